Background: an optimization exercise with open tools, aiming at small area. Do not read the settings as production practice.
RTL that was checked went through simulation tests only; none was proved equivalent to the original.
Order is by start time. A run may have started before the one above it ended, and the first run may already hold edits.
The series may have gaps, and a smaller design here may also do less where the tests do not look.
The RTL of runs 1, 3 to 8, 14, 22 to 25, 29, 33 and 35 to 37 was laid out without a check of its function.
Power and IR drop assume default switching activity.

==> flow/design.v <==
module chk_channel #(
    parameter [3:0] CH = 4'd0
) (
    input  wire        clk,
    input  wire        rst,
    input  wire        wr_en,
    input  wire [3:0]  wr_reg,
    input  wire [31:0] wr_data,
    input  wire [2:0]  req_src,
    input  wire [2:0]  req_jet,
    output wire        wr_denied,
    input  wire [3:0]  rd_reg,
    output reg  [31:0] rd_data,
    input  wire [7:0]  fold_addr,
    input  wire        tick_ms,
    input  wire        jet_stop,
    input  wire [2:0]  jet_stop_id,
    input  wire        steward_stop,
    input  wire        lockout,
    output reg         mismatch
);
    localparam PRIV = (CH < 4);
    localparam [3:0] R_CFG  = 4'd0, R_SEQ  = 4'd1, R_FSRC = 4'd2, R_FCNT = 4'd3,
                     R_CTL  = 4'd4, R_DATA = 4'd5, R_BYTE = 4'd6, R_RES  = 4'd7,
                     R_CMP  = 4'd8, R_STAT = 4'd9;
    localparam [2:0] SRC_JET = 3'd1, SRC_STEWARD = 3'd4;
    function [31:0] crc_byte;
        input [1:0]  poly;
        input [31:0] c;
        input [7:0]  b;
        integer i;
        reg [31:0] x;
        begin
            case (poly)
                2'd0: begin
                    x = {16'h0000, c[15:0] ^ {b, 8'h00}};
                    for (i = 0; i < 8; i = i + 1)
                        x = {16'h0000, x[15] ? ({x[14:0], 1'b0} ^ 16'h1021) : {x[14:0], 1'b0}};
                end
                2'd1: begin
                    x = c ^ {24'h000000, b};
                    for (i = 0; i < 8; i = i + 1)
                        x = x[0] ? ((x >> 1) ^ 32'h82F6_3B78) : (x >> 1);
                end
                2'd2: begin
                    x = c ^ {24'h000000, b};
                    for (i = 0; i < 8; i = i + 1)
                        x = x[0] ? ((x >> 1) ^ 32'hEDB8_8320) : (x >> 1);
                end
                default: begin
                    x = {24'h000000, c[7:0] ^ b};
                    for (i = 0; i < 8; i = i + 1)
                        x = {24'h000000, x[7] ? ({x[6:0], 1'b0} ^ 8'h1D) : {x[6:0], 1'b0}};
                end
            endcase
            crc_byte = x;
        end
    endfunction
    function [31:0] crc_init;
        input [1:0] poly;
        begin
            case (poly)
                2'd0:    crc_init = 32'h0000_FFFF;
                2'd3:    crc_init = 32'h0000_00FF;
                default: crc_init = 32'hFFFF_FFFF;
            endcase
        end
    endfunction
    function [31:0] crc_final;
        input [1:0]  poly;
        input [31:0] c;
        begin
            case (poly)
                2'd0:    crc_final = {16'h0000, c[15:0]};
                2'd3:    crc_final = {24'h000000, c[7:0] ^ 8'hFF};
                default: crc_final = ~c;
            endcase
        end
    endfunction
    function [31:0] crc_mask;
        input [1:0] poly;
        begin
            case (poly)
                2'd0:    crc_mask = 32'h0000_FFFF;
                2'd3:    crc_mask = 32'h0000_00FF;
                default: crc_mask = 32'hFFFF_FFFF;
            endcase
        end
    endfunction
    reg        cfg_cmp_en, cfg_seq_auto, cfg_swap;
    reg [1:0]  cfg_cnt_w, cfg_poly;
    reg        act_cmp_en, act_seq_auto, act_swap;
    reg [1:0]  act_cnt_w, act_poly;
    reg [15:0] seq;
    reg [1:0]  fsrc_src;
    reg [27:0] fsrc_low;
    reg [12:0] fcnt;
    reg [31:0] crc;
    reg [31:0] res;
    reg [31:0] cmp;
    reg        active;
    reg [2:0]  owner;
    reg [2:0]  owner_jet;
    reg        mm_flag;
    reg [1:0]  last_end;
    reg [1:0]  feed_st;
    reg [7:0]  cnt_used;
    reg [7:0]  alive;
    reg [6:0]  idle_cnt;
    wire is_owner  = active && (owner == req_src) && (req_src != SRC_JET || owner_jet == req_jet);
    wire prot_reg  = (wr_reg <= R_DATA + 4'd1) || (wr_reg == R_CMP);    
    assign wr_denied = (PRIV && req_src == SRC_JET) || (active && !is_owner && prot_reg);
    wire wr_ok     = wr_en && !wr_denied;
    reg        n_cfg_cmp_en, n_cfg_seq_auto, n_cfg_swap;
    reg [1:0]  n_cfg_cnt_w, n_cfg_poly;
    reg        n_act_cmp_en, n_act_seq_auto, n_act_swap;
    reg [1:0]  n_act_cnt_w, n_act_poly;
    reg [15:0] n_seq;
    reg [1:0]  n_fsrc_src;
    reg [27:0] n_fsrc_low;
    reg [12:0] n_fcnt;
    reg [31:0] n_crc, n_res, n_cmp;
    reg        n_active;
    reg [2:0]  n_owner, n_owner_jet;
    reg        n_mm_flag;
    reg [1:0]  n_last_end, n_feed_st;
    reg [7:0]  n_cnt_used, n_alive;
    reg [6:0]  n_idle_cnt;
    reg        n_mismatch;
    reg        touched;
    reg [7:0]  cbyte;
    reg [31:0] fin;
    reg [7:0]  b0, b1, b2, b3;
    always @(*) begin
        n_cfg_cmp_en = cfg_cmp_en;  n_cfg_seq_auto = cfg_seq_auto;  n_cfg_swap = cfg_swap;
        n_cfg_cnt_w  = cfg_cnt_w;   n_cfg_poly     = cfg_poly;
        n_act_cmp_en = act_cmp_en;  n_act_seq_auto = act_seq_auto;  n_act_swap = act_swap;
        n_act_cnt_w  = act_cnt_w;   n_act_poly     = act_poly;
        n_seq = seq;  n_fsrc_src = fsrc_src;  n_fsrc_low = fsrc_low;  n_fcnt = fcnt;
        n_crc = crc;  n_res = res;  n_cmp = cmp;
        n_active = active;  n_owner = owner;  n_owner_jet = owner_jet;
        n_mm_flag = mm_flag;  n_last_end = last_end;  n_feed_st = feed_st;
        n_cnt_used = cnt_used;  n_alive = alive;  n_idle_cnt = idle_cnt;
        n_mismatch = 1'b0;
        touched = 1'b0;
        cbyte = 8'h00;
        fin = 32'h0;
        b0 = 8'h00; b1 = 8'h00; b2 = 8'h00; b3 = 8'h00;
        if (wr_ok) begin
            if (is_owner) touched = 1'b1;
            case (wr_reg)
                R_CFG: begin
                    n_cfg_cmp_en = wr_data[16];
                    n_cfg_swap   = wr_data[4];
                    n_cfg_poly   = wr_data[1:0];
                    if (PRIV) n_cfg_seq_auto = wr_data[12];
                    else      n_cfg_cnt_w    = wr_data[9:8];
                end
                R_SEQ:  if (PRIV) n_seq = wr_data[15:0];
                R_FSRC: begin
                    n_fsrc_src = wr_data[31:30];
                    n_fsrc_low = wr_data[27:0];
                end
                R_FCNT: n_fcnt = wr_data[12:0];
                R_CMP:  n_cmp = wr_data;
                R_STAT: if (wr_data[23]) n_mm_flag = 1'b0;
                R_DATA: if (active) begin
                    if (act_swap) begin
                        b0 = wr_data[7:0];   b1 = wr_data[15:8];
                        b2 = wr_data[23:16]; b3 = wr_data[31:24];
                    end else begin
                        b0 = wr_data[31:24]; b1 = wr_data[23:16];
                        b2 = wr_data[15:8];  b3 = wr_data[7:0];
                    end
                    n_crc = crc_byte(act_poly, crc, b0);
                    n_crc = crc_byte(act_poly, n_crc, b1);
                    n_crc = crc_byte(act_poly, n_crc, b2);
                    n_crc = crc_byte(act_poly, n_crc, b3);
                end
                R_BYTE: if (active) n_crc = crc_byte(act_poly, crc, wr_data[7:0]);
                R_CTL: begin
                    if (wr_data[31]) begin
                        n_active       = 1'b1;
                        n_owner        = req_src;
                        n_owner_jet    = (req_src == SRC_JET) ? req_jet : 3'd0;
                        n_act_cmp_en   = cfg_cmp_en;
                        n_act_seq_auto = cfg_seq_auto;
                        n_act_swap     = cfg_swap;
                        n_act_cnt_w    = cfg_cnt_w;
                        n_act_poly     = cfg_poly;
                        n_crc          = crc_init(cfg_poly);
                        n_idle_cnt     = 7'd0;
                        touched        = 1'b1;
                        if (PRIV) begin
                            n_crc = crc_byte(cfg_poly, n_crc, fold_addr);
                            n_crc = crc_byte(cfg_poly, n_crc, seq[15:8]);
                            n_crc = crc_byte(cfg_poly, n_crc, seq[7:0]);
                        end
                    end
                    if (wr_data[28]) begin
                        if (n_active) begin
                            n_active    = 1'b0;
                            n_owner     = 3'd0;
                            n_owner_jet = 3'd0;
                            n_last_end  = 2'd2;
                        end
                    end else if (wr_data[30]) begin
                        if (n_active) n_feed_st = 2'd2;
                    end else if (wr_data[29]) begin
                        if (n_active) begin
                            if (!PRIV && n_act_cnt_w != 2'd0) begin
                                cbyte = (n_act_cnt_w == 2'd1) ? {4'h0, alive[3:0]} : alive;
                                n_crc = crc_byte(n_act_poly, n_crc, cbyte);
                                n_cnt_used = cbyte;
                                n_alive = (n_act_cnt_w == 2'd1) ? {4'h0, alive[3:0] + 4'd1}
                                                                : alive + 8'd1;
                            end
                            fin = crc_final(n_act_poly, n_crc);
                            n_res = fin;
                            if (n_act_cmp_en && fin != (cmp & crc_mask(n_act_poly))) begin
                                n_mm_flag  = 1'b1;
                                n_mismatch = 1'b1;
                            end
                            if (PRIV && n_act_seq_auto) n_seq = seq + 16'd1;
                            n_active    = 1'b0;
                            n_owner     = 3'd0;
                            n_owner_jet = 3'd0;
                            n_last_end  = 2'd1;
                        end
                    end
                end
                default: ;
            endcase
        end
        if (n_active) begin
            if (touched) begin
                n_idle_cnt = 7'd0;
            end else if (tick_ms) begin
                if (idle_cnt == 7'd99) begin
                    n_active    = 1'b0;
                    n_owner     = 3'd0;
                    n_owner_jet = 3'd0;
                    n_last_end  = 2'd3;
                end else begin
                    n_idle_cnt = idle_cnt + 7'd1;
                end
            end
        end
        if (n_active && (lockout ||
                         (jet_stop && n_owner == SRC_JET && n_owner_jet == jet_stop_id) ||
                         (steward_stop && n_owner == SRC_STEWARD))) begin
            n_active    = 1'b0;
            n_owner     = 3'd0;
            n_owner_jet = 3'd0;
            n_last_end  = 2'd3;
        end
    end
    always @(posedge clk) begin
        if (rst) begin
            cfg_cmp_en <= 1'b0;  cfg_seq_auto <= 1'b0;  cfg_swap <= 1'b0;
            cfg_cnt_w  <= 2'd0;  cfg_poly     <= 2'd1;
            act_cmp_en <= 1'b0;  act_seq_auto <= 1'b0;  act_swap <= 1'b0;
            act_cnt_w  <= 2'd0;  act_poly     <= 2'd1;
            seq <= 16'h0000;  fsrc_src <= 2'd0;  fsrc_low <= 28'h0;  fcnt <= 13'h0;
            crc <= 32'h0;  res <= 32'h0;  cmp <= 32'h0;
            active <= 1'b0;  owner <= 3'd0;  owner_jet <= 3'd0;
            mm_flag <= 1'b0;  last_end <= 2'd0;  feed_st <= 2'd0;
            cnt_used <= 8'h00;  alive <= 8'h00;  idle_cnt <= 7'd0;
            mismatch <= 1'b0;
        end else begin
            cfg_cmp_en <= n_cfg_cmp_en;  cfg_seq_auto <= n_cfg_seq_auto;  cfg_swap <= n_cfg_swap;
            cfg_cnt_w  <= n_cfg_cnt_w;   cfg_poly     <= n_cfg_poly;
            act_cmp_en <= n_act_cmp_en;  act_seq_auto <= n_act_seq_auto;  act_swap <= n_act_swap;
            act_cnt_w  <= n_act_cnt_w;   act_poly     <= n_act_poly;
            seq <= n_seq;  fsrc_src <= n_fsrc_src;  fsrc_low <= n_fsrc_low;  fcnt <= n_fcnt;
            crc <= n_crc;  res <= n_res;  cmp <= n_cmp;
            active <= n_active;  owner <= n_owner;  owner_jet <= n_owner_jet;
            mm_flag <= n_mm_flag;  last_end <= n_last_end;  feed_st <= n_feed_st;
            cnt_used <= n_cnt_used;  alive <= n_alive;  idle_cnt <= n_idle_cnt;
            mismatch <= n_mismatch;
        end
    end
    always @(*) begin
        case (rd_reg)
            R_CFG:  rd_data = {15'h0, cfg_cmp_en, 3'h0, cfg_seq_auto, 2'h0, cfg_cnt_w,
                               3'h0, cfg_swap, 2'h0, cfg_poly};
            R_SEQ:  rd_data = {16'h0000, seq};
            R_FSRC: rd_data = {fsrc_src, 2'b00, fsrc_low};
            R_FCNT: rd_data = {19'h0, fcnt};
            R_RES:  rd_data = res;
            R_CMP:  rd_data = cmp;
            R_STAT: rd_data = {active ? 2'd1 : 2'd0, owner, owner_jet, mm_flag,
                               1'b0, last_end, 1'b0, 1'b0, feed_st, cnt_used, 8'h00};
            default: rd_data = 32'h0;
        endcase
    end
endmodule
module chk_unit (
    input  wire        clk,
    input  wire        rst,
    input  wire        req_valid,
    input  wire        req_write,
    input  wire [6:0]  req_addr,
    input  wire [31:0] req_wdata,
    input  wire [2:0]  req_src,
    input  wire [2:0]  req_jet,
    output reg         rsp_valid,
    output reg         rsp_denied,
    output reg  [31:0] rsp_rdata,
    input  wire [7:0]  fold_addr,
    input  wire        tick_ms,
    input  wire        jet_stop,
    input  wire [2:0]  jet_stop_id,
    input  wire        steward_stop,
    input  wire        lockout,
    output wire        mismatch_evt,
    output reg  [2:0]  mismatch_ch
);
    wire [2:0] sel_ch  = req_addr[6:4];
    wire [3:0] sel_reg = req_addr[3:0];
    wire [31:0] ch_rdata  [0:7];
    wire [7:0]  ch_denied;
    wire [7:0]  ch_mismatch;
    genvar g;
    generate
        for (g = 0; g < 8; g = g + 1) begin : chan
            chk_channel #(.CH(g)) u_ch (
                .clk          (clk),
                .rst          (rst),
                .wr_en        (req_valid && req_write && sel_ch == g),
                .wr_reg       (sel_reg),
                .wr_data      (req_wdata),
                .req_src      (req_src),
                .req_jet      (req_jet),
                .wr_denied    (ch_denied[g]),
                .rd_reg       (sel_reg),
                .rd_data      (ch_rdata[g]),
                .fold_addr    (fold_addr),
                .tick_ms      (tick_ms),
                .jet_stop     (jet_stop),
                .jet_stop_id  (jet_stop_id),
                .steward_stop (steward_stop),
                .lockout      (lockout),
                .mismatch     (ch_mismatch[g])
            );
        end
    endgenerate
    always @(posedge clk) begin
        if (rst) begin
            rsp_valid  <= 1'b0;
            rsp_denied <= 1'b0;
            rsp_rdata  <= 32'h0;
        end else begin
            rsp_valid  <= req_valid;
            rsp_denied <= req_valid && req_write && ch_denied[sel_ch];
            rsp_rdata  <= (req_valid && !req_write) ? ch_rdata[sel_ch] : 32'h0;
        end
    end
    assign mismatch_evt = |ch_mismatch;
    integer i;
    always @(*) begin
        mismatch_ch = 3'd0;
        for (i = 0; i < 8; i = i + 1)
            if (ch_mismatch[i]) mismatch_ch = i[2:0];
    end
endmodule
==> flow/run.sh <==
#!/bin/bash
# synth_recipe.tcl (not shown) runs the flow's synth.tcl, then flattens the netlist and writes it again
# the make line also repeats each setting of config.mk as NAME=value (left out here)
make -C /OpenROAD-flow-scripts/flow DESIGN_CONFIG=/design/flow/config.mk WORK_HOME=/design/flow/orfs CLKGATE_MAP_FILE= SYNTH_SCRIPT=/design/flow/synth_recipe.tcl finish
==> flow/config.mk <==
export PLATFORM = sky130hd
export DESIGN_NAME = chk_unit
export DESIGN_NICKNAME = chk_unit
export VERILOG_FILES = /design/flow/design.v
export SDC_FILE = /design/flow/constraint.sdc
export NUM_CORES = 8
export LEC_CHECK = 0
export CAP_MARGIN = 20
export CORE_MARGIN = 2
export CORE_UTILIZATION = 30
export SLEW_MARGIN = 20
==> flow/constraint.sdc <==
create_clock -name core_clock -period 13.0 [get_ports {clk}]
set_input_delay 2.6000 -clock core_clock [delete_from_list [all_inputs] [get_ports {clk}]]
set_output_delay 2.6000 -clock core_clock [all_outputs]
set_load 0.01 [all_outputs]
==> results.cfg, run 1 <==
[sta]
slew_violations = 0
timing.slew.headroom_pct = 12.2
tightest_slew_ns = 1.30
finalSetupViolCount = 0
final_hold_viol_count = 0
period_share_pct = 92.8
clock_skew_ns = 0.0738
fin_crit_ns = 12.07
rsz0062_at_grt = false
tns_ns = 0
fmax_mhz = 82.9

[global_routing]
grt_pass1_wl_um = 1500000
track_usage_pct = 30.1
grt_max_degree = 188
antenna_found_initial = 84
grt_overflow = 0
grt_pass1_vias = 188000

[layout]
area_growth_pct = 9.76
fillers = 70600
layout_common_cells = 5368 x xnor2_1, 2575 x nand2_1, 2019 x a21oi_1
layout_commonest_cell = xnor2_1
drive_gt1_share_pct = 9.01
final_nets = 24500

[route]
detail-route-antenna-nets = 0
drt_iter0_markers = 31700
via_per_inst = 6.07
post-route-drc-count = 0
drt-wirelength-per-cell_um = 32.2
wirelength_um = 1080000
via_count = 203000
firstDrtPassIters = 9

[clock_network]
post_cts_buffers = 0
cts_tree = built
clk_pin_slew_ns = 0.06
cts_buffer_depth = 4
clk_latency_ns = 0.93
ctsResizeCount = 0
cts_root_buffer = clkbuf_16
htreeDepth = 4
hold_buffers = 0
cts-buffers-inserted = 180
clock-sinks = 1514

[floorplan]
io_pins = 102
rows = 300
start_util_pct = 30.1
core_area_sq_mm = 0.667
die_h_um = 822
die_w_um = 822
dieArea_sq_mm = 0.676

[yosys]
synth_seq_area_share_pct = 15.1
syn_inst = 25000
synth_seq_cells = 1514
ys_async_sr_fraction_pct = 0
synth_ff_type = dfxtp_1
syn_avg_cell_area_sq_um = 8.02
synth-edff-count = 0
ys_types = 129
syn_nets = 25200
syn_area_sq_mm = 0.201
synth_warnings = 9

[placed_design]
gp_congestion = 1.05
io_buffer_count = 101
dp_hpwl_um = 795000

[worst_setup_path]
crit_path_end_kind = register
crit_type = primary input to register
r2r_slack_ns = 2.03
required_ns = 13.74
r2r-start = chan[5].u_ch.act_swap
crit_path_start_kind = primary input
r2r_cells = 23
worstPathMaxFanout = 20
r2r_end = chan[5].u_ch.crc[2]
cp_data_arrival_time_ns = 12.81
startpoint = req_wdata[2]

[min_path]
holdPathStages = 2
hold_start = chan[3].u_ch.fsrc_low[11]
hold_end = chan[3].u_ch.fsrc_low[11]
hold_path_class = register to register

[run_status]
status = finished clean

[job]
cap_violations = 0
registers in the layout, summed over array words and instances, names as in the netlist, 16 cells and up:
signal               cells
chan.u_ch.cmp          256
chan.u_ch.fsrc_low     224
rsp_rdata               32
chan.u_ch.idle_cnt      56
chan.u_ch.owner         24
chan.u_ch.crc          256
chan.u_ch.cnt_used      32
chan.u_ch.owner_jet     24
chan.u_ch.seq           64
chan.u_ch.fcnt         104
chan.u_ch.cfg_poly      16
chan.u_ch.fsrc_src      16
chan.u_ch.alive         32
chan.u_ch.last_end      16
chan.u_ch.res          256
chan.u_ch.act_poly      16
cells in the mapped netlist, types with 65 or more instances:
library cell | number | area [sq um]
nor4_1 | 82 | 513
o22ai_1 | 656 | 4100
and3_1 | 111 | 694
a221oi_1 | 404 | 3540
o22a_1 | 70 | 613
xnor2_2 | 185 | 3010
xnor3_1 | 672 | 15100
a221o_1 | 99 | 991
nor2_1 | 1873 | 7030
a22oi_1 | 644 | 4830
xor3_1 | 76 | 1810
a22o_1 | 192 | 1680
clkbuf_1 | 1531 | 5750
nor3_1 | 294 | 1470
or3_1 | 79 | 494
a31oi_1 | 115 | 719
xnor2_1 | 5392 | 47200
o221ai_1 | 186 | 1630
nand2b_1 | 65 | 407
inv_1 | 186 | 698
dfxtp_1 | 1514 | 30300
xor2_1 | 2007 | 17600
a211oi_1 | 300 | 2250
o21ai_0 | 872 | 4360
mux2i_1 | 447 | 4470
nand2_1 | 2593 | 9730
buf_1 | 297 | 1110
a222oi_1 | 153 | 1530
o211ai_1 | 149 | 1120
nand3_1 | 263 | 1320
a21oi_1 | 2022 | 10100
and2_1 | 82 | 513
buf_2 | 106 | 531
layer usage:
metal | global-route usage [%] | wire length [um] | vias up
li1 | - | - | 86200
met4 | 23.2 | 101000 | 49
met1 | 38.1 | 408000 | 98600
met5 | 0 | 613 | -
met2 | 43.6 | 443000 | 14900
met3 | 7.32 | 125000 | 3572
metrics by stage:
step	instance area, sq um	worst slack [ns]	instances	utilization [%]	hold WS (ns)
final	220000	0.933	33500	33.0	0.453
after global routing	220000	0.828	33500	33.0	0.467
after CTS	220000	1.23	33400	33.0	0.452
after detailed placement	214000	0.296	33100	32.1	0.444
after global placement	214000	-0.371	33100	32.0	0.438
after floorplan	201000	2.67	25000	-	0.425
kinds of logic after synthesis:
kind of cell             share of synthesized area [%]
flip-flops                                        15.1
adder cells (fa/ha/maj)                          0.374
XOR/XNOR                                          43.5
AO/OA/AOI/OAI                                     21.4
multiplexers                                      2.89
buffers and inverters                             4.61
AND/OR/NAND/NOR                                   12.1
worst max-delay path: stages:
cell	delay (ns)
buf_6	0.49
buf_4	0.38
mux2i_2	0.19
xnor2_2	0.71
xnor2_1	0.37
xnor3_1	0.51
xor2_1	0.39
mux2i_1	0.61
a211o_1	0.26
and2_1	0.47
xnor3_1	0.53
a22oi_1	0.59
xnor2_2	0.40
xnor2_1	0.69
xor3_1	0.44
nand2_1	0.08
o221ai_1	0.24
xor2_2	0.69
xnor2_1	0.44
xnor2_2	0.30
xnor2_1	0.48
o221a_2	0.27
a21oi_1	0.06
nor4_1	0.51
worst max path at each step:
stage	to	slack, ns
2_1_floorplan	chan[6].u_ch.mm_flag	2.67
3_3_place_gp	chan[2].u_ch.crc[24]	-0.37
3_5_place_dp	chan[5].u_ch.crc[2]	0.30
4_1_cts	chan[5].u_ch.crc[2]	1.23
5_1_grt	chan[1].u_ch.crc[23]	0.83
6_report	chan[5].u_ch.crc[2]	0.93
final cells by class:
cell class,instances,area (sq um),area share (%)
Multi-Input combinational cell,21300,162000,73.6
Sequential cell,1514,30300,13.8
Tap cell,8909,11100,5.06
Timing Repair Buffer,1205,9520,4.32
Clock buffer,222,4890,2.22
Clock inverter,93,1260,0.572
Inverter,204,771,0.350
Antenna cell,84,210,0.0954
Power of run 1 is left out: the tool's default activity adds up to more than one toggle a clock period on the data nets, which glitch-free logic cannot reach.
==> run 2: changes to the inputs <==
==> flow/design.v (replaced) <==
module chk_channel #(
    parameter [3:0] CH = 4'd0
) (
    input  wire        clk,
    input  wire        rst,
    input  wire        sel,
    input  wire        w_cfg,
    input  wire        w_seq,
    input  wire        w_fsrc,
    input  wire        w_fcnt,
    input  wire        w_cmp,
    input  wire        w_crc,
    input  wire        w_start,      
    input  wire        w_ctl,        
    input  wire        w_res,        
    input  wire        w_cnt,        
    input  wire        w_le,         
    input  wire        w_fd,         
    input  wire        w_mm,         
    input  wire        w_touch,      
    input  wire [5:0]  d_cfg,        
    input  wire [15:0] d_seq,
    input  wire [29:0] d_fsrc,
    input  wire [12:0] d_fcnt,
    input  wire [31:0] d_cmp,
    input  wire [31:0] d_crc,
    input  wire [31:0] d_res,
    input  wire [7:0]  d_alive,
    input  wire [1:0]  d_cuf,
    input  wire [1:0]  d_le,
    input  wire        d_mm,
    input  wire [3:0]  d_own,
    input  wire [6:0]  d_stamp,
    input  wire        tick_ms,
    input  wire        tick_due,     
    input  wire [6:0]  t_due,
    input  wire        jet_stop,
    input  wire [2:0]  jet_stop_id,
    input  wire        steward_stop,
    input  wire        lockout,
    output wire [5:0]  q_cfg,
    output wire [5:0]  q_act,
    output wire [15:0] q_seq,
    output wire [29:0] q_fsrc,
    output wire [12:0] q_fcnt,
    output wire [31:0] q_cmp,
    output wire [31:0] q_crc,
    output wire [31:0] q_res,
    output wire [7:0]  q_alive,
    output wire [1:0]  q_cuf,
    output wire [1:0]  q_le,
    output wire        q_fd,
    output wire        q_mm,
    output wire [3:0]  q_own
);
    localparam PRIV = (CH < 4);
    localparam [3:0] IDLE = 4'b0001;
    reg        cfg_cmp_en, cfg_swap;
    reg [1:0]  cfg_poly;
    reg        cfg_x0;
    reg        act_cmp_en, act_swap;
    reg [1:0]  act_poly;
    reg        act_x0;
    reg [15:0] seq;
    reg [29:0] fsrc;
    reg [12:0] fcnt;
    reg [31:0] cmp, crc, res;
    reg [7:0]  alive;
    reg [1:0]  cuf;
    reg [1:0]  last_end;
    reg        feed_st, mm_flag;
    reg [3:0]  own;
    reg [6:0]  stamp;
    wire [1:0] cfg_x, act_x;
    wire [3:0] own_w  = (sel && w_ctl) ? d_own : own;
    wire       act_w  = (own_w != IDLE);
    wire       rel    = act_w && (lockout ||
                                  (jet_stop && own_w == {1'b1, jet_stop_id}) ||
                                  (steward_stop && own_w == 4'b0100) ||
                                  (tick_due && !(sel && w_touch) && stamp == t_due));
    always @(posedge clk) begin
        if (rst || (sel && w_cfg)) begin
            cfg_cmp_en <= d_cfg[5];
            cfg_swap   <= d_cfg[4];
            cfg_poly   <= d_cfg[3:2];
            cfg_x0     <= d_cfg[0];
        end
        if (sel && w_start) begin
            act_cmp_en <= cfg_cmp_en;
            act_swap   <= cfg_swap;
            act_poly   <= cfg_poly;
            act_x0     <= cfg_x0;
        end
        if (rst || (sel && w_fsrc)) fsrc <= d_fsrc;
        if (rst || (sel && w_fcnt)) fcnt <= d_fcnt;
        if (rst || (sel && w_cmp))  cmp  <= d_cmp;
        if (sel && w_crc)           crc  <= d_crc;
        if (rst || (sel && w_res))  res  <= d_res;
        if (rst || (sel && w_mm))   mm_flag <= d_mm;
        if (rst || (sel && w_fd))   feed_st <= !rst;
        if (rst || rel || (sel && w_le))
            last_end <= rst ? 2'd0 : rel ? 2'd3 : d_le;
        if (rst || rel || (sel && w_ctl))
            own <= (rst || rel) ? IDLE : d_own;
        if (sel && w_touch) stamp <= d_stamp;
    end
    generate
        if (PRIV) begin : g_seq
            always @(posedge clk)
                if (rst || (sel && w_seq)) seq <= d_seq;
            assign cfg_x   = {1'b0, cfg_x0};
            assign act_x   = {1'b0, act_x0};
            assign q_seq   = seq;
            assign q_alive = 8'h00;
            assign q_cuf   = 2'd0;
        end else begin : g_alive
            reg cfg_x1, act_x1;
            always @(posedge clk) begin
                if (rst || (sel && w_cfg)) cfg_x1 <= d_cfg[1];
                if (sel && w_start)        act_x1 <= cfg_x1;
                if (rst || (sel && w_cnt)) begin
                    alive <= d_alive;
                    cuf   <= d_cuf;
                end
            end
            assign cfg_x   = {cfg_x1, cfg_x0};
            assign act_x   = {act_x1, act_x0};
            assign q_seq   = 16'h0000;
            assign q_alive = alive;
            assign q_cuf   = cuf;
        end
    endgenerate
    assign q_cfg  = {cfg_cmp_en, cfg_swap, cfg_poly, cfg_x};
    assign q_act  = {act_cmp_en, act_swap, act_poly, act_x};
    assign q_fsrc = fsrc;
    assign q_fcnt = fcnt;
    assign q_cmp  = cmp;
    assign q_crc  = crc;
    assign q_res  = res;
    assign q_le   = last_end;
    assign q_fd   = feed_st;
    assign q_mm   = mm_flag;
    assign q_own  = own;
endmodule
module chk_unit (
    input  wire        clk,
    input  wire        rst,
    input  wire        req_valid,
    input  wire        req_write,
    input  wire [6:0]  req_addr,
    input  wire [31:0] req_wdata,
    input  wire [2:0]  req_src,
    input  wire [2:0]  req_jet,
    output reg         rsp_valid,
    output reg         rsp_denied,
    output reg  [31:0] rsp_rdata,
    input  wire [7:0]  fold_addr,
    input  wire        tick_ms,
    input  wire        jet_stop,
    input  wire [2:0]  jet_stop_id,
    input  wire        steward_stop,
    input  wire        lockout,
    output reg         mismatch_evt,
    output wire [2:0]  mismatch_ch
);
    localparam [3:0] R_CFG  = 4'd0, R_SEQ  = 4'd1, R_FSRC = 4'd2, R_FCNT = 4'd3,
                     R_CTL  = 4'd4, R_DATA = 4'd5, R_BYTE = 4'd6, R_RES  = 4'd7,
                     R_CMP  = 4'd8, R_STAT = 4'd9;
    localparam [3:0] IDLE = 4'b0001;
    wire [2:0]  c  = req_addr[6:4];
    wire [3:0]  r  = req_addr[3:0];
    wire [31:0] wd = req_wdata;
    wire        priv = !c[2];
    wire [3:0]  id = (req_src == 3'd1) ? {1'b1, req_jet} : {1'b0, req_src};
    wire [5:0]  q_cfg   [0:7];
    wire [5:0]  q_act   [0:7];
    wire [15:0] q_seq   [0:7];
    wire [29:0] q_fsrc  [0:7];
    wire [12:0] q_fcnt  [0:7];
    wire [31:0] q_cmp   [0:7];
    wire [31:0] q_crc   [0:7];
    wire [31:0] q_res   [0:7];
    wire [7:0]  q_alive [0:7];
    wire [1:0]  q_cuf   [0:7];
    wire [1:0]  q_le    [0:7];
    wire [7:0]  q_fd, q_mm;
    wire [3:0]  q_own   [0:7];
    wire [5:0]  cfg_c   = q_cfg[c];
    wire [5:0]  act_c   = q_act[c];
    wire [15:0] seq_c   = q_seq[c];
    wire [31:0] cmp_c   = q_cmp[c];
    wire [31:0] crc_c   = q_crc[c];
    wire [7:0]  alive_c = q_alive[c];
    wire [3:0]  own_c   = q_own[c];
    wire [1:0]  le_c    = q_le[c];
    wire active_c = (own_c != IDLE);
    wire owner_c  = (own_c == id);
    wire prot     = (r <= R_BYTE) || (r == R_CMP);
    wire denied   = (priv && req_src == 3'd1) || (active_c && !owner_c && prot);
    wire ok       = req_valid && req_write && !denied;
    wire is_ctl = (r == R_CTL);
    wire b_start  = wd[31], b_feed = wd[30], b_finish = wd[29], b_abort = wd[28];
    wire start    = is_ctl && b_start;
    wire act1     = b_start || active_c;
    wire fin      = is_ctl && act1 && !b_abort && !b_feed && b_finish;
    wire feed     = is_ctl && act1 && !b_abort && b_feed;
    wire ends     = is_ctl && act1 && (b_abort || (!b_feed && b_finish));
    wire [5:0] cf      = start ? cfg_c : act_c;
    wire       cmp_en  = cf[5];
    wire [1:0] poly    = cf[3:2];
    wire [1:0] cnt_w   = cf[1:0];
    wire       seq_inc = fin && priv && cf[0];
    wire       cnt     = fin && !priv && (cnt_w != 2'd0);
    wire       cnt4    = (cnt_w == 2'd1);
    reg [31:0] x0;
    always @(*) begin
        if (start) begin
            case ({priv, poly})
                3'b000: x0 = 32'h0000_FFFF;
                3'b011: x0 = 32'h0000_00FF;
                3'b100: x0 = 32'h0000_1E0C;
                3'b101: x0 = 32'hA942_E6BC;
                3'b110: x0 = 32'hF095_8FD9;
                3'b111: x0 = 32'h0000_007E;
                default: x0 = 32'hFFFF_FFFF;
            endcase
        end else begin
            x0 = crc_c;
        end
    end
    wire [7:0]  cbyte = cnt4 ? {4'h0, alive_c[3:0]} : alive_c;
    wire [31:0] dsw   = {wd[7:0], wd[15:8], wd[23:16], wd[31:24]};
    wire        swap  = act_c[4];
    wire [31:0] edata = is_ctl ? (priv ? {8'h00, fold_addr, seq_c} : {24'h0, cbyte})
                               : ((r == R_DATA && swap) ? dsw : wd);
    wire        one   = (r == R_BYTE) || (is_ctl && !priv && cnt);
    wire        none  = is_ctl && !(priv && start) && !cnt;
    wire [31:0] y;
    chk_crc u_crc (.poly(poly), .x(x0), .d(edata), .one(one), .none(none), .y(y));
    reg [31:0] fin_v, mask;
    always @(*) begin
        case (poly)
            2'd0:    begin fin_v = {16'h0000, y[15:0]};       mask = 32'h0000_FFFF; end
            2'd3:    begin fin_v = {24'h000000, ~y[7:0]};      mask = 32'h0000_00FF; end
            default: begin fin_v = ~y;                         mask = 32'hFFFF_FFFF; end
        endcase
    end
    wire mism = cmp_en && (fin_v != (cmp_c & mask));
    wire [3:0] own_s = start ? id : own_c;
    wire [3:0] d_own = (b_abort || (!b_feed && b_finish)) ? IDLE : own_s;
    reg  [6:0] tcnt;
    wire [6:0] tnext = tcnt + {6'd0, tick_ms};
    wire [6:0] t_due = tcnt - 7'd99;
    wire [5:0]  d_cfg   = rst ? 6'b000100
                              : {wd[16], wd[4], wd[1:0], priv ? {1'b0, wd[12]} : wd[9:8]};
    wire [15:0] d_seq   = rst ? 16'h0 : (r == R_SEQ) ? wd[15:0] : seq_c + 16'd1;
    wire [29:0] d_fsrc  = rst ? 30'h0 : {wd[31:30], wd[27:0]};
    wire [12:0] d_fcnt  = rst ? 13'h0 : wd[12:0];
    wire [31:0] d_cmp   = rst ? 32'h0 : wd;
    wire [31:0] d_res   = rst ? 32'h0 : fin_v;
    wire [7:0]  d_alive = rst ? 8'h0 : cnt4 ? {4'h0, alive_c[3:0] + 4'd1} : alive_c + 8'd1;
    wire [1:0]  d_cuf   = rst ? 2'd0 : {1'b1, cnt4};
    wire [1:0]  d_le    = b_abort ? 2'd2 : 2'd1;
    wire        d_mm    = !rst && is_ctl;
    wire w_cfg   = (r == R_CFG);
    wire w_seq   = (r == R_SEQ) || seq_inc;
    wire w_fsrc  = (r == R_FSRC);
    wire w_fcnt  = (r == R_FCNT);
    wire w_cmp   = (r == R_CMP);
    wire w_crc   = (r == R_CTL) || (r == R_DATA) || (r == R_BYTE);
    wire w_mm    = ((r == R_STAT) && wd[23]) || (fin && mism);
    wire w_touch = owner_c || start;
    genvar g;
    generate
        for (g = 0; g < 8; g = g + 1) begin : chan
            chk_channel #(.CH(g)) u_ch (
                .clk(clk), .rst(rst),
                .sel(ok && c == g),
                .w_cfg(w_cfg), .w_seq(w_seq), .w_fsrc(w_fsrc), .w_fcnt(w_fcnt),
                .w_cmp(w_cmp), .w_crc(w_crc), .w_start(start), .w_ctl(is_ctl),
                .w_res(fin), .w_cnt(cnt), .w_le(ends), .w_fd(feed), .w_mm(w_mm),
                .w_touch(w_touch),
                .d_cfg(d_cfg), .d_seq(d_seq), .d_fsrc(d_fsrc), .d_fcnt(d_fcnt),
                .d_cmp(d_cmp), .d_crc(y), .d_res(d_res), .d_alive(d_alive),
                .d_cuf(d_cuf), .d_le(d_le), .d_mm(d_mm), .d_own(d_own),
                .d_stamp(tnext),
                .tick_ms(tick_ms), .tick_due(tick_ms), .t_due(t_due),
                .jet_stop(jet_stop), .jet_stop_id(jet_stop_id),
                .steward_stop(steward_stop), .lockout(lockout),
                .q_cfg(q_cfg[g]), .q_act(q_act[g]), .q_seq(q_seq[g]),
                .q_fsrc(q_fsrc[g]), .q_fcnt(q_fcnt[g]), .q_cmp(q_cmp[g]),
                .q_crc(q_crc[g]), .q_res(q_res[g]), .q_alive(q_alive[g]),
                .q_cuf(q_cuf[g]), .q_le(q_le[g]), .q_fd(q_fd[g]), .q_mm(q_mm[g]),
                .q_own(q_own[g])
            );
        end
    endgenerate
    reg [6:0] ra;           
    reg [3:0] ra_own;       
    reg [1:0] ra_le;
    always @(posedge clk) begin
        if (rst) begin
            rsp_valid    <= 1'b0;
            mismatch_evt <= 1'b0;
            tcnt         <= 7'd0;
        end else begin
            rsp_valid    <= req_valid;
            mismatch_evt <= ok && fin && mism;
            tcnt         <= tnext;
        end
        rsp_denied <= req_write && denied;
        ra         <= req_addr;
        ra_own     <= own_c;
        ra_le      <= le_c;
    end
    assign mismatch_ch = ra[6:4];
    wire [2:0] rc = ra[6:4];
    wire [5:0] rcfg   = q_cfg[rc];
    wire [7:0] ralive = q_alive[rc];
    wire [1:0] rcuf   = q_cuf[rc];
    wire [7:0] cnt_used = !rcuf[1] ? 8'h00
                        : rcuf[0] ? {4'h0, ralive[3:0] - 4'd1} : ralive - 8'd1;
    wire [2:0] owner  = (ra_own == IDLE) ? 3'd0 : ra_own[3] ? 3'd1 : ra_own[2:0];
    wire [2:0] ojet   = ra_own[3] ? ra_own[2:0] : 3'd0;
    always @(*) begin
        case (ra[3:0])
            R_CFG:  rsp_rdata = {15'h0, rcfg[5], 3'h0, !rc[2] & rcfg[0], 2'h0,
                                 rc[2] ? rcfg[1:0] : 2'b00, 3'h0, rcfg[4], 2'h0, rcfg[3:2]};
            R_SEQ:  rsp_rdata = {16'h0000, q_seq[rc]};
            R_FSRC: rsp_rdata = {q_fsrc[rc][29:28], 2'b00, q_fsrc[rc][27:0]};
            R_FCNT: rsp_rdata = {19'h0, q_fcnt[rc]};
            R_RES:  rsp_rdata = q_res[rc];
            R_CMP:  rsp_rdata = q_cmp[rc];
            R_STAT: rsp_rdata = {(ra_own != IDLE) ? 2'd1 : 2'd0, owner, ojet, q_mm[rc],
                                 1'b0, ra_le, 1'b0, 1'b0, q_fd[rc], 1'b0,
                                 cnt_used, 8'h00};
            default: rsp_rdata = 32'h0;
        endcase
    end
endmodule
module chk_crc (
    input  wire [1:0]  poly,
    input  wire [31:0] x,
    input  wire [31:0] d,
    input  wire        one,
    input  wire        none,
    output wire [31:0] y
);
    function [31:0] crc_byte;
        input [1:0]  p;
        input [31:0] c;
        input [7:0]  b;
        integer i;
        reg [31:0] t;
        begin
            case (p)
                2'd0: begin
                    t = {16'h0000, c[15:0] ^ {b, 8'h00}};
                    for (i = 0; i < 8; i = i + 1)
                        t = {16'h0000, t[15] ? ({t[14:0], 1'b0} ^ 16'h1021) : {t[14:0], 1'b0}};
                end
                2'd1: begin
                    t = c ^ {24'h000000, b};
                    for (i = 0; i < 8; i = i + 1)
                        t = t[0] ? ((t >> 1) ^ 32'h82F6_3B78) : (t >> 1);
                end
                2'd2: begin
                    t = c ^ {24'h000000, b};
                    for (i = 0; i < 8; i = i + 1)
                        t = t[0] ? ((t >> 1) ^ 32'hEDB8_8320) : (t >> 1);
                end
                default: begin
                    t = {24'h000000, c[7:0] ^ b};
                    for (i = 0; i < 8; i = i + 1)
                        t = {24'h000000, t[7] ? ({t[6:0], 1'b0} ^ 8'h1D) : {t[6:0], 1'b0}};
                end
            endcase
            crc_byte = t;
        end
    endfunction
    wire [31:0] yp [0:3];
    genvar g;
    generate
        for (g = 0; g < 4; g = g + 1) begin : alg
            wire [31:0] s3 = crc_byte(g, crc_byte(g, crc_byte(g, x, d[31:24]), d[23:16]), d[15:8]);
            wire [31:0] s1 = crc_byte(g, one ? x : s3, d[7:0]);
            assign yp[g] = none ? x : s1;
        end
    endgenerate
    assign y = yp[poly];
endmodule
==> results.cfg, run 2 <==
[route]
via_count = 54700
firstDrtPassIters = 7
drt_iter0_markers = 8265
via_per_inst = 5.74
drt-wirelength-per-cell_um = 32.0
post-route-drc-count = 0
detail-route-antenna-nets = 0
wirelength_um = 305000

[worst_setup_path]
crit_type = primary input to register
worstPathMaxFanout = 10
r2r_slack_ns = 2.87
r2r_end = chan[5].u_ch.mm_flag
max_stage_delay_ns = 0.83
cp_data_arrival_time_ns = 12.61
path_common_cell = xnor3_1
r2r-start = chan[3].u_ch.cfg_poly[1]
crit_path_start_kind = primary input
r2r_cells = 34
cp_slowest_cell = a31oi_1
crit_path_end_kind = register
required_ns = 13.54

[clock_network]
post_cts_buffers = 0
cts_tree = built
cts-buffers-inserted = 149
htreeDepth = 4
cts_buffer_depth = 3
hold_buffers = 0
ctsResizeCount = 0
cts_root_buffer = clkbuf_16
clk_pin_slew_ns = 0.07
clk_latency_ns = 0.83
clock-sinks = 1447

[yosys]
yosysMostFrequentCell = edfxtp_1
synth_ff_type = edfxtp_1
synth_common_cells = 1424 x edfxtp_1, 550 x xnor2_1, 432 x o21ai_0
synth_seq_area_share_pct = 57.2
syn_nets = 5915
syn_avg_cell_area_sq_um = 12.9
synth_top_area_share_pct = 56.6
synth.area.top_cells = edfxtp_1 57%, xnor2_1 6.4%, xnor3_1 3.3%, mux2i_1 3.0%, o21ai_0 2.9%
synth-edff-count = 1424
ys_async_sr_fraction_pct = 0
syn_inst = 5838
ys_types = 117
synth_seq_cells = 1447
syn_area_sq_mm = 0.0756
synth.largest_area_cell = edfxtp_1
synth_warnings = 10

[global_routing]
track_usage_pct = 23.0
grt_max_degree = 76
grt_overflow = 0
grt_pass1_vias = 52200
grt_pass1_wl_um = 421000
antenna_found_initial = 27

[layout]
layout_commonest_cell = edfxtp_1
instances_no_fill = 9526
multiInputGateArea_sq_mm = 0.0313
fin_area_sq_mm = 0.0874
drive_gt1_share_pct = 15.2
largest_registers = chan.u_ch.cmp: 256 flops, chan.u_ch.crc: 256 flops, chan.u_ch.res: 256 flops
register_area_sq_mm = 0.0432
fillers = 24400
final_nets = 6135
area_growth_pct = 15.7
layout_common_cells = 1424 x edfxtp_1, 539 x xnor2_1, 391 x o21ai_0

[sta]
fin_crit_ns = 12.07
timing.slew.headroom_pct = 8.87
slew_violations = 0
final_hold_viol_count = 0
fmax_mhz = 82.8
clock_skew_ns = 0.0666
period_share_pct = 92.9
tightest_slew_ns = 1.36
finalSetupViolCount = 0
tns_ns = 0
rsz0062_at_grt = false

[min_path]
hold_end = chan[5].u_ch.act_swap
holdPathStages = 0
hold_start = chan[5].u_ch.cfg_swap
hold_path_class = register to register

[job]
cap_violations = 0

[placed_design]
gp_congestion = 0.987
io_buffer_count = 101
dp_cells = 9255
dp_hpwl_um = 213000
placed_cell_area_sq_mm = 0.0826

[floorplan]
rows = 184
core_area_sq_mm = 0.251
dieArea_sq_mm = 0.256
die_w_um = 506
start_util_pct = 30.1
io_pins = 102
die_h_um = 506

[run_status]
status = finished clean
## run 2: worst max-delay path by stage
| stage | cells past startpoint | startpoint | end | slack [ns] |
|---|---|---|---|---|
| after floorplan | 48 | req_addr[5] | chan[3].u_ch.mm_flag | 0.02 |
| after global placement | 35 | req_addr[0] | chan[0].u_ch.mm_flag | 0.21 |
| after detailed placement | 35 | req_addr[0] | chan[1].u_ch.mm_flag | 0.20 |
| after CTS | 35 | req_addr[0] | chan[1].u_ch.mm_flag | 1.04 |
| after global routing | 34 | req_addr[0] | chan[7].u_ch.mm_flag | 0.51 |
| final | 31 | req_addr[0] | chan[5].u_ch.mm_flag | 0.93 |
## run 2: cell families (layout without fill, tap and decap cells)
| family | after synthesis | after routing | synth area share [%] |
|---|---|---|---|
| AO/OA/AOI/OAI | 1509 | 1509 | 13.1 |
| flip-flops | 1447 | 1447 | 57.2 |
| AND/OR/NAND/NOR | 1130 | 1130 | 6.80 |
| XOR/XNOR | 928 | 928 | 13.8 |
| buffers and inverters | 438 | 773 | 2.43 |
| multiplexers | 373 | 373 | 6.39 |
| adder cells (fa/ha/maj) | 13 | 13 | 0.235 |
| other | 0 | 5 | 0 |
## run 2: cell type report
class | count | share of cell area (%)
timing repair buffer | 445 | 4.18
clock buffer | 187 | 4.46
clock inverter | 79 | 1.03
sequential | 1447 | 49.4
tap | 3348 | 4.79
inverter | 62 | 0.278
antenna | 5 | 0.0143
multi-input combinational | 3953 | 35.8
## run 2: worst max-delay path, delay by kind of cell
kind	cells	cell delay, ns
AO/OA/AOI/OAI	7	1.71
buffers and inverters	2	0.59
adder cells (fa/ha/maj)	1	0.37
multiplexers	1	0.34
XOR/XNOR	10	3.86
AND/OR/NAND/NOR	10	3.10
## run 2: metal layers
layer  global-route usage (%)  part of all wire (%)  vias up
li1                         -                     -    22700
met1                     30.8                    39    27800
met2                     35.5                    44     3566
met4                     10.9                   5.7       16
met3                     4.98                    11      678
met5                        0                 0.041        -
## run 2: stage by stage
| step | utilization [%] | setup slack [ns] | hold slack [ns] |
|---|---|---|---|
| after floorplan | - | 0.0226 | 0.420 |
| after global placement | 32.9 | 0.208 | 0.432 |
| after detailed placement | 32.9 | 0.201 | 0.437 |
| after CTS | 34.8 | 1.04 | 0.454 |
| after global routing | 34.8 | 0.513 | 0.459 |
| final | 34.8 | 0.928 | 0.460 |
Power of run 2 is left out for the same reason.
==> run 3: changes to the inputs <==
--- a/flow/design.v
+++ b/flow/design.v
@@ -31,7 +31,7 @@
     input  wire        d_mm,
     input  wire [3:0]  d_own,
     input  wire [6:0]  d_stamp,
-    input  wire        tick_ms,
+    input  wire        rel_w,        
     input  wire        tick_due,     
     input  wire [6:0]  t_due,
     input  wire        jet_stop,
@@ -72,12 +72,11 @@
     reg [3:0]  own;
     reg [6:0]  stamp;
     wire [1:0] cfg_x, act_x;
-    wire [3:0] own_w  = (sel && w_ctl) ? d_own : own;
-    wire       act_w  = (own_w != IDLE);
-    wire       rel    = act_w && (lockout ||
-                                  (jet_stop && own_w == {1'b1, jet_stop_id}) ||
-                                  (steward_stop && own_w == 4'b0100) ||
+    wire       rel_q  = (own != IDLE) && (lockout ||
+                                  (jet_stop && own == {1'b1, jet_stop_id}) ||
+                                  (steward_stop && own == 4'b0100) ||
                                   (tick_due && !(sel && w_touch) && stamp == t_due));
+    wire       rel    = (sel && w_ctl) ? rel_w : rel_q;
     always @(posedge clk) begin
         if (rst || (sel && w_cfg)) begin
             cfg_cmp_en <= d_cfg[5];
@@ -142,6 +141,431 @@
     assign q_mm   = mm_flag;
     assign q_own  = own;
 endmodule
+module chk_crc (
+    input  wire [1:0]  poly,
+    input  wire [31:0] x,
+    input  wire [31:0] d,
+    input  wire        one,
+    input  wire        none,
+    output wire [31:0] y
+);
+    wire [15:0] t0, m0, s0;
+    wire [31:0] t1, m1, s1;
+    wire [31:0] t2, m2, s2;
+    wire [7:0]  t3, m3, s3;
+    wire a0 = x[15] ^ d[23];
+    wire a1 = x[0] ^ d[24];
+    wire a2 = x[14] ^ d[22];
+    wire a3 = x[7] ^ d[31];
+    wire a4 = x[1] ^ d[25];
+    wire a5 = x[2] ^ d[26];
+    wire a6 = x[3] ^ d[27];
+    wire a7 = x[5] ^ d[29];
+    wire a8 = x[4] ^ d[28];
+    wire a9 = x[6] ^ d[30];
+    wire a10 = x[12] ^ d[20];
+    wire a11 = x[13] ^ d[21];
+    wire a12 = x[17] ^ d[9];
+    wire a13 = x[9] ^ d[17];
+    wire a14 = x[18] ^ d[10];
+    wire a15 = x[11] ^ d[19];
+    wire a16 = x[8] ^ d[16];
+    wire a17 = x[10] ^ d[18];
+    wire a18 = x[19] ^ d[11];
+    wire a19 = x[23] ^ d[15];
+    wire a20 = x[22] ^ d[14];
+    wire a21 = x[21] ^ d[13];
+    wire a22 = x[20] ^ d[12];
+    wire a23 = x[16] ^ d[8];
+    wire a24 = a0 ^ a16;
+    wire a25 = a2 ^ a3;
+    wire a26 = a5 ^ a14;
+    wire a27 = a12 ^ a20;
+    wire a28 = a8 ^ a10;
+    wire a29 = a4 ^ a13;
+    wire a30 = a7 ^ a11;
+    wire a31 = a6 ^ a18;
+    wire a32 = a9 ^ a15;
+    wire a33 = a21 ^ a22;
+    wire a34 = a17 ^ a19;
+    wire a35 = a1 ^ a23;
+    wire a36 = a1 ^ a24;
+    wire a37 = a2 ^ a17;
+    wire a38 = a0 ^ a25;
+    wire a39 = a23 ^ a27;
+    wire a40 = a11 ^ a26;
+    wire a41 = a7 ^ a19;
+    wire a42 = a10 ^ a29;
+    wire a43 = a15 ^ a28;
+    wire a44 = a5 ^ a6;
+    wire a45 = a4 ^ a22;
+    wire a46 = a12 ^ a13;
+    wire a47 = a8 ^ a34;
+    wire a48 = d[8] ^ d[12];
+    wire a49 = a14 ^ a30;
+    wire a50 = a18 ^ a32;
+    wire a51 = a24 ^ a33;
+    wire a52 = d[13] ^ a1;
+    wire a53 = a3 ^ a9;
+    wire a54 = a28 ^ a30;
+    wire a55 = a27 ^ a31;
+    wire a56 = a23 ^ a24;
+    wire a57 = a25 ^ a32;
+    wire a58 = a22 ^ a31;
+    wire a59 = d[10] ^ d[14];
+    wire a60 = d[22] ^ d[11];
+    wire a61 = a18 ^ a40;
+    wire a62 = a26 ^ a50;
+    wire a63 = a21 ^ a34;
+    wire a64 = a12 ^ a45;
+    wire a65 = a35 ^ a46;
+    wire a66 = a1 ^ a37;
+    wire a67 = a0 ^ a21;
+    wire a68 = a3 ^ a36;
+    wire a69 = a15 ^ a19;
+    wire a70 = d[15] ^ a44;
+    wire a71 = a7 ^ a63;
+    wire a72 = a7 ^ a66;
+    wire a73 = a8 ^ a16;
+    wire a74 = a17 ^ a38;
+    wire a75 = a5 ^ a29;
+    wire a76 = d[20] ^ d[21];
+    wire a77 = a35 ^ a38;
+    wire a78 = d[30] ^ a48;
+    wire a79 = a4 ^ a5;
+    wire a80 = x[15] ^ d[9];
+    wire a81 = a13 ^ a20;
+    wire a82 = a14 ^ a29;
+    wire a83 = a4 ^ a49;
+    wire a84 = d[19] ^ d[9];
+    wire a85 = a0 ^ a20;
+    wire a86 = a25 ^ a47;
+    wire a87 = a9 ^ a37;
+    wire a88 = d[31] ^ a80;
+    wire a89 = a2 ^ a30;
+    wire a90 = d[18] ^ a48;
+    wire a91 = a10 ^ a14;
+    wire a92 = a9 ^ a42;
+    wire a93 = d[23] ^ a60;
+    wire a94 = x[14] ^ a78;
+    wire a95 = a27 ^ a36;
+    wire a96 = a9 ^ a51;
+    wire a97 = a6 ^ a67;
+    wire a98 = d[17] ^ a93;
+    wire a99 = a1 ^ a50;
+    wire a100 = a26 ^ a32;
+    wire a101 = a29 ^ a33;
+    wire a102 = a33 ^ a55;
+    wire a103 = d[12] ^ a68;
+    wire a104 = a25 ^ a26;
+    wire a105 = a41 ^ a43;
+    wire a106 = a54 ^ a88;
+    wire a107 = a39 ^ a40;
+    wire a108 = a3 ^ a34;
+    wire a109 = a16 ^ a27;
+    wire a110 = a5 ^ a41;
+    wire a111 = d[13] ^ a106;
+    wire a112 = a4 ^ a19;
+    wire a113 = a47 ^ a62;
+    wire a114 = a22 ^ a43;
+    wire a115 = a65 ^ a73;
+    wire a116 = a8 ^ a39;
+    wire a117 = d[21] ^ a52;
+    wire a118 = a6 ^ a94;
+    wire a119 = a28 ^ a31;
+    wire a120 = a21 ^ a53;
+    wire a121 = d[11] ^ d[15];
+    wire a122 = a43 ^ a118;
+    wire a123 = a28 ^ a55;
+    wire a124 = a8 ^ a31;
+    wire a125 = a8 ^ a84;
+    wire a126 = x[24] ^ a91;
+    wire a127 = a10 ^ a45;
+    wire a128 = a9 ^ a38;
+    wire a129 = a7 ^ a76;
+    wire a130 = d[16] ^ a90;
+    wire a131 = a72 ^ a82;
+    wire a132 = d[22] ^ d[14];
+    wire a133 = a31 ^ a53;
+    wire a134 = a33 ^ a61;
+    wire a135 = a16 ^ a29;
+    wire a136 = a23 ^ a81;
+    wire a137 = a6 ^ a33;
+    wire a138 = a17 ^ a75;
+    wire a139 = a42 ^ a57;
+    wire a140 = a30 ^ a64;
+    wire a141 = a11 ^ a21;
+    wire a142 = a20 ^ a21;
+    wire a143 = d[18] ^ a9;
+    wire a144 = a83 ^ a87;
+    wire a145 = a35 ^ a51;
+    assign t0[0] = x[0] ^ d[16] ^ a122;
+    assign t0[1] = x[1] ^ d[17] ^ a111;
+    assign t0[2] = x[2] ^ a59 ^ a89 ^ a143;
+    assign t0[3] = x[3] ^ d[19] ^ a121 ^ a128;
+    assign t0[4] = x[4] ^ d[20] ^ a103;
+    assign t0[5] = x[5] ^ a117 ^ a122 ^ a135;
+    assign t0[6] = x[6] ^ a111 ^ a132 ^ a138;
+    assign t0[7] = x[7] ^ d[23] ^ a30 ^ a32 ^ a37 ^ a59 ^ a70;
+    assign t0[8] = a6 ^ a28 ^ a36 ^ a57 ^ a121;
+    assign t0[9] = a29 ^ a54 ^ a103;
+    assign t0[10] = x[8] ^ d[24] ^ d[13] ^ a30 ^ a75 ^ a87;
+    assign t0[11] = x[9] ^ d[25] ^ d[14] ^ a32 ^ a44 ^ a74;
+    assign t0[12] = x[10] ^ d[26] ^ d[15] ^ a68 ^ a94;
+    assign t0[13] = x[11] ^ d[27] ^ a52 ^ a88 ^ a135;
+    assign t0[14] = x[12] ^ d[28] ^ a59 ^ a138;
+    assign t0[15] = x[13] ^ d[29] ^ d[11] ^ a15 ^ a17 ^ a70;
+    assign t1[0] = a56 ^ a64 ^ a126 ^ a133;
+    assign t1[1] = x[25] ^ a3 ^ a115 ^ a134;
+    assign t1[2] = x[26] ^ a16 ^ a102 ^ a131;
+    assign t1[3] = x[27] ^ a1 ^ a85 ^ a101 ^ a113;
+    assign t1[4] = x[28] ^ a71 ^ a95 ^ a100;
+    assign t1[5] = x[29] ^ a13 ^ a22 ^ a69 ^ a95;
+    assign t1[6] = x[30] ^ a33 ^ a34 ^ a36 ^ a46 ^ a133;
+    assign t1[7] = x[31] ^ a13 ^ a17 ^ a32 ^ a67 ^ a123;
+    assign t1[8] = a20 ^ a23 ^ a49 ^ a108 ^ a114;
+    assign t1[9] = a69 ^ a77 ^ a83 ^ a137;
+    assign t1[10] = a8 ^ a20 ^ a104 ^ a137;
+    assign t1[11] = a24 ^ a41 ^ a124 ^ a142;
+    assign t1[12] = a41 ^ a68 ^ a82 ^ a123;
+    assign t1[13] = a0 ^ a44 ^ a46 ^ a54 ^ a108;
+    assign t1[14] = a18 ^ a43 ^ a74 ^ a140;
+    assign t1[15] = a10 ^ a89 ^ a100 ^ a145;
+    assign t1[16] = a55 ^ a77 ^ a92 ^ a141;
+    assign t1[17] = a24 ^ a45 ^ a86 ^ a107;
+    assign t1[18] = a33 ^ a110 ^ a139;
+    assign t1[19] = a4 ^ a17 ^ a39 ^ a134;
+    assign t1[20] = a2 ^ a26 ^ a69 ^ a102;
+    assign t1[21] = a39 ^ a73 ^ a112 ^ a120;
+    assign t1[22] = a35 ^ a58 ^ a85 ^ a92 ^ a110;
+    assign t1[23] = a24 ^ a28 ^ a61 ^ a63;
+    assign t1[24] = a49 ^ a95 ^ a139;
+    assign t1[25] = a25 ^ a34 ^ a56 ^ a61 ^ a92;
+    assign t1[26] = a32 ^ a40 ^ a42 ^ a66;
+    assign t1[27] = a10 ^ a11 ^ a15 ^ a31 ^ a74 ^ a79;
+    assign t1[28] = a2 ^ a11 ^ a44 ^ a56 ^ a114;
+    assign t1[29] = a2 ^ a54 ^ a65 ^ a97;
+    assign t1[30] = a0 ^ a116 ^ a144;
+    assign t1[31] = a12 ^ a41 ^ a62 ^ a77;
+    assign t2[0] = a2 ^ a36 ^ a126;
+    assign t2[1] = x[25] ^ a0 ^ a11 ^ a18 ^ a29 ^ a35;
+    assign t2[2] = x[26] ^ a5 ^ a35 ^ a37 ^ a64;
+    assign t2[3] = x[27] ^ a4 ^ a12 ^ a15 ^ a26 ^ a97;
+    assign t2[4] = x[28] ^ a20 ^ a26 ^ a35 ^ a119;
+    assign t2[5] = x[29] ^ a1 ^ a19 ^ a124 ^ a140;
+    assign t2[6] = x[30] ^ a7 ^ a28 ^ a79 ^ a96;
+    assign t2[7] = x[31] ^ a30 ^ a44 ^ a120 ^ a136;
+    assign t2[8] = a6 ^ a9 ^ a86 ^ a109;
+    assign t2[9] = a1 ^ a13 ^ a25 ^ a105;
+    assign t2[10] = a144;
+    assign t2[11] = a5 ^ a38 ^ a99;
+    assign t2[12] = a3 ^ a6 ^ a56 ^ a127;
+    assign t2[13] = a5 ^ a115 ^ a141;
+    assign t2[14] = a6 ^ a27 ^ a131;
+    assign t2[15] = a0 ^ a4 ^ a113;
+    assign t2[16] = a7 ^ a15 ^ a56 ^ a58 ^ a104;
+    assign t2[17] = a65 ^ a96 ^ a119;
+    assign t2[18] = a3 ^ a17 ^ a49 ^ a101 ^ a116;
+    assign t2[19] = a2 ^ a62 ^ a71 ^ a109;
+    assign t2[20] = a16 ^ a19 ^ a57 ^ a58 ^ a81;
+    assign t2[21] = a13 ^ a14 ^ a33 ^ a86;
+    assign t2[22] = a15 ^ a18 ^ a72 ^ a91 ^ a142;
+    assign t2[23] = a11 ^ a19 ^ a85 ^ a99 ^ a127;
+    assign t2[24] = a3 ^ a40 ^ a112 ^ a145;
+    assign t2[25] = a26 ^ a31 ^ a39 ^ a42 ^ a67;
+    assign t2[26] = a47 ^ a58 ^ a107;
+    assign t2[27] = a12 ^ a31 ^ a51 ^ a105;
+    assign t2[28] = a8 ^ a89 ^ a96 ^ a136;
+    assign t2[29] = a13 ^ a39 ^ a71 ^ a128;
+    assign t2[30] = a10 ^ a34 ^ a39 ^ a57;
+    assign t2[31] = a11 ^ a12 ^ a25 ^ a69;
+    assign t3[0] = d[23] ^ d[14] ^ a4 ^ a90 ^ a117;
+    assign t3[1] = d[15] ^ a52 ^ a79 ^ a84 ^ a132;
+    assign t3[2] = d[10] ^ a52 ^ a70 ^ a76 ^ a130;
+    assign t3[3] = a1 ^ a6 ^ a98 ^ a125 ^ a130;
+    assign t3[4] = d[17] ^ d[8] ^ a59 ^ a125 ^ a129;
+    assign t3[5] = d[9] ^ d[10] ^ d[15] ^ a60 ^ a129 ^ a143;
+    assign t3[6] = d[16] ^ d[19] ^ d[21] ^ d[10] ^ d[12] ^ a53 ^ a93;
+    assign t3[7] = d[20] ^ d[12] ^ a3 ^ a52 ^ a98;
+    wire b0_0 = m0[12] ^ d[4];
+    wire b0_1 = m0[13] ^ d[5];
+    wire b0_2 = m0[14] ^ d[6];
+    wire b0_3 = m0[15] ^ d[7];
+    wire b0_4 = d[0] ^ b0_0;
+    wire b0_5 = m0[10] ^ d[2];
+    wire b0_6 = b0_2 ^ b0_5;
+    wire b0_7 = m0[11] ^ d[3];
+    wire b0_8 = m0[9] ^ d[1];
+    wire b0_9 = b0_3 ^ b0_7;
+    wire b0_10 = m0[8] ^ b0_4;
+    wire b0_11 = b0_1 ^ b0_8;
+    assign s0[0] = b0_10;
+    assign s0[1] = b0_11;
+    assign s0[2] = b0_6;
+    assign s0[3] = b0_9;
+    assign s0[4] = b0_0;
+    assign s0[5] = b0_1 ^ b0_10;
+    assign s0[6] = b0_2 ^ b0_11;
+    assign s0[7] = b0_3 ^ b0_6;
+    assign s0[8] = m0[0] ^ b0_9;
+    assign s0[9] = m0[1] ^ b0_0;
+    assign s0[10] = m0[2] ^ b0_1;
+    assign s0[11] = m0[3] ^ b0_2;
+    assign s0[12] = m0[4] ^ b0_3 ^ b0_10;
+    assign s0[13] = m0[5] ^ b0_11;
+    assign s0[14] = m0[6] ^ b0_6;
+    assign s0[15] = m0[7] ^ b0_9;
+    wire b1_0 = m1[2] ^ d[2];
+    wire b1_1 = m1[1] ^ d[1];
+    wire b1_2 = m1[7] ^ d[7];
+    wire b1_3 = m1[6] ^ d[6];
+    wire b1_4 = m1[4] ^ d[4];
+    wire b1_5 = m1[3] ^ d[3];
+    wire b1_6 = m1[5] ^ d[5];
+    wire b1_7 = m1[0] ^ d[0];
+    wire b1_8 = b1_1 ^ b1_3;
+    wire b1_9 = b1_0 ^ b1_4;
+    wire b1_10 = b1_5 ^ b1_6;
+    wire b1_11 = b1_2 ^ b1_7;
+    wire b1_12 = b1_8 ^ b1_10;
+    wire b1_13 = b1_0 ^ b1_8;
+    wire b1_14 = b1_7 ^ b1_9;
+    wire b1_15 = b1_2 ^ b1_10;
+    wire b1_16 = b1_3 ^ b1_9;
+    wire b1_17 = b1_5 ^ b1_11;
+    wire b1_18 = b1_2 ^ b1_13;
+    wire b1_19 = b1_0 ^ b1_17;
+    wire b1_20 = b1_1 ^ b1_4;
+    wire b1_21 = b1_6 ^ b1_11;
+    wire b1_22 = b1_9 ^ b1_12;
+    wire b1_23 = b1_2 ^ b1_4;
+    wire b1_24 = b1_1 ^ b1_14;
+    assign s1[0] = m1[8] ^ b1_5 ^ b1_24;
+    assign s1[1] = m1[9] ^ b1_10 ^ b1_24;
+    assign s1[2] = m1[10] ^ b1_22;
+    assign s1[3] = m1[11] ^ b1_15 ^ b1_16;
+    assign s1[4] = m1[12] ^ b1_6 ^ b1_18;
+    assign s1[5] = m1[13] ^ b1_8 ^ b1_23;
+    assign s1[6] = m1[14] ^ b1_15 ^ b1_20;
+    assign s1[7] = m1[15] ^ b1_12;
+    assign s1[8] = m1[16] ^ b1_11 ^ b1_16;
+    assign s1[9] = m1[17] ^ b1_9 ^ b1_21;
+    assign s1[10] = m1[18] ^ b1_6 ^ b1_16;
+    assign s1[11] = m1[19] ^ b1_3 ^ b1_15;
+    assign s1[12] = m1[20] ^ b1_5 ^ b1_18;
+    assign s1[13] = m1[21] ^ b1_1 ^ b1_2;
+    assign s1[14] = m1[22] ^ b1_5 ^ b1_20;
+    assign s1[15] = m1[23] ^ b1_6 ^ b1_14;
+    assign s1[16] = m1[24] ^ b1_7 ^ b1_12;
+    assign s1[17] = m1[25] ^ b1_8 ^ b1_9 ^ b1_11;
+    assign s1[18] = m1[26] ^ b1_6 ^ b1_23;
+    assign s1[19] = m1[27] ^ b1_12 ^ b1_14;
+    assign s1[20] = m1[28] ^ b1_2 ^ b1_22;
+    assign s1[21] = m1[29] ^ b1_8 ^ b1_21;
+    assign s1[22] = m1[30] ^ b1_3 ^ b1_4 ^ b1_17;
+    assign s1[23] = m1[31] ^ b1_0 ^ b1_15;
+    assign s1[24] = b1_13;
+    assign s1[25] = b1_19;
+    assign s1[26] = b1_0;
+    assign s1[27] = b1_5;
+    assign s1[28] = b1_4 ^ b1_7;
+    assign s1[29] = b1_1 ^ b1_6 ^ b1_7;
+    assign s1[30] = b1_7 ^ b1_13;
+    assign s1[31] = b1_1 ^ b1_19;
+    wire b2_0 = m2[0] ^ d[0];
+    wire b2_1 = m2[1] ^ d[1];
+    wire b2_2 = m2[7] ^ d[7];
+    wire b2_3 = m2[6] ^ d[6];
+    wire b2_4 = m2[2] ^ d[2];
+    wire b2_5 = m2[3] ^ d[3];
+    wire b2_6 = m2[4] ^ d[4];
+    wire b2_7 = m2[5] ^ d[5];
+    wire b2_8 = b2_0 ^ b2_7;
+    wire b2_9 = b2_1 ^ b2_2;
+    wire b2_10 = b2_4 ^ b2_5;
+    wire b2_11 = b2_3 ^ b2_9;
+    wire b2_12 = b2_5 ^ b2_6;
+    wire b2_13 = b2_3 ^ b2_8;
+    wire b2_14 = b2_0 ^ b2_6;
+    wire b2_15 = b2_4 ^ b2_6;
+    wire b2_16 = b2_1 ^ b2_13;
+    wire b2_17 = b2_1 ^ b2_8;
+    wire b2_18 = b2_10 ^ b2_11;
+    wire b2_19 = b2_2 ^ b2_12;
+    wire b2_20 = b2_2 ^ b2_15;
+    wire b2_21 = b2_3 ^ b2_19;
+    wire b2_22 = b2_3 ^ b2_10;
+    wire b2_23 = b2_9 ^ b2_12;
+    wire b2_24 = b2_1 ^ b2_4;
+    assign s2[0] = m2[8] ^ b2_4;
+    assign s2[1] = m2[9] ^ b2_0 ^ b2_5;
+    assign s2[2] = m2[10] ^ b2_1 ^ b2_14;
+    assign s2[3] = m2[11] ^ b2_7 ^ b2_24;
+    assign s2[4] = m2[12] ^ b2_0 ^ b2_22;
+    assign s2[5] = m2[13] ^ b2_23;
+    assign s2[6] = m2[14] ^ b2_6 ^ b2_7;
+    assign s2[7] = m2[15] ^ b2_13;
+    assign s2[8] = m2[16] ^ b2_11;
+    assign s2[9] = m2[17] ^ b2_2;
+    assign s2[10] = m2[18] ^ b2_4;
+    assign s2[11] = m2[19] ^ b2_5;
+    assign s2[12] = m2[20] ^ b2_14;
+    assign s2[13] = m2[21] ^ b2_17;
+    assign s2[14] = m2[22] ^ b2_3 ^ b2_24;
+    assign s2[15] = m2[23] ^ b2_2 ^ b2_10;
+    assign s2[16] = m2[24] ^ b2_10 ^ b2_14;
+    assign s2[17] = m2[25] ^ b2_12 ^ b2_17;
+    assign s2[18] = m2[26] ^ b2_15 ^ b2_16;
+    assign s2[19] = m2[27] ^ b2_7 ^ b2_18;
+    assign s2[20] = m2[28] ^ b2_21;
+    assign s2[21] = m2[29] ^ b2_7 ^ b2_20;
+    assign s2[22] = m2[30] ^ b2_7 ^ b2_22;
+    assign s2[23] = m2[31] ^ b2_21;
+    assign s2[24] = b2_8 ^ b2_20;
+    assign s2[25] = b2_10 ^ b2_16;
+    assign s2[26] = b2_14 ^ b2_18;
+    assign s2[27] = b2_7 ^ b2_23;
+    assign s2[28] = b2_6 ^ b2_13;
+    assign s2[29] = b2_8 ^ b2_11;
+    assign s2[30] = b2_0 ^ b2_11;
+    assign s2[31] = b2_9;
+    wire b3_0 = m3[4] ^ d[4];
+    wire b3_1 = m3[1] ^ d[1];
+    wire b3_2 = m3[5] ^ d[5];
+    wire b3_3 = m3[0] ^ d[0];
+    wire b3_4 = m3[2] ^ d[2];
+    wire b3_5 = m3[3] ^ d[3];
+    wire b3_6 = m3[6] ^ d[6];
+    wire b3_7 = b3_0 ^ b3_3;
+    wire b3_8 = m3[7] ^ d[7];
+    wire b3_9 = b3_4 ^ b3_8;
+    wire b3_10 = b3_2 ^ b3_7;
+    wire b3_11 = b3_1 ^ b3_6;
+    wire b3_12 = b3_0 ^ b3_5;
+    wire b3_13 = b3_1 ^ b3_5;
+    assign s3[0] = b3_6 ^ b3_10;
+    assign s3[1] = b3_2 ^ b3_8 ^ b3_11;
+    assign s3[2] = b3_9 ^ b3_10;
+    assign s3[3] = b3_7 ^ b3_13;
+    assign s3[4] = b3_3 ^ b3_4 ^ b3_11;
+    assign s3[5] = b3_9 ^ b3_13;
+    assign s3[6] = b3_4 ^ b3_12;
+    assign s3[7] = b3_2 ^ b3_12;
+    assign m0 = one ? x[15:0] : t0;
+    assign m1 = one ? x : t1;
+    assign m2 = one ? x : t2;
+    assign m3 = one ? x[7:0] : t3;
+    reg [31:0] ys;
+    always @(*) begin
+        case (poly)
+            2'd0:    ys = {16'h0000, s0};
+            2'd1:    ys = s1;
+            2'd2:    ys = s2;
+            default: ys = {24'h000000, s3};
+        endcase
+    end
+    assign y = none ? x : ys;
+endmodule
 module chk_unit (
     input  wire        clk,
     input  wire        rst,
@@ -161,7 +585,7 @@
     input  wire        steward_stop,
     input  wire        lockout,
     output reg         mismatch_evt,
-    output wire [2:0]  mismatch_ch
+    output reg  [2:0]  mismatch_ch
 );
     localparam [3:0] R_CFG  = 4'd0, R_SEQ  = 4'd1, R_FSRC = 4'd2, R_FCNT = 4'd3,
                      R_CTL  = 4'd4, R_DATA = 4'd5, R_BYTE = 4'd6, R_RES  = 4'd7,
@@ -172,27 +596,27 @@
     wire [31:0] wd = req_wdata;
     wire        priv = !c[2];
     wire [3:0]  id = (req_src == 3'd1) ? {1'b1, req_jet} : {1'b0, req_src};
-    wire [5:0]  q_cfg   [0:7];
-    wire [5:0]  q_act   [0:7];
-    wire [15:0] q_seq   [0:7];
-    wire [29:0] q_fsrc  [0:7];
-    wire [12:0] q_fcnt  [0:7];
-    wire [31:0] q_cmp   [0:7];
-    wire [31:0] q_crc   [0:7];
-    wire [31:0] q_res   [0:7];
-    wire [7:0]  q_alive [0:7];
-    wire [1:0]  q_cuf   [0:7];
-    wire [1:0]  q_le    [0:7];
-    wire [7:0]  q_fd, q_mm;
-    wire [3:0]  q_own   [0:7];
-    wire [5:0]  cfg_c   = q_cfg[c];
-    wire [5:0]  act_c   = q_act[c];
-    wire [15:0] seq_c   = q_seq[c];
-    wire [31:0] cmp_c   = q_cmp[c];
-    wire [31:0] crc_c   = q_crc[c];
-    wire [7:0]  alive_c = q_alive[c];
-    wire [3:0]  own_c   = q_own[c];
-    wire [1:0]  le_c    = q_le[c];
+    localparam NB = 32 + 32 + 32 + 30 + 13 + 16 + 6 + 6 + 8 + 2 + 4 + 2 + 1 + 1;
+    wire [NB-1:0] q_all [0:7];
+    wire [7:0]    oh_c = 8'd1 << c;
+    reg [NB-1:0] s_all;
+    integer n;
+    always @(*) begin
+        s_all = {NB{1'b0}};
+        for (n = 0; n < 8; n = n + 1)
+            s_all = s_all | (q_all[n] & {NB{oh_c[n]}});
+    end
+    wire [31:0] crc_c, res_c, cmp_c;
+    wire [29:0] fsrc_c;
+    wire [12:0] fcnt_c;
+    wire [15:0] seq_c;
+    wire [5:0]  cfg_c, act_c;
+    wire [7:0]  alive_c;
+    wire [1:0]  cuf_c, le_c;
+    wire [3:0]  own_c;
+    wire        mm_c, fd_c;
+    assign {crc_c, res_c, cmp_c, fsrc_c, fcnt_c, seq_c, cfg_c, act_c,
+            alive_c, cuf_c, own_c, le_c, mm_c, fd_c} = s_all;
     wire active_c = (own_c != IDLE);
     wire owner_c  = (own_c == id);
     wire prot     = (r <= R_BYTE) || (r == R_CMP);
@@ -248,6 +672,9 @@
     wire mism = cmp_en && (fin_v != (cmp_c & mask));
     wire [3:0] own_s = start ? id : own_c;
     wire [3:0] d_own = (b_abort || (!b_feed && b_finish)) ? IDLE : own_s;
+    wire       rel_w = (d_own != IDLE) && (lockout ||
+                                           (jet_stop && d_own == {1'b1, jet_stop_id}) ||
+                                           (steward_stop && d_own == 4'b0100));
     reg  [6:0] tcnt;
     wire [6:0] tnext = tcnt + {6'd0, tick_ms};
     wire [6:0] t_due = tcnt - 7'd99;
@@ -273,9 +700,18 @@
     genvar g;
     generate
         for (g = 0; g < 8; g = g + 1) begin : chan
+            wire [5:0]  q_cfg, q_act;
+            wire [15:0] q_seq;
+            wire [29:0] q_fsrc;
+            wire [12:0] q_fcnt;
+            wire [31:0] q_cmp, q_crc, q_res;
+            wire [7:0]  q_alive;
+            wire [1:0]  q_cuf, q_le;
+            wire        q_fd, q_mm;
+            wire [3:0]  q_own;
             chk_channel #(.CH(g)) u_ch (
                 .clk(clk), .rst(rst),
-                .sel(ok && c == g),
+                .sel(ok && oh_c[g]),
                 .w_cfg(w_cfg), .w_seq(w_seq), .w_fsrc(w_fsrc), .w_fcnt(w_fcnt),
                 .w_cmp(w_cmp), .w_crc(w_crc), .w_start(start), .w_ctl(is_ctl),
                 .w_res(fin), .w_cnt(cnt), .w_le(ends), .w_fd(feed), .w_mm(w_mm),
@@ -284,20 +720,38 @@
                 .d_cmp(d_cmp), .d_crc(y), .d_res(d_res), .d_alive(d_alive),
                 .d_cuf(d_cuf), .d_le(d_le), .d_mm(d_mm), .d_own(d_own),
                 .d_stamp(tnext),
-                .tick_ms(tick_ms), .tick_due(tick_ms), .t_due(t_due),
+                .rel_w(rel_w), .tick_due(tick_ms), .t_due(t_due),
                 .jet_stop(jet_stop), .jet_stop_id(jet_stop_id),
                 .steward_stop(steward_stop), .lockout(lockout),
-                .q_cfg(q_cfg[g]), .q_act(q_act[g]), .q_seq(q_seq[g]),
-                .q_fsrc(q_fsrc[g]), .q_fcnt(q_fcnt[g]), .q_cmp(q_cmp[g]),
-                .q_crc(q_crc[g]), .q_res(q_res[g]), .q_alive(q_alive[g]),
-                .q_cuf(q_cuf[g]), .q_le(q_le[g]), .q_fd(q_fd[g]), .q_mm(q_mm[g]),
-                .q_own(q_own[g])
+                .q_cfg(q_cfg), .q_act(q_act), .q_seq(q_seq),
+                .q_fsrc(q_fsrc), .q_fcnt(q_fcnt), .q_cmp(q_cmp),
+                .q_crc(q_crc), .q_res(q_res), .q_alive(q_alive),
+                .q_cuf(q_cuf), .q_le(q_le), .q_fd(q_fd), .q_mm(q_mm),
+                .q_own(q_own)
             );
+            assign q_all[g] = {q_crc, q_res, q_cmp, q_fsrc, q_fcnt, q_seq, q_cfg, q_act,
+                               q_alive, q_cuf, q_own, q_le, q_mm, q_fd};
         end
     endgenerate
-    reg [6:0] ra;           
-    reg [3:0] ra_own;       
-    reg [1:0] ra_le;
+    wire [7:0] cnt_used = !cuf_c[1] ? 8'h00
+                        : cuf_c[0] ? {4'h0, alive_c[3:0] - 4'd1} : alive_c - 8'd1;
+    wire [2:0] owner    = !active_c ? 3'd0 : own_c[3] ? 3'd1 : own_c[2:0];
+    wire [2:0] ojet     = own_c[3] ? own_c[2:0] : 3'd0;
+    reg [31:0] rdata;
+    always @(*) begin
+        case (r)
+            R_CFG:  rdata = {15'h0, cfg_c[5], 3'h0, priv & cfg_c[0], 2'h0,
+                             priv ? 2'b00 : cfg_c[1:0], 3'h0, cfg_c[4], 2'h0, cfg_c[3:2]};
+            R_SEQ:  rdata = {16'h0000, seq_c};
+            R_FSRC: rdata = {fsrc_c[29:28], 2'b00, fsrc_c[27:0]};
+            R_FCNT: rdata = {19'h0, fcnt_c};
+            R_RES:  rdata = res_c;
+            R_CMP:  rdata = cmp_c;
+            R_STAT: rdata = {active_c ? 2'd1 : 2'd0, owner, ojet, mm_c,
+                             1'b0, le_c, 1'b0, 1'b0, fd_c, 1'b0, cnt_used, 8'h00};
+            default: rdata = 32'h0;
+        endcase
+    end
     always @(posedge clk) begin
         if (rst) begin
             rsp_valid    <= 1'b0;
@@ -308,84 +762,8 @@
             mismatch_evt <= ok && fin && mism;
             tcnt         <= tnext;
         end
-        rsp_denied <= req_write && denied;
-        ra         <= req_addr;
-        ra_own     <= own_c;
-        ra_le      <= le_c;
+        rsp_denied  <= req_write && denied;
+        rsp_rdata   <= rdata;
+        mismatch_ch <= c;
     end
-    assign mismatch_ch = ra[6:4];
-    wire [2:0] rc = ra[6:4];
-    wire [5:0] rcfg   = q_cfg[rc];
-    wire [7:0] ralive = q_alive[rc];
-    wire [1:0] rcuf   = q_cuf[rc];
-    wire [7:0] cnt_used = !rcuf[1] ? 8'h00
-                        : rcuf[0] ? {4'h0, ralive[3:0] - 4'd1} : ralive - 8'd1;
-    wire [2:0] owner  = (ra_own == IDLE) ? 3'd0 : ra_own[3] ? 3'd1 : ra_own[2:0];
-    wire [2:0] ojet   = ra_own[3] ? ra_own[2:0] : 3'd0;
-    always @(*) begin
-        case (ra[3:0])
-            R_CFG:  rsp_rdata = {15'h0, rcfg[5], 3'h0, !rc[2] & rcfg[0], 2'h0,
-                                 rc[2] ? rcfg[1:0] : 2'b00, 3'h0, rcfg[4], 2'h0, rcfg[3:2]};
-            R_SEQ:  rsp_rdata = {16'h0000, q_seq[rc]};
-            R_FSRC: rsp_rdata = {q_fsrc[rc][29:28], 2'b00, q_fsrc[rc][27:0]};
-            R_FCNT: rsp_rdata = {19'h0, q_fcnt[rc]};
-            R_RES:  rsp_rdata = q_res[rc];
-            R_CMP:  rsp_rdata = q_cmp[rc];
-            R_STAT: rsp_rdata = {(ra_own != IDLE) ? 2'd1 : 2'd0, owner, ojet, q_mm[rc],
-                                 1'b0, ra_le, 1'b0, 1'b0, q_fd[rc], 1'b0,
-                                 cnt_used, 8'h00};
-            default: rsp_rdata = 32'h0;
-        endcase
-    end
-endmodule
-module chk_crc (
-    input  wire [1:0]  poly,
-    input  wire [31:0] x,
-    input  wire [31:0] d,
-    input  wire        one,
-    input  wire        none,
-    output wire [31:0] y
-);
-    function [31:0] crc_byte;
-        input [1:0]  p;
-        input [31:0] c;
-        input [7:0]  b;
-        integer i;
-        reg [31:0] t;
-        begin
-            case (p)
-                2'd0: begin
-                    t = {16'h0000, c[15:0] ^ {b, 8'h00}};
-                    for (i = 0; i < 8; i = i + 1)
-                        t = {16'h0000, t[15] ? ({t[14:0], 1'b0} ^ 16'h1021) : {t[14:0], 1'b0}};
-                end
-                2'd1: begin
-                    t = c ^ {24'h000000, b};
-                    for (i = 0; i < 8; i = i + 1)
-                        t = t[0] ? ((t >> 1) ^ 32'h82F6_3B78) : (t >> 1);
-                end
-                2'd2: begin
-                    t = c ^ {24'h000000, b};
-                    for (i = 0; i < 8; i = i + 1)
-                        t = t[0] ? ((t >> 1) ^ 32'hEDB8_8320) : (t >> 1);
-                end
-                default: begin
-                    t = {24'h000000, c[7:0] ^ b};
-                    for (i = 0; i < 8; i = i + 1)
-                        t = {24'h000000, t[7] ? ({t[6:0], 1'b0} ^ 8'h1D) : {t[6:0], 1'b0}};
-                end
-            endcase
-            crc_byte = t;
-        end
-    endfunction
-    wire [31:0] yp [0:3];
-    genvar g;
-    generate
-        for (g = 0; g < 4; g = g + 1) begin : alg
-            wire [31:0] s3 = crc_byte(g, crc_byte(g, crc_byte(g, x, d[31:24]), d[23:16]), d[15:8]);
-            wire [31:0] s1 = crc_byte(g, one ? x : s3, d[7:0]);
-            assign yp[g] = none ? x : s1;
-        end
-    endgenerate
-    assign y = yp[poly];
 endmodule
--- a/flow/config.mk
+++ b/flow/config.mk
@@ -7,5 +7,6 @@
 export LEC_CHECK = 0
 export CAP_MARGIN = 20
 export CORE_MARGIN = 2
-export CORE_UTILIZATION = 30
+export CORE_UTILIZATION = 60
+export CTS_BUF_LIST = sky130_fd_sc_hd__clkbuf_4 sky130_fd_sc_hd__clkbuf_8
 export SLEW_MARGIN = 20
==> results.cfg, run 3 <==
[clock_network]
clk_pin_slew_ns = 0.07
clock-sinks = 1469
cts-buffers-inserted = 224
hold_buffers = 0
cts_buffer_depth = 3
cts_root_buffer = clkbuf_8
htreeDepth = 4
ctsResizeCount = 0
cts_tree = built
clk_latency_ns = 1.00
post_cts_buffers = 0

[placed_design]
dp_hpwl_um = 170000
io_buffer_count = 101
placed_cell_area_sq_mm = 0.0748
gp_congestion = 1.04

[yosys]
synth_seq_area_share_pct = 61.8
yosysMostFrequentCell = edfxtp_1
synth_common_cells = 1424 x edfxtp_1, 435 x xnor2_1, 265 x nor2_1
synth_warnings = 10
syn_avg_cell_area_sq_um = 14.3
syn_area_sq_mm = 0.0707
ys_types = 120
synth.largest_area_cell = edfxtp_1
synth-edff-count = 1424
synth_top_area_share_pct = 60.5
synth_seq_cells = 1469
ys_async_sr_fraction_pct = 0
syn_nets = 5013
synth.area.top_cells = edfxtp_1 60%, xnor2_1 5.4%, xnor3_1 3.3%, a22oi_1 2.7%, mux2i_1 2.0%
synth_ff_type = edfxtp_1
syn_inst = 4936

[global_routing]
grt_overflow = 0
grt_max_degree = 88
grt_pass1_wl_um = 347000
antenna_found_initial = 20
track_usage_pct = 41.1
grt_pass1_vias = 44900

[sta]
slew_violations = 0
tightest_slew_ns = 1.25
tns_ns = 0
finalSetupViolCount = 0
rsz0062_at_grt = false
period_share_pct = 91.1
timing.slew.headroom_pct = 16.1
fmax_mhz = 84.4
fin_crit_ns = 11.85
clock_skew_ns = 0.0726
whs_ns = 0.418
final_hold_viol_count = 0

[layout]
layout_commonest_cell = edfxtp_1
layout_common_cells = 1424 x edfxtp_1, 434 x xnor2_1, 263 x buf_4
fin_area_sq_mm = 0.0793
area_growth_pct = 12.2
largest_registers = chan.u_ch.cmp: 256 flops, chan.u_ch.crc: 256 flops, chan.u_ch.res: 256 flops
drive_gt1_share_pct = 17.0
final_nets = 5294

[route]
firstDrtPassIters = 7
post-route-drc-count = 0
drt-wirelength-per-cell_um = 36.0
via_per_inst = 6.99
detail-route-antenna-nets = 0
drt_iter0_markers = 7489
wirelength_um = 250000
via_count = 48500

[floorplan]
io_pins = 102
start_util_pct = 60.7
die_w_um = 347
core_area_sq_mm = 0.117
dieArea_sq_mm = 0.121
die_h_um = 347
rows = 125

[worst_setup_path]
cp_data_arrival_time_ns = 12.56
worstPathMaxFanout = 23
cp_slowest_cell = nor2_1
max_stage_delay_ns = 0.65
crit_path_end_kind = register
crit_type = primary input to register
required_ns = 13.71
crit_path_start_kind = primary input

[job]
cap_violations = 0

[run_status]
status = finished clean

[min_path]
hold_path_class = register to register
-- run 3: final timing paths --
check                                 from                    end  slack (ns)  cells past startpoint
hold / removal       chan[6].u_ch.cfg_swap  chan[6].u_ch.act_swap        0.42                      0
setup / recovery               req_addr[1]   chan[7].u_ch.mm_flag        1.15                     30
hold reg to reg      chan[6].u_ch.cfg_swap  chan[6].u_ch.act_swap        0.42                      0
setup reg to reg  chan[2].u_ch.cfg_poly[0]   chan[7].u_ch.mm_flag        3.22                     26
-- run 3: cell families after synthesis --
logic type,count (synthesis),share of synthesized area [%]
DFF,1469,61.8
xor gates and xnor gates,769,12.8
buffers and inverters,347,2.26
muxes,233,4.18
and+or+nand+nor,931,6.56
AOI/OAI and AO/OA,1174,12.2
adders and majority gates,13,0.251
-- run 3: per-stage QoR --
| step | util [%] | setup WS (ns) | std cells |
|---|---|---|---|
| floorplan | - | 0.184 | 4936 |
| global placement | 64.2 | 0.606 | 6515 |
| detailed placement | 64.2 | 0.481 | 6515 |
| CTS | 68.0 | 1.49 | 6930 |
| global route | 68.1 | 0.925 | 6932 |
| finish | 68.1 | 1.15 | 6940 |
-- run 3: cell type report --
cell class / instances / area, sq um
Timing Repair Buffer: 371 / 3150
Tap cell: 1524 / 1910
Multi-Input combinational cell: 3120 / 26000
Clock inverter: 86 / 538
Sequential cell: 1469 / 43700
Inverter: 31 / 120
Fill cell: 8153 / 37200
Antenna cell: 10 / 25.0
Clock buffer: 329 / 3950
-- run 3: critical path, delay by kind of cell --
kind	cells	cell delay, ns
AO/OA/AOI/OAI	6	2.12
XOR/XNOR	7	2.85
adder cells (fa/ha/maj)	1	0.25
buffers and inverters	7	1.83
AND/OR/NAND/NOR	9	2.86
-- run 3: routing by layer --
metal  vias to the layer above  wire [um]  global-route usage, %
met4                        20      14900                   20.4
met3                       729      33700                   11.6
met2                      3621     110000                   61.0
met1                     24300      91100                   56.2
li1                      19900          -                      -
met5                         -        129                      0
Power of run 3 is not shown: the default activity estimate is doubtful for this run.
==> run 4: changes to the inputs <==
--- a/flow/config.mk
+++ b/flow/config.mk
@@ -7,6 +7,5 @@
 export LEC_CHECK = 0
 export CAP_MARGIN = 20
 export CORE_MARGIN = 2
-export CORE_UTILIZATION = 60
-export CTS_BUF_LIST = sky130_fd_sc_hd__clkbuf_4 sky130_fd_sc_hd__clkbuf_8
+export CORE_UTILIZATION = 30
 export SLEW_MARGIN = 20
==> results.cfg, run 4 <==
[run_status]
status = finished clean

[yosys]
syn_area_sq_mm = 0.0707
synth-edff-count = 1424
synth_seq_area_share_pct = 61.8
synth_ff_type = edfxtp_1
ys_async_sr_fraction_pct = 0
syn_nets = 5013
syn_inst = 4936
synth_warnings = 10
synth.area.top_cells = edfxtp_1 60%, xnor2_1 5.4%, xnor3_1 3.3%, a22oi_1 2.7%, mux2i_1 2.0%
ys_types = 120
yosysMostFrequentCell = edfxtp_1
synth_common_cells = 1424 x edfxtp_1, 435 x xnor2_1, 265 x nor2_1
syn_avg_cell_area_sq_um = 14.3
synth_seq_cells = 1469
synth.largest_area_cell = edfxtp_1
synth_top_area_share_pct = 60.5

[sta]
period_share_pct = 94.0
final_hold_viol_count = 0
whs_ns = 0.452
fmax_mhz = 81.9
clock_skew_ns = 0.0747
fin_crit_ns = 12.22
rsz0062_at_grt = false
slew_violations = 0
finalSetupViolCount = 0
tightest_slew_ns = 1.23
timing.slew.headroom_pct = 16.9
tns_ns = 0

[route]
firstDrtPassIters = 6
via_per_inst = 5.66
drt-wirelength-per-cell_um = 31.8
via_count = 47600
drt_iter0_markers = 7105
detail-route-antenna-nets = 0
wirelength_um = 268000
post-route-drc-count = 0

[layout]
area_growth_pct = 15.5
layout_common_cells = 1424 x edfxtp_1, 434 x xnor2_1, 274 x buf_4
fin_area_sq_mm = 0.0816
instances_no_fill = 8420
final_nets = 5230
drive_gt1_share_pct = 14.6
largest_registers = chan.u_ch.cmp: 256 flops, chan.u_ch.crc: 256 flops, chan.u_ch.res: 256 flops
layout_commonest_cell = edfxtp_1

[worst_setup_path]
crit_path_start_kind = primary input
path_common_cell = xnor2_1
worst_path_dominant_cell_family = compound AO/OA/AOI/OAI gates
max_stage_delay_ns = 0.76
path_buf_inv = 4
crit_type = primary input to register
required_ns = 13.54
worstPathMaxFanout = 10
cp_data_arrival_time_ns = 12.76
cp_slowest_cell = xnor3_1
crit_path_end_kind = register

[global_routing]
grt_overflow = 0
grt_max_degree = 80
track_usage_pct = 21.8
grt_pass1_wl_um = 365000
antenna_found_initial = 24
grt_pass1_vias = 44800

[placed_design]
io_buffer_count = 101
dp_hpwl_um = 184000
placed_cell_area_sq_mm = 0.0769
dp_cells = 8152
gp_congestion = 0.999

[clock_network]
clk_latency_ns = 0.84
cts_buffer_depth = 3
cts-buffers-inserted = 149
hold_buffers = 0
cts_tree = built
ctsResizeCount = 0
htreeDepth = 4
cts_root_buffer = clkbuf_16
clk_pin_slew_ns = 0.06
clock-sinks = 1469
post_cts_buffers = 0

[floorplan]
io_pins = 102
rows = 178
die_h_um = 489
core_area_sq_mm = 0.235
dieArea_sq_mm = 0.240
start_util_pct = 30.1
die_w_um = 489

[min_path]
hold_path_class = register to register

[job]
cap_violations = 0
-- run 4: cell types whose count changed in the layout (fill, tap and decap cells not counted), moves of 4 or more --
cell / previous run / this run
buf_4: 263 / 274
bufinv_16: 2 / 6
clkbuf_8: 239 / 1
clkbuf_4: 92 / 0
clkbuf_16: 0 / 150
clkbuf_1: 0 / 32
o21ai_2: 7 / 16
clkinv_16: 1 / 8
clkinv_1: 54 / 35
o21ai_1: 24 / 14
-- run 4: final cells by class --
type,count,area (sq um)
Antenna cell,9,22.5
Clock buffer,182,3870
Clock inverter,77,763
Fill cell,22600,153000
Inverter,31,120
Multi-Input combinational cell,3120,26000
Sequential cell,1469,43700
Tap cell,3150,3940
Timing Repair Buffer,382,3230
-- run 4: per-stage QoR --
step                util, %  worst slack, ns
finish                 34.8            0.785
detailed placement     32.8            0.366
CTS                    34.7             1.20
global route           34.8            0.569
floorplan                 -            0.184
global placement       32.8            0.491
-- run 4: path summary, 6_finish.rpt --
kind / start / end / slack [ns] / cells past startpoint
setup reg to reg: chan[1].u_ch.cfg_poly[0] / chan[1].u_ch.mm_flag / 3.00 / 28
setup / recovery: req_addr[1] / chan[1].u_ch.mm_flag / 0.78 / 29
hold / removal: chan[5].u_ch.cfg_swap / chan[5].u_ch.act_swap / 0.45 / 0
hold reg to reg: chan[5].u_ch.cfg_swap / chan[5].u_ch.act_swap / 0.45 / 0
-- run 4: logic make-up (layout without fill, tap and decap cells) --
group / Yosys count / after routing / share of synthesized area (%)
flops: 1469 / 1469 / 61.8
compound gates: 1174 / 1174 / 12.2
simple gates: 931 / 931 / 6.56
xor+xnor: 769 / 769 / 12.8
buf+inv: 347 / 672 / 2.26
mux: 233 / 233 / 4.18
fa+ha+maj: 13 / 13 / 0.251
other cells: 0 / 9 / 0
-- run 4: layer usage --
layer / wire length, um / up-vias / track usage [%] / share of wire, %
met5: 142 / - / 0 / 0.053
met2: 119000 / 3054 / 33.1 / 45
met3: 27800 / 649 / 4.96 / 10
met1: 103000 / 24200 / 28.5 / 39
li1: - / 19700 / - / -
met4: 17400 / 20 / 12.3 / 6.5
-- run 4: worst register-to-register path: cells and delay by family, from the launching register on --
family | cells | cell delay, ns
AO/OA/AOI/OAI | 11 | 4.00
XOR/XNOR | 7 | 2.71
adder cells (fa/ha/maj) | 1 | 0.23
buffers and inverters | 2 | 0.38
flip-flops | 1 | 0.37
multiplexers | 2 | 0.55
AND/OR/NAND/NOR | 5 | 1.52
Power of run 4 is not shown: the default activity estimate is doubtful for this run.
==> run 5: changes to the inputs <==
--- a/flow/config.mk
+++ b/flow/config.mk
@@ -7,5 +7,8 @@
 export LEC_CHECK = 0
 export CAP_MARGIN = 20
 export CORE_MARGIN = 2
-export CORE_UTILIZATION = 30
+export CORE_UTILIZATION = 70
+export CTS_BUF_LIST = sky130_fd_sc_hd__clkbuf_4
+export CTS_CLUSTER_SIZE = 16
+export PLACE_DENSITY = 0.75
 export SLEW_MARGIN = 20
==> results.cfg, run 5 <==
[run_status]
status = finished clean

[layout]
multiInputGateArea_sq_mm = 0.0260
layout_commonest_cell = edfxtp_1
area_growth_pct = 11.7
layout_common_cells = 1424 x edfxtp_1, 506 x clkbuf_4, 435 x xnor2_1
register_area_sq_mm = 0.0437
drive_gt1_share_pct = 19.6
largest_registers = chan.u_ch.cmp: 256 flops, chan.u_ch.crc: 256 flops, chan.u_ch.res: 256 flops
fillers = 5580
post-route-util_pct = 78.8
final_nets = 5438
instances_no_fill = 6904

[worst_setup_path]
required_ns = 13.95
worstPathMaxFanout = 9
crit_type = primary input to register
crit_path_start_kind = primary input
r2r_slack_ns = 3.15
crit_path_end_kind = register
path_common_cell = nor2_1
r2r_end = chan[6].u_ch.mm_flag
r2r-start = chan[7].u_ch.act_poly[1]
cp_slowest_cell = or4b_2
cp_data_arrival_time_ns = 12.29
r2r_cells = 27
max_stage_delay_ns = 0.83

[min_path]
hold_start = chan[7].u_ch.g_alive.cfg_x1
holdPathStages = 0
hold_path_class = register to register
hold_end = chan[7].u_ch.g_alive.act_x1

[route]
drt-wirelength-per-cell_um = 36.9
detail-route-antenna-nets = 0
via_per_inst = 7.47
via_count = 51600
firstDrtPassIters = 10
drt_iter0_markers = 10100
wirelength_um = 255000
post-route-drc-count = 0

[clock_network]
cts_tree = built
clk_pin_slew_ns = 0.07
cts-buffers-inserted = 362
clk_latency_ns = 1.29
cts_buffer_depth = 4
htreeDepth = 5
clock-sinks = 1469
hold_buffers = 0
cts_root_buffer = clkbuf_4
post_cts_buffers = 0
ctsResizeCount = 0

[yosys]
synth_top_area_share_pct = 60.5
syn_area_sq_mm = 0.0707
synth_common_cells = 1424 x edfxtp_1, 435 x xnor2_1, 265 x nor2_1
syn_nets = 5013
synth_seq_area_share_pct = 61.8
ys_types = 120
syn_inst = 4936
yosysMostFrequentCell = edfxtp_1
syn_avg_cell_area_sq_um = 14.3
synth_ff_type = edfxtp_1
synth_warnings = 10
ys_async_sr_fraction_pct = 0
synth.area.top_cells = edfxtp_1 60%, xnor2_1 5.4%, xnor3_1 3.3%, a22oi_1 2.7%, mux2i_1 2.0%
synth-edff-count = 1424
synth.largest_area_cell = edfxtp_1
synth_seq_cells = 1469

[global_routing]
grt_pass1_wl_um = 356000
track_usage_pct = 49.4
antenna_found_initial = 18
grt_overflow = 0
grt_max_degree = 84
grt_pass1_vias = 49600

[placed_design]
dp_hpwl_um = 166000
dp_cells = 6292
io_buffer_count = 101
gp_congestion = 1.05

[sta]
timing.slew.headroom_pct = 4.20
clock_skew_ns = 0.158
fin_crit_ns = 11.34
fmax_mhz = 88.1
tns_ns = 0
tightest_slew_ns = 1.44
rsz0062_at_grt = false
finalSetupViolCount = 0
final_hold_viol_count = 0
period_share_pct = 87.3
slew_violations = 0
whs_ns = 0.427

[floorplan]
die_w_um = 322
dieArea_sq_mm = 0.104
start_util_pct = 70.6
io_pins = 102
die_h_um = 322
core_area_sq_mm = 0.100
rows = 116

[job]
cap_violations = 0
## run 5: cell counts after synthesis
No cell type changed its count.
## run 5: cell type report
cell class / count / share of cell area (%)
clock inverter: 82 / 0.590
inverter: 31 / 0.152
sequential: 1469 / 55.3
clock buffer: 506 / 4.81
tap: 1298 / 2.06
multi-input combinational: 3120 / 32.9
antenna: 21 / 0.0666
timing repair buffer: 377 / 4.07
## run 5: metrics by stage
step	worst slack (ns)	instance area [sq um]
6_report	1.66	78900
5_1_grt	1.48	78900
4_1_cts	2.12	78800
3_5_place_dp	0.829	74500
3_3_place_gp	0.840	74400
2_1_floorplan	0.184	70700
## run 5: how the worst max path moves through the flow
stage / from / to / slack [ns] / depth (start not counted)
6_report: req_addr[1] / chan[6].u_ch.mm_flag / 1.66 / 26
5_1_grt: req_addr[1] / chan[3].u_ch.mm_flag / 1.48 / 28
4_1_cts: req_addr[1] / chan[6].u_ch.mm_flag / 2.12 / 26
3_5_place_dp: req_addr[1] / chan[7].u_ch.mm_flag / 0.83 / 26
3_3_place_gp: req_addr[1] / chan[1].u_ch.mm_flag / 0.84 / 26
2_1_floorplan: req_addr[4] / chan[1].u_ch.mm_flag / 0.18 / 40
## run 5: per-layer routing
layer | part of all wire, % | global-route usage (%) | wire length [um] | vias up
li1 | - | - | - | 20300
met1 | 32 | 62.4 | 80800 | 24600
met2 | 43 | 70.4 | 109000 | 5337
met3 | 17 | 19.0 | 42900 | 1316
met4 | 8.6 | 35.0 | 21800 | 16
met5 | 0.054 | 0.284 | 138 | -
## run 5: worst max-delay path, delay by kind of cell
| family | cells | cell delay [ns] |
|---|---|---|
| xor gates and xnor gates | 7 | 3.13 |
| AOI/OAI and AO/OA | 7 | 2.07 |
| and+or+nand+nor | 9 | 3.26 |
| adders and majority gates | 1 | 0.42 |
| buffers and inverters | 2 | 0.79 |
## run 5: logic make-up after synthesis
logic type | Yosys count | share of synthesized area, %
compound gates | 1174 | 12.2
xor+xnor | 769 | 12.8
fa+ha+maj | 13 | 0.251
buf+inv | 347 | 2.26
flops | 1469 | 61.8
mux | 233 | 4.18
simple gates | 931 | 6.56
Power of run 5 is not shown: the default activity estimate is doubtful for this run.
==> run 6: changes to the inputs <==
==> flow/flow/run.sh (new file) <==
#!/bin/bash
# Own layout flow. Synthesis is the standard one (standard.sh synth); its
# combinational logic is then mapped again by ABC for area, keeping every
# register cell as it is. The layout is the standard ORFS flow, with clock
# tree and port buffer settings of our own. Each tool's output goes to a log
# of its own in this folder.
set -euo pipefail
W=$(pwd)
R=$W/orfs/results/$FLOW_PLATFORM/chk_unit/base

# 1. the standard synthesis
bash standard.sh synth > 1_standard_synth.log 2>&1

# 2. re-map the logic between the registers
cp $R/1_2_yosys.v $W/standard_synth.v
PLATFORM_DIR=$FLOW_HOME/platforms/$FLOW_PLATFORM
(
  export LIB_FILES=$PLATFORM_DIR/lib/sky130_fd_sc_hd__tt_025C_1v80.lib
  export DESIGN_NAME=$FLOW_TOP
  export DONT_USE_CELLS="sky130_fd_sc_hd__probe_p_8 sky130_fd_sc_hd__probec_p_8 sky130_fd_sc_hd__lpflow_*"
  export TIEHI_CELL_AND_PORT="sky130_fd_sc_hd__conb_1 HI"
  export TIELO_CELL_AND_PORT="sky130_fd_sc_hd__conb_1 LO"
  export MIN_BUF_CELL_AND_PORTS="sky130_fd_sc_hd__buf_4 A X"
  export REMAP_ABC="strash;dc2;dch,-f;amap"
  export REMAP_IN=$W/standard_synth.v
  export REMAP_TMP=$W/remap_abc.v
  export REMAP_OUT=$W/remap.v
  export REMAP_STAT=$W/remap_stat.txt
  YOSYS=$FLOW_HOME/../tools/install/yosys/bin/yosys
  [[ -x $YOSYS ]] || YOSYS=yosys
  REMAP_STEP=1 $YOSYS -c flow/remap.tcl > 2_remap_abc.log 2>&1
  REMAP_STEP=2 $YOSYS -c flow/remap.tcl > 2_remap_finish.log 2>&1
)
cp $W/remap.v $R/1_2_yosys.v

# 3. the layout
bash standard.sh \
  "CTS_ARGS=-sink_clustering_enable -repair_clock_nets -sink_clustering_size 18 -sink_clustering_max_diameter 60 -buf_list sky130_fd_sc_hd__clkbuf_8 -dont_use_dummy_load" \
  "BUFFER_PORTS_ARGS=-buffer_cell sky130_fd_sc_hd__buf_1" \
  finish > 3_layout.log 2>&1
==> flow/flow/remap.tcl (new file) <==
# Re-map the combinational logic of the standard synthesis for area.
# The registers stay as they are: every flip-flop cell of the standard
# netlist is kept as a black box, so its instance, name and cell type do
# not change; only the logic between them is mapped again by ABC.
set lib [lindex $::env(LIB_FILES) 0]

# cells kept as they are: registers, latches and special cells
set keep {*__*df* *__*dl* *__*lpflow* *__*probe* *__*ebuf* *__*einv* *__*diode*
          *__*tap* *__*decap* *__macro* *__ha_* *__fa_*}

if {$::env(REMAP_STEP) == 1} {
  # every other cell becomes its logic function, which ABC maps again
  yosys read_liberty -ignore_miss_func $lib
  yosys blackbox {*}$keep
  yosys read_verilog $::env(REMAP_IN)
  yosys hierarchy -top $::env(DESIGN_NAME)
  yosys flatten
  yosys delete t:\$scopeinfo
  yosys opt -purge
  set dont_use {}
  foreach c $::env(DONT_USE_CELLS) { lappend dont_use -dont_use $c }
  yosys abc -liberty $lib {*}$dont_use -script "+$::env(REMAP_ABC)"
  yosys opt_clean -purge
  yosys delete sky130_fd_sc_hd__*
  yosys write_verilog -noattr -nohex -nodec $::env(REMAP_TMP)
} elseif {$::env(REMAP_STEP) == 2} {
  # finish as the standard synthesis does: tie cells, buffered pass-throughs
  yosys read_liberty -lib $lib
  yosys read_verilog $::env(REMAP_TMP)
  yosys hierarchy -check -top $::env(DESIGN_NAME)
  yosys hilomap -singleton -hicell {*}$::env(TIEHI_CELL_AND_PORT) -locell {*}$::env(TIELO_CELL_AND_PORT)
  yosys insbuf -buf {*}$::env(MIN_BUF_CELL_AND_PORTS)
  yosys splitnets
  yosys opt_clean -purge
  yosys check -assert -mapped
  yosys tee -o $::env(REMAP_STAT) stat -liberty $lib
  yosys write_verilog -noattr -nohex -nodec $::env(REMAP_OUT)
} else {
  yosys read_liberty -ignore_miss_func $lib
  yosys blackbox {*}$keep
  yosys read_verilog $::env(REMAP_IN)
  yosys rename $::env(DESIGN_NAME) gold
  yosys read_verilog $::env(REMAP_OUT)
  yosys rename $::env(DESIGN_NAME) gate
  yosys hierarchy -check
  yosys flatten gold gate
  yosys delete t:\$scopeinfo
  yosys opt_clean -purge
  yosys equiv_make gold gate equiv
  yosys hierarchy -top equiv
  yosys equiv_simple -undef
  yosys equiv_induct -undef
  yosys equiv_status -assert
}
==> flow/standard.sh (new file) <==
#!/bin/bash
# synth_recipe.tcl (not shown) runs the flow's synth.tcl, then flattens the netlist and writes it again
# the make line also repeats each setting of config.mk as NAME=value (left out here)
make -C /OpenROAD-flow-scripts/flow DESIGN_CONFIG=/design/flow/config.mk WORK_HOME=/design/flow/orfs CLKGATE_MAP_FILE= SYNTH_SCRIPT=/design/flow/synth_recipe.tcl "${@:-finish}"
--- a/flow/config.mk
+++ b/flow/config.mk
@@ -7,8 +7,6 @@
 export LEC_CHECK = 0
 export CAP_MARGIN = 20
 export CORE_MARGIN = 2
-export CORE_UTILIZATION = 70
-export CTS_BUF_LIST = sky130_fd_sc_hd__clkbuf_4
-export CTS_CLUSTER_SIZE = 16
-export PLACE_DENSITY = 0.75
+export CORE_UTILIZATION = 60
+export GPL_TIMING_DRIVEN = 0
 export SLEW_MARGIN = 20
removed: flow/run.sh
==> results.cfg, run 6 <==
[floorplan]
core_area_sq_mm = 0.107
die_w_um = 332
start_util_pct = 60.3
dieArea_sq_mm = 0.110
io_pins = 102
rows = 120
die_h_um = 332

[yosys]
syn_avg_cell_area_sq_um = 12.5
syn_inst = 5149
syn_nets = 5226
synth_warnings = 10
syn_area_sq_mm = 0.0644

[route]
drt_iter0_markers = 11600
detail-route-antenna-nets = 0
wirelength_um = 276000
firstDrtPassIters = 17
drt-wirelength-per-cell_um = 38.9
via_per_inst = 7.70
post-route-drc-count = 0
via_count = 54700

[layout]
post-route-util_pct = 71.2
layout_common_cells = 1424 x edfxtp_1, 571 x nor2_1, 350 x nand2_1
area_growth_pct = 18.0
fin_area_sq_mm = 0.0760
drive_gt1_share_pct = 16.3
largest_registers = chan.u_ch.cmp: 256 flops, chan.u_ch.crc: 256 flops, chan.u_ch.res: 256 flops
final_nets = 5768
layout_commonest_cell = edfxtp_1

[clock_network]
cts-buffers-inserted = 102
cts_buffer_depth = 3
hold_buffers = 0
clock-sinks = 1469
cts_tree = built
clk_pin_slew_ns = 0.12
htreeDepth = 3
clk_latency_ns = 0.93
cts_root_buffer = clkbuf_8

[worst_setup_path]
crit_path_end_kind = register
max_stage_delay_ns = 0.72
worstPathMaxFanout = 28
path_common_cell = buf_12
cp_data_arrival_time_ns = 13.70
crit_path_start_kind = primary input
cp_slowest_cell = a21oi_1
required_ns = 13.53
crit_type = primary input to register

[power_and_ir_drop]
pwr-share-comb_pct = 35.3
p_int_mw = 7.64
switchingPower_mw = 4.62
leakagePower_nw = 23.9
p_per_area_mw_per_mm2 = 161
clockPowerShare_pct = 17.2
peakVddDrop_uv = 129
switching_share_pct = 37.7
seqPwrFrac_pct = 47.5

[sta]
final_hold_viol_count = 0
finalSetupViolCount = 9
slew_violations = 0
fmax_mhz = 75.9
timing.slew.headroom_pct = 5.21
fin_crit_ns = 13.17
setup_ws_ns = -0.168
tightest_slew_ns = 1.42
clock_skew_ns = 0.237
period_share_pct = 101

[placed_design]
gp_congestion = 1.06
io_buffer_count = 101
placed_cell_area_sq_mm = 0.0711
dp_hpwl_um = 191000

[global_routing]
grt_pass1_wl_um = 378000
antenna_found_initial = 26
track_usage_pct = 49.3
grt_overflow = 0
grt_pass1_vias = 49400
grt_max_degree = 82

[run_status]
status = complete, but fails checks
violations = negative setup slack

[job]
cap_violations = 0

[min_path]
hold_path_class = register to register
[run 6: cell types whose count changed in the layout (fill, tap and decap cells not counted), sizes merged, moves of 129 or more]
cell	before	now
xnor2	463	7
clkinv	69	396
a222oi	15	193
o22ai	45	407
clkbuf	510	105
nand2	225	354
a22oi	264	115
nor2	268	685
a21oi	179	355
buf	276	428
mux2i	144	0
xor2	174	8
[run 6: cell type report]
type / count / area (sq um)
sequential: 1469 / 43700
fill: 7203 / 30800
multi-input combinational: 3241 / 22000
timing repair buffer: 433 / 5120
inverter: 442 / 1960
tap: 1403 / 1760
clock buffer: 102 / 1400
antenna: 15 / 37.5
timing repair inverter: 2 / 32.5
[run 6: path summary, 6_finish.rpt]
check                                                 start                           to  slack [ns]  depth (start not counted)
worst max-delay path                            req_addr[5]         chan[6].u_ch.mm_flag       -0.17                         43
worst min register to register  chan[7].u_ch.g_alive.cfg_x1  chan[7].u_ch.g_alive.act_x1        0.44                          0
worst min-delay path            chan[7].u_ch.g_alive.cfg_x1  chan[7].u_ch.g_alive.act_x1        0.44                          0
worst max register to register     chan[0].u_ch.cfg_poly[0]         chan[3].u_ch.mm_flag        2.09                         44
[run 6: timing repair]
action / CTS / global route
gates resized for setup: 299 / 155
pin swaps: 65 / 44
setup buffers: 93 / 52
gates cloned: 6 / 0
setup endpoints to repair: 521 / 17
[run 6: power by group through the flow]
stage	registers, mW	logic, mW	clock network [mW]
CTS	5.82	3.79	2.06
global route	5.84	4.39	2.21
finish	5.82	4.33	2.11
floorplan	5.90	1.97	0
global placement	5.93	3.30	0
detailed placement	5.93	3.50	0
[run 6: per-layer routing]
layer / GRT usage, % / up-vias / wire, um
li1: - / 22000 / -
met5: 1.30 / - / 552
met2: 69.4 / 5630 / 113000
met3: 21.0 / 1361 / 49900
met1: 62.8 / 25700 / 88600
met4: 31.6 / 32 / 24000
[run 6: critical path: cells and delay by family]
family	cells	cell delay (ns)
simple gates	12	2.10
compound gates	16	5.49
buf+inv	15	3.38
[run 6: through the flow]
| stage | hold WS, ns | setup TNS, ns | power (mW) | cells | setup WS, ns |
|---|---|---|---|---|---|
| after floorplan | 0.419 | 0 | 7.87 | 5149 | 0.00717 |
| after global placement | 0.428 | - | 9.24 | 6653 | -17.50 |
| after detailed placement | 0.433 | -2477.86 | 9.43 | 6834 | -7.87 |
| after CTS | 0.429 | 0 | 11.7 | 7035 | 0.00967 |
| after global routing | 0.435 | -0.909 | 12.4 | 7098 | -0.142 |
| final | 0.437 | -1.23 | 12.3 | 7107 | -0.168 |
==> run 7: changes to the inputs <==
--- a/flow/design.v
+++ b/flow/design.v
@@ -16,7 +16,8 @@
     input  wire        w_cnt,        
     input  wire        w_le,         
     input  wire        w_fd,         
-    input  wire        w_mm,         
+    input  wire        w_mmclr,      
+    input  wire        mm_set,       
     input  wire        w_touch,      
     input  wire [5:0]  d_cfg,        
     input  wire [15:0] d_seq,
@@ -28,7 +29,6 @@
     input  wire [7:0]  d_alive,
     input  wire [1:0]  d_cuf,
     input  wire [1:0]  d_le,
-    input  wire        d_mm,
     input  wire [3:0]  d_own,
     input  wire [6:0]  d_stamp,
     input  wire        rel_w,        
@@ -95,7 +95,8 @@
         if (rst || (sel && w_cmp))  cmp  <= d_cmp;
         if (sel && w_crc)           crc  <= d_crc;
         if (rst || (sel && w_res))  res  <= d_res;
-        if (rst || (sel && w_mm))   mm_flag <= d_mm;
+        if (rst || (sel && w_mmclr) || mm_set)
+            mm_flag <= !rst && !(sel && w_mmclr);
         if (rst || (sel && w_fd))   feed_st <= !rst;
         if (rst || rel || (sel && w_le))
             last_end <= rst ? 2'd0 : rel ? 2'd3 : d_le;
@@ -584,7 +585,7 @@
     input  wire [2:0]  jet_stop_id,
     input  wire        steward_stop,
     input  wire        lockout,
-    output reg         mismatch_evt,
+    output wire        mismatch_evt,
     output reg  [2:0]  mismatch_ch
 );
     localparam [3:0] R_CFG  = 4'd0, R_SEQ  = 4'd1, R_FSRC = 4'd2, R_FCNT = 4'd3,
@@ -669,7 +670,17 @@
             default: begin fin_v = ~y;                         mask = 32'hFFFF_FFFF; end
         endcase
     end
-    wire mism = cmp_en && (fin_v != (cmp_c & mask));
+    wire [31:0] diff = fin_v ^ (cmp_c & mask);
+    reg  [7:0]  mm_part;
+    reg         mm_pend;
+    integer k;
+    always @(posedge clk) begin
+        for (k = 0; k < 8; k = k + 1)
+            mm_part[k] <= |diff[4*k +: 4];
+        mm_pend <= !rst && ok && fin && cmp_en;
+    end
+    assign mismatch_evt = mm_pend && (mm_part != 8'h00);
+    wire [7:0] mm_set = {8{mismatch_evt}} & (8'd1 << mismatch_ch);
     wire [3:0] own_s = start ? id : own_c;
     wire [3:0] d_own = (b_abort || (!b_feed && b_finish)) ? IDLE : own_s;
     wire       rel_w = (d_own != IDLE) && (lockout ||
@@ -688,14 +699,13 @@
     wire [7:0]  d_alive = rst ? 8'h0 : cnt4 ? {4'h0, alive_c[3:0] + 4'd1} : alive_c + 8'd1;
     wire [1:0]  d_cuf   = rst ? 2'd0 : {1'b1, cnt4};
     wire [1:0]  d_le    = b_abort ? 2'd2 : 2'd1;
-    wire        d_mm    = !rst && is_ctl;
     wire w_cfg   = (r == R_CFG);
     wire w_seq   = (r == R_SEQ) || seq_inc;
     wire w_fsrc  = (r == R_FSRC);
     wire w_fcnt  = (r == R_FCNT);
     wire w_cmp   = (r == R_CMP);
     wire w_crc   = (r == R_CTL) || (r == R_DATA) || (r == R_BYTE);
-    wire w_mm    = ((r == R_STAT) && wd[23]) || (fin && mism);
+    wire w_mmclr = (r == R_STAT) && wd[23];
     wire w_touch = owner_c || start;
     genvar g;
     generate
@@ -714,11 +724,11 @@
                 .sel(ok && oh_c[g]),
                 .w_cfg(w_cfg), .w_seq(w_seq), .w_fsrc(w_fsrc), .w_fcnt(w_fcnt),
                 .w_cmp(w_cmp), .w_crc(w_crc), .w_start(start), .w_ctl(is_ctl),
-                .w_res(fin), .w_cnt(cnt), .w_le(ends), .w_fd(feed), .w_mm(w_mm),
+                .w_res(fin), .w_cnt(cnt), .w_le(ends), .w_fd(feed), .w_mmclr(w_mmclr), .mm_set(mm_set[g]),
                 .w_touch(w_touch),
                 .d_cfg(d_cfg), .d_seq(d_seq), .d_fsrc(d_fsrc), .d_fcnt(d_fcnt),
                 .d_cmp(d_cmp), .d_crc(y), .d_res(d_res), .d_alive(d_alive),
-                .d_cuf(d_cuf), .d_le(d_le), .d_mm(d_mm), .d_own(d_own),
+                .d_cuf(d_cuf), .d_le(d_le), .d_own(d_own),
                 .d_stamp(tnext),
                 .rel_w(rel_w), .tick_due(tick_ms), .t_due(t_due),
                 .jet_stop(jet_stop), .jet_stop_id(jet_stop_id),
@@ -747,7 +757,7 @@
             R_FCNT: rdata = {19'h0, fcnt_c};
             R_RES:  rdata = res_c;
             R_CMP:  rdata = cmp_c;
-            R_STAT: rdata = {active_c ? 2'd1 : 2'd0, owner, ojet, mm_c,
+            R_STAT: rdata = {active_c ? 2'd1 : 2'd0, owner, ojet, mm_c | mm_set[c],
                              1'b0, le_c, 1'b0, 1'b0, fd_c, 1'b0, cnt_used, 8'h00};
             default: rdata = 32'h0;
         endcase
@@ -755,11 +765,9 @@
     always @(posedge clk) begin
         if (rst) begin
             rsp_valid    <= 1'b0;
-            mismatch_evt <= 1'b0;
             tcnt         <= 7'd0;
         end else begin
             rsp_valid    <= req_valid;
-            mismatch_evt <= ok && fin && mism;
             tcnt         <= tnext;
         end
         rsp_denied  <= req_write && denied;
--- a/flow/flow/run.sh
+++ b/flow/flow/run.sh
@@ -35,6 +35,6 @@
 
 # 3. the layout
 bash standard.sh \
-  "CTS_ARGS=-sink_clustering_enable -repair_clock_nets -sink_clustering_size 18 -sink_clustering_max_diameter 60 -buf_list sky130_fd_sc_hd__clkbuf_8 -dont_use_dummy_load" \
+  "CTS_ARGS=-sink_clustering_enable -repair_clock_nets -sink_clustering_size 12 -sink_clustering_max_diameter 50 -buf_list sky130_fd_sc_hd__clkbuf_8 -dont_use_dummy_load" \
   "BUFFER_PORTS_ARGS=-buffer_cell sky130_fd_sc_hd__buf_1" \
   finish > 3_layout.log 2>&1
--- a/flow/config.mk
+++ b/flow/config.mk
@@ -8,5 +8,4 @@
 export CAP_MARGIN = 20
 export CORE_MARGIN = 2
 export CORE_UTILIZATION = 60
-export GPL_TIMING_DRIVEN = 0
 export SLEW_MARGIN = 20
==> results.cfg, run 7 <==
[worst_setup_path]
path_common_cell = nor2_1
r2r_cells = 40
crit_type = primary input to register
max_stage_delay_ns = 0.68
worst_path_dominant_cell_family = compound AO/OA/AOI/OAI gates
cp.depth = 45
r2r_slack_ns = 2.64
worstPathMaxFanout = 18
endpoint = chan[2].u_ch.res[3]
crit_path_end_kind = register
path_buf_inv = 11
r2r-start = chan[1].u_ch.cfg_poly[1]
startpoint = req_addr[4]
cp_data_arrival_time_ns = 13.12
required_ns = 13.51
crit_path_start_kind = primary input
cp_slowest_cell = o22ai_1
r2r_end = chan[2].u_ch.res[3]

[clock_network]
cts-buffers-inserted = 146
clk_pin_slew_ns = 0.08
clk_latency_ns = 0.90
cts_root_buffer = clkbuf_8
clock-sinks = 1477
post_cts_buffers = 0
cts_buffer_depth = 3
hold_buffers = 0
cts_tree = built
htreeDepth = 4
ctsResizeCount = 0

[sta]
finalSetupViolCount = 0
rsz0062_at_grt = false
fin_crit_ns = 12.61
timing.slew.headroom_pct = 16.4
slew_violations = 0
fmax_mhz = 79.3
final_hold_viol_count = 0
tightest_slew_ns = 1.25
period_share_pct = 97.0
clock_skew_ns = 0.104
setup_ws_ns = 0.390
whs_ns = 0.453
tns_ns = 0

[layout]
area_growth_pct = 12.3
instances_no_fill = 7250
fillers = 7616
layout_commonest_cell = edfxtp_1
register_area_sq_mm = 0.0438
fin_area_sq_mm = 0.0724
post-route-util_pct = 67.8
largest_registers = chan.u_ch.cmp: 256 flops, chan.u_ch.crc: 256 flops, chan.u_ch.res: 256 flops
layout_common_cells = 1424 x edfxtp_1, 637 x nor2_1, 408 x clkinv_1, 408 x buf_4, 399 x o22ai_1
final_nets = 5905
drive_gt1_share_pct = 11.4
multiInputGateArea_sq_mm = 0.0196

[floorplan]
rows = 120
die_w_um = 332
core_area_sq_mm = 0.107
start_util_pct = 60.4
dieArea_sq_mm = 0.110
die_h_um = 332
io_pins = 102

[yosys]
synth_warnings = 10
syn_area_sq_mm = 0.0645
syn_nets = 5245
syn_inst = 5168
syn_avg_cell_area_sq_um = 12.5

[power_and_ir_drop]
pwr-share-comb_pct = 30.8
leakagePower_nw = 23.2
switching_share_pct = 34.7
fin_total_pwr_mw = 12.0
peakVddDrop_uv = 144
switchingPower_mw = 4.18
seqPwrFrac_pct = 48.9
p_int_mw = 7.85
p_per_area_mw_per_mm2 = 166
clockPowerShare_pct = 20.4

[global_routing]
antenna_found_initial = 24
grt_max_degree = 100
grt_pass1_wl_um = 368000
grt_pass1_vias = 49500
grt_overflow = 0
track_usage_pct = 47.7

[route]
detail-route-antenna-nets = 0
post-route-drc-count = 0
via_count = 54300
via_per_inst = 7.50
firstDrtPassIters = 14
drt_iter0_markers = 11300
drt-wirelength-per-cell_um = 36.8
wirelength_um = 267000

[run_status]
status = finished clean

[placed_design]
dp_cells = 7081
place_worst_setup_slack_ns = -0.120
dp_hpwl_um = 183000
io_buffer_count = 101
placed_cell_area_sq_mm = 0.0703
gp_congestion = 1.13

[job]
cap_violations = 0

[min_path]
hold_path_class = register to register
holdPathStages = 0
-- run 7: area by class of cell --
type | count | share of cell area, %
flip-flops and latches | 1477 | 60.5
repair buffers | 515 | 4.89
multi-input cells | 3272 | 27.1
diodes | 21 | 0.0726
inverters | 416 | 2.21
clock buffers | 146 | 2.77
well taps | 1403 | 2.42
-- run 7: power by group through the flow --
stage               combinational, mW  clock, mW  sequential, mW
floorplan                        1.87          0            5.94
global placement                 3.49          0            5.96
detailed placement               3.49          0            5.98
CTS                              3.51       2.42            5.87
global route                     3.84       2.58            5.90
finish                           3.70       2.45            5.88
-- run 7: routing by layer --
layer / share of wire, % / track usage (%) / up-vias
li1: - / - / 22100
met1: 33 / 61.8 / 25400
met2: 42 / 67.8 / 5627
met3: 17 / 17.9 / 1244
met4: 8.0 / 30.6 / 14
met5: 0.095 / 0 / -
-- run 7: worst min path at each step --
| stage | slack (ns) | startpoint | end |
|---|---|---|---|
| 2_1_floorplan | 0.42 | chan[5].u_ch.cfg_cmp_en | chan[5].u_ch.act_cmp_en |
| 3_3_place_gp | 0.42 | chan[5].u_ch.cfg_cmp_en | chan[5].u_ch.act_cmp_en |
| 3_5_place_dp | 0.43 | chan[5].u_ch.g_alive.cfg_x1 | chan[5].u_ch.g_alive.act_x1 |
| 4_1_cts | 0.44 | chan[5].u_ch.g_alive.cfg_x1 | chan[5].u_ch.g_alive.act_x1 |
| 5_1_grt | 0.46 | chan[5].u_ch.g_alive.cfg_x1 | chan[5].u_ch.g_alive.act_x1 |
| 6_report | 0.45 | chan[5].u_ch.g_alive.cfg_x1 | chan[5].u_ch.g_alive.act_x1 |
-- run 7: worst reg2reg max path: cells and delay by family, from the launching register on --
family / cells / cell delay, ns
adders and majority gates: 1 / 0.30
buffers and inverters: 8 / 1.87
and+or+nand+nor: 12 / 1.31
DFF: 1 / 0.46
AOI/OAI and AO/OA: 19 / 6.03
==> run 8: changes to the inputs <==
--- a/flow/config.mk
+++ b/flow/config.mk
@@ -8,4 +8,5 @@
 export CAP_MARGIN = 20
 export CORE_MARGIN = 2
 export CORE_UTILIZATION = 60
+export GPL_TIMING_DRIVEN = 0
 export SLEW_MARGIN = 20
==> results.cfg, run 8 <==
[run_status]
status = complete, but fails checks
violations = negative setup slack

[yosys]
syn_nets = 5245
syn_inst = 5168
syn_avg_cell_area_sq_um = 12.5
syn_area_sq_mm = 0.0645
synth_warnings = 10

[sta]
timing.slew.headroom_pct = 6.17
setup_ws_ns = -0.0541
tightest_slew_ns = 1.40
period_share_pct = 100
clock_skew_ns = 0.0727
slew_violations = 0
fmax_mhz = 76.6
finalSetupViolCount = 1
whs_ns = 0.438
rsz0062_at_grt = true
final_hold_viol_count = 0
fin_crit_ns = 13.05
tns_ns = -0.0541

[power_and_ir_drop]
pwr-share-comb_pct = 32.0
clockPowerShare_pct = 20.2
switchingPower_mw = 4.36
leakagePower_nw = 23.7
switching_share_pct = 35.5
p_per_area_mw_per_mm2 = 163
p_int_mw = 7.91
peakVddDrop_uv = 119
seqPwrFrac_pct = 47.8

[route]
detail-route-antenna-nets = 0
via_per_inst = 7.56
drt_iter0_markers = 11100
post-route-drc-count = 0
via_count = 53600
firstDrtPassIters = 12
wirelength_um = 262000
drt-wirelength-per-cell_um = 37.0

[global_routing]
antenna_found_initial = 18
track_usage_pct = 46.8
grt_max_degree = 79
grt_overflow = 0
grt_pass1_vias = 48900
grt_pass1_wl_um = 363000

[worst_setup_path]
crit_type = primary input to register
path_buf_inv = 10
worst_path_dominant_cell_family = simple AND/OR/NAND/NOR gates
worstPathMaxFanout = 29
crit_path_end_kind = register
crit_path_start_kind = primary input
cp_data_arrival_time_ns = 13.78
max_stage_delay_ns = 1.12
startpoint = req_addr[6]
required_ns = 13.73
cp_slowest_cell = nor3_1
r2r-start = chan[4].u_ch.cfg_poly[1]

[clock_network]
cts_tree = built
clock-sinks = 1477
cts_root_buffer = clkbuf_8
hold_buffers = 0
cts_buffer_depth = 3
clk_pin_slew_ns = 0.08
clk_latency_ns = 0.88
cts-buffers-inserted = 147
htreeDepth = 4

[layout]
layout_common_cells = 1424 x edfxtp_1, 596 x nor2_1, 371 x nand2_1
final_nets = 5761
layout_commonest_cell = edfxtp_1
area_growth_pct = 17.1
drive_gt1_share_pct = 14.4
largest_registers = chan.u_ch.cmp: 256 flops, chan.u_ch.crc: 256 flops, chan.u_ch.res: 256 flops
fin_area_sq_mm = 0.0755

[placed_design]
io_buffer_count = 101
placed_cell_area_sq_mm = 0.0709
dp_hpwl_um = 184000
gp_congestion = 1.03
place_worst_setup_slack_ns = -7.88

[floorplan]
core_area_sq_mm = 0.107
start_util_pct = 60.4
die_h_um = 332
die_w_um = 332
rows = 120
io_pins = 102
dieArea_sq_mm = 0.110

[job]
cap_violations = 0

[min_path]
hold_path_class = register to register
hold_start = chan[5].u_ch.cfg_x0
## run 8: cell type report
type / count / area [sq um]
sequential: 1477 / 43800
buffer: 3 / 22.5
tap: 1403 / 1760
clock buffer: 147 / 2020
timing repair buffer: 363 / 4450
multi-input combinational: 3276 / 21600
inverter: 416 / 1760
fill: 7137 / 31300
antenna: 5 / 12.5
## run 8: path summary, 6_finish.rpt
path / slack [ns] / depth (start not counted) / end
max: -0.05 / 29 / mm_part[3]
min: 0.44 / 0 / chan[5].u_ch.act_x0
max reg2reg: 3.32 / 40 / chan[2].u_ch.res[7]
min reg2reg: 0.44 / 0 / chan[5].u_ch.act_x0
## run 8: worst reg2reg max path: cells and delay by family, from the launching register on
family / cells / cell delay (ns)
fa+ha+maj: 1 / 0.32
simple gates: 7 / 1.37
compound gates: 16 / 4.49
flops: 1 / 0.39
buf+inv: 15 / 2.81
xor+xnor: 1 / 0.13
## run 8: layer usage
metal	wire (um)	track usage [%]	up-vias
met5	417	1.43	-
met4	20700	28.2	26
met3	44700	17.9	1259
met2	110000	67.3	5250
met1	86600	60.4	25200
li1	-	-	21800
## run 8: timing repair
item / CTS / global route
gates cloned: 4 / 0
setup endpoints to repair: 520 / 389
resized for setup: 242 / 135
pin swaps: 37 / 17
setup buffers: 50 / 36
## run 8: power groups by stage
stage / combinational (mW) / clock [mW] / sequential [mW]
6_report: 3.93 / 2.47 / 5.87
5_1_grt: 4.08 / 2.59 / 5.89
4_1_cts: 3.54 / 2.43 / 5.87
3_5_place_dp: 3.22 / 0 / 5.97
3_3_place_gp: 3.06 / 0 / 5.98
2_1_floorplan: 1.87 / 0 / 5.94
## run 8: through the flow
stage / power [mW] / cells / utilization (%)
finish: 12.3 / 7090 / 70.7
global route: 12.6 / 7087 / 70.7
CTS: 11.8 / 7047 / 69.8
detailed placement: 9.20 / 6846 / 66.4
global placement: 9.04 / 6672 / 62.6
floorplan: 7.81 / 5168 / -
## Run 9: large edit since run 8, in outline
flow/design.v: 777 -> 770 lines; modules unchanged: 1
  chk_crc: edited, 425 -> 418 lines, shown in part
  chk_unit: edited, 208 -> 208 lines
==> module chk_crc, changes in run 9, first 61 of 777 lines <==
@@ -11,403 +11,396 @@
     wire [31:0] t2, m2, s2;
     wire [7:0]  t3, m3, s3;
     wire a0 = x[15] ^ d[23];
-    wire a1 = x[0] ^ d[24];
-    wire a2 = x[14] ^ d[22];
-    wire a3 = x[7] ^ d[31];
+    wire a1 = x[14] ^ d[22];
+    wire a2 = x[0] ^ d[24];
+    wire a3 = x[2] ^ d[26];
     wire a4 = x[1] ^ d[25];
-    wire a5 = x[2] ^ d[26];
-    wire a6 = x[3] ^ d[27];
-    wire a7 = x[5] ^ d[29];
-    wire a8 = x[4] ^ d[28];
-    wire a9 = x[6] ^ d[30];
-    wire a10 = x[12] ^ d[20];
-    wire a11 = x[13] ^ d[21];
-    wire a12 = x[17] ^ d[9];
-    wire a13 = x[9] ^ d[17];
-    wire a14 = x[18] ^ d[10];
-    wire a15 = x[11] ^ d[19];
-    wire a16 = x[8] ^ d[16];
-    wire a17 = x[10] ^ d[18];
-    wire a18 = x[19] ^ d[11];
-    wire a19 = x[23] ^ d[15];
-    wire a20 = x[22] ^ d[14];
-    wire a21 = x[21] ^ d[13];
-    wire a22 = x[20] ^ d[12];
+    wire a5 = x[7] ^ d[31];
+    wire a6 = x[4] ^ d[28];
+    wire a7 = x[6] ^ d[30];
+    wire a8 = x[5] ^ d[29];
+    wire a9 = x[3] ^ d[27];
+    wire a10 = x[17] ^ d[9];
+    wire a11 = x[12] ^ d[20];
+    wire a12 = x[13] ^ d[21];
+    wire a13 = x[10] ^ d[18];
+    wire a14 = x[11] ^ d[19];
+    wire a15 = x[18] ^ d[10];
+    wire a16 = x[9] ^ d[17];
+    wire a17 = x[8] ^ d[16];
+    wire a18 = x[22] ^ d[14];
+    wire a19 = x[20] ^ d[12];
+    wire a20 = x[21] ^ d[13];
+    wire a21 = x[19] ^ d[11];
+    wire a22 = x[23] ^ d[15];
     wire a23 = x[16] ^ d[8];
-    wire a24 = a0 ^ a16;
-    wire a25 = a2 ^ a3;
-    wire a26 = a5 ^ a14;
-    wire a27 = a12 ^ a20;
-    wire a28 = a8 ^ a10;
-    wire a29 = a4 ^ a13;
-    wire a30 = a7 ^ a11;
-    wire a31 = a6 ^ a18;
-    wire a32 = a9 ^ a15;
-    wire a33 = a21 ^ a22;
-    wire a34 = a17 ^ a19;
-    wire a35 = a1 ^ a23;
-    wire a36 = a1 ^ a24;
==> module chk_unit, changes in run 9 <==
@@ -89,7 +89,7 @@
     wire        swap  = act_c[4];
     wire [31:0] edata = is_ctl ? (priv ? {8'h00, fold_addr, seq_c} : {24'h0, cbyte})
                                : ((r == R_DATA && swap) ? dsw : wd);
-    wire        one   = (r == R_BYTE) || (is_ctl && !priv && cnt);
+    wire        one   = (r == R_BYTE) || (is_ctl && !priv);
     wire        none  = is_ctl && !(priv && start) && !cnt;
     wire [31:0] y;
     chk_crc u_crc (.poly(poly), .x(x0), .d(edata), .one(one), .none(none), .y(y));
removed: flow/flow/remap.tcl
==> flow/flow/run.sh (replaced) <==
#!/bin/bash
# Own layout flow.
# 1. The standard synthesis (standard.sh synth).
# 2. The same synthesis again with an area-oriented ABC mapping script
#    (area_synth.tcl, abc_area_map.script, bias_lib.py); its netlist replaces
#    the standard one only if it holds exactly the same registers (names and
#    cell types).
# 3. The standard ORFS layout steps, with clock tree and port buffer
#    settings of our own.
# Each tool's output goes to a log of its own in this folder.
set -euo pipefail
W=$(pwd)
R=$W/orfs/results/$FLOW_PLATFORM/chk_unit/base
A=$W/orfs_area/results/$FLOW_PLATFORM/chk_unit/base

bash standard.sh synth > 1_standard_synth.log 2>&1
cp $R/1_2_yosys.v $W/standard_synth.v

python3 flow/bias_lib.py $FLOW_HOME/platforms/$FLOW_PLATFORM/lib/sky130_fd_sc_hd__tt_025C_1v80.lib \
  $W/abc_bias.lib 5.0 > 2_bias_lib.log 2>&1
if bash standard.sh WORK_HOME=$W/orfs_area SYNTH_SCRIPT=$W/flow/area_synth.tcl synth \
     > 2_area_synth.log 2>&1 \
   && python3 flow/regs_match.py $W/standard_synth.v $A/1_2_yosys.v > 2_regs_match.log 2>&1; then
  cp $A/1_2_yosys.v $R/1_2_yosys.v
  touch $R/1_2_yosys.v
fi

bash standard.sh \
  "CTS_ARGS=-sink_clustering_enable -repair_clock_nets -sink_clustering_size 12 -sink_clustering_max_diameter 50 -buf_list sky130_fd_sc_hd__clkbuf_8 -dont_use_dummy_load" \
  "BUFFER_PORTS_ARGS=-buffer_cell sky130_fd_sc_hd__buf_1" \
  finish > 3_layout.log 2>&1
==> flow/flow/abc_area_map.script (new file) <==
strash
dc2
dch -f
amap
==> flow/flow/area_synth.tcl (new file) <==
set ::area_dir [file dirname [file normalize [info script]]]
set ::area_abc_script [file join $::area_dir abc_area_map.script]
# the library ABC maps with (written by run.sh with bias_lib.py)
set ::area_abc_lib [file join [file dirname $::area_dir] abc_bias.lib]
proc synth {args} { yosys synth -nofsm -noshare {*}$args }
proc abc {args} {
  set i [lsearch -exact $args -script]
  if {$i >= 0} {
    set args [lreplace $args [expr {$i + 1}] [expr {$i + 1}] $::area_abc_script]
  }
  set l [lsearch -exact $args -liberty]
  if {$l >= 0 && [file exists $::area_abc_lib]} {
    set args [lreplace $args [expr {$l + 1}] [expr {$l + 1}] $::area_abc_lib]
  }
  set j [lsearch -exact $args -D]
  if {$j >= 0} {
    set args [lreplace $args $j [expr {$j + 1}]]
  }
  yosys abc {*}$args
}
# no half or full adder cells: ABC maps that logic together with the rest
proc extract_fa {args} {}
source $::env(SCRIPTS_DIR)/synth.tcl
# left out here: clear keep_hierarchy, flatten, clean up, hide names made inside functions, write 1_2_yosys.v
==> flow/flow/bias_lib.py (new file) <==
#!/usr/bin/env python3
"""Writes a copy of a liberty file in which the two-input XOR and XNOR cells
are given a smaller area. Used only to steer ABC's area mapping towards
those cells (which are faster than the NAND/OAI structures it would
otherwise build an XOR from); every later step reads the real library.
Usage: bias_lib.py IN.lib OUT.lib AREA"""
import re, sys

src, dst, area = sys.argv[1], sys.argv[2], sys.argv[3]
text = open(src).read()
for cell in ("sky130_fd_sc_hd__xor2_1", "sky130_fd_sc_hd__xnor2_1"):
    start = text.index('cell ("%s")' % cell)
    at = text.index("area", start)
    end = text.index(";", at)
    text = text[:at] + "area : " + area + text[end:]
open(dst, "w").write(text)
==> flow/flow/regs_match.py (new file) <==
#!/usr/bin/env python3
"""Checks that two netlists hold the same registers: the same instance names,
each of the same cell type. Usage: regs_match.py STANDARD.v OTHER.v"""
import re, sys

def regs(path):
    text = open(path).read()
    out = {}
    for m in re.finditer(r'^\s*(sky130_fd_sc_hd__\w+)\s+(\\\S+|\w+)\s*\(', text, re.M):
        cell, name = m.group(1), m.group(2)
        if re.search(r'__(e|s|se)?df|__dl', cell):
            out[name] = cell
    return out

a, b = regs(sys.argv[1]), regs(sys.argv[2])
if a != b:
    print("registers differ: %d vs %d, %d names only in the first, %d only in the second, %d of another type"
          % (len(a), len(b), len(set(a) - set(b)), len(set(b) - set(a)),
             sum(1 for k in set(a) & set(b) if a[k] != b[k])))
    sys.exit(1)
print("registers match: %d" % len(a))
--- a/flow/config.mk
+++ b/flow/config.mk
@@ -8,5 +8,4 @@
 export CAP_MARGIN = 20
 export CORE_MARGIN = 2
 export CORE_UTILIZATION = 60
-export GPL_TIMING_DRIVEN = 0
 export SLEW_MARGIN = 20
==> results.cfg, run 9 <==
[run_status]
status = finished clean

[clock_network]
clk_pin_slew_ns = 0.08
clock-sinks = 1477
clk_latency_ns = 0.86
cts_buffer_depth = 3
cts-buffers-inserted = 150
cts_tree = built
hold_buffers = 0
htreeDepth = 4
cts_root_buffer = clkbuf_8

[floorplan]
core_area_sq_mm = 0.105
start_util_pct = 60.3
die_w_um = 329
dieArea_sq_mm = 0.108
rows = 119
die_h_um = 329
io_pins = 102

[worst_setup_path]
crit_type = primary input to register
cp_slowest_cell = xor2_2
crit_path_start_kind = primary input
worstPathMaxFanout = 14
r2r_slack_ns = 3.27
path_common_cell = xor2_1
max_stage_delay_ns = 0.52
crit_path_end_kind = register
r2r_cells = 34
r2r-start = chan[2].u_ch.cfg_poly[0]
required_ns = 13.55
cp_data_arrival_time_ns = 12.51
r2r_end = chan[6].u_ch.res[10]

[min_path]
hold_end = chan[1].u_ch.act_cmp_en
holdPathStages = 0
hold_start = chan[1].u_ch.cfg_cmp_en
hold_path_class = register to register

[power_and_ir_drop]
p_int_mw = 10.8
clockPowerShare_pct = 13.4
peakVddDrop_uv = 315
p_per_area_mw_per_mm2 = 265
leakagePower_nw = 23.0
switchingPower_mw = 7.79
pwr-share-comb_pct = 48.9
fin_total_pwr_mw = 18.6
switching_share_pct = 42.0
seqPwrFrac_pct = 37.7

[yosys]
syn_avg_cell_area_sq_um = 14.7
syn_area_sq_mm = 0.0633
syn_nets = 4375
synth_warnings = 10
syn_inst = 4311

[route]
detail-route-antenna-nets = 0
wirelength_um = 214000
post-route-drc-count = 0
firstDrtPassIters = 8
drt-wirelength-per-cell_um = 34.6
via_per_inst = 6.99
drt_iter0_markers = 7328
via_count = 43300

[global_routing]
grt_max_degree = 80
busiest_layer = met2
grt_overflow = 0
grt_use_met1_pct = 56.8
grt.met3_usage_pct = 9.59
track_usage_pct = 39.6
antenna_found_initial = 13
grt_pass1_vias = 40800
grtUsageMet2_pct = 58.4
grt_pass1_wl_um = 301000

[sta]
rsz0062_at_grt = false
clock_skew_ns = 0.108
fin_crit_ns = 11.97
tns_ns = 0
tightest_slew_ns = 1.16
setup_ws_ns = 1.03
timing.slew.headroom_pct = 22.2
period_share_pct = 92.0
slew_violations = 0
fmax_mhz = 83.6
whs_ns = 0.454
finalSetupViolCount = 0
final_hold_viol_count = 0

[placed_design]
gp_congestion = 1.01
place_worst_setup_slack_ns = 0.0536
dp_hpwl_um = 143000
dp_cells = 6042
placed_cell_area_sq_mm = 0.0679
io_buffer_count = 101

[layout]
layout_common_cells = 1424 x edfxtp_1, 506 x xor2_1, 246 x nand2_1
area_growth_pct = 10.6
drive_gt1_share_pct = 9.83
fin_area_sq_mm = 0.0700
instances_no_fill = 6199
post-route-util_pct = 66.7
final_nets = 4867
multiInputGateArea_sq_mm = 0.0192
fillers = 7702
layout_commonest_cell = edfxtp_1
register_area_sq_mm = 0.0438
largest_registers = chan.u_ch.cmp: 256 flops, chan.u_ch.crc: 256 flops, chan.u_ch.res: 256 flops

[job]
cap_violations = 0
-- run 9: worst max-delay path, delay by kind of cell --
kind	cells	cell delay, ns
buffers and inverters	9	2.35
AND/OR/NAND/NOR	10	2.02
XOR/XNOR	10	3.15
AO/OA/AOI/OAI	8	2.37
-- run 9: what timing repair did --
item,4_1_cts,5_1_grt
resized for setup,0,1
setup endpoints to repair,0,2
setup buffers,0,0
-- run 9: worst max path at each step --
stage	endpoint	cells after the start	slack [ns]	from
finish	chan[6].u_ch.res[10]	37	1.03	req_addr[5]
global route	chan[6].u_ch.res[10]	38	0.36	req_addr[4]
CTS	mm_part[2]	40	0.92	req_addr[4]
detailed placement	mm_part[2]	40	0.05	req_addr[4]
global placement	mm_part[2]	40	0.23	req_addr[4]
floorplan	mm_part[2]	34	-0.001	req_addr[6]
-- run 9: metal layers --
layer	vias up	wire length (um)
met3	512	28700
met5	-	54
met1	21500	81100
met4	8	9990
li1	18100	-
met2	3259	94400
-- run 9: power by group through the flow --
stage          registers (mW)  clock network (mW)  logic [mW]
2_1_floorplan            7.06                   0        5.90
3_3_place_gp             7.09                   0        8.81
3_5_place_dp             7.11                   0        8.81
4_1_cts                  7.01                2.50        8.84
5_1_grt                  7.06                2.66        9.65
6_report                 7.01                2.49        9.08
-- run 9: final cells by class --
cell class,count,area share [%]
Sequential cell,1477,62.6
Multi-Input combinational cell,2615,27.5
Timing Repair Buffer,340,3.24
Clock buffer,150,2.95
Tap cell,1391,2.49
Inverter,219,1.18
Antenna cell,7,0.0250
==> run 10: changes to the inputs <==
--- a/flow/config.mk
+++ b/flow/config.mk
@@ -7,5 +7,5 @@
 export LEC_CHECK = 0
 export CAP_MARGIN = 20
 export CORE_MARGIN = 2
-export CORE_UTILIZATION = 60
+export CORE_UTILIZATION = 70
 export SLEW_MARGIN = 20
==> results.cfg, run 10 <==
[route]
firstDrtPassIters = 14
detail-route-antenna-nets = 0
via_per_inst = 7.60
post-route-drc-count = 0
drt_iter0_markers = 10000
drt-wirelength-per-cell_um = 36.7
via_count = 45800
wirelength_um = 221000

[placed_design]
placed_cell_area_sq_mm = 0.0678
dp_cells = 5856
io_buffer_count = 101
dp_hpwl_um = 147000
gp_congestion = 1.12

[min_path]
hold_path_class = register to register
hold_end = chan[6].u_ch.g_alive.act_x1
hold_start = chan[6].u_ch.g_alive.cfg_x1
holdPathStages = 0

[clock_network]
htreeDepth = 4
clock-sinks = 1477
cts_root_buffer = clkbuf_8
cts-buffers-inserted = 146
clk_latency_ns = 0.93
cts_tree = built
ctsResizeCount = 0
cts_buffer_depth = 3
post_cts_buffers = 0
hold_buffers = 0
clk_pin_slew_ns = 0.08

[global_routing]
grt_pass1_wl_um = 311000
antenna_found_initial = 20
grt_overflow = 0
grt_max_degree = 107
grt_pass1_vias = 43500
track_usage_pct = 47.5

[yosys]
syn_avg_cell_area_sq_um = 14.7
syn_inst = 4311
synth_warnings = 10
syn_nets = 4375
syn_area_sq_mm = 0.0633

[worst_setup_path]
crit_type = primary input to register
cp_data_arrival_time_ns = 13.07
crit_path_end_kind = register
max_stage_delay_ns = 0.88
worstPathMaxFanout = 11
r2r_end = mm_part[2]
r2r_slack_ns = 3.62
crit_path_start_kind = primary input
r2r-start = chan[2].u_ch.cfg_poly[0]
r2r_cells = 36
path_common_cell = xor2_1
required_ns = 13.74
cp_slowest_cell = a32oi_1

[sta]
fmax_mhz = 81.1
timing.slew.headroom_pct = 14.0
clock_skew_ns = 0.119
tns_ns = 0
fin_crit_ns = 12.32
slew_violations = 0
period_share_pct = 94.8
rsz0062_at_grt = false
final_hold_viol_count = 0
finalSetupViolCount = 0
tightest_slew_ns = 1.29

[layout]
layout_commonest_cell = edfxtp_1
drive_gt1_share_pct = 10.3
instances_no_fill = 6020
final_nets = 4892
layout_common_cells = 1424 x edfxtp_1, 505 x xor2_1, 264 x buf_4
area_growth_pct = 10.5
largest_registers = chan.u_ch.cmp: 256 flops, chan.u_ch.crc: 256 flops, chan.u_ch.res: 256 flops
fin_area_sq_mm = 0.0699

[job]
cap_violations = 0

[floorplan]
die_w_um = 305
dieArea_sq_mm = 0.0928
start_util_pct = 70.5
die_h_um = 305
rows = 110
core_area_sq_mm = 0.0897
io_pins = 102

[run_status]
status = finished clean
==> run 10: critical path: cells and delay by family <==
kind,cells,cell delay [ns]
buffers and inverters,9,2.37
AND/OR/NAND/NOR,9,2.26
AO/OA/AOI/OAI,9,3.15
XOR/XNOR,10,2.65
==> run 10: final cells by class <==
class | count | area [sq um]
diodes | 18 | 45.0
clock buffers | 146 | 2010
fillers | 5003 | 19900
inverters | 219 | 827
multi-input cells | 2615 | 19300
flip-flops and latches | 1477 | 43800
well taps | 1176 | 1470
repair buffers | 369 | 2440
==> run 10: metal layers <==
metal | part of all wire (%) | up-vias | track usage (%) | wire [um]
li1 | - | 18200 | - | -
met1 | 32 | 21700 | 60.8 | 69700
met2 | 44 | 4817 | 70.4 | 96800
met3 | 16 | 1103 | 16.2 | 35900
met4 | 8.4 | 18 | 29.8 | 18500
met5 | 0.052 | - | 0 | 115
==> run 10: how the worst max path moves through the flow <==
stage,startpoint,endpoint,slack (ns),depth (start not counted)
global placement,req_addr[4],mm_part[2],0.62,40
global route,req_addr[6],mm_part[2],0.53,39
floorplan,req_addr[6],mm_part[2],-0.001,34
finish,req_addr[6],mm_part[2],0.68,37
CTS,req_addr[4],mm_part[2],1.31,41
detailed placement,req_addr[4],mm_part[2],0.48,41
==> run 10: per-stage QoR <==
stage	utilization (%)	setup slack [ns]	hold slack [ns]
after detailed placement	75.5	0.479	0.433
after global placement	75.5	0.620	0.429
after floorplan	-	-0.00106	0.418
after global routing	77.8	0.527	0.441
after CTS	77.8	1.31	0.411
final	77.9	0.677	0.419
Power of run 10 is not shown: the default activity estimate is doubtful for this run.
==> run 11: changes to the inputs <==
--- a/flow/flow/run.sh
+++ b/flow/flow/run.sh
@@ -26,6 +26,6 @@
 fi
 
 bash standard.sh \
-  "CTS_ARGS=-sink_clustering_enable -repair_clock_nets -sink_clustering_size 12 -sink_clustering_max_diameter 50 -buf_list sky130_fd_sc_hd__clkbuf_8 -dont_use_dummy_load" \
+  "CTS_ARGS=-sink_clustering_enable -repair_clock_nets -sink_clustering_size 16 -sink_clustering_max_diameter 60 -buf_list sky130_fd_sc_hd__clkbuf_8 -dont_use_dummy_load" \
   "BUFFER_PORTS_ARGS=-buffer_cell sky130_fd_sc_hd__buf_1" \
   finish > 3_layout.log 2>&1
--- a/flow/config.mk
+++ b/flow/config.mk
@@ -7,5 +7,5 @@
 export LEC_CHECK = 0
 export CAP_MARGIN = 20
 export CORE_MARGIN = 2
-export CORE_UTILIZATION = 70
+export CORE_UTILIZATION = 60
 export SLEW_MARGIN = 20
==> results.cfg, run 11 <==
[worst_setup_path]
worst_path_dominant_cell_family = XOR/XNOR gates
cp_data_arrival_time_ns = 12.64
max_stage_delay_ns = 0.65
crit_path_end_kind = register
path_common_cell = xor2_1
r2r-start = chan[2].u_ch.cfg_poly[0]
required_ns = 13.54
r2r_cells = 34
crit_type = primary input to register
crit_path_start_kind = primary input
r2r_slack_ns = 3.19
path_buf_inv = 9
worstPathMaxFanout = 40
cp_slowest_cell = buf_4
r2r_end = chan[2].u_ch.res[10]

[route]
highest_layer = met5
m1WireLength_um = 81500
dr_wl_met3_um = 28500
via_count = 43100
drt-wirelength-per-cell_um = 34.7
drt_iter0_markers = 7672
post-route-drc-count = 0
via_per_inst = 6.98
wirelength_um = 214000
detail-route-antenna-nets = 0
firstDrtPassIters = 8
dr_wl_met2_um = 94600

[clock_network]
hold_buffers = 0
htreeDepth = 3
cts_buffer_depth = 3
cts-buffers-inserted = 114
cts_tree = built
cts_root_buffer = clkbuf_8
clk_latency_ns = 0.85
clk_pin_slew_ns = 0.09
clock-sinks = 1477

[power_and_ir_drop]
switchingPower_mw = 7.75
p_per_area_mw_per_mm2 = 263
pwr-share-comb_pct = 49.7
peakVddDrop_uv = 315
switching_share_pct = 42.4
clockPowerShare_pct = 12.0
fin_total_pwr_mw = 18.3
seqPwrFrac_pct = 38.3
leakagePower_nw = 22.7
p_int_mw = 10.5

[global_routing]
antenna_found_initial = 16
grt_pass1_wl_um = 300000
grt_max_degree = 80
grt_overflow = 0
track_usage_pct = 39.4
grt_pass1_vias = 40400

[sta]
slew_violations = 0
rsz0062_at_grt = false
timing.slew.headroom_pct = 22.3
clock_skew_ns = 0.157
fmax_mhz = 82.6
final_hold_viol_count = 0
period_share_pct = 93.1
finalSetupViolCount = 0
tightest_slew_ns = 1.17
fin_crit_ns = 12.10

[min_path]
hold_path_class = register to register
holdPathStages = 0
hold_end = chan[5].u_ch.act_swap
hold_start = chan[5].u_ch.cfg_swap

[placed_design]
gp_congestion = 1.01
io_buffer_count = 101
dp_cells = 6042
placed_cell_area_sq_mm = 0.0679
dp_hpwl_um = 143000

[floorplan]
io_pins = 102
dieArea_sq_mm = 0.108
core_area_sq_mm = 0.105
start_util_pct = 60.3
rows = 119
die_w_um = 329
die_h_um = 329

[yosys]
syn_area_sq_mm = 0.0633
synth_warnings = 10
syn_nets = 4375
syn_inst = 4311
syn_avg_cell_area_sq_um = 14.7

[job]
cap_violations = 0

[layout]
layout_commonest_cell = edfxtp_1
largest_registers = chan.u_ch.cmp: 256 flops, chan.u_ch.crc: 256 flops, chan.u_ch.res: 256 flops
instances_no_fill = 6169
drive_gt1_share_pct = 9.15
final_nets = 4831
area_growth_pct = 9.87
layout_common_cells = 1424 x edfxtp_1, 506 x xor2_1, 246 x nand2_1
fin_area_sq_mm = 0.0695

[run_status]
status = finished clean
==> run 11: worst register-to-register path, delay by kind of cell (launching register included) <==
| kind | cells | cell delay (ns) |
|---|---|---|
| compound gates | 9 | 3.21 |
| xor+xnor | 10 | 3.17 |
| buf+inv | 8 | 1.62 |
| simple gates | 7 | 1.08 |
| flops | 1 | 0.44 |
==> run 11: metal layers <==
layer	global-route usage [%]	up-vias
met5	0	-
met2	58.2	3239
met4	15.4	6
met1	57.3	21400
li1	-	18000
met3	8.78	438
==> run 11: timing repair <==
item	CTS	global route
resized for setup	0	1
setup endpoints to repair	0	8
setup buffers	0	0
==> run 11: worst max-delay path by stage <==
stage	startpoint	endpoint	slack [ns]	cells past startpoint
6_report	req_addr[5]	chan[2].u_ch.res[10]	0.90	36
5_1_grt	req_addr[4]	chan[2].u_ch.res[10]	0.35	38
4_1_cts	req_addr[4]	mm_part[2]	0.86	40
3_5_place_dp	req_addr[4]	mm_part[2]	0.05	40
3_3_place_gp	req_addr[4]	mm_part[2]	0.23	40
2_1_floorplan	req_addr[6]	mm_part[2]	-0.001	34
==> run 11: metrics by stage <==
stage                     setup TNS [ns]  hold slack, ns  util [%]  setup WS, ns
after floorplan                 -0.00106           0.418         -      -0.00106
after global placement                 0           0.427      64.7         0.227
after detailed placement               0           0.431      64.7        0.0536
after CTS                              0           0.396      66.2         0.856
after global routing                   0           0.436      66.2         0.354
final                                  0           0.439      66.2         0.897
==> run 11: power by group through the flow <==
stage	registers, mW	clock network [mW]	logic, mW
6_report	7.01	2.19	9.09
4_1_cts	7.00	2.18	8.84
5_1_grt	7.06	2.33	9.65
3_5_place_dp	7.11	0	8.81
2_1_floorplan	7.06	0	5.90
3_3_place_gp	7.09	0	8.81
==> run 11: layout make-up <==
| cell class | instances | area (sq um) |
|---|---|---|
| Fill cell | 7722 | 35500 |
| Timing Repair Buffer | 340 | 2270 |
| Tap cell | 1391 | 1740 |
| Sequential cell | 1477 | 43800 |
| Inverter | 219 | 827 |
| Antenna cell | 13 | 32.5 |
| Multi-Input combinational cell | 2615 | 19200 |
| Clock buffer | 114 | 1570 |
==> run 12: changes to the inputs <==
--- a/flow/flow/run.sh
+++ b/flow/flow/run.sh
@@ -26,6 +26,6 @@
 fi
 
 bash standard.sh \
-  "CTS_ARGS=-sink_clustering_enable -repair_clock_nets -sink_clustering_size 16 -sink_clustering_max_diameter 60 -buf_list sky130_fd_sc_hd__clkbuf_8 -dont_use_dummy_load" \
+  "CTS_ARGS=-sink_clustering_enable -repair_clock_nets -sink_clustering_size 18 -sink_clustering_max_diameter 55 -buf_list sky130_fd_sc_hd__clkbuf_8 -dont_use_dummy_load" \
   "BUFFER_PORTS_ARGS=-buffer_cell sky130_fd_sc_hd__buf_1" \
   finish > 3_layout.log 2>&1
==> results.cfg, run 12 <==
[placed_design]
place_worst_setup_slack_ns = 0.0536
dp_hpwl_um = 143000
placed_cell_area_sq_mm = 0.0679
gp_congestion = 1.01
io_buffer_count = 101

[power_and_ir_drop]
p_int_mw = 10.5
peakVddDrop_uv = 317
leakagePower_nw = 22.7
p_per_area_mw_per_mm2 = 263
fin_total_pwr_mw = 18.3
switchingPower_mw = 7.74
clockPowerShare_pct = 11.9
seqPwrFrac_pct = 38.4
pwr-share-comb_pct = 49.7
switching_share_pct = 42.3

[layout]
fillers = 7708
layout_common_cells = 1424 x edfxtp_1, 506 x xor2_1, 246 x nand2_1
largest_registers = chan.u_ch.cmp: 256 flops, chan.u_ch.crc: 256 flops, chan.u_ch.res: 256 flops
register_area_sq_mm = 0.0438
fin_area_sq_mm = 0.0695
layout_commonest_cell = edfxtp_1
final_nets = 4831
area_growth_pct = 9.87
drive_gt1_share_pct = 9.15
multiInputGateArea_sq_mm = 0.0193

[route]
firstDrtPassIters = 7
detail-route-antenna-nets = 0
via_count = 43100
wirelength_um = 214000
post-route-drc-count = 0
via_per_inst = 6.99
drt-wirelength-per-cell_um = 34.7
drt_iter0_markers = 7271

[sta]
tightest_slew_ns = 1.12
tns_ns = 0
timing.slew.headroom_pct = 25.1
slew_violations = 0
clock_skew_ns = 0.121
period_share_pct = 95.5
rsz0062_at_grt = false
fmax_mhz = 80.5
final_hold_viol_count = 0
setup_ws_ns = 0.579
finalSetupViolCount = 0
fin_crit_ns = 12.42

[clock_network]
clock-sinks = 1477
post_cts_buffers = 0
cts-buffers-inserted = 114
cts_root_buffer = clkbuf_8
htreeDepth = 3
cts_buffer_depth = 3
cts_tree = built
hold_buffers = 0
clk_latency_ns = 0.86
ctsResizeCount = 0
clk_pin_slew_ns = 0.08

[worst_setup_path]
worstPathMaxFanout = 10
cp_data_arrival_time_ns = 13.13
required_ns = 13.71
crit_path_end_kind = register
startpoint = req_addr[4]
path_common_cell = clkinv_1
crit_path_start_kind = primary input
crit_type = primary input to register
max_stage_delay_ns = 0.60
cp_slowest_cell = a2111oi_0
r2r-start = chan[2].u_ch.cfg_poly[0]
r2r_cells = 36

[floorplan]
die_w_um = 329
dieArea_sq_mm = 0.108
start_util_pct = 60.3
rows = 119
die_h_um = 329
io_pins = 102
core_area_sq_mm = 0.105

[run_status]
status = finished clean

[yosys]
syn_avg_cell_area_sq_um = 14.7
syn_inst = 4311
synth_warnings = 10
syn_nets = 4375
syn_area_sq_mm = 0.0633

[global_routing]
grt_max_degree = 80
antenna_found_initial = 11
grt_pass1_vias = 40400
track_usage_pct = 39.4
grt_pass1_wl_um = 300000
grt_overflow = 0

[min_path]
hold_path_class = register to register
hold_start = chan[4].u_ch.cfg_x0
holdPathStages = 0

[job]
cap_violations = 0
==> run 12: cell count changes in the layout (fill, tap and decap cells not counted), sizes merged <==
cell | previous run | this run
diode | 13 | 12
clkbuf | 117 | 116
buf | 337 | 338
==> run 12: worst paths after layout <==
path / slack [ns] / to
max: 0.58 / mm_part[2]
min: 0.42 / chan[4].u_ch.act_x0
min reg2reg: 0.42 / chan[4].u_ch.act_x0
max reg2reg: 3.12 / mm_part[2]
==> run 12: worst max-delay path, delay by kind of cell <==
family | cells | cell delay [ns]
AOI/OAI and AO/OA | 10 | 3.41
buffers and inverters | 10 | 2.48
and+or+nand+nor | 10 | 1.53
xor gates and xnor gates | 10 | 3.07
==> run 12: metal layers <==
metal	part of all wire [%]	GRT usage, %	wire, um	vias to the layer above
met4	4.3	15.2	9150	6
met2	44	58.7	94800	3363
met5	0.019	0	41	-
met1	38	57.0	80600	21300
met3	14	8.88	29400	467
li1	-	-	-	18000
==> run 12: power by group through the flow <==
stage	logic, mW	registers, mW	clock network (mW)
3_5_place_dp	8.81	7.11	0
2_1_floorplan	5.90	7.06	0
4_1_cts	8.84	7.01	2.17
5_1_grt	9.65	7.06	2.33
6_report	9.09	7.01	2.17
3_3_place_gp	8.81	7.09	0
==> run 12: cell type report <==
class | instances | area share, %
Tap cell | 1391 | 2.50
Antenna cell | 12 | 0.0432
Sequential cell | 1477 | 63.0
Timing Repair Buffer | 340 | 3.26
Inverter | 219 | 1.19
Clock buffer | 114 | 2.26
Multi-Input combinational cell | 2615 | 27.7
==> run 12: stage by stage <==
| step | instances | hold slack (ns) | util (%) |
|---|---|---|---|
| final | 6168 | 0.420 | 66.2 |
| after global placement | 6041 | 0.427 | 64.7 |
| after CTS | 6156 | 0.388 | 66.2 |
| after global routing | 6160 | 0.400 | 66.2 |
| after detailed placement | 6042 | 0.431 | 64.7 |
| after floorplan | 4311 | 0.418 | - |
==> run 13: changes to the inputs <==
--- a/flow/flow/run.sh
+++ b/flow/flow/run.sh
@@ -26,6 +26,6 @@
 fi
 
 bash standard.sh \
-  "CTS_ARGS=-sink_clustering_enable -repair_clock_nets -sink_clustering_size 18 -sink_clustering_max_diameter 55 -buf_list sky130_fd_sc_hd__clkbuf_8 -dont_use_dummy_load" \
+  "CTS_ARGS=-sink_clustering_enable -repair_clock_nets -sink_clustering_size 28 -sink_clustering_max_diameter 60 -buf_list sky130_fd_sc_hd__clkbuf_16 -dont_use_dummy_load" \
   "BUFFER_PORTS_ARGS=-buffer_cell sky130_fd_sc_hd__buf_1" \
   finish > 3_layout.log 2>&1
==> results.cfg, run 13 <==
[run_status]
status = finished clean

[clock_network]
clk_pin_slew_ns = 0.10
cts-buffers-inserted = 101
cts_buffer_depth = 3
cts_root_buffer = clkbuf_16
clock-sinks = 1477
clk_latency_ns = 0.74
htreeDepth = 3
cts_tree = built

[layout]
fin_area_sq_mm = 0.0705
fillers = 7587
layout_common_cells = 1424 x edfxtp_1, 506 x xor2_1, 246 x nand2_1
layout_commonest_cell = edfxtp_1
drive_gt1_share_pct = 8.94
largest_registers = chan.u_ch.cmp: 256 flops, chan.u_ch.crc: 256 flops, chan.u_ch.res: 256 flops
area_growth_pct = 11.4
final_nets = 4818

[route]
via_count = 43300
via_per_inst = 7.03
wirelength_um = 214000
drt_iter0_markers = 7306
post-route-drc-count = 0
detail-route-antenna-nets = 0
firstDrtPassIters = 10
drt-wirelength-per-cell_um = 34.8

[floorplan]
die_w_um = 329
io_pins = 102
die_h_um = 329
dieArea_sq_mm = 0.108
core_area_sq_mm = 0.105
start_util_pct = 60.3
rows = 119

[power_and_ir_drop]
seqPwrFrac_pct = 37.0
peakVddDrop_uv = 314
p_per_area_mw_per_mm2 = 269
switchingPower_mw = 7.85
leakagePower_nw = 23.1
p_int_mw = 11.1
pwr-share-comb_pct = 48.0
switching_share_pct = 41.4
clockPowerShare_pct = 15.0

[placed_design]
dp_hpwl_um = 143000
io_buffer_count = 101
place_worst_setup_slack_ns = 0.0536
gp_congestion = 1.01
placed_cell_area_sq_mm = 0.0679

[yosys]
syn_area_sq_mm = 0.0633
syn_inst = 4311
synth_warnings = 10
syn_nets = 4375
syn_avg_cell_area_sq_um = 14.7

[worst_setup_path]
max_stage_delay_ns = 0.52
cp_slowest_cell = buf_1
cp_data_arrival_time_ns = 12.78
crit_path_end_kind = register
path_common_cell = xor2_1
worstPathMaxFanout = 14
crit_type = primary input to register
required_ns = 13.57
crit_path_start_kind = primary input

[sta]
setup_ws_ns = 0.789
finalSetupViolCount = 0
clock_skew_ns = 0.107
period_share_pct = 93.9
fmax_mhz = 81.9
rsz0062_at_grt = false
tns_ns = 0
timing.slew.headroom_pct = 21.6
final_hold_viol_count = 0
fin_crit_ns = 12.21
tightest_slew_ns = 1.18
slew_violations = 0

[global_routing]
grt_pass1_wl_um = 301000
grt_max_degree = 80
antenna_found_initial = 14
grt_overflow = 0
track_usage_pct = 39.4
grt_pass1_vias = 40500

[job]
cap_violations = 0

[min_path]
hold_path_class = register to register
-- run 13: cell count changes in the layout (fill, tap and decap cells not counted) --
cell,change
buf_1,-1
nor2_1,-1
clkbuf_2,+1
diode_2,-3
nor2_2,+1
clkbuf_16,+101
clkbuf_8,-114
-- run 13: power by group through the flow --
stage / logic, mW / registers (mW) / clock network, mW
final: 9.11 / 7.01 / 2.85
after global routing: 9.66 / 7.06 / 3.00
after CTS: 8.84 / 7.01 / 2.84
after detailed placement: 8.81 / 7.11 / 0
after global placement: 8.81 / 7.09 / 0
after floorplan: 5.90 / 7.06 / 0
-- run 13: through the flow --
step	cells	util, %	hold slack (ns)	power (mW)
3_5_place_dp	6042	64.7	0.431	15.9
3_3_place_gp	6041	64.7	0.427	15.9
5_1_grt	6147	67.1	0.379	19.7
2_1_floorplan	4311	-	0.418	13.0
4_1_cts	6143	67.1	0.371	18.7
6_report	6152	67.1	0.385	19.0
-- run 13: routing by layer --
metal	up-vias	routed length [um]	GRT usage [%]
li1	18000	-	-
met5	-	53	0
met1	21600	81400	56.8
met3	446	28200	9.17
met4	10	8670	14.8
met2	3194	96000	59.0
-- run 13: worst paths after layout --
path | depth (start not counted) | slack [ns] | start | end
hold reg to reg | 0 | 0.39 | chan[4].u_ch.cfg_x0 | chan[4].u_ch.act_x0
hold / removal | 0 | 0.39 | chan[4].u_ch.cfg_x0 | chan[4].u_ch.act_x0
setup reg to reg | 36 | 3.19 | chan[2].u_ch.cfg_poly[0] | mm_part[2]
setup / recovery | 39 | 0.79 | req_addr[5] | mm_part[2]
-- run 13: cell type report --
type	count	area, sq um	area share [%]
Sequential cell	1477	43800	62.2
Multi-Input combinational cell	2615	19300	27.3
Inverter	219	827	1.17
Clock buffer	101	2530	3.59
Antenna cell	9	22.5	0.0320
Timing Repair Buffer	340	2270	3.22
Tap cell	1391	1740	2.47
-- run 13: what timing repair did --
item | 4_1_cts | 5_1_grt
endpoints found under the setup margin | 0 | 10
resized for setup | 0 | 1
hold buffers | 0 | 0
setup buffers | 0 | 0
-- run 13: critical path: cells and delay by family --
kind / cells / cell delay, ns
and+or+nand+nor: 11 / 2.09
buffers and inverters: 9 / 2.41
AOI/OAI and AO/OA: 9 / 2.56
xor gates and xnor gates: 10 / 3.06
==> run 14: changes to the inputs <==
--- a/flow/design.v
+++ b/flow/design.v
@@ -663,13 +663,13 @@
             default: begin fin_v = ~y;                         mask = 32'hFFFF_FFFF; end
         endcase
     end
-    wire [31:0] diff = fin_v ^ (cmp_c & mask);
+    wire [31:0] diff = fin_v ^ cmp_c;
     reg  [7:0]  mm_part;
     reg         mm_pend;
     integer k;
     always @(posedge clk) begin
         for (k = 0; k < 8; k = k + 1)
-            mm_part[k] <= |diff[4*k +: 4];
+            mm_part[k] <= mask[4*k] && (|diff[4*k +: 4]);
         mm_pend <= !rst && ok && fin && cmp_en;
     end
     assign mismatch_evt = mm_pend && (mm_part != 8'h00);
--- a/flow/flow/run.sh
+++ b/flow/flow/run.sh
@@ -26,6 +26,6 @@
 fi
 
 bash standard.sh \
-  "CTS_ARGS=-sink_clustering_enable -repair_clock_nets -sink_clustering_size 28 -sink_clustering_max_diameter 60 -buf_list sky130_fd_sc_hd__clkbuf_16 -dont_use_dummy_load" \
+  "CTS_ARGS=-sink_clustering_enable -repair_clock_nets -sink_clustering_size 16 -sink_clustering_max_diameter 60 -buf_list sky130_fd_sc_hd__clkbuf_8 -dont_use_dummy_load" \
   "BUFFER_PORTS_ARGS=-buffer_cell sky130_fd_sc_hd__buf_1" \
   finish > 3_layout.log 2>&1
==> results.cfg, run 14 <==
[run_status]
status = finished clean

[layout]
layout_commonest_cell = edfxtp_1
fin_area_sq_mm = 0.0695
layout_common_cells = 1424 x edfxtp_1, 515 x xor2_1, 278 x nand2_1
drive_gt1_share_pct = 9.07
area_growth_pct = 9.86
final_nets = 4871
largest_registers = chan.u_ch.cmp: 256 flops, chan.u_ch.crc: 256 flops, chan.u_ch.res: 256 flops

[sta]
tns_ns = 0
timing.slew.headroom_pct = 18.1
final_hold_viol_count = 0
rsz0062_at_grt = false
finalSetupViolCount = 0
clock_skew_ns = 0.170
whs_ns = 0.446
period_share_pct = 91.6
fmax_mhz = 84.0
setup_ws_ns = 1.10
tightest_slew_ns = 1.22
fin_crit_ns = 11.90
slew_violations = 0

[global_routing]
antenna_found_initial = 22
track_usage_pct = 40.1
grt_pass1_wl_um = 304000
grt_overflow = 0
grt_max_degree = 95
grt_pass1_vias = 40000

[clock_network]
cts_buffer_depth = 3
htreeDepth = 3
post_cts_buffers = 0
clk_pin_slew_ns = 0.09
ctsResizeCount = 0
hold_buffers = 0
clk_latency_ns = 0.84
cts_root_buffer = clkbuf_8
cts-buffers-inserted = 113
cts_tree = built
clock-sinks = 1477

[floorplan]
dieArea_sq_mm = 0.108
start_util_pct = 60.3
io_pins = 102
rows = 119
core_area_sq_mm = 0.105
die_h_um = 329
die_w_um = 329

[yosys]
syn_nets = 4396
syn_avg_cell_area_sq_um = 14.6
syn_inst = 4332
syn_area_sq_mm = 0.0633
synth_warnings = 10

[worst_setup_path]
cp_slowest_cell = xor2_1
worstPathMaxFanout = 33
required_ns = 13.52
max_stage_delay_ns = 0.79
path_common_cell = xor2_1
crit_path_end_kind = register
crit_type = primary input to register
worst_path_dominant_cell_family = XOR/XNOR gates
path_buf_inv = 8
cp_data_arrival_time_ns = 12.42
crit_path_start_kind = primary input

[placed_design]
gp_congestion = 1.03
io_buffer_count = 101
dp_hpwl_um = 148000
placed_cell_area_sq_mm = 0.0679
place_worst_setup_slack_ns = 0.614

[route]
via_per_inst = 7.00
firstDrtPassIters = 10
drt_iter0_markers = 7346
drt-wirelength-per-cell_um = 35.2
detail-route-antenna-nets = 0
via_count = 43400
post-route-drc-count = 0
wirelength_um = 218000

[job]
cap_violations = 0

[min_path]
hold_path_class = register to register
## run 14: cell types whose count changed in the layout (fill, tap and decap cells not counted), sizes merged, moves of 9 or more
cell,change
nand2,+32
a22oi,-24
nand3,-22
buf,+21
nor2,+16
or3,+16
a222oi,+14
nor4,+12
or4,-12
clkbuf,+11
o21ai,+11
a22o,-9
## run 14: final timing paths
path                                     from                          end  slack, ns  cells past startpoint
setup / recovery                  req_addr[6]          chan[5].u_ch.res[7]       1.10                     27
hold / removal    chan[5].u_ch.g_alive.cfg_x1  chan[5].u_ch.g_alive.act_x1       0.45                      0
setup reg to reg     chan[5].u_ch.cfg_poly[1]          chan[5].u_ch.res[7]       3.42                     30
hold reg to reg   chan[5].u_ch.g_alive.cfg_x1  chan[5].u_ch.g_alive.act_x1       0.45                      0
## run 14: cell type report
class,count,area (sq um)
flip-flops and latches,1477,43800
inverters,222,837
diodes,11,27.5
well taps,1391,1740
multi-input cells,2633,19100
clock buffers,113,1560
fillers,7638,35500
repair buffers,360,2420
## run 14: stage by stage
step                util (%)  cells
finish                  66.2   6207
CTS                     66.2   6194
global route            66.2   6198
global placement        64.6   6079
floorplan                  -   4332
detailed placement      64.7   6081
## run 14: metal layers
metal  vias up  part of all wire (%)  track usage (%)
li1      18100                     -                -
met1     21600                    38             57.8
met2      3291                    44             59.1
met3       494                    13             9.96
met4        14                   4.8             15.6
met5         -                 0.042                0
Power of run 14 is not shown: the default activity estimate is doubtful for this run.
==> run 15: changes to the inputs <==
--- a/flow/design.v
+++ b/flow/design.v
@@ -157,235 +157,238 @@
     wire a0 = x[15] ^ d[23];
     wire a1 = x[14] ^ d[22];
     wire a2 = x[0] ^ d[24];
-    wire a3 = x[2] ^ d[26];
+    wire a3 = x[7] ^ d[31];
     wire a4 = x[1] ^ d[25];
-    wire a5 = x[7] ^ d[31];
-    wire a6 = x[4] ^ d[28];
-    wire a7 = x[6] ^ d[30];
-    wire a8 = x[5] ^ d[29];
-    wire a9 = x[3] ^ d[27];
-    wire a10 = x[17] ^ d[9];
-    wire a11 = x[12] ^ d[20];
-    wire a12 = x[13] ^ d[21];
-    wire a13 = x[10] ^ d[18];
-    wire a14 = x[11] ^ d[19];
-    wire a15 = x[18] ^ d[10];
-    wire a16 = x[9] ^ d[17];
-    wire a17 = x[8] ^ d[16];
+    wire a5 = x[2] ^ d[26];
+    wire a6 = x[3] ^ d[27];
+    wire a7 = x[5] ^ d[29];
+    wire a8 = x[6] ^ d[30];
+    wire a9 = x[4] ^ d[28];
+    wire a10 = x[12] ^ d[20];
+    wire a11 = x[13] ^ d[21];
+    wire a12 = x[17] ^ d[9];
+    wire a13 = x[9] ^ d[17];
+    wire a14 = x[18] ^ d[10];
+    wire a15 = x[11] ^ d[19];
+    wire a16 = x[8] ^ d[16];
+    wire a17 = x[10] ^ d[18];
     wire a18 = x[22] ^ d[14];
     wire a19 = x[20] ^ d[12];
     wire a20 = x[21] ^ d[13];
-    wire a21 = x[19] ^ d[11];
-    wire a22 = x[23] ^ d[15];
+    wire a21 = x[23] ^ d[15];
+    wire a22 = x[19] ^ d[11];
     wire a23 = x[16] ^ d[8];
-    wire a24 = a0 ^ a17;
-    wire a25 = a1 ^ a7;
-    wire a26 = a3 ^ a15;
-    wire a27 = a10 ^ a18;
-    wire a28 = a8 ^ a12;
-    wire a29 = a2 ^ a4;
-    wire a30 = a6 ^ a11;
-    wire a31 = a5 ^ a22;
-    wire a32 = a9 ^ a21;
-    wire a33 = a19 ^ a23;
-    wire a34 = a16 ^ a20;
-    wire a35 = a13 ^ a14;
-    wire a36 = a24 ^ a33;
-    wire a37 = a13 ^ a27;
-    wire a38 = a16 ^ a29;
-    wire a39 = a20 ^ a26;
-    wire a40 = a25 ^ a28;
-    wire a41 = a28 ^ a30;
-    wire a42 = a0 ^ a21;
-    wire a43 = a2 ^ a24;
-    wire a44 = a3 ^ a9;
-    wire a45 = a25 ^ a31;
-    wire a46 = a3 ^ a4;
-    wire a47 = a32 ^ a34;
-    wire a48 = a1 ^ a15;
-    wire a49 = a14 ^ a19;
-    wire a50 = d[8] ^ d[12];
-    wire a51 = a22 ^ a32;
-    wire a52 = a5 ^ a25;
-    wire a53 = a11 ^ a12;
-    wire a54 = a0 ^ a23;
-    wire a55 = a2 ^ a10;
-    wire a56 = a9 ^ a14;
-    wire a57 = a4 ^ a6;
-    wire a58 = a13 ^ a16;
-    wire a59 = d[22] ^ d[11];
-    wire a60 = a7 ^ a22;
-    wire a61 = a6 ^ a18;
-    wire a62 = d[12] ^ a5;
-    wire a63 = d[10] ^ d[14];
-    wire a64 = a27 ^ a35;
-    wire a65 = d[9] ^ d[13];
-    wire a66 = a24 ^ a30;
-    wire a67 = a1 ^ a14;
-    wire a68 = a8 ^ a20;
-    wire a69 = a23 ^ a26;
-    wire a70 = a1 ^ a5;
-    wire a71 = d[31] ^ a65;
-    wire a72 = a5 ^ a34;
-    wire a73 = a12 ^ a33;
-    wire a74 = a4 ^ a11;
-    wire a75 = d[21] ^ a50;
-    wire a76 = a30 ^ a56;
-    wire a77 = x[15] ^ a71;
-    wire a78 = d[23] ^ a59;
-    wire a79 = a10 ^ a31;
-    wire a80 = a5 ^ a36;
-    wire a81 = a26 ^ a35;
-    wire a82 = a46 ^ a58;
-    wire a83 = d[13] ^ a75;
-    wire a84 = d[11] ^ d[15];
-    wire a85 = x[14] ^ d[30];
-    wire a86 = a42 ^ a60;
-    wire a87 = a35 ^ a44;
-    wire a88 = a6 ^ a17;
-    wire a89 = a37 ^ a54;
-    wire a90 = a12 ^ a67;
-    wire a91 = d[18] ^ d[15];
-    wire a92 = a15 ^ a57;
-    wire a93 = d[17] ^ a6;
-    wire a94 = a41 ^ a77;
-    wire a95 = a11 ^ a45;
-    wire a96 = a45 ^ a69;
-    wire a97 = a18 ^ a32;
-    wire a98 = a6 ^ a19;
-    wire a99 = d[19] ^ d[9];
-    wire a100 = a2 ^ a78;
-    wire a101 = a39 ^ a64;
-    wire a102 = a37 ^ a73;
-    wire a103 = d[20] ^ d[21];
-    wire a104 = d[22] ^ d[14];
-    wire a105 = a18 ^ a35;
-    wire a106 = a51 ^ a68;
-    wire a107 = a14 ^ a42;
-    wire a108 = a93 ^ a99;
-    wire a109 = a2 ^ a11;
-    wire a110 = a28 ^ a33;
-    wire a111 = a50 ^ a85;
-    wire a112 = a27 ^ a31;
-    wire a113 = a19 ^ a70;
-    wire a114 = a2 ^ a30;
-    wire a115 = a16 ^ a49;
-    wire a116 = a34 ^ a61;
-    wire a117 = a4 ^ a10;
-    wire a118 = x[30] ^ a7;
-    wire a119 = a8 ^ a67;
-    wire a120 = a12 ^ a23;
-    wire a121 = d[10] ^ a7;
-    wire a122 = a7 ^ a18;
-    wire a123 = a9 ^ a37;
-    wire a124 = a52 ^ a84;
-    wire a125 = d[20] ^ a62;
-    wire a126 = a55 ^ a88;
-    wire a127 = a27 ^ a54;
-    wire a128 = a30 ^ a47;
-    wire a129 = a21 ^ a22;
-    wire a130 = a36 ^ a40;
-    wire a131 = a47 ^ a127;
-    wire a132 = a17 ^ a38;
-    wire a133 = a81 ^ a86;
-    wire a134 = a12 ^ a39;
-    wire a135 = a8 ^ a17;
-    wire a136 = a8 ^ a34;
-    wire a137 = a31 ^ a48;
-    wire a138 = a3 ^ a29;
-    wire a139 = a0 ^ a56;
-    wire a140 = a8 ^ a103;
-    wire a141 = a40 ^ a63;
-    wire a142 = a29 ^ a53;
-    wire a143 = a4 ^ a21;
-    assign t0[0] = (a76 ^ ((d[16] ^ x[0]) ^ a111));
-    assign t0[1] = ((d[17] ^ x[1]) ^ a94);
-    assign t0[2] = ((d[18] ^ x[2]) ^ a141);
+    wire a24 = a0 ^ a16;
+    wire a25 = a1 ^ a8;
+    wire a26 = a12 ^ a18;
+    wire a27 = a5 ^ a14;
+    wire a28 = a2 ^ a4;
+    wire a29 = a9 ^ a10;
+    wire a30 = a7 ^ a11;
+    wire a31 = a3 ^ a21;
+    wire a32 = a6 ^ a22;
+    wire a33 = a19 ^ a20;
+    wire a34 = a15 ^ a17;
+    wire a35 = a13 ^ a23;
+    wire a36 = a13 ^ a28;
+    wire a37 = a17 ^ a26;
+    wire a38 = a2 ^ a24;
+    wire a39 = a19 ^ a23;
+    wire a40 = a25 ^ a30;
+    wire a41 = a11 ^ a27;
+    wire a42 = a5 ^ a6;
+    wire a43 = a29 ^ a30;
+    wire a44 = a25 ^ a31;
+    wire a45 = a0 ^ a22;
+    wire a46 = a4 ^ a10;
+    wire a47 = a0 ^ a20;
+    wire a48 = d[8] ^ d[12];
+    wire a49 = a13 ^ a17;
+    wire a50 = a9 ^ a33;
+    wire a51 = a21 ^ a32;
+    wire a52 = a1 ^ a15;
+    wire a53 = a1 ^ a14;
+    wire a54 = a24 ^ a29;
+    wire a55 = a3 ^ a24;
+    wire a56 = a3 ^ a25;
+    wire a57 = a7 ^ a27;
+    wire a58 = a2 ^ a12;
+    wire a59 = a4 ^ a9;
+    wire a60 = a8 ^ a21;
+    wire a61 = a7 ^ a33;
+    wire a62 = d[22] ^ d[9];
+    wire a63 = a26 ^ a32;
+    wire a64 = d[10] ^ d[14];
+    wire a65 = a6 ^ a15;
+    wire a66 = a23 ^ a33;
+    wire a67 = a35 ^ a47;
+    wire a68 = d[11] ^ d[15];
+    wire a69 = a22 ^ a41;
+    wire a70 = a4 ^ a5;
+    wire a71 = a45 ^ a60;
+    wire a72 = d[30] ^ a48;
+    wire a73 = d[13] ^ d[14];
+    wire a74 = a39 ^ a55;
+    wire a75 = a18 ^ a20;
+    wire a76 = a14 ^ a31;
+    wire a77 = d[20] ^ d[21];
+    wire a78 = a29 ^ a65;
+    wire a79 = a35 ^ a50;
+    wire a80 = d[18] ^ a48;
+    wire a81 = a26 ^ a34;
+    wire a82 = a14 ^ a40;
+    wire a83 = a12 ^ a31;
+    wire a84 = a5 ^ a28;
+    wire a85 = a8 ^ a35;
+    wire a86 = d[23] ^ d[11];
+    wire a87 = a15 ^ a19;
+    wire a88 = a18 ^ a27;
+    wire a89 = a16 ^ a20;
+    wire a90 = a11 ^ a28;
+    wire a91 = x[14] ^ a72;
+    wire a92 = x[15] ^ d[31];
+    wire a93 = a16 ^ a36;
+    wire a94 = d[12] ^ a3;
+    wire a95 = a34 ^ a42;
+    wire a96 = a1 ^ a3;
+    wire a97 = a9 ^ a51;
+    wire a98 = a49 ^ a70;
+    wire a99 = x[30] ^ a8;
+    wire a100 = d[16] ^ d[10];
+    wire a101 = a50 ^ a88;
+    wire a102 = a15 ^ a61;
+    wire a103 = a78 ^ a91;
+    wire a104 = a39 ^ a41;
+    wire a105 = a34 ^ a71;
+    wire a106 = a2 ^ a7;
+    wire a107 = a4 ^ a37;
+    wire a108 = a33 ^ a38;
+    wire a109 = a37 ^ a53;
+    wire a110 = a4 ^ a12;
+    wire a111 = a32 ^ a108;
+    wire a112 = a7 ^ a77;
+    wire a113 = a10 ^ a18;
+    wire a114 = a10 ^ a34;
+    wire a115 = d[13] ^ a93;
+    wire a116 = a63 ^ a67;
+    wire a117 = a34 ^ a96;
+    wire a118 = a23 ^ a44;
+    wire a119 = a32 ^ a74;
+    wire a120 = d[17] ^ a86;
+    wire a121 = a57 ^ a81;
+    wire a122 = a6 ^ a9;
+    wire a123 = a10 ^ a15;
+    wire a124 = a56 ^ a68;
+    wire a125 = d[13] ^ a2;
+    wire a126 = a62 ^ a73;
+    wire a127 = a37 ^ a44;
+    wire a128 = a24 ^ a31;
+    wire a129 = a43 ^ a92;
+    wire a130 = a17 ^ a69;
+    wire a131 = a49 ^ a83;
+    wire a132 = a40 ^ a64;
+    wire a133 = a28 ^ a30;
+    wire a134 = a36 ^ a55;
+    wire a135 = a11 ^ a52;
+    wire a136 = a37 ^ a104;
+    wire a137 = a13 ^ a29;
+    wire a138 = d[22] ^ a94;
+    wire a139 = a13 ^ a87;
+    wire a140 = a23 ^ a59;
+    wire a141 = a5 ^ a11;
+    wire a142 = a3 ^ a79;
+    wire a143 = a44 ^ a46;
+    wire a144 = a7 ^ a36;
+    wire a145 = a15 ^ a45;
+    wire a146 = d[17] ^ d[9];
+    assign t0[0] = ((d[16] ^ x[0]) ^ a103);
+    assign t0[1] = (((d[13] ^ a146) ^ x[1]) ^ a129);
+    assign t0[2] = ((d[18] ^ x[2]) ^ a132);
     assign t0[3] = ((a0 ^ (d[19] ^ x[3])) ^ a124);
-    assign t0[4] = (a125 ^ (x[4] ^ a43));
-    assign t0[5] = (a132 ^ ((a85 ^ (a83 ^ x[5])) ^ a76));
-    assign t0[6] = (a94 ^ ((a104 ^ x[6]) ^ a82));
-    assign t0[7] = (a141 ^ (((d[23] ^ d[15]) ^ x[7]) ^ a87));
-    assign t0[8] = (a124 ^ (a43 ^ a76));
-    assign t0[9] = ((a24 ^ a62) ^ (a38 ^ a41));
-    assign t0[10] = (a82 ^ (((d[24] ^ d[13]) ^ x[8]) ^ a40));
-    assign t0[11] = (a87 ^ ((a0 ^ ((d[25] ^ d[14]) ^ x[9])) ^ a52));
-    assign t0[12] = (a43 ^ (a111 ^ (a5 ^ ((d[26] ^ d[15]) ^ x[10]))));
-    assign t0[13] = ((a77 ^ (d[27] ^ x[11])) ^ a132);
-    assign t0[14] = (((d[28] ^ a63) ^ x[12]) ^ a82);
-    assign t0[15] = (((d[29] ^ a84) ^ x[13]) ^ a87);
-    assign t1[0] = (a80 ^ ((a32 ^ a74) ^ ((x[24] ^ a7) ^ (a10 ^ a15))));
-    assign t1[1] = ((a72 ^ a73) ^ (a126 ^ (a26 ^ (x[25] ^ a21))));
-    assign t1[2] = ((a37 ^ a47) ^ ((a29 ^ a48) ^ (a135 ^ (x[26] ^ a19))));
-    assign t1[3] = (a133 ^ (a116 ^ (a29 ^ (x[27] ^ a19))));
-    assign t1[4] = (a101 ^ (a43 ^ (a60 ^ (x[28] ^ a8))));
-    assign t1[5] = ((a27 ^ (x[29] ^ a22)) ^ (a43 ^ a115));
-    assign t1[6] = ((a43 ^ a47) ^ (a79 ^ (a118 ^ (a13 ^ a19))));
-    assign t1[7] = (a128 ^ (a64 ^ (a7 ^ (x[31] ^ a0))));
-    assign t1[8] = ((a33 ^ a41) ^ (a105 ^ (a15 ^ a31)));
-    assign t1[9] = ((a110 ^ a137) ^ (a139 ^ (a20 ^ a29)));
-    assign t1[10] = ((a9 ^ a61) ^ (a39 ^ a113));
-    assign t1[11] = ((a24 ^ a61) ^ a106);
-    assign t1[12] = ((a38 ^ a66) ^ (a112 ^ (a32 ^ (a8 ^ a15))));
-    assign t1[13] = ((a58 ^ a41) ^ (a79 ^ (a0 ^ a44)));
-    assign t1[14] = ((a117 ^ a41) ^ (a113 ^ (a35 ^ a42)));
-    assign t1[15] = (a130 ^ (a39 ^ (a14 ^ a109)));
-    assign t1[16] = (a131 ^ (a52 ^ a142));
-    assign t1[17] = ((a36 ^ a37) ^ ((a26 ^ a31) ^ (a57 ^ (a1 ^ a12))));
-    assign t1[18] = (a95 ^ (a136 ^ (a46 ^ a49)));
-    assign t1[19] = (a102 ^ (a143 ^ a39));
-    assign t1[20] = ((a49 ^ a39) ^ (a51 ^ (a1 ^ a27)));
-    assign t1[21] = ((a57 ^ (a7 ^ a17)) ^ ((a20 ^ a23) ^ a112));
-    assign t1[22] = ((a38 ^ a51) ^ ((a33 ^ a122) ^ ((a0 ^ a3) ^ (a8 ^ a11))));
-    assign t1[23] = (a134 ^ (a66 ^ (a13 ^ a129)));
-    assign t1[24] = ((a38 ^ a40) ^ ((a24 ^ a27) ^ ((a5 ^ a11) ^ (a14 ^ a15))));
-    assign t1[25] = (a96 ^ ((a24 ^ a53) ^ (a58 ^ a143)));
-    assign t1[26] = ((a25 ^ a53) ^ (a38 ^ a81));
-    assign t1[27] = ((a53 ^ a70) ^ ((a0 ^ a32) ^ (a35 ^ a46)));
-    assign t1[28] = ((a30 ^ a44) ^ (a36 ^ a90));
-    assign t1[29] = ((a55 ^ (a1 ^ a9)) ^ (a41 ^ (a34 ^ a54)));
-    assign t1[30] = (a89 ^ (a40 ^ a92));
-    assign t1[31] = (a96 ^ (a107 ^ (a8 ^ a55)));
-    assign t2[0] = (a43 ^ (a48 ^ (x[24] ^ a11)));
-    assign t2[1] = ((x[25] ^ a42) ^ (a120 ^ a38));
-    assign t2[2] = ((a33 ^ (x[26] ^ a1)) ^ ((a10 ^ a13) ^ a138));
-    assign t2[3] = ((x[27] ^ a117) ^ (a39 ^ a139));
-    assign t2[4] = ((x[28] ^ a69) ^ (a97 ^ a114));
-    assign t2[5] = ((a98 ^ (x[29] ^ a10)) ^ (a51 ^ (a28 ^ a29)));
-    assign t2[6] = ((a68 ^ a118) ^ (a66 ^ (a19 ^ a46)));
-    assign t2[7] = ((a122 ^ (x[31] ^ a23)) ^ (a72 ^ (a28 ^ a44)));
-    assign t2[8] = (a123 ^ (a88 ^ a45));
-    assign t2[9] = ((a16 ^ a31) ^ (a114 ^ a119));
-    assign t2[10] = (a40 ^ (a15 ^ (a4 ^ a13)));
-    assign t2[11] = (a107 ^ ((a2 ^ a3) ^ a52));
-    assign t2[12] = ((a9 ^ a74) ^ a80);
-    assign t2[13] = ((a3 ^ a34) ^ (a120 ^ a126));
-    assign t2[14] = (a123 ^ (a38 ^ (a8 ^ a48)));
-    assign t2[15] = (a57 ^ a133);
-    assign t2[16] = (a80 ^ (a119 ^ (a26 ^ a32)));
-    assign t2[17] = (a128 ^ (a36 ^ (a7 ^ a55)));
-    assign t2[18] = ((a37 ^ a72) ^ (a92 ^ a110));
-    assign t2[19] = (a101 ^ (a135 ^ (a25 ^ a129)));
-    assign t2[20] = ((a17 ^ a45) ^ (a97 ^ a115));
-    assign t2[21] = ((a13 ^ a34) ^ (a98 ^ a137));
-    assign t2[22] = ((a68 ^ a109) ^ (a105 ^ (a21 ^ a48)));
-    assign t2[23] = ((a18 ^ a49) ^ (a86 ^ a142));
-    assign t2[24] = (a134 ^ (a36 ^ (a29 ^ a31)));
-    assign t2[25] = ((a26 ^ a74) ^ a131);
-    assign t2[26] = (a102 ^ (a51 ^ (a6 ^ a26)));
-    assign t2[27] = (a106 ^ (a66 ^ (a10 ^ a49)));
-    assign t2[28] = (a116 ^ a130);
-    assign t2[29] = (a89 ^ (a45 ^ a136));
-    assign t2[30] = (a95 ^ (a23 ^ a64));
-    assign t2[31] = (a79 ^ a90);
-    assign t3[0] = (((d[14] ^ (d[18] ^ d[23])) ^ a83) ^ a29);
-    assign t3[1] = (((d[19] ^ d[15]) ^ (a65 ^ a104)) ^ a138);
-    assign t3[2] = (a44 ^ ((a83 ^ ((d[16] ^ d[20]) ^ (d[10] ^ a91))) ^ a2));
-    assign t3[3] = (a108 ^ (a100 ^ ((a50 ^ (d[16] ^ d[18])) ^ a9)));
-    assign t3[4] = (a108 ^ ((d[8] ^ a63) ^ a140));
-    assign t3[5] = (a140 ^ ((a91 ^ (d[9] ^ a59)) ^ a121));
-    assign t3[6] = (a121 ^ ((a78 ^ (d[21] ^ (d[16] ^ d[19]))) ^ a62));
-    assign t3[7] = (a125 ^ ((d[17] ^ d[13]) ^ a100));
+    assign t0[4] = (a38 ^ ((d[20] ^ x[4]) ^ a94));
+    assign t0[5] = (a115 ^ ((d[21] ^ x[5]) ^ a103));
+    assign t0[6] = (a129 ^ ((a126 ^ x[6]) ^ a98));
+    assign t0[7] = (a132 ^ (((d[23] ^ d[15]) ^ x[7]) ^ a95));
+    assign t0[8] = (a124 ^ (a38 ^ a78));
+    assign t0[9] = (a134 ^ (d[12] ^ a43));
+    assign t0[10] = (a98 ^ (((d[24] ^ d[13]) ^ x[8]) ^ a40));
+    assign t0[11] = (a95 ^ ((a0 ^ ((d[25] ^ d[14]) ^ x[9])) ^ a56));
+    assign t0[12] = (a38 ^ (((d[26] ^ d[15]) ^ x[10]) ^ (a3 ^ a91)));
+    assign t0[13] = ((a92 ^ ((d[27] ^ d[9]) ^ x[11])) ^ a115);
+    assign t0[14] = (((d[28] ^ a64) ^ x[12]) ^ a98);
+    assign t0[15] = (((d[29] ^ a68) ^ x[13]) ^ a95);
+    assign t1[0] = (((a12 ^ a14) ^ (a46 ^ (x[24] ^ a8))) ^ a119);
+    assign t1[1] = (a142 ^ ((a58 ^ (x[25] ^ a16)) ^ a69));
+    assign t1[2] = ((a61 ^ (x[26] ^ a32)) ^ (a93 ^ a109));
+    assign t1[3] = ((x[27] ^ a36) ^ (a101 ^ a105));
+    assign t1[4] = (a121 ^ (a38 ^ (a60 ^ (x[28] ^ a20))));
+    assign t1[5] = ((a26 ^ (x[29] ^ a21)) ^ (a38 ^ a139));
+    assign t1[6] = (a111 ^ (a99 ^ a131));
+    assign t1[7] = (((x[31] ^ a8) ^ a63) ^ (a137 ^ (a34 ^ a47)));
+    assign t1[8] = ((a39 ^ a43) ^ (a76 ^ (a18 ^ a34)));
+    assign t1[9] = ((a66 ^ a76) ^ (a133 ^ (a52 ^ (a0 ^ a6))));
+    assign t1[10] = ((a6 ^ a96) ^ a101);
+    assign t1[11] = (a97 ^ (a75 ^ (a7 ^ a24)));
+    assign t1[12] = ((a54 ^ a63) ^ (a76 ^ a144));
+    assign t1[13] = (a131 ^ (a43 ^ (a0 ^ a42)));
+    assign t1[14] = ((a110 ^ a43) ^ (a117 ^ (a19 ^ a45)));
+    assign t1[15] = ((a38 ^ a40) ^ (a66 ^ (a27 ^ a123)));
+    assign t1[16] = ((a10 ^ a56) ^ (a90 ^ a116));
+    assign t1[17] = ((a128 ^ (a1 ^ a59)) ^ a136);
+    assign t1[18] = (a143 ^ ((a5 ^ a13) ^ a102));
+    assign t1[19] = (a107 ^ (a66 ^ a69));
+    assign t1[20] = ((a33 ^ a52) ^ (a51 ^ (a26 ^ a27)));
+    assign t1[21] = ((a31 ^ a89) ^ (a140 ^ (a8 ^ a26)));
+    assign t1[22] = ((a84 ^ a85) ^ ((a19 ^ a113) ^ ((a0 ^ a7) ^ a51)));
+    assign t1[23] = (((a20 ^ a21) ^ a54) ^ a130);
+    assign t1[24] = (a134 ^ ((a26 ^ a123) ^ a82));
+    assign t1[25] = (a130 ^ ((a24 ^ a35) ^ a143));
+    assign t1[26] = ((a25 ^ a36) ^ (a41 ^ a114));
+    assign t1[27] = ((a46 ^ a141) ^ (a117 ^ (a0 ^ a32)));
+    assign t1[28] = ((a39 ^ a42) ^ (a54 ^ a135));
+    assign t1[29] = ((a58 ^ (a1 ^ a6)) ^ (a43 ^ a67));
+    assign t1[30] = ((a0 ^ a37) ^ (a140 ^ a82));
+    assign t1[31] = ((a58 ^ a57) ^ (a145 ^ a118));
+    assign t2[0] = (a38 ^ (a53 ^ (x[24] ^ a10)));
+    assign t2[1] = ((x[25] ^ a35) ^ (a45 ^ a90));
+    assign t2[2] = ((a39 ^ (x[26] ^ a1)) ^ ((a12 ^ a17) ^ a84));
+    assign t2[3] = ((a47 ^ a65) ^ (a110 ^ (x[27] ^ a27)));
+    assign t2[4] = ((a32 ^ (x[28] ^ a2)) ^ (a88 ^ (a23 ^ a29)));
+    assign t2[5] = (a97 ^ (a133 ^ (a19 ^ (x[29] ^ a12))));
+    assign t2[6] = ((a70 ^ a99) ^ (a54 ^ a61));
+    assign t2[7] = ((a75 ^ (x[31] ^ a3)) ^ (a85 ^ (a30 ^ a42)));
+    assign t2[8] = ((a16 ^ a122) ^ a127);
+    assign t2[9] = ((a31 ^ a52) ^ (a106 ^ a137));
+    assign t2[10] = ((a4 ^ a17) ^ a82);
+    assign t2[11] = (a145 ^ ((a2 ^ a5) ^ a56));
+    assign t2[12] = ((a6 ^ a46) ^ a74);
+    assign t2[13] = ((a58 ^ a89) ^ (a141 ^ (a9 ^ a35)));
+    assign t2[14] = (a144 ^ (a6 ^ a109));
+    assign t2[15] = ((a27 ^ a59) ^ a105);
+    assign t2[16] = ((a52 ^ a57) ^ a119);
+    assign t2[17] = ((a85 ^ (a12 ^ a29)) ^ a111);
+    assign t2[18] = (a142 ^ ((a14 ^ a30) ^ a107));
+    assign t2[19] = (a121 ^ ((a21 ^ a22) ^ (a25 ^ a89)));
+    assign t2[20] = ((a32 ^ (a16 ^ a18)) ^ (a44 ^ a139));
+    assign t2[21] = ((a31 ^ a49) ^ (a53 ^ a50));
+    assign t2[22] = ((a75 ^ a106) ^ (a114 ^ (a22 ^ a53)));
+    assign t2[23] = ((a87 ^ a113) ^ (a71 ^ a90));
+    assign t2[24] = ((a28 ^ a41) ^ (a66 ^ a128));
+    assign t2[25] = ((a27 ^ a46) ^ a116);
+    assign t2[26] = (a97 ^ a136);
+    assign t2[27] = ((a12 ^ a51) ^ (a54 ^ a102));
+    assign t2[28] = (a79 ^ (a40 ^ (a18 ^ a24)));
+    assign t2[29] = (a127 ^ (a7 ^ a67));
+    assign t2[30] = (a118 ^ (a10 ^ a81));
+    assign t2[31] = (a83 ^ a135);
+    assign t3[0] = ((a80 ^ (a73 ^ (d[21] ^ d[23]))) ^ a28);
+    assign t3[1] = (((d[19] ^ d[15]) ^ a126) ^ a84);
+    assign t3[2] = (a125 ^ (((d[15] ^ a77) ^ (a100 ^ a80)) ^ a42));
+    assign t3[3] = (a122 ^ (((a62 ^ (d[16] ^ d[19])) ^ (a80 ^ a120)) ^ a2));
+    assign t3[4] = (a112 ^ (((d[19] ^ d[8]) ^ (a64 ^ a146)) ^ a9));
+    assign t3[5] = (a112 ^ (((d[18] ^ d[10]) ^ (a62 ^ a68)) ^ a8));
+    assign t3[6] = ((((d[19] ^ d[21]) ^ (a86 ^ a100)) ^ a8) ^ a138);
+    assign t3[7] = (a138 ^ ((d[20] ^ a120) ^ a125));
     wire b0_0 = m0[13] ^ d[5];
     wire b0_1 = m0[15] ^ d[7];
     wire b0_2 = m0[12] ^ d[4];
==> results.cfg, run 15 <==
[run_status]
status = finished clean

[floorplan]
die_h_um = 328
io_pins = 102
start_util_pct = 60.7
dieArea_sq_mm = 0.108
rows = 118
die_w_um = 328
core_area_sq_mm = 0.104

[route]
highest_layer = met5
drt_iter0_markers = 8022
dr_wl_met3_um = 30300
dr_wl_met2_um = 93600
detail-route-antenna-nets = 0
wirelength_um = 217000
via_per_inst = 7.09
firstDrtPassIters = 10
via_count = 43300
m1WireLength_um = 81800
post-route-drc-count = 0
drt-wirelength-per-cell_um = 35.5

[layout]
drive_gt1_share_pct = 8.58
multiInputGateArea_sq_mm = 0.0190
register_area_sq_mm = 0.0438
fillers = 7621
largest_registers = chan.u_ch.cmp: 256 flops, chan.u_ch.crc: 256 flops, chan.u_ch.res: 256 flops
area_growth_pct = 9.45
layout_commonest_cell = edfxtp_1
final_nets = 4786
layout_common_cells = 1424 x edfxtp_1, 492 x xor2_1, 256 x a222oi_1

[clock_network]
clk_latency_ns = 0.86
post_cts_buffers = 0
clk_pin_slew_ns = 0.09
cts_root_buffer = clkbuf_8
cts-buffers-inserted = 113
htreeDepth = 3
ctsResizeCount = 0
clock-sinks = 1477
cts_buffer_depth = 3
cts_tree = built
hold_buffers = 0

[sta]
fmax_mhz = 82.6
whs_ns = 0.383
final_hold_viol_count = 0
clock_skew_ns = 0.194
fin_crit_ns = 12.11
rsz0062_at_grt = false
tns_ns = 0
timing.slew.headroom_pct = 16.4
finalSetupViolCount = 0
slew_violations = 0
tightest_slew_ns = 1.25
period_share_pct = 93.1

[worst_setup_path]
cp_slowest_cell = a32oi_1
r2r_slack_ns = 3.18
max_stage_delay_ns = 0.82
crit_type = primary input to register
crit_path_end_kind = register
path_common_cell = clkinv_1
crit_path_start_kind = primary input
r2r_end = chan[4].u_ch.res[6]
worstPathMaxFanout = 10
required_ns = 13.46
endpoint = chan[4].u_ch.res[6]
cp_data_arrival_time_ns = 12.56
startpoint = req_addr[2]
r2r-start = chan[6].u_ch.act_swap
r2r_cells = 25

[yosys]
syn_area_sq_mm = 0.0631
syn_inst = 4284
syn_nets = 4348
syn_avg_cell_area_sq_um = 14.7
synth_warnings = 10

[global_routing]
antenna_found_initial = 13
grt_overflow = 0
grt_max_degree = 91
track_usage_pct = 39.9
grt_pass1_wl_um = 303000
grt_pass1_vias = 40300

[placed_design]
gp_congestion = 1.02
io_buffer_count = 101
dp_hpwl_um = 145000

[job]
cap_violations = 0

[min_path]
hold_path_class = register to register
## run 15: area by class of cell
class                           count  share of cell area [%]
Antenna cell                        7                  0.0254
Clock buffer                      113                    2.25
Inverter                          221                    1.21
Multi-Input combinational cell   2586                    27.5
Sequential cell                  1477                    63.4
Tap cell                         1380                    2.50
Timing Repair Buffer              323                    3.10
## run 15: stage by stage
stage	cell area, sq um	std cells	setup slack (ns)	util (%)
floorplan	63200	4284	0.0453	-
global placement	67500	5986	0.418	64.9
detailed placement	67500	5987	0.460	64.9
CTS	69000	6100	1.24	66.4
global route	69100	6103	0.140	66.5
finish	69100	6107	0.894	66.5
## run 15: layer usage
layer | GRT usage, % | vias up
met4 | 16.5 | 8
met1 | 57.9 | 21600
met3 | 9.90 | 483
met5 | 0 | -
li1 | - | 17900
met2 | 58.1 | 3328
## run 15: worst min-delay path by stage
stage / startpoint / to / slack [ns] / cells after the start
after floorplan: chan[6].u_ch.cfg_swap / chan[6].u_ch.act_swap / 0.42 / 0
after global placement: chan[6].u_ch.cfg_swap / chan[6].u_ch.act_swap / 0.42 / 0
after detailed placement: chan[6].u_ch.cfg_swap / chan[6].u_ch.act_swap / 0.43 / 0
after CTS: chan[6].u_ch.cfg_x0 / chan[6].u_ch.act_x0 / 0.37 / 0
after global routing: chan[2].u_ch.cfg_x0 / chan[2].u_ch.act_x0 / 0.39 / 0
final: chan[7].u_ch.cfg_poly[0] / chan[7].u_ch.act_poly[0] / 0.38 / 0
## run 15: critical path, delay by kind of cell
family,cells,cell delay (ns)
xor gates and xnor gates,9,3.24
AOI/OAI and AO/OA,7,2.62
buffers and inverters,11,2.05
and+or+nand+nor,8,2.04
Power of run 15 is not shown: the default activity estimate is doubtful for this run.
==> run 16: changes to the inputs <==
--- a/flow/flow/run.sh
+++ b/flow/flow/run.sh
@@ -28,4 +28,5 @@
 bash standard.sh \
   "CTS_ARGS=-sink_clustering_enable -repair_clock_nets -sink_clustering_size 16 -sink_clustering_max_diameter 60 -buf_list sky130_fd_sc_hd__clkbuf_8 -dont_use_dummy_load" \
   "BUFFER_PORTS_ARGS=-buffer_cell sky130_fd_sc_hd__buf_1" \
+  "RECOVER_POWER=100" \
   finish > 3_layout.log 2>&1
==> results.cfg, run 16 <==
[layout]
fin_area_sq_mm = 0.0686
area_growth_pct = 8.74
fillers = 7716
post-route-util_pct = 66.0
layout_common_cells = 1424 x edfxtp_1, 492 x xor2_1, 256 x a222oi_1
final_nets = 4786
largest_registers = chan.u_ch.cmp: 256 flops, chan.u_ch.crc: 256 flops, chan.u_ch.res: 256 flops
drive_gt1_share_pct = 6.23
layout_commonest_cell = edfxtp_1

[worst_setup_path]
path_common_cell = xor2_1
cp_slowest_cell = clkbuf_1
worstPathMaxFanout = 39
max_stage_delay_ns = 1.86
cp.depth = 25
crit_path_start_kind = primary input
r2r-start = chan[6].u_ch.act_swap
r2r_cells = 25
crit_path_end_kind = register
cp_data_arrival_time_ns = 12.88
crit_type = primary input to register
r2r_slack_ns = 3.11
path_buf_inv = 6
required_ns = 13.31
r2r_end = chan[4].u_ch.res[6]
worst_path_dominant_cell_family = buffers and inverters

[yosys]
syn_avg_cell_area_sq_um = 14.7
syn_nets = 4348
syn_area_sq_mm = 0.0631
syn_inst = 4284
synth_warnings = 10

[min_path]
holdPathStages = 0
hold_end = chan[7].u_ch.act_poly[0]
hold_start = chan[7].u_ch.cfg_poly[0]
hold_path_class = register to register

[run_status]
status = complete, but fails checks
violations = max-capacitance violations, max-slew violations

[placed_design]
placed_cell_area_sq_mm = 0.0675
dp_hpwl_um = 145000
gp_congestion = 1.02
io_buffer_count = 101

[route]
firstDrtPassIters = 12
wirelength_um = 217000
via_per_inst = 7.08
drt_iter0_markers = 8153
detail-route-antenna-nets = 0
via_count = 43200
post-route-drc-count = 0
drt-wirelength-per-cell_um = 35.5

[job]
cap_violations = 52

[sta]
slew_violations = 1474
finalSetupViolCount = 0
tns_ns = 0
fmax_mhz = 79.6
rsz0062_at_grt = false
clock_skew_ns = 0.192
timing.slew.headroom_pct = -145
fin_crit_ns = 12.57
final_hold_viol_count = 0
tightest_slew_ns = 3.67
whs_ns = 0.384
period_share_pct = 96.7

[floorplan]
rows = 118
io_pins = 102
die_w_um = 328
dieArea_sq_mm = 0.108
die_h_um = 328
start_util_pct = 60.7
core_area_sq_mm = 0.104

[global_routing]
antenna_found_initial = 14
grt_pass1_vias = 40300
track_usage_pct = 39.9
grt_max_degree = 91
grt_pass1_wl_um = 303000
grt_overflow = 0

[clock_network]
cts_buffer_depth = 3
clock-sinks = 1477
hold_buffers = 0
ctsResizeCount = 0
cts_root_buffer = clkbuf_8
clk_pin_slew_ns = 0.09
cts-buffers-inserted = 113
post_cts_buffers = 0
cts_tree = built
htreeDepth = 3
clk_latency_ns = 0.86
-- run 16: cell count changes in the layout (fill, tap and decap cells not counted), sizes merged --
cell / delta
inv: -1
clkbuf: +105
buf: -105
clkinvlp: +1
diode: -1
-- run 16: per-layer routing --
layer	track usage, %	wire, um
met1	57.9	81600
met5	0	70
met3	9.90	30400
met2	58.1	94000
met4	16.5	10700
-- run 16: cell type report --
type	count	area, sq um	share of cell area, %
Sequential cell	1477	43800	63.9
Multi-Input combinational cell	2586	18900	27.6
Inverter	221	832	1.21
Tap cell	1380	1730	2.52
Antenna cell	6	15.0	0.0219
Clock buffer	113	1560	2.27
Timing Repair Buffer	323	1760	2.56
-- run 16: worst register-to-register path, delay by kind of cell, from the launching register on --
family	cells	cell delay, ns
and+or+nand+nor	2	0.79
xor gates and xnor gates	9	3.50
buffers and inverters	7	1.82
AOI/OAI and AO/OA	7	3.03
DFF	1	0.38
-- run 16: stage by stage --
step / instances / worst slack, ns
2_1_floorplan: 4284 / 0.0453
3_3_place_gp: 5986 / 0.418
3_5_place_dp: 5987 / 0.460
4_1_cts: 6100 / 1.24
5_1_grt: 6103 / 0.0961
6_report: 6106 / 0.431
-- run 16: worst max-delay path by stage --
stage	startpoint	end	slack, ns
final	req_addr[5]	chan[1].u_ch.res[15]	0.43
after global routing	req_addr[5]	chan[2].u_ch.res[15]	0.1
after CTS	req_addr[2]	chan[4].u_ch.res[6]	1.24
after detailed placement	req_addr[2]	chan[4].u_ch.res[6]	0.46
after global placement	req_addr[4]	chan[4].u_ch.res[6]	0.42
after floorplan	req_addr[6]	mm_part[0]	0.05
Power of run 16 is not shown: the default activity estimate is doubtful for this run.
==> run 17: changes to the inputs <==
--- a/flow/flow/run.sh
+++ b/flow/flow/run.sh
@@ -29,4 +29,5 @@
   "CTS_ARGS=-sink_clustering_enable -repair_clock_nets -sink_clustering_size 16 -sink_clustering_max_diameter 60 -buf_list sky130_fd_sc_hd__clkbuf_8 -dont_use_dummy_load" \
   "BUFFER_PORTS_ARGS=-buffer_cell sky130_fd_sc_hd__buf_1" \
   "RECOVER_POWER=100" \
+  "POST_GLOBAL_ROUTE_TCL=$W/flow/post_grt.tcl" \
   finish > 3_layout.log 2>&1
==> flow/flow/post_grt.tcl (new file) <==
# Hook run at the end of the global route step (POST_GLOBAL_ROUTE_TCL):
# the power recovery before it downsizes cells wherever slack allows, which
# can leave slew or capacitance above the library limits; repair those, as
# the step itself does before its timing repair, and repair timing again.
log_cmd estimate_parasitics -global_routing
repair_design_helper
log_cmd global_route -start_incremental
log_cmd detailed_placement
log_cmd global_route -end_incremental
log_cmd estimate_parasitics -global_routing
repair_timing_helper
log_cmd global_route -start_incremental
log_cmd detailed_placement
log_cmd global_route -end_incremental
==> results.cfg, run 17 <==
[run_status]
status = finished clean

[sta]
final_hold_viol_count = 0
slew_violations = 0
fmax_mhz = 81.9
period_share_pct = 93.9
timing.slew.headroom_pct = 15.4
finalSetupViolCount = 0
tns_ns = 0
fin_crit_ns = 12.20
tightest_slew_ns = 1.27
clock_skew_ns = 0.191
setup_ws_ns = 0.796

[worst_setup_path]
worstPathMaxFanout = 10
crit_type = primary input to register
r2r_cells = 25
required_ns = 13.43
max_stage_delay_ns = 0.81
r2r-start = chan[6].u_ch.act_swap
r2r_slack_ns = 3.15
crit_path_start_kind = primary input
r2r_end = chan[4].u_ch.res[6]
cp_data_arrival_time_ns = 12.63
crit_path_end_kind = register
path_common_cell = clkinv_1
cp_slowest_cell = o22ai_1

[route]
detail-route-antenna-nets = 0
firstDrtPassIters = 9
wirelength_um = 217000
drt_iter0_markers = 7928
via_count = 43500
via_per_inst = 7.08
drt-wirelength-per-cell_um = 35.3
post-route-drc-count = 0

[layout]
layout_common_cells = 1424 x edfxtp_1, 492 x xor2_1, 256 x a222oi_1
instances_no_fill = 6139
largest_registers = chan.u_ch.cmp: 256 flops, chan.u_ch.crc: 256 flops, chan.u_ch.res: 256 flops
area_growth_pct = 9.99
final_nets = 4818
post-route-util_pct = 66.8
drive_gt1_share_pct = 8.23
layout_commonest_cell = edfxtp_1

[global_routing]
grt_pass1_wl_um = 303000
track_usage_pct = 39.9
grt_pass1_vias = 40300
antenna_found_initial = 14
grt_max_degree = 91
grt_overflow = 0

[clock_network]
hold_buffers = 0
cts_tree = built
clk_latency_ns = 0.86
cts-buffers-inserted = 113
cts_root_buffer = clkbuf_8
clock-sinks = 1477
ctsResizeCount = 0
post_cts_buffers = 0
htreeDepth = 3
clk_pin_slew_ns = 0.09
cts_buffer_depth = 3

[yosys]
synth_warnings = 10
syn_area_sq_mm = 0.0631
syn_nets = 4348
syn_avg_cell_area_sq_um = 14.7
syn_inst = 4284

[min_path]
hold_end = chan[7].u_ch.act_poly[0]
holdPathStages = 0
hold_start = chan[7].u_ch.cfg_poly[0]
hold_path_class = register to register

[floorplan]
io_pins = 102
core_area_sq_mm = 0.104
rows = 118
start_util_pct = 60.7
die_h_um = 328
die_w_um = 328
dieArea_sq_mm = 0.108

[placed_design]
gp_congestion = 1.02
place_worst_setup_slack_ns = 0.460
dp_cells = 5987
dp_hpwl_um = 145000
io_buffer_count = 101

[job]
cap_violations = 0
-- run 17: through the flow --
stage               hold WS [ns]  cell area, sq um
CTS                        0.368             69000
finish                     0.377             69400
global placement           0.422             67500
floorplan                  0.418             63200
detailed placement         0.432             67500
-- run 17: worst max-delay path by stage --
stage	startpoint	to	slack [ns]
finish	req_addr[2]	chan[4].u_ch.res[15]	0.80
CTS	req_addr[2]	chan[4].u_ch.res[6]	1.24
detailed placement	req_addr[2]	chan[4].u_ch.res[6]	0.46
global placement	req_addr[4]	chan[4].u_ch.res[6]	0.42
floorplan	req_addr[6]	mm_part[0]	0.05
-- run 17: final cells by class --
cell class,instances,area [sq um]
diodes,7,17.5
multi-input cells,2586,18900
clock buffers,113,1560
well taps,1380,1730
inverters,221,835
repair buffers,355,2510
fillers,7618,34500
flip-flops and latches,1477,43800
-- run 17: metal layers --
metal  track usage, %  routed length (um)
met3             9.90               31000
met4             16.5               10600
met5                0                  49
met2             58.1               94200
met1             57.9               81100
-- run 17: worst max-delay path, delay by kind of cell --
kind	cells	cell delay, ns
XOR/XNOR	8	2.33
buffers and inverters	12	2.82
AND/OR/NAND/NOR	8	1.75
AO/OA/AOI/OAI	9	3.10
Power of run 17 is not shown: the default activity estimate is doubtful for this run.
==> run 18: changes to the inputs <==
--- a/flow/flow/run.sh
+++ b/flow/flow/run.sh
@@ -28,6 +28,5 @@
 bash standard.sh \
   "CTS_ARGS=-sink_clustering_enable -repair_clock_nets -sink_clustering_size 16 -sink_clustering_max_diameter 60 -buf_list sky130_fd_sc_hd__clkbuf_8 -dont_use_dummy_load" \
   "BUFFER_PORTS_ARGS=-buffer_cell sky130_fd_sc_hd__buf_1" \
-  "RECOVER_POWER=100" \
-  "POST_GLOBAL_ROUTE_TCL=$W/flow/post_grt.tcl" \
+  "GLOBAL_PLACEMENT_ARGS=-timing_driven_repair_tns_end_percent 0" \
   finish > 3_layout.log 2>&1
removed: flow/flow/post_grt.tcl
==> results.cfg, run 18 <==
[sta]
period_share_pct = 93.1
tns_ns = 0
fin_crit_ns = 12.11
finalSetupViolCount = 0
tightest_slew_ns = 1.25
clock_skew_ns = 0.194
timing.slew.headroom_pct = 16.4
setup_ws_ns = 0.894
fmax_mhz = 82.6
final_hold_viol_count = 0
slew_violations = 0
rsz0062_at_grt = false

[placed_design]
placed_cell_area_sq_mm = 0.0675
dp_cells = 5987
gp_congestion = 1.02
dp_hpwl_um = 145000
io_buffer_count = 101
place_worst_setup_slack_ns = 0.460

[clock_network]
hold_buffers = 0
cts_buffer_depth = 3
post_cts_buffers = 0
cts_root_buffer = clkbuf_8
clk_latency_ns = 0.86
htreeDepth = 3
cts_tree = built
clk_pin_slew_ns = 0.09
ctsResizeCount = 0
cts-buffers-inserted = 113
clock-sinks = 1477

[global_routing]
grt_pass1_vias = 40300
track_usage_pct = 39.9
grt_max_degree = 91
grt_pass1_wl_um = 303000
antenna_found_initial = 13
grt_overflow = 0

[route]
detail-route-antenna-nets = 0
via_count = 43300
drt_iter0_markers = 8022
firstDrtPassIters = 10
wirelength_um = 217000
via_per_inst = 7.09
post-route-drc-count = 0
drt-wirelength-per-cell_um = 35.5

[worst_setup_path]
cp_slowest_cell = a32oi_1
path_common_cell = clkinv_1
crit_type = primary input to register
crit_path_end_kind = register
r2r-start = chan[6].u_ch.act_swap
r2r_end = chan[4].u_ch.res[6]
max_stage_delay_ns = 0.82
worst_path_dominant_cell_family = XOR/XNOR gates
crit_path_start_kind = primary input
required_ns = 13.46
r2r_slack_ns = 3.18
r2r_cells = 25
worstPathMaxFanout = 10
cp.depth = 35
startpoint = req_addr[2]
cp_data_arrival_time_ns = 12.56
endpoint = chan[4].u_ch.res[6]
path_buf_inv = 11

[layout]
instances_no_fill = 6107
layout_commonest_cell = edfxtp_1
fin_area_sq_mm = 0.0691
area_growth_pct = 9.45
drive_gt1_share_pct = 8.58
layout_common_cells = 1424 x edfxtp_1, 492 x xor2_1, 256 x a222oi_1
final_nets = 4786
largest_registers = chan.u_ch.cmp: 256 flops, chan.u_ch.crc: 256 flops, chan.u_ch.res: 256 flops

[floorplan]
die_h_um = 328
rows = 118
core_area_sq_mm = 0.104
dieArea_sq_mm = 0.108
start_util_pct = 60.7
io_pins = 102
die_w_um = 328

[job]
cap_violations = 0

[yosys]
syn_inst = 4284
syn_area_sq_mm = 0.0631
syn_avg_cell_area_sq_um = 14.7
synth_warnings = 10
syn_nets = 4348

[min_path]
hold_path_class = register to register

[run_status]
status = finished clean
==> run 18: area by class of cell <==
cell class | instances | area [sq um]
inverter | 221 | 833
multi-input combinational | 2586 | 19000
sequential | 1477 | 43800
clock buffer | 113 | 1560
tap | 1380 | 1730
antenna | 7 | 17.5
timing repair buffer | 323 | 2140
fill | 7621 | 34900
==> run 18: metal layers <==
metal,vias to the layer above,GRT usage [%],part of all wire (%)
li1,17900,-,-
met1,21600,57.9,38
met2,3328,58.1,43
met3,483,9.90,14
met4,8,16.5,5.0
met5,-,0,0.024
==> run 18: through the flow <==
stage               hold WS (ns)  util, %
floorplan                  0.418        -
global placement           0.422     64.9
detailed placement         0.432     64.9
CTS                        0.368     66.4
global route               0.392     66.5
finish                     0.383     66.5
==> run 18: worst min-delay path by stage <==
stage               depth (start not counted)                        to                startpoint  slack (ns)
global route                                0       chan[2].u_ch.act_x0       chan[2].u_ch.cfg_x0        0.39
global placement                            0     chan[6].u_ch.act_swap     chan[6].u_ch.cfg_swap        0.42
detailed placement                          0     chan[6].u_ch.act_swap     chan[6].u_ch.cfg_swap        0.43
finish                                      0  chan[7].u_ch.act_poly[0]  chan[7].u_ch.cfg_poly[0]        0.38
CTS                                         0       chan[6].u_ch.act_x0       chan[6].u_ch.cfg_x0        0.37
floorplan                                   0     chan[6].u_ch.act_swap     chan[6].u_ch.cfg_swap        0.42
Power of run 18 is not shown: the default activity estimate is doubtful for this run.
==> run 19: changes to the inputs <==
--- a/flow/flow/run.sh
+++ b/flow/flow/run.sh
@@ -28,5 +28,4 @@
 bash standard.sh \
   "CTS_ARGS=-sink_clustering_enable -repair_clock_nets -sink_clustering_size 16 -sink_clustering_max_diameter 60 -buf_list sky130_fd_sc_hd__clkbuf_8 -dont_use_dummy_load" \
   "BUFFER_PORTS_ARGS=-buffer_cell sky130_fd_sc_hd__buf_1" \
-  "GLOBAL_PLACEMENT_ARGS=-timing_driven_repair_tns_end_percent 0" \
   finish > 3_layout.log 2>&1
--- a/flow/config.mk
+++ b/flow/config.mk
@@ -5,7 +5,7 @@
 export SDC_FILE = /design/flow/constraint.sdc
 export NUM_CORES = 8
 export LEC_CHECK = 0
-export CAP_MARGIN = 20
+export CAP_MARGIN = 10
 export CORE_MARGIN = 2
 export CORE_UTILIZATION = 60
-export SLEW_MARGIN = 20
+export SLEW_MARGIN = 10
==> results.cfg, run 19 <==
[global_routing]
grt_max_degree = 91
track_usage_pct = 39.9
antenna_found_initial = 14
grt_pass1_vias = 40200
grt_overflow = 0
grt_pass1_wl_um = 302000

[clock_network]
htreeDepth = 3
ctsResizeCount = 0
cts-buffers-inserted = 111
clk_latency_ns = 0.86
cts_tree = built
cts_root_buffer = clkbuf_8
post_cts_buffers = 0
clk_pin_slew_ns = 0.09
clock-sinks = 1477
cts_buffer_depth = 3
hold_buffers = 0

[worst_setup_path]
crit_type = primary input to register
cp_slowest_cell = a32oi_1
worstPathMaxFanout = 10
path_common_cell = clkinv_1
crit_path_start_kind = primary input
required_ns = 13.50
crit_path_end_kind = register
max_stage_delay_ns = 0.83
cp_data_arrival_time_ns = 12.65

[route]
drt-wirelength-per-cell_um = 35.5
via_per_inst = 7.09
drt_iter0_markers = 8680
wirelength_um = 217000
detail-route-antenna-nets = 0
post-route-drc-count = 0
via_count = 43300
firstDrtPassIters = 10

[layout]
instances_no_fill = 6104
fin_area_sq_mm = 0.0690
final_nets = 4784
layout_common_cells = 1424 x edfxtp_1, 493 x xor2_1, 256 x a222oi_1
multiInputGateArea_sq_mm = 0.0190
fillers = 7572
drive_gt1_share_pct = 8.41
largest_registers = chan.u_ch.cmp: 256 flops, chan.u_ch.crc: 256 flops, chan.u_ch.res: 256 flops
area_growth_pct = 9.35
layout_commonest_cell = edfxtp_1
register_area_sq_mm = 0.0438

[sta]
tns_ns = 0
tightest_slew_ns = 1.40
fin_crit_ns = 12.15
timing.slew.headroom_pct = 5.86
rsz0062_at_grt = false
fmax_mhz = 82.3
final_hold_viol_count = 0
period_share_pct = 93.4
clock_skew_ns = 0.190
finalSetupViolCount = 0
slew_violations = 0

[yosys]
synth_warnings = 10
syn_avg_cell_area_sq_um = 14.7
syn_inst = 4284
syn_nets = 4348
syn_area_sq_mm = 0.0631

[placed_design]
placed_cell_area_sq_mm = 0.0675
io_buffer_count = 101
dp_hpwl_um = 145000
dp_cells = 5987
gp_congestion = 1.02

[run_status]
status = finished clean

[floorplan]
core_area_sq_mm = 0.104
die_h_um = 328
start_util_pct = 60.7
dieArea_sq_mm = 0.108
rows = 118
io_pins = 102
die_w_um = 328

[job]
cap_violations = 0

[min_path]
hold_path_class = register to register
==> run 19: area by class of cell <==
type,count,share of cell area (%)
antenna,6,0.0218
sequential,1477,63.5
tap,1380,2.50
clock buffer,111,2.21
inverter,221,1.21
multi-input combinational,2586,27.5
timing repair buffer,323,3.10
==> run 19: path summary, 6_finish.rpt <==
| check | startpoint | end | slack, ns | cells after the start |
|---|---|---|---|---|
| worst min register to register | chan[5].u_ch.cfg_swap | chan[5].u_ch.act_swap | 0.38 | 0 |
| worst max-delay path | req_addr[2] | chan[6].u_ch.res[6] | 0.85 | 35 |
| worst min-delay path | chan[5].u_ch.cfg_swap | chan[5].u_ch.act_swap | 0.38 | 0 |
| worst max register to register | chan[6].u_ch.act_swap | chan[6].u_ch.res[6] | 3.19 | 25 |
==> run 19: critical path, delay by kind of cell <==
kind	cells	cell delay [ns]
XOR/XNOR	9	3.30
buffers and inverters	11	2.06
AO/OA/AOI/OAI	7	2.65
AND/OR/NAND/NOR	8	2.02
==> run 19: per-stage QoR <==
step                      setup slack, ns  hold WS, ns  utilization (%)
after detailed placement            0.408        0.432             64.9
final                               0.854        0.382             66.4
after global placement              0.418        0.422             64.9
after global routing                0.224        0.386             66.4
after floorplan                    0.0453        0.418                -
after CTS                            1.22        0.388             66.4
==> run 19: routing by layer <==
metal,part of all wire [%],vias up,wire length [um],GRT usage (%)
li1,-,17900,-,-
met1,37,21500,81000,57.0
met2,44,3318,95100,58.8
met3,14,517,30200,10.1
met4,4.8,8,10400,16.3
met5,0.023,-,49,0
Power of run 19 is not shown: the default activity estimate is doubtful for this run.
==> run 20: changes to the inputs <==
--- a/flow/config.mk
+++ b/flow/config.mk
@@ -7,5 +7,5 @@
 export LEC_CHECK = 0
 export CAP_MARGIN = 10
 export CORE_MARGIN = 2
-export CORE_UTILIZATION = 60
+export CORE_UTILIZATION = 50
 export SLEW_MARGIN = 10
==> results.cfg, run 20 <==
[run_status]
status = finished clean

[global_routing]
grt_pass1_wl_um = 315000
track_usage_pct = 34.4
antenna_found_initial = 13
grt_max_degree = 118
grt_pass1_vias = 40300
grt_overflow = 0

[placed_design]
io_buffer_count = 101
placed_cell_area_sq_mm = 0.0681
place_worst_setup_slack_ns = 0.503
dp_hpwl_um = 154000
gp_congestion = 1.02
dp_cells = 6293

[worst_setup_path]
startpoint = req_addr[2]
worstPathMaxFanout = 13
crit_path_start_kind = primary input
crit_type = primary input to register
crit_path_end_kind = register
r2r_cells = 36
r2r_end = mm_part[1]
r2r_slack_ns = 3.82
required_ns = 13.70
max_stage_delay_ns = 0.58
cp_data_arrival_time_ns = 12.47
r2r-start = chan[4].u_ch.cfg_poly[1]
cp_slowest_cell = a41oi_1
endpoint = mm_part[1]

[sta]
fin_crit_ns = 11.77
final_hold_viol_count = 0
tns_ns = 0
rsz0062_at_grt = false
clock_skew_ns = 0.131
fmax_mhz = 85.0
finalSetupViolCount = 0
slew_violations = 0
setup_ws_ns = 1.23
tightest_slew_ns = 1.26
period_share_pct = 90.5
timing.slew.headroom_pct = 15.6

[route]
drt-wirelength-per-cell_um = 35.3
via_per_inst = 6.70
wirelength_um = 226000
drt_iter0_markers = 7190
post-route-drc-count = 0
firstDrtPassIters = 9
via_count = 43000
detail-route-antenna-nets = 0

[clock_network]
cts-buffers-inserted = 115
cts_tree = built
clk_latency_ns = 0.90
cts_root_buffer = clkbuf_8
htreeDepth = 3
ctsResizeCount = 0
clock-sinks = 1477
cts_buffer_depth = 3
post_cts_buffers = 0
clk_pin_slew_ns = 0.09
hold_buffers = 0

[floorplan]
die_h_um = 359
die_w_um = 359
io_pins = 102
rows = 130
core_area_sq_mm = 0.125
dieArea_sq_mm = 0.129
start_util_pct = 50.3

[yosys]
syn_area_sq_mm = 0.0631
syn_inst = 4284
synth_warnings = 10
syn_avg_cell_area_sq_um = 14.7
syn_nets = 4348

[min_path]
hold_start = chan[5].u_ch.cfg_poly[1]
hold_path_class = register to register

[layout]
layout_common_cells = 1424 x edfxtp_1, 493 x xor2_1, 256 x a222oi_1
drive_gt1_share_pct = 9.33
layout_commonest_cell = edfxtp_1
largest_registers = chan.u_ch.cmp: 256 flops, chan.u_ch.crc: 256 flops, chan.u_ch.res: 256 flops
instances_no_fill = 6414
area_growth_pct = 10.4
final_nets = 4824
fin_area_sq_mm = 0.0697

[job]
cap_violations = 0
[run 20: how the worst min path moves through the flow]
stage	slack [ns]	end	cells past startpoint
finish	0.43	chan[5].u_ch.act_poly[1]	0
global route	0.41	chan[1].u_ch.act_poly[0]	0
CTS	0.40	chan[2].u_ch.act_poly[0]	0
detailed placement	0.43	chan[0].u_ch.act_cmp_en	0
global placement	0.43	chan[3].u_ch.act_x0	0
floorplan	0.42	chan[6].u_ch.act_swap	0
[run 20: layout make-up]
cell class                 count  area (sq um)
fill                       10300         55700
inverter                     221           833
antenna                        6          15.0
multi-input combinational   2586         19000
sequential                  1477         43800
timing repair buffer         359          2390
tap                         1650          2060
clock buffer                 115          1580
[run 20: layer usage]
metal | routed length, um | share of wire [%] | GRT usage, % | vias up
li1 | - | - | - | 18000
met1 | 88700 | 39 | 48.7 | 21800
met2 | 102000 | 45 | 52.5 | 2763
met3 | 24100 | 11 | 6.20 | 454
met4 | 11100 | 4.9 | 14.9 | 6
met5 | 45 | 0.020 | 0 | -
[run 20: metrics by stage]
stage / hold WS, ns / util, %
after floorplan: 0.418 / -
after global placement: 0.429 / 54.3
after detailed placement: 0.433 / 54.3
after CTS: 0.396 / 55.5
after global routing: 0.410 / 55.6
final: 0.434 / 55.6
[run 20: critical path, delay by kind of cell]
kind	cells	cell delay (ns)
xor gates and xnor gates	12	3.19
buffers and inverters	15	2.68
AOI/OAI and AO/OA	6	2.24
and+or+nand+nor	8	1.72
Power of run 20 is not shown: the default activity estimate is doubtful for this run.
==> run 21: changes to the inputs <==
--- a/flow/flow/run.sh
+++ b/flow/flow/run.sh
@@ -17,7 +17,7 @@
 cp $R/1_2_yosys.v $W/standard_synth.v
 
 python3 flow/bias_lib.py $FLOW_HOME/platforms/$FLOW_PLATFORM/lib/sky130_fd_sc_hd__tt_025C_1v80.lib \
-  $W/abc_bias.lib 5.0 > 2_bias_lib.log 2>&1
+  $W/abc_bias.lib 3.0 > 2_bias_lib.log 2>&1
 if bash standard.sh WORK_HOME=$W/orfs_area SYNTH_SCRIPT=$W/flow/area_synth.tcl synth \
      > 2_area_synth.log 2>&1 \
    && python3 flow/regs_match.py $W/standard_synth.v $A/1_2_yosys.v > 2_regs_match.log 2>&1; then
--- a/flow/config.mk
+++ b/flow/config.mk
@@ -7,5 +7,5 @@
 export LEC_CHECK = 0
 export CAP_MARGIN = 10
 export CORE_MARGIN = 2
-export CORE_UTILIZATION = 50
+export CORE_UTILIZATION = 60
 export SLEW_MARGIN = 10
==> results.cfg, run 21 <==
[clock_network]
post_cts_buffers = 0
cts_root_buffer = clkbuf_8
clk_latency_ns = 0.87
clock-sinks = 1477
cts-buffers-inserted = 109
clk_pin_slew_ns = 0.11
ctsResizeCount = 0
cts_buffer_depth = 3
cts_tree = built
hold_buffers = 0
htreeDepth = 3

[sta]
whs_ns = 0.384
period_share_pct = 93.4
final_hold_viol_count = 0
timing.slew.headroom_pct = 13.7
fmax_mhz = 82.4
tightest_slew_ns = 1.28
rsz0062_at_grt = false
clock_skew_ns = 0.149
tns_ns = 0
fin_crit_ns = 12.14
slew_violations = 0
finalSetupViolCount = 0

[yosys]
synth_warnings = 10
syn_nets = 4336
syn_inst = 4272
syn_area_sq_mm = 0.0631
syn_avg_cell_area_sq_um = 14.8

[layout]
layout_common_cells = 1424 x edfxtp_1, 493 x xor2_1, 258 x xnor2_1
area_growth_pct = 9.46
fillers = 7531
final_nets = 4785
layout_commonest_cell = edfxtp_1
largest_registers = chan.u_ch.cmp: 256 flops, chan.u_ch.crc: 256 flops, chan.u_ch.res: 256 flops
drive_gt1_share_pct = 8.67

[placed_design]
dp_hpwl_um = 144000
gp_congestion = 1.05
io_buffer_count = 101

[floorplan]
die_w_um = 328
dieArea_sq_mm = 0.108
start_util_pct = 60.7
core_area_sq_mm = 0.104
rows = 118
io_pins = 102
die_h_um = 328

[route]
post-route-drc-count = 0
via_count = 43100
drt-wirelength-per-cell_um = 35.1
detail-route-antenna-nets = 0
via_per_inst = 7.06
firstDrtPassIters = 9
wirelength_um = 214000
drt_iter0_markers = 8223

[global_routing]
grt_pass1_vias = 40500
track_usage_pct = 39.5
antenna_found_initial = 16
grt_overflow = 0
grt_max_degree = 94
grt_pass1_wl_um = 301000

[worst_setup_path]
crit_path_end_kind = register
cp_slowest_cell = xor2_1
path_common_cell = xor2_1
crit_type = primary input to register
crit_path_start_kind = primary input
worstPathMaxFanout = 41
required_ns = 13.70
cp_data_arrival_time_ns = 12.83
max_stage_delay_ns = 0.72
r2r_cells = 34

[run_status]
status = finished clean

[job]
cap_violations = 0

[min_path]
holdPathStages = 0
hold_path_class = register to register
[run 21: area by class of cell]
| class | instances | area, sq um | share of cell area [%] |
|---|---|---|---|
| diodes | 12 | 30.0 | 0.0435 |
| clock buffers | 109 | 1500 | 2.17 |
| inverters | 219 | 826 | 1.20 |
| multi-input cells | 2576 | 18900 | 27.4 |
| flip-flops and latches | 1477 | 43800 | 63.4 |
| well taps | 1380 | 1730 | 2.50 |
| repair buffers | 338 | 2230 | 3.22 |
[run 21: critical path: cells and delay by family]
family / cells / cell delay (ns)
and+or+nand+nor: 5 / 1.05
xor gates and xnor gates: 9 / 3.22
buffers and inverters: 10 / 2.82
AOI/OAI and AO/OA: 9 / 3.11
[run 21: metrics by stage]
step / area (sq um) / setup slack (ns) / utilization (%) / instances
floorplan: 63200 / 0.163 / - / 4272
global placement: 67500 / 0.273 / 65.0 / 5989
detailed placement: 67500 / 0.325 / 65.0 / 5989
CTS: 69000 / 1.12 / 66.4 / 6098
global route: 69100 / 0.427 / 66.4 / 6106
finish: 69100 / 0.864 / 66.5 / 6111
[run 21: worst paths after layout]
| check | endpoint | slack (ns) | start |
|---|---|---|---|
| worst min-delay path | chan[2].u_ch.act_poly[0] | 0.38 | chan[2].u_ch.cfg_poly[0] |
| worst max-delay path | mm_part[2] | 0.86 | req_addr[6] |
| worst min register to register | chan[2].u_ch.act_poly[0] | 0.38 | chan[2].u_ch.cfg_poly[0] |
| worst max register to register | mm_part[2] | 3.28 | chan[4].u_ch.cfg_poly[1] |
[run 21: layer usage]
metal  part of all wire (%)  vias to the layer above  GRT usage (%)
li1                       -                    17900              -
met1                     36                    21200           55.4
met2                     44                     3378           58.1
met3                     14                      550           10.3
met4                    5.6                       10           18.9
met5                  0.028                        -              0
Power of run 21 is not shown: the default activity estimate is doubtful for this run.
==> run 22: changes to the inputs <==
--- a/flow/design.v
+++ b/flow/design.v
@@ -150,10 +150,11 @@
     input  wire        none,
     output wire [31:0] y
 );
-    wire [15:0] t0, m0, s0;
-    wire [31:0] t1, m1, s1;
-    wire [31:0] t2, m2, s2;
-    wire [7:0]  t3, m3, s3;
+    wire [15:0] t0, s0;
+    wire [31:0] t1, s1;
+    wire [31:0] t2, s2;
+    wire [7:0]  t3, s3;
+    reg  [31:0] m;
     wire a0 = x[15] ^ d[23];
     wire a1 = x[14] ^ d[22];
     wire a2 = x[0] ^ d[24];
@@ -389,169 +390,152 @@
     assign t3[5] = (a112 ^ (((d[18] ^ d[10]) ^ (a62 ^ a68)) ^ a8));
     assign t3[6] = ((((d[19] ^ d[21]) ^ (a86 ^ a100)) ^ a8) ^ a138);
     assign t3[7] = (a138 ^ ((d[20] ^ a120) ^ a125));
-    wire b0_0 = m0[13] ^ d[5];
-    wire b0_1 = m0[15] ^ d[7];
-    wire b0_2 = m0[12] ^ d[4];
-    wire b0_3 = m0[14] ^ d[6];
-    wire b0_4 = d[2] ^ b0_3;
-    wire b0_5 = d[1] ^ b0_0;
-    wire b0_6 = m0[9] ^ b0_5;
-    wire b0_7 = m0[11] ^ d[3];
-    wire b0_8 = m0[8] ^ d[0];
-    wire b0_9 = b0_2 ^ b0_8;
-    wire b0_10 = m0[10] ^ b0_4;
-    wire b0_11 = b0_1 ^ b0_7;
-    assign s0[0] = b0_9;
-    assign s0[1] = b0_6;
-    assign s0[2] = b0_10;
-    assign s0[3] = b0_11;
-    assign s0[4] = b0_2;
-    assign s0[5] = (b0_0 ^ b0_9);
-    assign s0[6] = (b0_3 ^ b0_6);
-    assign s0[7] = (b0_1 ^ b0_10);
-    assign s0[8] = (m0[0] ^ b0_11);
-    assign s0[9] = (m0[1] ^ b0_2);
-    assign s0[10] = (m0[2] ^ b0_0);
-    assign s0[11] = (m0[3] ^ b0_3);
-    assign s0[12] = (b0_9 ^ (m0[4] ^ b0_1));
-    assign s0[13] = (m0[5] ^ b0_6);
-    assign s0[14] = (m0[6] ^ b0_10);
-    assign s0[15] = (m0[7] ^ b0_11);
-    wire b1_0 = m1[2] ^ d[2];
-    wire b1_1 = m1[1] ^ d[1];
-    wire b1_2 = m1[6] ^ d[6];
-    wire b1_3 = m1[7] ^ d[7];
-    wire b1_4 = m1[5] ^ d[5];
-    wire b1_5 = m1[4] ^ d[4];
-    wire b1_6 = m1[3] ^ d[3];
-    wire b1_7 = m1[0] ^ d[0];
-    wire b1_8 = b1_1 ^ b1_2;
-    wire b1_9 = b1_0 ^ b1_5;
-    wire b1_10 = b1_4 ^ b1_6;
-    wire b1_11 = b1_3 ^ b1_7;
-    wire b1_12 = b1_8 ^ b1_10;
-    wire b1_13 = b1_0 ^ b1_8;
-    wire b1_14 = b1_3 ^ b1_10;
-    wire b1_15 = b1_1 ^ b1_7;
-    wire b1_16 = b1_4 ^ b1_9;
-    wire b1_17 = b1_6 ^ b1_11;
-    wire b1_18 = b1_3 ^ b1_5;
-    wire b1_19 = b1_8 ^ b1_11;
-    wire b1_20 = b1_9 ^ b1_15;
-    wire b1_21 = b1_1 ^ b1_5;
-    assign s1[0] = ((m1[8] ^ b1_6) ^ b1_20);
-    assign s1[1] = (b1_20 ^ (m1[9] ^ b1_10));
-    assign s1[2] = (b1_12 ^ (m1[10] ^ b1_9));
-    assign s1[3] = (b1_14 ^ (b1_9 ^ (m1[11] ^ b1_2)));
-    assign s1[4] = (b1_13 ^ (b1_4 ^ (m1[12] ^ b1_3)));
-    assign s1[5] = (b1_18 ^ (m1[13] ^ b1_8));
-    assign s1[6] = (b1_14 ^ (m1[14] ^ b1_21));
-    assign s1[7] = (m1[15] ^ b1_12);
-    assign s1[8] = ((m1[16] ^ b1_2) ^ (b1_9 ^ b1_11));
-    assign s1[9] = (b1_16 ^ (m1[17] ^ b1_11));
-    assign s1[10] = ((m1[18] ^ b1_2) ^ b1_16);
-    assign s1[11] = ((m1[19] ^ b1_2) ^ b1_14);
-    assign s1[12] = (b1_13 ^ (b1_6 ^ (m1[20] ^ b1_3)));
-    assign s1[13] = (b1_3 ^ (m1[21] ^ b1_1));
-    assign s1[14] = (b1_21 ^ (m1[22] ^ b1_6));
-    assign s1[15] = ((m1[23] ^ b1_7) ^ b1_16);
-    assign s1[16] = ((m1[24] ^ b1_7) ^ b1_12);
-    assign s1[17] = (b1_19 ^ (m1[25] ^ b1_9));
-    assign s1[18] = (b1_18 ^ (m1[26] ^ b1_4));
-    assign s1[19] = (b1_12 ^ (b1_9 ^ (m1[27] ^ b1_7)));
-    assign s1[20] = (b1_12 ^ (b1_9 ^ (m1[28] ^ b1_3)));
-    assign s1[21] = ((m1[29] ^ b1_4) ^ b1_19);
-    assign s1[22] = (b1_17 ^ (b1_5 ^ (m1[30] ^ b1_2)));
-    assign s1[23] = ((m1[31] ^ b1_0) ^ b1_14);
-    assign s1[24] = b1_13;
-    assign s1[25] = (b1_0 ^ b1_17);
-    assign s1[26] = b1_0;
-    assign s1[27] = b1_6;
-    assign s1[28] = (b1_5 ^ b1_7);
-    assign s1[29] = (b1_4 ^ b1_15);
-    assign s1[30] = (b1_7 ^ b1_13);
-    assign s1[31] = ((b1_0 ^ b1_1) ^ b1_17);
-    wire b2_0 = m2[0] ^ d[0];
-    wire b2_1 = m2[1] ^ d[1];
-    wire b2_2 = m2[4] ^ d[4];
-    wire b2_3 = m2[7] ^ d[7];
-    wire b2_4 = m2[2] ^ d[2];
-    wire b2_5 = m2[5] ^ d[5];
-    wire b2_6 = m2[3] ^ d[3];
-    wire b2_7 = m2[6] ^ d[6];
-    wire b2_8 = b2_1 ^ b2_3;
-    wire b2_9 = b2_0 ^ b2_5;
-    wire b2_10 = b2_4 ^ b2_6;
-    wire b2_11 = b2_7 ^ b2_9;
-    wire b2_12 = b2_2 ^ b2_6;
-    wire b2_13 = b2_0 ^ b2_2;
-    wire b2_14 = b2_7 ^ b2_8;
-    wire b2_15 = b2_1 ^ b2_4;
-    wire b2_16 = b2_3 ^ b2_12;
-    wire b2_17 = b2_3 ^ b2_4;
-    wire b2_18 = b2_2 ^ b2_17;
-    wire b2_19 = b2_10 ^ b2_13;
-    wire b2_20 = b2_1 ^ b2_9;
-    wire b2_21 = b2_8 ^ b2_12;
-    wire b2_22 = b2_7 ^ b2_10;
-    assign s2[0] = (m2[8] ^ b2_4);
-    assign s2[1] = (b2_6 ^ (m2[9] ^ b2_0));
-    assign s2[2] = (b2_13 ^ (m2[10] ^ b2_1));
-    assign s2[3] = (b2_15 ^ (m2[11] ^ b2_5));
-    assign s2[4] = ((m2[12] ^ b2_0) ^ b2_22);
-    assign s2[5] = (m2[13] ^ b2_21);
-    assign s2[6] = (b2_5 ^ (m2[14] ^ b2_2));
-    assign s2[7] = (m2[15] ^ b2_11);
-    assign s2[8] = (m2[16] ^ b2_14);
-    assign s2[9] = (m2[17] ^ b2_3);
-    assign s2[10] = (m2[18] ^ b2_4);
-    assign s2[11] = (m2[19] ^ b2_6);
-    assign s2[12] = (m2[20] ^ b2_13);
-    assign s2[13] = (m2[21] ^ b2_20);
-    assign s2[14] = (b2_15 ^ (m2[22] ^ b2_7));
-    assign s2[15] = (b2_10 ^ (m2[23] ^ b2_3));
-    assign s2[16] = (m2[24] ^ b2_19);
-    assign s2[17] = (b2_20 ^ (m2[25] ^ b2_12));
-    assign s2[18] = (b2_11 ^ (b2_15 ^ (m2[26] ^ b2_2)));
-    assign s2[19] = (b2_14 ^ (b2_10 ^ (m2[27] ^ b2_5)));
-    assign s2[20] = ((m2[28] ^ b2_7) ^ b2_16);
-    assign s2[21] = ((m2[29] ^ b2_5) ^ b2_18);
-    assign s2[22] = ((m2[30] ^ b2_5) ^ b2_22);
-    assign s2[23] = ((m2[31] ^ b2_7) ^ b2_16);
-    assign s2[24] = (b2_9 ^ b2_18);
-    assign s2[25] = (b2_11 ^ (b2_1 ^ b2_10));
-    assign s2[26] = (b2_14 ^ b2_19);
-    assign s2[27] = (b2_5 ^ b2_21);
-    assign s2[28] = (b2_2 ^ b2_11);
-    assign s2[29] = (b2_8 ^ b2_11);
-    assign s2[30] = (b2_0 ^ b2_14);
-    assign s2[31] = b2_8;
-    wire b3_0 = m3[4] ^ d[4];
-    wire b3_1 = m3[2] ^ d[2];
-    wire b3_2 = m3[5] ^ d[5];
-    wire b3_3 = m3[3] ^ d[3];
-    wire b3_4 = m3[0] ^ d[0];
-    wire b3_5 = m3[1] ^ d[1];
-    wire b3_6 = m3[6] ^ d[6];
-    wire b3_7 = b3_0 ^ b3_4;
-    wire b3_8 = m3[7] ^ d[7];
-    wire b3_9 = b3_1 ^ b3_8;
-    wire b3_10 = b3_0 ^ b3_3;
-    wire b3_11 = b3_5 ^ b3_6;
-    wire b3_12 = b3_2 ^ b3_7;
-    wire b3_13 = b3_3 ^ b3_5;
-    assign s3[0] = (b3_6 ^ b3_12);
-    assign s3[1] = (b3_11 ^ (b3_2 ^ b3_8));
-    assign s3[2] = (b3_9 ^ b3_12);
-    assign s3[3] = (b3_7 ^ b3_13);
-    assign s3[4] = (b3_11 ^ (b3_1 ^ b3_4));
-    assign s3[5] = (b3_9 ^ b3_13);
-    assign s3[6] = (b3_1 ^ b3_10);
-    assign s3[7] = (b3_2 ^ b3_10);
-    assign m0 = one ? x[15:0] : t0;
-    assign m1 = one ? x : t1;
-    assign m2 = one ? x : t2;
-    assign m3 = one ? x[7:0] : t3;
+    wire b0 = m[1] ^ d[1];
+    wire b1 = m[4] ^ d[4];
+    wire b2 = m[2] ^ d[2];
+    wire b3 = m[5] ^ d[5];
+    wire b4 = m[3] ^ d[3];
+    wire b5 = m[6] ^ d[6];
+    wire b6 = m[7] ^ d[7];
+    wire b7 = m[0] ^ d[0];
+    wire b8 = b0 ^ b5;
+    wire b9 = b1 ^ b7;
+    wire b10 = b2 ^ b4;
+    wire b11 = b3 ^ b6;
+    wire b12 = b1 ^ b4;
+    wire b13 = b2 ^ b8;
+    wire b14 = b8 ^ b10;
+    wire b15 = b3 ^ b5;
+    wire b16 = b2 ^ b9;
+    wire b17 = b0 ^ b3;
+    wire b18 = b0 ^ b6;
+    wire b19 = m[14] ^ d[6];
+    wire b20 = b5 ^ b6;
+    wire b21 = m[15] ^ d[7];
+    wire b22 = b7 ^ b8;
+    wire b23 = m[12] ^ d[4];
+    wire b24 = m[13] ^ d[5];
+    wire b25 = b9 ^ b10;
+    wire b26 = m[9] ^ d[1];
+    wire b27 = b7 ^ b10;
+    wire b28 = m[11] ^ d[3];
+    wire b29 = b0 ^ b12;
+    wire b30 = m[10] ^ d[2];
+    wire b31 = m[8] ^ d[0];
+    wire b32 = b4 ^ b9;
+    wire b33 = b24 ^ b26;
+    wire b34 = m[29] ^ b11;
+    wire b35 = b3 ^ b4;
+    wire b36 = b10 ^ b11;
+    wire b37 = b9 ^ b15;
+    wire b38 = b1 ^ b3;
+    wire b39 = m[19] ^ b4;
+    wire b40 = b23 ^ b31;
+    wire b41 = b21 ^ b28;
+    wire b42 = b7 ^ b17;
+    wire b43 = b1 ^ b2;
+    wire b44 = b7 ^ b13;
+    wire b45 = b19 ^ b30;
+    wire b46 = b12 ^ b20;
+    wire b47 = b6 ^ b8;
+    assign s0[0] = b40;
+    assign s0[1] = b33;
+    assign s0[2] = b45;
+    assign s0[3] = b41;
+    assign s0[4] = b23;
+    assign s0[5] = (b24 ^ b40);
+    assign s0[6] = (b19 ^ b33);
+    assign s0[7] = (b21 ^ b45);
+    assign s0[8] = (m[0] ^ b41);
+    assign s0[9] = (m[1] ^ b23);
+    assign s0[10] = (m[2] ^ b24);
+    assign s0[11] = (m[3] ^ b19);
+    assign s0[12] = ((m[12] ^ b1) ^ (b21 ^ b31));
+    assign s0[13] = (b26 ^ (m[13] ^ b3));
+    assign s0[14] = (b30 ^ (m[14] ^ b5));
+    assign s0[15] = (b28 ^ (m[15] ^ b6));
+    assign s1[0] = ((m[8] ^ b0) ^ b25);
+    assign s1[1] = (b25 ^ (m[9] ^ b17));
+    assign s1[2] = (b14 ^ (m[10] ^ b38));
+    assign s1[3] = (b36 ^ (b5 ^ (m[11] ^ b1)));
+    assign s1[4] = (b13 ^ (m[12] ^ b11));
+    assign s1[5] = ((m[13] ^ b1) ^ b47);
+    assign s1[6] = (b29 ^ (m[14] ^ b11));
+    assign s1[7] = (b35 ^ (m[15] ^ b8));
+    assign s1[8] = (b16 ^ (m[16] ^ b20));
+    assign s1[9] = (b16 ^ (m[17] ^ b11));
+    assign s1[10] = (b43 ^ (m[18] ^ b15));
+    assign s1[11] = (b39 ^ (b5 ^ b11));
+    assign s1[12] = ((m[20] ^ b6) ^ b14);
+    assign s1[13] = (m[21] ^ b18);
+    assign s1[14] = (m[22] ^ b29);
+    assign s1[15] = ((m[23] ^ b3) ^ b16);
+    assign s1[16] = (b22 ^ (m[24] ^ b35));
+    assign s1[17] = (b13 ^ (b9 ^ (m[25] ^ b6)));
+    assign s1[18] = (b11 ^ (m[26] ^ b1));
+    assign s1[19] = (b14 ^ (b9 ^ (m[27] ^ b3)));
+    assign s1[20] = (b14 ^ (b11 ^ (m[28] ^ b1)));
+    assign s1[21] = (b22 ^ b34);
+    assign s1[22] = (b32 ^ (m[30] ^ b20));
+    assign s1[23] = (m[31] ^ b36);
+    assign s1[24] = b13;
+    assign s1[25] = (b6 ^ b27);
+    assign s1[26] = b2;
+    assign s1[27] = b4;
+    assign s1[28] = b9;
+    assign s1[29] = b42;
+    assign s1[30] = b44;
+    assign s1[31] = (b18 ^ b27);
+    assign s2[0] = (m[8] ^ b2);
+    assign s2[1] = (b7 ^ (m[9] ^ b4));
+    assign s2[2] = (b9 ^ (m[10] ^ b0));
+    assign s2[3] = (b17 ^ (m[11] ^ b2));
+    assign s2[4] = ((m[12] ^ b5) ^ b27);
+    assign s2[5] = (b18 ^ (m[13] ^ b12));
+    assign s2[6] = (m[14] ^ b38);
+    assign s2[7] = (b15 ^ (m[15] ^ b7));
+    assign s2[8] = (m[16] ^ b47);
+    assign s2[9] = (m[17] ^ b6);
+    assign s2[10] = (m[18] ^ b2);
+    assign s2[11] = b39;
+    assign s2[12] = (m[20] ^ b9);
+    assign s2[13] = (m[21] ^ b42);
+    assign s2[14] = (m[22] ^ b13);
+    assign s2[15] = (b10 ^ (m[23] ^ b6));
+    assign s2[16] = (m[24] ^ b25);
+    assign s2[17] = (b32 ^ (m[25] ^ b17));
+    assign s2[18] = (b13 ^ (b9 ^ (m[26] ^ b3)));
+    assign s2[19] = (b14 ^ (m[27] ^ b11));
+    assign s2[20] = (m[28] ^ b46);
+    assign s2[21] = (b43 ^ b34);
+    assign s2[22] = (b15 ^ (m[30] ^ b10));
+    assign s2[23] = (m[31] ^ b46);
+    assign s2[24] = (b11 ^ b16);
+    assign s2[25] = ((b3 ^ b7) ^ b14);
+    assign s2[26] = (b14 ^ (b6 ^ b9));
+    assign s2[27] = (b11 ^ b29);
+    assign s2[28] = b37;
+    assign s2[29] = (b11 ^ b22);
+    assign s2[30] = (b6 ^ b22);
+    assign s2[31] = b18;
+    assign s3[0] = b37;
+    assign s3[1] = (b8 ^ b11);
+    assign s3[2] = (b11 ^ b16);
+    assign s3[3] = (b0 ^ b32);
+    assign s3[4] = b44;
+    assign s3[5] = (b10 ^ b18);
+    assign s3[6] = (b1 ^ b10);
+    assign s3[7] = (b3 ^ b12);
+    always @(*) begin
+        if (one)
+            m = x;
+        else case (poly)
+            2'd0:    m = {16'h0000, t0};
+            2'd1:    m = t1;
+            2'd2:    m = t2;
+            default: m = {24'h000000, t3};
+        endcase
+    end
     reg [31:0] ys;
     always @(*) begin
         case (poly)
--- a/flow/flow/run.sh
+++ b/flow/flow/run.sh
@@ -17,7 +17,7 @@
 cp $R/1_2_yosys.v $W/standard_synth.v
 
 python3 flow/bias_lib.py $FLOW_HOME/platforms/$FLOW_PLATFORM/lib/sky130_fd_sc_hd__tt_025C_1v80.lib \
-  $W/abc_bias.lib 3.0 > 2_bias_lib.log 2>&1
+  $W/abc_bias.lib 5.0 > 2_bias_lib.log 2>&1
 if bash standard.sh WORK_HOME=$W/orfs_area SYNTH_SCRIPT=$W/flow/area_synth.tcl synth \
      > 2_area_synth.log 2>&1 \
    && python3 flow/regs_match.py $W/standard_synth.v $A/1_2_yosys.v > 2_regs_match.log 2>&1; then
==> results.cfg, run 22 <==
[layout]
fillers = 7549
post-route-util_pct = 66.7
area_growth_pct = 10.1
final_nets = 4824
largest_registers = chan.u_ch.cmp: 256 flops, chan.u_ch.crc: 256 flops, chan.u_ch.res: 256 flops
fin_area_sq_mm = 0.0692
drive_gt1_share_pct = 9.63
layout_common_cells = 1424 x edfxtp_1, 474 x xor2_1, 261 x buf_4
layout_commonest_cell = edfxtp_1

[sta]
clock_skew_ns = 0.149
fmax_mhz = 81.8
final_hold_viol_count = 0
timing.slew.headroom_pct = 9.86
fin_crit_ns = 12.22
period_share_pct = 94.0
slew_violations = 0
rsz0062_at_grt = false
tightest_slew_ns = 1.34
finalSetupViolCount = 0

[clock_network]
post_cts_buffers = 0
cts_tree = built
ctsResizeCount = 0
cts_root_buffer = clkbuf_8
hold_buffers = 0
cts-buffers-inserted = 113
clock-sinks = 1477
htreeDepth = 3
clk_latency_ns = 0.88
cts_buffer_depth = 3
clk_pin_slew_ns = 0.10

[worst_setup_path]
crit_path_start_kind = primary input
max_stage_delay_ns = 0.62
worstPathMaxFanout = 33
cp_slowest_cell = o21ai_0
cp_data_arrival_time_ns = 12.75
crit_type = primary input to register
required_ns = 13.53
crit_path_end_kind = register
path_common_cell = xor2_1

[route]
via_per_inst = 7.06
wirelength_um = 212000
drt-wirelength-per-cell_um = 34.5
detail-route-antenna-nets = 0
post-route-drc-count = 0
firstDrtPassIters = 9
drt_iter0_markers = 7925
via_count = 43400

[placed_design]
dp_hpwl_um = 140000
gp_congestion = 1.04
io_buffer_count = 101
placed_cell_area_sq_mm = 0.0676

[floorplan]
die_h_um = 328
dieArea_sq_mm = 0.107
rows = 118
die_w_um = 328
start_util_pct = 60.6
io_pins = 102
core_area_sq_mm = 0.104

[global_routing]
track_usage_pct = 39.1
grt_pass1_wl_um = 298000
antenna_found_initial = 13
grt_overflow = 0
grt_max_degree = 93
grt_pass1_vias = 40300

[min_path]
hold_path_class = register to register

[power_and_ir_drop]
p_per_area_mw_per_mm2 = 214
peakVddDrop_uv = 161
leakagePower_nw = 22.6

[yosys]
syn_area_sq_mm = 0.0628
synth_warnings = 10
syn_inst = 4277
syn_nets = 4341
syn_avg_cell_area_sq_um = 14.7

[run_status]
status = finished clean

[job]
cap_violations = 0
run 22: cell types whose count changed in the layout (fill, tap and decap cells not counted), moves of 10 or more:
cell       previous run  this run
xnor2_1             258       173
nor2_1              207       255
o21ai_0             154       115
buf_4               232       261
a21oi_1              52        77
a22o_1               43        66
xor2_1              493       474
a31oi_1              46        62
o21a_1               15         0
a2111oi_0             9        22
a41oi_1              26        14
a222oi_1            255       244
a211oi_1             13        23
run 22: worst paths after layout:
check / to / cells past startpoint / slack, ns / start
worst max-delay path: chan[1].u_ch.res[3] / 30 / 0.78 / req_addr[6]
worst min-delay path: chan[2].u_ch.act_swap / 0 / 0.41 / chan[2].u_ch.cfg_swap
worst max register to register: chan[1].u_ch.res[3] / 31 / 3.16 / chan[5].u_ch.cfg_poly[1]
worst min register to register: chan[2].u_ch.act_swap / 0 / 0.41 / chan[2].u_ch.cfg_swap
run 22: critical path: cells and delay by family:
family | cells | cell delay [ns]
xor+xnor | 11 | 3.54
simple gates | 2 | 0.70
compound gates | 8 | 3.22
buf+inv | 9 | 2.63
run 22: power by group:
group	switching (mW)	total (mW)	internal, mW
clock network	1.40	2.17	0.771
logic	4.25	6.10	1.85
registers	0.149	6.52	6.37
total	5.79	14.8	8.99
run 22: area by class of cell:
cell class              count  area, sq um  area share [%]
diodes                      8         20.0          0.0289
clock buffers             113         1560            2.25
inverters                 223          847            1.22
multi-input cells        2577        18700            27.1
flip-flops and latches   1477        43800            63.4
well taps                1380         1730            2.50
repair buffers            368         2460            3.56
run 22: layer usage:
| layer | wire length [um] | track usage [%] | vias up |
|---|---|---|---|
| met2 | 94700 | 58.9 | 3421 |
| met3 | 28000 | 8.32 | 556 |
| li1 | - | - | 18100 |
| met5 | 50 | 0 | - |
| met1 | 77600 | 54.8 | 21300 |
| met4 | 11700 | 18.5 | 8 |
run 22: stage by stage:
step	instances	TNS (ns)	hold slack (ns)	total power [mW]	setup WS (ns)
floorplan	4277	-0.0115	0.422	10.2	-0.0115
global placement	6025	0	0.434	12.5	0.535
detailed placement	6025	0	0.435	12.5	0.617
CTS	6138	0	0.411	14.6	1.40
global route	6140	0	0.421	15.3	0.571
finish	6146	0	0.414	14.8	0.782
==> run 23: changes to the inputs <==
--- a/flow/flow/run.sh
+++ b/flow/flow/run.sh
@@ -26,6 +26,6 @@
 fi
 
 bash standard.sh \
-  "CTS_ARGS=-sink_clustering_enable -repair_clock_nets -sink_clustering_size 16 -sink_clustering_max_diameter 60 -buf_list sky130_fd_sc_hd__clkbuf_8 -dont_use_dummy_load" \
+  "CTS_ARGS=-sink_clustering_enable -repair_clock_nets -sink_clustering_size 18 -sink_clustering_max_diameter 60 -buf_list sky130_fd_sc_hd__clkbuf_8 -dont_use_dummy_load" \
   "BUFFER_PORTS_ARGS=-buffer_cell sky130_fd_sc_hd__buf_1" \
   finish > 3_layout.log 2>&1
==> results.cfg, run 23 <==
[worst_setup_path]
r2r-start = chan[5].u_ch.cfg_poly[1]
cp_data_arrival_time_ns = 12.56
crit_type = primary input to register
cp_slowest_cell = a221oi_1
r2r_end = chan[6].u_ch.res[3]
crit_path_end_kind = register
crit_path_start_kind = primary input
path_common_cell = xor2_1
r2r_cells = 31
worstPathMaxFanout = 33
r2r_slack_ns = 3.20
required_ns = 13.51
max_stage_delay_ns = 0.60

[route]
detail-route-antenna-nets = 0
via_per_inst = 7.05
post-route-drc-count = 0
drt_iter0_markers = 7882
wirelength_um = 212000
drt-wirelength-per-cell_um = 34.5
via_count = 43300
firstDrtPassIters = 7

[min_path]
hold_path_class = register to register
hold_start = chan[6].u_ch.cfg_swap
hold_end = chan[6].u_ch.act_swap
holdPathStages = 0

[floorplan]
core_area_sq_mm = 0.104
rows = 118
dieArea_sq_mm = 0.107
io_pins = 102
start_util_pct = 60.6
die_h_um = 328
die_w_um = 328

[global_routing]
grt_overflow = 0
grt_max_degree = 93
grt_pass1_wl_um = 297000
track_usage_pct = 39.0
antenna_found_initial = 13
grt_pass1_vias = 40100

[clock_network]
post_cts_buffers = 0
clk_pin_slew_ns = 0.11
cts_buffer_depth = 3
clk_latency_ns = 0.86
htreeDepth = 3
cts-buffers-inserted = 108
cts_root_buffer = clkbuf_8
ctsResizeCount = 0
clock-sinks = 1477
cts_tree = built
hold_buffers = 0

[power_and_ir_drop]
fin_total_pwr_mw = 14.7
p_per_area_mw_per_mm2 = 213
peakVddDrop_uv = 160
leakagePower_nw = 22.6

[placed_design]
io_buffer_count = 101
gp_congestion = 1.04
dp_hpwl_um = 140000
placed_cell_area_sq_mm = 0.0676

[layout]
multiInputGateArea_sq_mm = 0.0187
area_growth_pct = 10.0
largest_registers = chan.u_ch.cmp: 256 flops, chan.u_ch.crc: 256 flops, chan.u_ch.res: 256 flops
fillers = 7571
drive_gt1_share_pct = 9.53
final_nets = 4819
register_area_sq_mm = 0.0438
fin_area_sq_mm = 0.0691
layout_common_cells = 1424 x edfxtp_1, 474 x xor2_1, 261 x buf_4
post-route-util_pct = 66.7
layout_commonest_cell = edfxtp_1

[sta]
finalSetupViolCount = 0
tightest_slew_ns = 1.29
fmax_mhz = 83.0
final_hold_viol_count = 0
fin_crit_ns = 12.05
slew_violations = 0
rsz0062_at_grt = false
clock_skew_ns = 0.205
period_share_pct = 92.7
timing.slew.headroom_pct = 13.0

[job]
cap_violations = 0

[yosys]
syn_inst = 4277
synth_warnings = 10
syn_area_sq_mm = 0.0628
syn_nets = 4341
syn_avg_cell_area_sq_um = 14.7

[run_status]
status = finished clean
[run 23: final cells by class]
| cell class | count | area share (%) |
|---|---|---|
| Antenna cell | 12 | 0.0435 |
| Clock buffer | 108 | 2.15 |
| Inverter | 223 | 1.23 |
| Multi-Input combinational cell | 2577 | 27.1 |
| Sequential cell | 1477 | 63.4 |
| Tap cell | 1380 | 2.50 |
| Timing Repair Buffer | 368 | 3.57 |
[run 23: metal layers]
metal	vias up	wire length, um	track usage, %
met5	-	29	0
met1	21400	78000	54.9
met2	3336	95400	59.2
met4	4	11000	17.3
li1	18100	-	-
met3	501	27400	8.11
[run 23: worst max path at each step]
stage                            to  slack, ns         from  cells after the start
3_5_place_dp   chan[1].u_ch.res[13]       0.62  req_addr[6]                     35
5_1_grt        chan[1].u_ch.res[13]       0.56  req_addr[6]                     36
2_1_floorplan            mm_part[1]      -0.01  req_addr[6]                     35
3_3_place_gp   chan[6].u_ch.res[13]       0.54  req_addr[6]                     35
4_1_cts        chan[6].u_ch.res[13]       1.36  req_addr[6]                     35
6_report        chan[6].u_ch.res[3]       0.95  req_addr[6]                     30
[run 23: through the flow]
step	TNS, ns	instances	worst slack [ns]	hold WS, ns
after global routing	0	6135	0.563	0.384
after detailed placement	0	6025	0.617	0.435
after floorplan	-0.0115	4277	-0.0115	0.422
after CTS	0	6133	1.36	0.352
after global placement	0	6025	0.535	0.434
final	0	6145	0.949	0.370
[run 23: power breakdown]
part | switching [mW] | internal [mW] | total, mW
clock | 1.38 | 0.739 | 2.12
combinational | 4.25 | 1.85 | 6.10
sequential | 0.149 | 6.37 | 6.52
[run 23: worst max-delay path, delay by kind of cell]
family	cells	cell delay (ns)
buffers and inverters	9	2.58
AOI/OAI and AO/OA	8	3.11
xor gates and xnor gates	11	3.46
and+or+nand+nor	2	0.73
==> run 24: changes to the inputs <==
--- a/flow/flow/run.sh
+++ b/flow/flow/run.sh
@@ -17,7 +17,7 @@
 cp $R/1_2_yosys.v $W/standard_synth.v
 
 python3 flow/bias_lib.py $FLOW_HOME/platforms/$FLOW_PLATFORM/lib/sky130_fd_sc_hd__tt_025C_1v80.lib \
-  $W/abc_bias.lib 5.0 > 2_bias_lib.log 2>&1
+  $W/abc_bias.lib 3.0 > 2_bias_lib.log 2>&1
 if bash standard.sh WORK_HOME=$W/orfs_area SYNTH_SCRIPT=$W/flow/area_synth.tcl synth \
      > 2_area_synth.log 2>&1 \
    && python3 flow/regs_match.py $W/standard_synth.v $A/1_2_yosys.v > 2_regs_match.log 2>&1; then
@@ -26,6 +26,6 @@
 fi
 
 bash standard.sh \
-  "CTS_ARGS=-sink_clustering_enable -repair_clock_nets -sink_clustering_size 18 -sink_clustering_max_diameter 60 -buf_list sky130_fd_sc_hd__clkbuf_8 -dont_use_dummy_load" \
+  "CTS_ARGS=-sink_clustering_enable -repair_clock_nets -sink_clustering_size 16 -sink_clustering_max_diameter 60 -buf_list sky130_fd_sc_hd__clkbuf_8 -dont_use_dummy_load" \
   "BUFFER_PORTS_ARGS=-buffer_cell sky130_fd_sc_hd__buf_1" \
   finish > 3_layout.log 2>&1
==> results.cfg, run 24 <==
[global_routing]
grt_max_degree = 82
track_usage_pct = 39.2
antenna_found_initial = 10
grt_pass1_vias = 40500
grt_pass1_wl_um = 299000
grt_overflow = 0

[route]
dr_wl_met3_um = 26500
dr_wl_met2_um = 95500
via_count = 43300
via_per_inst = 7.04
highest_layer = met5
m1WireLength_um = 77800
firstDrtPassIters = 8
detail-route-antenna-nets = 0
wirelength_um = 212000
post-route-drc-count = 0
drt-wirelength-per-cell_um = 34.5
drt_iter0_markers = 7618

[floorplan]
die_h_um = 328
dieArea_sq_mm = 0.107
core_area_sq_mm = 0.104
die_w_um = 328
start_util_pct = 60.6
rows = 118
io_pins = 102

[placed_design]
io_buffer_count = 101
dp_hpwl_um = 141000
gp_congestion = 1.04
place_worst_setup_slack_ns = 0.148
dp_cells = 6036
placed_cell_area_sq_mm = 0.0677

[layout]
instances_no_fill = 6147
largest_registers = chan.u_ch.cmp: 256 flops, chan.u_ch.crc: 256 flops, chan.u_ch.res: 256 flops
final_nets = 4830
area_growth_pct = 10.0
fin_area_sq_mm = 0.0692
drive_gt1_share_pct = 9.63
fillers = 7582
layout_commonest_cell = edfxtp_1
layout_common_cells = 1424 x edfxtp_1, 463 x xor2_1, 271 x buf_4

[sta]
final_hold_viol_count = 0
fin_crit_ns = 12.31
slew_violations = 0
setup_ws_ns = 0.692
fmax_mhz = 81.2
tightest_slew_ns = 1.38
timing.slew.headroom_pct = 5.44
rsz0062_at_grt = false
clock_skew_ns = 0.101
finalSetupViolCount = 0
period_share_pct = 94.7

[yosys]
syn_avg_cell_area_sq_um = 14.7
syn_inst = 4281
syn_nets = 4345
syn_area_sq_mm = 0.0629
synth_warnings = 10

[clock_network]
clock-sinks = 1477
htreeDepth = 3
cts_root_buffer = clkbuf_8
ctsResizeCount = 0
cts-buffers-inserted = 108
clk_latency_ns = 0.84
post_cts_buffers = 0
cts_tree = built
cts_buffer_depth = 3
hold_buffers = 0
clk_pin_slew_ns = 0.10

[run_status]
status = finished clean

[worst_setup_path]
worstPathMaxFanout = 9
path_common_cell = clkinv_1
cp_slowest_cell = o21ai_0
cp_data_arrival_time_ns = 12.86
crit_path_start_kind = primary input
max_stage_delay_ns = 0.73
crit_type = primary input to register
required_ns = 13.56
r2r_slack_ns = 2.96
crit_path_end_kind = register

[job]
cap_violations = 0

[power_and_ir_drop]
fin_total_pwr_mw = 14.8
leakagePower_nw = 22.6
p_per_area_mw_per_mm2 = 215
peakVddDrop_uv = 171

[min_path]
hold_path_class = register to register
[run 24: worst max-delay path: cells and delay by family]
kind / cells / cell delay [ns]
XOR/XNOR: 10 / 4.05
AO/OA/AOI/OAI: 8 / 3.05
AND/OR/NAND/NOR: 7 / 1.07
buffers and inverters: 11 / 2.05
[run 24: cell type report]
type                    count  area, sq um  share of cell area [%]
inverters                 229          872                    1.26
multi-input cells        2575        18800                    27.1
clock buffers             108         1490                    2.15
diodes                      3         7.51                  0.0109
well taps                1380         1730                    2.50
repair buffers            375         2480                    3.58
flip-flops and latches   1477        43800                    63.4
[run 24: worst paths after layout]
check / start / to / depth (start not counted)
max: req_addr[5] / chan[2].u_ch.res[6] / 36
min: chan[1].u_ch.cfg_x0 / chan[1].u_ch.act_x0 / 0
max reg2reg: chan[5].u_ch.cfg_poly[1] / chan[2].u_ch.res[6] / 32
min reg2reg: chan[1].u_ch.cfg_x0 / chan[1].u_ch.act_x0 / 0
[run 24: metal layers]
| layer | up-vias | track usage (%) |
|---|---|---|
| met4 | 2 | 19.3 |
| met3 | 533 | 6.74 |
| met1 | 21400 | 55.6 |
| li1 | 18100 | - |
| met5 | - | 0 |
| met2 | 3300 | 59.3 |
[run 24: through the flow]
| stage | TNS [ns] | hold slack, ns | util, % |
|---|---|---|---|
| after floorplan | -0.0264 | 0.422 | - |
| after global placement | 0 | 0.432 | 65.2 |
| after detailed placement | 0 | 0.434 | 65.2 |
| after CTS | 0 | 0.456 | 66.6 |
| after global routing | 0 | 0.460 | 66.6 |
| final | 0 | 0.452 | 66.6 |
[run 24: power breakdown]
part,internal (mW),total (mW),switching [mW]
clock,0.740,2.13,1.39
sequential,6.40,6.56,0.153
combinational,1.94,6.16,4.21
## Run 25: large edit since run 24, in outline
flow/design.v: 757 -> 754 lines; modules unchanged: 2
  chk_crc: edited, 405 -> 402 lines, shown in part
==> module chk_crc, changes in run 25, first 62 of 462 lines <==
@@ -14,238 +14,235 @@
     wire a0 = x[15] ^ d[23];
     wire a1 = x[14] ^ d[22];
     wire a2 = x[0] ^ d[24];
-    wire a3 = x[7] ^ d[31];
+    wire a3 = x[2] ^ d[26];
     wire a4 = x[1] ^ d[25];
-    wire a5 = x[2] ^ d[26];
-    wire a6 = x[3] ^ d[27];
-    wire a7 = x[5] ^ d[29];
-    wire a8 = x[6] ^ d[30];
-    wire a9 = x[4] ^ d[28];
-    wire a10 = x[12] ^ d[20];
-    wire a11 = x[13] ^ d[21];
-    wire a12 = x[17] ^ d[9];
-    wire a13 = x[9] ^ d[17];
-    wire a14 = x[18] ^ d[10];
-    wire a15 = x[11] ^ d[19];
-    wire a16 = x[8] ^ d[16];
-    wire a17 = x[10] ^ d[18];
+    wire a5 = x[7] ^ d[31];
+    wire a6 = x[4] ^ d[28];
+    wire a7 = x[6] ^ d[30];
+    wire a8 = x[5] ^ d[29];
+    wire a9 = x[3] ^ d[27];
+    wire a10 = x[17] ^ d[9];
+    wire a11 = x[12] ^ d[20];
+    wire a12 = x[13] ^ d[21];
+    wire a13 = x[10] ^ d[18];
+    wire a14 = x[11] ^ d[19];
+    wire a15 = x[18] ^ d[10];
+    wire a16 = x[9] ^ d[17];
+    wire a17 = x[8] ^ d[16];
     wire a18 = x[22] ^ d[14];
     wire a19 = x[20] ^ d[12];
     wire a20 = x[21] ^ d[13];
-    wire a21 = x[23] ^ d[15];
-    wire a22 = x[19] ^ d[11];
+    wire a21 = x[19] ^ d[11];
+    wire a22 = x[23] ^ d[15];
     wire a23 = x[16] ^ d[8];
-    wire a24 = a0 ^ a16;
-    wire a25 = a1 ^ a8;
-    wire a26 = a12 ^ a18;
-    wire a27 = a5 ^ a14;
-    wire a28 = a2 ^ a4;
-    wire a29 = a9 ^ a10;
-    wire a30 = a7 ^ a11;
-    wire a31 = a3 ^ a21;
-    wire a32 = a6 ^ a22;
-    wire a33 = a19 ^ a20;
-    wire a34 = a15 ^ a17;
-    wire a35 = a13 ^ a23;
-    wire a36 = a13 ^ a28;
-    wire a37 = a17 ^ a26;
-    wire a38 = a2 ^ a24;
-    wire a39 = a19 ^ a23;
-    wire a40 = a25 ^ a30;
-    wire a41 = a11 ^ a27;
-    wire a42 = a5 ^ a6;
-    wire a43 = a29 ^ a30;
-    wire a44 = a25 ^ a31;
--- a/flow/flow/run.sh
+++ b/flow/flow/run.sh
@@ -17,7 +17,7 @@
 cp $R/1_2_yosys.v $W/standard_synth.v
 
 python3 flow/bias_lib.py $FLOW_HOME/platforms/$FLOW_PLATFORM/lib/sky130_fd_sc_hd__tt_025C_1v80.lib \
-  $W/abc_bias.lib 3.0 > 2_bias_lib.log 2>&1
+  $W/abc_bias.lib 5.0 > 2_bias_lib.log 2>&1
 if bash standard.sh WORK_HOME=$W/orfs_area SYNTH_SCRIPT=$W/flow/area_synth.tcl synth \
      > 2_area_synth.log 2>&1 \
    && python3 flow/regs_match.py $W/standard_synth.v $A/1_2_yosys.v > 2_regs_match.log 2>&1; then
==> results.cfg, run 25 <==
[sta]
tightest_slew_ns = 1.35
finalSetupViolCount = 0
period_share_pct = 96.8
final_hold_viol_count = 0
fmax_mhz = 79.4
clock_skew_ns = 0.152
timing.slew.headroom_pct = 10.1
whs_ns = 0.451
tns_ns = 0
fin_crit_ns = 12.59
rsz0062_at_grt = false
setup_ws_ns = 0.413
slew_violations = 0

[floorplan]
core_area_sq_mm = 0.104
rows = 118
start_util_pct = 60.6
die_h_um = 328
dieArea_sq_mm = 0.107
io_pins = 102
die_w_um = 328

[worst_setup_path]
worstPathMaxFanout = 19
r2r_end = chan[4].u_ch.res[0]
r2r-start = chan[7].u_ch.act_poly[1]
crit_path_start_kind = primary input
cp_data_arrival_time_ns = 13.16
r2r_cells = 38
cp_slowest_cell = o32ai_2
worst_path_dominant_cell_family = XOR/XNOR gates
path_common_cell = xor2_1
r2r_slack_ns = 3.07
required_ns = 13.57
startpoint = req_addr[4]
path_buf_inv = 11
max_stage_delay_ns = 0.78
crit_type = primary input to register
crit_path_end_kind = register

[global_routing]
grtUsageMet2_pct = 59.6
track_usage_pct = 39.5
grt_overflow = 0
grt_pass1_vias = 41100
grt_pass1_wl_um = 301000
grt.met3_usage_pct = 7.34
antenna_found_initial = 8
grt_max_degree = 68
busiest_layer = met2
grt_use_met1_pct = 56.3

[route]
drt_iter0_markers = 8410
post-route-drc-count = 0
detail-route-antenna-nets = 0
firstDrtPassIters = 9
wirelength_um = 213000
drt-wirelength-per-cell_um = 34.7
via_per_inst = 7.14
via_count = 43900

[layout]
area_growth_pct = 10.3
layout_common_cells = 1424 x edfxtp_1, 455 x xor2_1, 284 x buf_4
final_nets = 4838
layout_commonest_cell = edfxtp_1
largest_registers = chan.u_ch.cmp: 256 flops, chan.u_ch.crc: 256 flops, chan.u_ch.res: 256 flops
instances_no_fill = 6158
fin_area_sq_mm = 0.0694
fillers = 7450
drive_gt1_share_pct = 10.3

[run_status]
status = finished clean

[clock_network]
htreeDepth = 3
clock-sinks = 1477
cts_root_buffer = clkbuf_8
cts_tree = built
cts_buffer_depth = 3
clk_pin_slew_ns = 0.10
cts-buffers-inserted = 111
clk_latency_ns = 0.87

[power_and_ir_drop]
peakVddDrop_uv = 165
leakagePower_nw = 22.8
p_per_area_mw_per_mm2 = 216

[placed_design]
dp_cells = 6041
gp_congestion = 1.06
dp_hpwl_um = 143000
placed_cell_area_sq_mm = 0.0678
place_worst_setup_slack_ns = -0.106
io_buffer_count = 101

[yosys]
synth_warnings = 10
syn_nets = 4338
syn_area_sq_mm = 0.0629
syn_avg_cell_area_sq_um = 14.7
syn_inst = 4274

[min_path]
hold_end = chan[0].u_ch.act_x0
hold_start = chan[0].u_ch.cfg_x0
hold_path_class = register to register
holdPathStages = 0

[job]
cap_violations = 0
## run 25: changes by cell type in the layout (fill, tap and decap cells not counted), sizes merged, moves of 10 or more
cell,change
a2111oi,-15
a211oi,+19
a21oi,-10
a221oi,+13
a222oi,+13
a22oi,-13
a31oi,-17
buf,+12
clkinv,-22
nand2,+25
nor2,-24
nor4,-12
o22ai,+18
## run 25: cell type report
type | count | area (sq um) | area share [%]
flip-flops and latches | 1477 | 43800 | 63.1
multi-input cells | 2589 | 19000 | 27.3
repair buffers | 387 | 2550 | 3.68
well taps | 1380 | 1730 | 2.49
clock buffers | 111 | 1530 | 2.20
inverters | 208 | 802 | 1.16
diodes | 6 | 15.0 | 0.0216
## run 25: repair_timing
action                                  in CTS  in global routing
setup buffers                                0                  0
endpoints found under the setup margin       0                 42
gates resized for setup                      0                  5
hold endpoints to repair                     0                  0
hold buffers                                 0                  0
## run 25: how the worst max path moves through the flow
stage / endpoint / slack, ns / depth (start not counted)
after floorplan: mm_part[1] / 0.008 / 36
after global placement: chan[1].u_ch.res[2] / -0.02 / 42
after detailed placement: chan[4].u_ch.res[2] / -0.11 / 41
after CTS: chan[2].u_ch.res[2] / 0.76 / 41
after global routing: chan[7].u_ch.res[12] / 0.08 / 39
final: chan[4].u_ch.res[0] / 0.41 / 38
## run 25: worst register-to-register path, delay by kind of cell, from the launching register on
| family | cells | cell delay, ns |
|---|---|---|
| flip-flops | 1 | 0.38 |
| XOR/XNOR | 10 | 3.15 |
| buffers and inverters | 12 | 2.19 |
| AO/OA/AOI/OAI | 9 | 2.46 |
| AND/OR/NAND/NOR | 7 | 1.48 |
## run 25: metrics by stage
step / power [mW] / utilization, %
2_1_floorplan: 10.4 / -
3_3_place_gp: 12.7 / 65.3
3_5_place_dp: 12.7 / 65.4
4_1_cts: 14.8 / 66.8
5_1_grt: 15.5 / 66.9
6_report: 15.0 / 66.9
## run 25: power breakdown
part / switching [mW] / internal [mW] / total (mW)
logic: 4.35 / 2.00 / 6.35
clock network: 1.40 / 0.758 / 2.16
registers: 0.150 / 6.37 / 6.52
## run 25: layer usage
layer | wire, um | vias up | share of wire [%]
li1 | - | 18100 | -
met1 | 77800 | 21700 | 36
met2 | 95100 | 3538 | 45
met3 | 28900 | 568 | 14
met4 | 11600 | 6 | 5.4
met5 | 38 | - | 0.018
==> run 26: changes to the inputs <==
==> flow/design.v: back to that of run 15 <==
--- a/flow/flow/run.sh
+++ b/flow/flow/run.sh
@@ -26,6 +26,7 @@
 fi
 
 bash standard.sh \
-  "CTS_ARGS=-sink_clustering_enable -repair_clock_nets -sink_clustering_size 16 -sink_clustering_max_diameter 60 -buf_list sky130_fd_sc_hd__clkbuf_8 -dont_use_dummy_load" \
+  "CTS_ARGS=-sink_clustering_enable -repair_clock_nets -sink_clustering_size 10 -sink_clustering_max_diameter 40 -buf_list sky130_fd_sc_hd__clkbuf_4 -dont_use_dummy_load" \
   "BUFFER_PORTS_ARGS=-buffer_cell sky130_fd_sc_hd__buf_1" \
+  "GLOBAL_PLACEMENT_ARGS=-keep_resize_below_overflow 0.5" \
   finish > 3_layout.log 2>&1
==> results.cfg, run 26 <==
[clock_network]
clk_pin_slew_ns = 0.10
hold_buffers = 0
cts_root_buffer = clkbuf_4
ctsResizeCount = 0
clk_latency_ns = 1.21
cts_buffer_depth = 3
cts_tree = built
htreeDepth = 4
clock-sinks = 1477
cts-buffers-inserted = 178
post_cts_buffers = 0

[route]
via_count = 46000
firstDrtPassIters = 9
detail-route-antenna-nets = 0
wirelength_um = 225000
drt-wirelength-per-cell_um = 33.7
via_per_inst = 6.88
post-route-drc-count = 0
drt_iter0_markers = 8363

[floorplan]
die_w_um = 328
io_pins = 102
start_util_pct = 60.7
dieArea_sq_mm = 0.108
rows = 118
core_area_sq_mm = 0.104
die_h_um = 328

[worst_setup_path]
worstPathMaxFanout = 72
path_common_cell = nor2_1
r2r_cells = 30
cp_data_arrival_time_ns = 11.67
r2r-start = chan[1].u_ch.act_poly[1]
crit_path_start_kind = primary input
cp_slowest_cell = clkinv_1
max_stage_delay_ns = 1.11
crit_type = primary input to register
required_ns = 13.90
r2r_end = mm_part[0]
r2r_slack_ns = 5.20
crit_path_end_kind = register
crit_chain = buf_1 -> nand2_1 -> nor2_4 -> buf_12 -> clkinv_1 -> nor2_1 -> a2111oi_2 -> buf_2 -> nor3_1 -> nor2_1 -> nor2_1 -> nor4_1 -> buf_4 -> o211ai_1 -> nand2_1 -> nor2_1 -> clkinv_1 -> nand2_1 -> a31o_1 -> o21ai_0 -> a21oi_1 -> buf_4 -> nor2_1 -> buf_4

[sta]
final_hold_viol_count = 0
whs_ns = 0.412
fmax_mhz = 92.8
fin_crit_ns = 10.77
tns_ns = 0
clock_skew_ns = 0.173
period_share_pct = 82.9
slew_violations = 0
setup_ws_ns = 2.23
tightest_slew_ns = 1.32
finalSetupViolCount = 0
timing.slew.headroom_pct = 12.3
rsz0062_at_grt = false

[global_routing]
grt_pass1_wl_um = 315000
grtUsageMet2_pct = 60.1
grt.met3_usage_pct = 11.6
grt_overflow = 0
track_usage_pct = 41.6
antenna_found_initial = 21
grt_pass1_vias = 42800
grt_max_degree = 97
busiest_layer = met2
grt_use_met1_pct = 58.9

[layout]
instances_no_fill = 6685
layout_commonest_cell = edfxtp_1
drive_gt1_share_pct = 18.8
final_nets = 5354
multiInputGateArea_sq_mm = 0.0190
largest_registers = chan.u_ch.cmp: 256 flops, chan.u_ch.crc: 256 flops, chan.u_ch.res: 256 flops
register_area_sq_mm = 0.0438
area_growth_pct = 15.3
fillers = 7295
layout_common_cells = 1424 x edfxtp_1, 711 x buf_4, 493 x xor2_1

[min_path]
hold_end = chan[4].u_ch.act_cmp_en
holdPathStages = 0
hold_start = chan[4].u_ch.cfg_cmp_en
hold_path_class = register to register

[placed_design]
io_buffer_count = 101
dp_cells = 6490
gp_congestion = 1.00
dp_hpwl_um = 155000
place_worst_setup_slack_ns = 1.59

[run_status]
status = finished clean

[yosys]
synth_warnings = 10
syn_avg_cell_area_sq_um = 14.7
syn_nets = 4348
syn_area_sq_mm = 0.0631
syn_inst = 4284

[job]
cap_violations = 0
-- run 26: final cells by class --
cell class / count / share of cell area [%]
clock buffers: 178 / 1.84
repair buffers: 826 / 8.22
inverters: 221 / 1.14
well taps: 1380 / 2.37
diodes: 17 / 0.0584
multi-input cells: 2586 / 26.2
flip-flops and latches: 1477 / 60.2
-- run 26: how the worst max path moves through the flow --
stage | from | end | cells after the start
after floorplan | req_addr[6] | mm_part[0] | 33
after global placement | req_addr[4] | chan[7].u_ch.res[12] | 26
after detailed placement | req_addr[4] | mm_part[1] | 24
after CTS | req_addr[4] | chan[5].u_ch.res[12] | 24
final | req_addr[4] | chan[5].u_ch.res[12] | 24
after global routing | req_addr[5] | mm_part[7] | 27
-- run 26: worst max-delay path, delay by kind of cell --
family / cells / cell delay (ns)
and+or+nand+nor: 11 / 3.95
buffers and inverters: 8 / 3.55
AOI/OAI and AO/OA: 5 / 1.49
-- run 26: routing by layer --
layer  vias to the layer above  wire, um
met1                     22300     82100
met3                       658     33200
li1                      19100         -
met5                         -       159
met2                      3889     96900
met4                        18     12700
-- run 26: stage by stage --
stage	cell area, sq um	utilization [%]
final	72800	70.0
after global routing	72800	70.0
after CTS	72800	70.0
after detailed placement	71400	68.7
after global placement	71400	68.7
after floorplan	63200	-
Power of run 26 is not shown: the default activity estimate is doubtful for this run.
==> run 27: changes to the inputs <==
--- a/flow/flow/run.sh
+++ b/flow/flow/run.sh
@@ -28,5 +28,5 @@
 bash standard.sh \
   "CTS_ARGS=-sink_clustering_enable -repair_clock_nets -sink_clustering_size 10 -sink_clustering_max_diameter 40 -buf_list sky130_fd_sc_hd__clkbuf_4 -dont_use_dummy_load" \
   "BUFFER_PORTS_ARGS=-buffer_cell sky130_fd_sc_hd__buf_1" \
-  "GLOBAL_PLACEMENT_ARGS=-keep_resize_below_overflow 0.5" \
+  "GLOBAL_PLACEMENT_ARGS=-keep_resize_below_overflow 0.3" \
   finish > 3_layout.log 2>&1
==> results.cfg, run 27 <==
[worst_setup_path]
worstPathMaxFanout = 72
r2r_slack_ns = 5.20
cp_data_arrival_time_ns = 11.67
crit_chain = buf_1 -> nand2_1 -> nor2_4 -> buf_12 -> clkinv_1 -> nor2_1 -> a2111oi_2 -> buf_2 -> nor3_1 -> nor2_1 -> nor2_1 -> nor4_1 -> buf_4 -> o211ai_1 -> nand2_1 -> nor2_1 -> clkinv_1 -> nand2_1 -> a31o_1 -> o21ai_0 -> a21oi_1 -> buf_4 -> nor2_1 -> buf_4
r2r_cells = 30
crit_path_start_kind = primary input
path_common_cell = nor2_1
required_ns = 13.90
max_stage_delay_ns = 1.11
crit_path_end_kind = register
cp_slowest_cell = clkinv_1
crit_type = primary input to register

[sta]
timing.slew.headroom_pct = 12.3
fmax_mhz = 92.8
period_share_pct = 82.9
fin_crit_ns = 10.77
clock_skew_ns = 0.173
final_hold_viol_count = 0
tightest_slew_ns = 1.32
finalSetupViolCount = 0
setup_ws_ns = 2.23
rsz0062_at_grt = false
tns_ns = 0
slew_violations = 0

[floorplan]
core_area_sq_mm = 0.104
die_h_um = 328
rows = 118
io_pins = 102
dieArea_sq_mm = 0.108
start_util_pct = 60.7
die_w_um = 328

[layout]
layout_common_cells = 1424 x edfxtp_1, 711 x buf_4, 493 x xor2_1
final_nets = 5354
layout_commonest_cell = edfxtp_1
drive_gt1_share_pct = 18.8
largest_registers = chan.u_ch.cmp: 256 flops, chan.u_ch.crc: 256 flops, chan.u_ch.res: 256 flops
area_growth_pct = 15.3

[yosys]
syn_area_sq_mm = 0.0631
syn_inst = 4284
syn_nets = 4348
synth_warnings = 10
syn_avg_cell_area_sq_um = 14.7

[clock_network]
cts_root_buffer = clkbuf_4
cts_tree = built
clock-sinks = 1477
hold_buffers = 0
cts_buffer_depth = 3
clk_latency_ns = 1.21
htreeDepth = 4
ctsResizeCount = 0
post_cts_buffers = 0
cts-buffers-inserted = 178
clk_pin_slew_ns = 0.10

[route]
wirelength_um = 225000
drt_iter0_markers = 8363
drt-wirelength-per-cell_um = 33.7
post-route-drc-count = 0
detail-route-antenna-nets = 0
dr_wl_met2_um = 96900
via_per_inst = 6.88
dr_wl_met3_um = 33200
highest_layer = met5
firstDrtPassIters = 9
m1WireLength_um = 82100
via_count = 46000

[placed_design]
io_buffer_count = 101
dp_hpwl_um = 155000
place_worst_setup_slack_ns = 1.59
gp_congestion = 1.00

[run_status]
status = finished clean

[job]
cap_violations = 0

[global_routing]
track_usage_pct = 41.6
grt_pass1_wl_um = 315000
grt_max_degree = 97
antenna_found_initial = 21
grt_overflow = 0
grt_pass1_vias = 42800

[min_path]
holdPathStages = 0
hold_path_class = register to register
## run 27: layer usage
metal | up-vias | GRT usage (%)
met5 | - | 0.266
met2 | 3889 | 60.1
li1 | 19100 | -
met4 | 18 | 19.8
met3 | 658 | 11.6
met1 | 22300 | 58.9
## run 27: worst paths after layout
kind | from | to
worst max-delay path | req_addr[4] | chan[5].u_ch.res[12]
worst min-delay path | chan[4].u_ch.cfg_cmp_en | chan[4].u_ch.act_cmp_en
worst max register to register | chan[1].u_ch.act_poly[1] | mm_part[0]
worst min register to register | chan[4].u_ch.cfg_cmp_en | chan[4].u_ch.act_cmp_en
## run 27: layout make-up
type                       instances  area, sq um
inverter                         221          833
fill                            7295        31100
sequential                      1477        43800
clock buffer                     178         1340
multi-input combinational       2586        19000
timing repair buffer             826         5990
antenna                           17         42.5
tap                             1380         1730
## run 27: critical path, delay by kind of cell
family,cells,cell delay (ns)
AOI/OAI and AO/OA,5,1.49
buffers and inverters,8,3.55
and+or+nand+nor,11,3.95
## run 27: stage by stage
step	instances	utilization (%)	hold slack [ns]	area (sq um)
floorplan	4284	-	0.418	63200
global placement	6489	68.7	0.430	71400
detailed placement	6490	68.7	0.435	71400
CTS	6668	70.0	0.392	72800
global route	6672	70.0	0.408	72800
finish	6685	70.0	0.412	72800
Power of run 27 is not shown: the default activity estimate is doubtful for this run.
==> run 28: changes to the inputs <==
--- a/flow/flow/run.sh
+++ b/flow/flow/run.sh
@@ -28,5 +28,4 @@
 bash standard.sh \
   "CTS_ARGS=-sink_clustering_enable -repair_clock_nets -sink_clustering_size 10 -sink_clustering_max_diameter 40 -buf_list sky130_fd_sc_hd__clkbuf_4 -dont_use_dummy_load" \
   "BUFFER_PORTS_ARGS=-buffer_cell sky130_fd_sc_hd__buf_1" \
-  "GLOBAL_PLACEMENT_ARGS=-keep_resize_below_overflow 0.3" \
   finish > 3_layout.log 2>&1
==> results.cfg, run 28 <==
[worst_setup_path]
crit_type = primary input to register
crit_path_start_kind = primary input
path_common_cell = clkinv_1
max_stage_delay_ns = 0.83
cp_slowest_cell = a32oi_1
cp_data_arrival_time_ns = 12.68
required_ns = 13.81
crit_path_end_kind = register
worstPathMaxFanout = 10

[sta]
final_hold_viol_count = 0
rsz0062_at_grt = false
slew_violations = 0
fin_crit_ns = 11.86
fmax_mhz = 84.3
timing.slew.headroom_pct = 8.10
period_share_pct = 91.3
tightest_slew_ns = 1.37
tns_ns = 0
finalSetupViolCount = 0
clock_skew_ns = 0.166

[yosys]
synth_warnings = 10
syn_area_sq_mm = 0.0631
syn_nets = 4348
syn_avg_cell_area_sq_um = 14.7
syn_inst = 4284

[layout]
fillers = 7641
multiInputGateArea_sq_mm = 0.0190
final_nets = 4856
largest_registers = chan.u_ch.cmp: 256 flops, chan.u_ch.crc: 256 flops, chan.u_ch.res: 256 flops
register_area_sq_mm = 0.0438
layout_commonest_cell = edfxtp_1
layout_common_cells = 1424 x edfxtp_1, 493 x xor2_1, 256 x a222oi_1
area_growth_pct = 9.13
drive_gt1_share_pct = 9.77

[clock_network]
cts-buffers-inserted = 182
cts_root_buffer = clkbuf_4
clk_latency_ns = 1.14
hold_buffers = 0
cts_tree = built
htreeDepth = 4
clock-sinks = 1477
cts_buffer_depth = 3
clk_pin_slew_ns = 0.11
ctsResizeCount = 0
post_cts_buffers = 0

[global_routing]
antenna_found_initial = 17
track_usage_pct = 40.2
grt_overflow = 0
grt_max_degree = 91
grt_pass1_vias = 40800
grt_pass1_wl_um = 304000

[route]
detail-route-antenna-nets = 0
wirelength_um = 217000
via_per_inst = 7.06
via_count = 43600
drt-wirelength-per-cell_um = 35.1
drt_iter0_markers = 8602
post-route-drc-count = 0
firstDrtPassIters = 9

[floorplan]
io_pins = 102
die_w_um = 328
core_area_sq_mm = 0.104
rows = 118
die_h_um = 328
dieArea_sq_mm = 0.108
start_util_pct = 60.7

[placed_design]
dp_hpwl_um = 145000
io_buffer_count = 101
gp_congestion = 1.02

[job]
cap_violations = 0

[run_status]
status = finished clean

[min_path]
hold_path_class = register to register
[run 28: path summary, 6_finish.rpt]
| check | start | endpoint | slack (ns) | cells past startpoint |
|---|---|---|---|---|
| setup / recovery | req_addr[2] | chan[6].u_ch.res[6] | 1.14 | 35 |
| hold / removal | chan[6].u_ch.cfg_swap | chan[6].u_ch.act_swap | 0.38 | 0 |
| setup reg to reg | chan[6].u_ch.act_swap | chan[6].u_ch.res[6] | 3.14 | 25 |
| hold reg to reg | chan[6].u_ch.cfg_swap | chan[6].u_ch.act_swap | 0.38 | 0 |
[run 28: critical path, delay by kind of cell]
kind            cells  cell delay, ns
xor+xnor            9            3.31
compound gates      7            2.63
simple gates        8            2.05
buf+inv            11            2.03
[run 28: metal layers]
metal  global-route usage, %  vias up  wire length, um
met5                       0        -               69
met4                    15.8       10             9610
met3                    10.8      492            30700
met2                    59.2     3490            95600
met1                    57.5    21500            81200
li1                        -    18100                -
[run 28: layout make-up]
type,count,area share (%)
antenna,11,0.0400
clock buffer,182,1.98
inverter,221,1.21
multi-input combinational,2586,27.5
sequential,1477,63.6
tap,1380,2.51
timing repair buffer,324,3.12
[run 28: metrics by stage]
stage | worst slack (ns) | instance area, sq um | instances | hold WS, ns | utilization [%]
2_1_floorplan | 0.0453 | 63200 | 4284 | 0.418 | -
3_3_place_gp | 0.418 | 67500 | 5986 | 0.422 | 64.9
3_5_place_dp | 0.408 | 67500 | 5987 | 0.432 | 64.9
4_1_cts | 1.59 | 68800 | 6169 | 0.343 | 66.2
5_1_grt | 0.580 | 68900 | 6175 | 0.364 | 66.3
6_report | 1.14 | 68900 | 6181 | 0.377 | 66.3
Power of run 28 is not shown: the default activity estimate is doubtful for this run.
==> run 29: changes to the inputs <==
==> flow/design.v: back to that of run 22 <==
==> results.cfg, run 29 <==
[worst_setup_path]
r2r_slack_ns = 3.16
required_ns = 13.87
cp_data_arrival_time_ns = 12.65
r2r_end = chan[7].u_ch.res[3]
max_stage_delay_ns = 0.65
crit_path_end_kind = register
r2r-start = chan[5].u_ch.cfg_poly[1]
path_common_cell = xor2_1
crit_path_start_kind = primary input
worstPathMaxFanout = 33
cp_slowest_cell = xor2_1
r2r_cells = 31
crit_type = primary input to register

[placed_design]
gp_congestion = 1.04
placed_cell_area_sq_mm = 0.0676
dp_cells = 6025
place_worst_setup_slack_ns = 0.617
dp_hpwl_um = 140000
io_buffer_count = 101

[clock_network]
cts_buffer_depth = 3
clk_pin_slew_ns = 0.10
post_cts_buffers = 0
cts_root_buffer = clkbuf_4
cts-buffers-inserted = 181
cts_tree = built
htreeDepth = 4
ctsResizeCount = 0
clk_latency_ns = 1.15
hold_buffers = 0
clock-sinks = 1477

[floorplan]
die_h_um = 328
io_pins = 102
core_area_sq_mm = 0.104
die_w_um = 328
start_util_pct = 60.6
rows = 118
dieArea_sq_mm = 0.107

[yosys]
syn_inst = 4277
synth_warnings = 10
syn_avg_cell_area_sq_um = 14.7
syn_area_sq_mm = 0.0628
syn_nets = 4341

[layout]
layout_commonest_cell = edfxtp_1
fin_area_sq_mm = 0.0690
instances_no_fill = 6217
area_growth_pct = 9.80
layout_common_cells = 1424 x edfxtp_1, 474 x xor2_1, 261 x buf_4
drive_gt1_share_pct = 10.9
largest_registers = chan.u_ch.cmp: 256 flops, chan.u_ch.crc: 256 flops, chan.u_ch.res: 256 flops
post-route-util_pct = 66.5
final_nets = 4892

[sta]
rsz0062_at_grt = false
period_share_pct = 90.6
fin_crit_ns = 11.78
clock_skew_ns = 0.201
slew_violations = 0
finalSetupViolCount = 0
tightest_slew_ns = 1.34
fmax_mhz = 84.9
timing.slew.headroom_pct = 9.45
setup_ws_ns = 1.22
final_hold_viol_count = 0

[min_path]
hold_start = chan[0].u_ch.cfg_swap
hold_path_class = register to register
holdPathStages = 0
hold_end = chan[0].u_ch.act_swap

[route]
drt-wirelength-per-cell_um = 34.3
via_per_inst = 7.06
detail-route-antenna-nets = 0
via_count = 43900
wirelength_um = 213000
drt_iter0_markers = 8072
firstDrtPassIters = 11
post-route-drc-count = 0

[job]
cap_violations = 0

[power_and_ir_drop]
p_per_area_mw_per_mm2 = 213
peakVddDrop_uv = 162
leakagePower_nw = 22.7

[run_status]
status = finished clean

[global_routing]
grt_pass1_wl_um = 299000
antenna_found_initial = 13
grt_overflow = 0
track_usage_pct = 39.3
grt_max_degree = 93
grt_pass1_vias = 40800
run 29: worst max-delay path: cells and delay by family:
kind | cells | cell delay [ns]
buffers and inverters | 9 | 2.57
AO/OA/AOI/OAI | 8 | 3.16
AND/OR/NAND/NOR | 2 | 0.70
XOR/XNOR | 11 | 3.54
run 29: how the worst max path moves through the flow:
stage	from	end	slack [ns]	cells after the start
2_1_floorplan	req_addr[6]	mm_part[1]	-0.01	35
3_3_place_gp	req_addr[6]	chan[6].u_ch.res[13]	0.54	35
3_5_place_dp	req_addr[6]	chan[1].u_ch.res[13]	0.62	35
4_1_cts	req_addr[6]	chan[4].u_ch.res[19]	1.72	30
5_1_grt	req_addr[6]	chan[1].u_ch.res[3]	0.90	35
6_report	req_addr[6]	chan[7].u_ch.res[3]	1.22	30
run 29: stage by stage:
| stage | power [mW] | TNS [ns] | hold WS (ns) |
|---|---|---|---|
| after floorplan | 10.2 | -0.0115 | 0.422 |
| after global placement | 12.5 | 0 | 0.434 |
| after detailed placement | 12.5 | 0 | 0.435 |
| after CTS | 14.5 | 0 | 0.434 |
| after global routing | 15.2 | 0 | 0.440 |
| final | 14.7 | 0 | 0.431 |
run 29: where the power goes:
group | internal (mW) | switching, mW | leakage, nW
sequential | 6.37 | 0.149 | 14.2
clock | 0.637 | 1.42 | 0.833
combinational | 1.85 | 4.25 | 7.61
total | 8.86 | 5.82 | 22.7
run 29: metal layers:
layer	wire length, um	vias to the layer above	track usage (%)
met5	86	-	0
met4	12400	14	19.8
met3	28100	633	9.03
met2	94700	3438	58.6
met1	77800	21500	54.8
li1	-	18300	-
run 29: area by class of cell:
class	count	area, sq um
Sequential cell	1477	43800
Tap cell	1380	1730
Timing Repair Buffer	368	2460
Clock buffer	181	1360
Multi-Input combinational cell	2577	18700
Fill cell	7605	34700
Inverter	223	847
Antenna cell	11	27.5
==> run 30: changes to the inputs <==
==> flow/design.v: back to that of run 15 <==
--- a/flow/config.mk
+++ b/flow/config.mk
@@ -8,4 +8,5 @@
 export CAP_MARGIN = 10
 export CORE_MARGIN = 2
 export CORE_UTILIZATION = 60
+export PLACE_DENSITY = 0.72
 export SLEW_MARGIN = 10
==> results.cfg, run 30 <==
[run_status]
status = finished clean

[yosys]
synth_warnings = 10
syn_avg_cell_area_sq_um = 14.7
syn_area_sq_mm = 0.0631
syn_nets = 4348
syn_inst = 4284

[worst_setup_path]
max_stage_delay_ns = 0.63
crit_path_end_kind = register
cp_data_arrival_time_ns = 12.40
crit_path_start_kind = primary input
crit_type = primary input to register
worstPathMaxFanout = 9
required_ns = 13.85
cp_slowest_cell = xor2_1
path_common_cell = xor2_1

[clock_network]
clock-sinks = 1477
cts_buffer_depth = 3
clk_latency_ns = 1.24
cts_tree = built
cts_root_buffer = clkbuf_4
cts-buffers-inserted = 177
post_cts_buffers = 0
htreeDepth = 4
ctsResizeCount = 0
hold_buffers = 0
clk_pin_slew_ns = 0.10

[layout]
drive_gt1_share_pct = 9.67
layout_commonest_cell = edfxtp_1
final_nets = 4853
largest_registers = chan.u_ch.cmp: 256 flops, chan.u_ch.crc: 256 flops, chan.u_ch.res: 256 flops
area_growth_pct = 9.04
layout_common_cells = 1424 x edfxtp_1, 493 x xor2_1, 256 x a222oi_1

[global_routing]
grt_max_degree = 107
antenna_found_initial = 16
grt_pass1_wl_um = 302000
grt_pass1_vias = 41200
grt_overflow = 0
track_usage_pct = 39.8

[sta]
final_hold_viol_count = 0
fmax_mhz = 86.6
tightest_slew_ns = 1.38
slew_violations = 0
whs_ns = 0.329
timing.slew.headroom_pct = 7.92
fin_crit_ns = 11.55
rsz0062_at_grt = false
finalSetupViolCount = 0
tns_ns = 0
period_share_pct = 88.8
clock_skew_ns = 0.216

[placed_design]
dp_hpwl_um = 143000
gp_congestion = 1.07
io_buffer_count = 101

[job]
cap_violations = 0

[min_path]
hold_path_class = register to register

[floorplan]
rows = 118
dieArea_sq_mm = 0.108
die_w_um = 328
die_h_um = 328
core_area_sq_mm = 0.104
io_pins = 102
start_util_pct = 60.7

[route]
via_per_inst = 7.13
firstDrtPassIters = 10
drt_iter0_markers = 9180
via_count = 44000
post-route-drc-count = 0
drt-wirelength-per-cell_um = 34.8
detail-route-antenna-nets = 0
wirelength_um = 215000
==> run 30: per-layer routing <==
metal  global-route usage (%)  wire length (um)
met1                     56.5             78200
met2                     56.4             91400
met3                     10.8             32000
met4                     21.4             13400
met5                   0.0887                49
==> run 30: worst max-delay path: cells and delay by family <==
| kind | cells | cell delay (ns) |
|---|---|---|
| XOR/XNOR | 11 | 3.94 |
| AND/OR/NAND/NOR | 10 | 2.17 |
| buffers and inverters | 10 | 1.98 |
| AO/OA/AOI/OAI | 6 | 1.66 |
==> run 30: stage by stage <==
| stage | utilization [%] | worst slack (ns) | cells | instance area, sq um |
|---|---|---|---|---|
| after floorplan | - | 0.0453 | 4284 | 63200 |
| after global placement | 64.9 | 0.918 | 5988 | 67500 |
| after detailed placement | 64.9 | 0.788 | 5988 | 67500 |
| after CTS | 66.2 | 1.95 | 6165 | 68800 |
| after global routing | 66.2 | 1.05 | 6171 | 68800 |
| final | 66.2 | 1.45 | 6176 | 68800 |
==> run 30: final timing paths <==
| check | start | endpoint | slack [ns] | depth (start not counted) |
|---|---|---|---|---|
| worst min-delay path | chan[6].u_ch.cfg_swap | chan[6].u_ch.act_swap | 0.33 | 0 |
| worst max-delay path | req_addr[2] | chan[5].u_ch.res[0] | 1.45 | 37 |
| worst max register to register | chan[0].u_ch.act_swap | chan[7].u_ch.res[6] | 3.51 | 25 |
| worst min register to register | chan[6].u_ch.cfg_swap | chan[6].u_ch.act_swap | 0.33 | 0 |
==> run 30: final cells by class <==
cell class	instances	area, sq um
antenna	9	22.5
clock buffer	177	1330
fill	7566	35100
inverter	221	833
multi-input combinational	2586	18900
sequential	1477	43800
tap	1380	1730
timing repair buffer	326	2150
Power of run 30 is not shown: the default activity estimate is doubtful for this run.
==> run 31: changes to the inputs <==
--- a/flow/config.mk
+++ b/flow/config.mk
@@ -8,5 +8,6 @@
 export CAP_MARGIN = 10
 export CORE_MARGIN = 2
 export CORE_UTILIZATION = 60
+export GPL_ROUTABILITY_DRIVEN = 0
 export PLACE_DENSITY = 0.72
 export SLEW_MARGIN = 10
==> results.cfg, run 31 <==
[worst_setup_path]
path_common_cell = xor2_1
startpoint = req_addr[2]
crit_path_end_kind = register
crit_path_start_kind = primary input
required_ns = 13.76
max_stage_delay_ns = 0.78
cp_slowest_cell = xor2_1
cp_data_arrival_time_ns = 12.83
crit_type = primary input to register
endpoint = chan[3].u_ch.res[0]
worstPathMaxFanout = 16
r2r_slack_ns = 3.04
r2r_cells = 31
r2r_end = chan[3].u_ch.res[0]
r2r-start = chan[3].u_ch.cfg_poly[1]

[sta]
final_hold_viol_count = 0
fmax_mhz = 82.8
period_share_pct = 92.9
timing.slew.headroom_pct = 8.80
tns_ns = 0
whs_ns = 0.402
rsz0062_at_grt = false
finalSetupViolCount = 0
slew_violations = 0
clock_skew_ns = 0.173
fin_crit_ns = 12.07
tightest_slew_ns = 1.35

[yosys]
synth_warnings = 10
syn_avg_cell_area_sq_um = 14.7
syn_area_sq_mm = 0.0631
syn_nets = 4348
syn_inst = 4284

[clock_network]
clock-sinks = 1477
cts_root_buffer = clkbuf_4
cts_buffer_depth = 3
clk_pin_slew_ns = 0.12
clk_latency_ns = 1.19
ctsResizeCount = 0
hold_buffers = 0
htreeDepth = 4
cts_tree = built
cts-buffers-inserted = 176
post_cts_buffers = 0

[run_status]
status = finished clean

[layout]
layout_common_cells = 1424 x edfxtp_1, 493 x xor2_1, 256 x a222oi_1
multiInputGateArea_sq_mm = 0.0189
register_area_sq_mm = 0.0438
largest_registers = chan.u_ch.cmp: 256 flops, chan.u_ch.crc: 256 flops, chan.u_ch.res: 256 flops
area_growth_pct = 8.84
layout_commonest_cell = edfxtp_1
final_nets = 4839
drive_gt1_share_pct = 9.37
fillers = 7571

[route]
wirelength_um = 211000
post-route-drc-count = 0
drt-wirelength-per-cell_um = 34.2
drt_iter0_markers = 8770
via_count = 44100
via_per_inst = 7.15
detail-route-antenna-nets = 0
firstDrtPassIters = 9

[global_routing]
grt_max_degree = 102
antenna_found_initial = 16
grt_pass1_vias = 41100
grt_overflow = 0
grt_pass1_wl_um = 298000
track_usage_pct = 39.0

[floorplan]
die_h_um = 328
die_w_um = 328
start_util_pct = 60.7
rows = 118
core_area_sq_mm = 0.104
io_pins = 102
dieArea_sq_mm = 0.108

[job]
cap_violations = 0

[placed_design]
io_buffer_count = 101
dp_hpwl_um = 139000

[min_path]
hold_path_class = register to register
holdPathStages = 0
-- run 31: cell type report --
class                           instances  area share [%]
Inverter                              221            1.21
Tap cell                             1380            2.51
Sequential cell                      1477            63.8
Timing Repair Buffer                  313            2.96
Multi-Input combinational cell       2586            27.5
Antenna cell                           12          0.0437
Clock buffer                          176            1.92
-- run 31: per-stage QoR --
step                      instance area, sq um  setup slack (ns)  utilization [%]  std cells
final                                    68700             0.926             66.1       6165
after global routing                     68700             0.526             66.1       6159
after CTS                                68600              1.43             66.0       6151
after detailed placement                 67300             0.317             64.8       5975
after global placement                   67300             0.627             64.8       5975
after floorplan                          63200            0.0453                -       4284
-- run 31: worst max-delay path: cells and delay by family --
| kind | cells | cell delay (ns) |
|---|---|---|
| buf+inv | 10 | 2.32 |
| compound gates | 5 | 1.52 |
| xor+xnor | 11 | 4.26 |
| simple gates | 11 | 2.11 |
-- run 31: worst min-delay path by stage --
stage,startpoint,endpoint
after floorplan,chan[6].u_ch.cfg_swap,chan[6].u_ch.act_swap
after global placement,chan[4].u_ch.cfg_x0,chan[4].u_ch.act_x0
after detailed placement,chan[6].u_ch.cfg_x0,chan[6].u_ch.act_x0
after CTS,chan[3].u_ch.cfg_swap,chan[3].u_ch.act_swap
after global routing,chan[3].u_ch.cfg_swap,chan[3].u_ch.act_swap
final,chan[5].u_ch.cfg_swap,chan[5].u_ch.act_swap
-- run 31: metal layers --
layer	vias to the layer above	wire length, um	track usage (%)
li1	18100	-	-
met1	21400	73400	54.2
met2	3906	91000	56.3
met3	630	33500	11.7
met4	18	12900	19.7
met5	-	129	0
Power of run 31 is not shown: the default activity estimate is doubtful for this run.
==> run 32: changes to the inputs <==
--- a/flow/flow/run.sh
+++ b/flow/flow/run.sh
@@ -26,6 +26,6 @@
 fi
 
 bash standard.sh \
-  "CTS_ARGS=-sink_clustering_enable -repair_clock_nets -sink_clustering_size 10 -sink_clustering_max_diameter 40 -buf_list sky130_fd_sc_hd__clkbuf_4 -dont_use_dummy_load" \
+  "CTS_ARGS=-sink_clustering_enable -repair_clock_nets -sink_clustering_size 9 -sink_clustering_max_diameter 35 -buf_list sky130_fd_sc_hd__clkbuf_4 -dont_use_dummy_load" \
   "BUFFER_PORTS_ARGS=-buffer_cell sky130_fd_sc_hd__buf_1" \
   finish > 3_layout.log 2>&1
==> results.cfg, run 32 <==
[run_status]
status = finished clean

[clock_network]
cts_buffer_depth = 3
clk_latency_ns = 1.19
clk_pin_slew_ns = 0.10
post_cts_buffers = 0
clock-sinks = 1477
htreeDepth = 4
ctsResizeCount = 0
cts-buffers-inserted = 202
hold_buffers = 0
cts_root_buffer = clkbuf_4
cts_tree = built

[route]
highest_layer = met5
dr_wl_met3_um = 34300
post-route-drc-count = 0
via_count = 44300
m1WireLength_um = 73200
via_per_inst = 7.15
wirelength_um = 212000
firstDrtPassIters = 9
drt-wirelength-per-cell_um = 34.2
detail-route-antenna-nets = 0
drt_iter0_markers = 8375
dr_wl_met2_um = 90900

[layout]
drive_gt1_share_pct = 9.84
layout_commonest_cell = edfxtp_1
final_nets = 4864
layout_common_cells = 1424 x edfxtp_1, 493 x xor2_1, 256 x a222oi_1
fillers = 7558
area_growth_pct = 9.15
register_area_sq_mm = 0.0438
multiInputGateArea_sq_mm = 0.0189
largest_registers = chan.u_ch.cmp: 256 flops, chan.u_ch.crc: 256 flops, chan.u_ch.res: 256 flops

[floorplan]
dieArea_sq_mm = 0.108
rows = 118
start_util_pct = 60.7
die_w_um = 328
io_pins = 102
die_h_um = 328
core_area_sq_mm = 0.104

[sta]
tightest_slew_ns = 1.36
final_hold_viol_count = 0
period_share_pct = 92.9
whs_ns = 0.376
timing.slew.headroom_pct = 8.69
finalSetupViolCount = 0
fmax_mhz = 82.8
slew_violations = 0
fin_crit_ns = 12.08
clock_skew_ns = 0.196
rsz0062_at_grt = false
tns_ns = 0

[worst_setup_path]
cp_data_arrival_time_ns = 12.85
required_ns = 13.77
max_stage_delay_ns = 0.77
crit_type = primary input to register
startpoint = req_addr[2]
worstPathMaxFanout = 16
r2r_cells = 31
crit_path_end_kind = register
crit_path_start_kind = primary input
cp_slowest_cell = xor2_1
r2r-start = chan[4].u_ch.cfg_poly[0]
path_common_cell = xor2_1

[global_routing]
grt_max_degree = 102
grt_overflow = 0
grt_pass1_vias = 41300
antenna_found_initial = 19
track_usage_pct = 39.1
grt_pass1_wl_um = 299000

[min_path]
hold_start = chan[3].u_ch.cfg_swap
hold_path_class = register to register
holdPathStages = 0

[yosys]
syn_inst = 4284
synth_warnings = 10
syn_nets = 4348
syn_area_sq_mm = 0.0631
syn_avg_cell_area_sq_um = 14.7

[placed_design]
io_buffer_count = 101
dp_hpwl_um = 139000

[job]
cap_violations = 0
-- run 32: cell count changes in the layout (fill, tap and decap cells not counted), sizes merged --
cell    change
clkbuf     +26
diode       +3
buf         -1
-- run 32: layout make-up --
class / instances / area share (%)
Antenna cell: 15 / 0.0545
Clock buffer: 202 / 2.20
Inverter: 221 / 1.21
Multi-Input combinational cell: 2586 / 27.5
Sequential cell: 1477 / 63.6
Tap cell: 1380 / 2.51
Timing Repair Buffer: 312 / 2.95
-- run 32: layer usage --
layer,GRT usage (%),vias to the layer above
met1,53.9,21400
met3,12.7,689
met4,19.6,22
li1,-,18200
met5,0,-
met2,56.1,4012
-- run 32: through the flow --
| step | utilization [%] | instances | setup slack, ns | area [sq um] |
|---|---|---|---|---|
| final | 66.3 | 6193 | 0.918 | 68900 |
| after global routing | 66.3 | 6186 | 0.511 | 68900 |
| after CTS | 66.2 | 6177 | 1.45 | 68800 |
| after detailed placement | 64.8 | 5975 | 0.317 | 67300 |
| after global placement | 64.8 | 5975 | 0.627 | 67300 |
| after floorplan | - | 4284 | 0.0453 | 63200 |
-- run 32: critical path, delay by kind of cell --
| family | cells | cell delay, ns |
|---|---|---|
| XOR/XNOR | 11 | 4.23 |
| AND/OR/NAND/NOR | 11 | 2.11 |
| AO/OA/AOI/OAI | 5 | 1.54 |
| buffers and inverters | 10 | 2.34 |
-- run 32: final timing paths --
kind	to	slack [ns]
min reg2reg	chan[3].u_ch.act_swap	0.38
max	chan[3].u_ch.res[0]	0.92
max reg2reg	chan[3].u_ch.res[0]	3.10
min	chan[3].u_ch.act_swap	0.38
Power of run 32 is not shown: the default activity estimate is doubtful for this run.
==> run 33: changes to the inputs <==
--- a/flow/design.v
+++ b/flow/design.v
@@ -574,7 +574,7 @@
     input  wire [2:0]  req_jet,
     output reg         rsp_valid,
     output reg         rsp_denied,
-    output reg  [31:0] rsp_rdata,
+    output reg  [31:0] rsp_rdata,        
     input  wire [7:0]  fold_addr,
     input  wire        tick_ms,
     input  wire        jet_stop,
@@ -593,27 +593,26 @@
     wire [31:0] wd = req_wdata;
     wire        priv = !c[2];
     wire [3:0]  id = (req_src == 3'd1) ? {1'b1, req_jet} : {1'b0, req_src};
-    localparam NB = 32 + 32 + 32 + 30 + 13 + 16 + 6 + 6 + 8 + 2 + 4 + 2 + 1 + 1;
-    wire [NB-1:0] q_all [0:7];
+    localparam NW = 32 + 16 + 6 + 6 + 8 + 4 + 2;
+    wire [NW-1:0] q_w [0:7];
     wire [7:0]    oh_c = 8'd1 << c;
-    reg [NB-1:0] s_all;
+    localparam NR = 32 + 32 + 30 + 13 + 16 + 6 + 8 + 2 + 1 + 1;
+    wire [NR-1:0] q_r [0:7];
+    wire [7:0]    mm_set;        
+    reg [NW-1:0] s_w;
     integer n;
     always @(*) begin
-        s_all = {NB{1'b0}};
+        s_w = {NW{1'b0}};
         for (n = 0; n < 8; n = n + 1)
-            s_all = s_all | (q_all[n] & {NB{oh_c[n]}});
+            s_w = s_w | (q_w[n] & {NW{oh_c[n]}});
     end
-    wire [31:0] crc_c, res_c, cmp_c;
-    wire [29:0] fsrc_c;
-    wire [12:0] fcnt_c;
+    wire [31:0] crc_c;
     wire [15:0] seq_c;
     wire [5:0]  cfg_c, act_c;
     wire [7:0]  alive_c;
-    wire [1:0]  cuf_c, le_c;
     wire [3:0]  own_c;
-    wire        mm_c, fd_c;
-    assign {crc_c, res_c, cmp_c, fsrc_c, fcnt_c, seq_c, cfg_c, act_c,
-            alive_c, cuf_c, own_c, le_c, mm_c, fd_c} = s_all;
+    wire [1:0]  le_c;
+    assign {crc_c, seq_c, cfg_c, act_c, alive_c, own_c, le_c} = s_w;
     wire active_c = (own_c != IDLE);
     wire owner_c  = (own_c == id);
     wire prot     = (r <= R_BYTE) || (r == R_CMP);
@@ -666,17 +665,12 @@
             default: begin fin_v = ~y;                         mask = 32'hFFFF_FFFF; end
         endcase
     end
-    wire [31:0] diff = fin_v ^ cmp_c;
-    reg  [7:0]  mm_part;
-    reg         mm_pend;
-    integer k;
+    reg       mm_pend;
+    reg [1:0] mm_w;
     always @(posedge clk) begin
-        for (k = 0; k < 8; k = k + 1)
-            mm_part[k] <= mask[4*k] && (|diff[4*k +: 4]);
         mm_pend <= !rst && ok && fin && cmp_en;
+        mm_w    <= {mask[16], mask[8]};
     end
-    assign mismatch_evt = mm_pend && (mm_part != 8'h00);
-    wire [7:0] mm_set = {8{mismatch_evt}} & (8'd1 << mismatch_ch);
     wire [3:0] own_s = start ? id : own_c;
     wire [3:0] d_own = (b_abort || (!b_feed && b_finish)) ? IDLE : own_s;
     wire       rel_w = (d_own != IDLE) && (lockout ||
@@ -735,29 +729,14 @@
                 .q_cuf(q_cuf), .q_le(q_le), .q_fd(q_fd), .q_mm(q_mm),
                 .q_own(q_own)
             );
-            assign q_all[g] = {q_crc, q_res, q_cmp, q_fsrc, q_fcnt, q_seq, q_cfg, q_act,
-                               q_alive, q_cuf, q_own, q_le, q_mm, q_fd};
+            assign q_w[g] = {q_crc, q_seq, q_cfg, q_act, q_alive, q_own, q_le};
+            assign q_r[g] = {q_res, q_cmp, q_fsrc, q_fcnt, q_seq, q_cfg,
+                             q_alive, q_cuf, q_mm, q_fd};
         end
     endgenerate
-    wire [7:0] cnt_used = !cuf_c[1] ? 8'h00
-                        : cuf_c[0] ? {4'h0, alive_c[3:0] - 4'd1} : alive_c - 8'd1;
-    wire [2:0] owner    = !active_c ? 3'd0 : own_c[3] ? 3'd1 : own_c[2:0];
-    wire [2:0] ojet     = own_c[3] ? own_c[2:0] : 3'd0;
-    reg [31:0] rdata;
-    always @(*) begin
-        case (r)
-            R_CFG:  rdata = {15'h0, cfg_c[5], 3'h0, priv & cfg_c[0], 2'h0,
-                             priv ? 2'b00 : cfg_c[1:0], 3'h0, cfg_c[4], 2'h0, cfg_c[3:2]};
-            R_SEQ:  rdata = {16'h0000, seq_c};
-            R_FSRC: rdata = {fsrc_c[29:28], 2'b00, fsrc_c[27:0]};
-            R_FCNT: rdata = {19'h0, fcnt_c};
-            R_RES:  rdata = res_c;
-            R_CMP:  rdata = cmp_c;
-            R_STAT: rdata = {active_c ? 2'd1 : 2'd0, owner, ojet, mm_c | mm_set[c],
-                             1'b0, le_c, 1'b0, 1'b0, fd_c, 1'b0, cnt_used, 8'h00};
-            default: rdata = 32'h0;
-        endcase
-    end
+    reg [3:0] ra;           
+    reg [3:0] ra_own;       
+    reg [1:0] ra_le;
     always @(posedge clk) begin
         if (rst) begin
             rsp_valid    <= 1'b0;
@@ -767,7 +746,49 @@
             tcnt         <= tnext;
         end
         rsp_denied  <= req_write && denied;
-        rsp_rdata   <= rdata;
         mismatch_ch <= c;
+        ra          <= r;
+        ra_own      <= own_c;
+        ra_le       <= le_c;
+    end
+    wire [7:0]    oh_a = 8'd1 << mismatch_ch;
+    reg  [NR-1:0] s_r;
+    always @(*) begin
+        s_r = {NR{1'b0}};
+        for (n = 0; n < 8; n = n + 1)
+            s_r = s_r | (q_r[n] & {NR{oh_a[n]}});
+    end
+    wire [31:0] res_a, cmp_a;
+    wire [29:0] fsrc_a;
+    wire [12:0] fcnt_a;
+    wire [15:0] seq_a;
+    wire [5:0]  cfg_a;
+    wire [7:0]  alive_a;
+    wire [1:0]  cuf_a;
+    wire        mm_a, fd_a;
+    assign {res_a, cmp_a, fsrc_a, fcnt_a, seq_a, cfg_a, alive_a, cuf_a, mm_a, fd_a} = s_r;
+    wire [31:0] diff = res_a ^ cmp_a;
+    assign mismatch_evt = mm_pend && ((|diff[7:0]) || (mm_w[0] && (|diff[15:8])) ||
+                                      (mm_w[1] && (|diff[31:16])));
+    assign mm_set = {8{mismatch_evt}} & oh_a;
+    wire       apriv    = !mismatch_ch[2];
+    wire       aactive  = (ra_own != IDLE);
+    wire [7:0] cnt_used = !cuf_a[1] ? 8'h00
+                        : cuf_a[0] ? {4'h0, alive_a[3:0] - 4'd1} : alive_a - 8'd1;
+    wire [2:0] owner    = !aactive ? 3'd0 : ra_own[3] ? 3'd1 : ra_own[2:0];
+    wire [2:0] ojet     = ra_own[3] ? ra_own[2:0] : 3'd0;
+    always @(*) begin
+        case (ra)
+            R_CFG:  rsp_rdata = {15'h0, cfg_a[5], 3'h0, apriv & cfg_a[0], 2'h0,
+                                 apriv ? 2'b00 : cfg_a[1:0], 3'h0, cfg_a[4], 2'h0, cfg_a[3:2]};
+            R_SEQ:  rsp_rdata = {16'h0000, seq_a};
+            R_FSRC: rsp_rdata = {fsrc_a[29:28], 2'b00, fsrc_a[27:0]};
+            R_FCNT: rsp_rdata = {19'h0, fcnt_a};
+            R_RES:  rsp_rdata = res_a;
+            R_CMP:  rsp_rdata = cmp_a;
+            R_STAT: rsp_rdata = {aactive ? 2'd1 : 2'd0, owner, ojet, mm_a,
+                                 1'b0, ra_le, 1'b0, 1'b0, fd_a, 1'b0, cnt_used, 8'h00};
+            default: rsp_rdata = 32'h0;
+        endcase
     end
 endmodule
--- a/flow/flow/run.sh
+++ b/flow/flow/run.sh
@@ -26,6 +26,6 @@
 fi
 
 bash standard.sh \
-  "CTS_ARGS=-sink_clustering_enable -repair_clock_nets -sink_clustering_size 9 -sink_clustering_max_diameter 35 -buf_list sky130_fd_sc_hd__clkbuf_4 -dont_use_dummy_load" \
+  "CTS_ARGS=-sink_clustering_enable -repair_clock_nets -sink_clustering_size 10 -sink_clustering_max_diameter 40 -buf_list sky130_fd_sc_hd__clkbuf_4 -dont_use_dummy_load" \
   "BUFFER_PORTS_ARGS=-buffer_cell sky130_fd_sc_hd__buf_1" \
   finish > 3_layout.log 2>&1
==> results.cfg, run 33 <==
[worst_setup_path]
path_buf_inv = 10
crit_path_end_kind = register
crit_type = primary input to register
worst_path_dominant_cell_family = XOR/XNOR gates
r2r_slack_ns = 3.82
r2r_end = chan[3].u_ch.res[10]
r2r-start = chan[6].u_ch.cfg_poly[1]
worstPathMaxFanout = 31
path_common_cell = xor2_1
cp_data_arrival_time_ns = 12.55
crit_path_start_kind = primary input
required_ns = 13.81
cp_slowest_cell = o32ai_1
max_stage_delay_ns = 0.74
r2r_cells = 36

[job]
cap_violations = 0

[yosys]
syn_avg_cell_area_sq_um = 14.4
syn_nets = 4469
synth_warnings = 10
syn_area_sq_mm = 0.0632
syn_inst = 4405

[global_routing]
grt_pass1_vias = 42100
antenna_found_initial = 10
grt_overflow = 0
track_usage_pct = 37.9
grt_max_degree = 100
grt_pass1_wl_um = 294000

[sta]
tightest_slew_ns = 1.38
fin_crit_ns = 11.74
slew_violations = 0
fmax_mhz = 85.2
rsz0062_at_grt = false
tns_ns = 0
clock_skew_ns = 0.140
setup_ws_ns = 1.26
timing.slew.headroom_pct = 7.85
final_hold_viol_count = 0
period_share_pct = 90.3
finalSetupViolCount = 0

[floorplan]
die_h_um = 329
die_w_um = 329
core_area_sq_mm = 0.105
dieArea_sq_mm = 0.108
io_pins = 102
start_util_pct = 60.2
rows = 119

[min_path]
hold_start = chan[5].u_ch.cfg_cmp_en
hold_path_class = register to register
holdPathStages = 0
hold_end = chan[5].u_ch.act_cmp_en

[layout]
post-route-util_pct = 65.8
layout_commonest_cell = edfxtp_1
fin_area_sq_mm = 0.0690
final_nets = 4977
area_growth_pct = 9.19
layout_common_cells = 1424 x edfxtp_1, 487 x xor2_1, 302 x nand2_1
instances_no_fill = 6309
drive_gt1_share_pct = 9.63
largest_registers = chan.u_ch.cmp: 256 flops, chan.u_ch.crc: 256 flops, chan.u_ch.res: 256 flops

[clock_network]
cts_buffer_depth = 3
ctsResizeCount = 0
clk_pin_slew_ns = 0.10
hold_buffers = 0
cts_tree = built
htreeDepth = 4
clk_latency_ns = 1.19
clock-sinks = 1449
post_cts_buffers = 0
cts_root_buffer = clkbuf_4
cts-buffers-inserted = 175

[placed_design]
place_worst_setup_slack_ns = 0.580
dp_hpwl_um = 137000
dp_cells = 6126
placed_cell_area_sq_mm = 0.0677
io_buffer_count = 101

[route]
wirelength_um = 206000
via_per_inst = 7.09
detail-route-antenna-nets = 0
firstDrtPassIters = 10
post-route-drc-count = 0
drt_iter0_markers = 8296
via_count = 44800
drt-wirelength-per-cell_um = 32.6

[run_status]
status = finished clean

[power_and_ir_drop]
p_per_area_mw_per_mm2 = 253
peakVddDrop_uv = 421
leakagePower_nw = 22.5
==> run 33: area by class of cell <==
| type | count | area [sq um] |
|---|---|---|
| Timing Repair Buffer | 331 | 2190 |
| Fill cell | 7703 | 35900 |
| Antenna cell | 7 | 17.5 |
| Tap cell | 1391 | 1740 |
| Clock buffer | 175 | 1310 |
| Multi-Input combinational cell | 2735 | 19700 |
| Inverter | 221 | 832 |
| Sequential cell | 1449 | 43300 |
==> run 33: metrics by stage <==
step,hold WS (ns),power (mW)
after CTS,0.460,17.1
after global routing,0.482,18.2
after floorplan,0.418,12.6
final,0.460,17.5
after detailed placement,0.443,15.2
after global placement,0.438,15.1
==> run 33: metal layers <==
metal	part of all wire [%]	wire [um]	global-route usage [%]
met1	36	73700	52.9
met2	44	90400	56.0
met3	14	29700	9.71
met4	5.7	11800	18.6
met5	0.078	161	0
==> run 33: how the worst max path moves through the flow <==
stage / startpoint / to / slack [ns] / cells after the start
detailed placement: req_addr[4] / chan[6].u_ch.res[4] / 0.58 / 29
finish: req_addr[4] / chan[7].u_ch.res[4] / 1.26 / 29
CTS: req_addr[4] / chan[7].u_ch.res[4] / 1.73 / 29
floorplan: req_addr[4] / chan[0].u_ch.res[0] / 0.18 / 27
global placement: req_addr[4] / chan[0].u_ch.res[4] / 0.74 / 29
global route: req_addr[5] / chan[3].u_ch.res[10] / 0.99 / 40
==> run 33: worst register-to-register path, delay by kind of cell, from the launching register on <==
kind	cells	cell delay, ns
buffers and inverters	11	2.36
AOI/OAI and AO/OA	8	1.99
xor gates and xnor gates	10	2.88
and+or+nand+nor	7	1.21
DFF	1	0.45
==> run 33: power breakdown <==
part           leakage [nW]  internal [mW]  switching [mW]
logic                  7.69           2.73            5.81
clock network         0.805          0.617            1.38
registers              14.0           6.75           0.177
==> run 34: changes to the inputs <==
==> flow/design.v: back to that of run 15 <==
--- a/flow/config.mk
+++ b/flow/config.mk
@@ -9,5 +9,4 @@
 export CORE_MARGIN = 2
 export CORE_UTILIZATION = 60
 export GPL_ROUTABILITY_DRIVEN = 0
-export PLACE_DENSITY = 0.72
 export SLEW_MARGIN = 10
==> results.cfg, run 34 <==
[run_status]
status = finished clean

[route]
firstDrtPassIters = 10
post-route-drc-count = 0
detail-route-antenna-nets = 0
via_per_inst = 7.11
drt_iter0_markers = 7908
drt-wirelength-per-cell_um = 35.0
wirelength_um = 216000
via_count = 43900

[sta]
tightest_slew_ns = 1.25
final_hold_viol_count = 0
clock_skew_ns = 0.214
rsz0062_at_grt = false
finalSetupViolCount = 0
fin_crit_ns = 11.88
fmax_mhz = 84.1
timing.slew.headroom_pct = 15.7
slew_violations = 0
tns_ns = 0
period_share_pct = 91.4

[placed_design]
dp_hpwl_um = 144000
io_buffer_count = 101

[floorplan]
rows = 118
start_util_pct = 60.7
core_area_sq_mm = 0.104
io_pins = 102
die_w_um = 328
dieArea_sq_mm = 0.108
die_h_um = 328

[worst_setup_path]
crit_path_end_kind = register
max_stage_delay_ns = 0.86
cp.depth = 34
crit_type = primary input to register
cp_data_arrival_time_ns = 12.71
worstPathMaxFanout = 9
worst_path_dominant_cell_family = XOR/XNOR gates
crit_path_start_kind = primary input
required_ns = 13.83
r2r_cells = 29
cp_slowest_cell = a32oi_1
path_common_cell = clkinv_1
path_buf_inv = 9

[layout]
final_nets = 4846
area_growth_pct = 8.89
layout_common_cells = 1424 x edfxtp_1, 493 x xor2_1, 256 x a222oi_1
drive_gt1_share_pct = 9.54
layout_commonest_cell = edfxtp_1
largest_registers = chan.u_ch.cmp: 256 flops, chan.u_ch.crc: 256 flops, chan.u_ch.res: 256 flops
fillers = 7655
multiInputGateArea_sq_mm = 0.0189
register_area_sq_mm = 0.0438

[clock_network]
cts-buffers-inserted = 178
hold_buffers = 0
clk_latency_ns = 1.20
ctsResizeCount = 0
cts_tree = built
clk_pin_slew_ns = 0.11
clock-sinks = 1477
cts_buffer_depth = 3
cts_root_buffer = clkbuf_4
post_cts_buffers = 0
htreeDepth = 4

[yosys]
syn_area_sq_mm = 0.0631
syn_avg_cell_area_sq_um = 14.7
synth_warnings = 10
syn_inst = 4284
syn_nets = 4348

[global_routing]
grt_max_degree = 79
antenna_found_initial = 16
grt_overflow = 0
grt_pass1_wl_um = 303000
grt_pass1_vias = 40800
track_usage_pct = 39.9

[job]
cap_violations = 0

[min_path]
holdPathStages = 0
hold_path_class = register to register
-- run 34: worst register-to-register path: cells and delay by family (launching register included) --
kind	cells	cell delay (ns)
AO/OA/AOI/OAI	6	2.47
flip-flops	1	0.45
AND/OR/NAND/NOR	8	1.64
XOR/XNOR	10	3.98
buffers and inverters	5	1.10
-- run 34: worst paths after layout --
kind | startpoint | end | slack [ns]
setup / recovery | req_addr[2] | chan[1].u_ch.res[6] | 1.12
hold reg to reg | chan[2].u_ch.cfg_x0 | chan[2].u_ch.act_x0 | 0.44
setup reg to reg | chan[4].u_ch.cfg_poly[1] | chan[1].u_ch.res[6] | 3.02
hold / removal | chan[2].u_ch.cfg_x0 | chan[2].u_ch.act_x0 | 0.44
-- run 34: area by class of cell --
class	count	area share, %
timing repair buffer	318	2.99
sequential	1477	63.8
tap	1380	2.51
inverter	221	1.21
antenna	9	0.0328
multi-input combinational	2586	27.5
clock buffer	178	1.94
-- run 34: metal layers --
layer | vias to the layer above | wire length (um) | track usage, %
li1 | 18100 | - | -
met1 | 21700 | 81200 | 57.5
met2 | 3526 | 94700 | 58.4
met3 | 514 | 30000 | 9.94
met4 | 14 | 10100 | 16.9
met5 | - | 102 | 0
-- run 34: stage by stage --
step                cells  util [%]  cell area (sq um)  worst slack, ns  hold WS (ns)
floorplan            4284         -              63200           0.0453         0.418
global placement     5980      64.8              67300            0.661         0.434
detailed placement   5980      64.8              67300            0.531         0.434
CTS                  6158      66.1              68700             1.74         0.445
global route         6163      66.1              68700            0.873         0.467
finish               6169      66.1              68700             1.12         0.443
Power of run 34 is not shown: the default activity estimate is doubtful for this run.
==> run 35: changes to the inputs <==
--- a/flow/design.v
+++ b/flow/design.v
@@ -65,7 +65,7 @@
     reg [29:0] fsrc;
     reg [12:0] fcnt;
     reg [31:0] cmp, crc, res;
-    reg [7:0]  alive;
+    reg [7:0]  alive;       
     reg [1:0]  cuf;
     reg [1:0]  last_end;
     reg        feed_st, mm_flag;
@@ -649,7 +649,8 @@
             x0 = crc_c;
         end
     end
-    wire [7:0]  cbyte = cnt4 ? {4'h0, alive_c[3:0]} : alive_c;
+    wire [7:0]  cinc  = alive_c + 8'd1;
+    wire [7:0]  cbyte = {(cnt4 || cuf_c[0]) ? 4'h0 : cinc[7:4], cinc[3:0]};
     wire [31:0] dsw   = {wd[7:0], wd[15:8], wd[23:16], wd[31:24]};
     wire        swap  = act_c[4];
     wire [31:0] edata = is_ctl ? (priv ? {8'h00, fold_addr, seq_c} : {24'h0, cbyte})
@@ -667,15 +668,15 @@
         endcase
     end
     wire [31:0] diff = fin_v ^ cmp_c;
-    reg  [7:0]  mm_part;
+    reg  [3:0]  mm_part;
     reg         mm_pend;
     integer k;
     always @(posedge clk) begin
-        for (k = 0; k < 8; k = k + 1)
-            mm_part[k] <= mask[4*k] && (|diff[4*k +: 4]);
+        for (k = 0; k < 4; k = k + 1)
+            mm_part[k] <= mask[8*k] && (|diff[8*k +: 8]);
         mm_pend <= !rst && ok && fin && cmp_en;
     end
-    assign mismatch_evt = mm_pend && (mm_part != 8'h00);
+    assign mismatch_evt = mm_pend && (mm_part != 4'h0);
     wire [7:0] mm_set = {8{mismatch_evt}} & (8'd1 << mismatch_ch);
     wire [3:0] own_s = start ? id : own_c;
     wire [3:0] d_own = (b_abort || (!b_feed && b_finish)) ? IDLE : own_s;
@@ -692,7 +693,7 @@
     wire [12:0] d_fcnt  = rst ? 13'h0 : wd[12:0];
     wire [31:0] d_cmp   = rst ? 32'h0 : wd;
     wire [31:0] d_res   = rst ? 32'h0 : fin_v;
-    wire [7:0]  d_alive = rst ? 8'h0 : cnt4 ? {4'h0, alive_c[3:0] + 4'd1} : alive_c + 8'd1;
+    wire [7:0]  d_alive = rst ? 8'hFF : cbyte;
     wire [1:0]  d_cuf   = rst ? 2'd0 : {1'b1, cnt4};
     wire [1:0]  d_le    = b_abort ? 2'd2 : 2'd1;
     wire w_cfg   = (r == R_CFG);
@@ -739,8 +740,7 @@
                                q_alive, q_cuf, q_own, q_le, q_mm, q_fd};
         end
     endgenerate
-    wire [7:0] cnt_used = !cuf_c[1] ? 8'h00
-                        : cuf_c[0] ? {4'h0, alive_c[3:0] - 4'd1} : alive_c - 8'd1;
+    wire [7:0] cnt_used = cuf_c[1] ? alive_c : 8'h00;
     wire [2:0] owner    = !active_c ? 3'd0 : own_c[3] ? 3'd1 : own_c[2:0];
     wire [2:0] ojet     = own_c[3] ? own_c[2:0] : 3'd0;
     reg [31:0] rdata;
==> results.cfg, run 35 <==
[run_status]
status = finished clean

[min_path]
hold_path_class = register to register

[clock_network]
clk_pin_slew_ns = 0.10
ctsResizeCount = 0
post_cts_buffers = 0
cts-buffers-inserted = 181
clock-sinks = 1473
hold_buffers = 0
htreeDepth = 4
cts_root_buffer = clkbuf_4
cts_tree = built
clk_latency_ns = 1.14
cts_buffer_depth = 3

[worst_setup_path]
crit_type = primary input to register
path_common_cell = clkinv_1
required_ns = 14.03
crit_path_end_kind = register
cp_slowest_cell = xor2_1
crit_path_start_kind = primary input
max_stage_delay_ns = 0.86
worstPathMaxFanout = 15
cp_data_arrival_time_ns = 12.94

[global_routing]
grt_pass1_vias = 40700
track_usage_pct = 39.5
grt_max_degree = 111
antenna_found_initial = 10
grt_overflow = 0
grt_pass1_wl_um = 299000

[sta]
timing.slew.headroom_pct = 7.86
fmax_mhz = 84.0
rsz0062_at_grt = false
clock_skew_ns = 0.144
finalSetupViolCount = 0
setup_ws_ns = 1.09
tns_ns = 0
tightest_slew_ns = 1.38
fin_crit_ns = 11.91
period_share_pct = 91.6
final_hold_viol_count = 0
slew_violations = 0

[route]
firstDrtPassIters = 9
post-route-drc-count = 0
via_per_inst = 7.03
drt-wirelength-per-cell_um = 34.5
drt_iter0_markers = 7970
detail-route-antenna-nets = 0
via_count = 43600
wirelength_um = 214000

[floorplan]
io_pins = 102
core_area_sq_mm = 0.104
dieArea_sq_mm = 0.108
start_util_pct = 60.7
rows = 118
die_h_um = 328
die_w_um = 328

[placed_design]
io_buffer_count = 101
dp_hpwl_um = 143000
place_worst_setup_slack_ns = 0.256
placed_cell_area_sq_mm = 0.0676

[yosys]
syn_area_sq_mm = 0.0631
syn_nets = 4349
syn_inst = 4285
syn_avg_cell_area_sq_um = 14.7
synth_warnings = 10

[layout]
area_growth_pct = 9.35
final_nets = 4877
drive_gt1_share_pct = 10.2
fillers = 7611
largest_registers = chan.u_ch.cmp: 256 flops, chan.u_ch.crc: 256 flops, chan.u_ch.res: 256 flops
layout_commonest_cell = edfxtp_1
register_area_sq_mm = 0.0437
layout_common_cells = 1424 x edfxtp_1, 520 x xor2_1, 240 x nand2_1
multiInputGateArea_sq_mm = 0.0190
fin_area_sq_mm = 0.0690

[job]
cap_violations = 0

[power_and_ir_drop]
p_per_area_mw_per_mm2 = 266
leakagePower_nw = 22.6
peakVddDrop_uv = 419
==> run 35: area by class of cell <==
class                           count  share of cell area [%]
Timing Repair Buffer              345                    3.32
Tap cell                         1380                    2.50
Multi-Input combinational cell   2595                    27.6
Sequential cell                  1473                    63.4
Antenna cell                        7                  0.0254
Clock buffer                      181                    1.97
Inverter                          217                    1.18
==> run 35: final timing paths <==
path                                             startpoint  slack [ns]  cells after the start                          end
worst min register to register  chan[7].u_ch.g_alive.cfg_x1        0.42                      0  chan[7].u_ch.g_alive.act_x1
worst min-delay path            chan[7].u_ch.g_alive.cfg_x1        0.42                      0  chan[7].u_ch.g_alive.act_x1
worst max-delay path                            req_addr[2]        1.09                     39                   mm_part[2]
worst max register to register     chan[6].u_ch.cfg_poly[1]        3.18                     34                   mm_part[2]
==> run 35: layer usage <==
| layer | track usage (%) | up-vias | wire length [um] |
|---|---|---|---|
| li1 | - | 18200 | - |
| met4 | 16.0 | 8 | 9660 |
| met3 | 11.2 | 531 | 30100 |
| met2 | 58.3 | 3330 | 94300 |
| met5 | 0 | - | 51 |
| met1 | 55.8 | 21500 | 79900 |
==> run 35: report_power, final <==
group,internal (mW),switching (mW)
registers,6.85,0.170
logic,2.94,6.32
clock network,0.637,1.40
==> run 35: worst max-delay path: cells and delay by family <==
| family | cells | cell delay, ns |
|---|---|---|
| xor gates and xnor gates | 9 | 3.37 |
| buffers and inverters | 11 | 2.42 |
| and+or+nand+nor | 12 | 2.33 |
| AOI/OAI and AO/OA | 7 | 2.19 |
==> run 35: through the flow <==
stage          hold slack, ns  utilization [%]  cells  power (mW)
2_1_floorplan           0.425                -   4285        13.0
3_3_place_gp            0.428             65.0   6010        16.0
3_5_place_dp            0.436             65.0   6010        16.1
4_1_cts                 0.441             66.3   6191        18.0
5_1_grt                 0.451             66.3   6192        19.0
6_report                0.415             66.3   6198        18.3
==> run 36: changes to the inputs <==
--- a/flow/config.mk
+++ b/flow/config.mk
@@ -9,4 +9,5 @@
 export CORE_MARGIN = 2
 export CORE_UTILIZATION = 60
 export GPL_ROUTABILITY_DRIVEN = 0
+export PLACE_DENSITY = 0.72
 export SLEW_MARGIN = 10
==> results.cfg, run 36 <==
[route]
drt-wirelength-per-cell_um = 33.6
via_per_inst = 7.09
wirelength_um = 208000
drt_iter0_markers = 7711
detail-route-antenna-nets = 0
post-route-drc-count = 0
firstDrtPassIters = 10
via_count = 43800

[sta]
slew_violations = 0
fin_crit_ns = 11.88
finalSetupViolCount = 0
fmax_mhz = 84.1
period_share_pct = 91.4
rsz0062_at_grt = false
tightest_slew_ns = 1.33
tns_ns = 0
final_hold_viol_count = 0
clock_skew_ns = 0.171
timing.slew.headroom_pct = 11.0

[min_path]
hold_path_class = register to register
holdPathStages = 0
hold_start = chan[7].u_ch.cfg_poly[1]
hold_end = chan[7].u_ch.act_poly[1]

[global_routing]
antenna_found_initial = 18
grt_pass1_vias = 41000
grt_overflow = 0
track_usage_pct = 38.4
grt_pass1_wl_um = 293000
grt_max_degree = 101

[layout]
area_growth_pct = 9.03
layout_common_cells = 1424 x edfxtp_1, 520 x xor2_1, 240 x nand2_1
layout_commonest_cell = edfxtp_1
final_nets = 4853
drive_gt1_share_pct = 9.67
largest_registers = chan.u_ch.cmp: 256 flops, chan.u_ch.crc: 256 flops, chan.u_ch.res: 256 flops
fillers = 7483
fin_area_sq_mm = 0.0688

[clock_network]
post_cts_buffers = 0
clk_latency_ns = 1.20
cts-buffers-inserted = 180
cts_tree = built
hold_buffers = 0
htreeDepth = 4
clk_pin_slew_ns = 0.11
cts_buffer_depth = 3
ctsResizeCount = 0
clock-sinks = 1473
cts_root_buffer = clkbuf_4

[power_and_ir_drop]
fin_total_pwr_mw = 18.3
peakVddDrop_uv = 337
leakagePower_nw = 22.5
p_per_area_mw_per_mm2 = 266

[floorplan]
start_util_pct = 60.7
dieArea_sq_mm = 0.108
core_area_sq_mm = 0.104
die_h_um = 328
io_pins = 102
die_w_um = 328
rows = 118

[worst_setup_path]
r2r_slack_ns = 3.03
r2r_cells = 32
max_stage_delay_ns = 0.68
crit_type = primary input to register
required_ns = 14.04
r2r-start = chan[1].u_ch.cfg_poly[0]
worstPathMaxFanout = 16
r2r_end = mm_part[0]
path_common_cell = xor2_1
cp_data_arrival_time_ns = 12.93
crit_path_start_kind = primary input
cp_slowest_cell = o22ai_1
crit_path_end_kind = register

[yosys]
syn_nets = 4349
syn_area_sq_mm = 0.0631
syn_inst = 4285
synth_warnings = 10
syn_avg_cell_area_sq_um = 14.7

[job]
cap_violations = 0

[placed_design]
io_buffer_count = 101
dp_hpwl_um = 138000
placed_cell_area_sq_mm = 0.0674

[run_status]
status = finished clean
## run 36: metal layers
layer | GRT usage [%] | vias up | wire [um]
met3 | 13.3 | 687 | 33000
met5 | 0 | - | 99
met4 | 18.5 | 16 | 12200
met2 | 55.3 | 3710 | 88900
li1 | - | 18100 | -
met1 | 52.5 | 21200 | 73400
## run 36: critical path, delay by kind of cell
| family | cells | cell delay [ns] |
|---|---|---|
| compound gates | 6 | 1.87 |
| xor+xnor | 11 | 4.09 |
| buf+inv | 11 | 2.65 |
| simple gates | 8 | 1.68 |
## run 36: cell type report
type | instances | area, sq um | area share [%]
antenna | 13 | 32.5 | 0.0473
clock buffer | 180 | 1350 | 1.97
inverter | 217 | 816 | 1.19
multi-input combinational | 2595 | 19000 | 27.6
sequential | 1473 | 43700 | 63.6
tap | 1380 | 1730 | 2.51
timing repair buffer | 322 | 2100 | 3.05
## run 36: power by group
| part | internal [mW] | switching (mW) |
|---|---|---|
| clock network | 0.634 | 1.41 |
| logic | 2.91 | 6.32 |
| registers | 6.85 | 0.174 |
## run 36: worst max-delay path by stage
stage / from / endpoint / slack, ns
floorplan: req_addr[6] / mm_part[2] / 0.09
global placement: req_addr[5] / mm_part[1] / 0.60
detailed placement: req_addr[2] / mm_part[2] / 0.47
CTS: req_addr[2] / mm_part[2] / 1.72
global route: req_addr[5] / chan[5].u_ch.res[2] / 0.63
finish: req_addr[5] / mm_part[0] / 1.12
## run 36: metrics by stage
step | util, % | std cells | hold slack, ns | worst slack, ns
2_1_floorplan | - | 4285 | 0.425 | 0.0919
5_1_grt | 66.1 | 6173 | 0.441 | 0.632
3_5_place_dp | 64.8 | 5987 | 0.434 | 0.472
4_1_cts | 66.1 | 6167 | 0.426 | 1.72
6_report | 66.2 | 6180 | 0.415 | 1.12
3_3_place_gp | 64.8 | 5986 | 0.429 | 0.604
==> run 37: changes to the inputs <==
--- a/flow/config.mk
+++ b/flow/config.mk
@@ -7,7 +7,6 @@
 export LEC_CHECK = 0
 export CAP_MARGIN = 10
 export CORE_MARGIN = 2
-export CORE_UTILIZATION = 60
+export CORE_UTILIZATION = 65
 export GPL_ROUTABILITY_DRIVEN = 0
-export PLACE_DENSITY = 0.72
 export SLEW_MARGIN = 10
==> results.cfg, run 37 <==
[run_status]
status = finished clean

[min_path]
hold_start = chan[5].u_ch.cfg_swap
hold_path_class = register to register
holdPathStages = 0
hold_end = chan[5].u_ch.act_swap

[clock_network]
clock-sinks = 1473
htreeDepth = 4
cts_tree = built
cts-buffers-inserted = 182
post_cts_buffers = 0
clk_latency_ns = 1.17
cts_root_buffer = clkbuf_4
cts_buffer_depth = 3
clk_pin_slew_ns = 0.11
ctsResizeCount = 0
hold_buffers = 0

[yosys]
syn_avg_cell_area_sq_um = 14.7
syn_area_sq_mm = 0.0631
synth_warnings = 10
syn_nets = 4349
syn_inst = 4285

[worst_setup_path]
worstPathMaxFanout = 16
worst_path_dominant_cell_family = XOR/XNOR gates
cp_data_arrival_time_ns = 13.22
path_buf_inv = 9
r2r_end = chan[1].u_ch.res[2]
required_ns = 13.89
cp_slowest_cell = a211oi_1
crit_path_end_kind = register
r2r-start = chan[6].u_ch.cfg_poly[1]
crit_type = primary input to register
r2r_cells = 27
r2r_slack_ns = 2.86
path_common_cell = xor2_1
max_stage_delay_ns = 0.94
crit_path_start_kind = primary input

[power_and_ir_drop]
p_per_area_mw_per_mm2 = 265
leakagePower_nw = 22.7
fin_total_pwr_mw = 18.2
peakVddDrop_uv = 410

[sta]
fmax_mhz = 81.1
period_share_pct = 94.8
clock_skew_ns = 0.159
timing.slew.headroom_pct = 10.9
slew_violations = 0
tightest_slew_ns = 1.32
tns_ns = 0
rsz0062_at_grt = false
final_hold_viol_count = 0
fin_crit_ns = 12.33
finalSetupViolCount = 0

[global_routing]
grt_use_met1_pct = 59.1
grt_pass1_vias = 41200
grt.met3_usage_pct = 13.3
antenna_found_initial = 19
grt_pass1_wl_um = 295000
grt_max_degree = 111
track_usage_pct = 42.1
grt_overflow = 0
grtUsageMet2_pct = 60.5
busiest_layer = met2

[layout]
multiInputGateArea_sq_mm = 0.0190
area_growth_pct = 9.19
drive_gt1_share_pct = 10.3
layout_commonest_cell = edfxtp_1
register_area_sq_mm = 0.0437
fillers = 6665
final_nets = 4888
largest_registers = chan.u_ch.cmp: 256 flops, chan.u_ch.crc: 256 flops, chan.u_ch.res: 256 flops
layout_common_cells = 1424 x edfxtp_1, 520 x xor2_1, 249 x buf_4

[floorplan]
die_w_um = 315
start_util_pct = 65.4
dieArea_sq_mm = 0.0995
die_h_um = 315
io_pins = 102
core_area_sq_mm = 0.0964
rows = 114

[route]
drt_iter0_markers = 8823
detail-route-antenna-nets = 0
firstDrtPassIters = 14
wirelength_um = 210000
via_per_inst = 7.25
via_count = 44300
post-route-drc-count = 0
drt-wirelength-per-cell_um = 34.4

[placed_design]
dp_hpwl_um = 140000
io_buffer_count = 101

[job]
cap_violations = 0
## run 37: changes by cell type in the layout (fill, tap and decap cells not counted), moves of 2 or more
cell,before,now
buf_2,0,2
clkbuf_4,181,183
diode_2,13,9
a2111oi_1,0,2
buf_4,216,249
## run 37: worst max path at each step
stage | slack, ns | startpoint | depth (start not counted) | end
2_1_floorplan | 0.09 | req_addr[6] | 36 | mm_part[2]
3_3_place_gp | 0.27 | req_addr[2] | 32 | chan[5].u_ch.res[2]
3_5_place_dp | 0.07 | req_addr[2] | 32 | chan[5].u_ch.res[2]
4_1_cts | 1.30 | req_addr[2] | 32 | chan[1].u_ch.res[2]
5_1_grt | 0.41 | req_addr[2] | 32 | chan[1].u_ch.res[2]
6_report | 0.67 | req_addr[2] | 32 | chan[1].u_ch.res[2]
## run 37: cell type report
class	count	share of cell area (%)
multi-input combinational	2595	27.6
sequential	1473	63.5
timing repair buffer	355	3.37
inverter	217	1.18
tap	1276	2.32
antenna	9	0.0327
clock buffer	182	1.98
## run 37: routing by layer
metal / routed length, um / vias up / share of wire [%]
met4: 11800 / 16 / 5.6
met5: 108 / - / 0.051
met1: 75400 / 21600 / 36
met3: 32900 / 684 / 16
li1: - / 18100 / -
met2: 90000 / 3893 / 43
## run 37: stage by stage
step                      setup slack [ns]  hold slack, ns  cells  util (%)  area, sq um
after global routing                 0.414           0.457   6100      71.4        68800
after floorplan                     0.0919           0.425   4285         -        63200
final                                0.670           0.418   6107      71.4        68900
after CTS                             1.30           0.443   6096      71.4        68800
after global placement               0.275           0.428   5913      70.0        67400
after detailed placement            0.0714           0.432   5914      70.0        67500
## run 37: worst register-to-register path, stage by stage, from the launching register on
cell and delay (ns):
edfxtp_1 0.43, a22o_1 0.22, a221oi_1 0.24, nand3_1 0.21, o22ai_1 0.55, nor2_2 0.12
buf_4 0.24, a211oi_1 0.94, a41o_1 0.47, xor2_1 0.26, xor2_1 0.60, clkinv_1 0.48
xor2_1 0.34, clkinv_1 0.20, xor2_1 0.38, xor2_1 0.28, xor2_1 0.11, o21ai_0 0.22
xor2_1 0.18, buf_4 0.19, xor2_1 0.45, xor2_1 0.61, clkinv_1 0.26, nand2_1 0.10
a31oi_1 0.09, o22ai_1 0.87, xor2_1 0.38, nor2b_1 0.48
## run 37: where the power goes
part           switching (mW)  internal (mW)
Clock                    1.40          0.640
Sequential              0.171           6.85
Combinational            6.24           2.92
Total                    7.81           10.4
==> run 38: changes to the inputs <==
--- a/flow/design.v
+++ b/flow/design.v
@@ -65,7 +65,7 @@
     reg [29:0] fsrc;
     reg [12:0] fcnt;
     reg [31:0] cmp, crc, res;
-    reg [7:0]  alive;       
+    reg [7:0]  alive;
     reg [1:0]  cuf;
     reg [1:0]  last_end;
     reg        feed_st, mm_flag;
@@ -649,8 +649,7 @@
             x0 = crc_c;
         end
     end
-    wire [7:0]  cinc  = alive_c + 8'd1;
-    wire [7:0]  cbyte = {(cnt4 || cuf_c[0]) ? 4'h0 : cinc[7:4], cinc[3:0]};
+    wire [7:0]  cbyte = cnt4 ? {4'h0, alive_c[3:0]} : alive_c;
     wire [31:0] dsw   = {wd[7:0], wd[15:8], wd[23:16], wd[31:24]};
     wire        swap  = act_c[4];
     wire [31:0] edata = is_ctl ? (priv ? {8'h00, fold_addr, seq_c} : {24'h0, cbyte})
@@ -668,15 +667,15 @@
         endcase
     end
     wire [31:0] diff = fin_v ^ cmp_c;
-    reg  [3:0]  mm_part;
+    reg  [7:0]  mm_part;
     reg         mm_pend;
     integer k;
     always @(posedge clk) begin
-        for (k = 0; k < 4; k = k + 1)
-            mm_part[k] <= mask[8*k] && (|diff[8*k +: 8]);
+        for (k = 0; k < 8; k = k + 1)
+            mm_part[k] <= mask[4*k] && (|diff[4*k +: 4]);
         mm_pend <= !rst && ok && fin && cmp_en;
     end
-    assign mismatch_evt = mm_pend && (mm_part != 4'h0);
+    assign mismatch_evt = mm_pend && (mm_part != 8'h00);
     wire [7:0] mm_set = {8{mismatch_evt}} & (8'd1 << mismatch_ch);
     wire [3:0] own_s = start ? id : own_c;
     wire [3:0] d_own = (b_abort || (!b_feed && b_finish)) ? IDLE : own_s;
@@ -693,7 +692,7 @@
     wire [12:0] d_fcnt  = rst ? 13'h0 : wd[12:0];
     wire [31:0] d_cmp   = rst ? 32'h0 : wd;
     wire [31:0] d_res   = rst ? 32'h0 : fin_v;
-    wire [7:0]  d_alive = rst ? 8'hFF : cbyte;
+    wire [7:0]  d_alive = rst ? 8'h0 : cnt4 ? {4'h0, alive_c[3:0] + 4'd1} : alive_c + 8'd1;
     wire [1:0]  d_cuf   = rst ? 2'd0 : {1'b1, cnt4};
     wire [1:0]  d_le    = b_abort ? 2'd2 : 2'd1;
     wire w_cfg   = (r == R_CFG);
@@ -740,7 +739,8 @@
                                q_alive, q_cuf, q_own, q_le, q_mm, q_fd};
         end
     endgenerate
-    wire [7:0] cnt_used = cuf_c[1] ? alive_c : 8'h00;
+    wire [7:0] cnt_used = !cuf_c[1] ? 8'h00
+                        : cuf_c[0] ? {4'h0, alive_c[3:0] - 4'd1} : alive_c - 8'd1;
     wire [2:0] owner    = !active_c ? 3'd0 : own_c[3] ? 3'd1 : own_c[2:0];
     wire [2:0] ojet     = own_c[3] ? own_c[2:0] : 3'd0;
     reg [31:0] rdata;
==> flow/config.mk (replaced) <==
export PLATFORM = sky130hd
export DESIGN_NAME = chk_unit
export DESIGN_NICKNAME = chk_unit
export VERILOG_FILES = /design/flow/design.v
export SDC_FILE = /design/flow/constraint.sdc
export NUM_CORES = 8
export LEC_CHECK = 0
export CAP_MARGIN = 5
export CORE_MARGIN = 2
export CORE_UTILIZATION = 60
export GPL_ROUTABILITY_DRIVEN = 0
export SLEW_MARGIN = 5
==> results.cfg, run 38 <==
[clock_network]
post_cts_buffers = 0
hold_buffers = 0
ctsResizeCount = 0
cts_buffer_depth = 3
cts_tree = built
clock-sinks = 1477
clk_pin_slew_ns = 0.11
clk_latency_ns = 1.23
cts-buffers-inserted = 179
cts_root_buffer = clkbuf_4
htreeDepth = 4

[yosys]
syn_nets = 4348
syn_inst = 4284
syn_avg_cell_area_sq_um = 14.7
synth_warnings = 10
syn_area_sq_mm = 0.0631

[sta]
slew_violations = 0
clock_skew_ns = 0.195
tns_ns = 0
period_share_pct = 90.6
fin_crit_ns = 11.78
tightest_slew_ns = 1.36
timing.slew.headroom_pct = 8.35
fmax_mhz = 84.9
finalSetupViolCount = 0
final_hold_viol_count = 0
rsz0062_at_grt = false

[route]
wirelength_um = 216000
drt-wirelength-per-cell_um = 35.0
via_per_inst = 7.12
post-route-drc-count = 0
drt_iter0_markers = 8263
firstDrtPassIters = 9
via_count = 43900
detail-route-antenna-nets = 0

[layout]
area_growth_pct = 8.88
fillers = 7691
final_nets = 4845
layout_commonest_cell = edfxtp_1
layout_common_cells = 1424 x edfxtp_1, 493 x xor2_1, 256 x a222oi_1
drive_gt1_share_pct = 9.50
fin_area_sq_mm = 0.0687
largest_registers = chan.u_ch.cmp: 256 flops, chan.u_ch.crc: 256 flops, chan.u_ch.res: 256 flops

[worst_setup_path]
crit_path_start_kind = primary input
required_ns = 13.86
max_stage_delay_ns = 0.85
crit_type = primary input to register
path_common_cell = clkinv_1
r2r-start = chan[4].u_ch.cfg_poly[1]
cp_slowest_cell = xor2_1
r2r_cells = 29
r2r_end = chan[1].u_ch.res[6]
r2r_slack_ns = 3.09
startpoint = req_addr[2]
crit_path_end_kind = register
worstPathMaxFanout = 9
cp_data_arrival_time_ns = 12.64
endpoint = chan[1].u_ch.res[6]

[run_status]
status = finished clean

[floorplan]
rows = 118
dieArea_sq_mm = 0.108
start_util_pct = 60.7
die_h_um = 328
die_w_um = 328
io_pins = 102
core_area_sq_mm = 0.104

[placed_design]
io_buffer_count = 101
dp_hpwl_um = 144000
placed_cell_area_sq_mm = 0.0673

[global_routing]
grt_pass1_vias = 40900
grt_pass1_wl_um = 302000
grt_max_degree = 79
grt_overflow = 0
track_usage_pct = 39.8
antenna_found_initial = 17

[min_path]
hold_path_class = register to register

[job]
cap_violations = 0
==> run 38: final cells by class <==
| class | instances | area (sq um) | area share, % |
|---|---|---|---|
| diodes | 12 | 30.0 | 0.0437 |
| clock buffers | 179 | 1340 | 1.96 |
| inverters | 221 | 833 | 1.21 |
| multi-input cells | 2586 | 18900 | 27.5 |
| flip-flops and latches | 1477 | 43800 | 63.8 |
| well taps | 1380 | 1730 | 2.51 |
| repair buffers | 316 | 2040 | 2.96 |
==> run 38: worst min path at each step <==
stage | end | slack (ns) | cells past startpoint | startpoint
floorplan | chan[6].u_ch.act_swap | 0.42 | 0 | chan[6].u_ch.cfg_swap
global placement | chan[7].u_ch.g_alive.act_x1 | 0.43 | 0 | chan[7].u_ch.g_alive.cfg_x1
detailed placement | chan[7].u_ch.act_x0 | 0.43 | 0 | chan[7].u_ch.cfg_x0
CTS | chan[5].u_ch.act_swap | 0.37 | 0 | chan[5].u_ch.cfg_swap
global route | chan[5].u_ch.act_swap | 0.38 | 0 | chan[5].u_ch.cfg_swap
finish | chan[5].u_ch.act_swap | 0.38 | 0 | chan[5].u_ch.cfg_swap
==> run 38: routing by layer <==
layer	wire [um]	vias up	part of all wire [%]	track usage (%)
li1	-	18100	-	-
met1	81100	21600	37	57.2
met2	94500	3626	44	58.4
met3	30400	560	14	9.99
met4	10200	8	4.7	16.8
met5	55	-	0.025	0
==> run 38: through the flow <==
step	worst slack [ns]	cells	utilization, %	hold slack (ns)
after floorplan	0.0453	4284	-	0.418
after global placement	0.661	5980	64.8	0.434
after detailed placement	0.516	5980	64.8	0.434
after CTS	1.75	6159	66.1	0.365
after global routing	0.891	6164	66.1	0.379
final	1.22	6171	66.1	0.378
==> run 38: critical path: cells and delay by family <==
family | cells | cell delay, ns
xor+xnor | 10 | 3.92
compound gates | 6 | 2.39
simple gates | 9 | 1.89
buf+inv | 9 | 1.83
Power of run 38 is not shown: the default activity estimate is doubtful for this run.
==> run 39: changes to the inputs <==
--- a/flow/config.mk
+++ b/flow/config.mk
@@ -5,8 +5,8 @@
 export SDC_FILE = /design/flow/constraint.sdc
 export NUM_CORES = 8
 export LEC_CHECK = 0
-export CAP_MARGIN = 5
+export CAP_MARGIN = 0
 export CORE_MARGIN = 2
 export CORE_UTILIZATION = 60
 export GPL_ROUTABILITY_DRIVEN = 0
-export SLEW_MARGIN = 5
+export SLEW_MARGIN = 0
==> results.cfg, run 39 <==
[run_status]
status = finished clean

[yosys]
syn_area_sq_mm = 0.0631
synth_warnings = 10
syn_inst = 4284
syn_nets = 4348
syn_avg_cell_area_sq_um = 14.7

[clock_network]
cts_tree = built
cts-buffers-inserted = 179
clk_latency_ns = 1.23
cts_buffer_depth = 3
ctsResizeCount = 0
post_cts_buffers = 0
htreeDepth = 4
hold_buffers = 0
clk_pin_slew_ns = 0.11
clock-sinks = 1477
cts_root_buffer = clkbuf_4

[layout]
area_growth_pct = 8.88
largest_registers = chan.u_ch.cmp: 256 flops, chan.u_ch.crc: 256 flops, chan.u_ch.res: 256 flops
final_nets = 4845
layout_commonest_cell = edfxtp_1
drive_gt1_share_pct = 9.50
layout_common_cells = 1424 x edfxtp_1, 493 x xor2_1, 256 x a222oi_1

[worst_setup_path]
worstPathMaxFanout = 9
crit_path_end_kind = register
path_buf_inv = 9
crit_path_start_kind = primary input
cp_data_arrival_time_ns = 12.64
required_ns = 13.86
path_common_cell = clkinv_1
max_stage_delay_ns = 0.85
worst_path_dominant_cell_family = XOR/XNOR gates
crit_type = primary input to register
cp_slowest_cell = xor2_1

[sta]
fmax_mhz = 84.9
slew_violations = 0
tightest_slew_ns = 1.36
timing.slew.headroom_pct = 8.35
final_hold_viol_count = 0
clock_skew_ns = 0.195
period_share_pct = 90.6
finalSetupViolCount = 0
fin_crit_ns = 11.78
tns_ns = 0
rsz0062_at_grt = false

[floorplan]
start_util_pct = 60.7
die_w_um = 328
dieArea_sq_mm = 0.108
io_pins = 102
rows = 118
die_h_um = 328
core_area_sq_mm = 0.104

[route]
via_count = 43900
drt-wirelength-per-cell_um = 35.0
via_per_inst = 7.12
detail-route-antenna-nets = 0
wirelength_um = 216000
firstDrtPassIters = 9
post-route-drc-count = 0
drt_iter0_markers = 8263

[min_path]
hold_path_class = register to register

[global_routing]
antenna_found_initial = 17
track_usage_pct = 39.8
grt_pass1_wl_um = 302000
grt_max_degree = 79
grt_overflow = 0
grt_pass1_vias = 40900

[job]
cap_violations = 0

[placed_design]
dp_hpwl_um = 144000
io_buffer_count = 101
==> run 39: layer usage <==
| layer | track usage, % | vias up | share of wire, % |
|---|---|---|---|
| met1 | 57.2 | 21600 | 37 |
| li1 | - | 18100 | - |
| met3 | 9.99 | 560 | 14 |
| met4 | 16.8 | 8 | 4.7 |
| met2 | 58.4 | 3626 | 44 |
| met5 | 0 | - | 0.025 |
==> run 39: worst register-to-register path: cells and delay by family (launching register included) <==
family,cells,cell delay (ns)
xor+xnor,10,3.93
simple gates,8,1.65
flops,1,0.44
compound gates,6,2.44
buf+inv,5,1.09
==> run 39: final timing paths <==
kind                            slack, ns                     start                    end  cells past startpoint
worst min-delay path                 0.38     chan[5].u_ch.cfg_swap  chan[5].u_ch.act_swap                      0
worst max-delay path                 1.22               req_addr[2]    chan[1].u_ch.res[6]                     34
worst max register to register       3.09  chan[4].u_ch.cfg_poly[1]    chan[1].u_ch.res[6]                     29
worst min register to register       0.38     chan[5].u_ch.cfg_swap  chan[5].u_ch.act_swap                      0
==> run 39: cell type report <==
type	count	area, sq um
well taps	1380	1730
clock buffers	179	1340
flip-flops and latches	1477	43800
multi-input cells	2586	18900
repair buffers	316	2040
diodes	12	30.0
fillers	7691	35200
inverters	221	833
==> run 39: metrics by stage <==
| step | hold WS [ns] | setup WS, ns | cells | util, % | cell area, sq um |
|---|---|---|---|---|---|
| floorplan | 0.418 | 0.0453 | 4284 | - | 63200 |
| global placement | 0.434 | 0.661 | 5980 | 64.8 | 67300 |
| detailed placement | 0.434 | 0.516 | 5980 | 64.8 | 67300 |
| CTS | 0.365 | 1.75 | 6159 | 66.1 | 68700 |
| global route | 0.379 | 0.891 | 6164 | 66.1 | 68700 |
| finish | 0.378 | 1.22 | 6171 | 66.1 | 68700 |
Power of run 39 is not shown: the default activity estimate is doubtful for this run.
==> run 40: changes to the inputs <==
--- a/flow/flow/run.sh
+++ b/flow/flow/run.sh
@@ -26,6 +26,6 @@
 fi
 
 bash standard.sh \
-  "CTS_ARGS=-sink_clustering_enable -repair_clock_nets -sink_clustering_size 10 -sink_clustering_max_diameter 40 -buf_list sky130_fd_sc_hd__clkbuf_4 -dont_use_dummy_load" \
+  "CTS_ARGS=-sink_clustering_enable -sink_clustering_size 10 -sink_clustering_max_diameter 40 -buf_list sky130_fd_sc_hd__clkbuf_4 -dont_use_dummy_load" \
   "BUFFER_PORTS_ARGS=-buffer_cell sky130_fd_sc_hd__buf_1" \
   finish > 3_layout.log 2>&1
==> results.cfg, run 40 <==
[run_status]
status = finished clean

[clock_network]
cts_root_buffer = clkbuf_4
post_cts_buffers = 0
ctsResizeCount = 0
cts-buffers-inserted = 179
cts_tree = built
htreeDepth = 4
clk_pin_slew_ns = 0.11
clk_latency_ns = 1.23
cts_buffer_depth = 3
hold_buffers = 0
clock-sinks = 1477

[sta]
finalSetupViolCount = 0
tns_ns = 0
period_share_pct = 90.6
clock_skew_ns = 0.195
fin_crit_ns = 11.78
tightest_slew_ns = 1.36
fmax_mhz = 84.9
rsz0062_at_grt = false
timing.slew.headroom_pct = 8.35
slew_violations = 0
final_hold_viol_count = 0
whs_ns = 0.378

[layout]
area_growth_pct = 8.88
final_nets = 4845
drive_gt1_share_pct = 9.50
layout_commonest_cell = edfxtp_1
layout_common_cells = 1424 x edfxtp_1, 493 x xor2_1, 256 x a222oi_1
largest_registers = chan.u_ch.cmp: 256 flops, chan.u_ch.crc: 256 flops, chan.u_ch.res: 256 flops

[route]
drt-wirelength-per-cell_um = 35.0
detail-route-antenna-nets = 0
wirelength_um = 216000
drt_iter0_markers = 8263
via_count = 43900
via_per_inst = 7.12
post-route-drc-count = 0
firstDrtPassIters = 9

[global_routing]
grt_pass1_vias = 40900
antenna_found_initial = 17
track_usage_pct = 39.8
grt_overflow = 0
grt_max_degree = 79
grt_pass1_wl_um = 302000

[min_path]
hold_path_class = register to register
holdPathStages = 0
hold_end = chan[5].u_ch.act_swap
hold_start = chan[5].u_ch.cfg_swap

[floorplan]
die_h_um = 328
core_area_sq_mm = 0.104
die_w_um = 328
dieArea_sq_mm = 0.108
rows = 118
io_pins = 102
start_util_pct = 60.7

[yosys]
syn_nets = 4348
syn_avg_cell_area_sq_um = 14.7
syn_area_sq_mm = 0.0631
syn_inst = 4284
synth_warnings = 10

[worst_setup_path]
r2r_slack_ns = 3.09
r2r_cells = 29
path_common_cell = clkinv_1
crit_type = primary input to register
r2r-start = chan[4].u_ch.cfg_poly[1]
crit_path_end_kind = register
r2r_end = chan[1].u_ch.res[6]
cp_data_arrival_time_ns = 12.64
crit_path_start_kind = primary input
worstPathMaxFanout = 9
required_ns = 13.86
max_stage_delay_ns = 0.85
cp_slowest_cell = xor2_1

[placed_design]
io_buffer_count = 101
dp_hpwl_um = 144000

[job]
cap_violations = 0
run 40: cell counts in the layout (fill, tap and decap cells not counted):
No cell type changed its count.
run 40: how the worst max path moves through the flow:
| stage | from | slack (ns) | to |
|---|---|---|---|
| 2_1_floorplan | req_addr[6] | 0.05 | mm_part[0] |
| 3_3_place_gp | req_addr[2] | 0.66 | chan[1].u_ch.res[6] |
| 3_5_place_dp | req_addr[2] | 0.52 | chan[3].u_ch.res[6] |
| 4_1_cts | req_addr[2] | 1.75 | chan[1].u_ch.res[6] |
| 5_1_grt | req_addr[2] | 0.89 | chan[2].u_ch.res[6] |
| 6_report | req_addr[2] | 1.22 | chan[1].u_ch.res[6] |
run 40: metrics by stage:
step	utilization [%]	cell area, sq um	std cells	worst slack, ns
2_1_floorplan	-	63200	4284	0.0453
3_3_place_gp	64.8	67300	5980	0.661
3_5_place_dp	64.8	67300	5980	0.516
4_1_cts	66.1	68700	6159	1.75
5_1_grt	66.1	68700	6164	0.891
6_report	66.1	68700	6171	1.22
run 40: final cells by class:
cell class,count,area [sq um]
antenna,12,30.0
clock buffer,179,1340
fill,7691,35200
inverter,221,833
multi-input combinational,2586,18900
sequential,1477,43800
tap,1380,1730
timing repair buffer,316,2040
run 40: critical path, delay by kind of cell:
kind | cells | cell delay, ns
AO/OA/AOI/OAI | 6 | 2.39
XOR/XNOR | 10 | 3.92
buffers and inverters | 9 | 1.83
AND/OR/NAND/NOR | 9 | 1.89
run 40: per-layer routing:
layer  up-vias  global-route usage (%)  wire length (um)
met5         -                       0                55
met4         8                    16.8             10200
met3       560                    9.99             30400
met2      3626                    58.4             94500
met1     21600                    57.2             81100
li1      18100                       -                 -
Power of run 40 is not shown: the default activity estimate is doubtful for this run.

-- port drivers added, routing unchanged --
How much do the figures lean on ideal ports? The routed layouts below were timed once more, with nothing changed but the port constraints. Step 1 (the two cells are an assumption about what drives the block):
set clk [get_ports {clk}]
set_driving_cell -lib_cell sky130_fd_sc_hd__clkbuf_16 $clk
set_driving_cell -lib_cell sky130_fd_sc_hd__buf_2 [delete_from_list [all_inputs] $clk]
Step 2 times the ports against the registers' clock, not the clock port: input delays grow and output delays shrink by t, the midpoint of the rising clock arrivals with the driver on. Three values: no drivers, after step 1, after step 2; two values: the first two.
run	shift t [ns]	setup slack, ns	hold WS [ns]
run 1	1.008	0.933 / 0.849 / -0.158	0.453 / 0.453 / 0.453
run 2	0.897	0.928 / 1.006 / 0.109	0.460 / 0.460 / 0.460
run 3	1.037	1.151 / 1.201 / 0.164	0.418 / 0.418 / 0.418
run 4	0.891	0.785 / 0.847 / -0.044	0.452 / 0.452 / 0.452
run 5	1.293	1.655 / 1.705 / 0.411	0.427 / 0.427 / 0.427
run 6	0.907	-0.168 / -0.153 / -1.060	0.437 / 0.437 / 0.437
run 7	0.919	0.390 / 0.436 / -0.483	0.453 / 0.453 / 0.453
run 8	0.925	-0.054 / 0.000 / -0.925	0.438 / 0.438 / 0.438
run 9	0.883	1.034 / 1.054 / 0.171	0.454 / 0.454 / 0.454
run 10	0.945	0.677 / 0.723 / -0.222	0.419 / 0.419 / 0.419
run 11	0.845	0.897 / 0.919 / 0.075	0.439 / 0.439 / 0.439
run 12	0.861	0.579 / 0.578 / -0.283	0.420 / 0.420 / 0.420
run 13	0.766	0.789 / 0.808 / 0.042	0.385 / 0.385 / 0.385
run 14	0.830	1.098 / 1.143 / 0.314	0.446 / 0.446 / 0.446
run 15	0.840	0.894 / 0.942 / 0.102	0.383 / 0.383 / 0.383
run 16	0.837	0.431 / 0.480 / -0.357	0.384 / 0.384 / 0.384
run 17	0.836	0.796 / 0.842 / 0.006	0.377 / 0.377 / 0.377
run 18	0.840	0.894 / 0.942 / 0.102	0.383 / 0.383 / 0.383
run 19	0.837	0.854 / 0.892 / 0.056	0.382 / 0.382 / 0.382
run 20	0.896	1.231 / 1.281 / 0.385	0.434 / 0.434 / 0.434
run 21	0.875	0.864 / 0.907 / 0.032	0.384 / 0.384 / 0.384
run 22	0.875	0.782 / 0.734 / -0.142	0.414 / 0.414 / 0.414
run 23	0.825	0.949 / 0.894 / 0.070	0.370 / 0.370 / 0.370
run 24	0.857	0.692 / 0.738 / -0.119	0.452 / 0.452 / 0.452
run 25	0.863	0.413 / 0.459 / -0.404	0.451 / 0.451 / 0.451
run 26	1.207	2.228 / 2.279 / 1.072	0.412 / 0.412 / 0.412
run 27	1.207	2.228 / 2.279 / 1.072	0.412 / 0.412 / 0.412
run 28	1.135	1.136 / 1.178 / 0.044	0.377 / 0.377 / 0.377
run 29	1.129	1.219 / 1.164 / 0.035	0.431 / 0.431 / 0.431
run 30	1.205	1.452 / 1.497 / 0.292	0.329 / 0.329 / 0.329
run 31	1.171	0.926 / 0.971 / -0.200	0.402 / 0.402 / 0.402
run 32	1.165	0.918 / 0.968 / -0.197	0.376 / 0.376 / 0.376
run 33	1.177	1.259 / 1.311 / 0.134	0.460 / 0.460 / 0.460
run 34	1.167	1.116 / 1.158 / -0.010	0.443 / 0.443 / 0.443
run 35	1.157	1.094 / 1.149 / -0.008	0.415 / 0.415 / 0.415
run 36	1.181	1.115 / 1.159 / -0.022	0.415 / 0.415 / 0.415
run 37	1.161	0.670 / 0.718 / -0.444	0.418 / 0.418 / 0.418
run 38	1.208	1.225 / 1.267 / 0.059	0.378 / 0.378 / 0.378
run 39	1.208	1.225 / 1.267 / 0.059	0.378 / 0.378 / 0.378
run 40	1.208	1.225 / 1.267 / 0.059	0.378 / 0.378 / 0.378
For run 5, which loses most, drivers alone change the setup slack by +0.050 ns; drivers and shift together by -1.244 ns.
